Context: an optimization exercise on an open-source flow, tuned for small area, a short achievable clock period and few clock cycles per item. The choices shown serve that exercise and are no tape-out recipe. Where RTL was checked, it was by simulation tests only, not by an equivalence proof against the original. The runs stand in the order in which they began. Some may have run side by side, so a run need not build on the results above it, and the first need not be the original design. Some runs may be left out. An edit can pass the tests and still lose a function that they never use. Function not checked in runs 2 to 13, 16, 20, 22, 23, 26, 29, 39 and 40: the RTL went through the layout flow alone. No activity file was given, so power comes from the tool's default toggle rates.

## design/flow/run.sh

```bash
#!/bin/bash
# synth_recipe.tcl (not shown) runs the flow's synth.tcl, then flattens the netlist and writes it again
# the make line also repeats each setting of config.mk as NAME=value (left out here)
make -C /OpenROAD-flow-scripts/flow DESIGN_CONFIG=/design/flow/config.mk WORK_HOME=/design/flow/orfs CLKGATE_MAP_FILE= SYNTH_SCRIPT=/design/flow/synth_recipe.tcl finish
```

## design/flow/config.mk

```make
export PLATFORM = sky130hd
export DESIGN_NAME = whorl_rsq
export DESIGN_NICKNAME = whorl_rsq
export VERILOG_FILES = /design/flow/design.v
export SDC_FILE = /design/flow/constraint.sdc
export NUM_CORES = 4
export LEC_CHECK = 0
export CAP_MARGIN = 20
export CORE_MARGIN = 2
export CORE_UTILIZATION = 40
export PLACE_DENSITY = 0.6
export SLEW_MARGIN = 20
```

## design/flow/constraint.sdc

```tcl
create_clock -name core_clock -period 11.0 [get_ports {clk}]
set_input_delay 2.2000 -clock core_clock [delete_from_list [all_inputs] [get_ports {clk}]]
set_output_delay 2.2000 -clock core_clock [all_outputs]
set_load 0.01 [all_outputs]
```

## design/flow/design.v

```verilog
module whorl_rsq (
    input             clk,
    input             rst,           
    input             in_valid,
    output            in_ready,
    input             in_sqrt,       
    input      [31:0] in_a,
    output reg        out_valid,
    output reg [31:0] out_res,
    output reg        out_sat,
    output reg        out_divz,
    output reg        out_domain
);
    localparam [1:0] S_IDLE = 2'd0, S_RUN = 2'd1, S_ROUND = 2'd2;
    localparam [31:0] MAX32 = 32'h7FFF_FFFF;
    localparam [31:0] MIN32 = 32'h8000_0000;
    localparam [31:0] Q27   = 32'h0800_0000;    
    reg  [1:0]  state;
    reg         mode_sqrt;
    reg         neg;           
    reg  [4:0]  count;         
    reg  [31:0] divisor;       
    reg  [61:0] radicand;      
    reg  [33:0] rem;           
    reg  [31:0] q;             
    assign in_ready = (state == S_IDLE);
    wire        accept = in_valid && in_ready;
    wire [31:0] a_abs  = in_a[31] ? -in_a : in_a;
    wire [33:0] div_shift = {rem[32:0], 1'b0};
    wire        div_fit   = div_shift >= {2'b00, divisor};
    wire [33:0] div_rem   = div_fit ? div_shift - {2'b00, divisor} : div_shift;
    wire [33:0] sq_shift  = {rem[31:0], radicand[61:60]};
    wire [33:0] sq_trial  = {q[31:0], 2'b01};
    wire        sq_fit    = sq_shift >= sq_trial;
    wire [33:0] sq_rem    = sq_fit ? sq_shift - sq_trial : sq_shift;
    wire        rcp_up  = {rem[32:0], 1'b0} >= {2'b00, divisor};
    wire        sqrt_up = rem > {2'b00, q};
    wire [31:0] q_rnd   = q + ((mode_sqrt ? sqrt_up : rcp_up) ? 32'd1 : 32'd0);
    always @(posedge clk) begin
        if (rst) begin
            state     <= S_IDLE;
            out_valid <= 1'b0;
        end else begin
            out_valid <= 1'b0;
            case (state)
                S_IDLE: if (accept) begin
                    out_sat    <= 1'b0;
                    out_divz   <= 1'b0;
                    out_domain <= 1'b0;
                    mode_sqrt  <= in_sqrt;
                    neg        <= in_a[31];
                    divisor    <= a_abs;
                    radicand   <= {in_a[30:0], 31'd0};    
                    q          <= 32'd0;
                    if (in_sqrt) begin
                        if (in_a[31]) begin
                            out_res    <= 32'd0;
                            out_domain <= 1'b1;
                            out_valid  <= 1'b1;
                        end else begin
                            rem   <= 34'd0;
                            count <= 5'd29;            
                            state <= S_RUN;
                        end
                    end else begin
                        if (in_a == 32'd0) begin
                            out_res   <= MAX32;
                            out_divz  <= 1'b1;
                            out_valid <= 1'b1;
                        end else if (in_a == -Q27) begin
                            out_res   <= MIN32;
                            out_valid <= 1'b1;
                        end else if (a_abs <= Q27) begin
                            out_res   <= in_a[31] ? MIN32 : MAX32;
                            out_sat   <= 1'b1;
                            out_valid <= 1'b1;
                        end else begin
                            rem   <= {2'b00, Q27};     
                            count <= 5'd30;            
                            state <= S_RUN;
                        end
                    end
                end
                S_RUN: begin
                    if (mode_sqrt) begin
                        rem      <= sq_rem;
                        q        <= {q[30:0], sq_fit};
                        radicand <= {radicand[59:0], 2'b00};
                    end else begin
                        rem <= div_rem;
                        q   <= {q[30:0], div_fit};
                    end
                    count <= count - 5'd1;
                    if (count == 5'd0)
                        state <= S_ROUND;
                end
                S_ROUND: begin
                    out_res   <= (!mode_sqrt && neg) ? -q_rnd : q_rnd;
                    out_valid <= 1'b1;
                    state     <= S_IDLE;
                end
                default: state <= S_IDLE;
            endcase
        end
    end
endmodule
```

==> impl_metrics.env, run 1 <==
export IMPL_p_switching_mw=0.7106
export IMPL_power_frac_comb_pct=30.5
export IMPL_ant_nets=0
export IMPL_synth_most_common_cell="nand2_1"
export IMPL_maxCapViolCount=0
export IMPL_die_height_um=191.6
export IMPL_drive_gt1_share_pct=4.816
export IMPL_worst_path_max_fanout=55
export IMPL_cts_max_level=4
export IMPL_vias=11950
export IMPL_drv_slew=0
export IMPL_grt_pass1_vias=11340
export IMPL_fin_crit_sh_pct=59.61
export IMPL_fmax_mhz=152.5
export IMPL_finalPower_mw=2.068
export IMPL_maxSlewHeadroom_pct=29.34
export IMPL_p_sw_share_pct=34.36
export IMPL_cp_start_kind="flop"
export IMPL_clock_skew_ns=0.01544
export IMPL_start_util_pct=40.63
export IMPL_io_pins=73
export IMPL_core_rowCount=68
export IMPL_worst_slew_pin_slew_ns=1.056
export IMPL_hold_path_class="flop to flop"
export IMPL_ctsRootBufferMaster="clkbuf_16"
export IMPL_syn_to_final_growth_pct=12.14
export IMPL_diodes=0
export IMPL_power_per_cell_area_nw_per_um2=131.1
export IMPL_p_leak_nw=5.932
export IMPL_cts_made_buffers=17
export IMPL_drtIter0Drc=632
export IMPL_ys_flop_type="edfxtp_1"
export IMPL_fin_nets=1757
export IMPL_clock_power_share_pct=29.8
export IMPL_end_kind="flop"
export IMPL_syn_area_um2=14070
export IMPL_period_needed_ns=6.557
export IMPL_core_um2=34630
export IMPL_avgViaCountPerCell=5.649
export IMPL_synth_commonest_cells="nand2_1 (201), edfxtp_1 (171), nor2_1 (134), xnor2_1 (109)"
export IMPL_gp_congestion=0.9318
export IMPL_routed_wl_um=37950
export IMPL_hold_viol_final=0
export IMPL_syn_num_nets=1736
export IMPL_syn_inst=1627
export IMPL_routedWlPerCell_um=17.94
export IMPL_cts_tree="built"
export IMPL_synth_area_top_cells="edfxtp_1 (36%), xnor2_1 (6.8%), ha_1 (6.4%)"
export IMPL_rsz0062_at_grt="no"
export IMPL_seqPwrFrac_pct=39.7
export IMPL_clk_latency_ns=0.46
export IMPL_worst_slack_ns=4.443
export IMPL_finalSetupTns_ns=0
export IMPL_synth_distinct_cells=74
export IMPL_yosysSeqAreaShare_pct=36.92
export IMPL_required_ns=11.17
export IMPL_syn_avg_cell_area_um2=8.648
export IMPL_cts_clk_slew_worst_paths_ns=0.08
export IMPL_vdd_ir_drop_max_mv=0.1166
export IMPL_synth_edf_count=171
export IMPL_yosys_area_top_type="edfxtp_1"
export IMPL_antenna_found_initial=0
export IMPL_yosys_warnings=1
export IMPL_port_buffer_count=72
export IMPL_status="finished clean"
export IMPL_hpwlAfterDp_um=29230
export IMPL_synthArstFlopShare_pct=0
export IMPL_ctsResizeCount=0
export IMPL_cts_hold_buf=0
export IMPL_track_usage_pct=21.39
export IMPL_internal_power_mw=1.357
export IMPL_die_area_um2=36690
export IMPL_arrival_ns=6.73
export IMPL_grt_pass1_wl_um=61330
export IMPL_cts_max_path_buffers=2
export IMPL_cts_setup_buffers=0
export IMPL_dr_pass1_iters=5
export IMPL_yosys_area_top_type_share_pct=36.49
export IMPL_grt_overflow=0
export IMPL_synth_seq_cells=174
export IMPL_die_width_um=191.6
export IMPL_pre_cts_ws_ns=4.128
export IMPL_setup_viol=0
export IMPL_worstSetupPathType="flop to flop"
export IMPL_grt_max_degree=56
export IMPL_cts_sinks=174
export IMPL_hold_slack_ns=0.5124
export IMPL_route_detailed_drc=0
## cell type report
| cell class | count | area, um^2 |
|---|---|---|
| Tap cell | 455 | 569.3 |
| Multi-Input combinational cell | 1265 | 8208 |
| Inverter | 103 | 386.6 |
| Sequential cell | 174 | 5195 |
| Clock buffer | 17 | 425.4 |
| Clock inverter | 15 | 148.9 |
| Fill cell | 3350 | 18850 |
| Timing Repair Buffer | 87 | 845.8 |
## kinds of logic after synthesis
kind of cell / after synthesis / synth area share [%]
buf+inv: 188 / 5.104
fa+ha+maj: 73 / 6.545
simple gates: 571 / 19.41
compound gates: 436 / 20.02
mux: 45 / 3.281
flops: 174 / 36.92
xor+xnor: 140 / 8.714
## path summary, 6_finish.rpt
kind | start | end | slack [ns] | depth (start not counted)
setup reg to reg | rem[0]$_SDFFCE_PN0P_ | out_res[30]$_DFFE_PP_ | 4.44 | 23
hold / removal | radicand[36]$_DFFE_PP_ | radicand[38]$_DFFE_PP_ | 0.51 | 2
setup / recovery | rem[0]$_SDFFCE_PN0P_ | out_res[30]$_DFFE_PP_ | 4.44 | 23
hold reg to reg | radicand[36]$_DFFE_PP_ | radicand[38]$_DFFE_PP_ | 0.51 | 2
## stage by stage
step / utilization [%] / instance area [um^2] / cells
4_1_cts: 45.50 / 15760 / 2115
3_5_place_dp: 43.84 / 15180 / 2083
2_1_floorplan: - / 14070 / 1627
5_1_grt: 45.57 / 15780 / 2116
3_3_place_gp: 43.84 / 15180 / 2083
6_report: 45.57 / 15780 / 2116
## registers in the layout, summed over array words and instances (netlist names), 2 cells and up
name      flops
count         5
divisor      32
out_res      32
q            32
radicand     31
rem          34
state         2
## worst max-delay path: stages, from the launching register on
cell and delay [ns]:
edfxtp_1 0.46, inv_1 0.10, fa_1 0.38, nor2b_1 0.18
o31a_1 0.20, nor4_1 0.09, o41ai_1 0.28, buf_4 0.22
a22oi_1 0.07, a21o_1 0.18, buf_4 0.30, and2_1 0.27
a311oi_1 0.36, ha_1 0.30, ha_1 0.34, nand4_1 0.29
nor4_1 0.38, nand2_1 0.15, a221oi_1 0.36, nand4_1 0.28
nor4_2 0.54, a41oi_1 0.23, xnor2_1 0.20, o21ai_0 0.09
## power groups by stage
stage,Sequential [mW],Combinational (mW),Clock [mW]
6_report,0.820,0.631,0.617
5_1_grt,0.826,0.707,0.652
4_1_cts,0.820,0.626,0.631
3_5_place_dp,0.835,0.622,0
3_3_place_gp,0.833,0.625,0
2_1_floorplan,0.822,0.471,0
## placed cells by master (no fill, tap or decap), types with 29 or more instances in the layout
| cell | instances |
|---|---|
| nand3_1 | 31 |
| mux2i_1 | 36 |
| nand2_1 | 201 |
| a21o_1 | 33 |
| xor2_1 | 31 |
| xnor2_1 | 109 |
| inv_1 | 102 |
| clkdlybuf4s50_1 | 72 |
| nand4_1 | 29 |
| o21ai_0 | 105 |
| ha_1 | 72 |
| a21oi_1 | 106 |
| nor3_1 | 47 |
| edfxtp_1 | 171 |
| nor2_1 | 134 |
## layer usage
metal / vias to the layer above / wire length, um / track usage (%)
li1: 5994 / - / -
met1: 5562 / 17640 / 28.64
met2: 331 / 17540 / 35.06
met3: 67 / 1651 / 3.011
met4: 0 / 1118 / 7.959
met5: - / 0 / 0
Testbench counts, summed over its fixed seeds: cycles 516,408, items 16,000.
==> run 2, diff against run 1 <==
==> design/flow/design.v (replaced) <==
module whorl_rsq (
    input             clk,
    input             rst,           
    input             in_valid,
    output            in_ready,
    input             in_sqrt,       
    input      [31:0] in_a,
    output reg        out_valid,
    output reg [31:0] out_res,
    output reg        out_sat,
    output reg        out_divz,
    output reg        out_domain
);
    localparam integer K  = 2;               
    localparam integer NC = 32 / K;          
    localparam integer CW = (NC > 1) ? $clog2(NC) : 1;
    localparam integer SKIP = (K <= 2) ? 2 / K : 0;    
    reg          busy, rdy, done;
    reg [CW-1:0] cnt;                        
    reg          sq;                         
    reg          nf;                         
    reg          sk;                         
    reg          f_spc, f_hi, f_lo, f_sat, f_divz, f_dom;
    reg          o_neg, o_sk, o_spc, o_hi, o_lo, o_sat, o_divz, o_dom;
    reg  [32:0]  S;                          
    reg          s;                          
    reg  [31:0]  D;                          
    reg  [31:0]  Q;                          
    assign in_ready = rdy;
    wire accept = in_valid & rdy;
    wire last   = busy & (cnt == 0);
    wire [31:0] a       = in_a;
    wire        a_zero  = (a == 32'd0);
    wire        sm_pos  = !a[31] & (a[30:28] == 3'd0) & (!a[27] | (a[26:0] == 27'd0));
    wire        sm_neg  = a[31] & (a[30:27] == 4'hF);
    wire        a_m27   = sm_neg & (a[26:0] == 27'd0);             
    wire        spc_in  = in_sqrt ? a[31] : (sm_pos | sm_neg);
    wire        skip_in = (SKIP == 0) ? 1'b0 :
                          in_sqrt ? (a[31:29] == 3'd0) :
                          a[31]   ? !(a[30] & a[29]) :
                                    (a[30] | (a[29] & (a[28:0] != 29'd0)));
    wire [32:0] s_init  = in_sqrt ? (skip_in ? {a[30:0], 2'b00} : {1'b0, a})
                                  : (skip_in ? 33'h0_4000_0000 : 33'h0_1000_0000);
    wire [32:0] st_S [0:K];
    wire        st_s [0:K];
    wire [31:0] st_D [0:K];
    wire [K-1:0] bits;
    assign st_S[0] = S;
    assign st_s[0] = s;
    assign st_D[0] = D;
    genvar j;
    generate
        for (j = 0; j < K; j = j + 1) begin : step
            wire [5:0]  i    = K * cnt + (K - 1 - j);
            wire [31:0] oh   = 32'd1 << i;                  
            wire [31:0] oh1  = {oh[30:0], 1'b0};            
            wire [31:0] F    = sq ? (st_D[j] | oh | (st_s[j] ? oh1 : 32'd0))
                                  : st_D[j];
            wire        inv  = !(st_s[j] ^ nf);
            wire [32:0] Y    = {nf, F} ^ {33{inv}};
            wire [32:0] R    = st_S[j] + Y + {32'd0, inv};
            wire        b    = !R[32];
            assign bits[K-1-j] = b;
            assign st_S[j+1] = {R[31:0], 1'b0};
            assign st_s[j+1] = R[32];
            assign st_D[j+1] = (sq & b) ? (st_D[j] | oh1) : st_D[j];
        end
    endgenerate
    wire [31:0] q_m  = {Q[31:30] & {2{!o_sk}}, Q[29:0]};
    wire [32:0] t    = {o_neg, q_m ^ {32{o_neg}}} + 33'd1;
    wire [31:0] res  = o_spc ? {o_hi, {31{o_lo}}} : t[32:1];
    always @(posedge clk) begin
        if (rst) begin
            busy      <= 1'b0;
            rdy       <= 1'b1;
            done      <= 1'b0;
            out_valid <= 1'b0;
        end else begin
            done      <= last;
            out_valid <= done;
            if (accept) begin
                busy <= 1'b1;
                cnt  <= spc_in ? {CW{1'b0}} : (skip_in ? NC - 1 - SKIP : NC - 1);
                rdy  <= spc_in;
            end else if (busy) begin
                if (cnt == 0) begin
                    busy <= 1'b0;
                    rdy  <= 1'b1;
                end else begin
                    cnt <= cnt - 1'b1;
                    rdy <= (cnt == 1);
                end
            end
        end
    end
    always @(posedge clk) begin
        if (accept) begin
            sq     <= in_sqrt;
            nf     <= !in_sqrt & a[31];
            sk     <= skip_in;
            f_spc  <= spc_in;
            f_hi   <= !in_sqrt & a[31];
            f_lo   <= !in_sqrt & !a[31];
            f_sat  <= !in_sqrt & (sm_pos | sm_neg) & !a_zero & !a_m27;
            f_divz <= !in_sqrt & a_zero;
            f_dom  <= in_sqrt & a[31];
            S      <= s_init;
            s      <= 1'b0;
            D      <= in_sqrt ? 32'd0 : a;
        end else begin
            S <= st_S[K];
            s <= st_s[K];
            D <= st_D[K];
        end
        if (busy)
            Q <= (K == 32) ? bits : {Q[31-K:0], bits};
        if (last) begin
            o_neg  <= nf;
            o_sk   <= sk;
            o_spc  <= f_spc;
            o_hi   <= f_hi;
            o_lo   <= f_lo;
            o_sat  <= f_sat;
            o_divz <= f_divz;
            o_dom  <= f_dom;
        end
        if (done) begin
            out_res    <= res;
            out_sat    <= o_sat;
            out_divz   <= o_divz;
            out_domain <= o_dom;
        end
    end
endmodule
--- a/design/flow/config.mk
+++ b/design/flow/config.mk
@@ -5,6 +5,7 @@
 export SDC_FILE = /design/flow/constraint.sdc
 export NUM_CORES = 4
 export LEC_CHECK = 0
+export ABC_AREA = 1
 export CAP_MARGIN = 20
 export CORE_MARGIN = 2
 export CORE_UTILIZATION = 40
==> run 2 against run 1 <==
  * Critical path type unchanged
  * Routed wire length shrank 0.22%
  * Critical path depth grew 8
  * First-iteration DRC count grew 86%
  * Clock-buffer cell count grew 1
  * Via count shrank 7.5%
  * Still clean on timing, DRC and antenna
  * Maximum frequency shrank 14%
==> impl_metrics.env, run 2 <==
export IMPL_largest_reg_flops=33
export IMPL_ctsResizeCount=0
export IMPL_holdPathStages=0
export IMPL_r2r_slack_ns=3.38
export IMPL_io_pins=73
export IMPL_arrival_ns=7.67
export IMPL_layout_common_cells="nand2_1 (319), inv_1 (194), nor2_1 (169)"
export IMPL_yosysSeqAreaShare_pct=34.33
export IMPL_reg2reg_from="sq$_DFFE_PP_"
export IMPL_yosys_area_top_type="edfxtp_1"
export IMPL_cts_sinks=156
export IMPL_fmax_mhz=131.2
export IMPL_reg2regPathDepth=31
export IMPL_die_height_um=177.9
export IMPL_maxCapViolCount=0
export IMPL_routedWlPerCell_um=18.19
export IMPL_ant_nets=0
export IMPL_ys_flop_type="edfxtp_1"
export IMPL_core_um2=29720
export IMPL_yosys_area_top_type_share_pct=25.56
export IMPL_cp_top_family="simple AND/OR/NAND/NOR gates"
export IMPL_track_usage_pct=24.46
export IMPL_drive_gt1_share_pct=6.087
export IMPL_grt_overflow=0
export IMPL_grt_pass1_wl_um=58910
export IMPL_worst_path_max_fanout=35
export IMPL_yosys_warnings=1
export IMPL_clk_latency_ns=0.44
export IMPL_drv_slew=0
export IMPL_synth_edf_count=103
export IMPL_top_register="S"
export IMPL_slowest_stage="nand2_1"
export IMPL_path_common_cell="nand2_1"
export IMPL_period_needed_ns=7.621
export IMPL_fin_nets=1786
export IMPL_min_to="out_domain$_DFFE_PP_"
export IMPL_ctsRootBufferMaster="clkbuf_16"
export IMPL_finalSetupTns_ns=0
export IMPL_port_buffer_count=72
export IMPL_worstHoldStart="o_dom$_DFFE_PP_"
export IMPL_synth_distinct_cells=55
export IMPL_synth_commonest_cells="nand2_1 (319), inv_1 (195), nor2_1 (171), o21ai_0 (167), a21oi_1 (111)"
export IMPL_diodes=0
export IMPL_clock_skew_ns=0.02078
export IMPL_start_util_pct=40.72
export IMPL_synth_area_top_cells="edfxtp_1 (26%), nand2_1 (9.9%), dfxtp_1 (8.8%)"
export IMPL_cts_setup_buffers=0
export IMPL_cts_max_path_buffers=2
export IMPL_required_ns=11.05
export IMPL_cts_clk_slew_worst_paths_ns=0.07
export IMPL_maxSlewHeadroom_pct=27.57
export IMPL_hold_viol_final=0
export IMPL_vias=11060
export IMPL_cts_tree="built"
export IMPL_dr_pass1_iters=6
export IMPL_end_kind="flop"
export IMPL_route_detailed_drc=0
export IMPL_synthArstFlopShare_pct=0
export IMPL_syn_to_final_growth_pct=13.22
export IMPL_cts_hold_buf=0
export IMPL_synth_seq_cells=156
export IMPL_status="finished clean"
export IMPL_rsz0062_at_grt="no"
export IMPL_routed_wl_um=37870
export IMPL_cpPeakStageDelay_ns=0.59
export IMPL_hold_path_class="flop to flop"
export IMPL_grt_max_degree=50
export IMPL_grt_pass1_vias=10620
export IMPL_layout_commonest_cell="nand2_1"
export IMPL_worst_path_buf_inv=4
export IMPL_cts_made_buffers=17
export IMPL_setup_viol=0
export IMPL_die_area_um2=31660
export IMPL_die_width_um=177.9
export IMPL_synth_most_common_cell="nand2_1"
export IMPL_drtIter0Drc=1174
export IMPL_core_rowCount=63
export IMPL_fin_crit_sh_pct=69.28
export IMPL_cp_start_kind="flop"
export IMPL_hpwlAfterDp_um=29000
export IMPL_syn_avg_cell_area_um2=7.446
export IMPL_r2r_end="D[23]$_DFFE_PP_"
export IMPL_syn_num_nets=1732
export IMPL_syn_area_um2=12100
export IMPL_fin_util_pct=46.10
export IMPL_cts_max_level=4
export IMPL_gp_congestion=1.008
export IMPL_avgViaCountPerCell=5.311
export IMPL_worst_slew_pin_slew_ns=1.086
export IMPL_worstSetupPathType="flop to flop"
export IMPL_syn_inst=1625
export IMPL_antenna_found_initial=0
run 2: how the worst max path moves through the flow:
stage                      end  slack [ns]         start  cells after the start
5_1_grt        D[17]$_DFFE_PP_        2.80  sq$_DFFE_PP_                     33
4_1_cts        D[23]$_DFFE_PP_        3.48  sq$_DFFE_PP_                     33
6_report       D[23]$_DFFE_PP_        3.38  sq$_DFFE_PP_                     31
2_1_floorplan  D[11]$_DFFE_PP_        5.53  nf$_DFFE_PP_                     36
3_5_place_dp   D[17]$_DFFE_PP_        3.53  sq$_DFFE_PP_                     33
3_3_place_gp   D[27]$_DFFE_PP_        3.70  sq$_DFFE_PP_                     33
run 2: cell families after synthesis:
logic type / Yosys count / share of synthesized area [%]
fa+ha+maj: 71 / 7.466
xor+xnor: 134 / 9.854
compound gates: 365 / 16.65
flops: 156 / 34.33
simple gates: 654 / 23.34
buf+inv: 245 / 8.365
run 2: area by class of cell:
type	instances	area [um^2]
multi-input combinational	1224	6940
tap	390	488.0
sequential	156	4154
clock buffer	18	429.2
fill	2989	16020
clock inverter	14	157.7
inverter	200	750.7
timing repair buffer	80	780.7
run 2: layer usage:
| metal | track usage (%) | wire length (um) |
|---|---|---|
| met5 | 0 | 0 |
| met2 | 41.17 | 17730 |
| met1 | 32.20 | 16970 |
| met4 | 8.607 | 1137 |
| met3 | 3.149 | 2029 |
run 2: stage by stage:
step	hold slack (ns)	worst slack, ns	cells	cell area, um^2
detailed placement	0.4054	3.533	2050	13110
global route	0.4291	2.799	2082	13700
finish	0.4198	3.379	2082	13700
CTS	0.4216	3.480	2082	13700
global placement	0.4012	3.705	2050	13110
floorplan	0.4003	5.529	1625	12100
Power of run 2 is left out: the tool's default activity adds up to more than one toggle a clock period on the data nets, which glitch-free logic cannot reach.
==> run 3, diff against run 2 <==
--- a/design/flow/config.mk
+++ b/design/flow/config.mk
@@ -5,7 +5,6 @@
 export SDC_FILE = /design/flow/constraint.sdc
 export NUM_CORES = 4
 export LEC_CHECK = 0
-export ABC_AREA = 1
 export CAP_MARGIN = 20
 export CORE_MARGIN = 2
 export CORE_UTILIZATION = 40
==> run 3 against run 2 <==
  * Still clean
  * Clock skew is 0.0046 ns lower
  * Critical path depth is 4 lower
  * Cell area is 3.2% lower
  * Sequential cell count stayed put
  * Via count is 11% lower
  * Cell count is 18% lower
  * Worst hold slack better by 0.0011 ns
  * Die area is 3.6% lower
  * Synthesized cell count is 21% lower
  * Routed wire length is 15% lower
  * Maximum frequency is 10% lower
  * Critical endpoint is now D[7]$_DFFE_PP_
==> impl_metrics.env, run 3 <==
export IMPL_status="finished clean"
export IMPL_cts_setup_buffers=0
export IMPL_r2r_end="D[7]$_DFFE_PP_"
export IMPL_antenna_found_initial=0
export IMPL_fin_crit_sh_pct=77.32
export IMPL_hpwlAfterDp_um=23210
export IMPL_worst_path_max_fanout=50
export IMPL_fin_nets=1422
export IMPL_reg2reg_from="sq$_DFFE_PP_"
export IMPL_layout_common_cells="a21oi_1 (130), o21ai_0 (119), edfxtp_1 (103)"
export IMPL_die_area_um2=30530
export IMPL_syn_to_final_growth_pct=13.78
export IMPL_port_buffer_count=72
export IMPL_yosys_mux_area_fraction_pct=3.090
export IMPL_yosys_warnings=1
export IMPL_worst_slew_pin_slew_ns=1.008
export IMPL_routedWlPerCell_um=18.77
export IMPL_synthXorXnorAreaFrac_pct=13.02
export IMPL_cts_sinks=156
export IMPL_ys_flop_type="edfxtp_1"
export IMPL_syn_area_um2=11660
export IMPL_synth_area_top_cells="edfxtp_1 (27%), dfxtp_1 (9.1%), xnor2_1 (7.5%)"
export IMPL_synth_commonest_cells="a21oi_1 (130), o21ai_0 (119), edfxtp_1 (103), xnor2_1 (100), nand2_1 (83)"
export IMPL_start_util_pct=40.62
export IMPL_gp_congestion=0.9308
export IMPL_reg2regPathDepth=27
export IMPL_drtIter0Drc=737
export IMPL_startpoint="sq$_DFFE_PP_"
export IMPL_fmax_mhz=117.6
export IMPL_cts_hold_buf=0
export IMPL_avgViaCountPerCell=5.725
export IMPL_die_height_um=174.7
export IMPL_worstSetupPathType="flop to flop"
export IMPL_die_width_um=174.7
export IMPL_grt_overflow=0
export IMPL_fin_util_pct=46.22
export IMPL_synth_simple_gate_area_share_pct=14.52
export IMPL_yosys_area_top_type_share_pct=26.53
export IMPL_cts_max_path_buffers=2
export IMPL_ant_nets=0
export IMPL_synthArstFlopShare_pct=0
export IMPL_cts_max_level=4
export IMPL_synth_comb_area_leader="compound AO/OA/AOI/OAI gates"
export IMPL_track_usage_pct=20.99
export IMPL_cts_clk_slew_worst_paths_ns=0.07
export IMPL_clock_skew_ns=0.01615
export IMPL_drv_slew=0
export IMPL_hold_path_class="flop to flop"
export IMPL_cp_endpoint="D[7]$_DFFE_PP_"
export IMPL_arrival_ns=8.69
export IMPL_hold_viol_final=0
export IMPL_ctsResizeCount=0
export IMPL_synthAdderAreaFrac_pct=7.748
export IMPL_routed_wl_um=32140
export IMPL_r2r_slack_ns=2.49
export IMPL_syn_avg_cell_area_um2=9.046
export IMPL_rsz0062_at_grt="no"
export IMPL_grt_pass1_wl_um=50500
export IMPL_dr_pass1_iters=5
export IMPL_syn_num_nets=1396
export IMPL_finalSetupTns_ns=0
export IMPL_layout_commonest_cell="a21oi_1"
export IMPL_period_needed_ns=8.505
export IMPL_core_rowCount=62
export IMPL_synth_most_common_cell="a21oi_1"
export IMPL_syn_inst=1289
export IMPL_synth_compound_area_share_pct=22.51
export IMPL_drive_gt1_share_pct=5.497
export IMPL_maxCapViolCount=0
export IMPL_io_pins=73
export IMPL_core_um2=28700
export IMPL_diodes=0
export IMPL_grt_max_degree=66
export IMPL_synth_distinct_cells=73
export IMPL_route_detailed_drc=0
export IMPL_yosysSeqAreaShare_pct=35.63
export IMPL_setup_viol=0
export IMPL_required_ns=11.18
export IMPL_end_kind="flop"
export IMPL_synth_seq_cells=156
export IMPL_cts_made_buffers=17
export IMPL_maxSlewHeadroom_pct=32.66
export IMPL_yosys_area_top_type="edfxtp_1"
export IMPL_largest_reg_flops=33
export IMPL_ctsRootBufferMaster="clkbuf_16"
export IMPL_top_register="S"
export IMPL_synth_edf_count=103
export IMPL_clk_latency_ns=0.44
export IMPL_grt_pass1_vias=9089
export IMPL_cts_tree="built"
export IMPL_vias=9802
export IMPL_cp_start_kind="flop"
run 3: changes by cell type after synthesis, sizes merged, moves of 15 or more:
cell / delta
nand2: -259
inv: -175
nor2: -115
nand3: -57
o21ai: -57
clkbuf: +41
xnor2: +38
mux2i: +36
nand3b: +29
a21oi: +23
nand2b: +18
and2: +16
nor2b: +15
run 3: area by class of cell:
| type | instances | area (um^2) |
|---|---|---|
| Multi-Input combinational cell | 1028 | 7111 |
| Inverter | 25 | 93.84 |
| Clock inverter | 15 | 168.9 |
| Tap cell | 384 | 480.5 |
| Fill cell | 2756 | 15440 |
| Clock buffer | 17 | 425.4 |
| Sequential cell | 156 | 4154 |
| Timing Repair Buffer | 87 | 833.3 |
run 3: worst max-delay path, stage by stage, from the launching register on:
cell and delay, ns:
edfxtp_1 0.32, buf_4 0.45, and2_1 0.81, a31oi_1 0.23, xnor2_1 0.18, ha_1 0.37
a211oi_1 0.28, o21ai_1 0.19, o311a_1 0.43, o211ai_2 0.22, nand3_1 0.18, o211ai_4 0.52
buf_4 0.58, nor3_1 0.09, a21oi_1 0.16, xor2_1 0.17, ha_1 0.31, a21oi_1 0.26
o211ai_1 0.12, nand2_1 0.10, o32ai_1 0.14, or3_4 0.42, o21a_1 0.21, a21oi_2 0.15
xnor2_1 0.16, xnor2_4 0.61, o21ai_1 0.26, buf_4 0.30
run 3: per-layer routing:
layer  wire length, um  global-route usage [%]  vias up
met1             14890                   28.87     4629
met4               787                   7.187        0
met5                 0                       0        -
met3              1870                   3.285       51
met2             14590                   33.63      322
li1                  -                       -     4800
run 3: metrics by stage:
| step | worst slack, ns | hold slack [ns] | instances | area, um^2 |
|---|---|---|---|---|
| final | 2.495 | 0.4210 | 1712 | 13270 |
| after global routing | 1.915 | 0.4322 | 1712 | 13270 |
| after CTS | 2.588 | 0.4215 | 1712 | 13260 |
| after detailed placement | 2.619 | 0.4057 | 1680 | 12670 |
| after global placement | 2.824 | 0.4008 | 1680 | 12670 |
| after floorplan | 3.517 | 0.4003 | 1289 | 11660 |
run 3: cell families (layout without fill, tap and decap cells):
| logic type | after synthesis | count (layout) |
|---|---|---|
| buf+inv | 105 | 144 |
| xor+xnor | 169 | 169 |
| mux | 36 | 36 |
| fa+ha+maj | 71 | 71 |
| flops | 156 | 156 |
| compound gates | 427 | 427 |
| simple gates | 325 | 325 |
run 3: worst min path at each step:
stage | startpoint | to | slack [ns] | cells after the start
after floorplan | f_divz$_DFFE_PP_ | o_divz$_DFFE_PP_ | 0.40 | 0
after global placement | sk$_DFFE_PP_ | o_sk$_DFFE_PP_ | 0.40 | 0
after detailed placement | f_spc$_DFFE_PP_ | o_spc$_DFFE_PP_ | 0.41 | 0
after CTS | f_spc$_DFFE_PP_ | o_spc$_DFFE_PP_ | 0.42 | 0
after global routing | f_spc$_DFFE_PP_ | o_spc$_DFFE_PP_ | 0.43 | 0
final | o_divz$_DFFE_PP_ | out_divz$_DFFE_PP_ | 0.42 | 0
Power of run 3 is left out for the same reason.
==> run 4, diff against run 3 <==
--- a/design/flow/design.v
+++ b/design/flow/design.v
@@ -11,7 +11,7 @@
     output reg        out_divz,
     output reg        out_domain
 );
-    localparam integer K  = 2;               
+    localparam integer K  = 4;               
     localparam integer NC = 32 / K;          
     localparam integer CW = (NC > 1) ? $clog2(NC) : 1;
     localparam integer SKIP = (K <= 2) ? 2 / K : 0;    
--- a/design/flow/config.mk
+++ b/design/flow/config.mk
@@ -9,4 +9,5 @@
 export CORE_MARGIN = 2
 export CORE_UTILIZATION = 40
 export PLACE_DENSITY = 0.6
+export SETUP_SLACK_MARGIN = 5
 export SLEW_MARGIN = 20
==> run 4 against run 3 <==
  * Maximum frequency fell by 29%
  * Sequential cell count fell by 3
  * Largest cell class unchanged
  * Clock skew rose by 0.00063 ns
  * Highest routed layer is now met5
  * Worst hold slack got worse by 0.0012 ns
  * Now fails the layout checks on setup timing
  * Utilization up 13 points
  * Global-route usage up 6.2 points
  * Critical path depth rose by 30
  * Register-to-register slack got worse by 3.4 ns
==> impl_metrics.env, run 4 <==
export IMPL_io_pins=73
export IMPL_worst_slew_pin_slew_ns=0.9724
export IMPL_synth_distinct_cells=79
export IMPL_cpPeakStageDelay_ns=0.50
export IMPL_r2r_end="D[1]$_DFFE_PP_"
export IMPL_maxSlewHeadroom_pct=35.18
export IMPL_grt_pass1_vias=14920
export IMPL_fin_crit_sh_pct=108.5
export IMPL_dp_cells=2651
export IMPL_route_detailed_drc=0
export IMPL_top_register="S"
export IMPL_fmax_mhz=83.78
export IMPL_rsz0062_at_grt="yes"
export IMPL_status="failed layout checks"
export IMPL_gp_congestion=1.000
export IMPL_hpwlAfterDp_um=40900
export IMPL_end_kind="flop"
export IMPL_core_rowCount=70
export IMPL_cts_max_level=4
export IMPL_fin_nets=2437
export IMPL_maxCapViolCount=0
export IMPL_dr_pass1_iters=5
export IMPL_worst_path_max_fanout=10
export IMPL_grt_pass1_wl_um=80710
export IMPL_holdPathStages=0
export IMPL_synth_edf_count=92
export IMPL_vias=14940
export IMPL_clock_skew_ns=0.01679
export IMPL_routed_wl_um=52180
export IMPL_track_usage_pct=27.23
export IMPL_setup_viol=41
export IMPL_start_util_pct=40.23
export IMPL_layout_commonest_cell="buf_4"
export IMPL_die_height_um=195.2
export IMPL_grt_overflow=0
export IMPL_reg2reg_from="nf$_DFFE_PP_"
export IMPL_synthArstFlopShare_pct=0
export IMPL_hold_viol_final=0
export IMPL_die_area_um2=38110
export IMPL_arrival_ns=12.07
export IMPL_cts_made_buffers=17
export IMPL_min_to="o_dom$_DFFE_PP_"
export IMPL_yosys_warnings=1
export IMPL_hold_slack_ns=0.4197
export IMPL_slowest_stage="or4b_4"
export IMPL_ys_flop_type="edfxtp_1"
export IMPL_worstHoldStart="f_dom$_DFFE_PP_"
export IMPL_synth_commonest_cells="a21oi_1 (182), xnor2_1 (179), o21ai_0 (138), nor2_1 (136), ha_1 (133)"
export IMPL_drive_gt1_share_pct=32.45
export IMPL_fill_cells=3162
export IMPL_die_width_um=195.2
export IMPL_core_um2=36350
export IMPL_finalSetupTns_ns=-28.11
export IMPL_syn_inst=1715
export IMPL_yosys_area_top_type_share_pct=18.89
export IMPL_routedWlPerCell_um=19.00
export IMPL_cts_max_path_buffers=2
export IMPL_syn_area_um2=14620
export IMPL_reg2regPathDepth=57
export IMPL_cp_start_kind="flop"
export IMPL_cts_sinks=153
export IMPL_ctsRootBufferMaster="clkbuf_16"
export IMPL_yosys_area_top_type="edfxtp_1"
export IMPL_layout_common_cells="buf_4 (489), xnor2_1 (156), a21oi_1 (149)"
export IMPL_drtIter0Drc=920
export IMPL_clk_latency_ns=0.46
export IMPL_synth_most_common_cell="a21oi_1"
export IMPL_port_buffer_count=72
export IMPL_synth_area_top_cells="edfxtp_1 (19%), ha_1 (11%), xnor2_1 (11%)"
export IMPL_cts_clk_slew_worst_paths_ns=0.08
export IMPL_largest_reg_flops=33
export IMPL_cts_hold_buf=0
export IMPL_syn_to_final_growth_pct=46.24
export IMPL_cts_tree="built"
export IMPL_regArea_um2=3985
export IMPL_synth_seq_cells=153
export IMPL_drv_slew=0
export IMPL_syn_num_nets=1888
export IMPL_hold_path_class="flop to flop"
export IMPL_multiInputGateArea_um2=11090
export IMPL_syn_avg_cell_area_um2=8.527
export IMPL_violatedChecks="setup timing"
export IMPL_worstSetupPathType="flop to flop"
export IMPL_antenna_found_initial=1
export IMPL_path_common_cell="buf_12"
export IMPL_ant_nets=0
export IMPL_final_cells=2746
export IMPL_avgViaCountPerCell=5.440
export IMPL_r2r_slack_ns=-0.94
export IMPL_required_ns=11.14
export IMPL_grt_max_degree=68
export IMPL_yosysSeqAreaShare_pct=27.24
export IMPL_period_needed_ns=11.94
export IMPL_worst_slack_ns=-0.9361
[run 4: changes by cell type after synthesis, moves of 19 or more]
| cell | before | now |
|---|---|---|
| xnor2_1 | 100 | 179 |
| nor2_1 | 64 | 136 |
| ha_1 | 69 | 133 |
| a21oi_1 | 130 | 182 |
| inv_1 | 23 | 64 |
| xor2_1 | 67 | 108 |
| nand3_1 | 13 | 48 |
| a21o_1 | 25 | 55 |
| nand3b_1 | 31 | 1 |
| o21bai_1 | 5 | 28 |
| o21ai_0 | 119 | 138 |
[run 4: kinds of logic after synthesis]
family | count (synthesis) | synth area share [%]
simple gates | 430 | 13.92
flops | 153 | 27.24
mux | 40 | 2.738
xor+xnor | 293 | 18.18
fa+ha+maj | 137 | 11.93
compound gates | 531 | 22.38
buf+inv | 131 | 3.611
[run 4: worst max-delay path by stage]
| stage | from | endpoint | slack [ns] | depth (start not counted) |
|---|---|---|---|---|
| after detailed placement | cnt[0]$_DFFE_PP_ | D[25]$_DFFE_PP_ | -1.88 | 57 |
| after CTS | nf$_DFFE_PP_ | S[30]$_DFF_P_ | -0.84 | 59 |
| final | nf$_DFFE_PP_ | D[1]$_DFFE_PP_ | -0.94 | 57 |
| after floorplan | nf$_DFFE_PP_ | D[13]$_DFFE_PP_ | -0.84 | 56 |
| after global routing | cnt[1]$_DFFE_PP_ | D[1]$_DFFE_PP_ | -1.39 | 62 |
| after global placement | cnt[0]$_DFFE_PP_ | D[17]$_DFFE_PP_ | -1.55 | 57 |
[run 4: area by class of cell]
class / count / area share, %
Antenna cell: 1 / 0.01170
Clock buffer: 19 / 2.071
Clock inverter: 13 / 0.5090
Inverter: 67 / 1.211
Multi-Input combinational cell: 1431 / 51.87
Sequential cell: 153 / 18.63
Tap cell: 468 / 2.738
Timing Repair Buffer: 594 / 22.95
[run 4: metrics by stage]
stage / worst slack [ns] / util [%] / instance area, um^2
6_report: -0.9361 / 58.84 / 21390
2_1_floorplan: -0.8411 / - / 15040
4_1_cts: -0.8426 / 56.97 / 20710
3_5_place_dp: -1.877 / 53.66 / 19500
3_3_place_gp: -1.549 / 53.66 / 19500
5_1_grt: -1.388 / 58.83 / 21380
[run 4: routing by layer]
layer | GRT usage (%) | vias up | share of wire, %
met5 | 0 | - | 0.015
met4 | 7.181 | 2 | 2.3
met3 | 4.128 | 69 | 7.1
met2 | 45.54 | 486 | 46
met1 | 36.72 | 7081 | 44
li1 | - | 7299 | -
[run 4: what timing repair did]
item,in CTS,in global routing
resized for setup,75,111
pin swaps,51,76
setup buffers,35,25
endpoints found under the setup margin,68,68
gates cloned,1,1
[run 4: critical path, delay by kind of cell (launching register included)]
kind                       cells  cell delay [ns]
buffers and inverters         11             1.60
AOI/OAI and AO/OA             19             3.99
muxes                          1             0.24
adders and majority gates      5             1.36
DFF                            1             0.46
and+or+nand+nor                8             1.55
xor gates and xnor gates      13             2.36
Power of run 4 is left out for the same reason.
==> run 5, diff against run 4 <==
--- a/design/flow/design.v
+++ b/design/flow/design.v
@@ -11,7 +11,7 @@
     output reg        out_divz,
     output reg        out_domain
 );
-    localparam integer K  = 4;               
+    localparam integer K  = 2;               
     localparam integer NC = 32 / K;          
     localparam integer CW = (NC > 1) ? $clog2(NC) : 1;
     localparam integer SKIP = (K <= 2) ? 2 / K : 0;    
==> run 5 against run 4 <==
  * The run now finishes clean
  * Global-route usage decreased by 5.0 points
  * Critical path depth decreased by 26
  * Area after synthesis decreased by 20%
  * Utilization decreased by 8.1 points
  * Critical endpoint is now D[31]$_DFFE_PP_
  * Highest routed layer is now met4
==> impl_metrics.env, run 5 <==
export IMPL_status="finished clean"
export IMPL_track_usage_pct=22.27
export IMPL_setup_viol=0
export IMPL_layout_common_cells="a21oi_1 (115), o21ai_0 (110), edfxtp_1 (103)"
export IMPL_cts_max_level=4
export IMPL_avgViaCountPerCell=5.734
export IMPL_yosys_area_top_type_share_pct=26.53
export IMPL_start_util_pct=40.62
export IMPL_largest_reg_flops=33
export IMPL_cp_endpoint="D[31]$_DFFE_PP_"
export IMPL_synth_simple_gate_area_share_pct=14.52
export IMPL_reg2reg_from="cnt[0]$_DFFE_PP_"
export IMPL_grt_use_met3_pct=3.786
export IMPL_routedWlPerCell_um=19.44
export IMPL_fmax_mhz=146.5
export IMPL_hold_viol_final=0
export IMPL_ys_flop_type="edfxtp_1"
export IMPL_gp_congestion=0.9536
export IMPL_placedInstanceArea_um2=12770
export IMPL_hpwlAfterDp_um=23220
export IMPL_hold_path_class="flop to flop"
export IMPL_die_area_um2=30530
export IMPL_ant_nets=0
export IMPL_die_width_um=174.7
export IMPL_fin_nets=1500
export IMPL_syn_area_um2=11660
export IMPL_synthAdderAreaFrac_pct=7.748
export IMPL_route_detailed_drc=0
export IMPL_io_pins=73
export IMPL_synth_distinct_cells=73
export IMPL_syn_inst=1289
export IMPL_busiest_layer="met2"
export IMPL_cts_sinks=156
export IMPL_port_buffer_count=72
export IMPL_grt_pass1_vias=9502
export IMPL_r2r_slack_ns=4.17
export IMPL_grt_max_degree=84
export IMPL_core_rowCount=62
export IMPL_worstSetupPathType="flop to flop"
export IMPL_pre_cts_ws_ns=2.790
export IMPL_routed_wl_um=34790
export IMPL_worst_slew_pin_slew_ns=1.132
export IMPL_syn_avg_cell_area_um2=9.046
export IMPL_yosys_area_top_type="edfxtp_1"
export IMPL_drive_gt1_share_pct=17.07
export IMPL_arrival_ns=6.97
export IMPL_rsz0062_at_grt="yes"
export IMPL_synthArstFlopShare_pct=0
export IMPL_synth_edf_count=103
export IMPL_vias=10260
export IMPL_yosys_warnings=1
export IMPL_drtIter0Drc=1022
export IMPL_fin_crit_sh_pct=62.07
export IMPL_yosys_mux_area_fraction_pct=3.090
export IMPL_clock_skew_ns=0.02505
export IMPL_grt_overflow=0
export IMPL_dr_pass1_iters=6
export IMPL_die_height_um=174.7
export IMPL_cts_made_buffers=17
export IMPL_grt_pass1_wl_um=53300
export IMPL_final_area_um2=14580
export IMPL_startpoint="cnt[0]$_DFFE_PP_"
export IMPL_worst_path_max_fanout=8
export IMPL_r2r_end="D[31]$_DFFE_PP_"
export IMPL_cp_start_kind="flop"
export IMPL_cpPeakStageDelay_ns=0.47
export IMPL_synth_commonest_cells="a21oi_1 (130), o21ai_0 (119), edfxtp_1 (103), xnor2_1 (100), nand2_1 (83)"
export IMPL_layout_commonest_cell="a21oi_1"
export IMPL_synth_comb_area_leader="compound AO/OA/AOI/OAI gates"
export IMPL_antenna_found_initial=0
export IMPL_synth_seq_cells=156
export IMPL_grt_use_met1_pct=30.58
export IMPL_cts_hold_buf=0
export IMPL_required_ns=11.15
export IMPL_syn_num_nets=1396
export IMPL_core_um2=28700
export IMPL_clk_latency_ns=0.44
export IMPL_worst_slack_ns=4.173
export IMPL_cts_max_path_buffers=2
export IMPL_cts_clk_slew_worst_paths_ns=0.07
export IMPL_top_register="S"
export IMPL_synthXorXnorAreaFrac_pct=13.02
export IMPL_slowest_stage="edfxtp_1"
export IMPL_synth_area_top_cells="edfxtp_1 (27%), dfxtp_1 (9.1%), xnor2_1 (7.5%)"
export IMPL_ctsRootBufferMaster="clkbuf_16"
export IMPL_diodes=0
export IMPL_synth_most_common_cell="a21oi_1"
export IMPL_period_needed_ns=6.827
export IMPL_finalSetupTns_ns=0
export IMPL_drv_slew=0
export IMPL_maxCapViolCount=0
export IMPL_syn_to_final_growth_pct=25.02
export IMPL_reg2regPathDepth=31
export IMPL_cts_tree="built"
export IMPL_maxSlewHeadroom_pct=24.33
export IMPL_met2_usage_pct=34.91
export IMPL_end_kind="flop"
export IMPL_synth_compound_area_share_pct=22.51
export IMPL_yosysSeqAreaShare_pct=35.63
[run 5: cell types whose count changed in the layout (fill, tap and decap cells not counted), moves of 34 or more]
cell / previous run / this run
buf_4: 489 / 76
nor2_1: 128 / 60
ha_1: 121 / 59
xnor2_1: 156 / 94
inv_1: 58 / 20
xor2_1: 102 / 67
a21oi_1: 149 / 115
[run 5: final cells by class]
type                       instances  area, um^2
clock inverter                    15       173.9
tap                              384       480.5
clock buffer                      17       425.4
timing repair buffer             164        1592
inverter                          25       93.84
sequential                       156        4154
multi-input combinational       1029        7659
fill                            2646       14120
[run 5: worst min-delay path by stage]
stage / slack (ns) / to / startpoint / cells after the start
after global placement: 0.40 / o_sk$_DFFE_PP_ / sk$_DFFE_PP_ / 0
after detailed placement: 0.40 / out_domain$_DFFE_PP_ / o_dom$_DFFE_PP_ / 0
after CTS: 0.42 / out_domain$_DFFE_PP_ / o_dom$_DFFE_PP_ / 0
after global routing: 0.42 / out_domain$_DFFE_PP_ / o_dom$_DFFE_PP_ / 0
after floorplan: 0.40 / o_divz$_DFFE_PP_ / f_divz$_DFFE_PP_ / 0
final: 0.42 / out_domain$_DFFE_PP_ / o_dom$_DFFE_PP_ / 0
[run 5: timing repair]
item                       in CTS  in global routing
pin swaps                      30                 23
setup endpoints to repair      62                 54
setup buffers                  56                 17
resized for setup              67                 48
gates cloned                    3                  2
[run 5: cell families (layout without fill, tap and decap cells)]
family | Yosys count | count (layout)
XOR/XNOR | 169 | 169
flip-flops | 156 | 156
buffers and inverters | 105 | 221
adder cells (fa/ha/maj) | 71 | 71
multiplexers | 36 | 36
AO/OA/AOI/OAI | 427 | 428
AND/OR/NAND/NOR | 325 | 325
[run 5: per-stage QoR]
stage / instances / hold WS (ns) / utilization (%)
2_1_floorplan: 1289 / 0.4003 / -
3_3_place_gp: 1680 / 0.4007 / 44.50
3_5_place_dp: 1680 / 0.4045 / 44.50
4_1_cts: 1771 / 0.4205 / 49.37
5_1_grt: 1790 / 0.4232 / 50.79
6_report: 1790 / 0.4189 / 50.79
[run 5: critical path: cells and delay by family, from the launching register on]
| kind | cells | cell delay, ns |
|---|---|---|
| AO/OA/AOI/OAI | 13 | 2.36 |
| buffers and inverters | 6 | 0.94 |
| AND/OR/NAND/NOR | 4 | 0.92 |
| adder cells (fa/ha/maj) | 3 | 0.80 |
| XOR/XNOR | 4 | 0.63 |
| flip-flops | 1 | 0.47 |
| multiplexers | 1 | 0.37 |
[run 5: routing by layer]
layer / vias up / wire, um / part of all wire (%)
met5: - / 0 / 0
met4: 0 / 1161 / 3.3
met3: 66 / 2330 / 6.7
met2: 395 / 15910 / 46
met1: 4843 / 15390 / 44
li1: 4959 / - / -
Power of run 5 is left out for the same reason.
==> run 6, diff against run 5 <==
--- a/design/flow/design.v
+++ b/design/flow/design.v
@@ -11,7 +11,7 @@
     output reg        out_divz,
     output reg        out_domain
 );
-    localparam integer K  = 2;               
+    localparam integer K  = 1;               
     localparam integer NC = 32 / K;          
     localparam integer CW = (NC > 1) ? $clog2(NC) : 1;
     localparam integer SKIP = (K <= 2) ? 2 / K : 0;    
==> run 6 against run 5 <==
  * Cell area shrank 18%
  * First-iteration DRC count shrank 24%
  * Area after synthesis fell by 11%
  * Routed wire length fell by 24%
  * Highest routed layer unchanged
  * Still clean on timing, DRC and antenna
  * Die area decreased by 10%
  * Worst hold slack improved by 0.00054 ns
  * Sequential share of layout area is 7.8 points higher
  * Cell count down 16%
  * Sequential cell count up 1
  * Global-route usage fell by 2.6 points
  * Utilization is 4.5 points lower
==> impl_metrics.env, run 6 <==
export IMPL_fin_crit_sh_pct=49.28
export IMPL_path_common_cell="a21oi_1"
export IMPL_dr_pass1_iters=7
export IMPL_rsz0062_at_grt="no"
export IMPL_fin_nets=1234
export IMPL_die_width_um=165.4
export IMPL_end_kind="flop"
export IMPL_syn_avg_cell_area_um2=9.242
export IMPL_hold_path_class="flop to flop"
export IMPL_vias=8584
export IMPL_grt_overflow=0
export IMPL_internal_power_mw=1.942
export IMPL_arrival_ns=5.48
export IMPL_worst_path_max_fanout=31
export IMPL_cts_made_buffers=17
export IMPL_io_pins=73
export IMPL_pre_cts_ws_ns=5.315
export IMPL_syn_inst=1127
export IMPL_die_area_um2=27350
export IMPL_r2r_slack_ns=5.58
export IMPL_p_leak_nw=4.303
export IMPL_cts_tree="built"
export IMPL_finalPower_mw=3.440
export IMPL_ys_flop_type="edfxtp_1"
export IMPL_grt_pass1_wl_um=42180
export IMPL_core_um2=25840
export IMPL_synth_comb_area_leader="compound AO/OA/AOI/OAI gates"
export IMPL_finalSetupTns_ns=0
export IMPL_die_height_um=165.4
export IMPL_largest_reg_flops=33
export IMPL_worstPathCellList="inv_1 > ha_1 > nor4b_2 > or2_2 > a21o_1 > a21oi_1 > xnor2_1 > fa_1 > a21oi_1 > o211ai_1 > nand3_1 > o21ai_0 > a221oi_1 > o21a_1 > mux2i_1 > a211o_2"
export IMPL_drv_slew=0
export IMPL_ctsResizeCount=0
export IMPL_ant_nets=0
export IMPL_layout_common_cells="edfxtp_1 (119), o21ai_0 (117), a21oi_1 (97)"
export IMPL_power_per_cell_area_nw_per_um2=287.8
export IMPL_power_frac_comb_pct=56.0
export IMPL_route_detailed_drc=0
export IMPL_synth_simple_gate_area_share_pct=16.77
export IMPL_yosys_mux_area_fraction_pct=3.375
export IMPL_hpwlAfterDp_um=18380
export IMPL_worstHoldStart="f_spc$_DFFE_PP_"
export IMPL_grt_pass1_vias=7953
export IMPL_worstSetupPathType="flop to flop"
export IMPL_fmax_mhz=184.5
export IMPL_cts_max_level=4
export IMPL_layout_commonest_cell="edfxtp_1"
export IMPL_hold_viol_final=0
export IMPL_routedWlPerCell_um=17.42
export IMPL_synth_area_top_cells="edfxtp_1 (34%), dfxtp_1 (7.3%), xnor2_1 (6.6%)"
export IMPL_synth_most_common_cell="edfxtp_1"
export IMPL_antenna_found_initial=0
export IMPL_grt_max_degree=67
export IMPL_worst_path_buf_inv=1
export IMPL_worst_slack_ns=5.579
export IMPL_slowest_stage="a221oi_1"
export IMPL_holdPathStages=0
export IMPL_yosys_warnings=1
export IMPL_synthArstFlopShare_pct=0
export IMPL_p_switching_mw=1.498
export IMPL_maxCapViolCount=0
export IMPL_syn_area_um2=10420
export IMPL_track_usage_pct=19.64
export IMPL_port_buffer_count=72
export IMPL_synthAdderAreaFrac_pct=4.637
export IMPL_r2r_end="D[2]$_DFFE_PP_"
export IMPL_seqPwrFrac_pct=26.8
export IMPL_maxSlewHeadroom_pct=26.67
export IMPL_cts_setup_buffers=0
export IMPL_ctsRootBufferMaster="clkbuf_16"
export IMPL_yosysSeqAreaShare_pct=41.61
export IMPL_worst_slew_pin_slew_ns=1.097
export IMPL_synth_edf_count=119
export IMPL_yosys_area_top_type_share_pct=34.31
export IMPL_routed_wl_um=26270
export IMPL_cp_start_kind="flop"
export IMPL_drtIter0Drc=775
export IMPL_gp_congestion=0.8657
export IMPL_status="finished clean"
export IMPL_startpoint="cnt[0]$_DFFE_PP_"
export IMPL_reg2regPathDepth=16
export IMPL_clock_power_share_pct=17.1
export IMPL_required_ns=11.06
export IMPL_cts_clk_slew_worst_paths_ns=0.07
export IMPL_min_to="o_spc$_DFFE_PP_"
export IMPL_cpPeakStageDelay_ns=0.72
export IMPL_synth_commonest_cells="edfxtp_1 (119), o21ai_0 (117), a21oi_1 (97), nand2_1 (80), xnor2_1 (78)"
export IMPL_avgViaCountPerCell=5.692
export IMPL_period_needed_ns=5.421
export IMPL_syn_num_nets=1201
export IMPL_setup_viol=0
export IMPL_vdd_ir_drop_max_mv=0.1567
export IMPL_syn_to_final_growth_pct=14.76
export IMPL_core_rowCount=59
export IMPL_synthXorXnorAreaFrac_pct=8.913
export IMPL_cts_hold_buf=0
export IMPL_p_sw_share_pct=43.55
export IMPL_start_util_pct=40.31
export IMPL_synth_seq_cells=157
export IMPL_reg2reg_from="cnt[0]$_DFFE_PP_"
export IMPL_clk_latency_ns=0.43
export IMPL_cts_max_path_buffers=2
export IMPL_drive_gt1_share_pct=4.859
export IMPL_top_register="S"
export IMPL_yosys_area_top_type="edfxtp_1"
export IMPL_synth_distinct_cells=67
export IMPL_cts_sinks=157
export IMPL_cp_top_family="compound AO/OA/AOI/OAI gates"
export IMPL_clock_skew_ns=0.01285
export IMPL_diodes=0
export IMPL_synth_compound_area_share_pct=20.74
-- run 6: changes by cell type in the layout (fill, tap and decap cells not counted), sizes merged, moves of 15 or more --
cell    before  now
xor2        67   28
ha          69   37
xnor2      102   78
dfxtp       53   38
buf         90   11
edfxtp     103  119
a21oi      134   97
nand3b      31   57
-- run 6: kinds of logic after synthesis --
family,Yosys count
flops,157
mux,35
buf+inv,105
compound gates,364
xor+xnor,106
simple gates,322
fa+ha+maj,38
-- run 6: final cells by class --
cell class                      count  area (um^2)
Clock buffer                       17        425.4
Clock inverter                     15        163.9
Fill cell                        2533        13880
Inverter                           36        135.1
Multi-Input combinational cell    865         5672
Sequential cell                   157         4335
Tap cell                          335        419.2
Timing Repair Buffer               83        803.3
-- run 6: worst max path at each step --
stage                      endpoint  slack, ns  cells past startpoint
global placement      S[12]$_DFF_P_       5.42                     10
CTS                 D[17]$_DFFE_PP_       5.60                     16
global route        D[17]$_DFFE_PP_       5.20                     17
detailed placement    S[11]$_DFF_P_       5.32                     10
floorplan           D[10]$_DFFE_PP_       6.39                     17
finish               D[2]$_DFFE_PP_       5.58                     16
-- run 6: layer usage --
metal | global-route usage [%] | wire [um] | vias to the layer above
li1 | - | - | 4233
met1 | 27.99 | 12660 | 4098
met2 | 31.25 | 12040 | 223
met3 | 2.772 | 1124 | 30
met4 | 5.368 | 455 | 0
met5 | 0 | 0 | -
-- run 6: metrics by stage --
stage / utilization (%) / std cells / hold WS, ns / cell area, um^2
4_1_cts: 46.27 / 1508 / 0.4188 / 11950
5_1_grt: 46.27 / 1508 / 0.4425 / 11950
2_1_floorplan: - / 1127 / 0.4003 / 10420
3_3_place_gp: 43.99 / 1476 / 0.4013 / 11360
6_report: 46.27 / 1508 / 0.4194 / 11950
3_5_place_dp: 43.99 / 1476 / 0.4054 / 11360
-- run 6: power groups by stage --
stage | clock network, mW | logic (mW) | registers [mW]
floorplan | 0 | 1.51 | 0.906
global placement | 0 | 1.88 | 0.929
detailed placement | 0 | 1.89 | 0.934
CTS | 0.599 | 1.91 | 0.923
global route | 0.628 | 2.14 | 0.942
finish | 0.589 | 1.93 | 0.923
==> run 7, diff against run 6 <==
--- a/design/flow/design.v
+++ b/design/flow/design.v
@@ -11,7 +11,7 @@
     output reg        out_divz,
     output reg        out_domain
 );
-    localparam integer K  = 1;               
+    localparam integer K  = 2;               
     localparam integer NC = 32 / K;          
     localparam integer CW = (NC > 1) ? $clog2(NC) : 1;
     localparam integer SKIP = (K <= 2) ? 2 / K : 0;    
==> design/flow/flow/run.sh (new file) <==
#!/bin/bash
set -euo pipefail
bash standard.sh SETUP_SLACK_MARGIN=8 finish > standard_flow.log 2>&1
==> design/flow/standard.sh (new file) <==
#!/bin/bash
# synth_recipe.tcl (not shown) runs the flow's synth.tcl, then flattens the netlist and writes it again
# the make line also repeats each setting of config.mk as NAME=value (left out here)
make -C /OpenROAD-flow-scripts/flow DESIGN_CONFIG=/design/flow/config.mk WORK_HOME=/design/flow/orfs CLKGATE_MAP_FILE= SYNTH_SCRIPT=/design/flow/synth_recipe.tcl "${@:-finish}"
--- a/design/flow/config.mk
+++ b/design/flow/config.mk
@@ -9,5 +9,4 @@
 export CORE_MARGIN = 2
 export CORE_UTILIZATION = 40
 export PLACE_DENSITY = 0.6
-export SETUP_SLACK_MARGIN = 5
 export SLEW_MARGIN = 20
removed: design/flow/run.sh
==> run 7 against run 6 <==
  * Still clean
  * Global-route usage increased by 3.9 points
  * Register-to-register slack worse by 1.4 ns
  * Critical path type unchanged
  * Non-clock buffer count is 177 higher
  * Die area increased by 12%
  * Worst setup slack lost 1.4 ns
  * Sequential cell count fell by 1
==> impl_metrics.env, run 7 <==
export IMPL_syn_area_um2=11660
export IMPL_syn_to_final_growth_pct=39.82
export IMPL_synth_distinct_cells=73
export IMPL_yosys_warnings=1
export IMPL_startpoint="cnt[0]$_DFFE_PP_"
export IMPL_route_detailed_drc=0
export IMPL_cts_clk_slew_worst_paths_ns=0.07
export IMPL_pre_cts_ws_ns=2.731
export IMPL_port_buffer_count=72
export IMPL_final_area_um2=16300
export IMPL_syn_avg_cell_area_um2=9.046
export IMPL_grt_pass1_vias=10190
export IMPL_ys_flop_type="edfxtp_1"
export IMPL_routedWlPerCell_um=20.91
export IMPL_busiest_layer="met2"
export IMPL_grt_use_met1_pct=31.08
export IMPL_avgViaCountPerCell=5.894
export IMPL_die_area_um2=30530
export IMPL_cts_made_buffers=17
export IMPL_grt_pass1_wl_um=56280
export IMPL_path_common_cell="buf_12"
export IMPL_grt_overflow=0
export IMPL_worst_path_max_fanout=8
export IMPL_top_register="S"
export IMPL_ant_nets=0
export IMPL_hold_viol_final=0
export IMPL_fin_nets=1598
export IMPL_cp_start_kind="flop"
export IMPL_worst_slack_ns=4.182
export IMPL_largest_reg_flops=33
export IMPL_r2r_end="D[15]$_DFFE_PP_"
export IMPL_cts_hold_buf=0
export IMPL_synthArstFlopShare_pct=0
export IMPL_met2_usage_pct=37.66
export IMPL_r2r_slack_ns=4.18
export IMPL_syn_inst=1289
export IMPL_reg2regPathDepth=30
export IMPL_synth_edf_count=103
export IMPL_start_util_pct=40.62
export IMPL_yosys_area_top_type_share_pct=26.53
export IMPL_cts_tree="built"
export IMPL_status="finished clean"
export IMPL_antenna_found_initial=0
export IMPL_placedInstanceArea_um2=12890
export IMPL_fin_crit_sh_pct=61.98
export IMPL_cpPeakStageDelay_ns=0.49
export IMPL_layout_common_cells="buf_4 (120), edfxtp_1 (103), a21oi_1 (94)"
export IMPL_cts_sinks=156
export IMPL_grt_use_met3_pct=4.678
export IMPL_cts_max_level=4
export IMPL_cts_max_path_buffers=2
export IMPL_gp_congestion=0.8729
export IMPL_worst_path_stages=30
export IMPL_worst_path_buf_inv=6
export IMPL_cp_top_family="compound AO/OA/AOI/OAI gates"
export IMPL_diodes=0
export IMPL_finalSetupTns_ns=0
export IMPL_worstSetupPathType="flop to flop"
export IMPL_hold_path_class="flop to flop"
export IMPL_drtIter0Drc=1149
export IMPL_period_needed_ns=6.818
export IMPL_slowest_stage="edfxtp_1"
export IMPL_core_rowCount=62
export IMPL_reg2reg_from="cnt[0]$_DFFE_PP_"
export IMPL_min_to="o_lo$_DFFE_PP_"
export IMPL_rsz0062_at_grt="yes"
export IMPL_maxCapViolCount=0
export IMPL_layout_commonest_cell="buf_4"
export IMPL_synth_most_common_cell="a21oi_1"
export IMPL_io_pins=73
export IMPL_setup_viol=0
export IMPL_synth_commonest_cells="a21oi_1 (130), o21ai_0 (119), edfxtp_1 (103), xnor2_1 (100), nand2_1 (83)"
export IMPL_fmax_mhz=146.7
export IMPL_drv_slew=0
export IMPL_clk_latency_ns=0.45
export IMPL_holdPathStages=0
export IMPL_ctsRootBufferMaster="clkbuf_16"
export IMPL_track_usage_pct=23.56
export IMPL_dr_pass1_iters=7
export IMPL_worstHoldStart="f_lo$_DFFE_PP_"
export IMPL_syn_num_nets=1396
export IMPL_synth_seq_cells=156
export IMPL_grt_max_degree=51
export IMPL_routed_wl_um=39490
export IMPL_yosysSeqAreaShare_pct=35.63
export IMPL_die_height_um=174.7
export IMPL_core_um2=28700
export IMPL_vias=11130
export IMPL_synth_area_top_cells="edfxtp_1 (27%), dfxtp_1 (9.1%), xnor2_1 (7.5%)"
export IMPL_clock_skew_ns=0.01588
export IMPL_maxSlewHeadroom_pct=51.37
export IMPL_yosys_area_top_type="edfxtp_1"
export IMPL_arrival_ns=6.98
export IMPL_hpwlAfterDp_um=23250
export IMPL_worst_slew_pin_slew_ns=0.7268
export IMPL_drive_gt1_share_pct=33.78
export IMPL_required_ns=11.16
export IMPL_die_width_um=174.7
export IMPL_end_kind="flop"
-- run 7: worst reg2reg max path: cells and delay by family, from the launching register on --
kind	cells	cell delay, ns
AO/OA/AOI/OAI	12	2.48
XOR/XNOR	4	0.73
adder cells (fa/ha/maj)	3	0.79
buffers and inverters	6	0.95
flip-flops	1	0.49
multiplexers	1	0.22
AND/OR/NAND/NOR	4	0.88
-- run 7: layout make-up --
class	count	area, um^2
repair buffers	260	2451
flip-flops and latches	156	4158
inverters	25	126.4
clock buffers	18	429.2
multi-input cells	1030	8477
repair inverters	1	8.758
fillers	2446	12400
clock inverters	14	172.7
well taps	384	480.5
-- run 7: stage by stage --
stage / cells / utilization [%] / hold WS [ns]
detailed placement: 1676 / 44.92 / 0.4075
floorplan: 1289 / - / 0.4003
finish: 1888 / 56.80 / 0.4097
global placement: 1676 / 44.92 / 0.4030
global route: 1888 / 56.80 / 0.4138
CTS: 1811 / 51.90 / 0.4155
-- run 7: timing repair --
item                       CTS  global route
hold endpoints to repair     0             0
gates cloned                 9             6
setup buffers               94            71
setup endpoints to repair  157           135
gates resized for setup    434           200
pin swaps                   71            96
-- run 7: per-layer routing --
metal / share of wire (%) / vias to the layer above
li1: - / 5177
met1: 42 / 5326
met2: 47 / 507
met3: 8.0 / 117
met4: 3.7 / 0
met5: 0 / -
-- run 7: logic make-up after synthesis --
group,Yosys count,share of synthesized area [%]
buf+inv,105,3.487
xor+xnor,169,13.02
fa+ha+maj,71,7.748
simple gates,325,14.52
flops,156,35.63
mux,36,3.090
compound gates,427,22.51
-- run 7: worst max path at each step --
stage          slack, ns               to
2_1_floorplan       4.55  D[11]$_DFFE_PP_
3_3_place_gp        2.83  D[25]$_DFFE_PP_
3_5_place_dp        2.73  D[29]$_DFFE_PP_
4_1_cts             4.31  D[13]$_DFFE_PP_
5_1_grt             4.02   D[3]$_DFFE_PP_
6_report            4.18  D[15]$_DFFE_PP_
Power of run 7 is left out: the tool's default activity adds up to more than one toggle a clock period on the data nets, which glitch-free logic cannot reach.
==> run 8, diff against run 7 <==
==> design/flow/design.v (replaced) <==
module whorl_rsq (
    input             clk,
    input             rst,           
    input             in_valid,
    output            in_ready,
    input             in_sqrt,       
    input      [31:0] in_a,
    output reg        out_valid,
    output reg [31:0] out_res,
    output reg        out_sat,
    output reg        out_divz,
    output reg        out_domain
);
    localparam integer K  = 2;               
    localparam integer NC = 32 / K;          
    localparam integer CW = $clog2(NC);
    reg          busy, rdy, first;
    reg [CW-1:0] cnt;                        
    reg          sq;                         
    reg          nf;                         
    reg          f_spc, f_hi, f_mid, f_lo, f_sat, f_divz, f_dom;
    reg  [32:0]  S;                          
    reg          s;                          
    reg  [31:0]  D;                          
    assign in_ready = rdy;
    wire accept = in_valid & rdy;
    wire last   = busy & (cnt == 0);
    wire [31:0] a       = in_a;
    wire        a_zero  = (a == 32'd0);
    wire        sm_pos  = !a[31] & (a[30:28] == 3'd0) & (!a[27] | (a[26:0] == 27'd0));
    wire        sm_neg  = a[31] & (a[30:27] == 4'hF);
    wire        a_m27   = sm_neg & (a[26:0] == 27'd0);             
    wire        a_max   = !a[31] & (a[30:0] == 31'h7FFF_FFFF);
    wire        spc_in  = in_sqrt ? (a[31] | a_max) : (sm_pos | sm_neg);
    wire        rcp_sk2 = a[31] ? !a[30] : (a[30] & (a[29] | (a[28:2] != 27'd0)));
    wire        rcp_sk1 = a[31] ? (a[30:28] != 3'b111)
                                : (a[30] | a[29] | (a[28] & (a[27:0] != 28'd0)));
    wire        sq_sk1  = (a[30:27] == 4'd0);
    reg  [32:0] s_init;
    reg  [CW-1:0] c_init;
    always @* begin
        if (in_sqrt) begin
            if (sq_sk1) begin
                s_init = {4'b1111, a[26:0], 2'b00};              
                c_init = NC - 3;
            end else begin
                s_init = {2'b11, a[30:0]};                       
                c_init = NC - 2;
            end
        end else if (rcp_sk2) begin
            s_init = a[31] ? {33'h0_7FFF_FFF8 | {31'd0, a[29:28]}}
                           : {33'h0_8000_0004 | {31'd0, a[29:28]}};
            c_init = NC - 3;
        end else if (rcp_sk1) begin
            s_init = a[31] ? {33'h0_1FFF_FFFE | {32'd0, a[30]}}
                           : {33'h0_2000_0000 | {32'd0, a[30]}};
            c_init = NC - 2;
        end else begin
            s_init = a[31] ? 33'h0_07FF_FFFF : 33'h0_0800_0000;
            c_init = NC - 1;
        end
        if (spc_in)
            c_init = {CW{1'b0}};
    end
    wire [NC-1:0] dec = {{(NC-1){1'b0}}, 1'b1} << cnt;    
    wire [NC-1:0] lt;                                      
    genvar q;
    generate
        for (q = 0; q < NC; q = q + 1) begin : thermo
            if (q == NC - 1) begin : top
                assign lt[q] = 1'b0;
            end else begin : rest
                assign lt[q] = |dec[NC-1:q+1];
            end
        end
    endgenerate
    wire [32:0]  st_S [0:K];
    wire         st_s [0:K];
    wire [31:0]  st_D [0:K];
    wire [K-1:0] qbits;
    assign st_S[0] = S;
    assign st_s[0] = s;
    assign st_D[0] = D;
    genvar j, m;
    generate
        for (j = 0; j < K; j = j + 1) begin : step
            wire [31:0] oh;                  
            wire [31:0] mk;                  
            for (m = 0; m < 32; m = m + 1) begin : pos
                if (m % K == K - 1 - j) begin : on
                    assign oh[m] = dec[m / K];
                    assign mk[m] = lt[m / K];
                end else if (m % K < K - 1 - j) begin : below
                    assign oh[m] = 1'b0;
                    assign mk[m] = lt[m / K] | dec[m / K];
                end else begin : above
                    assign oh[m] = 1'b0;
                    assign mk[m] = lt[m / K];
                end
            end
            wire [31:0] ohp  = {oh[30:0], 1'b0};             
            wire [31:0] addF = sq ? (ohp | oh) : 32'd0;      
            wire [31:0] subF = sq ? mk : 32'd0;              
            wire [31:0] F    = st_D[j] | (st_s[j] ? addF : subF);
            wire        inv  = !(st_s[j] ^ nf);
            wire [32:0] Y    = {nf, F} ^ {33{inv}};
            wire [32:0] R    = st_S[j] + Y + {32'd0, inv};
            wire        b    = !R[32];
            wire        bd   = sq ? b : |(st_D[j] & oh);     
            assign qbits[K-1-j] = b ^ nf;
            assign st_S[j+1] = {R[31:0], bd};
            assign st_s[j+1] = R[32];
            assign st_D[j+1] = st_D[j] | ((sq & b) ? ohp : 32'd0);
        end
    endgenerate
    always @(posedge clk) begin
        if (rst) begin
            busy      <= 1'b0;
            rdy       <= 1'b1;
            out_valid <= 1'b0;
        end else begin
            out_valid <= last;
            if (accept) begin
                busy <= 1'b1;
                cnt  <= c_init;
                rdy  <= spc_in;
            end else if (busy) begin
                if (cnt == 0) begin
                    busy <= 1'b0;
                    rdy  <= 1'b1;
                end else begin
                    cnt <= cnt - 1'b1;
                    rdy <= (cnt == 1);
                end
            end
        end
    end
    always @(posedge clk) begin
        first <= accept;
        if (accept) begin
            sq     <= in_sqrt;
            nf     <= !in_sqrt & a[31];
            f_spc  <= spc_in;
            f_hi   <= !in_sqrt & a[31];
            f_mid  <= !a[31];
            f_lo   <= !in_sqrt & !a[31];
            f_sat  <= !in_sqrt & (sm_pos | sm_neg) & !a_zero & !a_m27;
            f_divz <= !in_sqrt & a_zero;
            f_dom  <= in_sqrt & a[31];
            S      <= s_init;
            s      <= in_sqrt;
            D      <= in_sqrt ? 32'd0 : a;
        end else begin
            S <= st_S[K];
            s <= st_s[K];
            D <= st_D[K];
        end
        if (first & f_spc)
            out_res <= {f_hi, f_mid, {30{f_lo}}};
        else if (first)
            out_res <= {{(32-K){nf}}, qbits};
        else
            out_res <= {out_res[31-K:0], qbits};
        if (last) begin
            out_sat    <= f_sat;
            out_divz   <= f_divz;
            out_domain <= f_dom;
        end
    end
endmodule
==> design/flow/run.sh (new file) <==
#!/bin/bash
# synth_recipe.tcl (not shown) runs the flow's synth.tcl, then flattens the netlist and writes it again
# the make line also repeats each setting of config.mk as NAME=value (left out here)
make -C /OpenROAD-flow-scripts/flow DESIGN_CONFIG=/design/flow/config.mk WORK_HOME=/design/flow/orfs CLKGATE_MAP_FILE= SYNTH_SCRIPT=/design/flow/synth_recipe.tcl finish
--- a/design/flow/config.mk
+++ b/design/flow/config.mk
@@ -9,4 +9,5 @@
 export CORE_MARGIN = 2
 export CORE_UTILIZATION = 40
 export PLACE_DENSITY = 0.6
+export SETUP_SLACK_MARGIN = 5
 export SLEW_MARGIN = 20
removed: design/flow/flow/run.sh
removed: design/flow/standard.sh
==> run 8 against run 7 <==
  * Routed wire length fell by 3.4%
  * Die area decreased by 11%
  * Non-clock buffer count down 102
  * Utilization fell by 4.3 points
  * Sequential cell count fell by 39
  * Worst hold slack better by 0.012 ns
  * Highest routed layer unchanged
==> impl_metrics.env, run 8 <==
export IMPL_yosysSeqAreaShare_pct=24.30
export IMPL_antenna_found_initial=0
export IMPL_drive_gt1_share_pct=18.31
export IMPL_cp_top_family="compound AO/OA/AOI/OAI gates"
export IMPL_drtIter0Drc=1182
export IMPL_vias=10700
export IMPL_worst_path_max_fanout=10
export IMPL_cts_max_path_buffers=2
export IMPL_ant_nets=0
export IMPL_fin_crit_sh_pct=69.52
export IMPL_hold_slack_ns=0.4219
export IMPL_cts_max_level=4
export IMPL_synth_edf_count=16
export IMPL_required_ns=11.31
export IMPL_yosys_area_top_type_share_pct=19.64
export IMPL_period_needed_ns=7.648
export IMPL_diodes=0
export IMPL_cpPeakStageDelay_ns=0.51
export IMPL_synth_most_common_cell="o21ai_0"
export IMPL_ys_flop_type="dfxtp_1"
export IMPL_worst_slew_pin_slew_ns=1.152
export IMPL_syn_avg_cell_area_um2=7.748
export IMPL_core_um2=25250
export IMPL_syn_inst=1329
export IMPL_cp_start_kind="flop"
export IMPL_clk_latency_ns=0.43
export IMPL_io_pins=73
export IMPL_core_rowCount=58
export IMPL_finalSetupTns_ns=0
export IMPL_end_kind="flop"
export IMPL_layout_commonest_cell="o21ai_0"
export IMPL_hold_path_class="flop to flop"
export IMPL_route_detailed_drc=0
export IMPL_fin_util_pct=52.51
export IMPL_fin_nets=1530
export IMPL_routed_wl_um=38140
export IMPL_largest_reg_flops=33
export IMPL_synth_distinct_cells=69
export IMPL_grt_max_degree=67
export IMPL_clock_skew_ns=0.01565
export IMPL_cts_sinks=117
export IMPL_syn_num_nets=1436
export IMPL_reg_top3="S: 33 flops, D: 32 flops, out_res: 32 flops"
export IMPL_worst_path_buf_inv=6
export IMPL_top_register="S"
export IMPL_multiInputGateArea_um2=8115
export IMPL_rsz0062_at_grt="yes"
export IMPL_grt_pass1_wl_um=58300
export IMPL_synth_seq_cells=117
export IMPL_layout_common_cells="o21ai_0 (138), a21oi_1 (105), dfxtp_1 (100)"
export IMPL_status="finished clean"
export IMPL_hpwlAfterDp_um=26790
export IMPL_worstSetupPathType="flop to flop"
export IMPL_ctsRootBufferMaster="clkbuf_16"
export IMPL_worst_slack_ns=3.352
export IMPL_fill_cells=2397
export IMPL_hold_viol_final=0
export IMPL_routedWlPerCell_um=21.59
export IMPL_drv_slew=0
export IMPL_gp_congestion=0.9403
export IMPL_syn_area_um2=10300
export IMPL_slowest_stage="edfxtp_1"
export IMPL_yosys_warnings=1
export IMPL_syn_to_final_growth_pct=28.77
export IMPL_synthArstFlopShare_pct=0
export IMPL_die_height_um=164.4
export IMPL_maxCapViolCount=0
export IMPL_port_buffer_count=72
export IMPL_yosys_area_top_type="dfxtp_1"
export IMPL_grt_pass1_vias=10140
export IMPL_maxSlewHeadroom_pct=22.98
export IMPL_dr_pass1_iters=6
export IMPL_synth_commonest_cells="o21ai_0 (153), a21oi_1 (123), dfxtp_1 (101), nor2_1 (98), nand2_1 (95)"
export IMPL_track_usage_pct=28.16
export IMPL_regArea_um2=2504
export IMPL_cts_made_buffers=17
export IMPL_die_area_um2=27040
export IMPL_avgViaCountPerCell=6.059
export IMPL_cts_tree="built"
export IMPL_arrival_ns=7.96
export IMPL_cts_clk_slew_worst_paths_ns=0.07
export IMPL_die_width_um=164.4
export IMPL_fmax_mhz=130.8
export IMPL_setup_viol=0
export IMPL_synth_area_top_cells="dfxtp_1 (20%), ha_1 (8.4%), o21ai_0 (7.4%)"
export IMPL_start_util_pct=40.77
export IMPL_grt_overflow=0
export IMPL_pre_cts_ws_ns=1.683
export IMPL_cts_hold_buf=0
[run 8: worst register-to-register path: cells and delay by family (launching register included)]
| kind | cells | cell delay (ns) |
|---|---|---|
| adders and majority gates | 3 | 1.03 |
| buffers and inverters | 6 | 0.83 |
| AOI/OAI and AO/OA | 15 | 2.93 |
| and+or+nand+nor | 7 | 1.50 |
| DFF | 1 | 0.51 |
| xor gates and xnor gates | 5 | 0.73 |
[run 8: area by class of cell]
type | count | share of cell area (%)
clock buffers | 18 | 3.236
well taps | 330 | 3.114
multi-input cells | 1076 | 61.20
repair buffers | 158 | 11.18
clock inverters | 14 | 0.8870
flip-flops and latches | 117 | 18.88
inverters | 53 | 1.500
[run 8: cells by family (layout without fill, tap and decap cells)]
logic type | Yosys count | after routing | share of synthesized area, %
compound gates | 475 | 475 | 28.99
simple gates | 359 | 360 | 17.29
mux | 38 | 38 | 4.277
flops | 117 | 117 | 24.30
xor+xnor | 131 | 132 | 11.22
buf+inv | 138 | 243 | 5.152
fa+ha+maj | 71 | 71 | 8.773
[run 8: worst paths after layout]
kind	startpoint	endpoint	slack (ns)	depth (start not counted)
worst max-delay path	cnt[0]$_DFFE_PP_	out_res[0]$_DFF_P_	3.35	36
worst min-delay path	f_divz$_DFFE_PP_	out_divz$_DFFE_PP_	0.42	0
worst max register to register	cnt[0]$_DFFE_PP_	out_res[0]$_DFF_P_	3.35	36
worst min register to register	f_divz$_DFFE_PP_	out_divz$_DFFE_PP_	0.42	0
[run 8: per-stage QoR]
stage / area [um^2] / cells
floorplan: 10500 / 1329
global placement: 11380 / 1658
detailed placement: 11380 / 1658
CTS: 12840 / 1745
global route: 13260 / 1766
finish: 13260 / 1766
[run 8: repair_timing]
| action | CTS | global route |
|---|---|---|
| resized for setup | 79 | 59 |
| pin swaps | 63 | 50 |
| gates cloned | 4 | 0 |
| endpoints found under the setup margin | 50 | 49 |
| setup buffers | 51 | 21 |
[run 8: metal layers]
metal | GRT usage [%] | routed length, um | up-vias
met5 | 0 | 0 | -
met4 | 11.54 | 1605 | 0
met3 | 3.918 | 2888 | 103
met2 | 45.66 | 17830 | 490
met1 | 37.68 | 15810 | 5055
li1 | - | - | 5052
Power of run 8 is left out for the same reason.
==> run 9, diff against run 8 <==
==> design/flow/design.v (replaced) <==
module whorl_rsq (
    input             clk,
    input             rst,           
    input             in_valid,
    output            in_ready,
    input             in_sqrt,       
    input      [31:0] in_a,
    output reg        out_valid,
    output reg [31:0] out_res,
    output reg        out_sat,
    output reg        out_divz,
    output reg        out_domain
);
    reg  [15:0]  M;
    reg          rdy, first;
    reg          sq;                         
    reg          nf;                         
    reg          f_spc, f_hi, f_mid, f_lo, f_sat, f_divz, f_dom;
    reg  [32:0]  S;                          
    reg          s;                          
    reg  [31:0]  D;                          
    assign in_ready = rdy;
    wire accept = in_valid & rdy;
    wire last   = M[0] & !M[1];
    wire [31:0] a       = in_a;
    wire        a_zero  = (a == 32'd0);
    wire        sm_pos  = !a[31] & (a[30:28] == 3'd0) & (!a[27] | (a[26:0] == 27'd0));
    wire        sm_neg  = a[31] & (a[30:27] == 4'hF);
    wire        a_m27   = sm_neg & (a[26:0] == 27'd0);             
    wire        a_max   = !a[31] & (a[30:0] == 31'h7FFF_FFFF);
    wire        spc_in  = in_sqrt ? (a[31] | a_max) : (sm_pos | sm_neg);
    wire        rcp_sk2 = a[31] ? !a[30] : (a[30] & (a[29] | (a[28:2] != 27'd0)));
    wire        rcp_sk1 = a[31] ? (a[30:28] != 3'b111)
                                : (a[30] | a[29] | (a[28] & (a[27:0] != 28'd0)));
    wire        sq_sk1  = (a[30:27] == 4'd0);
    reg  [32:0] s_init;
    reg  [15:0] m_init;
    always @* begin
        if (in_sqrt) begin
            if (sq_sk1) begin
                s_init = {4'b1111, a[26:0], 2'b00};              
                m_init = 16'h3FFF;
            end else begin
                s_init = {2'b11, a[30:0]};                       
                m_init = 16'h7FFF;
            end
        end else if (rcp_sk2) begin
            s_init = a[31] ? {33'h0_7FFF_FFF8 | {31'd0, a[29:28]}}
                           : {33'h0_8000_0004 | {31'd0, a[29:28]}};
            m_init = 16'h3FFF;
        end else if (rcp_sk1) begin
            s_init = a[31] ? {33'h0_1FFF_FFFE | {32'd0, a[30]}}
                           : {33'h0_2000_0000 | {32'd0, a[30]}};
            m_init = 16'h7FFF;
        end else begin
            s_init = a[31] ? 33'h0_07FF_FFFF : 33'h0_0800_0000;
            m_init = 16'hFFFF;
        end
        if (spc_in)
            m_init = 16'h0001;
    end
    wire [16:0] Mx = {1'b0, M};
    wire [31:0] oh0, oh1, mk0, mk1;
    genvar m;
    generate
        for (m = 0; m < 16; m = m + 1) begin : pos
            assign oh0[2*m+1] = Mx[m] & !Mx[m+1];
            assign oh0[2*m]   = 1'b0;
            assign oh1[2*m+1] = 1'b0;
            assign oh1[2*m]   = Mx[m] & !Mx[m+1];
            assign mk0[2*m+1] = Mx[m+1];
            assign mk0[2*m]   = Mx[m];
            assign mk1[2*m+1] = Mx[m+1];
            assign mk1[2*m]   = Mx[m+1];
        end
    endgenerate
    wire [31:0] ohp0 = {oh0[30:0], 1'b0};           
    wire [31:0] ohp1 = oh0;                         
    wire [31:0] F0   = D | (s ? (sq ? (ohp0 | oh0) : 32'd0) : (sq ? mk0 : 32'd0));
    wire        inv0 = !(s ^ nf);
    wire [32:0] Y0   = {nf, F0} ^ {33{inv0}};
    wire [32:0] R0   = S + Y0 + {32'd0, inv0};
    wire        s1   = R0[32];                      
    wire        bdv0 = |(D & oh0);                  
    wire        bdv1 = |(D & oh1);
    wire [32:0] R1c [0:1];
    wire [31:0] D1c [0:1];
    genvar u;
    generate
        for (u = 0; u < 2; u = u + 1) begin : outcome    
            wire [31:0] D1   = (u == 0) ? (D | (sq ? ohp0 : 32'd0)) : D;
            wire [31:0] F1   = D1 | ((u == 1) ? (sq ? (ohp1 | oh1) : 32'd0)
                                              : (sq ? mk1 : 32'd0));
            wire        inv1 = (u == 1) ? nf : !nf;
            wire [32:0] Y1   = {nf, F1} ^ {33{inv1}};
            wire        bd0  = sq ? (u == 0) : bdv0;
            wire [32:0] X1   = {S[31:0], bd0};
            wire [32:0] X2   = {Y0[31:0], inv1};
            wire [32:0] cs_s = X1 ^ X2 ^ Y1;
            wire [32:0] cs_c = (X1 & X2) | (X1 & Y1) | (X2 & Y1);
            assign R1c[u] = cs_s + {cs_c[31:0], inv0} + {32'd0, inv0};
            assign D1c[u] = D1;
        end
    endgenerate
    wire [32:0] R1  = s1 ? R1c[1] : R1c[0];
    wire [31:0] D1s = s1 ? D1c[1] : D1c[0];
    wire        b0  = !s1;
    wire        b1  = !R1[32];
    wire        bd1 = sq ? b1 : bdv1;
    wire [1:0]  qbits = {b0 ^ nf, b1 ^ nf};
    always @(posedge clk) begin
        if (rst) begin
            M         <= 16'd0;
            rdy       <= 1'b1;
            out_valid <= 1'b0;
        end else begin
            out_valid <= last;
            if (accept) begin
                M   <= m_init;
                rdy <= spc_in;
            end else begin
                M   <= {1'b0, M[15:1]};
                rdy <= !M[2];
            end
        end
    end
    always @(posedge clk) begin
        first <= accept;
        if (accept) begin
            sq     <= in_sqrt;
            nf     <= !in_sqrt & a[31];
            f_spc  <= spc_in;
            f_hi   <= !in_sqrt & a[31];
            f_mid  <= !a[31];
            f_lo   <= !in_sqrt & !a[31];
            f_sat  <= !in_sqrt & (sm_pos | sm_neg) & !a_zero & !a_m27;
            f_divz <= !in_sqrt & a_zero;
            f_dom  <= in_sqrt & a[31];
            S      <= s_init;
            s      <= in_sqrt;
            D      <= in_sqrt ? 32'd0 : a;
        end else begin
            S <= {R1[31:0], bd1};
            s <= R1[32];
            D <= D1s | ((sq & b1) ? ohp1 : 32'd0);
        end
        if (first & f_spc)
            out_res <= {f_hi, f_mid, {30{f_lo}}};
        else if (first)
            out_res <= {{30{nf}}, qbits};
        else
            out_res <= {out_res[29:0], qbits};
        if (last) begin
            out_sat    <= f_sat;
            out_divz   <= f_divz;
            out_domain <= f_dom;
        end
    end
endmodule
--- a/design/flow/config.mk
+++ b/design/flow/config.mk
@@ -9,5 +9,4 @@
 export CORE_MARGIN = 2
 export CORE_UTILIZATION = 40
 export PLACE_DENSITY = 0.6
-export SETUP_SLACK_MARGIN = 5
 export SLEW_MARGIN = 20
==> run 9 against run 8 <==
  * Still clean
  * Synthesized cell count increased by 17%
  * Cell count increased by 13%
  * Worst hold slack got worse by 0.0038 ns
  * Clock skew increased by 0.0024 ns
  * Sequential cell count increased by 11
  * Via count increased by 7.8%
  * Area after synthesis increased by 23%
  * Routed wire length increased by 5.1%
  * Register-to-register slack improved by 1.5 ns
  * Critical path type unchanged
  * Critical endpoint is now D[31]$_DFF_P_
  * Largest cell class unchanged
==> impl_metrics.env, run 9 <==
export IMPL_status="finished clean"
export IMPL_cts_max_level=4
export IMPL_cts_made_buffers=17
export IMPL_synth_seq_cells=128
export IMPL_cpPeakStageDelay_ns=0.87
export IMPL_fin_crit_sh_pct=56.10
export IMPL_yosys_mux_area_fraction_pct=2.493
export IMPL_diodes=0
export IMPL_synth_simple_gate_area_share_pct=15.87
export IMPL_arrival_ns=6.42
export IMPL_worst_slew_pin_slew_ns=1.043
export IMPL_yosys_area_top_type_share_pct=15.92
export IMPL_cp_top_family="compound AO/OA/AOI/OAI gates"
export IMPL_worst_path_buf_inv=2
export IMPL_drv_slew=0
export IMPL_cts_tree="built"
export IMPL_synth_area_top_cells="dfxtp_1 (16%), fa_1 (10%), ha_1 (9.3%)"
export IMPL_hold_viol_final=0
export IMPL_routed_wl_um=40100
export IMPL_synth_commonest_cells="nand2_1 (174), a21oi_1 (170), nor2_1 (120), o21ai_0 (110), dfxtp_1 (101)"
export IMPL_cp_start_kind="flop"
export IMPL_fill_cells=3091
export IMPL_synth_comb_area_leader="compound AO/OA/AOI/OAI gates"
export IMPL_io_pins=73
export IMPL_grt_overflow=0
export IMPL_worstSetupPathType="flop to flop"
export IMPL_synth_most_common_cell="nand2_1"
export IMPL_largest_reg_flops=33
export IMPL_reg_top3="S: 33 flops, D: 32 flops, out_res: 32 flops"
export IMPL_vias=11540
export IMPL_layout_commonest_cell="nand2_1"
export IMPL_maxCapViolCount=0
export IMPL_avgViaCountPerCell=5.778
export IMPL_port_buffer_count=72
export IMPL_worst_path_max_fanout=17
export IMPL_layout_common_cells="nand2_1 (173), a21oi_1 (170), nor2_1 (120)"
export IMPL_setup_viol=0
export IMPL_slowest_stage="nor4_1"
export IMPL_syn_num_nets=1746
export IMPL_yosysSeqAreaShare_pct=22.31
export IMPL_yosys_warnings=1
export IMPL_gp_congestion=0.9224
export IMPL_worstPathCellList="nor2b_1 > a221oi_1 > o2111ai_1 > nor4_1 > inv_1 > a21oi_1 > o22ai_1 > fa_1 > a211oi_1 > o211ai_1 > and4bb_1 > o21ai_2 > a211oi_1 > o31ai_2 > xnor2_1 > mux2i_4 > xnor2_2 > buf_4 > o311ai_1"
export IMPL_yosys_area_top_type="dfxtp_1"
export IMPL_required_ns=11.25
export IMPL_synth_compound_area_share_pct=24.86
export IMPL_antenna_found_initial=0
export IMPL_cts_sinks=128
export IMPL_dr_pass1_iters=7
export IMPL_die_area_um2=33190
export IMPL_syn_area_um2=12700
export IMPL_ys_flop_type="dfxtp_1"
export IMPL_syn_avg_cell_area_um2=8.182
export IMPL_core_rowCount=65
export IMPL_die_height_um=182.2
export IMPL_routedWlPerCell_um=20.08
export IMPL_period_needed_ns=6.171
export IMPL_syn_to_final_growth_pct=12.88
export IMPL_hold_slack_ns=0.4181
export IMPL_core_um2=31390
export IMPL_ant_nets=0
export IMPL_hpwlAfterDp_um=31120
export IMPL_die_width_um=182.2
export IMPL_fmax_mhz=162.0
export IMPL_synthArstFlopShare_pct=0
export IMPL_finalSetupTns_ns=0
export IMPL_start_util_pct=40.45
export IMPL_cts_setup_buffers=0
export IMPL_maxSlewHeadroom_pct=30.45
export IMPL_drtIter0Drc=979
export IMPL_cts_hold_buf=0
export IMPL_fin_nets=1776
export IMPL_synth_edf_count=27
export IMPL_ctsRootBufferMaster="clkbuf_16"
export IMPL_end_kind="flop"
export IMPL_hold_path_class="flop to flop"
export IMPL_synthXorXnorAreaFrac_pct=10.61
export IMPL_grt_pass1_vias=11240
export IMPL_grt_max_degree=69
export IMPL_clock_skew_ns=0.01809
export IMPL_cts_max_path_buffers=2
export IMPL_grt_pass1_wl_um=63000
export IMPL_top_register="S"
export IMPL_syn_inst=1552
export IMPL_cts_clk_slew_worst_paths_ns=0.07
export IMPL_track_usage_pct=24.27
export IMPL_path_common_cell="a211oi_1"
export IMPL_drive_gt1_share_pct=5.016
export IMPL_clk_latency_ns=0.43
export IMPL_route_detailed_drc=0
export IMPL_ctsResizeCount=0
export IMPL_synth_distinct_cells=77
export IMPL_rsz0062_at_grt="no"
export IMPL_synthAdderAreaFrac_pct=19.35
-- run 9: cell count changes after synthesis, moves of 19 or more --
cell / before / now
ha_1: 69 / 94
nor3b_1: 21 / 2
nand2_1: 95 / 174
nor2_1: 98 / 120
fa_1: 2 / 64
o21ai_0: 153 / 110
o31ai_1: 31 / 10
clkbuf_1: 73 / 52
a21oi_1: 123 / 170
-- run 9: cells by family after synthesis --
| family | Yosys count |
|---|---|
| buffers and inverters | 147 |
| AO/OA/AOI/OAI | 496 |
| multiplexers | 30 |
| flip-flops | 128 |
| AND/OR/NAND/NOR | 440 |
| XOR/XNOR | 153 |
| adder cells (fa/ha/maj) | 158 |
-- run 9: layer usage --
metal | wire, um | vias up | track usage, % | share of wire, %
met2 | 18450 | 344 | 38.96 | 46
met4 | 692 | 0 | 6.290 | 1.7
met3 | 2240 | 41 | 3.452 | 5.6
li1 | - | 5608 | - | -
met5 | 0 | - | 0 | 0
met1 | 18720 | 5546 | 34.26 | 47
-- run 9: worst reg2reg max path, delay by kind of cell (launching register included) --
family	cells	cell delay, ns
compound gates	10	2.54
simple gates	3	1.52
flops	1	0.50
fa+ha+maj	1	0.49
buf+inv	2	0.41
xor+xnor	2	0.29
mux	1	0.26
-- run 9: final timing paths --
check | start | endpoint | slack (ns) | depth (start not counted)
worst min register to register | f_divz$_DFFE_PP_ | out_divz$_DFFE_PN_ | 0.42 | 0
worst max register to register | M[1]$_SDFF_PP0_ | D[31]$_DFF_P_ | 4.83 | 19
worst min-delay path | f_divz$_DFFE_PP_ | out_divz$_DFFE_PN_ | 0.42 | 0
worst max-delay path | M[1]$_SDFF_PP0_ | D[31]$_DFF_P_ | 4.83 | 19
-- run 9: cell type report --
| class | instances | area [um^2] | area share, % |
|---|---|---|---|
| Tap cell | 402 | 503.0 | 3.509 |
| Multi-Input combinational cell | 1277 | 9309 | 64.94 |
| Clock buffer | 17 | 425.4 | 2.968 |
| Inverter | 71 | 267.8 | 1.868 |
| Timing Repair Buffer | 87 | 833.3 | 5.814 |
| Clock inverter | 15 | 161.4 | 1.126 |
| Sequential cell | 128 | 2834 | 19.77 |
-- run 9: through the flow --
step / utilization, % / instances / setup slack [ns] / cell area (um^2)
after floorplan: - / 1552 / 6.202 / 12700
after global routing: 45.66 / 1997 / 4.492 / 14330
after global placement: 43.79 / 1965 / 4.985 / 13750
final: 45.66 / 1997 / 4.829 / 14330
after detailed placement: 43.79 / 1965 / 4.918 / 13750
after CTS: 45.66 / 1997 / 4.895 / 14330
Power of run 9 is left out for the same reason.
==> run 10, diff against run 9 <==
--- a/design/flow/config.mk
+++ b/design/flow/config.mk
@@ -9,4 +9,5 @@
 export CORE_MARGIN = 2
 export CORE_UTILIZATION = 40
 export PLACE_DENSITY = 0.6
+export SETUP_SLACK_MARGIN = 5
 export SLEW_MARGIN = 20
==> run 10 against run 9 <==
  * Still clean on timing, DRC and antenna
  * Die area unchanged
  * Synthesized cell count unchanged
  * Clock-buffer cell count unchanged
  * Critical path type unchanged
  * Largest cell class unchanged
==> impl_metrics.env, run 10 <==
export IMPL_status="finished clean"
export IMPL_final_cells=1999
export IMPL_clk_latency_ns=0.43
export IMPL_maxSlewHeadroom_pct=31.78
export IMPL_yosys_warnings=1
export IMPL_syn_num_nets=1746
export IMPL_r2r_slack_ns=5.34
export IMPL_drv_slew=0
export IMPL_drtIter0Drc=892
export IMPL_cts_max_level=4
export IMPL_syn_area_um2=12700
export IMPL_synth_seq_cells=128
export IMPL_syn_inst=1552
export IMPL_port_buffer_count=72
export IMPL_synth_most_common_cell="nand2_1"
export IMPL_synth_area_top_cells="dfxtp_1 (16%), fa_1 (10%), ha_1 (9.3%)"
export IMPL_worstPathCellList="nor2b_1 > a221oi_1 > o2111ai_1 > nor4_4 > buf_4 > inv_1 > a21oi_1 > o22ai_1 > fa_1 > a211oi_1 > o211ai_1 > and4bb_1 > o21ai_2 > a211oi_2 > o31ai_2 > xnor2_1 > mux2i_4 > xnor2_2 > buf_4 > o311ai_1"
export IMPL_ys_flop_type="dfxtp_1"
export IMPL_worstSetupPathType="flop to flop"
export IMPL_worstHoldStart="f_divz$_DFFE_PP_"
export IMPL_track_usage_pct=24.26
export IMPL_cts_max_path_buffers=2
export IMPL_syn_to_final_growth_pct=13.15
export IMPL_fmax_mhz=176.6
export IMPL_avgViaCountPerCell=5.771
export IMPL_gp_congestion=0.9224
export IMPL_path_common_cell="buf_4"
export IMPL_top_register="S"
export IMPL_reg2reg_from="M[1]$_SDFF_PP0_"
export IMPL_largest_reg_flops=33
export IMPL_hold_viol_final=0
export IMPL_worst_slew_pin_slew_ns=1.023
export IMPL_synth_commonest_cells="nand2_1 (174), a21oi_1 (170), nor2_1 (120), o21ai_0 (110), dfxtp_1 (101)"
export IMPL_start_util_pct=40.45
export IMPL_synth_edf_count=27
export IMPL_cts_tree="built"
export IMPL_finalSetupTns_ns=0
export IMPL_die_area_um2=33190
export IMPL_arrival_ns=5.92
export IMPL_yosysSeqAreaShare_pct=22.31
export IMPL_yosys_area_top_type="dfxtp_1"
export IMPL_holdPathStages=0
export IMPL_cp_start_kind="flop"
export IMPL_ctsRootBufferMaster="clkbuf_16"
export IMPL_grt_pass1_vias=11240
export IMPL_rsz0062_at_grt="no"
export IMPL_core_um2=31390
export IMPL_hold_path_class="flop to flop"
export IMPL_synthArstFlopShare_pct=0
export IMPL_fin_crit_sh_pct=51.48
export IMPL_yosys_area_top_type_share_pct=15.92
export IMPL_io_pins=73
export IMPL_vias=11540
export IMPL_slowest_stage="dfxtp_1"
export IMPL_cts_clk_slew_worst_paths_ns=0.07
export IMPL_maxCapViolCount=0
export IMPL_dr_pass1_iters=5
export IMPL_route_detailed_drc=0
export IMPL_fin_nets=1778
export IMPL_cpPeakStageDelay_ns=0.49
export IMPL_layout_common_cells="nand2_1 (173), a21oi_1 (170), nor2_1 (120)"
export IMPL_core_rowCount=65
export IMPL_die_width_um=182.2
export IMPL_ant_nets=0
export IMPL_cts_sinks=128
export IMPL_min_to="out_divz$_DFFE_PN_"
export IMPL_r2r_end="D[31]$_DFF_P_"
export IMPL_period_needed_ns=5.662
export IMPL_antenna_found_initial=0
export IMPL_clock_skew_ns=0.01650
export IMPL_drive_gt1_share_pct=5.260
export IMPL_die_height_um=182.2
export IMPL_grt_overflow=0
export IMPL_end_kind="flop"
export IMPL_hpwlAfterDp_um=31120
export IMPL_reg2regPathDepth=20
export IMPL_routedWlPerCell_um=20.04
export IMPL_required_ns=11.26
export IMPL_syn_avg_cell_area_um2=8.182
export IMPL_grt_max_degree=69
export IMPL_cts_hold_buf=0
export IMPL_worst_path_max_fanout=17
export IMPL_cts_made_buffers=17
export IMPL_diodes=0
export IMPL_grt_pass1_wl_um=62980
export IMPL_routed_wl_um=40060
export IMPL_synth_distinct_cells=77
export IMPL_fill_cells=3085
export IMPL_layout_commonest_cell="nand2_1"
export IMPL_setup_viol=0
export IMPL_dp_cells=1965
export IMPL_reg_top3="S: 33 flops, D: 32 flops, out_res: 32 flops"
[run 10: metrics by stage]
step | setup slack [ns] | hold WS [ns] | area [um^2] | util, %
after floorplan | 6.202 | 0.4003 | 12700 | -
after global placement | 4.985 | 0.4015 | 13750 | 43.79
after detailed placement | 4.918 | 0.4045 | 13750 | 43.79
after CTS | 5.159 | 0.4164 | 14340 | 45.68
after global routing | 5.023 | 0.4199 | 14370 | 45.77
final | 5.338 | 0.4179 | 14370 | 45.77
[run 10: timing repair]
item	4_1_cts	5_1_grt
resized for setup	1	2
setup buffers	0	2
endpoints found under the setup margin	17	17
pin swaps	0	1
[run 10: area by class of cell]
cell class	count	area, um^2	share of cell area (%)
flip-flops and latches	128	2834	19.72
clock inverters	15	161.4	1.123
well taps	402	503.0	3.501
repair buffers	89	848.3	5.904
inverters	71	267.8	1.863
clock buffers	17	425.4	2.961
multi-input cells	1277	9329	64.93
[run 10: kinds of logic (layout without fill, tap and decap cells)]
logic type	Yosys count	in the layout	synth area share [%]
simple gates	440	440	15.87
compound gates	496	496	24.86
buf+inv	147	192	4.503
flops	128	128	22.31
mux	30	30	2.493
xor+xnor	153	153	10.61
fa+ha+maj	158	158	19.35
[run 10: critical path: cells and delay by family (launching register included)]
| kind | cells | cell delay (ns) |
|---|---|---|
| AO/OA/AOI/OAI | 10 | 2.52 |
| XOR/XNOR | 2 | 0.29 |
| adder cells (fa/ha/maj) | 1 | 0.49 |
| buffers and inverters | 3 | 0.52 |
| flip-flops | 1 | 0.49 |
| multiplexers | 1 | 0.26 |
| AND/OR/NAND/NOR | 3 | 0.90 |
[run 10: per-layer routing]
metal | part of all wire [%] | routed length [um] | GRT usage, % | up-vias
met1 | 46 | 18570 | 34.20 | 5516
li1 | - | - | - | 5612
met2 | 46 | 18370 | 39.01 | 363
met5 | 0 | 0 | 0 | -
met4 | 1.9 | 770 | 6.290 | 0
met3 | 5.9 | 2348 | 3.452 | 46
[run 10: worst max path at each step]
stage                    start             to  slack [ns]  cells past startpoint
5_1_grt        M[1]$_SDFF_PP0_  D[31]$_DFF_P_        5.02                     20
6_report       M[1]$_SDFF_PP0_  D[31]$_DFF_P_        5.34                     20
2_1_floorplan   f_hi$_DFFE_PP_  D[17]$_DFF_P_        6.20                     17
3_5_place_dp   M[1]$_SDFF_PP0_  D[31]$_DFF_P_        4.92                     19
3_3_place_gp   M[1]$_SDFF_PP0_  D[31]$_DFF_P_        4.99                     19
4_1_cts        M[1]$_SDFF_PP0_  D[31]$_DFF_P_        5.16                     19
Power of run 10 is left out for the same reason.
==> run 11, diff against run 10 <==
--- a/design/flow/design.v
+++ b/design/flow/design.v
@@ -81,8 +81,9 @@
     wire [32:0] Y0   = {nf, F0} ^ {33{inv0}};
     wire [32:0] R0   = S + Y0 + {32'd0, inv0};
     wire        s1   = R0[32];                      
-    wire        bdv0 = |(D & oh0);                  
-    wire        bdv1 = |(D & oh1);
+    reg         bdv0, bdv1;
+    wire        bdn0 = |(D & {2'b00, oh0[31:2]});
+    wire        bdn1 = |(D & {2'b00, oh1[31:2]});
     wire [32:0] R1c [0:1];
     wire [31:0] D1c [0:1];
     genvar u;
@@ -139,7 +140,11 @@
             S      <= s_init;
             s      <= in_sqrt;
             D      <= in_sqrt ? 32'd0 : a;
+            bdv0   <= rcp_sk2 ? a[27] : rcp_sk1 ? a[29] : a[31];
+            bdv1   <= rcp_sk2 ? a[26] : rcp_sk1 ? a[28] : a[30];
         end else begin
+            bdv0 <= bdn0;
+            bdv1 <= bdn1;
             S <= {R1[31:0], bd1};
             s <= R1[32];
             D <= D1s | ((sq & b1) ? ohp1 : 32'd0);
==> run 11 against run 10 <==
  * Register-to-register slack hardly changed
  * Synthesized cell count grew 6.5%
  * Worst hold slack gained 0.0092 ns
  * Global-route usage grew 1.4 points
  * Cell count up 6.0%
  * First-iteration DRC count rose by 39%
  * Non-clock buffer count fell by 3
  * Die area up 3.6%
  * Routed wire length grew 9.3%
  * Sequential share of layout area decreased by 0.25 points
  * Critical endpoint is now S[0]$_DFF_P_
  * Largest cell class unchanged
  * Highest routed layer unchanged
==> impl_metrics.env, run 11 <==
export IMPL_maxSlewHeadroom_pct=33.12
export IMPL_avgViaCountPerCell=5.848
export IMPL_cts_max_level=4
export IMPL_rsz0062_at_grt="no"
export IMPL_syn_to_final_growth_pct=12.12
export IMPL_period_needed_ns=5.670
export IMPL_ctsRootBufferMaster="clkbuf_16"
export IMPL_clock_skew_ns=0.01795
export IMPL_routedWlPerCell_um=20.67
export IMPL_die_width_um=185.4
export IMPL_grt_pass1_vias=11770
export IMPL_ys_flop_type="dfxtp_1"
export IMPL_die_height_um=185.4
export IMPL_route_detailed_drc=0
export IMPL_core_um2=32450
export IMPL_cp_start_kind="flop"
export IMPL_synth_distinct_cells=84
export IMPL_hold_path_class="flop to flop"
export IMPL_end_kind="flop"
export IMPL_synthArstFlopShare_pct=0
export IMPL_cts_hold_buf=0
export IMPL_yosysSeqAreaShare_pct=21.82
export IMPL_io_pins=73
export IMPL_top_register="S"
export IMPL_worstSetupPathType="flop to flop"
export IMPL_grt_pass1_wl_um=67740
export IMPL_finalSetupTns_ns=0
export IMPL_cts_max_path_buffers=2
export IMPL_worst_slew_pin_slew_ns=1.003
export IMPL_hpwlAfterDp_um=32700
export IMPL_track_usage_pct=25.64
export IMPL_grt_max_degree=84
export IMPL_r2r_end="S[0]$_DFF_P_"
export IMPL_cts_sinks=130
export IMPL_die_area_um2=34380
export IMPL_cts_made_buffers=17
export IMPL_fin_nets=1849
export IMPL_port_buffer_count=72
export IMPL_holdPathStages=0
export IMPL_syn_num_nets=1839
export IMPL_layout_commonest_cell="nor2_1"
export IMPL_yosys_warnings=1
export IMPL_vias=12390
export IMPL_synth_area_top_cells="dfxtp_1 (16%), ha_1 (8.9%), xnor2_1 (8.8%)"
export IMPL_cts_clk_slew_worst_paths_ns=0.06
export IMPL_dr_pass1_iters=5
export IMPL_syn_avg_cell_area_um2=7.965
export IMPL_drtIter0Drc=1238
export IMPL_routed_wl_um=43800
export IMPL_reg2regPathDepth=17
export IMPL_grt_overflow=0
export IMPL_synth_most_common_cell="nor2_1"
export IMPL_status="finished clean"
export IMPL_yosys_area_top_type="dfxtp_1"
export IMPL_required_ns=11.27
export IMPL_drive_gt1_share_pct=5.072
export IMPL_drv_slew=0
export IMPL_fin_crit_sh_pct=51.55
export IMPL_core_rowCount=66
export IMPL_arrival_ns=5.94
export IMPL_gp_congestion=0.8960
export IMPL_synth_seq_cells=130
export IMPL_antenna_found_initial=0
export IMPL_syn_inst=1653
export IMPL_reg_top3="S: 33 flops, D: 32 flops, out_res: 32 flops"
export IMPL_clk_latency_ns=0.44
export IMPL_start_util_pct=40.57
export IMPL_maxCapViolCount=0
export IMPL_worst_path_max_fanout=34
export IMPL_synth_commonest_cells="nor2_1 (188), a21oi_1 (185), xnor2_1 (133), nand2_1 (121), o21ai_0 (104)"
export IMPL_largest_reg_flops=33
export IMPL_yosys_area_top_type_share_pct=15.66
export IMPL_cts_tree="built"
export IMPL_setup_viol=0
export IMPL_reg2reg_from="f_hi$_DFFE_PP_"
export IMPL_fmax_mhz=176.4
export IMPL_r2r_slack_ns=5.33
export IMPL_min_to="out_domain$_DFFE_PN_"
export IMPL_hold_viol_final=0
export IMPL_worstHoldStart="f_dom$_DFFE_PP_"
export IMPL_ant_nets=0
export IMPL_syn_area_um2=13170
export IMPL_layout_common_cells="nor2_1 (188), a21oi_1 (185), xnor2_1 (133)"
export IMPL_synth_edf_count=27
-- run 11: cell types whose count changed after synthesis, sizes merged, moves of 13 or more --
| cell | before | now |
|---|---|---|
| a21oi | 170 | 188 |
| and3 | 11 | 24 |
| clkbuf | 52 | 66 |
| inv | 70 | 88 |
| nand2 | 174 | 121 |
| nor2 | 120 | 190 |
| o21bai | 23 | 7 |
| o221ai | 22 | 47 |
| o31ai | 21 | 4 |
| xnor2 | 78 | 134 |
| xor2 | 75 | 27 |
-- run 11: how the worst max path moves through the flow --
stage	from	to	slack, ns	cells past startpoint
floorplan	s$_DFF_P_	D[31]$_DFF_P_	6.13	20
global placement	s$_DFF_P_	S[0]$_DFF_P_	4.53	19
detailed placement	s$_DFF_P_	S[0]$_DFF_P_	4.53	19
CTS	s$_DFF_P_	S[0]$_DFF_P_	5.05	19
global route	s$_DFF_P_	S[0]$_DFF_P_	5.01	19
finish	f_hi$_DFFE_PP_	S[0]$_DFF_P_	5.33	17
-- run 11: what timing repair did --
action,4_1_cts,5_1_grt
resized for setup,3,5
setup buffers,0,0
endpoints found under the setup margin,44,42
-- run 11: metal layers --
metal,global-route usage (%),routed length [um],up-vias
li1,-,-,5931
met1,34.01,19500,5962
met2,42.10,20550,421
met3,4.463,2585,77
met4,8.476,1163,0
met5,0,0,-
-- run 11: layout make-up --
cell class                 count  area, um^2
fill                        3175       17690
multi-input combinational   1340        9599
sequential                   130        2874
timing repair buffer          86       837.1
tap                          442       553.0
clock buffer                  22       464.2
inverter                      88       330.3
clock inverter                10       101.3
antenna                        1       2.502
-- run 11: kinds of logic after synthesis --
kind of cell	count (synthesis)	synth area share [%]
and+or+nand+nor	494	17.56
adders and majority gates	150	17.45
muxes	30	2.290
buffers and inverters	183	5.455
DFF	130	21.82
xor gates and xnor gates	161	10.77
AOI/OAI and AO/OA	505	24.66
-- run 11: critical path, cell delays in order (launching register included) --
cell and delay [ns]:
edfxtp_1 0.40, inv_2 0.50, buf_6 0.46, xnor2_1 0.20, fa_1 0.51, inv_1 0.06
fa_1 0.44, a211oi_1 0.53, o21ai_0 0.30, a22oi_2 0.48, o211ai_2 0.26, a211o_1 0.36
nand4_2 0.14, nor2_2 0.06, a21oi_4 0.18, xnor2_2 0.12, buf_4 0.33, a311oi_1 0.14
-- run 11: through the flow --
step           cell area (um^2)  instances  setup WS (ns)  hold slack (ns)  util, %
3_5_place_dp              14170       2086          4.528           0.4107    43.66
5_1_grt                   14760       2118          5.009           0.4228    45.48
2_1_floorplan             13170       1653          6.126           0.4003        -
4_1_cts                   14740       2118          5.050           0.4276    45.43
6_report                  14760       2119          5.330           0.4271    45.49
3_3_place_gp              14170       2086          4.534           0.4129    43.66
Power of run 11 is left out for the same reason.
==> run 12, diff against run 11 <==
==> design/flow/flow/run.sh (new file) <==
#!/bin/bash
set -euo pipefail
bash standard.sh SETUP_SLACK_MARGIN=8 finish > standard_flow.log 2>&1
==> design/flow/standard.sh (new file) <==
#!/bin/bash
# synth_recipe.tcl (not shown) runs the flow's synth.tcl, then flattens the netlist and writes it again
# the make line also repeats each setting of config.mk as NAME=value (left out here)
make -C /OpenROAD-flow-scripts/flow DESIGN_CONFIG=/design/flow/config.mk WORK_HOME=/design/flow/orfs CLKGATE_MAP_FILE= SYNTH_SCRIPT=/design/flow/synth_recipe.tcl "${@:-finish}"
--- a/design/flow/config.mk
+++ b/design/flow/config.mk
@@ -9,5 +9,4 @@
 export CORE_MARGIN = 2
 export CORE_UTILIZATION = 40
 export PLACE_DENSITY = 0.6
-export SETUP_SLACK_MARGIN = 5
 export SLEW_MARGIN = 20
removed: design/flow/run.sh
==> run 12 against run 11 <==
  * Still clean on timing, DRC and antenna
  * Maximum frequency up 22%
  * Non-clock buffer count up 199
  * Cell area up 31%
  * Sequential cell count unchanged
  * Register-to-register slack better by 1.0 ns
  * Clock skew down 0.0018 ns
  * Critical path type unchanged
  * Critical endpoint is now D[17]$_DFF_P_
==> impl_metrics.env, run 12 <==
export IMPL_hold_viol_final=0
export IMPL_cts_tree="built"
export IMPL_synthXorXnorAreaFrac_pct=10.77
export IMPL_final_area_um2=19330
export IMPL_met2_usage_pct=51.07
export IMPL_required_ns=11.32
export IMPL_synthArstFlopShare_pct=0
export IMPL_cts_hold_buf=0
export IMPL_synth_distinct_cells=84
export IMPL_fin_nets=2054
export IMPL_slowest_stage="fa_1"
export IMPL_yosysSeqAreaShare_pct=21.82
export IMPL_layout_commonest_cell="nor2_1"
export IMPL_grt_use_met1_pct=40.82
export IMPL_placedInstanceArea_um2=14810
export IMPL_route_detailed_drc=0
export IMPL_drv_slew=0
export IMPL_grt_pass1_vias=13930
export IMPL_cp_endpoint="D[17]$_DFF_P_"
export IMPL_path_common_cell="a21oi_4"
export IMPL_reg2reg_from="sq$_DFFE_PP_"
export IMPL_maxCapViolCount=0
export IMPL_synth_edf_count=27
export IMPL_core_rowCount=66
export IMPL_regArea_um2=2927
export IMPL_reg_top3="S: 33 flops, D: 32 flops, out_res: 32 flops"
export IMPL_grt_overflow=0
export IMPL_port_buffer_count=72
export IMPL_cpPeakStageDelay_ns=0.59
export IMPL_worst_path_max_fanout=8
export IMPL_hold_path_class="flop to flop"
export IMPL_synth_compound_area_share_pct=24.66
export IMPL_largest_reg_flops=33
export IMPL_io_pins=73
export IMPL_finalSetupTns_ns=0
export IMPL_holdPathStages=0
export IMPL_startpoint="sq$_DFFE_PP_"
export IMPL_layout_common_cells="nor2_1 (162), buf_4 (158), a21oi_1 (127)"
export IMPL_syn_num_nets=1839
export IMPL_clock_skew_ns=0.01614
export IMPL_synth_seq_cells=130
export IMPL_yosys_area_top_type_share_pct=15.66
export IMPL_worst_path_stages=21
export IMPL_status="finished clean"
export IMPL_worst_slew_pin_slew_ns=0.7201
export IMPL_cp_start_kind="flop"
export IMPL_cts_max_level=4
export IMPL_grt_max_degree=42
export IMPL_synth_most_common_cell="nor2_1"
export IMPL_die_area_um2=34380
export IMPL_end_kind="flop"
export IMPL_routed_wl_um=56440
export IMPL_fill_cells=2697
export IMPL_worst_path_buf_inv=5
export IMPL_syn_to_final_growth_pct=46.84
export IMPL_ant_nets=0
export IMPL_clk_latency_ns=0.44
export IMPL_setup_viol=0
export IMPL_fin_crit_sh_pct=42.36
export IMPL_fmax_mhz=214.6
export IMPL_drive_gt1_share_pct=36.26
export IMPL_synth_comb_area_leader="compound AO/OA/AOI/OAI gates"
export IMPL_synth_area_top_cells="dfxtp_1 (16%), ha_1 (8.9%), xnor2_1 (8.8%)"
export IMPL_gp_congestion=0.9210
export IMPL_vias=14220
export IMPL_cts_max_path_buffers=2
export IMPL_maxSlewHeadroom_pct=51.83
export IMPL_core_um2=32450
export IMPL_worstSetupPathType="flop to flop"
export IMPL_syn_inst=1653
export IMPL_antenna_found_initial=1
export IMPL_cts_made_buffers=17
export IMPL_start_util_pct=40.57
export IMPL_die_width_um=185.4
export IMPL_period_needed_ns=4.659
export IMPL_worstPathCellList="buf_12 > and2_4 > buf_6 > a21oi_4 > o221ai_4 > xnor2_4 > fa_1 > ha_4 > o211ai_1 > a21oi_4 > o211ai_1 > buf_4 > a21oi_4 > o21a_1 > a311o_1 > o211ai_4 > a21oi_4 > xnor2_4 > buf_12 > buf_12 > o21ai_2"
export IMPL_cts_sinks=130
export IMPL_yosys_mux_area_fraction_pct=2.290
export IMPL_multiInputGateArea_um2=11810
export IMPL_syn_area_um2=13170
export IMPL_synth_commonest_cells="nor2_1 (188), a21oi_1 (185), xnor2_1 (133), nand2_1 (121), o21ai_0 (104)"
export IMPL_drtIter0Drc=1473
export IMPL_r2r_end="D[17]$_DFF_P_"
export IMPL_arrival_ns=4.98
export IMPL_reg2regPathDepth=21
export IMPL_top_register="S"
export IMPL_routedWlPerCell_um=24.28
export IMPL_synthAdderAreaFrac_pct=17.45
export IMPL_grt_use_met3_pct=7.039
export IMPL_busiest_layer="met2"
export IMPL_grt_pass1_wl_um=82810
export IMPL_cts_clk_slew_worst_paths_ns=0.06
export IMPL_hpwlAfterDp_um=33560
export IMPL_synth_simple_gate_area_share_pct=17.56
export IMPL_dr_pass1_iters=8
export IMPL_ys_flop_type="dfxtp_1"
export IMPL_track_usage_pct=31.94
export IMPL_avgViaCountPerCell=6.117
export IMPL_syn_avg_cell_area_um2=7.965
export IMPL_yosys_area_top_type="dfxtp_1"
export IMPL_cp_top_family="compound AO/OA/AOI/OAI gates"
export IMPL_die_height_um=185.4
export IMPL_ctsRootBufferMaster="clkbuf_16"
export IMPL_yosys_warnings=1
export IMPL_rsz0062_at_grt="yes"
export IMPL_r2r_slack_ns=6.34
==> run 12: cell count changes in the layout (fill, tap and decap cells not counted), sizes merged, moves of 2 or more <==
cell | previous run | this run
bufbuf | 0 | 9
buf | 14 | 269
clkdlybuf4s50 | 72 | 1
clkinvlp | 1 | 7
bufinv | 1 | 3
inv | 91 | 88
and2 | 15 | 17
dlygate4sd2 | 0 | 3
==> run 12: layout make-up <==
type,count,share of cell area (%)
well taps,442,2.860
repair inverters,1,0.04530
multi-input cells,1345,61.09
diodes,1,0.01294
flip-flops and latches,130,15.14
clock inverters,13,0.8413
clock buffers,19,2.239
inverters,88,1.844
repair buffers,285,15.93
==> run 12: worst min-delay path by stage <==
| stage | startpoint | endpoint | slack, ns |
|---|---|---|---|
| after floorplan | f_divz$_DFFE_PP_ | out_divz$_DFFE_PN_ | 0.40 |
| after global placement | f_sat$_DFFE_PP_ | out_sat$_DFFE_PN_ | 0.41 |
| after detailed placement | f_sat$_DFFE_PP_ | out_sat$_DFFE_PN_ | 0.41 |
| after CTS | f_sat$_DFFE_PP_ | out_sat$_DFFE_PN_ | 0.42 |
| after global routing | f_divz$_DFFE_PP_ | out_divz$_DFFE_PN_ | 0.44 |
| final | f_sat$_DFFE_PP_ | out_sat$_DFFE_PN_ | 0.42 |
==> run 12: logic make-up after synthesis <==
logic type	count (synthesis)
AO/OA/AOI/OAI	505
XOR/XNOR	161
adder cells (fa/ha/maj)	150
buffers and inverters	183
flip-flops	130
multiplexers	30
AND/OR/NAND/NOR	494
==> run 12: metrics by stage <==
step | utilization [%] | setup slack, ns | std cells | hold WS (ns)
3_5_place_dp | 45.64 | 4.837 | 2087 | 0.4093
5_1_grt | 59.57 | 6.233 | 2324 | 0.4414
2_1_floorplan | - | 6.654 | 1653 | 0.4003
4_1_cts | 56.60 | 6.407 | 2269 | 0.4241
3_3_place_gp | 45.64 | 4.956 | 2087 | 0.4096
6_report | 59.57 | 6.341 | 2324 | 0.4245
==> run 12: per-layer routing <==
metal  up-vias  share of wire [%]  wire length (um)
li1       6341                  -                 -
met1      6847                 39             22130
met2       783                 45             25650
met3       244                9.5              5364
met4         0                5.8              3289
met5         -                  0                 0
==> run 12: what timing repair did <==
item | CTS | global route
setup buffers | 127 | 52
pin swaps | 107 | 57
cloned | 23 | 2
gates resized for setup | 669 | 127
endpoints found under the setup margin | 156 | 129
Power of run 12 is left out for the same reason.
==> run 13, diff against run 12 <==
==> design/flow/design.v (replaced) <==
module whorl_rsq (
    input             clk,
    input             rst,           
    input             in_valid,
    output            in_ready,
    input             in_sqrt,       
    input      [31:0] in_a,
    output reg        out_valid,
    output reg [31:0] out_res,
    output reg        out_sat,
    output reg        out_divz,
    output reg        out_domain
);
    reg  [31:0]  M;
    reg          rdy, first;
    reg          sq;                         
    reg          nf;                         
    reg          f_spc, f_hi, f_mid, f_lo, f_sat, f_divz, f_dom;
    reg  [32:0]  S;                          
    reg          s;                          
    reg  [31:0]  E;                          
    reg          bdv;                        
    assign in_ready = rdy;
    wire accept = in_valid & rdy;
    wire last   = M[0] & !M[1];
    wire [31:0] a       = in_a;
    wire        a_zero  = (a == 32'd0);
    wire        sm_pos  = !a[31] & (a[30:28] == 3'd0) & (!a[27] | (a[26:0] == 27'd0));
    wire        sm_neg  = a[31] & (a[30:27] == 4'hF);
    wire        a_m27   = sm_neg & (a[26:0] == 27'd0);             
    wire        a_max   = !a[31] & (a[30:0] == 31'h7FFF_FFFF);
    wire        spc_in  = in_sqrt ? (a[31] | a_max) : (sm_pos | sm_neg);
    wire        rcp_z3  = a[31] ? !a[30] : (a[30] & (a[29] | (a[28:2] != 27'd0)));
    wire        rcp_z2  = a[31] ? !(a[30] & a[29]) : (a[30] | (a[29] & (a[28:1] != 28'd0)));
    wire        rcp_z1  = a[31] ? (a[30:28] != 3'b111)
                                : (a[30] | a[29] | (a[28] & (a[27:0] != 28'd0)));
    wire        sq_z1   = (a[30:29] == 2'd0);
    wire        sq_z2   = (a[30:27] == 4'd0);
    wire        sq_z3   = (a[30:25] == 6'd0);
    reg  [32:0] s_init;
    reg  [31:0] m_init;
    reg         b_init;
    always @* begin
        b_init = 1'b0;
        if (in_sqrt) begin
            if (sq_z3) begin
                s_init = {5'b11111, a[24:0], 3'b000};            
                m_init = 32'h07FF_FFFF;
            end else if (sq_z2) begin
                s_init = {4'b1111, a[26:0], 2'b00};              
                m_init = 32'h0FFF_FFFF;
            end else if (sq_z1) begin
                s_init = {3'b111, a[28:0], 1'b0};                
                m_init = 32'h1FFF_FFFF;
            end else begin
                s_init = {2'b11, a[30:0]};                       
                m_init = 32'h3FFF_FFFF;
            end
        end else if (rcp_z3) begin                               
            s_init = a[31] ? {33'h0_7FFF_FFF8 | {31'd0, a[29:28]}}
                           : {33'h0_8000_0004 | {31'd0, a[29:28]}};
            m_init = 32'h0FFF_FFFF;
            b_init = a[27];
        end else if (rcp_z2) begin                               
            s_init = a[31] ? {33'h0_3FFF_FFFC | {31'd0, a[30:29]}}
                           : {33'h0_4000_0000 | {31'd0, a[30:29]}};
            m_init = 32'h1FFF_FFFF;
            b_init = a[28];
        end else if (rcp_z1) begin                               
            s_init = a[31] ? {33'h0_1FFF_FFFE | {32'd0, a[30]}}
                           : {33'h0_2000_0000 | {32'd0, a[30]}};
            m_init = 32'h3FFF_FFFF;
            b_init = a[29];
        end else begin                                           
            s_init = a[31] ? 33'h0_0FFF_FFFF : 33'h0_1000_0000;
            m_init = 32'h7FFF_FFFF;
            b_init = a[30];
        end
        if (spc_in)
            m_init = 32'h0000_0001;
    end
    wire [32:0] Mx   = {1'b0, M};
    wire [31:0] oh   = M & ~Mx[32:1];                    
    wire [31:0] mk   = Mx[32:1];                         
    wire [31:0] ohp  = {oh[30:0], 1'b0};                 
    wire [31:0] ohpp = {oh[29:0], 2'b00};                
    wire [31:0] msub = sq ? (mk | ohpp) : 32'd0;         
    wire [31:0] madd = sq ? (ohp | oh) : 32'd0;          
    wire [32:0] Y    = s ? {1'b0, ~(E & ~madd)} : {1'b1, E & ~msub};
    wire        cin  = s ? nf : !nf;
    wire [32:0] R    = S + Y + {32'd0, cin};
    wire        b    = !R[32];
    wire        bd   = sq ? b : bdv;                     
    wire        bdn  = (|(E & {1'b0, oh[31:1]})) ^ !nf;  
    always @(posedge clk) begin
        if (rst) begin
            M         <= 32'd0;
            rdy       <= 1'b1;
            out_valid <= 1'b0;
        end else begin
            out_valid <= last;
            if (accept) begin
                M   <= m_init;
                rdy <= spc_in;
            end else begin
                M   <= {1'b0, M[31:1]};
                rdy <= !M[2];
            end
        end
    end
    always @(posedge clk) begin
        first <= accept;
        if (accept) begin
            sq     <= in_sqrt;
            nf     <= !in_sqrt & a[31];
            f_spc  <= spc_in;
            f_hi   <= !in_sqrt & a[31];
            f_mid  <= !a[31];
            f_lo   <= !in_sqrt & !a[31];
            f_sat  <= !in_sqrt & (sm_pos | sm_neg) & !a_zero & !a_m27;
            f_divz <= !in_sqrt & a_zero;
            f_dom  <= in_sqrt & a[31];
            S      <= s_init;
            s      <= in_sqrt;
            E      <= in_sqrt ? 32'hFFFF_FFFF : (a[31] ? a : ~a);
            bdv    <= b_init;
        end else begin
            S   <= {R[31:0], bd};
            s   <= R[32];
            E   <= E & ~((sq & !s) ? ohpp : 32'd0);
            bdv <= bdn;
        end
        if (first & f_spc)
            out_res <= {f_hi, f_mid, {30{f_lo}}};
        else if (first)
            out_res <= {{31{nf}}, b ^ nf};
        else
            out_res <= {out_res[30:0], b ^ nf};
        if (last) begin
            out_sat    <= f_sat;
            out_divz   <= f_divz;
            out_domain <= f_dom;
        end
    end
endmodule
==> design/flow/run.sh (new file) <==
#!/bin/bash
# synth_recipe.tcl (not shown) runs the flow's synth.tcl, then flattens the netlist and writes it again
# the make line also repeats each setting of config.mk as NAME=value (left out here)
make -C /OpenROAD-flow-scripts/flow DESIGN_CONFIG=/design/flow/config.mk WORK_HOME=/design/flow/orfs CLKGATE_MAP_FILE= SYNTH_SCRIPT=/design/flow/synth_recipe.tcl finish
--- a/design/flow/config.mk
+++ b/design/flow/config.mk
@@ -9,4 +9,5 @@
 export CORE_MARGIN = 2
 export CORE_UTILIZATION = 40
 export PLACE_DENSITY = 0.6
+export SETUP_SLACK_MARGIN = 5
 export SLEW_MARGIN = 20
removed: design/flow/flow/run.sh
removed: design/flow/standard.sh
==> run 13 against run 12 <==
  * Cell count fell by 34%
  * Register-to-register slack improved by 0.53 ns
  * First-iteration DRC count shrank 45%
  * Clock-buffer cell count fell by 1
  * Via count decreased by 37%
  * Maximum frequency fell by 3.5%
  * Sequential cell count is 14 higher
==> impl_metrics.env, run 13 <==
export IMPL_power_per_cell_area_nw_per_um2=284.1
export IMPL_p_leak_nw=3.947
export IMPL_clock_skew_ns=0.01431
export IMPL_port_buffer_count=72
export IMPL_finalSetupTns_ns=0
export IMPL_grt_max_degree=93
export IMPL_track_usage_pct=23.44
export IMPL_layout_common_cells="o21ai_0 (169), a21oi_1 (156), dfxtp_1 (130)"
export IMPL_dr_pass1_iters=5
export IMPL_antenna_found_initial=1
export IMPL_required_ns=11.32
export IMPL_arrival_ns=5.14
export IMPL_largest_reg_flops=33
export IMPL_diodes=0
export IMPL_worst_slack_ns=6.174
export IMPL_cts_max_path_buffers=2
export IMPL_synth_area_top_cells="dfxtp_1 (28%), o21ai_0 (9.1%), a21oi_1 (8.4%)"
export IMPL_route_detailed_drc=0
export IMPL_yosys_mux_area_fraction_pct=3.057
export IMPL_hold_slack_ns=0.4300
export IMPL_routed_wl_um=28590
export IMPL_die_height_um=156.7
export IMPL_cts_sinks=144
export IMPL_pre_cts_ws_ns=5.802
export IMPL_synth_comb_area_leader="compound AO/OA/AOI/OAI gates"
export IMPL_cts_tree="built"
export IMPL_io_pins=73
export IMPL_die_width_um=156.7
export IMPL_grt_pass1_wl_um=44990
export IMPL_hold_viol_final=0
export IMPL_maxCapViolCount=0
export IMPL_avgViaCountPerCell=5.767
export IMPL_period_needed_ns=4.826
export IMPL_drtIter0Drc=812
export IMPL_holdPathStages=0
export IMPL_cts_hold_buf=0
export IMPL_syn_avg_cell_area_um2=7.712
export IMPL_wl_met3_um=1429
export IMPL_grt_overflow=0
export IMPL_syn_to_final_growth_pct=15.08
export IMPL_reg_top3="S: 33 flops, E: 32 flops, out_res: 32 flops"
export IMPL_synthXorXnorAreaFrac_pct=5.538
export IMPL_start_util_pct=40.97
export IMPL_syn_num_nets=1281
export IMPL_fmax_mhz=207.2
export IMPL_ys_flop_type="dfxtp_1"
export IMPL_reg2regPathDepth=13
export IMPL_synthAdderAreaFrac_pct=4.854
export IMPL_drv_slew=0
export IMPL_syn_area_um2=9331
export IMPL_ant_nets=0
export IMPL_synth_edf_count=13
export IMPL_grt_pass1_vias=8026
export IMPL_rsz0062_at_grt="no"
export IMPL_end_kind="flop"
export IMPL_maxSlewHeadroom_pct=26.61
export IMPL_yosys_warnings=1
export IMPL_yosysSeqAreaShare_pct=32.29
export IMPL_hold_path_class="flop to flop"
export IMPL_gp_congestion=0.9294
export IMPL_yosys_area_top_type="dfxtp_1"
export IMPL_vias=8898
export IMPL_ctsResizeCount=0
export IMPL_hpwlAfterDp_um=20500
export IMPL_clk_latency_ns=0.43
export IMPL_cp_start_kind="primary input"
export IMPL_core_um2=22780
export IMPL_synth_commonest_cells="o21ai_0 (170), a21oi_1 (156), dfxtp_1 (131), nand2_1 (112), clkbuf_1 (69)"
export IMPL_layout_commonest_cell="o21ai_0"
export IMPL_synth_compound_area_share_pct=33.31
export IMPL_worstSetupPathType="primary input to flop"
export IMPL_top_register="S"
export IMPL_status="finished clean"
export IMPL_core_rowCount=55
export IMPL_synthArstFlopShare_pct=0
export IMPL_yosys_area_top_type_share_pct=28.10
export IMPL_setup_viol=0
export IMPL_maxUsedRoutingLayer="met5"
export IMPL_synth_most_common_cell="o21ai_0"
export IMPL_fill_cells=2296
export IMPL_die_area_um2=24570
export IMPL_fin_util_pct=47.15
export IMPL_cts_clk_slew_worst_paths_ns=0.07
export IMPL_fin_crit_sh_pct=43.87
export IMPL_cts_made_buffers=17
export IMPL_synth_seq_cells=144
export IMPL_synth_simple_gate_area_share_pct=14.75
export IMPL_drive_gt1_share_pct=5.528
export IMPL_dp_cells=1511
export IMPL_final_cells=1543
export IMPL_routedWlPerCell_um=18.53
export IMPL_wl_met1_um=13860
export IMPL_vdd_ir_drop_max_mv=0.1102
export IMPL_cts_max_level=4
export IMPL_fin_nets=1288
export IMPL_worst_slew_pin_slew_ns=1.101
export IMPL_worst_path_max_fanout=27
export IMPL_syn_inst=1210
export IMPL_cts_setup_buffers=0
export IMPL_synth_distinct_cells=75
export IMPL_wl_met2_um=12600
export IMPL_ctsRootBufferMaster="clkbuf_16"
-- run 13: area by class of cell --
cell class | count | area (um^2) | area share [%]
Clock inverter | 14 | 160.2 | 1.491
Timing Repair Buffer | 80 | 770.7 | 7.177
Inverter | 53 | 200.2 | 1.864
Sequential cell | 144 | 3014 | 28.07
Multi-Input combinational cell | 921 | 5773 | 53.76
Clock buffer | 18 | 429.2 | 3.996
Tap cell | 313 | 391.6 | 3.647
-- run 13: power by group --
| group | switching (mW) | total, mW | internal (mW) | leakage [nW] |
|---|---|---|---|---|
| clock network | 0.261 | 0.585 | 0.324 | 0.287 |
| logic | 1.03 | 1.72 | 0.688 | 2.44 |
| registers | 0.0820 | 0.750 | 0.668 | 1.22 |
| total | 1.37 | 3.05 | 1.68 | 3.95 |
-- run 13: final timing paths --
path | from | slack, ns | to
worst max-delay path | in_a[30] | 6.17 | M[18]$_SDFF_PP0_
worst min-delay path | f_sat$_DFFE_PP_ | 0.43 | out_sat$_DFFE_PN_
worst max register to register | sq$_DFFE_PP_ | 6.87 | s$_DFF_P_
worst min register to register | f_sat$_DFFE_PP_ | 0.43 | out_sat$_DFFE_PN_
-- run 13: kinds of logic (layout without fill, tap and decap cells) --
| group | count (synthesis) | in the layout |
|---|---|---|
| adders and majority gates | 35 | 35 |
| xor gates and xnor gates | 59 | 59 |
| AOI/OAI and AO/OA | 515 | 515 |
| muxes | 27 | 27 |
| DFF | 144 | 144 |
| buffers and inverters | 145 | 165 |
| and+or+nand+nor | 285 | 285 |
-- run 13: critical path, stage by stage --
cell and delay, ns:
clkdlybuf4s50_1 0.77, clkinv_1 0.36, nor3_2 0.49, nand4_1 0.14, nor3_1 0.16, a21oi_1 0.17, mux2i_4 0.36, a21oi_4 0.27
o21a_1 0.20
-- run 13: layer usage --
metal  up-vias  track usage (%)
met3        48            3.157
met2       298            35.67
met1      4159            33.78
li1       4391                -
met4         2            8.257
met5         -                0
-- run 13: stage by stage --
step	cell area [um^2]	total power, mW
3_3_place_gp	10140	2.433
2_1_floorplan	9331	2.004
5_1_grt	10740	3.277
6_report	10740	3.051
3_5_place_dp	10150	2.437
4_1_cts	10740	3.033
==> run 14, diff against run 13 <==
==> design/flow/design.v (replaced) <==
module whorl_rsq (
    input             clk,
    input             rst,           
    input             in_valid,
    output            in_ready,
    input             in_sqrt,       
    input      [31:0] in_a,
    output reg        out_valid,
    output reg [31:0] out_res,
    output reg        out_sat,
    output reg        out_divz,
    output reg        out_domain
);
    reg  [15:0]  M;
    reg          rdy, first;
    reg          sq;                         
    reg          nf;                         
    reg          f_spc, f_hi, f_mid, f_lo, f_sat, f_divz, f_dom;
    reg  [32:0]  S;                          
    reg          s;                          
    reg  [31:0]  E;                          
    reg          b0r;                        
    assign in_ready = rdy;
    wire accept = in_valid & rdy;
    wire last   = M[0] & !M[1];
    wire [31:0] a       = in_a;
    wire        a_zero  = (a == 32'd0);
    wire        sm_pos  = !a[31] & (a[30:28] == 3'd0) & (!a[27] | (a[26:0] == 27'd0));
    wire        sm_neg  = a[31] & (a[30:27] == 4'hF);
    wire        a_m27   = sm_neg & (a[26:0] == 27'd0);             
    wire        a_max   = !a[31] & (a[30:0] == 31'h7FFF_FFFF);
    wire        spc_in  = in_sqrt ? (a[31] | a_max) : (sm_pos | sm_neg);
    wire        rcp_sk2 = a[31] ? !a[30] : (a[30] & (a[29] | (a[28:2] != 27'd0)));
    wire        rcp_sk1 = a[31] ? (a[30:28] != 3'b111)
                                : (a[30] | a[29] | (a[28] & (a[27:0] != 28'd0)));
    wire        sq_sk1  = (a[30:27] == 4'd0);
    reg  [32:0] s_init;
    reg  [15:0] m_init;
    always @* begin
        if (in_sqrt) begin
            if (sq_sk1) begin
                s_init = {4'b1111, a[26:0], 2'b00};              
                m_init = 16'h3FFF;
            end else begin
                s_init = {2'b11, a[30:0]};                       
                m_init = 16'h7FFF;
            end
        end else if (rcp_sk2) begin
            s_init = a[31] ? {33'h0_7FFF_FFF8 | {31'd0, a[29:28]}}
                           : {33'h0_8000_0004 | {31'd0, a[29:28]}};
            m_init = 16'h3FFF;
        end else if (rcp_sk1) begin
            s_init = a[31] ? {33'h0_1FFF_FFFE | {32'd0, a[30]}}
                           : {33'h0_2000_0000 | {32'd0, a[30]}};
            m_init = 16'h7FFF;
        end else begin
            s_init = a[31] ? 33'h0_07FF_FFFF : 33'h0_0800_0000;
            m_init = 16'hFFFF;
        end
        if (spc_in)
            m_init = 16'h0001;
    end
    wire [16:0] Mx = {1'b0, M};
    wire [31:0] oh0, oh1, mk0, mk1;
    genvar m;
    generate
        for (m = 0; m < 16; m = m + 1) begin : pos
            assign oh0[2*m+1] = Mx[m] & !Mx[m+1];
            assign oh0[2*m]   = 1'b0;
            assign oh1[2*m+1] = 1'b0;
            assign oh1[2*m]   = Mx[m] & !Mx[m+1];
            assign mk0[2*m+1] = Mx[m+1];
            assign mk0[2*m]   = Mx[m];
            assign mk1[2*m+1] = Mx[m+1];
            assign mk1[2*m]   = Mx[m+1];
        end
    endgenerate
    wire [31:0] ohp0  = {oh0[30:0], 1'b0};          
    wire [31:0] ohpp0 = {oh0[29:0], 2'b00};         
    wire [31:0] ohp1  = oh0;                        
    wire [31:0] dfb  = sq ? ((b0r ? {oh0[28:0], 3'b000} : 32'd0) |
                             (!s  ? ohpp0 : 32'd0)) : 32'd0;
    wire [31:0] msub0 = dfb | (sq ? mk0 : 32'd0);                  
    wire [31:0] madd0 = dfb | (sq ? (ohp0 | oh0) : 32'd0);         
    wire [32:0] Y0    = s ? {1'b0, ~(E & ~madd0)} : {1'b1, E & ~msub0};
    wire        cin0  = s ? nf : !nf;
    wire [32:0] R0    = S + Y0 + {32'd0, cin0};
    wire        s1    = R0[32];                     
    reg         bdv0, bdv1;
    wire        bdn0 = (|(E & {2'b00, oh0[31:2]})) ^ !nf;
    wire        bdn1 = (|(E & {2'b00, oh1[31:2]})) ^ !nf;
    wire [32:0] R1c [0:1];
    genvar u;
    generate
        for (u = 0; u < 2; u = u + 1) begin : outcome    
            wire [31:0] msub1 = dfb | (sq ? (mk1 | ohp0) : 32'd0);
            wire [31:0] madd1 = dfb | (sq ? (ohp1 | oh1) : 32'd0);
            wire [32:0] Y1    = (u == 1) ? {1'b0, ~(E & ~madd1)} : {1'b1, E & ~msub1};
            wire        cin1  = (u == 1) ? nf : !nf;
            wire        bd0   = sq ? (u == 0) : bdv0;
            wire [32:0] X1    = {S[31:0], bd0};
            wire [32:0] X2    = {Y0[31:0], cin1};
            wire [32:0] cs_s  = X1 ^ X2 ^ Y1;
            wire [32:0] cs_c  = (X1 & X2) | (X1 & Y1) | (X2 & Y1);
            assign R1c[u] = cs_s + {cs_c[31:0], cin0} + {32'd0, cin0};
        end
    endgenerate
    wire [32:0] R1  = s1 ? R1c[1] : R1c[0];
    wire        b0  = !s1;
    wire        b1  = !R1[32];
    wire        bd1 = sq ? b1 : bdv1;
    wire [1:0]  qbits = {b0 ^ nf, b1 ^ nf};
    always @(posedge clk) begin
        if (rst) begin
            M         <= 16'd0;
            rdy       <= 1'b1;
            out_valid <= 1'b0;
        end else begin
            out_valid <= last;
            if (accept) begin
                M   <= m_init;
                rdy <= spc_in;
            end else begin
                M   <= {1'b0, M[15:1]};
                rdy <= !M[2];
            end
        end
    end
    always @(posedge clk) begin
        first <= accept;
        if (accept) begin
            sq     <= in_sqrt;
            nf     <= !in_sqrt & a[31];
            f_spc  <= spc_in;
            f_hi   <= !in_sqrt & a[31];
            f_mid  <= !a[31];
            f_lo   <= !in_sqrt & !a[31];
            f_sat  <= !in_sqrt & (sm_pos | sm_neg) & !a_zero & !a_m27;
            f_divz <= !in_sqrt & a_zero;
            f_dom  <= in_sqrt & a[31];
            S      <= s_init;
            s      <= in_sqrt;
            E      <= in_sqrt ? 32'hFFFF_FFFF : (a[31] ? a : ~a);
            b0r    <= 1'b0;
            bdv0   <= rcp_sk2 ? a[27] : rcp_sk1 ? a[29] : a[31];
            bdv1   <= rcp_sk2 ? a[26] : rcp_sk1 ? a[28] : a[30];
        end else begin
            bdv0 <= bdn0;
            bdv1 <= bdn1;
            S <= {R1[31:0], bd1};
            s <= R1[32];
            E   <= E & ~dfb;
            b0r <= b0;
        end
        if (first & f_spc)
            out_res <= {f_hi, f_mid, {30{f_lo}}};
        else if (first)
            out_res <= {{30{nf}}, qbits};
        else
            out_res <= {out_res[29:0], qbits};
        if (last) begin
            out_sat    <= f_sat;
            out_divz   <= f_divz;
            out_domain <= f_dom;
        end
    end
endmodule
==> run 14 against run 13 <==
  * Maximum frequency fell by 15%
  * Synthesized cell count is 26% higher
  * Critical endpoint is now S[0]$_DFF_P_
  * Worst setup slack worse by 0.87 ns
  * Sequential cell count decreased by 13
  * Cell count increased by 28%
  * Via count grew 29%
  * Area after synthesis up 31%
==> impl_metrics.env, run 14 <==
export IMPL_status="finished clean"
export IMPL_core_rowCount=63
export IMPL_diodes=0
export IMPL_gp_congestion=0.9691
export IMPL_cts_max_path_buffers=2
export IMPL_port_buffer_count=72
export IMPL_reg_top3="S: 33 flops, E: 32 flops, out_res: 32 flops"
export IMPL_r2r_slack_ns=5.30
export IMPL_finalSetupTns_ns=0
export IMPL_drive_gt1_share_pct=6.717
export IMPL_hold_viol_final=0
export IMPL_reg2regPathDepth=16
export IMPL_synth_most_common_cell="nand2_1"
export IMPL_syn_avg_cell_area_um2=8.006
export IMPL_yosys_area_top_type_share_pct=19.17
export IMPL_layout_common_cells="nand2_1 (191), a21oi_1 (147), nor2_1 (124)"
export IMPL_hpwlAfterDp_um=30810
export IMPL_cp_start_kind="flop"
export IMPL_r2r_end="S[0]$_DFF_P_"
export IMPL_die_area_um2=31960
export IMPL_rsz0062_at_grt="no"
export IMPL_worst_path_max_fanout=54
export IMPL_start_util_pct=40.89
export IMPL_reg2reg_from="sq$_DFFE_PP_"
export IMPL_yosys_warnings=1
export IMPL_die_height_um=178.8
export IMPL_layout_commonest_cell="nand2_1"
export IMPL_grt_max_degree=55
export IMPL_syn_area_um2=12220
export IMPL_antenna_found_initial=0
export IMPL_fmax_mhz=175.6
export IMPL_synth_seq_cells=131
export IMPL_grt_pass1_wl_um=64190
export IMPL_drtIter0Drc=1124
export IMPL_startpoint="sq$_DFFE_PP_"
export IMPL_yosysSeqAreaShare_pct=22.61
export IMPL_hold_path_class="flop to flop"
export IMPL_holdPathStages=0
export IMPL_fill_cells=2972
export IMPL_syn_num_nets=1725
export IMPL_arrival_ns=6.06
export IMPL_fin_nets=1764
export IMPL_synth_edf_count=14
export IMPL_core_um2=29870
export IMPL_dr_pass1_iters=6
export IMPL_cts_max_level=4
export IMPL_min_to="out_sat$_DFFE_PN_"
export IMPL_routedWlPerCell_um=20.62
export IMPL_die_width_um=178.8
export IMPL_fin_crit_sh_pct=51.79
export IMPL_grt_pass1_vias=11020
export IMPL_ctsRootBufferMaster="clkbuf_16"
export IMPL_grt_overflow=0
export IMPL_cts_made_buffers=17
export IMPL_synth_commonest_cells="nand2_1 (193), a21oi_1 (147), nor2_1 (125), dfxtp_1 (117), o21ai_0 (105)"
export IMPL_ant_nets=0
export IMPL_largest_reg_flops=33
export IMPL_route_detailed_drc=0
export IMPL_io_pins=73
export IMPL_cts_clk_slew_worst_paths_ns=0.08
export IMPL_maxSlewHeadroom_pct=38.45
export IMPL_avgViaCountPerCell=5.826
export IMPL_ys_flop_type="dfxtp_1"
export IMPL_cts_sinks=131
export IMPL_cts_hold_buf=0
export IMPL_synthArstFlopShare_pct=0
export IMPL_worstHoldStart="f_sat$_DFFE_PP_"
export IMPL_period_needed_ns=5.696
export IMPL_synth_distinct_cells=75
export IMPL_worst_slew_pin_slew_ns=0.9199
export IMPL_cts_tree="built"
export IMPL_routed_wl_um=40570
export IMPL_worstSetupPathType="flop to flop"
export IMPL_maxCapViolCount=0
export IMPL_track_usage_pct=26.10
export IMPL_required_ns=11.37
export IMPL_setup_viol=0
export IMPL_vias=11470
export IMPL_yosys_area_top_type="dfxtp_1"
export IMPL_drv_slew=0
export IMPL_end_kind="flop"
export IMPL_syn_to_final_growth_pct=13.22
export IMPL_clock_skew_ns=0.01519
export IMPL_synth_area_top_cells="dfxtp_1 (19%), fa_1 (11%), ha_1 (9.9%)"
export IMPL_clk_latency_ns=0.44
export IMPL_syn_inst=1526
export IMPL_top_register="S"
==> run 14: changes by cell type after synthesis, moves of 18 or more <==
cell and change:
a22oi_1 +23, clkbuf_1 -25, fa_1 +64, ha_1 +64, inv_1 +47, nand2_1 +81, nand2b_1 +19, nor2_1 +69
nor2b_1 -19, o211ai_1 -22, o21a_1 -18, o21ai_0 -65, o21ai_1 +25, xnor2_1 +27
==> run 14: logic make-up after synthesis <==
kind of cell,after synthesis,share of synthesized area (%)
xor gates and xnor gates,95,7.026
adders and majority gates,163,20.75
muxes,27,2.356
DFF,131,22.61
buffers and inverters,165,5.653
AOI/OAI and AO/OA,468,23.85
and+or+nand+nor,477,17.75
==> run 14: per-stage QoR <==
stage | utilization, % | cell area [um^2] | instances | hold WS, ns | setup slack, ns
3_3_place_gp | 44.23 | 13210 | 1935 | 0.4029 | 4.992
4_1_cts | 46.24 | 13810 | 1968 | 0.4310 | 5.090
2_1_floorplan | - | 12220 | 1526 | 0.4003 | 6.509
3_5_place_dp | 44.23 | 13210 | 1935 | 0.4147 | 4.783
6_report | 46.30 | 13830 | 1968 | 0.4289 | 5.304
5_1_grt | 46.30 | 13830 | 1968 | 0.4468 | 5.019
==> run 14: timing repair <==
item / CTS / global route
pin swaps: 0 / 0
gates resized for setup: 2 / 10
setup endpoints to repair: 4 / 17
setup buffers: 1 / 0
==> run 14: cell type report <==
type	count	area (um^2)	share of cell area, %
Clock buffer	17	425.4	3.076
Clock inverter	15	157.7	1.140
Inverter	98	371.6	2.687
Multi-Input combinational cell	1230	8792	63.56
Sequential cell	131	2764	19.98
Tap cell	390	488.0	3.528
Timing Repair Buffer	87	833.3	6.024
==> run 14: routing by layer <==
layer | up-vias | wire length (um) | part of all wire, % | global-route usage [%]
li1 | 5454 | - | - | -
met1 | 5463 | 19180 | 47 | 37.90
met2 | 491 | 17430 | 43 | 39.93
met3 | 57 | 2884 | 7.1 | 3.647
met4 | 0 | 1075 | 2.6 | 8.130
met5 | - | 0 | 0 | 0
==> run 14: how the worst max path moves through the flow <==
stage,to,cells after the start
finish,S[0]$_DFF_P_,16
detailed placement,S[0]$_DFF_P_,18
floorplan,S[31]$_DFF_P_,17
global placement,S[31]$_DFF_P_,18
CTS,S[0]$_DFF_P_,16
global route,S[0]$_DFF_P_,17
==> run 14: critical path, stage by stage (launching register included) <==
cell,delay (ns)
edfxtp_1,0.35
buf_6,0.35
nand2_1,0.43
o21ai_1,0.46
o21ai_0,0.33
fa_1,0.54
ha_1,0.36
and3_1,0.18
a221o_2,0.46
o221ai_1,0.43
a41oi_1,0.33
o31ai_2,0.47
a21oi_1,0.15
xnor2_1,0.15
mux2i_1,0.30
mux2i_1,0.13
a21oi_1,0.17
Testbench counts for the RTL of run 14, summed over its fixed seeds: cycles 234,871, items 16,000.
Power of run 14 is not shown: default switching activity piles up to over one toggle a cycle in this logic, so the estimate is an artifact.
==> run 15, diff against run 14 <==
==> design/flow/flow/run.sh (new file) <==
#!/bin/bash
set -euo pipefail
bash standard.sh SETUP_SLACK_MARGIN=7 SETUP_MOVE_SEQUENCE=unbuffer,sizeup,swap finish > standard_flow.log 2>&1
==> design/flow/standard.sh (new file) <==
#!/bin/bash
# synth_recipe.tcl (not shown) runs the flow's synth.tcl, then flattens the netlist and writes it again
# the make line also repeats each setting of config.mk as NAME=value (left out here)
make -C /OpenROAD-flow-scripts/flow DESIGN_CONFIG=/design/flow/config.mk WORK_HOME=/design/flow/orfs CLKGATE_MAP_FILE= SYNTH_SCRIPT=/design/flow/synth_recipe.tcl "${@:-finish}"
--- a/design/flow/config.mk
+++ b/design/flow/config.mk
@@ -9,5 +9,4 @@
 export CORE_MARGIN = 2
 export CORE_UTILIZATION = 40
 export PLACE_DENSITY = 0.6
-export SETUP_SLACK_MARGIN = 5
 export SLEW_MARGIN = 20
removed: design/flow/run.sh
==> run 15 against run 14 <==
  * Maximum frequency up 11%
  * Critical path depth up 1
  * Clock-buffer cell count unchanged
  * Routed wire length up 0.64%
  * Global-route usage down 0.41 points
  * Still clean on timing, DRC and antenna
  * First-iteration DRC count down 8.3%
  * Largest cell class unchanged
  * Utilization up 2.3 points
  * Synthesized cell count unchanged
==> impl_metrics.env, run 15 <==
export IMPL_status="finished clean"
export IMPL_core_rowCount=63
export IMPL_dr_pass1_iters=5
export IMPL_hold_slack_ns=0.4339
export IMPL_cpPeakStageDelay_ns=0.56
export IMPL_io_pins=73
export IMPL_track_usage_pct=25.70
export IMPL_hold_path_class="flop to flop"
export IMPL_routed_wl_um=40830
export IMPL_setup_viol=0
export IMPL_cts_made_buffers=17
export IMPL_antenna_found_initial=0
export IMPL_start_util_pct=40.89
export IMPL_clk_latency_ns=0.43
export IMPL_ctsRootBufferMaster="clkbuf_16"
export IMPL_synthArstFlopShare_pct=0
export IMPL_slowest_stage="dfxtp_4"
export IMPL_cts_hold_buf=0
export IMPL_worst_path_max_fanout=22
export IMPL_reg2regPathDepth=17
export IMPL_worst_path_stages=17
export IMPL_syn_num_nets=1725
export IMPL_period_needed_ns=5.144
export IMPL_cts_max_level=4
export IMPL_maxSlewHeadroom_pct=35.70
export IMPL_grt_pass1_vias=11080
export IMPL_worst_slew_pin_slew_ns=0.9634
export IMPL_synth_edf_count=14
export IMPL_cp_endpoint="S[31]$_DFF_P_"
export IMPL_ant_nets=0
export IMPL_maxCapViolCount=0
export IMPL_die_height_um=178.8
export IMPL_cts_max_path_buffers=2
export IMPL_port_buffer_count=72
export IMPL_cts_sinks=131
export IMPL_hold_viol_final=0
export IMPL_rsz0062_at_grt="yes"
export IMPL_grt_use_met1_pct=36.00
export IMPL_fmax_mhz=194.4
export IMPL_fin_nets=1761
export IMPL_grt_pass1_wl_um=62920
export IMPL_largest_reg_flops=33
export IMPL_arrival_ns=5.47
export IMPL_synth_area_top_cells="dfxtp_1 (19%), fa_1 (11%), ha_1 (9.9%)"
export IMPL_clock_skew_ns=0.009661
export IMPL_r2r_slack_ns=5.86
export IMPL_finalSetupTns_ns=0
export IMPL_grt_use_met3_pct=4.262
export IMPL_yosys_warnings=1
export IMPL_syn_area_um2=12220
export IMPL_grt_max_degree=69
export IMPL_busiest_layer="met2"
export IMPL_synth_most_common_cell="nand2_1"
export IMPL_cp_top_family="compound AO/OA/AOI/OAI gates"
export IMPL_synth_distinct_cells=75
export IMPL_syn_inst=1526
export IMPL_die_width_um=178.8
export IMPL_cts_tree="built"
export IMPL_final_area_um2=14520
export IMPL_worst_path_buf_inv=2
export IMPL_required_ns=11.33
export IMPL_met2_usage_pct=41.41
export IMPL_drv_slew=0
export IMPL_hpwlAfterDp_um=31090
export IMPL_syn_avg_cell_area_um2=8.006
export IMPL_worstSetupPathType="flop to flop"
export IMPL_vias=11520
export IMPL_fin_crit_sh_pct=46.76
export IMPL_r2r_end="S[31]$_DFF_P_"
export IMPL_gp_congestion=0.9638
export IMPL_grt_overflow=0
export IMPL_routedWlPerCell_um=20.78
export IMPL_cp_start_kind="flop"
export IMPL_yosysSeqAreaShare_pct=22.61
export IMPL_pre_cts_ws_ns=5.242
export IMPL_core_um2=29870
export IMPL_yosys_area_top_type="dfxtp_1"
export IMPL_worstPathCellList="clkinvlp_4 > nand2_8 > o21ai_4 > or2_4 > mux2_4 > fa_1 > ha_4 > nand4_1 > inv_1 > a2111oi_4 > nor4b_4 > nor3_4 > o21bai_2 > a2111oi_2 > a21oi_1 > xnor2_1 > a221oi_1"
export IMPL_placedInstanceArea_um2=13320
export IMPL_top_register="S"
export IMPL_yosys_area_top_type_share_pct=19.17
export IMPL_ys_flop_type="dfxtp_1"
export IMPL_die_area_um2=31960
export IMPL_drive_gt1_share_pct=14.29
export IMPL_syn_to_final_growth_pct=18.81
export IMPL_layout_commonest_cell="nand2_1"
export IMPL_route_detailed_drc=0
export IMPL_layout_common_cells="nand2_1 (187), a21oi_1 (136), nor2_1 (118)"
export IMPL_startpoint="s$_DFF_P_"
export IMPL_avgViaCountPerCell=5.861
export IMPL_cts_clk_slew_worst_paths_ns=0.07
export IMPL_synth_commonest_cells="nand2_1 (193), a21oi_1 (147), nor2_1 (125), dfxtp_1 (117), o21ai_0 (105)"
export IMPL_end_kind="flop"
export IMPL_drtIter0Drc=1031
export IMPL_reg_top3="S: 33 flops, E: 32 flops, out_res: 32 flops"
export IMPL_diodes=0
export IMPL_reg2reg_from="s$_DFF_P_"
export IMPL_worst_slack_ns=5.856
export IMPL_synth_seq_cells=131
[run 15: cell count changes in the layout (fill, tap and decap cells not counted), moves of 7 or more]
cell and change:
clkdlybuf4s50_1 -31, o21ai_0 -26, buf_2 +13, ha_1 -12
o21ai_2 +12, a21oi_1 -11, clkdlybuf4s15_2 +11, o21ai_1 +11
ha_4 +10, a21oi_2 +8, nor4_1 -8, mux2i_1 -7
[run 15: what timing repair did]
action,4_1_cts,5_1_grt
resized for setup,199,48
setup buffers,0,0
gates cloned,0,0
pin swaps,48,20
setup endpoints to repair,57,53
[run 15: kinds of logic (layout without fill, tap and decap cells)]
logic type	after synthesis	count (layout)	synth area share [%]
fa+ha+maj	163	163	20.75
compound gates	468	468	23.85
flops	131	131	22.61
buf+inv	165	214	5.653
simple gates	477	477	17.75
xor+xnor	95	95	7.026
mux	27	27	2.356
[run 15: area by class of cell]
type                    instances  area (um^2)
inverters                      98        372.9
flip-flops and latches        131         2766
fillers                      2881        15360
well taps                     390        488.0
repair buffers                 84        760.7
clock inverters                15        158.9
multi-input cells            1230         9543
clock buffers                  17        425.4
[run 15: per-layer routing]
metal,share of wire (%),wire [um]
met1,45,18220
met2,46,18790
met3,7.5,3055
met4,1.9,774
met5,0,0
[run 15: stage by stage]
step	utilization (%)	std cells
3_3_place_gp	44.60	1933
6_report	48.59	1965
2_1_floorplan	-	1526
3_5_place_dp	44.60	1933
5_1_grt	48.59	1965
4_1_cts	48.03	1965
[run 15: how the worst min path moves through the flow]
stage,from,to,cells after the start
floorplan,f_divz$_DFFE_PP_,out_divz$_DFFE_PN_,0
global placement,f_sat$_DFFE_PP_,out_sat$_DFFE_PN_,0
detailed placement,f_sat$_DFFE_PP_,out_sat$_DFFE_PN_,0
finish,f_divz$_DFFE_PP_,out_divz$_DFFE_PN_,0
CTS,f_divz$_DFFE_PP_,out_divz$_DFFE_PN_,0
global route,f_divz$_DFFE_PP_,out_divz$_DFFE_PN_,0
[run 15: worst register-to-register path, delay by kind of cell, from the launching register on]
family,cells,cell delay [ns]
compound gates,6,1.39
simple gates,5,1.30
flops,1,0.56
buf+inv,2,0.61
mux,1,0.30
fa+ha+maj,2,0.78
xor+xnor,1,0.13
Power of run 15 is left out for the same reason.
==> run 16, diff against run 15 <==
==> design/flow/design.v (replaced) <==
module whorl_rsq (
    input             clk,
    input             rst,           
    input             in_valid,
    output            in_ready,
    input             in_sqrt,       
    input      [31:0] in_a,
    output reg        out_valid,
    output reg [31:0] out_res,
    output reg        out_sat,
    output reg        out_divz,
    output reg        out_domain
);
    reg  [31:0]  M;
    reg          rdy, first;
    reg          sq;                         
    reg          nf;                         
    reg          f_spc, f_hi, f_mid, f_lo, f_sat, f_divz, f_dom;
    reg  [32:0]  S;                          
    reg          s;                          
    reg  [31:0]  E;                          
    reg          bdv;                        
    assign in_ready = rdy;
    wire accept = in_valid & rdy;
    wire last   = M[0] & !M[1];
    wire stop   = first & f_spc;                 
    wire [31:0] a       = in_a;
    wire        a_zero  = (a == 32'd0);
    wire        sm_pos  = !a[31] & (a[30:28] == 3'd0) & (!a[27] | (a[26:0] == 27'd0));
    wire        sm_neg  = a[31] & (a[30:27] == 4'hF);
    wire        a_m27   = sm_neg & (a[26:0] == 27'd0);             
    wire        a_max   = !a[31] & (a[30:0] == 31'h7FFF_FFFF);
    wire        spc_in  = in_sqrt ? (a[31] | a_max) : (sm_pos | sm_neg);
    wire        rcp_z3  = a[31] ? !a[30]
                                : (a[30] & (a[29] | a[28] | a[27] | a[26]));
    wire        rcp_z2  = a[31] ? !(a[30] & a[29])
                                : (a[30] | (a[29] & (a[28] | a[27] | a[26])));
    wire        rcp_z1  = a[31] ? (a[30:28] != 3'b111)
                                : (a[30] | a[29] | (a[28] & (a[27] | a[26] | a[25])));
    wire        sq_z1   = (a[30:29] == 2'd0);
    wire        sq_z2   = (a[30:27] == 4'd0);
    wire        sq_z3   = (a[30:25] == 6'd0);
    reg  [32:0] s_init;
    reg  [31:0] m_init;
    reg         b_init;
    always @* begin
        b_init = 1'b0;
        if (in_sqrt) begin
            if (sq_z3) begin
                s_init = {5'b11111, a[24:0], 3'b000};            
                m_init = 32'h07FF_FFFF;
            end else if (sq_z2) begin
                s_init = {4'b1111, a[26:0], 2'b00};              
                m_init = 32'h0FFF_FFFF;
            end else if (sq_z1) begin
                s_init = {3'b111, a[28:0], 1'b0};                
                m_init = 32'h1FFF_FFFF;
            end else begin
                s_init = {2'b11, a[30:0]};                       
                m_init = 32'h3FFF_FFFF;
            end
        end else if (rcp_z3) begin                               
            s_init = a[31] ? {33'h0_7FFF_FFF8 | {31'd0, a[29:28]}}
                           : {33'h0_8000_0004 | {31'd0, a[29:28]}};
            m_init = 32'h0FFF_FFFF;
            b_init = a[27];
        end else if (rcp_z2) begin                               
            s_init = a[31] ? {33'h0_3FFF_FFFC | {31'd0, a[30:29]}}
                           : {33'h0_4000_0000 | {31'd0, a[30:29]}};
            m_init = 32'h1FFF_FFFF;
            b_init = a[28];
        end else if (rcp_z1) begin                               
            s_init = a[31] ? {33'h0_1FFF_FFFE | {32'd0, a[30]}}
                           : {33'h0_2000_0000 | {32'd0, a[30]}};
            m_init = 32'h3FFF_FFFF;
            b_init = a[29];
        end else begin                                           
            s_init = a[31] ? 33'h0_0FFF_FFFF : 33'h0_1000_0000;
            m_init = 32'h7FFF_FFFF;
            b_init = a[30];
        end
    end
    wire [32:0] Mx   = {1'b0, M};
    wire [31:0] oh   = M & ~Mx[32:1];                    
    wire [31:0] mk   = Mx[32:1];                         
    wire [31:0] ohp  = {oh[30:0], 1'b0};                 
    wire [31:0] ohpp = {oh[29:0], 2'b00};                
    wire [31:0] msub = sq ? (mk | ohpp) : 32'd0;         
    wire [31:0] madd = sq ? (ohp | oh) : 32'd0;          
    wire [32:0] Y    = s ? {1'b0, ~(E & ~madd)} : {1'b1, E & ~msub};
    wire        cin  = s ? nf : !nf;
    wire [32:0] R    = S + Y + {32'd0, cin};
    wire        b    = !R[32];
    wire        bd   = sq ? b : bdv;                     
    wire        bdn  = (|(E & {1'b0, oh[31:1]})) ^ !nf;  
    always @(posedge clk) begin
        if (rst) begin
            M         <= 32'd0;
            rdy       <= 1'b1;
            out_valid <= 1'b0;
        end else begin
            out_valid <= last | stop;
            if (accept) begin
                M   <= m_init;
                rdy <= spc_in;
            end else begin
                M   <= stop ? 32'd0 : {1'b0, M[31:1]};
                rdy <= stop | !M[2];
            end
        end
    end
    always @(posedge clk) begin
        first <= accept;
        if (accept) begin
            sq     <= in_sqrt;
            nf     <= !in_sqrt & a[31];
            f_spc  <= spc_in;
            f_hi   <= !in_sqrt & a[31];
            f_mid  <= !a[31];
            f_lo   <= !in_sqrt & !a[31];
            f_sat  <= !in_sqrt & (sm_pos | sm_neg) & !a_zero & !a_m27;
            f_divz <= !in_sqrt & a_zero;
            f_dom  <= in_sqrt & a[31];
            S      <= s_init;
            s      <= in_sqrt;
            E      <= in_sqrt ? 32'hFFFF_FFFF : (a[31] ? a : ~a);
            bdv    <= b_init;
        end else begin
            S   <= {R[31:0], bd};
            s   <= R[32];
            E   <= E & ~((sq & !s) ? ohpp : 32'd0);
            bdv <= bdn;
        end
        if (first & f_spc)
            out_res <= {f_hi, f_mid, {30{f_lo}}};
        else if (first)
            out_res <= {{31{nf}}, b ^ nf};
        else
            out_res <= {out_res[30:0], b ^ nf};
        if (last | stop) begin
            out_sat    <= f_sat;
            out_divz   <= f_divz;
            out_domain <= f_dom;
        end
    end
endmodule
==> design/flow/run.sh (new file) <==
#!/bin/bash
# synth_recipe.tcl (not shown) runs the flow's synth.tcl, then flattens the netlist and writes it again
# the make line also repeats each setting of config.mk as NAME=value (left out here)
make -C /OpenROAD-flow-scripts/flow DESIGN_CONFIG=/design/flow/config.mk WORK_HOME=/design/flow/orfs CLKGATE_MAP_FILE= SYNTH_SCRIPT=/design/flow/synth_recipe.tcl finish
--- a/design/flow/config.mk
+++ b/design/flow/config.mk
@@ -9,4 +9,5 @@
 export CORE_MARGIN = 2
 export CORE_UTILIZATION = 40
 export PLACE_DENSITY = 0.6
+export SETUP_SLACK_MARGIN = 5
 export SLEW_MARGIN = 20
removed: design/flow/flow/run.sh
removed: design/flow/standard.sh
==> run 16 against run 15 <==
  * Critical path depth is 9 lower
  * Global-route usage is 0.91 points lower
  * Routed wire length is 26% lower
  * Utilization is 1.5 points lower
  * Register-to-register slack better by 0.63 ns
  * Sequential share of layout area grew 9.3 points
  * Via count down 22%
  * Die area is 24% lower
  * Synthesized cell count decreased by 21%
  * Sequential cell count increased by 13
  * Critical endpoint is now S[4]$_DFF_P_
  * Highest routed layer unchanged
==> impl_metrics.env, run 16 <==
export IMPL_dr_pass1_iters=5
export IMPL_synth_area_top_cells="dfxtp_1 (29%), o21ai_0 (8.2%), a21oi_1 (7.9%)"
export IMPL_io_pins=73
export IMPL_yosys_area_top_type_share_pct=28.53
export IMPL_grt_overflow=0
export IMPL_synth_edf_count=13
export IMPL_synth_distinct_cells=68
export IMPL_cts_max_path_buffers=2
export IMPL_worst_path_max_fanout=18
export IMPL_core_um2=22570
export IMPL_synth_commonest_cells="nand2_1 (154), o21ai_0 (150), a21oi_1 (145), dfxtp_1 (131), clkbuf_1 (74)"
export IMPL_hpwlAfterDp_um=20700
export IMPL_cts_sinks=144
export IMPL_clk_latency_ns=0.44
export IMPL_vias=8973
export IMPL_rsz0062_at_grt="no"
export IMPL_hold_path_class="flop to flop"
export IMPL_layout_common_cells="nand2_1 (154), o21ai_0 (149), a21oi_1 (145)"
export IMPL_cts_hold_buf=0
export IMPL_syn_num_nets=1283
export IMPL_setup_viol=0
export IMPL_yosysSeqAreaShare_pct=32.78
export IMPL_fin_crit_sh_pct=43.86
export IMPL_route_detailed_drc=0
export IMPL_die_width_um=155.6
export IMPL_cts_tree="built"
export IMPL_synth_most_common_cell="nand2_1"
export IMPL_maxCapViolCount=0
export IMPL_cts_clk_slew_worst_paths_ns=0.07
export IMPL_drv_slew=0
export IMPL_p_leak_nw=4.072
export IMPL_avgViaCountPerCell=5.919
export IMPL_r2r_slack_ns=6.49
export IMPL_worst_slew_pin_slew_ns=1.163
export IMPL_synthAdderAreaFrac_pct=4.792
export IMPL_pre_cts_ws_ns=5.806
export IMPL_port_buffer_count=72
export IMPL_yosys_area_top_type="dfxtp_1"
export IMPL_period_needed_ns=4.824
export IMPL_ctsResizeCount=0
export IMPL_status="finished clean"
export IMPL_fmax_mhz=207.3
export IMPL_grt_max_degree=71
export IMPL_grt_pass1_vias=8160
export IMPL_arrival_ns=5.11
export IMPL_syn_area_um2=9191
export IMPL_synthXorXnorAreaFrac_pct=5.908
export IMPL_ys_flop_type="dfxtp_1"
export IMPL_clock_skew_ns=0.01292
export IMPL_syn_to_final_growth_pct=15.56
export IMPL_worst_slack_ns=6.176
export IMPL_start_util_pct=40.72
export IMPL_cts_max_level=4
export IMPL_ant_nets=0
export IMPL_ctsRootBufferMaster="clkbuf_16"
export IMPL_die_area_um2=24210
export IMPL_die_height_um=155.6
export IMPL_synthArstFlopShare_pct=0
export IMPL_syn_inst=1213
export IMPL_drtIter0Drc=856
export IMPL_grt_pass1_wl_um=46530
export IMPL_vdd_ir_drop_max_mv=0.1243
export IMPL_synth_simple_gate_area_share_pct=16.89
export IMPL_routed_wl_um=30140
export IMPL_routedWlPerCell_um=19.88
export IMPL_syn_avg_cell_area_um2=7.577
export IMPL_yosys_warnings=1
export IMPL_drive_gt1_share_pct=5.443
export IMPL_hold_viol_final=0
export IMPL_cp_start_kind="primary input"
export IMPL_finalSetupTns_ns=0
export IMPL_antenna_found_initial=0
export IMPL_required_ns=11.29
export IMPL_core_rowCount=55
export IMPL_synth_compound_area_share_pct=30.32
export IMPL_cts_made_buffers=17
export IMPL_fin_nets=1288
export IMPL_diodes=0
export IMPL_power_per_cell_area_nw_per_um2=300.7
export IMPL_synth_comb_area_leader="compound AO/OA/AOI/OAI gates"
export IMPL_largest_reg_flops=33
export IMPL_synth_seq_cells=144
export IMPL_gp_congestion=0.9413
export IMPL_reg_top3="S: 33 flops, E: 32 flops, out_res: 32 flops"
export IMPL_maxSlewHeadroom_pct=22.30
export IMPL_worstSetupPathType="primary input to flop"
export IMPL_yosys_mux_area_fraction_pct=3.185
export IMPL_top_register="S"
export IMPL_track_usage_pct=24.78
export IMPL_end_kind="flop"
export IMPL_layout_commonest_cell="nand2_1"
export IMPL_cts_setup_buffers=0
run 16: changes by cell type in the layout (fill, tap and decap cells not counted), moves of 21 or more:
cell             change
nand2_1             -33
fa_1                -62
mux2i_1             +21
clkdlybuf4s50_1     +32
o21ai_1             -37
a31oi_1             +23
nor2_1              -57
o21ai_0             +76
inv_1               -50
ha_1                -53
a22oi_1             -25
run 16: worst paths after layout:
path	start	cells past startpoint	to
worst max-delay path	in_a[29]	8	S[4]$_DFF_P_
worst min-delay path	f_divz$_DFFE_PP_	0	out_divz$_DFFE_PP_
worst max register to register	s$_DFF_P_	13	S[25]$_DFF_P_
worst min register to register	f_divz$_DFFE_PP_	0	out_divz$_DFFE_PP_
run 16: routing by layer:
| layer | share of wire [%] | up-vias | track usage [%] |
|---|---|---|---|
| met5 | 0 | - | 0 |
| met4 | 2.5 | 0 | 8.869 |
| met1 | 46 | 4218 | 34.17 |
| met3 | 7.5 | 50 | 5.194 |
| met2 | 44 | 329 | 38.39 |
| li1 | - | 4376 | - |
run 16: final cells by class:
type                    instances  area, um^2
fillers                      2278       11950
multi-input cells             926        5644
flip-flops and latches        144        3014
repair buffers                 83       798.3
clock buffers                  18       450.4
well taps                     285       356.6
clock inverters                14       185.2
inverters                      46       172.7
run 16: critical path, stage by stage:
cell and delay [ns]:
clkdlybuf4s50_1 0.75, or2_1 0.49, nor2_1 0.17, nand2_1 0.33, nor3_2 0.77, o21ai_0 0.21, nand2_1 0.10, o211ai_1 0.08
run 16: logic make-up (layout without fill, tap and decap cells):
kind of cell / count (synthesis) / after routing
AOI/OAI and AO/OA: 464 / 464
and+or+nand+nor: 337 / 337
DFF: 144 / 144
buffers and inverters: 143 / 161
xor gates and xnor gates: 62 / 62
adders and majority gates: 34 / 34
muxes: 29 / 29
run 16: power breakdown:
group | switching (mW) | internal [mW]
Combinational | 1.08 | 0.721
Clock | 0.281 | 0.342
Sequential | 0.0932 | 0.680
Total | 1.45 | 1.74
run 16: per-stage QoR:
stage / area (um^2) / power, mW / hold slack, ns / std cells / util (%)
floorplan: 9191 / 2.077 / 0.4003 / 1213 / -
global route: 10620 / 3.414 / 0.4389 / 1516 / 47.06
global placement: 9986 / 2.541 / 0.4130 / 1484 / 44.24
CTS: 10620 / 3.174 / 0.4335 / 1516 / 47.06
finish: 10620 / 3.194 / 0.4294 / 1516 / 47.06
detailed placement: 9986 / 2.538 / 0.4159 / 1484 / 44.24
==> run 17, diff against run 16 <==
==> design/flow/design.v: back to that of run 14 <==
==> design/flow/flow/run.sh (new file) <==
#!/bin/bash
set -euo pipefail
bash standard.sh SETUP_SLACK_MARGIN=7 SETUP_MOVE_SEQUENCE=unbuffer,sizeup,swap,buffer finish > standard_flow.log 2>&1
==> design/flow/standard.sh (new file) <==
#!/bin/bash
# synth_recipe.tcl (not shown) runs the flow's synth.tcl, then flattens the netlist and writes it again
# the make line also repeats each setting of config.mk as NAME=value (left out here)
make -C /OpenROAD-flow-scripts/flow DESIGN_CONFIG=/design/flow/config.mk WORK_HOME=/design/flow/orfs CLKGATE_MAP_FILE= SYNTH_SCRIPT=/design/flow/synth_recipe.tcl "${@:-finish}"
--- a/design/flow/config.mk
+++ b/design/flow/config.mk
@@ -9,5 +9,4 @@
 export CORE_MARGIN = 2
 export CORE_UTILIZATION = 40
 export PLACE_DENSITY = 0.6
-export SETUP_SLACK_MARGIN = 5
 export SLEW_MARGIN = 20
removed: design/flow/run.sh
==> run 17 against run 16 <==
  * Area after synthesis rose by 33%
  * Sequential cell count fell by 13
  * Global-route usage rose by 1.3 points
  * Critical path type is now flop to flop
  * Critical path depth rose by 9
  * Clock skew fell by 0.0032 ns
  * Via count rose by 31%
  * Maximum frequency rose by 2.4%
  * First-iteration DRC count rose by 16%
  * Worst hold slack improved by 0.0043 ns
  * Die area rose by 32%
  * Non-clock buffer count rose by 66
  * Synthesized cell count rose by 26%
==> impl_metrics.env, run 17 <==
export IMPL_status="finished clean"
export IMPL_pre_cts_ws_ns=5.242
export IMPL_setup_viol=0
export IMPL_layout_common_cells="nand2_1 (186), a21oi_1 (130), nor2_1 (117)"
export IMPL_route_detailed_drc=0
export IMPL_die_area_um2=31960
export IMPL_synth_commonest_cells="nand2_1 (193), a21oi_1 (147), nor2_1 (125), dfxtp_1 (117), o21ai_0 (105)"
export IMPL_routedWlPerCell_um=20.64
export IMPL_cp_start_kind="flop"
export IMPL_rsz0062_at_grt="yes"
export IMPL_ant_nets=0
export IMPL_layout_commonest_cell="nand2_1"
export IMPL_fill_cells=2812
export IMPL_start_util_pct=40.89
export IMPL_period_needed_ns=4.711
export IMPL_maxSlewHeadroom_pct=37.52
export IMPL_cts_max_level=4
export IMPL_drv_slew=0
export IMPL_grt_overflow=0
export IMPL_drtIter0Drc=993
export IMPL_die_height_um=178.8
export IMPL_fin_nets=1826
export IMPL_routed_wl_um=41900
export IMPL_fmax_mhz=212.3
export IMPL_ctsRootBufferMaster="clkbuf_16"
export IMPL_hold_path_class="flop to flop"
export IMPL_maxCapViolCount=0
export IMPL_path_common_cell="a21oi_2"
export IMPL_track_usage_pct=26.09
export IMPL_die_width_um=178.8
export IMPL_worstSetupPathType="flop to flop"
export IMPL_hpwlAfterDp_um=31090
export IMPL_yosysSeqAreaShare_pct=22.61
export IMPL_cts_max_path_buffers=2
export IMPL_fin_util_pct=51.44
export IMPL_syn_to_final_growth_pct=25.80
export IMPL_synth_edf_count=14
export IMPL_cts_sinks=131
export IMPL_slowest_stage="dfxtp_4"
export IMPL_synth_area_top_cells="dfxtp_1 (19%), fa_1 (11%), ha_1 (9.9%)"
export IMPL_yosys_area_top_type="dfxtp_1"
export IMPL_synth_seq_cells=131
export IMPL_cp_endpoint="S[30]$_DFF_P_"
export IMPL_antenna_found_initial=0
export IMPL_worst_slack_ns=6.289
export IMPL_clk_latency_ns=0.43
export IMPL_reg2reg_from="s$_DFF_P_"
export IMPL_syn_area_um2=12220
export IMPL_cts_hold_buf=0
export IMPL_syn_num_nets=1725
export IMPL_hold_viol_final=0
export IMPL_r2r_end="S[30]$_DFF_P_"
export IMPL_cts_tree="built"
export IMPL_syn_inst=1526
export IMPL_placedInstanceArea_um2=13320
export IMPL_largest_reg_flops=33
export IMPL_ys_flop_type="dfxtp_1"
export IMPL_worst_slew_pin_slew_ns=0.9361
export IMPL_arrival_ns=5.05
export IMPL_diodes=0
export IMPL_finalSetupTns_ns=0
export IMPL_worstPathCellList="clkinvlp_4 > nand2_8 > o21ai_4 > or2_4 > mux2_4 > fa_2 > ha_4 > a21o_1 > a31o_2 > nor2_4 > o211ai_1 > nand4_1 > a21oi_2 > or3_1 > a21oi_2 > xor2_1 > a221oi_2"
export IMPL_required_ns=11.34
export IMPL_port_buffer_count=72
export IMPL_r2r_slack_ns=6.29
export IMPL_grt_max_degree=69
export IMPL_grt_pass1_vias=11300
export IMPL_core_um2=29870
export IMPL_end_kind="flop"
export IMPL_fin_crit_sh_pct=42.83
export IMPL_yosys_warnings=1
export IMPL_synthArstFlopShare_pct=0
export IMPL_final_area_um2=15370
export IMPL_vias=11770
export IMPL_gp_congestion=0.9638
export IMPL_drive_gt1_share_pct=20.12
export IMPL_cts_clk_slew_worst_paths_ns=0.07
export IMPL_cts_made_buffers=17
export IMPL_startpoint="s$_DFF_P_"
export IMPL_avgViaCountPerCell=5.800
export IMPL_reg2regPathDepth=17
export IMPL_synth_most_common_cell="nand2_1"
export IMPL_cp_top_family="compound AO/OA/AOI/OAI gates"
export IMPL_clock_skew_ns=0.009772
export IMPL_reg_top3="S: 33 flops, E: 32 flops, out_res: 32 flops"
export IMPL_syn_avg_cell_area_um2=8.006
export IMPL_cpPeakStageDelay_ns=0.56
export IMPL_dr_pass1_iters=5
export IMPL_synth_distinct_cells=75
export IMPL_grt_pass1_wl_um=63820
export IMPL_yosys_area_top_type_share_pct=19.17
export IMPL_worst_path_stages=17
export IMPL_io_pins=73
export IMPL_core_rowCount=63
export IMPL_worst_path_buf_inv=1
export IMPL_top_register="S"
export IMPL_worst_path_max_fanout=22
run 17: changes by cell type after synthesis, sizes merged, moves of 20 or more:
cell,before,now
nand2,154,193
fa,2,66
inv,46,97
a22oi,14,39
nor2,65,125
clkbuf,76,48
xnor2,23,43
ha,32,97
o21ai,157,134
run 17: worst min-delay path by stage:
stage,to,cells after the start,from
floorplan,out_divz$_DFFE_PN_,0,f_divz$_DFFE_PP_
global placement,out_sat$_DFFE_PN_,0,f_sat$_DFFE_PP_
detailed placement,out_sat$_DFFE_PN_,0,f_sat$_DFFE_PP_
CTS,out_divz$_DFFE_PN_,0,f_divz$_DFFE_PP_
global route,out_divz$_DFFE_PN_,0,f_divz$_DFFE_PP_
finish,out_divz$_DFFE_PN_,0,f_divz$_DFFE_PP_
run 17: per-layer routing:
metal	up-vias	wire (um)	GRT usage, %
li1	5584	-	-
met1	5722	18760	35.92
met2	413	19390	41.70
met3	55	2785	5.068
met4	0	963	7.046
met5	-	0	0
run 17: layout make-up:
class / count / area (um^2) / area share (%)
Clock inverter: 15 / 158.9 / 1.034
Tap cell: 390 / 488.0 / 3.175
Clock buffer: 17 / 425.4 / 2.768
Multi-Input combinational cell: 1230 / 9848 / 64.08
Timing Repair Buffer: 149 / 1309 / 8.516
Inverter: 98 / 372.9 / 2.426
Sequential cell: 131 / 2766 / 18.00
run 17: through the flow:
step	hold WS [ns]	cells
final	0.4337	2030
after global routing	0.4507	2030
after CTS	0.4398	1999
after detailed placement	0.4156	1933
after global placement	0.4100	1933
after floorplan	0.4003	1526
run 17: what timing repair did:
item,4_1_cts,5_1_grt
setup buffers,34,31
pin swaps,53,57
gates resized for setup,169,114
setup endpoints to repair,57,53
run 17: worst reg2reg max path, cell delays in order, from the launching register on:
cell	delay [ns]
dfxtp_4	0.56
clkinvlp_4	0.26
nand2_8	0.16
o21ai_4	0.10
or2_4	0.27
mux2_4	0.30
fa_2	0.56
ha_4	0.23
a21o_1	0.17
a31o_2	0.27
nor2_4	0.15
o211ai_1	0.27
nand4_1	0.33
a21oi_2	0.11
or3_1	0.39
a21oi_2	0.14
xor2_1	0.09
a221oi_2	0.26
run 17: cell families after synthesis:
kind of cell | Yosys count | synth area share [%]
multiplexers | 27 | 2.356
XOR/XNOR | 95 | 7.026
AO/OA/AOI/OAI | 468 | 23.85
adder cells (fa/ha/maj) | 163 | 20.75
flip-flops | 131 | 22.61
AND/OR/NAND/NOR | 477 | 17.75
buffers and inverters | 165 | 5.653
Testbench counts for the RTL of run 17, summed over its fixed seeds: cycles 234,871, items 16,000.
Power of run 17 is not shown: default switching activity piles up to over one toggle a cycle in this logic, so the estimate is an artifact.
==> run 18, diff against run 17 <==
--- a/design/flow/design.v
+++ b/design/flow/design.v
@@ -12,10 +12,11 @@
     output reg        out_domain
 );
     reg  [15:0]  M;
+    reg  [15:0]  Ms;                         
     reg          rdy, first;
     reg          sq;                         
     reg          nf;                         
-    reg          f_spc, f_hi, f_mid, f_lo, f_sat, f_divz, f_dom;
+    reg          f_spc, f_sat, f_divz, f_dom;
     reg  [32:0]  S;                          
     reg          s;                          
     reg  [31:0]  E;                          
@@ -60,8 +61,9 @@
         if (spc_in)
             m_init = 16'h0001;
     end
-    wire [16:0] Mx = {1'b0, M};
-    wire [31:0] oh0, oh1, mk0, mk1;
+    wire [16:0] Mx  = {1'b0, M};
+    wire [16:0] Msx = {1'b0, Ms};
+    wire [31:0] oh0, oh1, so0, so1, sk0, sk1;
     genvar m;
     generate
         for (m = 0; m < 16; m = m + 1) begin : pos
@@ -69,19 +71,22 @@
             assign oh0[2*m]   = 1'b0;
             assign oh1[2*m+1] = 1'b0;
             assign oh1[2*m]   = Mx[m] & !Mx[m+1];
-            assign mk0[2*m+1] = Mx[m+1];
-            assign mk0[2*m]   = Mx[m];
-            assign mk1[2*m+1] = Mx[m+1];
-            assign mk1[2*m]   = Mx[m+1];
+            assign so0[2*m+1] = Msx[m] & !Msx[m+1];
+            assign so0[2*m]   = 1'b0;
+            assign so1[2*m+1] = 1'b0;
+            assign so1[2*m]   = Msx[m] & !Msx[m+1];
+            assign sk0[2*m+1] = Msx[m+1];
+            assign sk0[2*m]   = Msx[m];
+            assign sk1[2*m+1] = Msx[m+1];
+            assign sk1[2*m]   = Msx[m+1];
         end
     endgenerate
-    wire [31:0] ohp0  = {oh0[30:0], 1'b0};          
-    wire [31:0] ohpp0 = {oh0[29:0], 2'b00};         
-    wire [31:0] ohp1  = oh0;                        
-    wire [31:0] dfb  = sq ? ((b0r ? {oh0[28:0], 3'b000} : 32'd0) |
-                             (!s  ? ohpp0 : 32'd0)) : 32'd0;
-    wire [31:0] msub0 = dfb | (sq ? mk0 : 32'd0);                  
-    wire [31:0] madd0 = dfb | (sq ? (ohp0 | oh0) : 32'd0);         
+    wire [31:0] sop0  = {so0[30:0], 1'b0};          
+    wire [31:0] sopp0 = {so0[29:0], 2'b00};         
+    wire [31:0] sop1  = so0;                        
+    wire [31:0] dfb  = (b0r ? {so0[28:0], 3'b000} : 32'd0) | (!s ? sopp0 : 32'd0);
+    wire [31:0] msub0 = dfb | sk0;                  
+    wire [31:0] madd0 = dfb | sop0 | so0;           
     wire [32:0] Y0    = s ? {1'b0, ~(E & ~madd0)} : {1'b1, E & ~msub0};
     wire        cin0  = s ? nf : !nf;
     wire [32:0] R0    = S + Y0 + {32'd0, cin0};
@@ -93,8 +98,8 @@
     genvar u;
     generate
         for (u = 0; u < 2; u = u + 1) begin : outcome    
-            wire [31:0] msub1 = dfb | (sq ? (mk1 | ohp0) : 32'd0);
-            wire [31:0] madd1 = dfb | (sq ? (ohp1 | oh1) : 32'd0);
+            wire [31:0] msub1 = dfb | sk1 | sop0;
+            wire [31:0] madd1 = dfb | sop1 | so1;
             wire [32:0] Y1    = (u == 1) ? {1'b0, ~(E & ~madd1)} : {1'b1, E & ~msub1};
             wire        cin1  = (u == 1) ? nf : !nf;
             wire        bd0   = sq ? (u == 0) : bdv0;
@@ -113,15 +118,18 @@
     always @(posedge clk) begin
         if (rst) begin
             M         <= 16'd0;
+            Ms        <= 16'd0;
             rdy       <= 1'b1;
             out_valid <= 1'b0;
         end else begin
             out_valid <= last;
             if (accept) begin
                 M   <= m_init;
+                Ms  <= in_sqrt ? m_init : 16'd0;
                 rdy <= spc_in;
             end else begin
                 M   <= {1'b0, M[15:1]};
+                Ms  <= {1'b0, Ms[15:1]};
                 rdy <= !M[2];
             end
         end
@@ -132,9 +140,6 @@
             sq     <= in_sqrt;
             nf     <= !in_sqrt & a[31];
             f_spc  <= spc_in;
-            f_hi   <= !in_sqrt & a[31];
-            f_mid  <= !a[31];
-            f_lo   <= !in_sqrt & !a[31];
             f_sat  <= !in_sqrt & (sm_pos | sm_neg) & !a_zero & !a_m27;
             f_divz <= !in_sqrt & a_zero;
             f_dom  <= in_sqrt & a[31];
@@ -153,7 +158,7 @@
             b0r <= b0;
         end
         if (first & f_spc)
-            out_res <= {f_hi, f_mid, {30{f_lo}}};
+            out_res <= {nf, sq ? !f_dom : !nf, {30{!sq & !nf}}};
         else if (first)
             out_res <= {{30{nf}}, qbits};
         else
==> design/flow/flow/run.sh (replaced) <==
#!/bin/bash
set -euo pipefail
bash standard.sh SETUP_SLACK_MARGIN=8 SETUP_MOVE_SEQUENCE=unbuffer,sizeup,swap,buffer finish > standard_flow.log 2>&1
==> run 18 against run 17 <==
  * First-iteration DRC count is 29% higher
  * Synthesized cell count is 1.8% higher
  * Routed wire length is 8.6% higher
  * Sequential share of layout area increased by 0.52 points
  * Area after synthesis grew 2.5%
  * Critical path depth grew 4
  * Clock skew is 0.0047 ns higher
  * Register-to-register slack better by 0.27 ns
  * Cell area up 8.4%
  * Worst setup slack improved by 0.27 ns
  * Non-clock buffer count is 17 higher
  * Highest routed layer unchanged
==> impl_metrics.env, run 18 <==
export IMPL_final_cells=2076
export IMPL_end_kind="flop"
export IMPL_routed_wl_um=45490
export IMPL_syn_num_nets=1746
export IMPL_cts_sinks=145
export IMPL_dr_pass1_iters=5
export IMPL_syn_inst=1553
export IMPL_grt_overflow=0
export IMPL_hpwlAfterDp_um=33530
export IMPL_worst_slack_ns=6.561
export IMPL_synth_edf_count=12
export IMPL_hold_viol_final=0
export IMPL_reg_top3="S: 33 flops, E: 32 flops, out_res: 32 flops"
export IMPL_finalSetupTns_ns=0
export IMPL_syn_area_um2=12520
export IMPL_setup_viol=0
export IMPL_slowest_stage="fa_1"
export IMPL_antenna_found_initial=1
export IMPL_hold_path_class="flop to flop"
export IMPL_vias=12290
export IMPL_drive_gt1_share_pct=31.92
export IMPL_synth_most_common_cell="o21ai_0"
export IMPL_worstPathCellList="buf_16 > inv_16 > a21bo_4 > nor2_4 > nor2_1 > a31oi_2 > buf_4 > fa_1 > ha_4 > buf_4 > inv_1 > o211a_1 > o211ai_1 > buf_4 > nand4b_1 > o221a_4 > a21oi_4 > xnor2_4 > mux2i_2 > xnor2_2 > a31o_2"
export IMPL_met2_usage_pct=44.17
export IMPL_grt_pass1_vias=11880
export IMPL_grt_pass1_wl_um=70260
export IMPL_cts_max_path_buffers=2
export IMPL_syn_avg_cell_area_um2=8.060
export IMPL_worst_path_max_fanout=61
export IMPL_cp_top_family="compound AO/OA/AOI/OAI gates"
export IMPL_arrival_ns=4.78
export IMPL_layout_commonest_cell="nand2_1"
export IMPL_fmax_mhz=225.3
export IMPL_fin_nets=1859
export IMPL_worst_slew_pin_slew_ns=0.9075
export IMPL_cp_start_kind="flop"
export IMPL_fin_crit_sh_pct=40.36
export IMPL_period_needed_ns=4.439
export IMPL_die_width_um=180.9
export IMPL_grt_use_met1_pct=38.61
export IMPL_io_pins=73
export IMPL_clk_latency_ns=0.44
export IMPL_busiest_layer="met2"
export IMPL_route_detailed_drc=0
export IMPL_top_register="S"
export IMPL_status="finished clean"
export IMPL_start_util_pct=40.81
export IMPL_required_ns=11.34
export IMPL_drtIter0Drc=1282
export IMPL_clock_skew_ns=0.01448
export IMPL_gp_congestion=0.9257
export IMPL_layout_common_cells="nand2_1 (127), inv_1 (100), nor2_1 (93)"
export IMPL_grt_use_met3_pct=4.515
export IMPL_synth_area_top_cells="dfxtp_1 (21%), ha_1 (9.7%), fa_1 (9.6%)"
export IMPL_die_height_um=180.9
export IMPL_grt_max_degree=71
export IMPL_cts_tree="built"
export IMPL_yosys_warnings=1
export IMPL_maxCapViolCount=0
export IMPL_yosys_area_top_type_share_pct=21.27
export IMPL_core_rowCount=64
export IMPL_drv_slew=0
export IMPL_cpPeakStageDelay_ns=0.42
export IMPL_ctsRootBufferMaster="clkbuf_16"
export IMPL_synth_seq_cells=145
export IMPL_cts_clk_slew_worst_paths_ns=0.07
export IMPL_synthArstFlopShare_pct=0
export IMPL_ant_nets=0
export IMPL_ys_flop_type="dfxtp_1"
export IMPL_syn_to_final_growth_pct=33.13
export IMPL_cts_max_level=4
export IMPL_yosys_area_top_type="dfxtp_1"
export IMPL_track_usage_pct=27.55
export IMPL_dp_cells=1960
export IMPL_yosysSeqAreaShare_pct=24.15
export IMPL_maxSlewHeadroom_pct=39.42
export IMPL_worstSetupPathType="flop to flop"
export IMPL_synth_commonest_cells="o21ai_0 (157), nand2_1 (143), dfxtp_1 (133), a21oi_1 (130), nor2_1 (121)"
export IMPL_cts_made_buffers=17
export IMPL_pre_cts_ws_ns=5.603
export IMPL_routedWlPerCell_um=21.91
export IMPL_largest_reg_flops=33
export IMPL_die_area_um2=32720
export IMPL_avgViaCountPerCell=5.920
export IMPL_synth_distinct_cells=79
export IMPL_core_um2=30670
export IMPL_port_buffer_count=72
export IMPL_path_common_cell="buf_4"
export IMPL_rsz0062_at_grt="yes"
export IMPL_worst_path_buf_inv=6
run 18: changes by cell type after synthesis, sizes merged, moves of 11 or more:
cell    before  now
a21oi      148  130
clkbuf      48   59
dfxtp      117  133
inv         97  111
nand2      193  143
nand3       20   37
o21ai      134  159
run 18: final timing paths:
kind	slack, ns	cells past startpoint	startpoint	end
worst max-delay path	6.56	21	s$_DFF_P_	S[0]$_DFF_P_
worst min-delay path	0.42	0	f_divz$_DFFE_PP_	out_divz$_DFFE_PP_
worst max register to register	6.56	21	s$_DFF_P_	S[0]$_DFF_P_
worst min register to register	0.42	0	f_divz$_DFFE_PP_	out_divz$_DFFE_PP_
run 18: repair_timing:
item	4_1_cts	5_1_grt
hold endpoints to repair	0	0
endpoints found under the setup margin	153	110
pin swaps	91	60
resized for setup	546	162
hold buffers	0	0
setup buffers	62	21
run 18: cell families (layout without fill, tap and decap cells):
group,Yosys count,count (layout),share of synthesized area (%)
DFF,145,145,24.15
buffers and inverters,185,311,5.798
muxes,15,15,1.290
adders and majority gates,157,157,19.29
xor gates and xnor gates,96,96,6.927
other,1,2,0.02996
and+or+nand+nor,451,451,17.07
AOI/OAI and AO/OA,503,503,25.44
run 18: area by class of cell:
class | count | area (um^2)
Inverter | 113 | 481.7
Sequential cell | 145 | 3085
Antenna cell | 1 | 2.502
Timing Repair Buffer | 166 | 1554
Multi-Input combinational cell | 1223 | 10470
Clock inverter | 14 | 126.4
Clock buffer | 18 | 450.4
Tap cell | 396 | 495.5
Fill cell | 2803 | 14010
run 18: metal layers:
metal / vias to the layer above / share of wire [%] / wire length, um
met3: 73 / 7.4 / 3383
met5: - / 0 / 0
li1: 5764 / - / -
met1: 6016 / 44 / 20050
met2: 436 / 46 / 21020
met4: 0 / 2.3 / 1035
run 18: per-stage QoR:
step / hold WS [ns] / area (um^2) / utilization, %
after floorplan: 0.4003 / 13500 / -
after global placement: 0.4048 / 14210 / 46.34
after detailed placement: 0.4092 / 14210 / 46.34
after CTS: 0.4249 / 16130 / 52.58
after global routing: 0.4308 / 16660 / 54.32
final: 0.4231 / 16660 / 54.33
Testbench counts for the RTL of run 18, summed over its fixed seeds: cycles 234,871, items 16,000.
Power of run 18 is left out for the same reason.
==> run 19, diff against run 18 <==
==> design/flow/flow/run.sh (replaced) <==
#!/bin/bash
set -euo pipefail
bash standard.sh SETUP_SLACK_MARGIN=7 SETUP_MOVE_SEQUENCE=unbuffer,sizeup,swap,buffer finish > standard_flow.log 2>&1
--- a/design/flow/config.mk
+++ b/design/flow/config.mk
@@ -7,6 +7,6 @@
 export LEC_CHECK = 0
 export CAP_MARGIN = 20
 export CORE_MARGIN = 2
-export CORE_UTILIZATION = 40
-export PLACE_DENSITY = 0.6
+export CORE_UTILIZATION = 55
+export PLACE_DENSITY = 0.75
 export SLEW_MARGIN = 20
==> run 19 against run 18 <==
  * Non-clock buffer count is 54 lower
  * Cell count is 8.0% lower
  * Worst setup slack got worse by 0.59 ns
  * First-iteration DRC count is 2.0% lower
  * Register-to-register slack lost 0.59 ns
  * Still clean
  * Highest routed layer unchanged
  * Clock-buffer cell count decreased by 1
  * Sequential share of layout area rose by 1.7 points
==> impl_metrics.env, run 19 <==
export IMPL_hold_path_class="flop to flop"
export IMPL_worstHoldStart="f_divz$_DFFE_PP_"
export IMPL_startpoint="s$_DFF_P_"
export IMPL_core_rowCount=55
export IMPL_r2r_slack_ns=5.97
export IMPL_gp_congestion=1.003
export IMPL_cts_hold_buf=0
export IMPL_core_um2=22500
export IMPL_cts_sinks=145
export IMPL_hpwlAfterDp_um=29550
export IMPL_grt_overflow=0
export IMPL_clock_skew_ns=0.01511
export IMPL_reg_top3="S: 33 flops, E: 32 flops, out_res: 32 flops"
export IMPL_layout_commonest_cell="nand2_1"
export IMPL_start_util_pct=55.62
export IMPL_end_kind="flop"
export IMPL_drv_slew=0
export IMPL_yosys_area_top_type="dfxtp_1"
export IMPL_grt_max_degree=87
export IMPL_rsz0062_at_grt="yes"
export IMPL_synth_seq_cells=145
export IMPL_cts_made_buffers=17
export IMPL_vias=12310
export IMPL_fin_nets=1805
export IMPL_worst_path_max_fanout=61
export IMPL_fin_crit_sh_pct=45.74
export IMPL_largest_reg_flops=33
export IMPL_yosys_warnings=1
export IMPL_synth_commonest_cells="o21ai_0 (157), nand2_1 (143), dfxtp_1 (133), a21oi_1 (130), nor2_1 (121)"
export IMPL_finalSetupTns_ns=0
export IMPL_route_detailed_drc=0
export IMPL_synth_distinct_cells=79
export IMPL_syn_area_um2=12520
export IMPL_track_usage_pct=34.22
export IMPL_synth_most_common_cell="o21ai_0"
export IMPL_syn_num_nets=1746
export IMPL_cts_max_path_buffers=2
export IMPL_period_needed_ns=5.031
export IMPL_top_register="S"
export IMPL_ys_flop_type="dfxtp_1"
export IMPL_synth_edf_count=12
export IMPL_routedWlPerCell_um=21.76
export IMPL_cts_max_level=4
export IMPL_worstSetupPathType="flop to flop"
export IMPL_drive_gt1_share_pct=15.20
export IMPL_cts_tree="built"
export IMPL_fmax_mhz=198.8
export IMPL_drtIter0Drc=1256
export IMPL_reg2regPathDepth=16
export IMPL_synthArstFlopShare_pct=0
export IMPL_io_pins=73
export IMPL_grt_pass1_wl_um=64360
export IMPL_synth_area_top_cells="dfxtp_1 (21%), ha_1 (9.7%), fa_1 (9.6%)"
export IMPL_required_ns=11.34
export IMPL_antenna_found_initial=0
export IMPL_status="finished clean"
export IMPL_syn_inst=1553
export IMPL_setup_viol=0
export IMPL_holdPathStages=0
export IMPL_min_to="out_divz$_DFFE_PP_"
export IMPL_yosysSeqAreaShare_pct=24.15
export IMPL_routed_wl_um=41560
export IMPL_grt_pass1_vias=11950
export IMPL_reg2reg_from="s$_DFF_P_"
export IMPL_die_area_um2=23980
export IMPL_cp_start_kind="flop"
export IMPL_diodes=0
export IMPL_layout_common_cells="nand2_1 (139), dfxtp_1 (129), o21ai_0 (127)"
export IMPL_arrival_ns=5.38
export IMPL_avgViaCountPerCell=6.445
export IMPL_die_height_um=154.9
export IMPL_cts_clk_slew_worst_paths_ns=0.07
export IMPL_r2r_end="S[0]$_DFF_P_"
export IMPL_syn_to_final_growth_pct=19.60
export IMPL_syn_avg_cell_area_um2=8.060
export IMPL_ctsRootBufferMaster="clkbuf_16"
export IMPL_clk_latency_ns=0.45
export IMPL_maxCapViolCount=0
export IMPL_port_buffer_count=72
export IMPL_maxSlewHeadroom_pct=24.39
export IMPL_hold_viol_final=0
export IMPL_worst_slew_pin_slew_ns=1.131
export IMPL_dr_pass1_iters=6
export IMPL_ant_nets=0
export IMPL_yosys_area_top_type_share_pct=21.27
export IMPL_die_width_um=154.9
## run 19: cell counts after synthesis
No cell type changed its count.
## run 19: area by class of cell
class                           count  area (um^2)
Clock buffer                       17        425.4
Clock inverter                     15        186.4
Fill cell                        1845         7532
Inverter                          113        435.4
Multi-Input combinational cell   1223         9543
Sequential cell                   145         3028
Tap cell                          285        356.6
Timing Repair Buffer              112        996.0
## run 19: worst max-delay path by stage
| stage | cells after the start | endpoint | slack [ns] |
|---|---|---|---|
| final | 16 | S[0]$_DFF_P_ | 5.97 |
| after global routing | 16 | S[0]$_DFF_P_ | 5.89 |
| after CTS | 16 | S[0]$_DFF_P_ | 6.20 |
| after detailed placement | 18 | S[22]$_DFF_P_ | 5.14 |
| after global placement | 18 | S[22]$_DFF_P_ | 5.17 |
| after floorplan | 12 | S[27]$_DFF_P_ | 6.73 |
## run 19: metal layers
layer,vias up,GRT usage (%),wire length [um]
met5,-,0,0
met1,5935,44.46,17190
met4,0,14.64,1715
li1,5652,-,-
met3,121,6.825,3381
met2,601,55.68,19270
## run 19: logic make-up (layout without fill, tap and decap cells)
logic type,Yosys count,in the layout,share of synthesized area (%)
AO/OA/AOI/OAI,503,503,25.44
XOR/XNOR,96,96,6.927
adder cells (fa/ha/maj),157,157,19.29
buffers and inverters,185,257,5.798
flip-flops,145,145,24.15
multiplexers,15,15,1.290
other,1,1,0.02996
AND/OR/NAND/NOR,451,451,17.07
## run 19: metrics by stage
stage	cells	utilization, %	worst slack [ns]	cell area, um^2	hold slack [ns]
final	1910	66.53	5.969	14970	0.4171
after global routing	1910	66.53	5.888	14970	0.4396
after CTS	1898	65.24	6.202	14680	0.4213
after detailed placement	1845	59.77	5.137	13450	0.4045
after global placement	1845	59.77	5.171	13450	0.4004
after floorplan	1553	-	6.731	12660	0.4003
## run 19: repair_timing
action                                  CTS  global route
endpoints found under the setup margin   71            64
gates resized for setup                 141           103
pin swaps                                52            53
setup buffers                            21            12
## run 19: critical path, cell delays in order (launching register included)
cell,delay [ns]
dfxtp_2,0.34
buf_12,0.26
clkinvlp_4,0.55
o211ai_1,0.40
o21ai_2,0.13
fa_2,0.52
ha_4,0.29
and3_4,0.20
a221oi_4,0.09
o211ai_1,0.55
nand4b_1,0.42
o221a_4,0.25
a21oi_4,0.17
xnor2_2,0.16
mux2i_1,0.16
xnor2_2,0.18
a31o_2,0.21
Power of run 19 is left out for the same reason.
==> run 20, diff against run 19 <==
--- a/design/flow/design.v
+++ b/design/flow/design.v
@@ -19,6 +19,7 @@
     reg          f_spc, f_sat, f_divz, f_dom;
     reg  [32:0]  S;                          
     reg          s;                          
+    reg          sn;                         
     reg  [31:0]  E;                          
     reg          b0r;                        
     assign in_ready = rdy;
@@ -84,10 +85,12 @@
     wire [31:0] sop0  = {so0[30:0], 1'b0};          
     wire [31:0] sopp0 = {so0[29:0], 2'b00};         
     wire [31:0] sop1  = so0;                        
-    wire [31:0] dfb  = (b0r ? {so0[28:0], 3'b000} : 32'd0) | (!s ? sopp0 : 32'd0);
+    wire [31:0] dfb  = (b0r ? {so0[28:0], 3'b000} : 32'd0) | (sn ? sopp0 : 32'd0);
     wire [31:0] msub0 = dfb | sk0;                  
     wire [31:0] madd0 = dfb | sop0 | so0;           
-    wire [32:0] Y0    = s ? {1'b0, ~(E & ~madd0)} : {1'b1, E & ~msub0};
+    wire [32:0] Y0a   = {1'b0, ~(E & ~madd0)};
+    wire [32:0] Y0s   = {1'b1, E & ~msub0};
+    wire [32:0] Y0    = {s ? Y0a[32:17] : Y0s[32:17], sn ? Y0s[16:0] : Y0a[16:0]};
     wire        cin0  = s ? nf : !nf;
     wire [32:0] R0    = S + Y0 + {32'd0, cin0};
     wire        s1    = R0[32];                     
@@ -145,6 +148,7 @@
             f_dom  <= in_sqrt & a[31];
             S      <= s_init;
             s      <= in_sqrt;
+            sn     <= !in_sqrt;
             E      <= in_sqrt ? 32'hFFFF_FFFF : (a[31] ? a : ~a);
             b0r    <= 1'b0;
             bdv0   <= rcp_sk2 ? a[27] : rcp_sk1 ? a[29] : a[31];
@@ -154,6 +158,7 @@
             bdv1 <= bdn1;
             S <= {R1[31:0], bd1};
             s <= R1[32];
+            sn <= !R1[32];
             E   <= E & ~dfb;
             b0r <= b0;
         end
--- a/design/flow/config.mk
+++ b/design/flow/config.mk
@@ -7,6 +7,6 @@
 export LEC_CHECK = 0
 export CAP_MARGIN = 20
 export CORE_MARGIN = 2
-export CORE_UTILIZATION = 55
-export PLACE_DENSITY = 0.75
+export CORE_UTILIZATION = 40
+export PLACE_DENSITY = 0.6
 export SLEW_MARGIN = 20
==> run 20 against run 19 <==
  * Utilization decreased by 14 points
  * Global-route usage is 8.6 points lower
  * Critical path depth rose by 3
  * Sequential cell count increased by 1
  * First-iteration DRC count shrank 20%
  * Maximum frequency up 9.0%
  * Critical endpoint is now out_res[0]$_DFF_P_
  * Non-clock buffer count is 45 higher
  * Still clean on timing, DRC and antenna
  * Routed wire length rose by 3.1%
  * Die area increased by 37%
  * Register-to-register slack gained 0.42 ns
==> impl_metrics.env, run 20 <==
export IMPL_cts_tree="built"
export IMPL_yosys_area_top_type_share_pct=21.35
export IMPL_synth_simple_gate_area_share_pct=20.41
export IMPL_port_buffer_count=72
export IMPL_startpoint="Ms[1]$_SDFF_PP0_"
export IMPL_maxCapViolCount=0
export IMPL_hold_viol_final=0
export IMPL_hold_path_class="flop to flop"
export IMPL_synthXorXnorAreaFrac_pct=7.069
export IMPL_die_height_um=181.3
export IMPL_route_detailed_drc=0
export IMPL_hold_slack_ns=0.4126
export IMPL_period_needed_ns=4.615
export IMPL_fin_crit_sh_pct=41.96
export IMPL_hpwlAfterDp_um=30900
export IMPL_yosys_warnings=1
export IMPL_ys_flop_type="dfxtp_1"
export IMPL_cts_hold_buf=0
export IMPL_syn_inst=1578
export IMPL_synth_area_top_cells="dfxtp_1 (21%), ha_1 (9.7%), fa_1 (9.6%)"
export IMPL_worstSetupPathType="flop to flop"
export IMPL_track_usage_pct=25.60
export IMPL_routed_wl_um=42840
export IMPL_slowest_stage="o211ai_1"
export IMPL_core_rowCount=64
export IMPL_layout_commonest_cell="nand2_1"
export IMPL_finalSetupTns_ns=0
export IMPL_cts_max_level=4
export IMPL_start_util_pct=40.87
export IMPL_status="finished clean"
export IMPL_gp_congestion=0.9343
export IMPL_end_kind="flop"
export IMPL_syn_to_final_growth_pct=28.08
export IMPL_wl_met2_um=19920
export IMPL_rsz0062_at_grt="yes"
export IMPL_die_width_um=181.3
export IMPL_cts_max_path_buffers=2
export IMPL_dr_pass1_iters=5
export IMPL_setup_viol=0
export IMPL_yosys_mux_area_fraction_pct=2.479
export IMPL_wl_met3_um=2878
export IMPL_syn_avg_cell_area_um2=7.964
export IMPL_yosys_area_top_type="dfxtp_1"
export IMPL_largest_reg_flops=33
export IMPL_yosysSeqAreaShare_pct=24.21
export IMPL_reg2reg_from="Ms[1]$_SDFF_PP0_"
export IMPL_cts_clk_slew_worst_paths_ns=0.07
export IMPL_cts_sinks=146
export IMPL_reg_top3="S: 33 flops, E: 32 flops, out_res: 32 flops"
export IMPL_top_register="S"
export IMPL_drtIter0Drc=1004
export IMPL_fin_nets=1883
export IMPL_diodes=0
export IMPL_syn_num_nets=1771
export IMPL_synthAdderAreaFrac_pct=19.22
export IMPL_clock_skew_ns=0.01332
export IMPL_reg2regPathDepth=19
export IMPL_required_ns=11.34
export IMPL_grt_max_degree=64
export IMPL_synth_compound_area_share_pct=21.61
export IMPL_clk_latency_ns=0.45
export IMPL_avgViaCountPerCell=5.781
export IMPL_syn_area_um2=12570
export IMPL_r2r_end="out_res[0]$_DFF_P_"
export IMPL_synth_edf_count=12
export IMPL_die_area_um2=32850
export IMPL_grt_pass1_vias=11560
export IMPL_vias=12130
export IMPL_synth_comb_area_leader="compound AO/OA/AOI/OAI gates"
export IMPL_grt_overflow=0
export IMPL_wl_met1_um=19360
export IMPL_maxSlewHeadroom_pct=27.09
export IMPL_ant_nets=0
export IMPL_drv_slew=0
export IMPL_cpPeakStageDelay_ns=0.53
export IMPL_r2r_slack_ns=6.38
export IMPL_core_um2=30750
export IMPL_worst_slew_pin_slew_ns=1.090
export IMPL_synth_commonest_cells="nand2_1 (187), a21oi_1 (161), nor2_1 (135), dfxtp_1 (134), o21ai_0 (109)"
export IMPL_cp_start_kind="flop"
export IMPL_ctsRootBufferMaster="clkbuf_16"
export IMPL_routedWlPerCell_um=20.41
export IMPL_synth_most_common_cell="nand2_1"
export IMPL_io_pins=73
export IMPL_synth_distinct_cells=80
export IMPL_layout_common_cells="nand2_1 (166), a21oi_1 (128), dfxtp_1 (119)"
export IMPL_synthArstFlopShare_pct=0
export IMPL_grt_pass1_wl_um=65970
export IMPL_fmax_mhz=216.7
export IMPL_worst_path_max_fanout=8
export IMPL_maxUsedRoutingLayer="met4"
export IMPL_worstPathCellList="nor2b_4 > nand2_2 > nand2_1 > nor2_1 > mux2_4 > ha_4 > xor2_1 > ha_1 > a21oi_2 > nor2b_1 > o211a_1 > o211ai_1 > a21oi_4 > o211ai_1 > a21oi_1 > or3b_4 > xnor2_2 > mux2_4 > a32o_1"
export IMPL_cts_made_buffers=17
export IMPL_antenna_found_initial=0
export IMPL_arrival_ns=4.95
export IMPL_drive_gt1_share_pct=23.96
export IMPL_cp_endpoint="out_res[0]$_DFF_P_"
export IMPL_synth_seq_cells=146
## run 20: changes by cell type after synthesis, sizes merged, moves of 13 or more
cell    delta
o21ai     -47
nand2     +44
a21oi     +31
or2       +21
nand2b    -20
a22oi     -17
nor2      +14
nor3      +14
inv       -13
nor2b     +13
## run 20: worst min-delay path by stage
stage,start,to,slack (ns),cells past startpoint
after detailed placement,f_divz$_DFFE_PP_,out_divz$_DFFE_PP_,0.40,0
after global placement,f_divz$_DFFE_PP_,out_divz$_DFFE_PP_,0.41,0
after floorplan,f_divz$_DFFE_PP_,out_divz$_DFFE_PP_,0.40,0
after global routing,f_divz$_DFFE_PP_,out_divz$_DFFE_PP_,0.43,0
final,f_divz$_DFFE_PP_,out_divz$_DFFE_PP_,0.41,0
after CTS,f_divz$_DFFE_PP_,out_divz$_DFFE_PP_,0.41,0
## run 20: kinds of logic (layout without fill, tap and decap cells)
family | after synthesis | after routing
xor gates and xnor gates | 99 | 99
muxes | 29 | 29
adders and majority gates | 157 | 157
DFF | 146 | 146
other | 1 | 1
buffers and inverters | 162 | 287
AOI/OAI and AO/OA | 442 | 442
and+or+nand+nor | 542 | 542
## run 20: critical path: cells and delay by family (launching register included)
| kind | cells | cell delay [ns] |
|---|---|---|
| AO/OA/AOI/OAI | 7 | 1.65 |
| XOR/XNOR | 2 | 0.32 |
| adder cells (fa/ha/maj) | 2 | 0.61 |
| flip-flops | 1 | 0.38 |
| multiplexers | 2 | 0.60 |
| AND/OR/NAND/NOR | 6 | 0.93 |
## run 20: layer usage
| metal | vias to the layer above | global-route usage, % |
|---|---|---|
| met5 | - | 0 |
| met1 | 5881 | 36.08 |
| met2 | 452 | 40.97 |
| li1 | 5749 | - |
| met4 | 0 | 7.089 |
| met3 | 52 | 3.528 |
## run 20: cell type report
cell class	count	area, um^2
clock inverter	15	180.2
clock buffer	17	425.4
inverter	98	392.9
sequential	146	3082
tap	396	495.5
timing repair buffer	157	1335
multi-input combinational	1270	10180
fill	2949	14650
## run 20: timing repair
| action | 4_1_cts | 5_1_grt |
|---|---|---|
| setup buffers | 36 | 39 |
| setup endpoints to repair | 71 | 50 |
| pin swaps | 45 | 69 |
| resized for setup | 175 | 212 |
## run 20: through the flow
step / utilization [%] / std cells / worst slack [ns] / instance area (um^2)
after floorplan: - / 1578 / 6.746 / 12710
after global placement: 44.62 / 1992 / 5.567 / 13720
after detailed placement: 44.62 / 1992 / 5.533 / 13720
after CTS: 49.35 / 2060 / 6.475 / 15170
after global routing: 52.34 / 2099 / 6.295 / 16100
final: 52.34 / 2099 / 6.385 / 16100
Power of run 20 is left out for the same reason.
==> run 21, diff against run 20 <==
--- a/design/flow/design.v
+++ b/design/flow/design.v
@@ -19,7 +19,6 @@
     reg          f_spc, f_sat, f_divz, f_dom;
     reg  [32:0]  S;                          
     reg          s;                          
-    reg          sn;                         
     reg  [31:0]  E;                          
     reg          b0r;                        
     assign in_ready = rdy;
@@ -85,12 +84,10 @@
     wire [31:0] sop0  = {so0[30:0], 1'b0};          
     wire [31:0] sopp0 = {so0[29:0], 2'b00};         
     wire [31:0] sop1  = so0;                        
-    wire [31:0] dfb  = (b0r ? {so0[28:0], 3'b000} : 32'd0) | (sn ? sopp0 : 32'd0);
+    wire [31:0] dfb  = (b0r ? {so0[28:0], 3'b000} : 32'd0) | (!s ? sopp0 : 32'd0);
     wire [31:0] msub0 = dfb | sk0;                  
     wire [31:0] madd0 = dfb | sop0 | so0;           
-    wire [32:0] Y0a   = {1'b0, ~(E & ~madd0)};
-    wire [32:0] Y0s   = {1'b1, E & ~msub0};
-    wire [32:0] Y0    = {s ? Y0a[32:17] : Y0s[32:17], sn ? Y0s[16:0] : Y0a[16:0]};
+    wire [32:0] Y0    = s ? {1'b0, ~(E & ~madd0)} : {1'b1, E & ~msub0};
     wire        cin0  = s ? nf : !nf;
     wire [32:0] R0    = S + Y0 + {32'd0, cin0};
     wire        s1    = R0[32];                     
@@ -148,7 +145,6 @@
             f_dom  <= in_sqrt & a[31];
             S      <= s_init;
             s      <= in_sqrt;
-            sn     <= !in_sqrt;
             E      <= in_sqrt ? 32'hFFFF_FFFF : (a[31] ? a : ~a);
             b0r    <= 1'b0;
             bdv0   <= rcp_sk2 ? a[27] : rcp_sk1 ? a[29] : a[31];
@@ -158,7 +154,6 @@
             bdv1 <= bdn1;
             S <= {R1[31:0], bd1};
             s <= R1[32];
-            sn <= !R1[32];
             E   <= E & ~dfb;
             b0r <= b0;
         end
==> run 21 against run 20 <==
  * Still clean
  * Global-route usage up 0.41 points
  * Cell count decreased by 3.2%
  * Sequential cell count fell by 1
  * Critical path type unchanged
  * Largest cell class unchanged
==> impl_metrics.env, run 21 <==
export IMPL_worst_slew_pin_slew_ns=0.9776
export IMPL_drv_slew=0
export IMPL_syn_num_nets=1746
export IMPL_gp_congestion=0.9334
export IMPL_yosys_mux_area_fraction_pct=1.289
export IMPL_diodes=0
export IMPL_top_register="S"
export IMPL_avgViaCountPerCell=5.934
export IMPL_path_common_cell="a211oi_2"
export IMPL_core_um2=30670
export IMPL_holdPathStages=0
export IMPL_synth_edf_count=12
export IMPL_synthXorXnorAreaFrac_pct=6.927
export IMPL_fin_nets=1816
export IMPL_vias=12060
export IMPL_worst_path_buf_inv=4
export IMPL_die_width_um=180.9
export IMPL_antenna_found_initial=0
export IMPL_syn_inst=1553
export IMPL_grt_pass1_wl_um=66830
export IMPL_yosysSeqAreaShare_pct=24.15
export IMPL_fmax_mhz=216.0
export IMPL_worstPathCellList="inv_4 > buf_12 > a21bo_4 > nor2_4 > nor2_2 > a31oi_2 > buf_4 > ha_4 > a211oi_2 > nand3_1 > a211oi_2 > a211oi_2 > o41ai_2 > o211ai_2 > xnor2_4 > inv_1 > and3_1 > a2bb2oi_1"
export IMPL_slowest_stage="xnor2_4"
export IMPL_syn_area_um2=12520
export IMPL_grt_pass1_vias=11750
export IMPL_synth_seq_cells=145
export IMPL_reg2regPathDepth=18
export IMPL_synth_simple_gate_area_share_pct=17.07
export IMPL_worstHoldStart="f_sat$_DFFE_PP_"
export IMPL_r2r_end="S[22]$_DFF_P_"
export IMPL_routed_wl_um=43160
export IMPL_maxCapViolCount=0
export IMPL_die_area_um2=32720
export IMPL_period_needed_ns=4.630
export IMPL_synthAdderAreaFrac_pct=19.29
export IMPL_arrival_ns=4.94
export IMPL_start_util_pct=40.81
export IMPL_yosys_area_top_type_share_pct=21.27
export IMPL_layout_commonest_cell="nand2_1"
export IMPL_dr_pass1_iters=6
export IMPL_cts_hold_buf=0
export IMPL_layout_common_cells="nand2_1 (137), dfxtp_1 (125), o21ai_0 (122)"
export IMPL_r2r_slack_ns=6.37
export IMPL_rsz0062_at_grt="yes"
export IMPL_route_detailed_drc=0
export IMPL_die_height_um=180.9
export IMPL_end_kind="flop"
export IMPL_grt_overflow=0
export IMPL_cts_made_buffers=17
export IMPL_fin_crit_sh_pct=42.09
export IMPL_maxSlewHeadroom_pct=34.74
export IMPL_worst_path_max_fanout=31
export IMPL_ctsRootBufferMaster="clkbuf_16"
export IMPL_port_buffer_count=72
export IMPL_drive_gt1_share_pct=16.32
export IMPL_synth_distinct_cells=79
export IMPL_cpPeakStageDelay_ns=0.67
export IMPL_synth_commonest_cells="o21ai_0 (157), nand2_1 (143), dfxtp_1 (133), a21oi_1 (130), nor2_1 (121)"
export IMPL_min_to="out_sat$_DFFE_PP_"
export IMPL_ant_nets=0
export IMPL_fill_cells=2959
export IMPL_synthArstFlopShare_pct=0
export IMPL_synth_compound_area_share_pct=25.44
export IMPL_yosys_area_top_type="dfxtp_1"
export IMPL_hold_viol_final=0
export IMPL_drtIter0Drc=972
export IMPL_clock_skew_ns=0.01459
export IMPL_core_rowCount=64
export IMPL_synth_area_top_cells="dfxtp_1 (21%), ha_1 (9.7%), fa_1 (9.6%)"
export IMPL_synth_comb_area_leader="compound AO/OA/AOI/OAI gates"
export IMPL_track_usage_pct=26.01
export IMPL_routedWlPerCell_um=21.24
export IMPL_cp_top_family="compound AO/OA/AOI/OAI gates"
export IMPL_largest_reg_flops=33
export IMPL_cp_start_kind="flop"
export IMPL_hold_path_class="flop to flop"
export IMPL_reg2reg_from="s$_DFF_P_"
export IMPL_grt_max_degree=50
export IMPL_cts_max_path_buffers=2
export IMPL_worstSetupPathType="flop to flop"
export IMPL_finalSetupTns_ns=0
export IMPL_reg_top3="S: 33 flops, E: 32 flops, out_res: 32 flops"
export IMPL_synth_most_common_cell="o21ai_0"
export IMPL_syn_avg_cell_area_um2=8.060
export IMPL_clk_latency_ns=0.44
export IMPL_hpwlAfterDp_um=32350
export IMPL_ys_flop_type="dfxtp_1"
export IMPL_cts_sinks=145
export IMPL_syn_to_final_growth_pct=21.42
export IMPL_setup_viol=0
export IMPL_required_ns=11.31
export IMPL_yosys_warnings=1
export IMPL_cts_clk_slew_worst_paths_ns=0.08
export IMPL_status="finished clean"
export IMPL_cts_max_level=4
export IMPL_cts_tree="built"
export IMPL_io_pins=73
run 21: cell families after synthesis:
family,after synthesis
AO/OA/AOI/OAI,503
AND/OR/NAND/NOR,451
buffers and inverters,185
adder cells (fa/ha/maj),157
flip-flops,145
XOR/XNOR,96
multiplexers,15
other,1
run 21: worst register-to-register path: cells and delay by family, from the launching register on:
kind,cells,cell delay (ns)
XOR/XNOR,1,0.67
buffers and inverters,4,0.83
adder cells (fa/ha/maj),1,0.20
AND/OR/NAND/NOR,4,0.57
flip-flops,1,0.65
AO/OA/AOI/OAI,8,1.60
run 21: timing repair:
| item | CTS | global route |
|---|---|---|
| setup endpoints to repair | 71 | 86 |
| pin swaps | 56 | 11 |
| setup buffers | 29 | 9 |
| endpoints found under the hold margin | 0 | 0 |
| gates resized for setup | 224 | 45 |
run 21: worst max-delay path by stage:
stage	from	slack, ns	cells after the start	endpoint
global placement	in_a[11]	5.60	13	S[27]$_DFF_P_
CTS	s$_DFF_P_	6.48	19	S[0]$_DFF_P_
global route	s$_DFF_P_	6.10	19	S[0]$_DFF_P_
floorplan	in_a[26]	6.73	12	S[27]$_DFF_P_
finish	s$_DFF_P_	6.37	18	S[22]$_DFF_P_
detailed placement	s$_DFF_P_	5.58	18	S[0]$_DFF_P_
run 21: stage by stage:
stage,util (%),cells,area (um^2),hold slack [ns],setup WS [ns]
2_1_floorplan,-,1553,12660,0.4003,6.731
3_3_place_gp,44.47,1962,13640,0.4028,5.598
3_5_place_dp,44.47,1962,13640,0.4054,5.583
4_1_cts,48.94,2023,15010,0.4198,6.476
5_1_grt,49.56,2032,15200,0.4252,6.100
6_report,49.56,2032,15200,0.4173,6.370
run 21: final cells by class:
class	count	area [um^2]	area share (%)
multi-input cells	1223	9548	62.82
flip-flops and latches	145	3035	19.97
repair buffers	123	1080	7.105
well taps	396	495.5	3.260
inverters	113	430.4	2.832
clock buffers	17	425.4	2.799
clock inverters	15	183.9	1.210
run 21: per-layer routing:
metal  GRT usage (%)  up-vias  wire length, um
met3           4.253       60             2960
met5               0        -                0
li1                -     5677                -
met1           35.66     5891            19130
met4           7.129        0              794
met2           42.34      429            20280
Testbench counts for the RTL of run 21, summed over its fixed seeds: cycles 234,871, items 16,000.
Power of run 21 is left out for the same reason.
==> run 22, diff against run 21 <==
--- a/design/flow/design.v
+++ b/design/flow/design.v
@@ -17,7 +17,7 @@
     reg          sq;                         
     reg          nf;                         
     reg          f_spc, f_sat, f_divz, f_dom;
-    reg  [32:0]  S;                          
+    reg  [32:0]  SS, SC;                     
     reg          s;                          
     reg  [31:0]  E;                          
     reg          b0r;                        
@@ -89,12 +89,16 @@
     wire [31:0] madd0 = dfb | sop0 | so0;           
     wire [32:0] Y0    = s ? {1'b0, ~(E & ~madd0)} : {1'b1, E & ~msub0};
     wire        cin0  = s ? nf : !nf;
-    wire [32:0] R0    = S + Y0 + {32'd0, cin0};
+    wire [32:0] a_s   = SS ^ SC ^ Y0;
+    wire [32:0] a_c   = (SS & SC) | (SS & Y0) | (SC & Y0);
+    wire [32:0] R0    = a_s + {a_c[31:0], cin0};
     wire        s1    = R0[32];                     
     reg         bdv0, bdv1;
     wire        bdn0 = (|(E & {2'b00, oh0[31:2]})) ^ !nf;
     wire        bdn1 = (|(E & {2'b00, oh1[31:2]})) ^ !nf;
-    wire [32:0] R1c [0:1];
+    wire [32:0] b_s [0:1];
+    wire [32:0] b_c [0:1];
+    wire        sg1 [0:1];
     genvar u;
     generate
         for (u = 0; u < 2; u = u + 1) begin : outcome    
@@ -103,16 +107,19 @@
             wire [32:0] Y1    = (u == 1) ? {1'b0, ~(E & ~madd1)} : {1'b1, E & ~msub1};
             wire        cin1  = (u == 1) ? nf : !nf;
             wire        bd0   = sq ? (u == 0) : bdv0;
-            wire [32:0] X1    = {S[31:0], bd0};
-            wire [32:0] X2    = {Y0[31:0], cin1};
-            wire [32:0] cs_s  = X1 ^ X2 ^ Y1;
-            wire [32:0] cs_c  = (X1 & X2) | (X1 & Y1) | (X2 & Y1);
-            assign R1c[u] = cs_s + {cs_c[31:0], cin0} + {32'd0, cin0};
+            wire [32:0] X1    = {a_s[31:0], bd0};
+            wire [32:0] X2    = {a_c[30:0], cin0, cin1};
+            assign b_s[u] = X1 ^ X2 ^ Y1;
+            assign b_c[u] = (X1 & X2) | (X1 & Y1) | (X2 & Y1);
+            wire [32:0] R1 = b_s[u] + {b_c[u][31:0], 1'b0};
+            assign sg1[u] = R1[32];
         end
     endgenerate
-    wire [32:0] R1  = s1 ? R1c[1] : R1c[0];
+    wire [32:0] b_ss = s1 ? b_s[1] : b_s[0];
+    wire [32:0] b_cs = s1 ? b_c[1] : b_c[0];
+    wire        s2   = s1 ? sg1[1] : sg1[0];
     wire        b0  = !s1;
-    wire        b1  = !R1[32];
+    wire        b1  = !s2;
     wire        bd1 = sq ? b1 : bdv1;
     wire [1:0]  qbits = {b0 ^ nf, b1 ^ nf};
     always @(posedge clk) begin
@@ -143,7 +150,8 @@
             f_sat  <= !in_sqrt & (sm_pos | sm_neg) & !a_zero & !a_m27;
             f_divz <= !in_sqrt & a_zero;
             f_dom  <= in_sqrt & a[31];
-            S      <= s_init;
+            SS     <= s_init;
+            SC     <= 33'd0;
             s      <= in_sqrt;
             E      <= in_sqrt ? 32'hFFFF_FFFF : (a[31] ? a : ~a);
             b0r    <= 1'b0;
@@ -152,8 +160,9 @@
         end else begin
             bdv0 <= bdn0;
             bdv1 <= bdn1;
-            S <= {R1[31:0], bd1};
-            s <= R1[32];
+            SS <= {b_ss[31:0], bd1};
+            SC <= {b_cs[30:0], 2'b00};
+            s  <= s2;
             E   <= E & ~dfb;
             b0r <= b0;
         end
==> run 22 against run 21 <==
  * Die area increased by 1.9%
  * Clock skew increased by 0.0055 ns
  * Highest routed layer unchanged
  * Global-route usage decreased by 1.7 points
  * Still clean
  * Clock-buffer cell count unchanged
  * First-iteration DRC count decreased by 12%
  * Worst setup slack got worse by 0.57 ns
==> impl_metrics.env, run 22 <==
export IMPL_setup_viol=0
export IMPL_routed_wl_um=39540
export IMPL_cts_tree="built"
export IMPL_drive_gt1_share_pct=13.89
export IMPL_yosysSeqAreaShare_pct=28.55
export IMPL_grt_overflow=0
export IMPL_syn_to_final_growth_pct=19.63
export IMPL_ant_nets=0
export IMPL_synth_edf_count=12
export IMPL_grt_max_degree=80
export IMPL_cts_max_path_buffers=2
export IMPL_finalSetupTns_ns=0
export IMPL_synth_most_common_cell="nand2_1"
export IMPL_route_detailed_drc=0
export IMPL_gp_congestion=0.8748
export IMPL_cts_clk_slew_worst_paths_ns=0.08
export IMPL_fmax_mhz=192.4
export IMPL_worst_slack_ns=5.803
export IMPL_holdPathStages=0
export IMPL_die_height_um=182.6
export IMPL_reg_top3="SS: 33 flops, E: 32 flops, out_res: 32 flops"
export IMPL_synth_area_top_cells="dfxtp_1 (26%), fa_1 (15%), ha_1 (9.5%)"
export IMPL_die_width_um=182.6
export IMPL_synthArstFlopShare_pct=0
export IMPL_synth_distinct_cells=62
export IMPL_vias=11210
export IMPL_worst_slew_pin_slew_ns=1.002
export IMPL_met2_usage_pct=40.67
export IMPL_r2r_end="out_res[0]$_DFF_P_"
export IMPL_worstSetupPathType="flop to flop"
export IMPL_yosys_area_top_type="dfxtp_1"
export IMPL_end_kind="flop"
export IMPL_die_area_um2=33350
export IMPL_ys_flop_type="dfxtp_1"
export IMPL_grt_pass1_wl_um=63030
export IMPL_fin_nets=1856
export IMPL_reg2regPathDepth=17
export IMPL_fill_cells=3019
export IMPL_core_um2=31470
export IMPL_drtIter0Drc=852
export IMPL_layout_common_cells="nand2_1 (202), inv_1 (192), dfxtp_1 (157)"
export IMPL_hold_viol_final=0
export IMPL_track_usage_pct=24.28
export IMPL_pre_cts_ws_ns=4.796
export IMPL_avgViaCountPerCell=5.483
export IMPL_rsz0062_at_grt="yes"
export IMPL_maxCapViolCount=0
export IMPL_worstHoldStart="f_sat$_DFFE_PP_"
export IMPL_top_register="SS"
export IMPL_r2r_slack_ns=5.80
export IMPL_port_buffer_count=72
export IMPL_min_to="out_sat$_DFFE_PP_"
export IMPL_cts_made_buffers=17
export IMPL_hold_path_class="flop to flop"
export IMPL_syn_inst=1574
export IMPL_syn_area_um2=12760
export IMPL_clock_skew_ns=0.02005
export IMPL_drv_slew=0
export IMPL_fin_crit_sh_pct=47.25
export IMPL_io_pins=73
export IMPL_busiest_layer="met2"
export IMPL_start_util_pct=40.54
export IMPL_clk_latency_ns=0.45
export IMPL_antenna_found_initial=0
export IMPL_maxSlewHeadroom_pct=33.20
export IMPL_routedWlPerCell_um=19.34
export IMPL_status="finished clean"
export IMPL_dr_pass1_iters=6
export IMPL_syn_num_nets=1801
export IMPL_required_ns=11.32
export IMPL_yosys_area_top_type_share_pct=25.73
export IMPL_yosys_warnings=1
export IMPL_reg2reg_from="s$_DFF_P_"
export IMPL_worst_path_max_fanout=62
export IMPL_cp_start_kind="flop"
export IMPL_grt_use_met3_pct=2.894
export IMPL_layout_commonest_cell="nand2_1"
export IMPL_hpwlAfterDp_um=29020
export IMPL_period_needed_ns=5.197
export IMPL_synth_commonest_cells="nand2_1 (210), inv_1 (197), dfxtp_1 (164), a21oi_1 (159), o21ai_0 (117)"
export IMPL_largest_reg_flops=33
export IMPL_diodes=0
export IMPL_synth_seq_cells=176
export IMPL_cts_max_level=4
export IMPL_ctsRootBufferMaster="clkbuf_16"
export IMPL_syn_avg_cell_area_um2=8.107
export IMPL_core_rowCount=65
export IMPL_grt_use_met1_pct=33.12
export IMPL_grt_pass1_vias=11290
export IMPL_arrival_ns=5.52
export IMPL_cts_sinks=176
[run 22: cell type report]
type / instances / area, um^2 / share of cell area, %
multi-input cells: 1125 / 8721 / 57.13
flip-flops and latches: 176 / 3655 / 23.94
repair buffers: 111 / 1016 / 6.655
inverters: 198 / 747.0 / 4.893
well taps: 402 / 503.0 / 3.295
clock buffers: 17 / 425.4 / 2.787
clock inverters: 15 / 198.9 / 1.303
[run 22: how the worst max path moves through the flow]
stage,startpoint,to,slack (ns),cells after the start
6_report,s$_DFF_P_,out_res[0]$_DFF_P_,5.80,17
3_3_place_gp,s$_DFF_P_,out_res[0]$_DFF_P_,4.99,17
2_1_floorplan,Ms[13]$_SDFF_PP0_,out_res[0]$_DFF_P_,6.80,17
3_5_place_dp,s$_DFF_P_,out_res[0]$_DFF_P_,4.80,17
4_1_cts,s$_DFF_P_,out_res[0]$_DFF_P_,5.96,19
5_1_grt,s$_DFF_P_,out_res[0]$_DFF_P_,5.71,18
[run 22: timing repair]
action	CTS	global route
pin swaps	33	22
gates resized for setup	115	106
hold buffers	0	0
setup buffers	22	6
endpoints found under the setup margin	100	98
[run 22: metrics by stage]
stage | instance area [um^2] | cells | hold slack (ns) | util (%)
final | 15270 | 2044 | 0.4187 | 48.50
after detailed placement | 13930 | 1984 | 0.4143 | 44.25
after global placement | 13930 | 1984 | 0.4125 | 44.25
after CTS | 15010 | 2038 | 0.4239 | 47.70
after global routing | 15270 | 2044 | 0.4250 | 48.50
after floorplan | 12990 | 1574 | 0.4003 | -
[run 22: critical path, cell delays in order, from the launching register on]
cell	delay [ns]
dfxtp_4	0.64
buf_16	0.28
o21ai_4	0.13
or2_4	0.26
o21ai_4	0.14
fa_2	0.49
ha_4	0.29
nand4_1	0.12
or4_4	0.56
or4_4	0.44
buf_6	0.14
o22ai_4	0.13
nor3_4	0.08
nor2_4	0.18
buf_12	0.33
a211o_1	0.24
a221oi_1	0.09
or3b_1	0.38
[run 22: kinds of logic (layout without fill, tap and decap cells)]
family / Yosys count / count (layout) / synth area share [%]
DFF: 176 / 176 / 28.55
xor gates and xnor gates: 39 / 39 / 2.677
other: 1 / 1 / 0.02939
adders and majority gates: 191 / 191 / 24.26
and+or+nand+nor: 484 / 484 / 17.38
muxes: 8 / 8 / 0.6569
buffers and inverters: 273 / 341 / 8.060
AOI/OAI and AO/OA: 402 / 402 / 18.38
[run 22: per-layer routing]
metal | routed length (um) | vias to the layer above
met3 | 1420 | 55
li1 | - | 5391
met1 | 18260 | 5491
met5 | 0 | -
met4 | 816 | 0
met2 | 19040 | 270
Power of run 22 is left out for the same reason.
==> run 23, diff against run 22 <==
==> design/flow/run.sh (new file) <==
#!/bin/bash
# synth_recipe.tcl (not shown) runs the flow's synth.tcl, then flattens the netlist and writes it again
# the make line also repeats each setting of config.mk as NAME=value (left out here)
make -C /OpenROAD-flow-scripts/flow DESIGN_CONFIG=/design/flow/config.mk WORK_HOME=/design/flow/orfs CLKGATE_MAP_FILE= SYNTH_SCRIPT=/design/flow/synth_recipe.tcl finish
--- a/design/flow/config.mk
+++ b/design/flow/config.mk
@@ -9,4 +9,5 @@
 export CORE_MARGIN = 2
 export CORE_UTILIZATION = 40
 export PLACE_DENSITY = 0.6
+export SETUP_SLACK_MARGIN = 5
 export SLEW_MARGIN = 20
removed: design/flow/flow/run.sh
removed: design/flow/standard.sh
==> run 23 against run 22 <==
  * Global-route usage down 0.73 points
  * Sequential share of layout area rose by 1.1 points
  * Register-to-register slack lost 0.45 ns
  * Maximum frequency decreased by 8.0%
  * Still clean on timing, DRC and antenna
==> impl_metrics.env, run 23 <==
export IMPL_synthXorXnorAreaFrac_pct=2.677
export IMPL_core_um2=31470
export IMPL_die_area_um2=33350
export IMPL_die_height_um=182.6
export IMPL_cts_made_buffers=17
export IMPL_period_needed_ns=5.651
export IMPL_gp_congestion=0.8787
export IMPL_synth_simple_gate_area_share_pct=17.38
export IMPL_worst_slack_ns=5.349
export IMPL_maxSlewHeadroom_pct=28.71
export IMPL_track_usage_pct=23.54
export IMPL_final_cells=2024
export IMPL_worstSetupPathType="flop to flop"
export IMPL_start_util_pct=40.54
export IMPL_setup_viol=0
export IMPL_cts_max_path_buffers=2
export IMPL_hold_viol_final=0
export IMPL_required_ns=11.33
export IMPL_worst_path_buf_inv=3
export IMPL_regArea_um2=3647
export IMPL_synthAdderAreaFrac_pct=24.26
export IMPL_avgViaCountPerCell=5.482
export IMPL_met2_usage_pct=38.33
export IMPL_status="finished clean"
export IMPL_ctsRootBufferMaster="clkbuf_16"
export IMPL_ant_nets=0
export IMPL_yosysSeqAreaShare_pct=28.55
export IMPL_yosys_warnings=1
export IMPL_yosys_area_top_type="dfxtp_1"
export IMPL_synth_distinct_cells=62
export IMPL_grt_use_met1_pct=32.17
export IMPL_worst_path_max_fanout=44
export IMPL_rsz0062_at_grt="no"
export IMPL_grt_overflow=0
export IMPL_fmax_mhz=177.0
export IMPL_routedWlPerCell_um=19.06
export IMPL_fin_nets=1836
export IMPL_cp_top_family="simple AND/OR/NAND/NOR gates"
export IMPL_placedInstanceArea_um2=13830
export IMPL_yosys_mux_area_fraction_pct=0.6569
export IMPL_synth_comb_area_leader="adder cells"
export IMPL_yosys_area_top_type_share_pct=25.73
export IMPL_synth_most_common_cell="nand2_1"
export IMPL_syn_inst=1574
export IMPL_cts_hold_buf=0
export IMPL_vias=11100
export IMPL_worstPathCellList="nor2b_1 > inv_1 > o21ai_1 > nand2b_1 > a21oi_1 > fa_1 > inv_1 > ha_1 > nand4_1 > or4_1 > or4_1 > o22a_1 > a21oi_2 > nor2_4 > buf_8 > a211o_1 > nand4_1 > or3b_1"
export IMPL_syn_num_nets=1801
export IMPL_drive_gt1_share_pct=4.686
export IMPL_largest_reg_flops=33
export IMPL_io_pins=73
export IMPL_synth_edf_count=12
export IMPL_worst_slew_pin_slew_ns=1.067
export IMPL_synth_area_top_cells="dfxtp_1 (26%), fa_1 (15%), ha_1 (9.5%)"
export IMPL_cts_tree="built"
export IMPL_arrival_ns=5.98
export IMPL_syn_to_final_growth_pct=13.94
export IMPL_cts_sinks=176
export IMPL_hold_path_class="flop to flop"
export IMPL_cpPeakStageDelay_ns=0.63
export IMPL_drv_slew=0
export IMPL_maxCapViolCount=0
export IMPL_hpwlAfterDp_um=28720
export IMPL_slowest_stage="or4_1"
export IMPL_fin_crit_sh_pct=51.37
export IMPL_synthArstFlopShare_pct=0
export IMPL_layout_common_cells="nand2_1 (209), inv_1 (197), dfxtp_1 (163)"
export IMPL_synth_compound_area_share_pct=18.38
export IMPL_cts_clk_slew_worst_paths_ns=0.08
export IMPL_finalSetupTns_ns=0
export IMPL_grt_use_met3_pct=3.532
export IMPL_syn_avg_cell_area_um2=8.107
export IMPL_grt_max_degree=81
export IMPL_grt_pass1_vias=10750
export IMPL_busiest_layer="met2"
export IMPL_synth_commonest_cells="nand2_1 (210), inv_1 (197), dfxtp_1 (164), a21oi_1 (159), o21ai_0 (117)"
export IMPL_drtIter0Drc=927
export IMPL_top_register="SS"
export IMPL_end_kind="flop"
export IMPL_route_detailed_drc=0
export IMPL_pre_cts_ws_ns=4.761
export IMPL_multiInputGateArea_um2=8137
export IMPL_syn_area_um2=12760
export IMPL_dp_cells=1986
export IMPL_clock_skew_ns=0.02254
export IMPL_routed_wl_um=38590
export IMPL_cts_max_level=4
export IMPL_die_width_um=182.6
export IMPL_antenna_found_initial=0
export IMPL_layout_commonest_cell="nand2_1"
export IMPL_final_area_um2=14540
export IMPL_grt_pass1_wl_um=60640
export IMPL_synth_seq_cells=176
export IMPL_dr_pass1_iters=5
export IMPL_port_buffer_count=72
export IMPL_ys_flop_type="dfxtp_1"
export IMPL_clk_latency_ns=0.46
export IMPL_diodes=0
export IMPL_fill_cells=3149
export IMPL_cp_start_kind="flop"
export IMPL_reg_top3="SS: 33 flops, E: 32 flops, out_res: 32 flops"
export IMPL_core_rowCount=65
run 23: cell counts after synthesis:
No cell type changed its count.
run 23: repair_timing:
action	in CTS	in global routing
resized for setup	2	6
cloned	1	1
setup endpoints to repair	3	32
setup buffers	0	4
pin swaps	1	2
run 23: final timing paths:
check	from	to	slack, ns	depth (start not counted)
worst min-delay path	f_divz$_DFFE_PP_	out_divz$_DFFE_PP_	0.42	0
worst max register to register	Ms[13]$_SDFF_PP0_	out_res[0]$_DFF_P_	5.35	18
worst max-delay path	Ms[13]$_SDFF_PP0_	out_res[0]$_DFF_P_	5.35	18
worst min register to register	f_divz$_DFFE_PP_	out_divz$_DFFE_PP_	0.42	0
run 23: kinds of logic after synthesis:
group / count (synthesis)
other cells: 1
compound gates: 402
buf+inv: 273
xor+xnor: 39
fa+ha+maj: 191
mux: 8
simple gates: 484
flops: 176
run 23: routing by layer:
metal	share of wire (%)	wire length, um	vias up
li1	-	-	5365
met1	45	17250	5332
met2	47	18210	339
met3	5.7	2196	59
met4	2.4	931	0
met5	0	0	-
run 23: layout make-up:
class,instances,area share [%]
flip-flops and latches,176,25.08
clock buffers,17,2.926
inverters,198,5.111
multi-input cells,1127,55.96
clock inverters,15,1.506
well taps,402,3.459
repair buffers,89,5.955
run 23: worst reg2reg max path, stage by stage, from the launching register on:
cell	delay [ns]
dfxtp_1	0.46
nor2b_1	0.37
inv_1	0.07
o21ai_1	0.30
nand2b_1	0.21
a21oi_1	0.11
fa_1	0.57
inv_1	0.10
ha_1	0.31
nand4_1	0.13
or4_1	0.63
or4_1	0.47
o22a_1	0.24
a21oi_2	0.37
nor2_4	0.15
buf_8	0.24
a211o_1	0.35
nand4_1	0.10
or3b_1	0.36
run 23: through the flow:
stage | util (%) | hold WS, ns
detailed placement | 43.94 | 0.4045
global placement | 43.85 | 0.4081
floorplan | - | 0.4003
global route | 46.20 | 0.4445
finish | 46.20 | 0.4247
CTS | 46.03 | 0.4250
Power of run 23 is left out for the same reason.
==> run 24, diff against run 23 <==
==> design/flow/design.v: back to that of run 18 <==
==> design/flow/flow/run.sh (new file) <==
#!/bin/bash
set -euo pipefail
bash standard.sh SETUP_SLACK_MARGIN=6.5 SETUP_MOVE_SEQUENCE=unbuffer,sizeup,swap,buffer TNS_END_PERCENT=20 finish > standard_flow.log 2>&1
==> design/flow/standard.sh (new file) <==
#!/bin/bash
# synth_recipe.tcl (not shown) runs the flow's synth.tcl, then flattens the netlist and writes it again
# the make line also repeats each setting of config.mk as NAME=value (left out here)
make -C /OpenROAD-flow-scripts/flow DESIGN_CONFIG=/design/flow/config.mk WORK_HOME=/design/flow/orfs CLKGATE_MAP_FILE= SYNTH_SCRIPT=/design/flow/synth_recipe.tcl "${@:-finish}"
--- a/design/flow/config.mk
+++ b/design/flow/config.mk
@@ -9,5 +9,4 @@
 export CORE_MARGIN = 2
 export CORE_UTILIZATION = 40
 export PLACE_DENSITY = 0.6
-export SETUP_SLACK_MARGIN = 5
 export SLEW_MARGIN = 20
removed: design/flow/run.sh
==> run 24 against run 23 <==
  * Still clean on timing, DRC and antenna
  * First-iteration DRC count increased by 42%
  * Sequential share of layout area shrank 4.8 points
  * Register-to-register slack improved by 0.69 ns
  * Utilization increased by 2.4 points
  * Largest cell class unchanged
==> impl_metrics.env, run 24 <==
export IMPL_synth_commonest_cells="o21ai_0 (157), nand2_1 (143), dfxtp_1 (133), a21oi_1 (130), nor2_1 (121)"
export IMPL_syn_num_nets=1746
export IMPL_syn_to_final_growth_pct=19.14
export IMPL_synth_distinct_cells=79
export IMPL_synth_seq_cells=145
export IMPL_cts_tree="built"
export IMPL_wl_met1_um=18860
export IMPL_yosys_warnings=1
export IMPL_maxUsedRoutingLayer="met4"
export IMPL_fmax_mhz=201.5
export IMPL_cp_top_family="compound AO/OA/AOI/OAI gates"
export IMPL_arrival_ns=5.29
export IMPL_port_buffer_count=72
export IMPL_die_area_um2=32720
export IMPL_cts_max_path_buffers=2
export IMPL_rsz0062_at_grt="yes"
export IMPL_worst_path_max_fanout=61
export IMPL_syn_area_um2=12520
export IMPL_final_cells=2024
export IMPL_hold_slack_ns=0.4231
export IMPL_cts_clk_slew_worst_paths_ns=0.07
export IMPL_drv_slew=0
export IMPL_avgViaCountPerCell=5.913
export IMPL_cts_sinks=145
export IMPL_grt_overflow=0
export IMPL_top_register="S"
export IMPL_finalSetupTns_ns=0
export IMPL_ctsRootBufferMaster="clkbuf_16"
export IMPL_largest_reg_flops=33
export IMPL_fin_util_pct=48.63
export IMPL_maxCapViolCount=0
export IMPL_synth_most_common_cell="o21ai_0"
export IMPL_wl_met3_um=3169
export IMPL_dr_pass1_iters=8
export IMPL_yosysSeqAreaShare_pct=24.15
export IMPL_dp_cells=1959
export IMPL_cp_start_kind="flop"
export IMPL_setup_viol=0
export IMPL_ant_nets=0
export IMPL_cts_max_level=4
export IMPL_status="finished clean"
export IMPL_synthArstFlopShare_pct=0
export IMPL_syn_avg_cell_area_um2=8.060
export IMPL_layout_common_cells="nand2_1 (140), o21ai_0 (133), dfxtp_1 (131)"
export IMPL_core_um2=30670
export IMPL_yosys_area_top_type_share_pct=21.27
export IMPL_routed_wl_um=42740
export IMPL_layout_commonest_cell="nand2_1"
export IMPL_core_rowCount=64
export IMPL_grt_pass1_vias=11480
export IMPL_drive_gt1_share_pct=11.87
export IMPL_wl_met2_um=19340
export IMPL_clock_skew_ns=0.01943
export IMPL_cts_made_buffers=17
export IMPL_fin_crit_sh_pct=45.11
export IMPL_drtIter0Drc=1314
export IMPL_die_height_um=180.9
export IMPL_worst_slew_pin_slew_ns=1.035
export IMPL_hpwlAfterDp_um=32460
export IMPL_hold_path_class="flop to flop"
export IMPL_maxSlewHeadroom_pct=30.98
export IMPL_io_pins=73
export IMPL_fin_nets=1806
export IMPL_path_common_cell="o211ai_1"
export IMPL_synth_edf_count=12
export IMPL_cpPeakStageDelay_ns=0.54
export IMPL_worstSetupPathType="flop to flop"
export IMPL_grt_pass1_wl_um=66340
export IMPL_synth_area_top_cells="dfxtp_1 (21%), ha_1 (9.7%), fa_1 (9.6%)"
export IMPL_start_util_pct=40.81
export IMPL_die_width_um=180.9
export IMPL_routedWlPerCell_um=21.12
export IMPL_yosys_area_top_type="dfxtp_1"
export IMPL_grt_max_degree=62
export IMPL_track_usage_pct=25.75
export IMPL_syn_inst=1553
export IMPL_worst_path_buf_inv=2
export IMPL_required_ns=11.33
export IMPL_reg_top3="S: 33 flops, E: 32 flops, out_res: 32 flops"
export IMPL_gp_congestion=0.9542
export IMPL_worstPathCellList="buf_12 > clkinvlp_4 > o211ai_1 > o21ai_2 > fa_1 > ha_4 > and3_4 > a221oi_4 > o211ai_1 > nand4b_1 > o221a_4 > a21oi_4 > xnor2_2 > mux2i_1 > xnor2_1 > a31o_2"
export IMPL_clk_latency_ns=0.44
export IMPL_vias=11970
export IMPL_ys_flop_type="dfxtp_1"
export IMPL_route_detailed_drc=0
export IMPL_hold_viol_final=0
export IMPL_slowest_stage="clkinvlp_4"
export IMPL_antenna_found_initial=2
export IMPL_end_kind="flop"
export IMPL_period_needed_ns=4.962
[run 24: cells by family (layout without fill, tap and decap cells)]
family                     count (synthesis)  after routing  synth area share, %
other                                      1              3              0.02996
muxes                                     15             15                1.290
AOI/OAI and AO/OA                        503            503                25.44
and+or+nand+nor                          451            451                17.07
xor gates and xnor gates                  96             96                6.927
adders and majority gates                157            157                19.29
DFF                                      145            145                24.15
buffers and inverters                    185            258                5.798
[run 24: metal layers]
layer,up-vias,global-route usage (%)
li1,5651,-
met1,5734,35.50
met2,510,40.82
met3,73,4.112
met4,0,9.000
met5,-,0
[run 24: path summary, 6_finish.rpt]
check / from / slack (ns) / cells past startpoint / endpoint
setup / recovery: s$_DFF_P_ / 6.04 / 16 / S[0]$_DFF_P_
hold / removal: f_divz$_DFFE_PP_ / 0.42 / 0 / out_divz$_DFFE_PP_
setup reg to reg: s$_DFF_P_ / 6.04 / 16 / S[0]$_DFF_P_
hold reg to reg: f_divz$_DFFE_PP_ / 0.42 / 0 / out_divz$_DFFE_PP_
[run 24: stage by stage]
stage	cell area, um^2	setup slack [ns]
final	14910	6.038
after global routing	14910	5.940
after CTS	14650	6.191
after detailed placement	13520	5.226
after global placement	13510	5.288
after floorplan	12520	6.553
[run 24: timing repair]
action / CTS / global route
pin swaps: 34 / 35
setup buffers: 15 / 16
hold buffers: 0 / 0
setup endpoints to repair: 54 / 56
gates resized for setup: 123 / 34
[run 24: cell type report]
cell class / count / area (um^2)
flip-flops and latches: 145 / 3025
multi-input cells: 1223 / 9311
repair buffers: 113 / 1030
inverters: 113 / 427.9
clock buffers: 17 / 425.4
fillers: 3006 / 15760
well taps: 396 / 495.5
diodes: 2 / 5.005
clock inverters: 15 / 192.7
Testbench counts for the RTL of run 24, summed over its fixed seeds: cycles 234,871, items 16,000.
Power of run 24 is left out for the same reason.
==> run 25, diff against run 24 <==
==> design/flow/flow/run.sh (replaced) <==
#!/bin/bash
set -euo pipefail
bash standard.sh SETUP_SLACK_MARGIN=7.5 SETUP_MOVE_SEQUENCE=unbuffer,sizeup,swap,buffer TNS_END_PERCENT=20 finish > standard_flow.log 2>&1
==> run 25 against run 24 <==
  * Global-route usage is 0.78 points higher
  * Sequential share of layout area shrank 0.77 points
  * Register-to-register slack improved by 0.44 ns
  * Via count decreased by 0.76%
  * Still clean
  * Clock-buffer cell count unchanged
  * Cell count unchanged
  * Area after synthesis unchanged
  * Cell area is 4.4% higher
  * Worst hold slack worse by 0.0031 ns
  * Die area unchanged
  * Largest cell class unchanged
==> impl_metrics.env, run 25 <==
export IMPL_status="finished clean"
export IMPL_yosys_area_top_type="dfxtp_1"
export IMPL_syn_num_nets=1746
export IMPL_fmax_mhz=221.0
export IMPL_gp_congestion=0.9038
export IMPL_yosysSeqAreaShare_pct=24.15
export IMPL_yosys_warnings=1
export IMPL_grt_max_degree=62
export IMPL_syn_inst=1553
export IMPL_layout_commonest_cell="nand2_1"
export IMPL_maxCapViolCount=0
export IMPL_route_detailed_drc=0
export IMPL_port_buffer_count=72
export IMPL_reg_top3="S: 33 flops, E: 32 flops, out_res: 32 flops"
export IMPL_syn_to_final_growth_pct=24.38
export IMPL_worst_slew_pin_slew_ns=1.140
export IMPL_worstPathCellList="buf_16 > inv_16 > a21bo_4 > nor2_4 > nor2_2 > a31oi_4 > buf_6 > fa_1 > ha_4 > inv_1 > o21ai_0 > o221a_2 > nand4b_1 > o221a_2 > a21oi_2 > xnor2_2 > mux2i_1 > xnor2_2 > a31o_2"
export IMPL_synth_area_top_cells="dfxtp_1 (21%), ha_1 (9.7%), fa_1 (9.6%)"
export IMPL_cts_sinks=145
export IMPL_worst_path_max_fanout=61
export IMPL_synthArstFlopShare_pct=0
export IMPL_synth_commonest_cells="o21ai_0 (157), nand2_1 (143), dfxtp_1 (133), a21oi_1 (130), nor2_1 (121)"
export IMPL_hold_viol_final=0
export IMPL_layout_common_cells="nand2_1 (134), dfxtp_1 (124), o21ai_0 (111)"
export IMPL_synth_distinct_cells=79
export IMPL_synth_most_common_cell="o21ai_0"
export IMPL_reg2regPathDepth=19
export IMPL_synth_simple_gate_area_share_pct=17.07
export IMPL_core_rowCount=64
export IMPL_synth_edf_count=12
export IMPL_largest_reg_flops=33
export IMPL_synthXorXnorAreaFrac_pct=6.927
export IMPL_end_kind="flop"
export IMPL_worst_path_buf_inv=4
export IMPL_cp_top_family="compound AO/OA/AOI/OAI gates"
export IMPL_fin_nets=1808
export IMPL_drv_slew=0
export IMPL_r2r_end="S[0]$_DFF_P_"
export IMPL_required_ns=11.34
export IMPL_finalSetupTns_ns=0
export IMPL_die_width_um=180.9
export IMPL_io_pins=73
export IMPL_hold_path_class="flop to flop"
export IMPL_worst_slack_ns=6.475
export IMPL_diodes=0
export IMPL_grt_pass1_vias=11540
export IMPL_maxSlewHeadroom_pct=24.03
export IMPL_pre_cts_ws_ns=5.278
export IMPL_cp_start_kind="flop"
export IMPL_dr_pass1_iters=6
export IMPL_r2r_slack_ns=6.48
export IMPL_reg2reg_from="s$_DFF_P_"
export IMPL_yosys_area_top_type_share_pct=21.27
export IMPL_arrival_ns=4.87
export IMPL_setup_viol=0
export IMPL_cts_hold_buf=0
export IMPL_cts_max_path_buffers=2
export IMPL_antenna_found_initial=0
export IMPL_period_needed_ns=4.525
export IMPL_synthAdderAreaFrac_pct=19.29
export IMPL_ant_nets=0
export IMPL_drtIter0Drc=1098
export IMPL_hpwlAfterDp_um=32800
export IMPL_avgViaCountPerCell=5.868
export IMPL_worstSetupPathType="flop to flop"
export IMPL_cts_max_level=4
export IMPL_rsz0062_at_grt="yes"
export IMPL_clock_skew_ns=0.01306
export IMPL_track_usage_pct=26.53
export IMPL_die_height_um=180.9
export IMPL_start_util_pct=40.81
export IMPL_syn_avg_cell_area_um2=8.060
export IMPL_slowest_stage="fa_1"
export IMPL_routed_wl_um=44070
export IMPL_ys_flop_type="dfxtp_1"
export IMPL_grt_overflow=0
export IMPL_top_register="S"
export IMPL_yosys_mux_area_fraction_pct=1.289
export IMPL_cts_tree="built"
export IMPL_routedWlPerCell_um=21.77
export IMPL_die_area_um2=32720
export IMPL_vias=11880
export IMPL_synth_comb_area_leader="compound AO/OA/AOI/OAI gates"
export IMPL_core_um2=30670
export IMPL_holdPathStages=0
export IMPL_syn_area_um2=12520
export IMPL_cpPeakStageDelay_ns=0.45
export IMPL_worstHoldStart="f_divz$_DFFE_PP_"
export IMPL_ctsRootBufferMaster="clkbuf_16"
export IMPL_synth_compound_area_share_pct=25.44
export IMPL_min_to="out_divz$_DFFE_PP_"
export IMPL_drive_gt1_share_pct=19.59
export IMPL_fin_crit_sh_pct=41.13
export IMPL_cts_clk_slew_worst_paths_ns=0.07
export IMPL_clk_latency_ns=0.45
export IMPL_grt_pass1_wl_um=67530
export IMPL_synth_seq_cells=145
export IMPL_cts_made_buffers=17
==> run 25: per-layer routing <==
metal	track usage (%)	up-vias	wire length, um
met5	0	-	0
met4	7.581	0	927
met3	4.132	46	2927
met2	41.98	411	20140
met1	37.38	5757	20070
li1	-	5663	-
==> run 25: cell families after synthesis <==
family	after synthesis
AO/OA/AOI/OAI	503
XOR/XNOR	96
adder cells (fa/ha/maj)	157
buffers and inverters	185
flip-flops	145
multiplexers	15
other	1
AND/OR/NAND/NOR	451
==> run 25: stage by stage <==
stage | area, um^2 | util, % | instances | hold slack (ns)
floorplan | 13240 | - | 1553 | 0.4003
global placement | 14100 | 45.97 | 1958 | 0.4014
detailed placement | 14100 | 45.97 | 1958 | 0.4045
CTS | 15410 | 50.25 | 2016 | 0.4172
global route | 15570 | 50.76 | 2024 | 0.4371
finish | 15570 | 50.76 | 2024 | 0.4200
==> run 25: area by class of cell <==
class / count / area, um^2
well taps: 396 / 495.5
clock inverters: 15 / 178.9
repair buffers: 115 / 993.5
fillers: 2946 / 15100
flip-flops and latches: 145 / 3039
clock buffers: 17 / 425.4
multi-input cells: 1223 / 9985
inverters: 113 / 451.7
==> run 25: what timing repair did <==
action / 4_1_cts / 5_1_grt
gates resized for setup: 184 / 90
setup endpoints to repair: 139 / 151
pin swaps: 53 / 24
setup buffers: 26 / 8
==> run 25: worst max-delay path by stage <==
stage | cells after the start | slack [ns] | endpoint | start
floorplan | 12 | 6.75 | S[27]$_DFF_P_ | in_a[26]
global placement | 18 | 5.40 | S[22]$_DFF_P_ | s$_DFF_P_
detailed placement | 18 | 5.28 | S[22]$_DFF_P_ | s$_DFF_P_
CTS | 18 | 6.52 | S[27]$_DFF_P_ | s$_DFF_P_
global route | 20 | 6.27 | S[32]$_DFF_P_ | s$_DFF_P_
finish | 19 | 6.48 | S[0]$_DFF_P_ | s$_DFF_P_
Power of run 25 is left out for the same reason.
==> run 26, diff against run 25 <==
--- a/design/flow/design.v
+++ b/design/flow/design.v
@@ -85,12 +85,16 @@
     wire [31:0] sopp0 = {so0[29:0], 2'b00};         
     wire [31:0] sop1  = so0;                        
     wire [31:0] dfb  = (b0r ? {so0[28:0], 3'b000} : 32'd0) | (!s ? sopp0 : 32'd0);
-    wire [31:0] msub0 = dfb | sk0;                  
-    wire [31:0] madd0 = dfb | sop0 | so0;           
-    wire [32:0] Y0    = s ? {1'b0, ~(E & ~madd0)} : {1'b1, E & ~msub0};
+    wire [31:0] dfb3  = b0r ? {so0[28:0], 3'b000} : 32'd0;
+    wire [31:0] msub0 = dfb3 | sopp0 | sk0;         
+    wire [31:0] madd0 = dfb3 | sop0 | so0;          
+    wire [32:0] Y0a   = {1'b0, ~(E & ~madd0)};
+    wire [32:0] Y0s   = {1'b1, E & ~msub0};
+    wire [32:0] R0a   = S + Y0a + {32'd0, nf};
+    wire [32:0] R0s   = S + Y0s + {32'd0, !nf};
+    wire [32:0] Y0    = s ? Y0a : Y0s;
     wire        cin0  = s ? nf : !nf;
-    wire [32:0] R0    = S + Y0 + {32'd0, cin0};
-    wire        s1    = R0[32];                     
+    wire        s1    = s ? R0a[32] : R0s[32];      
     reg         bdv0, bdv1;
     wire        bdn0 = (|(E & {2'b00, oh0[31:2]})) ^ !nf;
     wire        bdn1 = (|(E & {2'b00, oh1[31:2]})) ^ !nf;
==> design/flow/flow/run.sh (replaced) <==
#!/bin/bash
set -euo pipefail
bash standard.sh SETUP_SLACK_MARGIN=7 SETUP_MOVE_SEQUENCE=unbuffer,sizeup,swap,buffer TNS_END_PERCENT=20 finish > standard_flow.log 2>&1
==> run 26 against run 25 <==
  * Synthesized cell count up 10%
  * Cell area up 11%
  * Routed wire length is 10% higher
  * Area after synthesis is 8.5% higher
  * Critical path depth decreased by 3
  * Maximum frequency increased by 0.94%
  * Global-route usage grew 0.61 points
==> impl_metrics.env, run 26 <==
export IMPL_status="finished clean"
export IMPL_core_um2=33450
export IMPL_period_needed_ns=4.483
export IMPL_grt_overflow=0
export IMPL_fin_crit_sh_pct=40.75
export IMPL_cts_sinks=145
export IMPL_rsz0062_at_grt="yes"
export IMPL_yosys_area_top_type_share_pct=19.61
export IMPL_pre_cts_ws_ns=5.398
export IMPL_grt_pass1_vias=13320
export IMPL_hold_slack_ns=0.4169
export IMPL_synth_edf_count=12
export IMPL_arrival_ns=4.81
export IMPL_worst_path_max_fanout=59
export IMPL_setup_viol=0
export IMPL_hpwlAfterDp_um=35400
export IMPL_cts_made_buffers=17
export IMPL_multiInputGateArea_um2=11170
export IMPL_cts_clk_slew_worst_paths_ns=0.07
export IMPL_worstSetupPathType="flop to flop"
export IMPL_layout_common_cells="nand2_1 (187), nor2_1 (169), a21oi_1 (146)"
export IMPL_required_ns=11.33
export IMPL_syn_num_nets=1937
export IMPL_synth_most_common_cell="nand2_1"
export IMPL_synthArstFlopShare_pct=0
export IMPL_syn_area_um2=13580
export IMPL_cts_max_path_buffers=2
export IMPL_cts_tree="built"
export IMPL_worst_slew_pin_slew_ns=1.105
export IMPL_syn_to_final_growth_pct=27.15
export IMPL_yosysSeqAreaShare_pct=22.27
export IMPL_grt_max_degree=60
export IMPL_start_util_pct=40.59
export IMPL_fin_util_pct=51.61
export IMPL_die_area_um2=35430
export IMPL_synth_area_top_cells="dfxtp_1 (20%), ha_1 (12%), fa_1 (9.1%)"
export IMPL_syn_avg_cell_area_um2=7.939
export IMPL_dr_pass1_iters=5
export IMPL_maxCapViolCount=0
export IMPL_ys_flop_type="dfxtp_1"
export IMPL_grt_use_met3_pct=4.470
export IMPL_port_buffer_count=72
export IMPL_cp_start_kind="flop"
export IMPL_route_detailed_drc=0
export IMPL_worst_slack_ns=6.517
export IMPL_layout_commonest_cell="nand2_1"
export IMPL_ant_nets=0
export IMPL_clk_latency_ns=0.45
export IMPL_grt_pass1_wl_um=75120
export IMPL_regArea_um2=3070
export IMPL_maxSlewHeadroom_pct=26.12
export IMPL_diodes=0
export IMPL_cts_max_level=4
export IMPL_largest_reg_flops=33
export IMPL_synth_seq_cells=145
export IMPL_avgViaCountPerCell=5.898
export IMPL_die_height_um=188.2
export IMPL_syn_inst=1710
export IMPL_drive_gt1_share_pct=21.12
export IMPL_fill_cells=3216
export IMPL_die_width_um=188.2
export IMPL_yosys_area_top_type="dfxtp_1"
export IMPL_grt_use_met1_pct=36.96
export IMPL_hold_path_class="flop to flop"
export IMPL_core_rowCount=67
export IMPL_vias=13480
export IMPL_ctsRootBufferMaster="clkbuf_16"
export IMPL_track_usage_pct=27.14
export IMPL_top_register="S"
export IMPL_finalSetupTns_ns=0
export IMPL_busiest_layer="met2"
export IMPL_antenna_found_initial=0
export IMPL_routedWlPerCell_um=21.27
export IMPL_gp_congestion=0.9175
export IMPL_reg_top3="S: 33 flops, E: 32 flops, out_res: 32 flops"
export IMPL_drtIter0Drc=1069
export IMPL_io_pins=73
export IMPL_routed_wl_um=48600
export IMPL_met2_usage_pct=44.17
export IMPL_clock_skew_ns=0.01959
export IMPL_hold_viol_final=0
export IMPL_synth_commonest_cells="nand2_1 (199), nor2_1 (179), a21oi_1 (169), dfxtp_1 (133), ha_1 (129)"
export IMPL_yosys_warnings=1
export IMPL_fin_nets=2051
export IMPL_fmax_mhz=223.1
export IMPL_end_kind="flop"
export IMPL_drv_slew=0
export IMPL_synth_distinct_cells=79
run 26: cell types whose count changed in the layout (fill, tap and decap cells not counted), moves of 26 or more:
cell     before  now
o21ai_0     111   82
nand2_1     134  187
ha_1         67   97
a21oi_1     108  146
inv_1       103   77
nor2_1      106  169
buf_4        35   79
run 26: per-layer routing:
layer  wire length (um)  vias to the layer above  share of wire [%]
li1                   -                     6325                  -
met1              21680                     6593                 45
met2              22330                      463                 46
met3               3135                       95                6.5
met4               1449                        0                3.0
met5                  0                        -                  0
run 26: worst max-delay path: stages (launching register included):
cell      delay (ns)
dfxtp_4         0.38
buf_16          0.29
mux2_4          0.37
buf_6           0.13
fa_1            0.50
ha_4            0.34
nand3_4         0.16
nor3_4          0.29
nand4_1         0.36
o21ai_4         0.21
a21oi_4         0.11
o21a_1          0.25
o311ai_4        0.39
buf_6           0.16
xnor2_2         0.06
a211oi_2        0.22
o21ai_1         0.10
run 26: kinds of logic (layout without fill, tap and decap cells):
| group | Yosys count | after routing | synth area share [%] |
|---|---|---|---|
| AND/OR/NAND/NOR | 601 | 601 | 20.59 |
| AO/OA/AOI/OAI | 492 | 492 | 22.87 |
| adder cells (fa/ha/maj) | 193 | 193 | 21.19 |
| buffers and inverters | 155 | 282 | 4.571 |
| flip-flops | 145 | 145 | 22.27 |
| XOR/XNOR | 90 | 90 | 5.862 |
| multiplexers | 33 | 33 | 2.627 |
| other | 1 | 1 | 0.02762 |
run 26: stage by stage:
stage | area, um^2 | cells
after CTS | 16700 | 2260
after global placement | 14760 | 2171
after global routing | 17260 | 2285
after floorplan | 13750 | 1710
after detailed placement | 14760 | 2171
final | 17260 | 2285
run 26: area by class of cell:
| class | instances | share of cell area, % |
|---|---|---|
| well taps | 448 | 3.247 |
| inverters | 84 | 1.979 |
| clock inverters | 14 | 0.9206 |
| multi-input cells | 1410 | 64.73 |
| repair buffers | 166 | 8.792 |
| clock buffers | 18 | 2.544 |
| flip-flops and latches | 145 | 17.79 |
run 26: worst paths after layout:
check | from | to | slack, ns | depth (start not counted)
setup / recovery | s$_DFF_P_ | out_res[0]$_DFF_P_ | 6.52 | 16
hold / removal | f_divz$_DFFE_PP_ | out_divz$_DFFE_PP_ | 0.42 | 0
setup reg to reg | s$_DFF_P_ | out_res[0]$_DFF_P_ | 6.52 | 16
hold reg to reg | f_divz$_DFFE_PP_ | out_divz$_DFFE_PP_ | 0.42 | 0
run 26: what timing repair did:
action,in CTS,in global routing
gates cloned,0,0
setup buffers,57,25
hold buffers,0,0
resized for setup,275,89
pin swaps,60,55
endpoints found under the setup margin,81,69
Power of run 26 is left out for the same reason.
==> run 27, diff against run 26 <==
--- a/design/flow/design.v
+++ b/design/flow/design.v
@@ -85,16 +85,12 @@
     wire [31:0] sopp0 = {so0[29:0], 2'b00};         
     wire [31:0] sop1  = so0;                        
     wire [31:0] dfb  = (b0r ? {so0[28:0], 3'b000} : 32'd0) | (!s ? sopp0 : 32'd0);
-    wire [31:0] dfb3  = b0r ? {so0[28:0], 3'b000} : 32'd0;
-    wire [31:0] msub0 = dfb3 | sopp0 | sk0;         
-    wire [31:0] madd0 = dfb3 | sop0 | so0;          
-    wire [32:0] Y0a   = {1'b0, ~(E & ~madd0)};
-    wire [32:0] Y0s   = {1'b1, E & ~msub0};
-    wire [32:0] R0a   = S + Y0a + {32'd0, nf};
-    wire [32:0] R0s   = S + Y0s + {32'd0, !nf};
-    wire [32:0] Y0    = s ? Y0a : Y0s;
+    wire [31:0] msub0 = dfb | sk0;                  
+    wire [31:0] madd0 = dfb | sop0 | so0;           
+    wire [32:0] Y0    = s ? {1'b0, ~(E & ~madd0)} : {1'b1, E & ~msub0};
     wire        cin0  = s ? nf : !nf;
-    wire        s1    = s ? R0a[32] : R0s[32];      
+    wire [32:0] R0    = S + Y0 + {32'd0, cin0};
+    wire        s1    = R0[32];                     
     reg         bdv0, bdv1;
     wire        bdn0 = (|(E & {2'b00, oh0[31:2]})) ^ !nf;
     wire        bdn1 = (|(E & {2'b00, oh1[31:2]})) ^ !nf;
==> run 27 against run 26 <==
  * Still clean
  * Clock-buffer cell count grew 1
  * Die area shrank 7.6%
  * Maximum frequency shrank 1.9%
  * Cell count shrank 11%
  * Synthesized cell count shrank 9.2%
  * Register-to-register slack lost 0.09 ns
  * Worst setup slack lost 0.089 ns
==> impl_metrics.env, run 27 <==
export IMPL_status="finished clean"
export IMPL_grt_pass1_wl_um=67610
export IMPL_avgViaCountPerCell=6.017
export IMPL_syn_inst=1553
export IMPL_hold_viol_final=0
export IMPL_grt_max_degree=85
export IMPL_syn_avg_cell_area_um2=8.060
export IMPL_dr_pass1_iters=5
export IMPL_cts_max_path_buffers=2
export IMPL_fmax_mhz=218.7
export IMPL_worst_path_max_fanout=20
export IMPL_worstSetupPathType="flop to flop"
export IMPL_rsz0062_at_grt="yes"
export IMPL_yosys_area_top_type="dfxtp_1"
export IMPL_synth_area_top_cells="dfxtp_1 (21%), ha_1 (9.7%), fa_1 (9.6%)"
export IMPL_synth_commonest_cells="o21ai_0 (157), nand2_1 (143), dfxtp_1 (133), a21oi_1 (130), nor2_1 (121)"
export IMPL_wl_met3_um=3017
export IMPL_reg2reg_from="s$_DFF_P_"
export IMPL_hpwlAfterDp_um=32070
export IMPL_clock_skew_ns=0.01399
export IMPL_die_height_um=180.9
export IMPL_reg2regPathDepth=17
export IMPL_cp_top_family="compound AO/OA/AOI/OAI gates"
export IMPL_end_kind="flop"
export IMPL_reg_top3="S: 33 flops, E: 32 flops, out_res: 32 flops"
export IMPL_cts_clk_slew_worst_paths_ns=0.07
export IMPL_holdPathStages=0
export IMPL_maxUsedRoutingLayer="met4"
export IMPL_ant_nets=0
export IMPL_yosysSeqAreaShare_pct=24.15
export IMPL_grt_overflow=0
export IMPL_min_to="out_sat$_DFFE_PP_"
export IMPL_wl_met2_um=20500
export IMPL_cts_tree="built"
export IMPL_drv_slew=0
export IMPL_synth_distinct_cells=79
export IMPL_layout_common_cells="nand2_1 (137), dfxtp_1 (125), o21ai_0 (116)"
export IMPL_top_register="S"
export IMPL_die_width_um=180.9
export IMPL_worst_slew_pin_slew_ns=1.069
export IMPL_cp_start_kind="flop"
export IMPL_required_ns=11.33
export IMPL_drtIter0Drc=1078
export IMPL_gp_congestion=0.9600
export IMPL_r2r_slack_ns=6.43
export IMPL_drive_gt1_share_pct=17.48
export IMPL_port_buffer_count=72
export IMPL_yosys_area_top_type_share_pct=21.27
export IMPL_core_rowCount=64
export IMPL_track_usage_pct=26.25
export IMPL_syn_num_nets=1746
export IMPL_final_cells=2038
export IMPL_worstPathCellList="clkinvlp_4 > o21ai_4 > inv_2 > fa_1 > inv_1 > fa_2 > a211oi_4 > o211ai_1 > buf_4 > a31oi_4 > a21o_1 > a21boi_4 > o21ai_2 > a21o_1 > a211oi_2 > nor2_1 > a221o_1"
export IMPL_routedWlPerCell_um=21.53
export IMPL_yosys_warnings=1
export IMPL_die_area_um2=32720
export IMPL_grt_pass1_vias=11770
export IMPL_final_area_um2=15320
export IMPL_synthArstFlopShare_pct=0
export IMPL_finalSetupTns_ns=0
export IMPL_clk_latency_ns=0.44
export IMPL_cts_made_buffers=17
export IMPL_route_detailed_drc=0
export IMPL_placedInstanceArea_um2=13610
export IMPL_cts_hold_buf=0
export IMPL_start_util_pct=40.81
export IMPL_diodes=0
export IMPL_wl_met1_um=19190
export IMPL_io_pins=73
export IMPL_worstHoldStart="f_sat$_DFFE_PP_"
export IMPL_period_needed_ns=4.572
export IMPL_cts_sinks=145
export IMPL_core_um2=30670
export IMPL_layout_commonest_cell="nand2_1"
export IMPL_cpPeakStageDelay_ns=0.50
export IMPL_slowest_stage="fa_1"
export IMPL_hold_path_class="flop to flop"
export IMPL_antenna_found_initial=0
export IMPL_synth_most_common_cell="o21ai_0"
export IMPL_ctsRootBufferMaster="clkbuf_16"
export IMPL_syn_to_final_growth_pct=22.41
export IMPL_ys_flop_type="dfxtp_1"
export IMPL_startpoint="s$_DFF_P_"
export IMPL_maxSlewHeadroom_pct=28.76
export IMPL_routed_wl_um=43880
export IMPL_fill_cells=2933
export IMPL_path_common_cell="a21o_1"
export IMPL_fin_nets=1822
export IMPL_maxCapViolCount=0
export IMPL_worst_path_buf_inv=4
export IMPL_syn_area_um2=12520
export IMPL_arrival_ns=4.91
export IMPL_vias=12260
export IMPL_regArea_um2=3038
export IMPL_largest_reg_flops=33
export IMPL_cts_max_level=4
export IMPL_hold_slack_ns=0.4226
export IMPL_synth_seq_cells=145
export IMPL_setup_viol=0
export IMPL_multiInputGateArea_um2=9639
export IMPL_r2r_end="S[27]$_DFF_P_"
export IMPL_synth_edf_count=12
export IMPL_dp_cells=1958
export IMPL_fin_crit_sh_pct=41.56
run 27: cell types whose count changed after synthesis, sizes merged, moves of 8 or more:
cell    before  now
o21ai      106  159
and2        15    4
inv         82  111
xnor2       32   40
a211oi      22   12
nand3       29   37
nor2       179  121
nor3        34   17
nand2      199  143
a22oi       28   45
a21oi      169  130
mux2        21    9
ha         129   97
run 27: worst max path at each step:
stage	endpoint	cells after the start
2_1_floorplan	S[27]$_DFF_P_	12
3_5_place_dp	S[27]$_DFF_P_	13
5_1_grt	S[27]$_DFF_P_	17
6_report	S[27]$_DFF_P_	17
3_3_place_gp	S[27]$_DFF_P_	13
4_1_cts	S[32]$_DFF_P_	14
run 27: logic make-up after synthesis:
logic type	count (synthesis)	synth area share [%]
simple gates	451	17.07
fa+ha+maj	157	19.29
xor+xnor	96	6.927
compound gates	503	25.44
other cells	1	0.02996
flops	145	24.15
buf+inv	185	5.798
mux	15	1.290
run 27: timing repair:
action | CTS | global route
resized for setup | 237 | 58
setup buffers | 33 | 15
setup endpoints to repair | 71 | 70
pin swaps | 73 | 29
run 27: area by class of cell:
type,count,share of cell area (%)
Inverter,113,2.842
Sequential cell,145,19.83
Timing Repair Buffer,129,7.545
Multi-Input combinational cell,1223,62.91
Clock inverter,13,0.7513
Clock buffer,19,2.891
Tap cell,396,3.234
run 27: routing by layer:
| layer | track usage, % | vias up |
|---|---|---|
| met1 | 35.38 | 6021 |
| met5 | 0 | - |
| met3 | 4.898 | 89 |
| li1 | - | 5678 |
| met2 | 42.62 | 474 |
| met4 | 8.000 | 0 |
run 27: metrics by stage:
stage,util (%),setup WS [ns]
2_1_floorplan,-,6.731
3_3_place_gp,44.39,5.467
3_5_place_dp,44.39,5.517
4_1_cts,48.92,6.463
5_1_grt,49.96,6.325
6_report,49.96,6.428
run 27: worst register-to-register path, cell delays in order (launching register included):
cell and delay, ns:
dfxtp_4 0.38, clkinvlp_4 0.47, o21ai_4 0.35, inv_2 0.06, fa_1 0.50, inv_1 0.07, fa_2 0.40, a211oi_4 0.29
o211ai_1 0.13, buf_4 0.17, a31oi_4 0.25, a21o_1 0.27, a21boi_4 0.23, o21ai_2 0.11, a21o_1 0.21, a211oi_2 0.20
nor2_1 0.06, a221o_1 0.34
Testbench counts for the RTL of run 27, summed over its fixed seeds: cycles 234,871, items 16,000.
Power of run 27 is left out for the same reason.
==> run 28, diff against run 27 <==
--- a/design/flow/config.mk
+++ b/design/flow/config.mk
@@ -8,5 +8,5 @@
 export CAP_MARGIN = 20
 export CORE_MARGIN = 2
 export CORE_UTILIZATION = 40
-export PLACE_DENSITY = 0.6
+export PLACE_DENSITY = 0.5
 export SLEW_MARGIN = 20
==> run 28 against run 27 <==
  * Global-route usage increased by 0.89 points
  * Worst setup slack got worse by 0.35 ns
  * Maximum frequency decreased by 7.0%
  * Sequential cell count unchanged
  * Utilization decreased by 1.9 points
  * Via count decreased by 4.7%
  * Synthesized cell count unchanged
==> impl_metrics.env, run 28 <==
export IMPL_syn_to_final_growth_pct=17.72
export IMPL_syn_num_nets=1746
export IMPL_antenna_found_initial=0
export IMPL_io_pins=73
export IMPL_grt_pass1_wl_um=68790
export IMPL_drv_slew=0
export IMPL_reg_top3="S: 33 flops, E: 32 flops, out_res: 32 flops"
export IMPL_dr_pass1_iters=5
export IMPL_synth_most_common_cell="o21ai_0"
export IMPL_layout_common_cells="nand2_1 (141), o21ai_0 (133), dfxtp_1 (126)"
export IMPL_fmax_mhz=203.3
export IMPL_worstPathCellList="buf_16 > o21ai_1 > or2_2 > o21ai_1 > ha_1 > a21oi_1 > o21ai_0 > a211oi_2 > a211oi_2 > o41ai_2 > o211ai_2 > xnor2_4 > buf_12 > mux2i_4 > xnor2_2 > a31o_2"
export IMPL_syn_area_um2=12520
export IMPL_worst_slew_pin_slew_ns=0.9506
export IMPL_syn_avg_cell_area_um2=8.060
export IMPL_gp_congestion=0.9190
export IMPL_synth_commonest_cells="o21ai_0 (157), nand2_1 (143), dfxtp_1 (133), a21oi_1 (130), nor2_1 (121)"
export IMPL_fill_cells=3062
export IMPL_finalSetupTns_ns=0
export IMPL_hold_viol_final=0
export IMPL_port_buffer_count=72
export IMPL_fin_crit_sh_pct=44.71
export IMPL_final_cells=2008
export IMPL_slowest_stage="xnor2_4"
export IMPL_drtIter0Drc=836
export IMPL_worstHoldStart="f_sat$_DFFE_PP_"
export IMPL_grt_overflow=0
export IMPL_arrival_ns=5.24
export IMPL_holdPathStages=0
export IMPL_worst_path_max_fanout=60
export IMPL_cts_max_path_buffers=2
export IMPL_reg2regPathDepth=16
export IMPL_required_ns=11.33
export IMPL_cts_tree="built"
export IMPL_reg2reg_from="s$_DFF_P_"
export IMPL_yosysSeqAreaShare_pct=24.15
export IMPL_routed_wl_um=44440
export IMPL_clk_latency_ns=0.45
export IMPL_yosys_warnings=1
export IMPL_yosys_area_top_type="dfxtp_1"
export IMPL_period_needed_ns=4.918
export IMPL_status="finished clean"
export IMPL_cts_made_buffers=17
export IMPL_diodes=0
export IMPL_avgViaCountPerCell=5.818
export IMPL_dp_cells=1960
export IMPL_ctsRootBufferMaster="clkbuf_16"
export IMPL_routedWlPerCell_um=22.13
export IMPL_synthArstFlopShare_pct=0
export IMPL_largest_reg_flops=33
export IMPL_core_um2=30670
export IMPL_core_rowCount=64
export IMPL_cp_start_kind="flop"
export IMPL_synth_edf_count=12
export IMPL_syn_inst=1553
export IMPL_placedInstanceArea_um2=13630
export IMPL_setup_viol=0
export IMPL_hold_slack_ns=0.4208
export IMPL_cts_hold_buf=0
export IMPL_final_area_um2=14740
export IMPL_drive_gt1_share_pct=10.86
export IMPL_cp_top_family="compound AO/OA/AOI/OAI gates"
export IMPL_hpwlAfterDp_um=33320
export IMPL_synth_distinct_cells=79
export IMPL_ant_nets=0
export IMPL_synth_area_top_cells="dfxtp_1 (21%), ha_1 (9.7%), fa_1 (9.6%)"
export IMPL_cts_sinks=145
export IMPL_worstSetupPathType="flop to flop"
export IMPL_yosys_area_top_type_share_pct=21.27
export IMPL_end_kind="flop"
export IMPL_start_util_pct=40.81
export IMPL_die_area_um2=32720
export IMPL_cts_max_level=4
export IMPL_top_register="S"
export IMPL_r2r_end="S[0]$_DFF_P_"
export IMPL_ys_flop_type="dfxtp_1"
export IMPL_clock_skew_ns=0.02712
export IMPL_die_width_um=180.9
export IMPL_vias=11680
export IMPL_hold_path_class="flop to flop"
export IMPL_worst_path_buf_inv=2
export IMPL_layout_commonest_cell="nand2_1"
export IMPL_cts_clk_slew_worst_paths_ns=0.07
export IMPL_track_usage_pct=27.14
export IMPL_die_height_um=180.9
export IMPL_min_to="out_sat$_DFFE_PP_"
export IMPL_maxCapViolCount=0
export IMPL_synth_seq_cells=145
export IMPL_grt_pass1_vias=11360
export IMPL_fin_nets=1792
export IMPL_maxSlewHeadroom_pct=36.63
export IMPL_rsz0062_at_grt="yes"
export IMPL_route_detailed_drc=0
export IMPL_grt_max_degree=74
export IMPL_r2r_slack_ns=6.08
export IMPL_cpPeakStageDelay_ns=0.75
[run 28: cell counts after synthesis]
No cell type changed its count.
[run 28: kinds of logic after synthesis]
| logic type | Yosys count | share of synthesized area, % |
|---|---|---|
| AOI/OAI and AO/OA | 503 | 25.44 |
| xor gates and xnor gates | 96 | 6.927 |
| adders and majority gates | 157 | 19.29 |
| buffers and inverters | 185 | 5.798 |
| DFF | 145 | 24.15 |
| muxes | 15 | 1.290 |
| other | 1 | 0.02996 |
| and+or+nand+nor | 451 | 17.07 |
[run 28: how the worst max path moves through the flow]
stage	from	to	slack (ns)	cells past startpoint
floorplan	in_a[26]	S[27]$_DFF_P_	6.73	12
global placement	s$_DFF_P_	S[20]$_DFF_P_	5.38	17
detailed placement	s$_DFF_P_	S[30]$_DFF_P_	5.38	17
CTS	s$_DFF_P_	S[0]$_DFF_P_	6.19	17
global route	s$_DFF_P_	S[0]$_DFF_P_	5.89	17
finish	s$_DFF_P_	S[0]$_DFF_P_	6.08	16
[run 28: what timing repair did]
item,4_1_cts,5_1_grt
endpoints found under the hold margin,0,0
setup endpoints to repair,70,70
pin swaps,26,8
gates resized for setup,89,33
setup buffers,10,6
[run 28: cell type report]
type                       count  area, um^2  share of cell area (%)
clock buffer                  18       439.2                   2.980
clock inverter                14       166.4                   1.129
inverter                     113       431.7                   2.929
multi-input combinational   1223        9234                   62.66
sequential                   145        3034                   20.59
tap                          396       495.5                   3.362
timing repair buffer          99       934.6                   6.343
[run 28: through the flow]
stage	util, %	setup slack, ns
2_1_floorplan	-	6.731
5_1_grt	48.05	5.889
4_1_cts	47.56	6.195
3_3_place_gp	44.46	5.384
3_5_place_dp	44.46	5.383
6_report	48.05	6.082
[run 28: layer usage]
metal  track usage, %  up-vias  routed length (um)
met1            38.19     5704               20760
met5                0        -                   0
li1                 -     5621                   -
met4            6.226        0                 713
met3            2.641       47                2085
met2            44.93      310               20890
Power of run 28 is left out for the same reason.
==> run 29, diff against run 28 <==
--- a/design/flow/design.v
+++ b/design/flow/design.v
@@ -89,8 +89,9 @@
     wire [31:0] madd0 = dfb | sop0 | so0;           
     wire [32:0] Y0    = s ? {1'b0, ~(E & ~madd0)} : {1'b1, E & ~msub0};
     wire        cin0  = s ? nf : !nf;
-    wire [32:0] R0    = S + Y0 + {32'd0, cin0};
-    wire        s1    = R0[32];                     
+    wire        s1, s1b;
+    whorl_rsq_sign sign_a (.x(S), .y(Y0), .cin(cin0), .neg(s1));
+    whorl_rsq_sign sign_b (.x(S), .y(Y0), .cin(cin0), .neg(s1b));
     reg         bdv0, bdv1;
     wire        bdn0 = (|(E & {2'b00, oh0[31:2]})) ^ !nf;
     wire        bdn1 = (|(E & {2'b00, oh1[31:2]})) ^ !nf;
@@ -110,7 +111,7 @@
             assign R1c[u] = cs_s + {cs_c[31:0], cin0} + {32'd0, cin0};
         end
     endgenerate
-    wire [32:0] R1  = s1 ? R1c[1] : R1c[0];
+    wire [32:0] R1  = {s1b ? R1c[1][32:17] : R1c[0][32:17], s1 ? R1c[1][16:0] : R1c[0][16:0]};
     wire        b0  = !s1;
     wire        b1  = !R1[32];
     wire        bd1 = sq ? b1 : bdv1;
@@ -170,3 +171,12 @@
         end
     end
 endmodule
+module whorl_rsq_sign (
+    input  [32:0] x,
+    input  [32:0] y,
+    input         cin,
+    output        neg
+);
+    wire [32:0] sum = x + y + {32'd0, cin};
+    assign neg = sum[32];
+endmodule
--- a/design/flow/config.mk
+++ b/design/flow/config.mk
@@ -8,5 +8,6 @@
 export CAP_MARGIN = 20
 export CORE_MARGIN = 2
 export CORE_UTILIZATION = 40
-export PLACE_DENSITY = 0.5
+export PLACE_DENSITY = 0.6
 export SLEW_MARGIN = 20
+export SYNTH_HIERARCHICAL = 1
==> run 29 against run 28 <==
  * Still clean on timing, DRC and antenna
  * Worst hold slack improved by 0.0011 ns
  * Via count grew 13%
  * Sequential cell count stayed put
  * Sequential share of layout area decreased by 2.7 points
  * Critical path type unchanged
  * Critical endpoint is now out_res[0]$_DFF_P_
  * Highest routed layer unchanged
==> impl_metrics.env, run 29 <==
export IMPL_maxCapViolCount=0
export IMPL_top_register="S"
export IMPL_die_area_um2=35350
export IMPL_setup_viol=0
export IMPL_fill_cells=3119
export IMPL_antenna_found_initial=0
export IMPL_hold_viol_final=0
export IMPL_grt_overflow=0
export IMPL_cts_sinks=145
export IMPL_syn_avg_cell_area_um2=7.962
export IMPL_cts_max_path_buffers=2
export IMPL_yosys_area_top_type_share_pct=19.66
export IMPL_route_detailed_drc=0
export IMPL_diodes=0
export IMPL_routed_wl_um=47340
export IMPL_largest_reg_flops=33
export IMPL_synth_commonest_cells="nand2_1 (192), a21oi_1 (180), dfxtp_1 (133), ha_1 (132), o21ai_0 (128)"
export IMPL_synth_seq_cells=145
export IMPL_die_width_um=188.0
export IMPL_avgViaCountPerCell=5.846
export IMPL_drtIter0Drc=1085
export IMPL_gp_congestion=0.9228
export IMPL_grt_pass1_wl_um=73400
export IMPL_synth_distinct_cells=84
export IMPL_io_pins=73
export IMPL_final_area_um2=17010
export IMPL_synthArstFlopShare_pct=0
export IMPL_synth_most_common_cell="nand2_1"
export IMPL_layout_commonest_cell="nand2_1"
export IMPL_routedWlPerCell_um=21.04
export IMPL_yosys_area_top_type="dfxtp_1"
export IMPL_cts_tree="built"
export IMPL_syn_to_final_growth_pct=25.62
export IMPL_maxSlewHeadroom_pct=33.21
export IMPL_fmax_mhz=227.1
export IMPL_die_height_um=188.0
export IMPL_grt_max_degree=80
export IMPL_clock_skew_ns=0.01279
export IMPL_yosysSeqAreaShare_pct=22.32
export IMPL_dr_pass1_iters=8
export IMPL_period_needed_ns=4.404
export IMPL_track_usage_pct=26.47
export IMPL_ys_flop_type="dfxtp_1"
export IMPL_vias=13150
export IMPL_cts_clk_slew_worst_paths_ns=0.07
export IMPL_synth_area_top_cells="dfxtp_1 (20%), ha_1 (12%), fa_1 (8.9%)"
export IMPL_arrival_ns=4.73
export IMPL_cts_hold_buf=0
export IMPL_hpwlAfterDp_um=35270
export IMPL_status="finished clean"
export IMPL_fin_nets=2017
export IMPL_finalSetupTns_ns=0
export IMPL_synth_edf_count=12
export IMPL_placedInstanceArea_um2=14880
export IMPL_cts_made_buffers=17
export IMPL_grt_pass1_vias=13100
export IMPL_ctsRootBufferMaster="clkbuf_16"
export IMPL_worst_slew_pin_slew_ns=1.001
export IMPL_worst_path_max_fanout=30
export IMPL_fin_crit_sh_pct=40.03
export IMPL_syn_num_nets=1929
export IMPL_core_um2=33450
export IMPL_syn_area_um2=13540
export IMPL_clk_latency_ns=0.44
export IMPL_drive_gt1_share_pct=19.92
export IMPL_drv_slew=0
export IMPL_reg_top3="S: 33 flops, E: 32 flops, out_res: 32 flops"
export IMPL_worstSetupPathType="flop to flop"
export IMPL_start_util_pct=40.49
export IMPL_cp_start_kind="flop"
export IMPL_required_ns=11.33
export IMPL_layout_common_cells="nand2_1 (180), a21oi_1 (163), dfxtp_1 (121)"
export IMPL_syn_inst=1701
export IMPL_port_buffer_count=72
export IMPL_ant_nets=0
export IMPL_core_rowCount=67
export IMPL_cts_max_level=4
export IMPL_yosys_warnings=7
export IMPL_rsz0062_at_grt="yes"
export IMPL_end_kind="flop"
export IMPL_hold_path_class="flop to flop"
## run 29: cell count changes after synthesis, moves of 9 or more
cell     delta
a21oi_1    +50
nand2_1    +49
ha_1       +35
o21ai_0    -29
nor3_1     +14
a22oi_1    -12
o31ai_1    +10
o21ai_1     +9
## run 29: repair_timing
action                                 in CTS  in global routing
gates cloned                                0                  0
setup endpoints to repair                  69                 68
resized for setup                         245                 67
setup buffers                              33                 25
endpoints found under the hold margin       0                  0
pin swaps                                  69                 47
## run 29: worst max-delay path: stages, from the launching register on
cell,delay (ns)
dfxtp_4,0.36
buf_4,0.14
buf_12,0.16
o21ai_2,0.21
nand2b_1,0.18
nor2_1,0.08
a21oi_4,0.19
fa_1,0.46
ha_2,0.42
and3_2,0.25
nand3_1,0.12
or3_1,0.38
o21ai_1,0.17
a31oi_4,0.09
a31o_4,0.28
mux2_2,0.27
nand2_1,0.07
o211ai_1,0.09
a221o_1,0.34
## run 29: final cells by class
cell class	instances	area [um^2]	share of cell area [%]
Clock inverter	14	177.7	1.044
Clock buffer	18	450.4	2.648
Multi-Input combinational cell	1371	11030	64.84
Tap cell	448	560.5	3.295
Sequential cell	145	3050	17.93
Inverter	110	445.4	2.618
Timing Repair Buffer	144	1296	7.619
## run 29: Yosys stat by module, one instance, submodules excluded
module | cells inside | flip-flops and latches
whorl_rsq | 1523 | 145
whorl_rsq_sign | 89 | 0
## run 29: logic make-up (layout without fill, tap and decap cells)
logic type	count (synthesis)	count (layout)	share of synthesized area, %
and+or+nand+nor	515	515	17.86
AOI/OAI and AO/OA	541	541	25.03
muxes	21	21	1.654
other	1	1	0.02769
DFF	145	145	22.32
adders and majority gates	192	192	21.06
buffers and inverters	185	286	5.515
xor gates and xnor gates	101	101	6.532
## run 29: worst paths after layout
| check | cells after the start | slack, ns | start | end |
|---|---|---|---|---|
| max | 18 | 6.60 | s$_DFF_P_ | out_res[0]$_DFF_P_ |
| min | 0 | 0.42 | f_divz$_DFFE_PP_ | out_divz$_DFFE_PP_ |
| max reg2reg | 18 | 6.60 | s$_DFF_P_ | out_res[0]$_DFF_P_ |
| min reg2reg | 0 | 0.42 | f_divz$_DFFE_PP_ | out_divz$_DFFE_PP_ |
## run 29: metrics by stage
stage	utilization, %	hold WS (ns)	cells	setup WS (ns)
after detailed placement	44.49	0.4054	2160	5.706
after global placement	44.45	0.4108	2159	5.660
after floorplan	-	0.4003	1701	6.973
after CTS	49.47	0.4214	2225	6.649
final	50.86	0.4220	2250	6.596
after global routing	50.86	0.4236	2250	6.375
## run 29: metal layers
metal | global-route usage [%] | wire length [um] | vias to the layer above
met3 | 2.508 | 2355 | 88
met4 | 8.964 | 1317 | 0
met2 | 45.37 | 22950 | 452
li1 | - | - | 6249
met1 | 34.86 | 20720 | 6365
met5 | 0 | 0 | -
Power of run 29 is left out for the same reason.
==> run 30, diff against run 29 <==
--- a/design/flow/design.v
+++ b/design/flow/design.v
@@ -89,9 +89,8 @@
     wire [31:0] madd0 = dfb | sop0 | so0;           
     wire [32:0] Y0    = s ? {1'b0, ~(E & ~madd0)} : {1'b1, E & ~msub0};
     wire        cin0  = s ? nf : !nf;
-    wire        s1, s1b;
-    whorl_rsq_sign sign_a (.x(S), .y(Y0), .cin(cin0), .neg(s1));
-    whorl_rsq_sign sign_b (.x(S), .y(Y0), .cin(cin0), .neg(s1b));
+    wire [32:0] R0    = S + Y0 + {32'd0, cin0};
+    wire        s1    = R0[32];                     
     reg         bdv0, bdv1;
     wire        bdn0 = (|(E & {2'b00, oh0[31:2]})) ^ !nf;
     wire        bdn1 = (|(E & {2'b00, oh1[31:2]})) ^ !nf;
@@ -111,7 +110,7 @@
             assign R1c[u] = cs_s + {cs_c[31:0], cin0} + {32'd0, cin0};
         end
     endgenerate
-    wire [32:0] R1  = {s1b ? R1c[1][32:17] : R1c[0][32:17], s1 ? R1c[1][16:0] : R1c[0][16:0]};
+    wire [32:0] R1  = s1 ? R1c[1] : R1c[0];
     wire        b0  = !s1;
     wire        b1  = !R1[32];
     wire        bd1 = sq ? b1 : bdv1;
@@ -171,12 +170,3 @@
         end
     end
 endmodule
-module whorl_rsq_sign (
-    input  [32:0] x,
-    input  [32:0] y,
-    input         cin,
-    output        neg
-);
-    wire [32:0] sum = x + y + {32'd0, cin};
-    assign neg = sum[32];
-endmodule
==> design/flow/flow/run.sh (replaced) <==
#!/bin/bash
set -euo pipefail
bash standard.sh SETUP_SLACK_MARGIN=7 SETUP_MOVE_SEQUENCE=unbuffer,sizeup,swap,buffer TNS_END_PERCENT=5 finish > standard_flow.log 2>&1
--- a/design/flow/config.mk
+++ b/design/flow/config.mk
@@ -10,4 +10,3 @@
 export CORE_UTILIZATION = 40
 export PLACE_DENSITY = 0.6
 export SLEW_MARGIN = 20
-export SYNTH_HIERARCHICAL = 1
==> run 30 against run 29 <==
  * Worst setup slack got worse by 0.20 ns
  * Cell count decreased by 9.8%
  * Cell area decreased by 11%
  * Critical path depth decreased by 1
  * Non-clock buffer count decreased by 24
  * Critical endpoint is now S[32]$_DFF_P_
  * Largest cell class unchanged
==> impl_metrics.env, run 30 <==
export IMPL_yosys_area_top_type="dfxtp_1"
export IMPL_cp_start_kind="flop"
export IMPL_top_register="S"
export IMPL_slowest_stage="fa_1"
export IMPL_end_kind="flop"
export IMPL_grt_overflow=0
export IMPL_cts_hold_buf=0
export IMPL_setup_viol=0
export IMPL_dr_pass1_iters=5
export IMPL_port_buffer_count=72
export IMPL_core_rowCount=64
export IMPL_holdPathStages=0
export IMPL_antenna_found_initial=0
export IMPL_synthXorXnorAreaFrac_pct=6.927
export IMPL_routedWlPerCell_um=21.08
export IMPL_grt_pass1_vias=11580
export IMPL_hold_path_class="flop to flop"
export IMPL_cts_max_path_buffers=2
export IMPL_synth_most_common_cell="o21ai_0"
export IMPL_fill_cells=2953
export IMPL_status="finished clean"
export IMPL_reg2regPathDepth=17
export IMPL_yosysSeqAreaShare_pct=24.15
export IMPL_rsz0062_at_grt="yes"
export IMPL_drive_gt1_share_pct=14.64
export IMPL_synth_commonest_cells="o21ai_0 (157), nand2_1 (143), dfxtp_1 (133), a21oi_1 (130), nor2_1 (121)"
export IMPL_synth_seq_cells=145
export IMPL_maxCapViolCount=0
export IMPL_core_um2=30670
export IMPL_synth_compound_area_share_pct=25.44
export IMPL_synth_distinct_cells=79
export IMPL_die_width_um=180.9
export IMPL_hold_viol_final=0
export IMPL_clk_latency_ns=0.44
export IMPL_arrival_ns=4.97
export IMPL_finalSetupTns_ns=0
export IMPL_cts_sinks=145
export IMPL_start_util_pct=40.81
export IMPL_synth_comb_area_leader="compound AO/OA/AOI/OAI gates"
export IMPL_worstSetupPathType="flop to flop"
export IMPL_cp_top_family="simple AND/OR/NAND/NOR gates"
export IMPL_maxSlewHeadroom_pct=34.98
export IMPL_fin_crit_sh_pct=41.87
export IMPL_layout_commonest_cell="nand2_1"
export IMPL_fin_nets=1813
export IMPL_hpwlAfterDp_um=31760
export IMPL_worstPathCellList="buf_16 > o21ai_1 > nor2_1 > nor2_1 > a31oi_2 > buf_4 > fa_1 > ha_4 > nand3_1 > or3_4 > or3_1 > a31oi_4 > nand4_1 > a31oi_2 > a31oi_1 > xor2_1 > a211oi_2"
export IMPL_vias=12030
export IMPL_period_needed_ns=4.606
export IMPL_placedInstanceArea_um2=13570
export IMPL_route_detailed_drc=0
export IMPL_drv_slew=0
export IMPL_fin_util_pct=49.17
export IMPL_worst_slew_pin_slew_ns=0.9722
export IMPL_synth_area_top_cells="dfxtp_1 (21%), ha_1 (9.7%), fa_1 (9.6%)"
export IMPL_yosys_mux_area_fraction_pct=1.289
export IMPL_synth_simple_gate_area_share_pct=17.07
export IMPL_largest_reg_flops=33
export IMPL_synthAdderAreaFrac_pct=19.29
export IMPL_clock_skew_ns=0.01620
export IMPL_syn_num_nets=1746
export IMPL_avgViaCountPerCell=5.924
export IMPL_final_area_um2=15080
export IMPL_fmax_mhz=217.1
export IMPL_ys_flop_type="dfxtp_1"
export IMPL_syn_avg_cell_area_um2=8.060
export IMPL_die_area_um2=32720
export IMPL_drtIter0Drc=1230
export IMPL_worst_path_stages=17
export IMPL_synthArstFlopShare_pct=0
export IMPL_synth_edf_count=12
export IMPL_ant_nets=0
export IMPL_required_ns=11.36
export IMPL_cpPeakStageDelay_ns=0.49
export IMPL_ctsRootBufferMaster="clkbuf_16"
export IMPL_cts_clk_slew_worst_paths_ns=0.07
export IMPL_worst_path_max_fanout=60
export IMPL_reg_top3="S: 33 flops, E: 32 flops, out_res: 32 flops"
export IMPL_yosys_area_top_type_share_pct=21.27
export IMPL_grt_max_degree=61
export IMPL_grt_pass1_wl_um=65660
export IMPL_routed_wl_um=42800
export IMPL_syn_inst=1553
export IMPL_cts_made_buffers=17
export IMPL_layout_common_cells="nand2_1 (138), dfxtp_1 (125), o21ai_0 (122)"
export IMPL_track_usage_pct=25.62
export IMPL_syn_area_um2=12520
export IMPL_worst_path_buf_inv=2
export IMPL_yosys_warnings=1
export IMPL_io_pins=73
export IMPL_syn_to_final_growth_pct=20.48
export IMPL_gp_congestion=0.9884
export IMPL_cts_tree="built"
export IMPL_die_height_um=180.9
export IMPL_cts_max_level=4
-- run 30: changes by cell type in the layout (fill, tap and decap cells not counted), sizes merged, moves of 10 or more --
cell   previous run  this run
a21oi           188       130
a22oi            33        45
buf              78        51
ha              132        97
nand2           192       143
nor3             31        17
o21ai           142       159
o31ai            10         0
-- run 30: worst paths after layout --
kind / startpoint / end / slack (ns)
worst max-delay path: s$_DFF_P_ / S[32]$_DFF_P_ / 6.39
worst min-delay path: f_sat$_DFFE_PP_ / out_sat$_DFFE_PP_ / 0.43
worst max register to register: s$_DFF_P_ / S[32]$_DFF_P_ / 6.39
worst min register to register: f_sat$_DFFE_PP_ / out_sat$_DFFE_PP_ / 0.43
-- run 30: cell families (layout without fill, tap and decap cells) --
group                    count (synthesis)  after routing
flip-flops                             145            145
AO/OA/AOI/OAI                          503            503
adder cells (fa/ha/maj)                157            157
multiplexers                            15             15
buffers and inverters                  185            265
other                                    1              2
AND/OR/NAND/NOR                        451            451
XOR/XNOR                                96             96
-- run 30: cell type report --
| class | instances | area [um^2] | area share, % |
|---|---|---|---|
| clock inverter | 12 | 123.9 | 0.8214 |
| antenna | 1 | 2.502 | 0.01659 |
| multi-input combinational | 1223 | 9444 | 62.62 |
| sequential | 145 | 3035 | 20.13 |
| timing repair buffer | 120 | 1087 | 7.210 |
| inverter | 113 | 435.4 | 2.887 |
| tap | 396 | 495.5 | 3.285 |
| clock buffer | 20 | 456.7 | 3.028 |
-- run 30: repair_timing --
action                     4_1_cts  5_1_grt
pin swaps                       40       42
setup buffers                   25       12
setup endpoints to repair       71       90
resized for setup              163       51
-- run 30: metal layers --
layer  up-vias  wire (um)  GRT usage [%]
met5         -          0              0
met3        62       2608          3.850
met4         0       1037          8.065
met2       416      19920          41.54
li1       5662          -              -
met1      5885      19230          35.09
-- run 30: worst register-to-register path, delay by kind of cell, from the launching register on --
family	cells	cell delay, ns
flip-flops	1	0.38
AND/OR/NAND/NOR	6	1.44
adder cells (fa/ha/maj)	2	0.82
buffers and inverters	2	0.43
XOR/XNOR	1	0.16
AO/OA/AOI/OAI	6	1.30
-- run 30: through the flow --
step	hold slack [ns]	worst slack, ns	instances
after detailed placement	0.4117	5.519	1960
after global placement	0.4024	5.482	1960
after CTS	0.4270	6.465	2017
after floorplan	0.4003	6.731	1553
after global routing	0.4420	6.245	2029
final	0.4255	6.394	2030
Testbench counts for the RTL of run 30, summed over its fixed seeds: cycles 234,871, items 16,000.
Power of run 30 is left out for the same reason.
==> run 31, diff against run 30 <==
==> design/flow/flow/run.sh (replaced) <==
#!/bin/bash
set -euo pipefail
bash standard.sh SETUP_SLACK_MARGIN=7 SETUP_MOVE_SEQUENCE=unbuffer,sizeup,swap,buffer TNS_END_PERCENT=20 finish > standard_flow.log 2>&1
--- a/design/flow/config.mk
+++ b/design/flow/config.mk
@@ -5,8 +5,8 @@
 export SDC_FILE = /design/flow/constraint.sdc
 export NUM_CORES = 4
 export LEC_CHECK = 0
-export CAP_MARGIN = 20
+export CAP_MARGIN = 0
 export CORE_MARGIN = 2
 export CORE_UTILIZATION = 40
 export PLACE_DENSITY = 0.6
-export SLEW_MARGIN = 20
+export SLEW_MARGIN = 0
==> run 31 against run 30 <==
  * Clock skew fell by 0.0022 ns
  * First-iteration DRC count fell by 12%
  * Largest cell class unchanged
  * Highest routed layer unchanged
  * Worst hold slack got worse by 0.0029 ns
==> impl_metrics.env, run 31 <==
export IMPL_status="finished clean"
export IMPL_grt_pass1_wl_um=67610
export IMPL_maxCapViolCount=0
export IMPL_synthArstFlopShare_pct=0
export IMPL_routedWlPerCell_um=21.53
export IMPL_core_um2=30670
export IMPL_ant_nets=0
export IMPL_synth_seq_cells=145
export IMPL_ctsRootBufferMaster="clkbuf_16"
export IMPL_hold_path_class="flop to flop"
export IMPL_dr_pass1_iters=5
export IMPL_yosys_warnings=1
export IMPL_die_width_um=180.9
export IMPL_fill_cells=2933
export IMPL_hold_slack_ns=0.4226
export IMPL_layout_commonest_cell="nand2_1"
export IMPL_drtIter0Drc=1078
export IMPL_antenna_found_initial=0
export IMPL_syn_avg_cell_area_um2=8.060
export IMPL_worst_path_buf_inv=4
export IMPL_top_register="S"
export IMPL_core_rowCount=64
export IMPL_synth_area_top_cells="dfxtp_1 (21%), ha_1 (9.7%), fa_1 (9.6%)"
export IMPL_drv_slew=0
export IMPL_regArea_um2=3038
export IMPL_cts_sinks=145
export IMPL_dp_cells=1958
export IMPL_worst_slew_pin_slew_ns=1.069
export IMPL_die_area_um2=32720
export IMPL_period_needed_ns=4.572
export IMPL_track_usage_pct=26.25
export IMPL_largest_reg_flops=33
export IMPL_die_height_um=180.9
export IMPL_fin_crit_sh_pct=41.56
export IMPL_cp_top_family="compound AO/OA/AOI/OAI gates"
export IMPL_worst_path_max_fanout=20
export IMPL_syn_inst=1553
export IMPL_worstPathCellList="clkinvlp_4 > o21ai_4 > inv_2 > fa_1 > inv_1 > fa_2 > a211oi_4 > o211ai_1 > buf_4 > a31oi_4 > a21o_1 > a21boi_4 > o21ai_2 > a21o_1 > a211oi_2 > nor2_1 > a221o_1"
export IMPL_io_pins=73
export IMPL_end_kind="flop"
export IMPL_reg_top3="S: 33 flops, E: 32 flops, out_res: 32 flops"
export IMPL_yosysSeqAreaShare_pct=24.15
export IMPL_route_detailed_drc=0
export IMPL_maxSlewHeadroom_pct=28.76
export IMPL_cts_hold_buf=0
export IMPL_syn_to_final_growth_pct=22.41
export IMPL_diodes=0
export IMPL_layout_common_cells="nand2_1 (137), dfxtp_1 (125), o21ai_0 (116)"
export IMPL_final_cells=2038
export IMPL_ys_flop_type="dfxtp_1"
export IMPL_avgViaCountPerCell=6.017
export IMPL_grt_overflow=0
export IMPL_synth_distinct_cells=79
export IMPL_cpPeakStageDelay_ns=0.50
export IMPL_synth_most_common_cell="o21ai_0"
export IMPL_worstSetupPathType="flop to flop"
export IMPL_vias=12260
export IMPL_routed_wl_um=43880
export IMPL_cts_max_level=4
export IMPL_rsz0062_at_grt="yes"
export IMPL_grt_max_degree=85
export IMPL_start_util_pct=40.81
export IMPL_clock_skew_ns=0.01399
export IMPL_syn_area_um2=12520
export IMPL_cts_made_buffers=17
export IMPL_syn_num_nets=1746
export IMPL_slowest_stage="fa_1"
export IMPL_yosys_area_top_type_share_pct=21.27
export IMPL_required_ns=11.33
export IMPL_cts_tree="built"
export IMPL_arrival_ns=4.91
export IMPL_fin_nets=1822
export IMPL_multiInputGateArea_um2=9639
export IMPL_path_common_cell="a21o_1"
export IMPL_clk_latency_ns=0.44
export IMPL_yosys_area_top_type="dfxtp_1"
export IMPL_cts_clk_slew_worst_paths_ns=0.07
export IMPL_port_buffer_count=72
export IMPL_cts_max_path_buffers=2
export IMPL_setup_viol=0
export IMPL_synth_edf_count=12
export IMPL_drive_gt1_share_pct=17.48
export IMPL_finalSetupTns_ns=0
export IMPL_cp_start_kind="flop"
export IMPL_fmax_mhz=218.7
export IMPL_hpwlAfterDp_um=32070
export IMPL_placedInstanceArea_um2=13610
export IMPL_gp_congestion=0.9600
export IMPL_synth_commonest_cells="o21ai_0 (157), nand2_1 (143), dfxtp_1 (133), a21oi_1 (130), nor2_1 (121)"
export IMPL_final_area_um2=15320
export IMPL_hold_viol_final=0
export IMPL_grt_pass1_vias=11770
run 31: cell types whose count changed in the layout (fill, tap and decap cells not counted), sizes merged:
cell,previous run,this run
clkdlybuf4s15,6,8
clkinvlp,4,6
bufinv,1,0
diode,1,0
clkinv,7,4
buf,51,70
dlymetal6s2s,0,5
clkbuf,21,20
inv,113,116
clkdlybuf4s50,45,39
dlygate4sd2,17,6
run 31: path summary, 6_finish.rpt:
path,from,to,slack [ns],cells past startpoint
worst min-delay path,f_sat$_DFFE_PP_,out_sat$_DFFE_PP_,0.42,0
worst max register to register,s$_DFF_P_,S[27]$_DFF_P_,6.43,17
worst max-delay path,s$_DFF_P_,S[27]$_DFF_P_,6.43,17
worst min register to register,f_sat$_DFFE_PP_,out_sat$_DFFE_PP_,0.42,0
run 31: layout make-up:
| cell class | instances | area share [%] |
|---|---|---|
| Clock buffer | 19 | 2.891 |
| Sequential cell | 145 | 19.83 |
| Clock inverter | 13 | 0.7513 |
| Multi-Input combinational cell | 1223 | 62.91 |
| Inverter | 113 | 2.842 |
| Tap cell | 396 | 3.234 |
| Timing Repair Buffer | 129 | 7.545 |
run 31: kinds of logic (layout without fill, tap and decap cells):
group / count (synthesis) / count (layout) / synth area share [%]
buffers and inverters: 185 / 274 / 5.798
multiplexers: 15 / 15 / 1.290
AND/OR/NAND/NOR: 451 / 451 / 17.07
adder cells (fa/ha/maj): 157 / 157 / 19.29
flip-flops: 145 / 145 / 24.15
AO/OA/AOI/OAI: 503 / 503 / 25.44
XOR/XNOR: 96 / 96 / 6.927
other: 1 / 1 / 0.02996
run 31: metrics by stage:
stage,worst slack [ns],utilization (%)
detailed placement,5.517,44.39
global placement,5.467,44.39
floorplan,6.731,-
finish,6.428,49.96
CTS,6.463,48.92
global route,6.325,49.96
run 31: routing by layer:
metal  routed length (um)  global-route usage (%)  up-vias
li1                     -                       -     5678
met1                19190                   35.38     6021
met2                20500                   42.62      474
met3                 3017                   4.898       89
met4                 1175                   8.000        0
met5                    0                       0        -
run 31: repair_timing:
action / 4_1_cts / 5_1_grt
setup buffers: 33 / 15
gates resized for setup: 237 / 58
endpoints found under the setup margin: 71 / 70
pin swaps: 73 / 29
Power of run 31 is left out for the same reason.
==> run 32, diff against run 31 <==
--- a/design/flow/design.v
+++ b/design/flow/design.v
@@ -11,8 +11,9 @@
     output reg        out_divz,
     output reg        out_domain
 );
-    reg  [15:0]  M;
-    reg  [15:0]  Ms;                         
+    reg          busy;
+    reg  [3:0]   cnt;                        
+    reg  [15:0]  Ms;
     reg          rdy, first;
     reg          sq;                         
     reg          nf;                         
@@ -23,7 +24,7 @@
     reg          b0r;                        
     assign in_ready = rdy;
     wire accept = in_valid & rdy;
-    wire last   = M[0] & !M[1];
+    wire last   = busy & (cnt == 4'd0);
     wire [31:0] a       = in_a;
     wire        a_zero  = (a == 32'd0);
     wire        sm_pos  = !a[31] & (a[30:28] == 3'd0) & (!a[27] | (a[26:0] == 27'd0));
@@ -37,40 +38,38 @@
     wire        sq_sk1  = (a[30:27] == 4'd0);
     reg  [32:0] s_init;
     reg  [15:0] m_init;
+    reg  [3:0]  c_init;
     always @* begin
         if (in_sqrt) begin
             if (sq_sk1) begin
                 s_init = {4'b1111, a[26:0], 2'b00};              
-                m_init = 16'h3FFF;
+                m_init = 16'h3FFF; c_init = 4'd13;
             end else begin
                 s_init = {2'b11, a[30:0]};                       
-                m_init = 16'h7FFF;
+                m_init = 16'h7FFF; c_init = 4'd14;
             end
         end else if (rcp_sk2) begin
             s_init = a[31] ? {33'h0_7FFF_FFF8 | {31'd0, a[29:28]}}
                            : {33'h0_8000_0004 | {31'd0, a[29:28]}};
-            m_init = 16'h3FFF;
+            m_init = 16'h3FFF; c_init = 4'd13;
         end else if (rcp_sk1) begin
             s_init = a[31] ? {33'h0_1FFF_FFFE | {32'd0, a[30]}}
                            : {33'h0_2000_0000 | {32'd0, a[30]}};
-            m_init = 16'h7FFF;
+            m_init = 16'h7FFF; c_init = 4'd14;
         end else begin
             s_init = a[31] ? 33'h0_07FF_FFFF : 33'h0_0800_0000;
-            m_init = 16'hFFFF;
+            m_init = 16'hFFFF; c_init = 4'd15;
         end
-        if (spc_in)
+        if (spc_in) begin
             m_init = 16'h0001;
+            c_init = 4'd0;
+        end
     end
-    wire [16:0] Mx  = {1'b0, M};
     wire [16:0] Msx = {1'b0, Ms};
-    wire [31:0] oh0, oh1, so0, so1, sk0, sk1;
+    wire [31:0] so0, so1, sk0, sk1;
     genvar m;
     generate
         for (m = 0; m < 16; m = m + 1) begin : pos
-            assign oh0[2*m+1] = Mx[m] & !Mx[m+1];
-            assign oh0[2*m]   = 1'b0;
-            assign oh1[2*m+1] = 1'b0;
-            assign oh1[2*m]   = Mx[m] & !Mx[m+1];
             assign so0[2*m+1] = Msx[m] & !Msx[m+1];
             assign so0[2*m]   = 1'b0;
             assign so1[2*m+1] = 1'b0;
@@ -92,8 +91,16 @@
     wire [32:0] R0    = S + Y0 + {32'd0, cin0};
     wire        s1    = R0[32];                     
     reg         bdv0, bdv1;
-    wire        bdn0 = (|(E & {2'b00, oh0[31:2]})) ^ !nf;
-    wire        bdn1 = (|(E & {2'b00, oh1[31:2]})) ^ !nf;
+    wire [3:0]  cm1  = cnt - 4'd1;
+    wire [15:0] Eo, Ee;
+    generate
+        for (m = 0; m < 16; m = m + 1) begin : eb
+            assign Eo[m] = E[2*m+1];
+            assign Ee[m] = E[2*m];
+        end
+    endgenerate
+    wire        bdn0 = Eo[cm1] ^ !nf;               
+    wire        bdn1 = Ee[cm1] ^ !nf;               
     wire [32:0] R1c [0:1];
     genvar u;
     generate
@@ -117,20 +124,22 @@
     wire [1:0]  qbits = {b0 ^ nf, b1 ^ nf};
     always @(posedge clk) begin
         if (rst) begin
-            M         <= 16'd0;
+            busy      <= 1'b0;
             Ms        <= 16'd0;
             rdy       <= 1'b1;
             out_valid <= 1'b0;
         end else begin
             out_valid <= last;
             if (accept) begin
-                M   <= m_init;
-                Ms  <= in_sqrt ? m_init : 16'd0;
+                busy <= 1'b1;
+                cnt  <= c_init;
+                Ms   <= in_sqrt ? m_init : 16'd0;
                 rdy <= spc_in;
             end else begin
-                M   <= {1'b0, M[15:1]};
+                busy <= busy & (cnt != 4'd0);
+                cnt  <= cnt - 4'd1;
                 Ms  <= {1'b0, Ms[15:1]};
-                rdy <= !M[2];
+                rdy <= !(busy & (cnt[3:1] != 3'd0));
             end
         end
     end
--- a/design/flow/config.mk
+++ b/design/flow/config.mk
@@ -5,8 +5,8 @@
 export SDC_FILE = /design/flow/constraint.sdc
 export NUM_CORES = 4
 export LEC_CHECK = 0
-export CAP_MARGIN = 0
+export CAP_MARGIN = 20
 export CORE_MARGIN = 2
 export CORE_UTILIZATION = 40
 export PLACE_DENSITY = 0.6
-export SLEW_MARGIN = 0
+export SLEW_MARGIN = 20
==> run 32 against run 31 <==
  * Worst hold slack better by 0.0023 ns
  * Sequential share of layout area is 0.54 points lower
  * Maximum frequency is 6.1% lower
  * Critical path type unchanged
  * Still clean
  * Synthesized cell count is 1.1% lower
  * Via count is 4.9% lower
  * Utilization is 1.8 points lower
  * Register-to-register slack worse by 0.30 ns
  * Clock skew is 0.0055 ns lower
  * Non-clock buffer count is 19 lower
  * Critical path depth is 2 higher
  * Cell area is 4.4% lower
  * Area after synthesis is 2.0% lower
==> impl_metrics.env, run 32 <==
export IMPL_cp_start_kind="flop"
export IMPL_cts_max_path_buffers=2
export IMPL_worst_path_max_fanout=58
export IMPL_grt_pass1_vias=11490
export IMPL_antenna_found_initial=0
export IMPL_core_um2=30430
export IMPL_clock_skew_ns=0.008464
export IMPL_worst_slack_ns=6.132
export IMPL_drtIter0Drc=1116
export IMPL_drv_slew=0
export IMPL_ctsRootBufferMaster="clkbuf_16"
export IMPL_port_buffer_count=72
export IMPL_end_kind="flop"
export IMPL_avgViaCountPerCell=5.829
export IMPL_status="finished clean"
export IMPL_start_util_pct=40.32
export IMPL_cpPeakStageDelay_ns=0.54
export IMPL_arrival_ns=5.17
export IMPL_ant_nets=0
export IMPL_worst_slew_pin_slew_ns=1.058
export IMPL_syn_area_um2=12270
export IMPL_maxSlewHeadroom_pct=29.24
export IMPL_dr_pass1_iters=5
export IMPL_top_register="S"
export IMPL_routed_wl_um=41610
export IMPL_hpwlAfterDp_um=31030
export IMPL_yosys_warnings=1
export IMPL_layout_commonest_cell="nand2_1"
export IMPL_worstSetupPathType="flop to flop"
export IMPL_synthArstFlopShare_pct=0
export IMPL_slowest_stage="clkinvlp_4"
export IMPL_syn_inst=1536
export IMPL_clk_latency_ns=0.44
export IMPL_synth_commonest_cells="nand2_1 (192), a21oi_1 (163), dfxtp_1 (117), inv_1 (114), o21ai_0 (114)"
export IMPL_cts_max_level=4
export IMPL_io_pins=73
export IMPL_finalSetupTns_ns=0
export IMPL_fin_nets=1785
export IMPL_grt_pass1_wl_um=65090
export IMPL_hold_path_class="flop to flop"
export IMPL_routedWlPerCell_um=20.80
export IMPL_drive_gt1_share_pct=11.28
export IMPL_synth_area_top_cells="dfxtp_1 (19%), ha_1 (10%), fa_1 (9.8%)"
export IMPL_syn_to_final_growth_pct=19.36
export IMPL_cts_clk_slew_worst_paths_ns=0.07
export IMPL_synth_seq_cells=133
export IMPL_multiInputGateArea_um2=9219
export IMPL_syn_avg_cell_area_um2=7.989
export IMPL_die_height_um=179.1
export IMPL_track_usage_pct=26.53
export IMPL_reg_top3="S: 33 flops, E: 32 flops, out_res: 32 flops"
export IMPL_hold_viol_final=0
export IMPL_layout_common_cells="nand2_1 (186), a21oi_1 (155), dfxtp_1 (115)"
export IMPL_final_area_um2=14650
export IMPL_yosysSeqAreaShare_pct=23.00
export IMPL_grt_overflow=0
export IMPL_rsz0062_at_grt="yes"
export IMPL_synth_most_common_cell="nand2_1"
export IMPL_gp_congestion=0.9627
export IMPL_synth_distinct_cells=77
export IMPL_fmax_mhz=205.4
export IMPL_yosys_area_top_type_share_pct=19.09
export IMPL_fill_cells=3007
export IMPL_setup_viol=0
export IMPL_ys_flop_type="dfxtp_1"
export IMPL_vias=11660
export IMPL_yosys_area_top_type="dfxtp_1"
export IMPL_largest_reg_flops=33
export IMPL_cts_made_buffers=17
export IMPL_syn_num_nets=1730
export IMPL_grt_max_degree=59
export IMPL_maxCapViolCount=0
export IMPL_synth_edf_count=16
export IMPL_worstPathCellList="buf_12 > clkinvlp_4 > a21bo_4 > nor2_4 > nor2_2 > a31oi_4 > buf_6 > fa_1 > ha_4 > and3_4 > nand2_2 > nor4_4 > nand3_2 > and3b_2 > o21ai_4 > a21o_1 > a2111oi_2 > a311oi_1 > a2bb2oi_1"
export IMPL_placedInstanceArea_um2=13310
export IMPL_cts_hold_buf=0
export IMPL_die_width_um=179.1
export IMPL_die_area_um2=32090
export IMPL_pre_cts_ws_ns=5.443
export IMPL_fin_util_pct=48.13
export IMPL_cts_tree="built"
export IMPL_required_ns=11.30
export IMPL_regArea_um2=2825
export IMPL_core_rowCount=64
export IMPL_fin_crit_sh_pct=44.25
export IMPL_cp_top_family="compound AO/OA/AOI/OAI gates"
export IMPL_worst_path_buf_inv=3
export IMPL_cts_sinks=133
export IMPL_period_needed_ns=4.868
export IMPL_route_detailed_drc=0
export IMPL_diodes=0
==> run 32: cell count changes after synthesis, moves of 10 or more <==
| cell | before | now |
|---|---|---|
| a21oi_1 | 130 | 163 |
| a22oi_1 | 45 | 27 |
| dfxtp_1 | 133 | 117 |
| mux4_2 | 0 | 10 |
| nand2_1 | 143 | 192 |
| nand3_1 | 37 | 26 |
| nor2_1 | 121 | 94 |
| o21ai_0 | 157 | 114 |
| o21ai_1 | 2 | 27 |
==> run 32: stage by stage <==
stage	hold WS, ns	cells
CTS	0.4239	1995
finish	0.4249	2000
global route	0.4283	2000
global placement	0.4026	1940
floorplan	0.4003	1536
detailed placement	0.4061	1940
==> run 32: final timing paths <==
kind | from | slack (ns) | endpoint | cells after the start
worst max register to register | s$_DFF_P_ | 6.13 | out_res[0]$_DFF_P_ | 19
worst max-delay path | s$_DFF_P_ | 6.13 | out_res[0]$_DFF_P_ | 19
worst min register to register | f_divz$_DFFE_PP_ | 0.42 | out_divz$_DFFE_PP_ | 0
worst min-delay path | f_divz$_DFFE_PP_ | 0.42 | out_divz$_DFFE_PP_ | 0
==> run 32: timing repair <==
action                                  in CTS  in global routing
endpoints found under the setup margin      58                 59
pin swaps                                   45                 28
resized for setup                           83                 32
setup buffers                               23                  5
==> run 32: worst register-to-register path: stages (launching register included) <==
cell and delay (ns):
dfxtp_2 0.34, buf_12 0.24, clkinvlp_4 0.58, a21bo_4 0.41, nor2_4 0.10, nor2_2 0.06
a31oi_4 0.23, buf_6 0.14, fa_1 0.44, ha_4 0.34, and3_4 0.21, nand2_2 0.10
nor4_4 0.33, nand3_2 0.18, and3b_2 0.27, o21ai_4 0.20, a21o_1 0.20, a2111oi_2 0.06
a311oi_1 0.24, a2bb2oi_1 0.09
==> run 32: cell type report <==
class | count | share of cell area [%]
Inverter | 114 | 2.947
Timing Repair Buffer | 110 | 7.193
Clock buffer | 19 | 3.169
Tap cell | 396 | 3.383
Multi-Input combinational cell | 1215 | 62.94
Clock inverter | 13 | 1.076
Sequential cell | 133 | 19.29
==> run 32: logic make-up (layout without fill, tap and decap cells) <==
group | Yosys count | count (layout) | share of synthesized area, %
AOI/OAI and AO/OA | 476 | 476 | 23.59
xor gates and xnor gates | 100 | 100 | 7.311
adders and majority gates | 158 | 158 | 19.78
buffers and inverters | 188 | 256 | 5.843
DFF | 133 | 133 | 23.00
muxes | 24 | 24 | 3.059
and+or+nand+nor | 457 | 457 | 17.42
==> run 32: routing by layer <==
layer,wire (um),track usage (%),vias up
li1,-,-,5544
met1,18300,35.75,5578
met3,2440,3.562,84
met4,1416,10.28,0
met5,0,0,-
met2,19450,43.08,451
Testbench counts for the RTL of run 32, summed over its fixed seeds: cycles 234,871, items 16,000.
Power of run 32 is left out for the same reason.
==> run 33, diff against run 32 <==
==> design/flow/flow/run.sh (replaced) <==
#!/bin/bash
set -euo pipefail
bash standard.sh SETUP_SLACK_MARGIN=7 SETUP_MOVE_SEQUENCE=unbuffer,sizeup,swap,buffer TNS_END_PERCENT=5 finish > standard_flow.log 2>&1
==> run 33 against run 32 <==
  * Non-clock buffer count decreased by 15
  * Maximum frequency increased by 0.24%
  * Largest cell class unchanged
  * Worst setup slack improved by 0.012 ns
  * Still clean
  * Area after synthesis unchanged
  * Cell area decreased by 1.8%
==> impl_metrics.env, run 33 <==
export IMPL_diodes=0
export IMPL_cpPeakStageDelay_ns=0.89
export IMPL_drive_gt1_share_pct=9.629
export IMPL_top_register="S"
export IMPL_grt_overflow=0
export IMPL_yosys_area_top_type_share_pct=19.09
export IMPL_worstSetupPathType="flop to flop"
export IMPL_vias=11440
export IMPL_track_usage_pct=25.33
export IMPL_holdPathStages=0
export IMPL_r2r_end="S[1]$_DFF_P_"
export IMPL_r2r_slack_ns=6.14
export IMPL_finalSetupTns_ns=0
export IMPL_syn_num_nets=1730
export IMPL_syn_inst=1536
export IMPL_wl_met1_um=17910
export IMPL_end_kind="flop"
export IMPL_port_buffer_count=72
export IMPL_maxSlewHeadroom_pct=25.11
export IMPL_wl_met2_um=19230
export IMPL_slowest_stage="nor3_4"
export IMPL_core_um2=30430
export IMPL_dr_pass1_iters=6
export IMPL_routed_wl_um=40690
export IMPL_synth_distinct_cells=77
export IMPL_ant_nets=0
export IMPL_yosys_warnings=1
export IMPL_cts_hold_buf=0
export IMPL_maxCapViolCount=0
export IMPL_synth_area_top_cells="dfxtp_1 (19%), ha_1 (10%), fa_1 (9.8%)"
export IMPL_arrival_ns=5.22
export IMPL_syn_avg_cell_area_um2=7.989
export IMPL_synth_seq_cells=133
export IMPL_worst_path_buf_inv=4
export IMPL_io_pins=73
export IMPL_clk_latency_ns=0.44
export IMPL_worst_path_max_fanout=58
export IMPL_min_to="out_sat$_DFFE_PP_"
export IMPL_cts_sinks=133
export IMPL_clock_skew_ns=0.01385
export IMPL_yosys_area_top_type="dfxtp_1"
export IMPL_drv_slew=0
export IMPL_cts_clk_slew_worst_paths_ns=0.07
export IMPL_ctsRootBufferMaster="clkbuf_16"
export IMPL_worst_slew_pin_slew_ns=1.120
export IMPL_syn_to_final_growth_pct=17.21
export IMPL_hold_viol_final=0
export IMPL_gp_congestion=0.9884
export IMPL_reg2reg_from="s$_DFF_P_"
export IMPL_worstHoldStart="f_sat$_DFFE_PP_"
export IMPL_synth_commonest_cells="nand2_1 (192), a21oi_1 (163), dfxtp_1 (117), inv_1 (114), o21ai_0 (114)"
export IMPL_hold_path_class="flop to flop"
export IMPL_yosysSeqAreaShare_pct=23.00
export IMPL_fill_cells=2990
export IMPL_ys_flop_type="dfxtp_1"
export IMPL_cts_max_path_buffers=2
export IMPL_avgViaCountPerCell=5.764
export IMPL_cts_tree="built"
export IMPL_synth_most_common_cell="nand2_1"
export IMPL_hpwlAfterDp_um=31130
export IMPL_wl_met3_um=2339
export IMPL_grt_max_degree=59
export IMPL_fin_nets=1770
export IMPL_fin_crit_sh_pct=44.14
export IMPL_start_util_pct=40.32
export IMPL_largest_reg_flops=33
export IMPL_grt_pass1_wl_um=61870
export IMPL_cts_made_buffers=17
export IMPL_routedWlPerCell_um=20.50
export IMPL_route_detailed_drc=0
export IMPL_layout_common_cells="nand2_1 (187), a21oi_1 (159), dfxtp_1 (114)"
export IMPL_synthArstFlopShare_pct=0
export IMPL_cts_max_level=4
export IMPL_antenna_found_initial=0
export IMPL_period_needed_ns=4.856
export IMPL_syn_area_um2=12270
export IMPL_reg_top3="S: 33 flops, E: 32 flops, out_res: 32 flops"
export IMPL_die_area_um2=32090
export IMPL_rsz0062_at_grt="yes"
export IMPL_status="finished clean"
export IMPL_synth_edf_count=16
export IMPL_worstPathCellList="buf_12 > clkinvlp_4 > a21bo_4 > nor2_4 > nor2_1 > a31oi_4 > buf_4 > ha_1 > a21oi_1 > o21ai_1 > nor3_2 > nand2_1 > and3_4 > nor3_4 > buf_12 > mux2_2 > a21oi_1"
export IMPL_cp_start_kind="flop"
export IMPL_fmax_mhz=205.9
export IMPL_die_width_um=179.1
export IMPL_die_height_um=179.1
export IMPL_core_rowCount=64
export IMPL_drtIter0Drc=1224
export IMPL_required_ns=11.36
export IMPL_grt_pass1_vias=10970
export IMPL_layout_commonest_cell="nand2_1"
export IMPL_cp_top_family="simple AND/OR/NAND/NOR gates"
export IMPL_maxUsedRoutingLayer="met4"
export IMPL_setup_viol=0
export IMPL_reg2regPathDepth=17
run 33: cell types whose count changed in the layout (fill, tap and decap cells not counted), moves of 3 or more:
| cell | change |
|---|---|
| a21oi_2 | -3 |
| buf_6 | -4 |
| ha_1 | +3 |
| buf_4 | -11 |
| inv_8 | +4 |
| a21oi_1 | +4 |
| ha_4 | -3 |
run 33: worst reg2reg max path, cell delays in order (launching register included):
cell        delay (ns)
dfxtp_2           0.34
buf_12            0.23
clkinvlp_4        0.56
a21bo_4           0.39
nor2_4            0.09
nor2_1            0.07
a31oi_4           0.23
buf_4             0.15
ha_1              0.24
a21oi_1           0.16
o21ai_1           0.13
nor3_2            0.14
nand2_1           0.15
and3_4            0.21
nor3_4            0.89
buf_12            0.29
mux2_2            0.36
a21oi_1           0.16
run 33: how the worst max path moves through the flow:
stage | start | endpoint | slack [ns] | depth (start not counted)
finish | s$_DFF_P_ | S[1]$_DFF_P_ | 6.14 | 17
global route | s$_DFF_P_ | S[1]$_DFF_P_ | 5.91 | 17
CTS | Ms[3]$_SDFF_PP0_ | S[30]$_DFF_P_ | 6.28 | 17
detailed placement | s$_DFF_P_ | S[0]$_DFF_P_ | 5.52 | 18
global placement | s$_DFF_P_ | S[0]$_DFF_P_ | 5.62 | 18
floorplan | s$_DFF_P_ | out_res[0]$_DFF_P_ | 6.97 | 18
run 33: timing repair:
| action | CTS | global route |
|---|---|---|
| setup endpoints to repair | 79 | 79 |
| pin swaps | 11 | 21 |
| endpoints found under the hold margin | 0 | 0 |
| setup buffers | 5 | 8 |
| gates resized for setup | 49 | 46 |
run 33: per-stage QoR:
| stage | setup slack [ns] | instance area (um^2) | hold slack, ns | std cells | utilization [%] |
|---|---|---|---|---|---|
| 2_1_floorplan | 6.966 | 12290 | 0.4003 | 1536 | - |
| 3_3_place_gp | 5.620 | 13310 | 0.4036 | 1940 | 43.73 |
| 3_5_place_dp | 5.516 | 13310 | 0.4052 | 1940 | 43.73 |
| 4_1_cts | 6.284 | 14170 | 0.4253 | 1977 | 46.57 |
| 5_1_grt | 5.915 | 14380 | 0.4299 | 1985 | 47.27 |
| 6_report | 6.144 | 14380 | 0.4239 | 1985 | 47.27 |
run 33: cell type report:
class	count	area (um^2)	area share [%]
multi-input cells	1215	9105	63.31
flip-flops and latches	133	2826	19.65
repair buffers	95	925.9	6.438
well taps	396	495.5	3.445
inverters	114	431.7	3.001
clock buffers	17	425.4	2.958
clock inverters	15	172.7	1.201
run 33: logic make-up after synthesis:
family,synth area share (%)
AOI/OAI and AO/OA,23.59
and+or+nand+nor,17.42
buffers and inverters,5.843
adders and majority gates,19.78
DFF,23.00
xor gates and xnor gates,7.311
muxes,3.059
run 33: layer usage:
metal  global-route usage, %  vias up
met1                   34.15     5483
met2                   41.89      385
met5                       0        -
met4                   9.106        0
li1                        -     5508
met3                   2.799       66
Power of run 33 is left out for the same reason.
==> run 34, diff against run 33 <==
==> design/flow/design.v: back to that of run 18 <==
==> design/flow/flow/run.sh (replaced) <==
#!/bin/bash
set -euo pipefail
bash standard.sh SETUP_SLACK_MARGIN=7 SETUP_MOVE_SEQUENCE=unbuffer,sizeup,swap,buffer,clone,split TNS_END_PERCENT=20 finish > standard_flow.log 2>&1
==> run 34 against run 33 <==
  * Routed wire length rose by 15%
  * Area after synthesis rose by 2.0%
  * Still clean on timing, DRC and antenna
  * First-iteration DRC count rose by 13%
  * Maximum frequency rose by 8.2%
==> impl_metrics.env, run 34 <==
export IMPL_status="finished clean"
export IMPL_route_detailed_drc=0
export IMPL_hold_path_class="flop to flop"
export IMPL_grt_pass1_vias=12180
export IMPL_period_needed_ns=4.489
export IMPL_start_util_pct=40.81
export IMPL_yosysSeqAreaShare_pct=24.15
export IMPL_end_kind="flop"
export IMPL_ant_nets=0
export IMPL_core_um2=30670
export IMPL_required_ns=11.34
export IMPL_routedWlPerCell_um=22.36
export IMPL_die_width_um=180.9
export IMPL_die_height_um=180.9
export IMPL_syn_avg_cell_area_um2=8.060
export IMPL_multiInputGateArea_um2=9971
export IMPL_setup_viol=0
export IMPL_grt_pass1_wl_um=70690
export IMPL_avgViaCountPerCell=6.060
export IMPL_die_area_um2=32720
export IMPL_synth_seq_cells=145
export IMPL_finalSetupTns_ns=0
export IMPL_cp_start_kind="primary input"
export IMPL_arrival_ns=4.83
export IMPL_rsz0062_at_grt="yes"
export IMPL_drv_slew=0
export IMPL_syn_to_final_growth_pct=30.04
export IMPL_port_buffer_count=72
export IMPL_syn_inst=1553
export IMPL_fin_nets=1880
export IMPL_drtIter0Drc=1380
export IMPL_cts_made_buffers=17
export IMPL_synth_comb_area_leader="compound AO/OA/AOI/OAI gates"
export IMPL_cts_sinks=145
export IMPL_yosys_area_top_type="dfxtp_1"
export IMPL_worstSetupPathType="primary input to flop"
export IMPL_clk_latency_ns=0.45
export IMPL_wl_met2_um=21910
export IMPL_top_register="S"
export IMPL_dr_pass1_iters=6
export IMPL_core_rowCount=64
export IMPL_synth_edf_count=12
export IMPL_worst_slew_pin_slew_ns=1.060
export IMPL_syn_area_um2=12520
export IMPL_drive_gt1_share_pct=23.18
export IMPL_fill_cells=2803
export IMPL_fin_crit_sh_pct=40.80
export IMPL_syn_num_nets=1746
export IMPL_clock_skew_ns=0.01457
export IMPL_layout_commonest_cell="nand2_1"
export IMPL_io_pins=73
export IMPL_synthArstFlopShare_pct=0
export IMPL_worstHoldStart="f_sat$_DFFE_PP_"
export IMPL_maxCapViolCount=0
export IMPL_worst_path_max_fanout=5
export IMPL_synth_commonest_cells="o21ai_0 (157), nand2_1 (143), dfxtp_1 (133), a21oi_1 (130), nor2_1 (121)"
export IMPL_antenna_found_initial=0
export IMPL_gp_congestion=0.9600
export IMPL_synth_simple_gate_area_share_pct=17.07
export IMPL_synthAdderAreaFrac_pct=19.29
export IMPL_vias=12710
export IMPL_synth_distinct_cells=79
export IMPL_yosys_mux_area_fraction_pct=1.289
export IMPL_cts_max_path_buffers=2
export IMPL_synthXorXnorAreaFrac_pct=6.927
export IMPL_cts_max_level=4
export IMPL_wl_met1_um=19750
export IMPL_yosys_warnings=1
export IMPL_cts_clk_slew_worst_paths_ns=0.07
export IMPL_synth_most_common_cell="o21ai_0"
export IMPL_largest_reg_flops=33
export IMPL_maxSlewHeadroom_pct=29.11
export IMPL_routed_wl_um=46900
export IMPL_reg_top3="S: 33 flops, E: 32 flops, out_res: 32 flops"
export IMPL_fmax_mhz=222.8
export IMPL_synth_compound_area_share_pct=25.44
export IMPL_hold_viol_final=0
export IMPL_yosys_area_top_type_share_pct=21.27
export IMPL_layout_common_cells="nand2_1 (134), dfxtp_1 (122), o21ai_0 (113)"
export IMPL_synth_area_top_cells="dfxtp_1 (21%), ha_1 (9.7%), fa_1 (9.6%)"
export IMPL_ys_flop_type="dfxtp_1"
export IMPL_reg2reg_from="s$_DFF_P_"
export IMPL_startpoint="in_a[7]"
export IMPL_wl_met3_um=3772
export IMPL_grt_overflow=0
export IMPL_track_usage_pct=27.72
export IMPL_regArea_um2=3057
export IMPL_hpwlAfterDp_um=32070
export IMPL_ctsRootBufferMaster="clkbuf_16"
export IMPL_grt_max_degree=85
export IMPL_maxUsedRoutingLayer="met4"
export IMPL_cts_tree="built"
-- run 34: changes by cell type after synthesis, moves of 8 or more --
cell     delta
a21oi_1    -33
o21ai_1    -25
o21ai_0    +43
a22oi_1    +18
nand4_1     +8
nor2_1     +27
dfxtp_1    +16
a21o_1      +8
nand3_1    +11
nand2_1    -49
mux4_2     -10
-- run 34: logic make-up (layout without fill, tap and decap cells) --
logic type | Yosys count | count (layout)
flip-flops | 145 | 145
adder cells (fa/ha/maj) | 157 | 157
AO/OA/AOI/OAI | 503 | 503
multiplexers | 15 | 15
buffers and inverters | 185 | 332
XOR/XNOR | 96 | 96
AND/OR/NAND/NOR | 451 | 451
other | 1 | 2
-- run 34: path summary, 6_finish.rpt --
| kind | endpoint | slack, ns | cells after the start |
|---|---|---|---|
| hold / removal | out_sat$_DFFE_PP_ | 0.42 | 0 |
| hold reg to reg | out_sat$_DFFE_PP_ | 0.42 | 0 |
| setup / recovery | S[27]$_DFF_P_ | 6.51 | 13 |
| setup reg to reg | S[28]$_DFF_P_ | 6.65 | 20 |
-- run 34: timing repair --
item / in CTS / in global routing
pin swaps: 63 / 66
setup endpoints to repair: 71 / 70
hold buffers: 0 / 0
gates cloned: 6 / 0
gates resized for setup: 330 / 84
setup buffers: 69 / 31
-- run 34: routing by layer --
metal | track usage (%) | vias to the layer above
met5 | 0 | -
met4 | 9.742 | 0
met3 | 4.777 | 108
met2 | 44.88 | 585
met1 | 37.19 | 6214
li1 | - | 5800
-- run 34: cell type report --
| cell class | count | area share, % |
|---|---|---|
| sequential | 145 | 18.78 |
| timing repair inverter | 1 | 0.04612 |
| timing repair buffer | 186 | 10.75 |
| clock buffer | 19 | 2.721 |
| multi-input combinational | 1223 | 61.26 |
| clock inverter | 13 | 0.7072 |
| tap | 396 | 3.044 |
| antenna | 1 | 0.01537 |
| inverter | 113 | 2.675 |
-- run 34: metrics by stage --
step	instances	utilization [%]	hold slack (ns)	cell area (um^2)	worst slack [ns]
5_1_grt	2096	53.06	0.4332	16270	6.443
3_5_place_dp	1958	44.39	0.4084	13610	5.517
4_1_cts	2065	51.11	0.4242	15670	6.639
6_report	2097	53.07	0.4218	16280	6.511
3_3_place_gp	1958	44.39	0.4029	13610	5.467
2_1_floorplan	1553	-	0.4003	12660	6.731
-- run 34: critical path, stage by stage --
cell	delay (ns)
buf_2	0.16
nor4_4	0.37
nand3_2	0.16
nor2_4	0.17
nand3_2	0.12
a2111oi_4	0.33
a41oi_2	0.09
ha_1	0.35
a21oi_2	0.13
nor2_1	0.05
a221oi_1	0.25
nor2_1	0.13
a221o_1	0.32
Testbench counts for the RTL of run 34, summed over its fixed seeds: cycles 234,871, items 16,000.
Power of run 34 is left out for the same reason.
==> run 35, diff against run 34 <==
==> design/flow/design.v: back to that of run 32 <==
==> design/flow/flow/run.sh (replaced) <==
#!/bin/bash
set -euo pipefail
bash standard.sh SETUP_SLACK_MARGIN=7.5 SETUP_MOVE_SEQUENCE=unbuffer,sizeup,swap,buffer TNS_END_PERCENT=20 finish > standard_flow.log 2>&1
==> run 35 against run 34 <==
  * Cell area shrank 4.8%
  * Clock skew about the same
  * Register-to-register slack worse by 0.06 ns
  * Sequential share of layout area fell by 0.45 points
  * Worst setup slack gained 0.075 ns
  * First-iteration DRC count is 16% lower
  * Maximum frequency is 1.7% higher
  * Non-clock buffer count fell by 48
  * Die area decreased by 1.9%
  * Synthesized cell count is 1.1% lower
  * Clock-buffer cell count fell by 2
==> impl_metrics.env, run 35 <==
export IMPL_status="finished clean"
export IMPL_drive_gt1_share_pct=21.20
export IMPL_synthArstFlopShare_pct=0
export IMPL_worst_slew_pin_slew_ns=0.9629
export IMPL_cts_clk_slew_worst_paths_ns=0.07
export IMPL_required_ns=11.35
export IMPL_core_rowCount=64
export IMPL_die_area_um2=32090
export IMPL_io_pins=73
export IMPL_diodes=0
export IMPL_layout_commonest_cell="nand2_1"
export IMPL_synth_most_common_cell="nand2_1"
export IMPL_cts_tree="built"
export IMPL_die_height_um=179.1
export IMPL_ant_nets=0
export IMPL_clock_skew_ns=0.01427
export IMPL_synth_area_top_cells="dfxtp_1 (19%), ha_1 (10%), fa_1 (9.8%)"
export IMPL_period_needed_ns=4.413
export IMPL_cts_made_buffers=17
export IMPL_syn_to_final_growth_pct=26.34
export IMPL_synth_seq_cells=133
export IMPL_drv_slew=0
export IMPL_placedInstanceArea_um2=13710
export IMPL_final_area_um2=15500
export IMPL_yosys_area_top_type="dfxtp_1"
export IMPL_port_buffer_count=72
export IMPL_worst_path_buf_inv=4
export IMPL_clk_latency_ns=0.44
export IMPL_worstSetupPathType="flop to flop"
export IMPL_yosys_area_top_type_share_pct=19.09
export IMPL_cts_hold_buf=0
export IMPL_hold_path_class="flop to flop"
export IMPL_layout_common_cells="nand2_1 (182), a21oi_1 (150), dfxtp_1 (108)"
export IMPL_vias=11930
export IMPL_routedWlPerCell_um=21.01
export IMPL_core_um2=30430
export IMPL_finalSetupTns_ns=0
export IMPL_arrival_ns=4.76
export IMPL_end_kind="flop"
export IMPL_setup_viol=0
export IMPL_yosys_warnings=1
export IMPL_fin_crit_sh_pct=40.12
export IMPL_start_util_pct=40.32
export IMPL_cp_top_family="compound AO/OA/AOI/OAI gates"
export IMPL_antenna_found_initial=0
export IMPL_synth_edf_count=16
export IMPL_hpwlAfterDp_um=31790
export IMPL_syn_inst=1536
export IMPL_largest_reg_flops=33
export IMPL_cp_start_kind="flop"
export IMPL_routed_wl_um=42610
export IMPL_hold_viol_final=0
export IMPL_yosysSeqAreaShare_pct=23.00
export IMPL_rsz0062_at_grt="yes"
export IMPL_slowest_stage="dfxtp_4"
export IMPL_synth_commonest_cells="nand2_1 (192), a21oi_1 (163), dfxtp_1 (117), inv_1 (114), o21ai_0 (114)"
export IMPL_avgViaCountPerCell=5.882
export IMPL_syn_avg_cell_area_um2=7.989
export IMPL_ys_flop_type="dfxtp_1"
export IMPL_dr_pass1_iters=8
export IMPL_syn_area_um2=12270
export IMPL_route_detailed_drc=0
export IMPL_die_width_um=179.1
export IMPL_fin_nets=1813
export IMPL_cts_max_level=4
export IMPL_grt_max_degree=96
export IMPL_ctsRootBufferMaster="clkbuf_16"
export IMPL_syn_num_nets=1730
export IMPL_gp_congestion=0.9783
export IMPL_maxCapViolCount=0
export IMPL_synth_distinct_cells=77
export IMPL_cts_max_path_buffers=2
export IMPL_worst_path_max_fanout=34
export IMPL_cts_sinks=133
export IMPL_fmax_mhz=226.6
export IMPL_maxSlewHeadroom_pct=35.72
export IMPL_cpPeakStageDelay_ns=0.52
export IMPL_reg_top3="S: 33 flops, E: 32 flops, out_res: 32 flops"
export IMPL_grt_pass1_vias=11430
export IMPL_worstPathCellList="buf_16 > inv_16 > a21bo_4 > nor2_4 > nor2_2 > a31oi_4 > fa_1 > ha_4 > and3_4 > and4bb_1 > o21ai_2 > a211o_4 > a21oi_4 > buf_4 > buf_6 > nor2_2 > o21ai_2 > a21oi_2 > xor2_1 > a221oi_2"
export IMPL_track_usage_pct=26.48
export IMPL_top_register="S"
export IMPL_drtIter0Drc=1157
export IMPL_grt_overflow=0
export IMPL_grt_pass1_wl_um=65020
## run 35: cell types whose count changed after synthesis, sizes merged, moves of 10 or more
| cell | before | now |
|---|---|---|
| a21oi | 130 | 165 |
| dfxtp | 133 | 117 |
| nand3 | 37 | 26 |
| o21ai | 159 | 143 |
| nand2 | 143 | 192 |
| nor2 | 121 | 94 |
| mux4 | 0 | 10 |
| a22oi | 45 | 27 |
## run 35: final timing paths
check | slack, ns | cells past startpoint | from | to
max reg2reg | 6.59 | 20 | s$_DFF_P_ | S[31]$_DFF_P_
min | 0.41 | 0 | f_sat$_DFFE_PP_ | out_sat$_DFFE_PP_
max | 6.59 | 20 | s$_DFF_P_ | S[31]$_DFF_P_
min reg2reg | 0.41 | 0 | f_sat$_DFFE_PP_ | out_sat$_DFFE_PP_
## run 35: logic make-up (layout without fill, tap and decap cells)
kind of cell    Yosys count  after routing  share of synthesized area (%)
flops                   133            133                          23.00
buf+inv                 188            284                          5.843
mux                      24             24                          3.059
fa+ha+maj               158            158                          19.78
simple gates            457            457                          17.42
compound gates          476            476                          23.59
xor+xnor                100            100                          7.311
## run 35: repair_timing
item / CTS / global route
gates resized for setup: 295 / 51
cloned: 0 / 0
pin swaps: 70 / 23
endpoints found under the setup margin: 135 / 136
setup buffers: 42 / 13
## run 35: layout make-up
type | count | area, um^2
Multi-Input combinational cell | 1215 | 9886
Clock buffer | 17 | 425.4
Sequential cell | 133 | 2841
Fill cell | 2931 | 14930
Clock inverter | 15 | 175.2
Tap cell | 396 | 495.5
Inverter | 114 | 455.4
Timing Repair Buffer | 138 | 1224
## run 35: routing by layer
metal / global-route usage [%] / up-vias / wire length, um
met1: 36.35 / 5733 / 19050
met3: 3.796 / 100 / 2661
met2: 42.02 / 497 / 19200
li1: - / 5598 / -
met4: 10.18 / 0 / 1702
met5: 0 / - / 0
## run 35: through the flow
| step | worst slack (ns) | instances | hold WS (ns) | util, % |
|---|---|---|---|---|
| after floorplan | 7.247 | 1536 | 0.4003 | - |
| after global placement | 5.730 | 1940 | 0.4089 | 44.97 |
| after detailed placement | 5.826 | 1941 | 0.4054 | 45.06 |
| after CTS | 6.705 | 2015 | 0.4098 | 50.00 |
| after global routing | 6.417 | 2028 | 0.4127 | 50.95 |
| final | 6.587 | 2028 | 0.4097 | 50.95 |
Testbench counts for the RTL of run 35, summed over its fixed seeds: cycles 234,871, items 16,000.
Power of run 35 is left out for the same reason.
==> run 36, diff against run 35 <==
==> design/flow/flow/run.sh (replaced) <==
#!/bin/bash
set -euo pipefail
bash standard.sh SETUP_SLACK_MARGIN=8.5 SETUP_MOVE_SEQUENCE=unbuffer,sizeup,swap,buffer TNS_END_PERCENT=20 finish > standard_flow.log 2>&1
==> run 36 against run 35 <==
  * Global-route usage shrank 0.14 points
  * Critical path depth shrank 3
  * Clock skew shrank 0.0029 ns
  * Utilization grew 0.34 points
  * Worst hold slack gained 0.0094 ns
  * Routed wire length shrank 0.49%
  * Worst setup slack gained 0.015 ns
  * Clock-buffer cell count grew 1
  * Critical endpoint is now out_res[0]$_DFF_P_
==> impl_metrics.env, run 36 <==
export IMPL_status="finished clean"
export IMPL_grt_pass1_vias=11240
export IMPL_synth_simple_gate_area_share_pct=17.42
export IMPL_fin_crit_sh_pct=39.99
export IMPL_vias=11800
export IMPL_grt_overflow=0
export IMPL_cts_max_level=4
export IMPL_final_cells=2016
export IMPL_arrival_ns=4.71
export IMPL_largest_reg_flops=33
export IMPL_io_pins=73
export IMPL_worst_path_max_fanout=58
export IMPL_syn_num_nets=1730
export IMPL_period_needed_ns=4.399
export IMPL_hpwlAfterDp_um=31360
export IMPL_die_width_um=179.1
export IMPL_track_usage_pct=26.34
export IMPL_cp_start_kind="flop"
export IMPL_synth_distinct_cells=77
export IMPL_hold_viol_final=0
export IMPL_synthAdderAreaFrac_pct=19.78
export IMPL_ys_flop_type="dfxtp_1"
export IMPL_reg_top3="S: 33 flops, E: 32 flops, out_res: 32 flops"
export IMPL_r2r_slack_ns=6.60
export IMPL_rsz0062_at_grt="yes"
export IMPL_layout_common_cells="nand2_1 (179), a21oi_1 (140), inv_1 (106)"
export IMPL_syn_to_final_growth_pct=27.17
export IMPL_synthXorXnorAreaFrac_pct=7.311
export IMPL_setup_viol=0
export IMPL_fill_cells=2874
export IMPL_drtIter0Drc=1085
export IMPL_top_register="S"
export IMPL_route_detailed_drc=0
export IMPL_fmax_mhz=227.3
export IMPL_r2r_end="out_res[0]$_DFF_P_"
export IMPL_synth_area_top_cells="dfxtp_1 (19%), ha_1 (10%), fa_1 (9.8%)"
export IMPL_synth_seq_cells=133
export IMPL_port_buffer_count=72
export IMPL_ant_nets=0
export IMPL_cts_made_buffers=17
export IMPL_holdPathStages=0
export IMPL_hold_slack_ns=0.4192
export IMPL_dr_pass1_iters=8
export IMPL_avgViaCountPerCell=5.852
export IMPL_yosys_warnings=1
export IMPL_hold_path_class="flop to flop"
export IMPL_clk_latency_ns=0.45
export IMPL_layout_commonest_cell="nand2_1"
export IMPL_fin_util_pct=51.28
export IMPL_min_to="out_sat$_DFFE_PP_"
export IMPL_grt_max_degree=95
export IMPL_diodes=0
export IMPL_worstSetupPathType="flop to flop"
export IMPL_die_area_um2=32090
export IMPL_antenna_found_initial=0
export IMPL_startpoint="s$_DFF_P_"
export IMPL_routedWlPerCell_um=21.03
export IMPL_worst_slew_pin_slew_ns=0.7829
export IMPL_yosysSeqAreaShare_pct=23.00
export IMPL_finalSetupTns_ns=0
export IMPL_ctsRootBufferMaster="clkbuf_16"
export IMPL_cts_sinks=133
export IMPL_yosys_area_top_type_share_pct=19.09
export IMPL_grt_pass1_wl_um=64410
export IMPL_reg2regPathDepth=17
export IMPL_start_util_pct=40.32
export IMPL_dp_cells=1940
export IMPL_cts_tree="built"
export IMPL_gp_congestion=0.9841
export IMPL_syn_area_um2=12270
export IMPL_fin_nets=1801
export IMPL_end_kind="flop"
export IMPL_yosys_area_top_type="dfxtp_1"
export IMPL_worstHoldStart="f_sat$_DFFE_PP_"
export IMPL_cts_clk_slew_worst_paths_ns=0.07
export IMPL_cts_max_path_buffers=2
export IMPL_core_um2=30430
export IMPL_routed_wl_um=42410
export IMPL_die_height_um=179.1
export IMPL_synth_comb_area_leader="compound AO/OA/AOI/OAI gates"
export IMPL_drive_gt1_share_pct=21.79
export IMPL_syn_inst=1536
export IMPL_synthArstFlopShare_pct=0
export IMPL_clock_skew_ns=0.01141
export IMPL_synth_most_common_cell="nand2_1"
export IMPL_required_ns=11.31
export IMPL_syn_avg_cell_area_um2=7.989
export IMPL_synth_compound_area_share_pct=23.59
export IMPL_reg2reg_from="s$_DFF_P_"
export IMPL_core_rowCount=64
export IMPL_yosys_mux_area_fraction_pct=3.059
export IMPL_maxSlewHeadroom_pct=47.36
export IMPL_synth_commonest_cells="nand2_1 (192), a21oi_1 (163), dfxtp_1 (117), inv_1 (114), o21ai_0 (114)"
export IMPL_maxCapViolCount=0
export IMPL_synth_edf_count=16
export IMPL_drv_slew=0
==> run 36: cell counts after synthesis <==
No cell type changed its count.
==> run 36: worst max-delay path by stage <==
stage                                     to  slack, ns  cells after the start
final                     out_res[0]$_DFF_P_       6.60                     17
after global routing      out_res[0]$_DFF_P_       6.46                     19
after CTS                 out_res[0]$_DFF_P_       6.63                     18
after detailed placement  out_res[0]$_DFF_P_       5.62                     18
after global placement    out_res[0]$_DFF_P_       5.65                     18
after floorplan                S[27]$_DFF_P_       7.25                     10
==> run 36: final cells by class <==
type / count / area (um^2) / share of cell area [%]
well taps: 396 / 495.5 / 3.175
clock buffers: 18 / 450.4 / 2.886
repair buffers: 126 / 1240 / 7.946
inverters: 114 / 451.7 / 2.894
multi-input cells: 1215 / 9982 / 63.97
flip-flops and latches: 133 / 2841 / 18.21
clock inverters: 14 / 143.9 / 0.9221
==> run 36: timing repair <==
item	4_1_cts	5_1_grt
pin swaps	28	44
cloned	0	0
setup endpoints to repair	150	150
resized for setup	112	245
setup buffers	18	25
hold buffers	0	0
==> run 36: per-stage QoR <==
stage / setup slack [ns] / area (um^2)
2_1_floorplan: 7.250 / 12970
3_3_place_gp: 5.653 / 13790
3_5_place_dp: 5.623 / 13790
4_1_cts: 6.632 / 14890
5_1_grt: 6.455 / 15610
6_report: 6.601 / 15610
==> run 36: per-layer routing <==
layer,up-vias,global-route usage [%],share of wire [%]
met1,5720,37.34,46
met2,423,41.83,46
li1,5578,-,-
met5,-,0,0
met3,77,2.778,5.9
met4,0,8.669,2.9
==> run 36: cell families after synthesis <==
| family | after synthesis |
|---|---|
| AOI/OAI and AO/OA | 476 |
| and+or+nand+nor | 457 |
| buffers and inverters | 188 |
| adders and majority gates | 158 |
| DFF | 133 |
| xor gates and xnor gates | 100 |
| muxes | 24 |
==> run 36: critical path: stages (launching register included) <==
cell       delay (ns)
dfxtp_2          0.36
buf_16           0.31
inv_16           0.12
a21bo_4          0.25
buf_4            0.14
nand2b_1         0.18
fa_1             0.50
ha_4             0.33
and3_4           0.21
and4bb_1         0.25
o21ai_4          0.09
a211o_4          0.40
a21oi_4          0.26
a31oi_4          0.15
xnor2_4          0.24
xnor2_2          0.10
a311oi_1         0.25
a2bb2oi_1        0.10
Power of run 36 is left out for the same reason.
==> run 37, diff against run 36 <==
==> design/flow/flow/run.sh (replaced) <==
#!/bin/bash
set -euo pipefail
bash standard.sh SETUP_SLACK_MARGIN=9 SETUP_MOVE_SEQUENCE=unbuffer,sizeup,swap,buffer TNS_END_PERCENT=20 finish > standard_flow.log 2>&1
==> run 37 against run 36 <==
  * Worst setup slack lost 0.094 ns
  * Cell area shrank 0.67%
  * Sequential cell count is the same
  * Non-clock buffer count shrank 3
  * Global-route usage grew 0.19 points
  * Via count grew 0.64%
  * First-iteration DRC count shrank 1.3%
  * Area after synthesis is the same
  * Routed wire length shrank 0.44%
  * Sequential share of layout area grew 0.13 points
  * Register-to-register slack lost 0.09 ns
  * Cell count shrank 0.15%
  * Highest routed layer unchanged
==> impl_metrics.env, run 37 <==
export IMPL_ys_flop_type="dfxtp_1"
export IMPL_worst_slew_pin_slew_ns=1.053
export IMPL_cts_sinks=133
export IMPL_fin_nets=1798
export IMPL_syn_to_final_growth_pct=26.33
export IMPL_diodes=0
export IMPL_synth_edf_count=16
export IMPL_pre_cts_ws_ns=5.267
export IMPL_multiInputGateArea_um2=9998
export IMPL_clk_latency_ns=0.45
export IMPL_fmax_mhz=222.6
export IMPL_worst_path_buf_inv=3
export IMPL_grt_pass1_wl_um=65280
export IMPL_hold_path_class="flop to flop"
export IMPL_setup_viol=0
export IMPL_grt_pass1_vias=11480
export IMPL_maxCapViolCount=0
export IMPL_yosysSeqAreaShare_pct=23.00
export IMPL_r2r_slack_ns=6.51
export IMPL_cts_made_buffers=17
export IMPL_core_rowCount=64
export IMPL_vias=11870
export IMPL_required_ns=11.39
export IMPL_worstPathCellList="buf_16 > inv_16 > a21bo_4 > nor2_4 > nor2_2 > a31oi_4 > buf_4 > fa_1 > ha_4 > and3_4 > nand2_1 > nor4_4 > nand3_2 > and3b_1 > o21ai_2 > a21oi_2 > a211o_1 > a41oi_2 > a21o_1"
export IMPL_port_buffer_count=72
export IMPL_end_kind="flop"
export IMPL_arrival_ns=4.88
export IMPL_synth_seq_cells=133
export IMPL_worstSetupPathType="flop to flop"
export IMPL_routedWlPerCell_um=20.97
export IMPL_hold_viol_final=0
export IMPL_cp_top_family="compound AO/OA/AOI/OAI gates"
export IMPL_rsz0062_at_grt="yes"
export IMPL_cpPeakStageDelay_ns=0.43
export IMPL_finalSetupTns_ns=0
export IMPL_drive_gt1_share_pct=20.90
export IMPL_layout_common_cells="nand2_1 (179), a21oi_1 (148), dfxtp_1 (105), inv_1 (105), nor2_1 (80)"
export IMPL_top_register="S"
export IMPL_status="finished clean"
export IMPL_synth_commonest_cells="nand2_1 (192), a21oi_1 (163), dfxtp_1 (117), inv_1 (114), o21ai_0 (114)"
export IMPL_clock_skew_ns=0.01188
export IMPL_largest_reg_flops=33
export IMPL_layout_commonest_cell="nand2_1"
export IMPL_cts_max_path_buffers=2
export IMPL_drv_slew=0
export IMPL_grt_overflow=0
export IMPL_cp_start_kind="flop"
export IMPL_core_um2=30430
export IMPL_synth_area_top_cells="dfxtp_1 (19%), ha_1 (10%), fa_1 (9.8%)"
export IMPL_route_detailed_drc=0
export IMPL_fill_cells=2911
export IMPL_yosys_area_top_type_share_pct=19.09
export IMPL_grt_max_degree=96
export IMPL_die_height_um=179.1
export IMPL_synth_distinct_cells=77
export IMPL_worst_slack_ns=6.508
export IMPL_synthArstFlopShare_pct=0
export IMPL_reg_top3="S: 33 flops, E: 32 flops, out_res: 32 flops"
export IMPL_syn_inst=1536
export IMPL_syn_area_um2=12270
export IMPL_ctsRootBufferMaster="clkbuf_16"
export IMPL_regArea_um2=2843
export IMPL_slowest_stage="fa_1"
export IMPL_die_width_um=179.1
export IMPL_syn_avg_cell_area_um2=7.989
export IMPL_drtIter0Drc=1071
export IMPL_routed_wl_um=42220
export IMPL_yosys_area_top_type="dfxtp_1"
export IMPL_hpwlAfterDp_um=31550
export IMPL_start_util_pct=40.32
export IMPL_yosys_warnings=1
export IMPL_ant_nets=0
export IMPL_fin_crit_sh_pct=40.84
export IMPL_worst_path_max_fanout=58
export IMPL_die_area_um2=32090
export IMPL_antenna_found_initial=0
export IMPL_period_needed_ns=4.492
export IMPL_synth_most_common_cell="nand2_1"
export IMPL_dr_pass1_iters=6
export IMPL_cts_clk_slew_worst_paths_ns=0.07
export IMPL_avgViaCountPerCell=5.898
export IMPL_cts_tree="built"
export IMPL_cts_max_level=4
export IMPL_gp_congestion=0.9281
export IMPL_io_pins=73
export IMPL_syn_num_nets=1730
export IMPL_track_usage_pct=26.53
export IMPL_maxSlewHeadroom_pct=29.56
run 37: logic make-up (layout without fill, tap and decap cells):
kind of cell,after synthesis,after routing,share of synthesized area (%)
buf+inv,188,269,5.843
mux,24,24,3.059
compound gates,476,476,23.59
flops,133,133,23.00
xor+xnor,100,100,7.311
fa+ha+maj,158,158,19.78
simple gates,457,457,17.42
run 37: layout make-up:
class,instances,share of cell area (%)
Clock buffer,17,2.744
Tap cell,396,3.196
Timing Repair Buffer,123,7.345
Sequential cell,133,18.34
Clock inverter,15,0.9444
Inverter,114,2.930
Multi-Input combinational cell,1215,64.50
run 37: repair_timing:
| item | in CTS | in global routing |
|---|---|---|
| resized for setup | 180 | 129 |
| setup buffers | 30 | 12 |
| pin swaps | 46 | 32 |
| setup endpoints to repair | 170 | 178 |
| hold buffers | 0 | 0 |
run 37: stage by stage:
step | area, um^2 | utilization (%) | std cells | hold WS, ns
after floorplan | 12970 | - | 1536 | 0.4003
after global placement | 13780 | 45.29 | 1939 | 0.4224
after detailed placement | 13780 | 45.29 | 1939 | 0.4212
after CTS | 15240 | 50.07 | 2001 | 0.4402
after global routing | 15500 | 50.94 | 2013 | 0.4473
final | 15500 | 50.94 | 2013 | 0.4391
run 37: path summary, 6_finish.rpt:
kind                         from                end  cells after the start
setup / recovery        s$_DFF_P_       S[0]$_DFF_P_                     19
hold / removal    f_sat$_DFFE_PP_  out_sat$_DFFE_PP_                      0
setup reg to reg        s$_DFF_P_       S[0]$_DFF_P_                     19
hold reg to reg   f_sat$_DFFE_PP_  out_sat$_DFFE_PP_                      0
run 37: routing by layer:
metal,share of wire [%],GRT usage (%),vias to the layer above,routed length [um]
met5,0,0,-,0
met4,3.0,9.745,0,1285
met3,5.5,3.796,78,2313
met2,47,42.24,422,19660
met1,45,36.48,5801,18960
li1,-,-,5572,-
Power of run 37 is left out for the same reason.
==> run 38, diff against run 37 <==
==> design/flow/flow/run.sh (replaced) <==
#!/bin/bash
set -euo pipefail
bash standard.sh SETUP_SLACK_MARGIN=8 SETUP_MOVE_SEQUENCE=unbuffer,sizeup,swap,buffer TNS_END_PERCENT=20 finish > standard_flow.log 2>&1
==> run 38 against run 37 <==
  * Die area unchanged
  * Cell count about the same
  * Synthesized cell count unchanged
  * Global-route usage increased by 0.15 points
  * Non-clock buffer count decreased by 3
  * Largest cell class unchanged
  * Still clean on timing, DRC and antenna
  * Highest routed layer unchanged
  * Sequential cell count unchanged
  * Register-to-register slack improved by 0.18 ns
==> impl_metrics.env, run 38 <==
export IMPL_track_usage_pct=26.68
export IMPL_die_area_um2=32090
export IMPL_drive_gt1_share_pct=21.31
export IMPL_required_ns=11.29
export IMPL_cpPeakStageDelay_ns=0.56
export IMPL_reg_top3="S: 33 flops, E: 32 flops, out_res: 32 flops"
export IMPL_die_height_um=179.1
export IMPL_yosysSeqAreaShare_pct=23.00
export IMPL_synth_commonest_cells="nand2_1 (192), a21oi_1 (163), dfxtp_1 (117), inv_1 (114), o21ai_0 (114)"
export IMPL_port_buffer_count=72
export IMPL_dr_pass1_iters=7
export IMPL_routedWlPerCell_um=21.11
export IMPL_final_cells=2011
export IMPL_core_um2=30430
export IMPL_drv_slew=0
export IMPL_hold_path_class="flop to flop"
export IMPL_io_pins=73
export IMPL_syn_inst=1536
export IMPL_ys_flop_type="dfxtp_1"
export IMPL_routed_wl_um=42450
export IMPL_syn_area_um2=12270
export IMPL_grt_overflow=0
export IMPL_core_rowCount=64
export IMPL_slowest_stage="fa_1"
export IMPL_rsz0062_at_grt="yes"
export IMPL_cts_sinks=133
export IMPL_worstSetupPathType="flop to flop"
export IMPL_die_width_um=179.1
export IMPL_end_kind="flop"
export IMPL_syn_avg_cell_area_um2=7.989
export IMPL_top_register="S"
export IMPL_status="finished clean"
export IMPL_synth_most_common_cell="nand2_1"
export IMPL_startpoint="s$_DFF_P_"
export IMPL_start_util_pct=40.32
export IMPL_ant_nets=0
export IMPL_cts_tree="built"
export IMPL_synth_area_top_cells="dfxtp_1 (19%), ha_1 (10%), fa_1 (9.8%)"
export IMPL_finalSetupTns_ns=0
export IMPL_worstHoldStart="f_divz$_DFFE_PP_"
export IMPL_gp_congestion=0.9281
export IMPL_layout_commonest_cell="nand2_1"
export IMPL_fmax_mhz=231.7
export IMPL_worst_path_max_fanout=56
export IMPL_grt_pass1_wl_um=65550
export IMPL_worst_slew_pin_slew_ns=0.9369
export IMPL_drtIter0Drc=1049
export IMPL_antenna_found_initial=0
export IMPL_worstPathCellList="buf_16 > o21ai_4 > or2_4 > mux2_4 > fa_1 > ha_4 > a21oi_1 > o21ai_1 > o21ai_2 > nand4b_1 > o211ai_1 > nand2_1 > a21o_1 > a311oi_2 > xor2_2 > a221oi_1"
export IMPL_dp_cells=1939
export IMPL_cts_hold_buf=0
export IMPL_route_detailed_drc=0
export IMPL_reg2reg_from="s$_DFF_P_"
export IMPL_ctsRootBufferMaster="clkbuf_16"
export IMPL_synth_seq_cells=133
export IMPL_fill_cells=2960
export IMPL_layout_common_cells="nand2_1 (181), a21oi_1 (141), inv_1 (106)"
export IMPL_cts_clk_slew_worst_paths_ns=0.07
export IMPL_cts_max_level=4
export IMPL_maxCapViolCount=0
export IMPL_yosys_area_top_type_share_pct=19.09
export IMPL_synth_edf_count=16
export IMPL_fin_nets=1795
export IMPL_yosys_area_top_type="dfxtp_1"
export IMPL_syn_num_nets=1730
export IMPL_arrival_ns=4.61
export IMPL_period_needed_ns=4.316
export IMPL_cp_start_kind="flop"
export IMPL_hpwlAfterDp_um=31650
export IMPL_synthArstFlopShare_pct=0
export IMPL_cts_made_buffers=17
export IMPL_maxSlewHeadroom_pct=37.46
export IMPL_clock_skew_ns=0.01495
export IMPL_yosys_warnings=1
export IMPL_hold_viol_final=0
export IMPL_cts_max_path_buffers=2
export IMPL_vias=11780
export IMPL_setup_viol=0
export IMPL_grt_max_degree=96
export IMPL_synth_distinct_cells=77
export IMPL_avgViaCountPerCell=5.860
export IMPL_clk_latency_ns=0.43
export IMPL_grt_pass1_vias=11640
export IMPL_largest_reg_flops=33
export IMPL_syn_to_final_growth_pct=26.55
export IMPL_fin_crit_sh_pct=39.23
==> run 38: cell counts after synthesis <==
No cell type changed its count.
==> run 38: through the flow <==
stage          setup slack, ns  cell area [um^2]  util, %  hold WS [ns]
5_1_grt                  6.529             15530    51.02        0.4396
3_5_place_dp             5.816             13780    45.29        0.4071
3_3_place_gp             5.807             13780    45.29        0.4036
6_report                 6.685             15530    51.03        0.4226
4_1_cts                  6.714             15060    49.49        0.4235
2_1_floorplan            7.250             12970        -        0.4003
==> run 38: cell families after synthesis <==
kind of cell    Yosys count  synth area share, %
mux                      24                3.059
simple gates            457                17.42
flops                   133                23.00
xor+xnor                100                7.311
compound gates          476                23.59
fa+ha+maj               158                19.78
buf+inv                 188                5.843
==> run 38: critical path: cells and delay by family, from the launching register on <==
family | cells | cell delay, ns
AOI/OAI and AO/OA | 8 | 1.54
xor gates and xnor gates | 1 | 0.27
adders and majority gates | 2 | 0.80
buffers and inverters | 1 | 0.28
DFF | 1 | 0.37
muxes | 1 | 0.31
and+or+nand+nor | 3 | 0.51
==> run 38: timing repair <==
item	in CTS	in global routing
setup endpoints to repair	149	149
setup buffers	24	14
resized for setup	134	209
pin swaps	45	44
endpoints found under the hold margin	0	0
==> run 38: per-layer routing <==
| metal | GRT usage (%) | vias to the layer above | wire length [um] |
|---|---|---|---|
| li1 | - | 5568 | - |
| met1 | 35.50 | 5788 | 18820 |
| met2 | 43.97 | 348 | 19930 |
| met3 | 3.880 | 80 | 2330 |
| met4 | 9.610 | 0 | 1364 |
| met5 | 0 | - | 0 |
==> run 38: worst paths after layout <==
path              slack, ns            endpoint  depth (start not counted)
setup / recovery       6.68       S[30]$_DFF_P_                         16
hold reg to reg        0.42  out_divz$_DFFE_PP_                          0
setup reg to reg       6.68       S[30]$_DFF_P_                         16
hold / removal         0.42  out_divz$_DFFE_PP_                          0
==> run 38: cell type report <==
class | instances | area [um^2] | area share [%]
diodes | 1 | 2.502 | 0.01611
repair buffers | 120 | 1127 | 7.260
well taps | 396 | 495.5 | 3.191
flip-flops and latches | 133 | 2845 | 18.32
clock buffers | 17 | 425.4 | 2.740
inverters | 114 | 452.9 | 2.917
clock inverters | 15 | 172.7 | 1.112
multi-input cells | 1215 | 10010 | 64.44
Power of run 38 is left out for the same reason.
==> run 39, diff against run 38 <==
--- a/design/flow/design.v
+++ b/design/flow/design.v
@@ -20,6 +20,7 @@
     reg          f_spc, f_sat, f_divz, f_dom;
     reg  [32:0]  S;                          
     reg          s;                          
+    reg          sn;                         
     reg  [31:0]  E;                          
     reg          b0r;                        
     assign in_ready = rdy;
@@ -83,9 +84,10 @@
     wire [31:0] sop0  = {so0[30:0], 1'b0};          
     wire [31:0] sopp0 = {so0[29:0], 2'b00};         
     wire [31:0] sop1  = so0;                        
-    wire [31:0] dfb  = (b0r ? {so0[28:0], 3'b000} : 32'd0) | (!s ? sopp0 : 32'd0);
-    wire [31:0] msub0 = dfb | sk0;                  
-    wire [31:0] madd0 = dfb | sop0 | so0;           
+    wire [31:0] dfb3 = b0r ? {so0[28:0], 3'b000} : 32'd0;
+    wire [31:0] dfb  = dfb3 | (sn ? sopp0 : 32'd0);
+    wire [31:0] msub0 = dfb3 | sopp0 | sk0;         
+    wire [31:0] madd0 = dfb3 | sop0 | so0;          
     wire [32:0] Y0    = s ? {1'b0, ~(E & ~madd0)} : {1'b1, E & ~msub0};
     wire        cin0  = s ? nf : !nf;
     wire [32:0] R0    = S + Y0 + {32'd0, cin0};
@@ -154,6 +156,7 @@
             f_dom  <= in_sqrt & a[31];
             S      <= s_init;
             s      <= in_sqrt;
+            sn     <= !in_sqrt;
             E      <= in_sqrt ? 32'hFFFF_FFFF : (a[31] ? a : ~a);
             b0r    <= 1'b0;
             bdv0   <= rcp_sk2 ? a[27] : rcp_sk1 ? a[29] : a[31];
@@ -162,7 +165,8 @@
             bdv0 <= bdn0;
             bdv1 <= bdn1;
             S <= {R1[31:0], bd1};
-            s <= R1[32];
+            s  <= R1[32];
+            sn <= !R1[32];
             E   <= E & ~dfb;
             b0r <= b0;
         end
==> run 39 against run 38 <==
  * Clock skew about the same
  * First-iteration DRC count fell by 1.0%
  * Synthesized cell count up 3.1%
  * Maximum frequency down 13%
  * Worst hold slack lost 0.0013 ns
  * Critical endpoint is now S[0]$_DFF_P_
  * Highest routed layer unchanged
==> impl_metrics.env, run 39 <==
export IMPL_end_kind="flop"
export IMPL_maxCapViolCount=0
export IMPL_reg2reg_from="s$_DFF_P_"
export IMPL_avgViaCountPerCell=5.779
export IMPL_largest_reg_flops=33
export IMPL_fin_nets=1860
export IMPL_antenna_found_initial=0
export IMPL_yosysSeqAreaShare_pct=22.87
export IMPL_maxSlewHeadroom_pct=37.10
export IMPL_cp_start_kind="flop"
export IMPL_status="finished clean"
export IMPL_yosys_area_top_type="dfxtp_1"
export IMPL_clock_skew_ns=0.01458
export IMPL_cts_made_buffers=17
export IMPL_synthArstFlopShare_pct=0
export IMPL_cts_sinks=134
export IMPL_rsz0062_at_grt="yes"
export IMPL_syn_area_um2=12430
export IMPL_synth_area_top_cells="dfxtp_1 (19%), fa_1 (11%), ha_1 (9.9%)"
export IMPL_finalSetupTns_ns=0
export IMPL_synth_commonest_cells="nand2_1 (213), nor2_1 (158), a21oi_1 (156), dfxtp_1 (118), o21ai_0 (102)"
export IMPL_r2r_slack_ns=6.06
export IMPL_synth_distinct_cells=66
export IMPL_start_util_pct=40.64
export IMPL_synth_edf_count=16
export IMPL_synth_most_common_cell="nand2_1"
export IMPL_cp_endpoint="S[0]$_DFF_P_"
export IMPL_grt_pass1_wl_um=64370
export IMPL_grt_max_degree=66
export IMPL_die_height_um=180.3
export IMPL_cts_clk_slew_worst_paths_ns=0.07
export IMPL_drtIter0Drc=1038
export IMPL_arrival_ns=5.25
export IMPL_yosys_area_top_type_share_pct=19.00
export IMPL_io_pins=73
export IMPL_fin_crit_sh_pct=44.87
export IMPL_grt_overflow=0
export IMPL_synth_seq_cells=134
export IMPL_port_buffer_count=72
export IMPL_r2r_end="S[0]$_DFF_P_"
export IMPL_worst_slew_pin_slew_ns=0.9422
export IMPL_top_register="S"
export IMPL_required_ns=11.31
export IMPL_track_usage_pct=24.98
export IMPL_layout_common_cells="nand2_1 (197), nor2_1 (149), a21oi_1 (127)"
export IMPL_drv_slew=0
export IMPL_cts_max_level=4
export IMPL_route_detailed_drc=0
export IMPL_routedWlPerCell_um=20.09
export IMPL_worst_path_max_fanout=65
export IMPL_reg_top3="S: 33 flops, E: 32 flops, out_res: 32 flops"
export IMPL_clk_latency_ns=0.43
export IMPL_routed_wl_um=41570
export IMPL_drive_gt1_share_pct=23.13
export IMPL_diodes=0
export IMPL_fmax_mhz=202.6
export IMPL_reg2regPathDepth=15
export IMPL_hold_viol_final=0
export IMPL_cts_tree="built"
export IMPL_worstSetupPathType="flop to flop"
export IMPL_core_rowCount=64
export IMPL_syn_num_nets=1783
export IMPL_die_width_um=180.3
export IMPL_layout_commonest_cell="nand2_1"
export IMPL_hpwlAfterDp_um=29700
export IMPL_cts_hold_buf=0
export IMPL_period_needed_ns=4.935
export IMPL_die_area_um2=32500
export IMPL_ctsRootBufferMaster="clkbuf_16"
export IMPL_grt_pass1_vias=11600
export IMPL_setup_viol=0
export IMPL_ys_flop_type="dfxtp_1"
export IMPL_syn_avg_cell_area_um2=7.853
export IMPL_dr_pass1_iters=6
export IMPL_cts_max_path_buffers=2
export IMPL_gp_congestion=0.8953
export IMPL_ant_nets=0
export IMPL_startpoint="s$_DFF_P_"
export IMPL_vias=11960
export IMPL_yosys_warnings=1
export IMPL_hold_path_class="flop to flop"
export IMPL_syn_to_final_growth_pct=27.84
export IMPL_core_um2=30590
export IMPL_syn_inst=1583
==> run 39: repair_timing <==
action / 4_1_cts / 5_1_grt
setup buffers: 26 / 31
setup endpoints to repair: 149 / 147
gates resized for setup: 266 / 146
pin swaps: 75 / 53
==> run 39: area by class of cell <==
| cell class | instances | area, um^2 |
|---|---|---|
| clock inverter | 15 | 206.4 |
| sequential | 134 | 2884 |
| inverter | 95 | 360.3 |
| timing repair buffer | 139 | 1272 |
| tap | 396 | 495.5 |
| clock buffer | 17 | 425.4 |
| multi-input combinational | 1273 | 10250 |
| fill | 2864 | 14700 |
==> run 39: cell families after synthesis <==
logic type | synth area share [%]
buffers and inverters | 5.325
muxes | 4.097
and+or+nand+nor | 19.94
xor gates and xnor gates | 6.200
adders and majority gates | 20.49
DFF | 22.87
AOI/OAI and AO/OA | 21.08
==> run 39: layer usage <==
metal / GRT usage [%] / wire [um] / up-vias
met5: 0 / 0 / -
met4: 9.290 / 1412 / 0
met3: 4.406 / 3130 / 90
met2: 39.76 / 19120 / 449
met1: 33.90 / 17910 / 5723
li1: - / - / 5694
==> run 39: how the worst min path moves through the flow <==
stage / from / end / slack (ns) / cells after the start
global route: f_divz$_DFFE_PP_ / out_divz$_DFFE_PP_ / 0.42 / 0
detailed placement: f_divz$_DFFE_PP_ / out_divz$_DFFE_PP_ / 0.41 / 0
CTS: f_divz$_DFFE_PP_ / out_divz$_DFFE_PP_ / 0.42 / 0
finish: f_divz$_DFFE_PP_ / out_divz$_DFFE_PP_ / 0.42 / 0
global placement: f_sat$_DFFE_PP_ / out_sat$_DFFE_PP_ / 0.41 / 0
floorplan: f_divz$_DFFE_PP_ / out_divz$_DFFE_PP_ / 0.40 / 0
==> run 39: metrics by stage <==
| step | utilization, % | area (um^2) | worst slack (ns) | std cells | hold WS [ns] |
|---|---|---|---|---|---|
| detailed placement | 45.18 | 13820 | 5.313 | 1980 | 0.4081 |
| global placement | 45.18 | 13820 | 5.363 | 1980 | 0.4092 |
| global route | 51.95 | 15890 | 5.958 | 2069 | 0.4200 |
| finish | 51.95 | 15890 | 6.065 | 2069 | 0.4213 |
| CTS | 50.43 | 15430 | 6.077 | 2038 | 0.4200 |
| floorplan | - | 12980 | 6.312 | 1583 | 0.4003 |
==> run 39: worst max-delay path: stages, from the launching register on <==
cell	delay, ns
dfxtp_2	0.34
buf_12	0.26
xor2_1	0.52
inv_1	0.26
fa_2	0.45
a21o_1	0.21
a221oi_4	0.33
o22ai_2	0.14
a311o_1	0.33
a311o_1	0.39
a41o_1	0.30
a31oi_2	0.24
mux2_4	0.33
or3_4	0.33
and2_4	0.16
a31o_1	0.17
Power of run 39 is left out for the same reason.
==> run 40, diff against run 39 <==
==> design/flow/flow/run.sh (replaced) <==
#!/bin/bash
set -euo pipefail
bash standard.sh SETUP_SLACK_MARGIN=7.5 SETUP_MOVE_SEQUENCE=unbuffer,sizeup,swap,buffer TNS_END_PERCENT=20 finish > standard_flow.log 2>&1
==> run 40 against run 39 <==
  * Synthesized cell count stayed put
  * Highest routed layer unchanged
  * Sequential cell count stayed put
  * First-iteration DRC count is 19% higher
==> impl_metrics.env, run 40 <==
export IMPL_core_rowCount=64
export IMPL_startpoint="Ms[1]$_SDFF_PP0_"
export IMPL_drtIter0Drc=1234
export IMPL_slowest_stage="fa_1"
export IMPL_rsz0062_at_grt="yes"
export IMPL_hold_path_class="flop to flop"
export IMPL_avgViaCountPerCell=5.797
export IMPL_yosys_warnings=1
export IMPL_maxSlewHeadroom_pct=36.95
export IMPL_worst_path_buf_inv=1
export IMPL_required_ns=11.34
export IMPL_r2r_slack_ns=6.22
export IMPL_die_area_um2=32500
export IMPL_worst_path_max_fanout=5
export IMPL_setup_viol=0
export IMPL_cp_top_family="compound AO/OA/AOI/OAI gates"
export IMPL_cts_tree="built"
export IMPL_routed_wl_um=42890
export IMPL_synth_most_common_cell="nand2_1"
export IMPL_cts_max_level=4
export IMPL_port_buffer_count=72
export IMPL_synthArstFlopShare_pct=0
export IMPL_r2r_end="S[0]$_DFF_P_"
export IMPL_syn_to_final_growth_pct=30.86
export IMPL_cts_clk_slew_worst_paths_ns=0.07
export IMPL_reg2regPathDepth=17
export IMPL_synth_edf_count=16
export IMPL_syn_area_um2=12430
export IMPL_diodes=0
export IMPL_vias=12160
export IMPL_synth_distinct_cells=66
export IMPL_worstPathCellList="buf_12 > nor2_2 > nor2_1 > mux2_4 > fa_1 > ha_4 > a21o_1 > a221oi_4 > o22ai_2 > a311o_1 > a311o_1 > a41o_1 > a31oi_2 > mux2_4 > or3_4 > and2_4 > a31o_1"
export IMPL_fin_crit_sh_pct=43.45
export IMPL_cts_max_path_buffers=2
export IMPL_cts_sinks=134
export IMPL_gp_congestion=0.9277
export IMPL_cp_endpoint="S[0]$_DFF_P_"
export IMPL_yosys_area_top_type_share_pct=19.00
export IMPL_synth_commonest_cells="nand2_1 (213), nor2_1 (158), a21oi_1 (156), dfxtp_1 (118), o21ai_0 (102)"
export IMPL_syn_avg_cell_area_um2=7.853
export IMPL_grt_overflow=0
export IMPL_layout_commonest_cell="nand2_1"
export IMPL_clock_skew_ns=0.01172
export IMPL_period_needed_ns=4.779
export IMPL_yosysSeqAreaShare_pct=22.87
export IMPL_worstSetupPathType="flop to flop"
export IMPL_syn_inst=1583
export IMPL_syn_num_nets=1783
export IMPL_arrival_ns=5.12
export IMPL_grt_pass1_vias=11580
export IMPL_dr_pass1_iters=6
export IMPL_grt_pass1_wl_um=65240
export IMPL_top_register="S"
export IMPL_die_width_um=180.3
export IMPL_cp_start_kind="flop"
export IMPL_finalSetupTns_ns=0
export IMPL_reg_top3="S: 33 flops, E: 32 flops, out_res: 32 flops"
export IMPL_synth_area_top_cells="dfxtp_1 (19%), fa_1 (11%), ha_1 (9.9%)"
export IMPL_synth_seq_cells=134
export IMPL_hpwlAfterDp_um=29890
export IMPL_ant_nets=0
export IMPL_maxCapViolCount=0
export IMPL_die_height_um=180.3
export IMPL_end_kind="flop"
export IMPL_yosys_area_top_type="dfxtp_1"
export IMPL_fmax_mhz=209.2
export IMPL_ys_flop_type="dfxtp_1"
export IMPL_worst_slew_pin_slew_ns=0.9445
export IMPL_cpPeakStageDelay_ns=0.55
export IMPL_fill_cells=2829
export IMPL_drive_gt1_share_pct=24.09
export IMPL_start_util_pct=40.64
export IMPL_fin_nets=1889
export IMPL_track_usage_pct=25.29
export IMPL_layout_common_cells="nand2_1 (200), nor2_1 (144), a21oi_1 (134)"
export IMPL_io_pins=73
export IMPL_worst_path_stages=17
export IMPL_regArea_um2=2893
export IMPL_reg2reg_from="Ms[1]$_SDFF_PP0_"
export IMPL_drv_slew=0
export IMPL_status="finished clean"
export IMPL_grt_max_degree=63
export IMPL_hold_viol_final=0
export IMPL_routedWlPerCell_um=20.44
export IMPL_antenna_found_initial=0
export IMPL_multiInputGateArea_um2=10360
export IMPL_core_um2=30590
export IMPL_worstHoldStart="f_divz$_DFFE_PP_"
export IMPL_route_detailed_drc=0
export IMPL_largest_reg_flops=33
export IMPL_clk_latency_ns=0.44
export IMPL_cts_hold_buf=0
export IMPL_ctsRootBufferMaster="clkbuf_16"
export IMPL_cts_made_buffers=17
-- run 40: cell count changes in the layout (fill, tap and decap cells not counted), moves of 8 or more --
cell           delta
ha_4             +10
buf_6             -8
buf_4            +26
dlygate4sd2_1    +12
ha_1              -8
-- run 40: worst min-delay path by stage --
stage	to	slack, ns	cells after the start
2_1_floorplan	out_divz$_DFFE_PP_	0.40	0
3_3_place_gp	out_divz$_DFFE_PP_	0.41	0
3_5_place_dp	out_sat$_DFFE_PP_	0.41	0
4_1_cts	out_divz$_DFFE_PP_	0.44	0
5_1_grt	out_divz$_DFFE_PP_	0.46	0
6_report	out_divz$_DFFE_PP_	0.43	0
-- run 40: layout make-up --
| cell class | count | area share [%] |
|---|---|---|
| clock inverters | 14 | 1.108 |
| repair buffers | 168 | 9.422 |
| flip-flops and latches | 134 | 17.78 |
| well taps | 396 | 3.046 |
| inverters | 95 | 2.200 |
| clock buffers | 18 | 2.769 |
| multi-input cells | 1273 | 63.67 |
-- run 40: repair_timing --
item	in CTS	in global routing
cloned	0	0
endpoints found under the setup margin	133	127
pin swaps	55	84
gates resized for setup	239	120
hold endpoints to repair	0	0
setup buffers	40	45
-- run 40: cell families (layout without fill, tap and decap cells) --
| logic type | Yosys count | in the layout | share of synthesized area, % |
|---|---|---|---|
| adders and majority gates | 164 | 164 | 20.49 |
| AOI/OAI and AO/OA | 432 | 432 | 21.08 |
| buffers and inverters | 176 | 295 | 5.325 |
| xor gates and xnor gates | 88 | 88 | 6.200 |
| and+or+nand+nor | 553 | 553 | 19.94 |
| DFF | 134 | 134 | 22.87 |
| muxes | 36 | 36 | 4.097 |
-- run 40: routing by layer --
metal,up-vias,global-route usage (%),share of wire (%)
li1,5740,-,-
met1,5853,34.04,43
met2,480,42.49,47
met3,89,3.335,7.1
met4,0,7.194,2.9
met5,-,0,0
-- run 40: metrics by stage --
step	instance area (um^2)	util, %	hold slack (ns)	setup WS [ns]	std cells
5_1_grt	16270	53.18	0.4592	6.134	2098
3_3_place_gp	13770	45.01	0.4107	5.473	1981
2_1_floorplan	12850	-	0.4003	6.312	1583
3_5_place_dp	13770	45.01	0.4127	5.434	1981
6_report	16270	53.18	0.4340	6.221	2098
4_1_cts	15460	50.54	0.4360	6.204	2053
Power of run 40 is left out for the same reason.
==> run 41, diff against run 40 <==
--- a/design/flow/design.v
+++ b/design/flow/design.v
@@ -20,7 +20,6 @@
     reg          f_spc, f_sat, f_divz, f_dom;
     reg  [32:0]  S;                          
     reg          s;                          
-    reg          sn;                         
     reg  [31:0]  E;                          
     reg          b0r;                        
     assign in_ready = rdy;
@@ -84,10 +83,9 @@
     wire [31:0] sop0  = {so0[30:0], 1'b0};          
     wire [31:0] sopp0 = {so0[29:0], 2'b00};         
     wire [31:0] sop1  = so0;                        
-    wire [31:0] dfb3 = b0r ? {so0[28:0], 3'b000} : 32'd0;
-    wire [31:0] dfb  = dfb3 | (sn ? sopp0 : 32'd0);
-    wire [31:0] msub0 = dfb3 | sopp0 | sk0;         
-    wire [31:0] madd0 = dfb3 | sop0 | so0;          
+    wire [31:0] dfb  = (b0r ? {so0[28:0], 3'b000} : 32'd0) | (!s ? sopp0 : 32'd0);
+    wire [31:0] msub0 = dfb | sk0;                  
+    wire [31:0] madd0 = dfb | sop0 | so0;           
     wire [32:0] Y0    = s ? {1'b0, ~(E & ~madd0)} : {1'b1, E & ~msub0};
     wire        cin0  = s ? nf : !nf;
     wire [32:0] R0    = S + Y0 + {32'd0, cin0};
@@ -156,7 +154,6 @@
             f_dom  <= in_sqrt & a[31];
             S      <= s_init;
             s      <= in_sqrt;
-            sn     <= !in_sqrt;
             E      <= in_sqrt ? 32'hFFFF_FFFF : (a[31] ? a : ~a);
             b0r    <= 1'b0;
             bdv0   <= rcp_sk2 ? a[27] : rcp_sk1 ? a[29] : a[31];
@@ -165,8 +162,7 @@
             bdv0 <= bdn0;
             bdv1 <= bdn1;
             S <= {R1[31:0], bd1};
-            s  <= R1[32];
-            sn <= !R1[32];
+            s <= R1[32];
             E   <= E & ~dfb;
             b0r <= b0;
         end
==> design/flow/flow/run.sh (replaced) <==
#!/bin/bash
set -euo pipefail
bash standard.sh SETUP_SLACK_MARGIN=8 SETUP_MOVE_SEQUENCE=unbuffer,sizeup,swap,buffer TNS_END_PERCENT=10 finish > standard_flow.log 2>&1
==> run 41 against run 40 <==
  * Still clean
  * First-iteration DRC count is 16% lower
  * Die area is 1.3% lower
  * Sequential share of layout area is 1.1 points higher
  * Highest routed layer unchanged
==> impl_metrics.env, run 41 <==
export IMPL_cts_sinks=133
export IMPL_synth_seq_cells=133
export IMPL_largest_reg_flops=33
export IMPL_core_um2=30430
export IMPL_placedInstanceArea_um2=13680
export IMPL_synth_most_common_cell="nand2_1"
export IMPL_synth_area_top_cells="dfxtp_1 (19%), ha_1 (10%), fa_1 (9.8%)"
export IMPL_cts_max_path_buffers=2
export IMPL_final_area_um2=15020
export IMPL_cp_endpoint="S[30]$_DFF_P_"
export IMPL_rsz0062_at_grt="yes"
export IMPL_synth_distinct_cells=77
export IMPL_status="finished clean"
export IMPL_reg2reg_from="s$_DFF_P_"
export IMPL_drv_slew=0
export IMPL_reg2regPathDepth=20
export IMPL_die_height_um=179.1
export IMPL_syn_area_um2=12270
export IMPL_cts_made_buffers=17
export IMPL_drive_gt1_share_pct=15.65
export IMPL_clk_latency_ns=0.43
export IMPL_cp_start_kind="flop"
export IMPL_reg_top3="S: 33 flops, E: 32 flops, out_res: 32 flops"
export IMPL_grt_pass1_wl_um=64850
export IMPL_fmax_mhz=222.3
export IMPL_r2r_end="S[30]$_DFF_P_"
export IMPL_io_pins=73
export IMPL_maxCapViolCount=0
export IMPL_routed_wl_um=41990
export IMPL_ant_nets=0
export IMPL_fin_crit_sh_pct=40.89
export IMPL_yosys_warnings=1
export IMPL_vias=11840
export IMPL_yosysSeqAreaShare_pct=23.00
export IMPL_antenna_found_initial=0
export IMPL_end_kind="flop"
export IMPL_track_usage_pct=26.45
export IMPL_cts_tree="built"
export IMPL_top_register="S"
export IMPL_cts_hold_buf=0
export IMPL_period_needed_ns=4.498
export IMPL_clock_skew_ns=0.01239
export IMPL_worst_path_max_fanout=31
export IMPL_drtIter0Drc=1033
export IMPL_syn_num_nets=1730
export IMPL_diodes=0
export IMPL_port_buffer_count=72
export IMPL_arrival_ns=4.82
export IMPL_cts_max_level=4
export IMPL_grt_overflow=0
export IMPL_ys_flop_type="dfxtp_1"
export IMPL_worstHoldStart="f_sat$_DFFE_PP_"
export IMPL_fin_nets=1791
export IMPL_syn_inst=1536
export IMPL_dr_pass1_iters=6
export IMPL_finalSetupTns_ns=0
export IMPL_die_width_um=179.1
export IMPL_maxSlewHeadroom_pct=36.23
export IMPL_hold_viol_final=0
export IMPL_layout_common_cells="nand2_1 (184), a21oi_1 (156), dfxtp_1 (110)"
export IMPL_grt_pass1_vias=11460
export IMPL_startpoint="s$_DFF_P_"
export IMPL_cts_clk_slew_worst_paths_ns=0.07
export IMPL_required_ns=11.32
export IMPL_avgViaCountPerCell=5.900
export IMPL_synthArstFlopShare_pct=0
export IMPL_yosys_area_top_type_share_pct=19.09
export IMPL_setup_viol=0
export IMPL_yosys_area_top_type="dfxtp_1"
export IMPL_synth_edf_count=16
export IMPL_route_detailed_drc=0
export IMPL_worst_slew_pin_slew_ns=0.9552
export IMPL_routedWlPerCell_um=20.93
export IMPL_ctsRootBufferMaster="clkbuf_16"
export IMPL_synth_commonest_cells="nand2_1 (192), a21oi_1 (163), dfxtp_1 (117), inv_1 (114), o21ai_0 (114)"
export IMPL_gp_congestion=0.9562
export IMPL_core_rowCount=64
export IMPL_syn_avg_cell_area_um2=7.989
export IMPL_r2r_slack_ns=6.50
export IMPL_grt_max_degree=96
export IMPL_syn_to_final_growth_pct=22.43
export IMPL_start_util_pct=40.32
export IMPL_layout_commonest_cell="nand2_1"
export IMPL_hpwlAfterDp_um=31830
export IMPL_worstSetupPathType="flop to flop"
export IMPL_hold_path_class="flop to flop"
export IMPL_die_area_um2=32090
==> run 41: changes by cell type in the layout (fill, tap and decap cells not counted), moves of 13 or more <==
cell and delta:
o21ai_2 +13, a21oi_1 +22, buf_4 -37, ha_1 +14
nand2b_1 +18, clkdlybuf4s50_1 +13, inv_1 +17, nor2_1 -63
or2_2 -23, nand2_1 -16, o21ai_1 +27
==> run 41: worst min-delay path by stage <==
stage	endpoint	cells past startpoint
after floorplan	out_divz$_DFFE_PP_	0
after global placement	out_divz$_DFFE_PP_	0
after detailed placement	out_sat$_DFFE_PP_	0
after CTS	out_sat$_DFFE_PP_	0
after global routing	out_divz$_DFFE_PP_	0
final	out_sat$_DFFE_PP_	0
==> run 41: cell families (layout without fill, tap and decap cells) <==
kind of cell | Yosys count | after routing | share of synthesized area [%]
flip-flops | 133 | 133 | 23.00
multiplexers | 24 | 24 | 3.059
buffers and inverters | 188 | 262 | 5.843
AO/OA/AOI/OAI | 476 | 476 | 23.59
AND/OR/NAND/NOR | 457 | 457 | 17.42
adder cells (fa/ha/maj) | 158 | 158 | 19.78
XOR/XNOR | 100 | 100 | 7.311
==> run 41: layer usage <==
metal  track usage [%]  part of all wire, %  vias to the layer above
met4             9.039                  3.3                        0
met5                 0                    0                        -
met2             43.49                   46                      516
li1                  -                    -                     5541
met1             35.90                   44                     5698
met3             3.181                  6.4                       81
==> run 41: area by class of cell <==
cell class	instances	area [um^2]
sequential	133	2834
fill	2919	15410
clock inverter	15	203.9
timing repair buffer	116	1042
clock buffer	17	425.4
tap	396	495.5
multi-input combinational	1215	9574
inverter	114	447.9
==> run 41: metrics by stage <==
| step | worst slack (ns) | util, % | hold slack, ns | std cells |
|---|---|---|---|---|
| 4_1_cts | 6.635 | 49.13 | 0.4429 | 2004 |
| 6_report | 6.502 | 49.37 | 0.4397 | 2006 |
| 5_1_grt | 6.349 | 49.37 | 0.4441 | 2006 |
| 3_5_place_dp | 5.748 | 44.95 | 0.4223 | 1941 |
| 2_1_floorplan | 7.247 | - | 0.4003 | 1536 |
| 3_3_place_gp | 5.830 | 44.95 | 0.4049 | 1941 |
==> run 41: timing repair <==
| item | in CTS | in global routing |
|---|---|---|
| endpoints found under the hold margin | 0 | 0 |
| endpoints found under the setup margin | 149 | 149 |
| gates resized for setup | 118 | 16 |
| setup buffers | 31 | 2 |
| pin swaps | 39 | 7 |
==> run 41: worst max-delay path: stages, from the launching register on <==
cell	delay, ns
dfxtp_4	0.57
buf_12	0.28
inv_16	0.09
a21bo_4	0.25
nor2_4	0.12
nor2_2	0.05
a31oi_4	0.20
buf_4	0.15
fa_2	0.47
ha_4	0.24
buf_4	0.15
nand2_1	0.09
o21ai_1	0.11
o21ai_1	0.16
nand4b_1	0.15
o211ai_1	0.32
nand2_1	0.12
a21o_1	0.23
a311oi_2	0.23
xor2_1	0.10
a221oi_1	0.27
Testbench counts for the RTL of run 41, summed over its fixed seeds: cycles 234,871, items 16,000.
Power of run 41 is left out for the same reason.
==> run 42, diff against run 41 <==
==> design/flow/flow/run.sh (replaced) <==
#!/bin/bash
set -euo pipefail
bash standard.sh SETUP_SLACK_MARGIN=8 SETUP_MOVE_SEQUENCE=unbuffer,sizeup,swap,buffer TNS_END_PERCENT=30 finish > standard_flow.log 2>&1
==> run 42 against run 41 <==
  * Still clean
  * Via count shrank 0.20%
  * Clock-buffer cell count grew 1
  * Cell count grew 0.25%
==> impl_metrics.env, run 42 <==
export IMPL_syn_area_um2=12270
export IMPL_synth_seq_cells=133
export IMPL_synth_distinct_cells=77
export IMPL_yosys_area_top_type_share_pct=19.09
export IMPL_die_width_um=179.1
export IMPL_final_area_um2=15510
export IMPL_start_util_pct=40.32
export IMPL_reg2regPathDepth=20
export IMPL_cp_endpoint="S[31]$_DFF_P_"
export IMPL_reg_top3="S: 33 flops, E: 32 flops, out_res: 32 flops"
export IMPL_hold_path_class="flop to flop"
export IMPL_clk_latency_ns=0.44
export IMPL_dr_pass1_iters=5
export IMPL_r2r_slack_ns=6.54
export IMPL_core_um2=30430
export IMPL_syn_avg_cell_area_um2=7.989
export IMPL_synth_area_top_cells="dfxtp_1 (19%), ha_1 (10%), fa_1 (9.8%)"
export IMPL_yosys_area_top_type="dfxtp_1"
export IMPL_worst_slew_pin_slew_ns=0.9215
export IMPL_grt_pass1_wl_um=64710
export IMPL_hpwlAfterDp_um=31300
export IMPL_syn_num_nets=1730
export IMPL_startpoint="s$_DFF_P_"
export IMPL_port_buffer_count=72
export IMPL_synth_most_common_cell="nand2_1"
export IMPL_die_height_um=179.1
export IMPL_antenna_found_initial=0
export IMPL_cts_sinks=133
export IMPL_drive_gt1_share_pct=21.87
export IMPL_gp_congestion=0.9552
export IMPL_cts_clk_slew_worst_paths_ns=0.07
export IMPL_clock_skew_ns=0.01241
export IMPL_slowest_stage="fa_1"
export IMPL_cts_tree="built"
export IMPL_worstSetupPathType="flop to flop"
export IMPL_cts_made_buffers=17
export IMPL_end_kind="flop"
export IMPL_avgViaCountPerCell=5.874
export IMPL_ys_flop_type="dfxtp_1"
export IMPL_track_usage_pct=26.40
export IMPL_layout_commonest_cell="nand2_1"
export IMPL_placedInstanceArea_um2=13780
export IMPL_ctsRootBufferMaster="clkbuf_16"
export IMPL_maxSlewHeadroom_pct=38.48
export IMPL_hold_viol_final=0
export IMPL_ant_nets=0
export IMPL_cts_max_path_buffers=2
export IMPL_synthArstFlopShare_pct=0
export IMPL_path_common_cell="nor2_4"
export IMPL_syn_inst=1536
export IMPL_grt_max_degree=95
export IMPL_vias=11810
export IMPL_routed_wl_um=42360
export IMPL_cts_hold_buf=0
export IMPL_drtIter0Drc=1110
export IMPL_worst_path_max_fanout=58
export IMPL_largest_reg_flops=33
export IMPL_cp_start_kind="flop"
export IMPL_r2r_end="S[31]$_DFF_P_"
export IMPL_layout_common_cells="nand2_1 (182), a21oi_1 (138), dfxtp_1 (106)"
export IMPL_fin_crit_sh_pct=40.50
export IMPL_grt_pass1_vias=11440
export IMPL_fin_nets=1795
export IMPL_cpPeakStageDelay_ns=0.49
export IMPL_worstPathCellList="buf_16 > inv_16 > a21bo_4 > nor2_4 > nor2_2 > a31oi_4 > fa_1 > ha_4 > and3_4 > and4bb_1 > o21ai_4 > a211o_4 > a21oi_4 > buf_4 > buf_6 > nor2_4 > o21ai_1 > a21oi_1 > xor2_1 > a221oi_2"
export IMPL_grt_overflow=0
export IMPL_arrival_ns=4.81
export IMPL_status="finished clean"
export IMPL_finalSetupTns_ns=0
export IMPL_core_rowCount=64
export IMPL_route_detailed_drc=0
export IMPL_die_area_um2=32090
export IMPL_syn_to_final_growth_pct=26.43
export IMPL_synth_commonest_cells="nand2_1 (192), a21oi_1 (163), dfxtp_1 (117), inv_1 (114), o21ai_0 (114)"
export IMPL_cts_max_level=4
export IMPL_top_register="S"
export IMPL_setup_viol=0
export IMPL_rsz0062_at_grt="yes"
export IMPL_fmax_mhz=224.5
export IMPL_routedWlPerCell_um=21.06
export IMPL_reg2reg_from="s$_DFF_P_"
export IMPL_required_ns=11.36
export IMPL_worst_slack_ns=6.545
export IMPL_period_needed_ns=4.455
export IMPL_io_pins=73
export IMPL_maxCapViolCount=0
export IMPL_drv_slew=0
export IMPL_synth_edf_count=16
export IMPL_yosysSeqAreaShare_pct=23.00
export IMPL_yosys_warnings=1
export IMPL_pre_cts_ws_ns=5.556
-- run 42: layout make-up --
cell class	count	area [um^2]
Timing Repair Buffer	120	1125
Tap cell	396	495.5
Multi-Input combinational cell	1215	10000
Sequential cell	133	2844
Antenna cell	1	2.502
Inverter	114	451.7
Fill cell	2881	14920
Clock inverter	14	142.6
Clock buffer	18	450.4
-- run 42: layer usage --
metal  GRT usage, %  share of wire [%]  vias up  routed length, um
met5              0                  0        -                  0
met1          36.74                 45     5710              19030
met4          8.569                2.7        0               1152
met2          42.18                 46      443              19500
li1               -                  -     5575                  -
met3          3.626                6.3       84               2668
-- run 42: how the worst min path moves through the flow --
stage	start	to	slack (ns)	cells past startpoint
after CTS	f_divz$_DFFE_PP_	out_divz$_DFFE_PP_	0.42	0
after global routing	f_divz$_DFFE_PP_	out_divz$_DFFE_PP_	0.43	0
after global placement	f_sat$_DFFE_PP_	out_sat$_DFFE_PP_	0.41	0
after floorplan	f_divz$_DFFE_PP_	out_divz$_DFFE_PP_	0.40	0
after detailed placement	f_divz$_DFFE_PP_	out_divz$_DFFE_PP_	0.41	0
final	f_divz$_DFFE_PP_	out_divz$_DFFE_PP_	0.42	0
-- run 42: worst max-delay path, delay by kind of cell, from the launching register on --
kind	cells	cell delay, ns
AO/OA/AOI/OAI	8	1.64
XOR/XNOR	1	0.17
adder cells (fa/ha/maj)	2	0.78
buffers and inverters	4	0.64
flip-flops	1	0.37
AND/OR/NAND/NOR	5	0.64
-- run 42: cell families after synthesis --
group	Yosys count	synth area share, %
AOI/OAI and AO/OA	476	23.59
xor gates and xnor gates	100	7.311
adders and majority gates	158	19.78
buffers and inverters	188	5.843
DFF	133	23.00
muxes	24	3.059
and+or+nand+nor	457	17.42
-- run 42: repair_timing --
action                                  in CTS  in global routing
pin swaps                                   42                 42
endpoints found under the setup margin     149                147
gates resized for setup                    259                128
setup buffers                               19                 19
-- run 42: through the flow --
step                      hold WS [ns]  cells  util (%)
after floorplan                 0.4003   1536         -
after global placement          0.4095   1939     45.29
after detailed placement        0.4070   1939     45.30
after CTS                       0.4223   1990     49.17
after global routing            0.4288   2010     50.97
final                           0.4230   2011     50.98
Power of run 42 is left out for the same reason.

==> re-timing with driven ports <==
Ports are ideal in the flow. The routed layouts listed here were re-timed in OpenROAD.
Step 1: set_driving_cell puts a clkbuf_16 on clk and a buf_2 on each other input, an assumption about the parent block.
Step 2, shift: input delay + t, output delay - t, t = (earliest + latest rising clock arrival at the registers) / 2. This alone moves slack from input paths to output paths.
a / b / c = ideal ports / drivers / drivers and shift; a / b = the first two.
run	t (ns)	setup WS [ns]	hold WS [ns]	clock arrival spread, ns	worst data-port slew with drivers (ns)
run 1	0.501	4.443 / 4.443 / 4.082	0.512 / 0.512 / 0.512	0.015 / 0.016	0.04
run 2	0.478	3.379 / 3.379 / 3.379	0.420 / 0.420 / 0.420	0.021 / 0.021	0.07
run 3	0.482	2.495 / 2.495 / 2.495	0.421 / 0.421 / 0.421	0.016 / 0.016	0.04
run 4	0.506	-0.936 / -0.936 / -0.936	0.420 / 0.420 / 0.420	0.019 / 0.019	0.06
run 5	0.478	4.173 / 4.173 / 4.173	0.419 / 0.419 / 0.419	0.027 / 0.026	0.04
run 6	0.476	5.579 / 5.579 / 5.292	0.419 / 0.419 / 0.419	0.014 / 0.014	0.04
run 7	0.487	4.182 / 4.182 / 4.182	0.410 / 0.410 / 0.410	0.016 / 0.016	0.07
run 8	0.472	3.352 / 3.352 / 3.352	0.422 / 0.422 / 0.422	0.015 / 0.016	0.04
run 9	0.477	4.829 / 4.829 / 4.829	0.418 / 0.418 / 0.418	0.018 / 0.018	0.04
run 10	0.478	5.338 / 5.338 / 5.338	0.418 / 0.418 / 0.418	0.017 / 0.016	0.04
run 11	0.480	5.330 / 5.330 / 5.253	0.427 / 0.427 / 0.427	0.018 / 0.018	0.05
run 12	0.479	6.341 / 6.341 / 6.164	0.424 / 0.424 / 0.424	0.017 / 0.016	0.07
run 13	0.466	6.174 / 6.186 / 5.720	0.430 / 0.430 / 0.430	0.016 / 0.016	0.03
run 14	0.484	5.304 / 5.304 / 5.304	0.429 / 0.429 / 0.429	0.015 / 0.016	0.04
run 15	0.471	5.856 / 5.856 / 5.856	0.434 / 0.434 / 0.434	0.010 / 0.010	0.04
run 16	0.482	6.176 / 6.200 / 5.718	0.429 / 0.429 / 0.429	0.013 / 0.013	0.04
run 17	0.470	6.289 / 6.289 / 6.226	0.434 / 0.434 / 0.434	0.010 / 0.010	0.04
run 18	0.490	6.561 / 6.561 / 6.232	0.423 / 0.423 / 0.423	0.019 / 0.018	0.11
run 19	0.491	5.969 / 5.969 / 5.969	0.417 / 0.417 / 0.417	0.016 / 0.015	0.04
run 20	0.489	6.385 / 6.385 / 6.385	0.413 / 0.413 / 0.413	0.014 / 0.014	0.04
run 21	0.483	6.370 / 6.370 / 6.028	0.417 / 0.417 / 0.417	0.014 / 0.014	0.05
run 22	0.498	5.803 / 5.803 / 5.803	0.419 / 0.419 / 0.419	0.020 / 0.020	0.04
run 23	0.502	5.349 / 5.349 / 5.349	0.425 / 0.425 / 0.425	0.023 / 0.023	0.03
run 24	0.480	6.038 / 6.038 / 5.804	0.423 / 0.423 / 0.423	0.020 / 0.020	0.07
run 25	0.493	6.475 / 6.475 / 6.129	0.420 / 0.420 / 0.420	0.013 / 0.013	0.04
run 26	0.483	6.517 / 6.517 / 6.351	0.417 / 0.417 / 0.417	0.021 / 0.020	0.04
run 27	0.484	6.428 / 6.428 / 6.022	0.423 / 0.423 / 0.423	0.014 / 0.014	0.09
run 28	0.487	6.082 / 6.082 / 5.802	0.421 / 0.421 / 0.421	0.027 / 0.027	0.04
run 29	0.483	6.596 / 6.596 / 6.236	0.422 / 0.422 / 0.422	0.013 / 0.012	0.05
run 30	0.476	6.394 / 6.394 / 5.988	0.425 / 0.425 / 0.425	0.016 / 0.016	0.07
run 31	0.484	6.428 / 6.428 / 6.022	0.423 / 0.423 / 0.423	0.014 / 0.014	0.09
run 32	0.480	6.132 / 6.132 / 5.912	0.425 / 0.425 / 0.425	0.008 / 0.009	0.04
run 33	0.478	6.144 / 6.144 / 5.953	0.424 / 0.424 / 0.424	0.014 / 0.014	0.04
run 34	0.492	6.511 / 6.539 / 6.047	0.422 / 0.422 / 0.422	0.015 / 0.015	0.09
run 35	0.481	6.587 / 6.587 / 6.587	0.410 / 0.410 / 0.410	0.016 / 0.015	0.04
run 36	0.486	6.601 / 6.601 / 6.601	0.419 / 0.419 / 0.419	0.012 / 0.012	0.06
run 37	0.493	6.508 / 6.508 / 6.508	0.439 / 0.439 / 0.439	0.013 / 0.013	0.07
run 38	0.476	6.685 / 6.685 / 6.637	0.423 / 0.423 / 0.423	0.015 / 0.015	0.07
run 39	0.476	6.065 / 6.065 / 6.065	0.421 / 0.421 / 0.421	0.014 / 0.015	0.06
run 40	0.487	6.221 / 6.221 / 6.199	0.434 / 0.434 / 0.434	0.012 / 0.012	0.06
run 41	0.476	6.502 / 6.502 / 6.202	0.440 / 0.440 / 0.440	0.012 / 0.013	0.04
run 42	0.477	6.545 / 6.545 / 6.545	0.423 / 0.423 / 0.423	0.012 / 0.013	0.06
For run 34, which loses most, drivers alone change the setup slack by +0.028 ns; drivers and shift together by -0.464 ns.
